Context: an optimization exercise on an open-source flow, tuned for small area, a short achievable clock period and few clock cycles. The choices shown serve that exercise and are no tape-out recipe. RTL that was checked went through simulation tests only; none was proved equivalent to the original. The runs stand in the order in which they began. Some may have run side by side, so a run need not build on the results above it, and the first need not be the original design. Some runs may be left out. An edit can pass the tests and still lose a function that they never use. No functional check of the RTL was part of runs 4 to 7, 10, 17 to 20 and 24 to 26. Power is estimated from default activity; no workload was simulated.

File: config.mk
export PLATFORM = sky130hd
export DESIGN_NAME = qsc_encoder
export DESIGN_NICKNAME = qsc_encoder
export VERILOG_FILES = /design/flow/design.v
export SDC_FILE = /design/flow/constraint.sdc
export NUM_CORES = 4
export LEC_CHECK = 0
export CAP_MARGIN = 20
export CORE_MARGIN = 2
export CORE_UTILIZATION = 40
export SLEW_MARGIN = 20
File: constraint.sdc
create_clock -name core_clock -period 12.0 [get_ports {clk}]
set_input_delay 2.4000 -clock core_clock [delete_from_list [all_inputs] [get_ports {clk}]]
set_output_delay 2.4000 -clock core_clock [all_outputs]
set_load 0.01 [all_outputs]
File: design.v
module qsc_encoder (
    input  wire        clk,
    input  wire        rst,
    input  wire        cmd_valid,
    output wire        cmd_ready,
    input  wire [5:0]  cmd_width_m1,
    input  wire [5:0]  cmd_lines_m1,
    input  wire        cmd_hist_reset,
    input  wire        in_valid,
    output wire        in_ready,
    input  wire [7:0]  in_pix,
    output wire        out_valid,
    input  wire        out_ready,
    output wire [7:0]  out_data,
    output wire        done,
    output wire [14:0] nbytes
);
    localparam [3:0] S_IDLE  = 4'd0;
    localparam [3:0] S_PIX   = 4'd1;
    localparam [3:0] S_KFOR  = 4'd2;
    localparam [3:0] S_REG   = 4'd3;
    localparam [3:0] S_ZEROS = 4'd4;
    localparam [3:0] S_ONE   = 4'd5;
    localparam [3:0] S_VAL   = 4'd6;
    localparam [3:0] S_RUN   = 4'd7;
    localparam [3:0] S_EOL   = 4'd8;
    localparam [3:0] S_FLUSH = 4'd9;
    localparam [3:0] S_LAST  = 4'd10;
    localparam [3:0] S_DONE  = 4'd11;
    reg [3:0]  state;
    reg [5:0]  w_m1;
    reg [5:0]  l_m1;
    reg [7:0]  line_mem [0:63];
    reg [15:0] acc [0:15];
    reg [5:0]  cnt_n [0:15];
    reg [4:0]  ri;
    reg [5:0]  j;
    reg [5:0]  ln;
    reg        j_end;
    reg [7:0]  a_reg;
    reg [7:0]  c_reg;
    reg        after_run;
    reg [3:0]  ctx;
    reg [7:0]  pred;
    reg [2:0]  k;
    reg [7:0]  run_val;
    reg [6:0]  run_cnt;            
    reg [4:0]  zcnt;
    reg        one_f;
    reg [3:0]  nbits;
    reg [7:0]  val;
    reg [3:0]  ret;
    reg [6:0]  pk;                 
    reg [2:0]  pk_n;
    reg [7:0]  obyte;
    reg        ob_full;
    reg [14:0] bytes;
    integer i, kk;
    function [1:0] qz;
        input [7:0] d;
        begin
            if (d == 8'd0)       qz = 2'd0;
            else if (d <= 8'd3)  qz = 2'd1;
            else if (d <= 8'd15) qz = 2'd2;
            else                 qz = 2'd3;
        end
    endfunction
    function [7:0] absdiff;
        input [7:0] x;
        input [7:0] y;
        begin
            absdiff = (x > y) ? (x - y) : (y - x);
        end
    endfunction
    function [7:0] med;
        input [7:0] a;
        input [7:0] b;
        input [7:0] c;
        reg [7:0] mx, mn;
        begin
            mx = (a > b) ? a : b;
            mn = (a > b) ? b : a;
            if (c >= mx)      med = mn;
            else if (c <= mn) med = mx;
            else              med = a + b - c;
        end
    endfunction
    function [3:0] jtab;
        input [4:0] r;
        begin
            case (r)
                5'd0,  5'd1,  5'd2,  5'd3:  jtab = 4'd0;
                5'd4,  5'd5,  5'd6,  5'd7:  jtab = 4'd1;
                5'd8,  5'd9,  5'd10, 5'd11: jtab = 4'd2;
                5'd12, 5'd13, 5'd14, 5'd15: jtab = 4'd3;
                5'd16, 5'd17:               jtab = 4'd4;
                5'd18, 5'd19:               jtab = 4'd5;
                5'd20, 5'd21:               jtab = 4'd6;
                5'd22, 5'd23:               jtab = 4'd7;
                5'd24:                      jtab = 4'd8;
                5'd25:                      jtab = 4'd9;
                5'd26:                      jtab = 4'd10;
                5'd27:                      jtab = 4'd11;
                5'd28:                      jtab = 4'd12;
                5'd29:                      jtab = 4'd13;
                5'd30:                      jtab = 4'd14;
                default:                    jtab = 4'd15;
            endcase
        end
    endfunction
    wire [7:0] b_cur = line_mem[j];
    wire [7:0] a_cur = (j == 6'd0) ? b_cur : a_reg;
    wire [7:0] c_cur = (j == 6'd0) ? b_cur : c_reg;
    wire       flat  = (a_cur == b_cur) && (b_cur == c_cur);
    wire [3:0] ctx_cur = {qz(absdiff(b_cur, c_cur)), qz(absdiff(a_cur, c_cur))};
    wire [15:0] acc_c = acc[ctx];
    wire [15:0] n_c   = {10'd0, cnt_n[ctx]};
    reg  [2:0]  k_cur;
    always @(*) begin
        k_cur = 3'd7;
        for (kk = 6; kk >= 0; kk = kk - 1)
            if ((n_c << kk) >= acc_c) k_cur = kk[2:0];
    end
    wire [7:0] e8    = in_pix - pred;
    wire [8:0] m9    = e8[7] ? (9'd511 - {e8, 1'b0}) : {e8, 1'b0};
    wire [7:0] m_cur = m9[7:0];
    wire [7:0] q_cur = m_cur >> k;
    wire [3:0]  jr    = jtab(ri);
    wire [7:0]  chunk = 8'd1 << jr;        
    wire last_j    = (j == w_m1);
    wire last_line = (ln == l_m1);
    reg  bit_we;
    reg  bit_v;
    always @(*) begin
        bit_we = 1'b0;
        bit_v  = 1'b0;
        if (!ob_full) begin
            case (state)
                S_ZEROS: begin bit_we = (zcnt != 5'd0); bit_v = 1'b0; end
                S_ONE:   begin bit_we = 1'b1; bit_v = 1'b1;          end
                S_VAL:   begin bit_we = 1'b1; bit_v = val[nbits - 4'd1]; end
                default: ;
            endcase
        end
    end
    assign cmd_ready = (state == S_IDLE);
    assign in_ready  = ((state == S_REG) ||
                        ((state == S_RUN) && !j_end && in_pix == run_val)) && !ob_full;
    assign out_valid = ob_full;
    assign out_data  = obyte;
    assign done      = (state == S_DONE);
    assign nbytes    = bytes;
    always @(posedge clk) begin
        if (rst) begin
            state   <= S_IDLE;
            ob_full <= 1'b0;
            pk_n    <= 3'd0;
            bytes   <= 15'd0;
        end else begin
            if (ob_full && out_ready) ob_full <= 1'b0;
            if (bit_we) begin
                if (pk_n == 3'd7) begin
                    obyte   <= {pk, bit_v};
                    ob_full <= 1'b1;
                    bytes   <= bytes + 15'd1;
                    pk_n    <= 3'd0;
                end else begin
                    pk   <= {pk[5:0], bit_v};
                    pk_n <= pk_n + 3'd1;
                end
            end
            case (state)
                S_IDLE: begin
                    if (cmd_valid) begin
                        w_m1      <= cmd_width_m1;
                        l_m1      <= cmd_lines_m1;
                        j         <= 6'd0;
                        j_end     <= 1'b0;
                        ln        <= 6'd0;
                        after_run <= 1'b0;
                        pk_n      <= 3'd0;
                        bytes     <= 15'd0;
                        if (cmd_hist_reset) begin
                            for (i = 0; i < 64; i = i + 1) line_mem[i] <= 8'd0;
                            for (i = 0; i < 16; i = i + 1) begin
                                acc[i]   <= 16'd4;
                                cnt_n[i] <= 6'd1;
                            end
                            ri <= 5'd0;
                        end
                        state <= S_PIX;
                    end
                end
                S_PIX: begin
                    if (flat && !after_run) begin
                        run_val <= a_cur;
                        run_cnt <= 7'd0;
                        state   <= S_RUN;
                    end else begin
                        ctx   <= ctx_cur;
                        pred  <= med(a_cur, b_cur, c_cur);
                        state <= S_KFOR;
                    end
                end
                S_KFOR: begin
                    k     <= k_cur;
                    state <= S_REG;
                end
                S_REG: begin
                    if (in_ready && in_valid) begin
                        line_mem[j] <= in_pix;
                        c_reg       <= b_cur;
                        a_reg       <= in_pix;
                        after_run   <= 1'b0;
                        if (cnt_n[ctx] == 6'd63) begin
                            acc[ctx]   <= (acc[ctx] + {8'd0, m_cur}) >> 1;
                            cnt_n[ctx] <= 6'd32;
                        end else begin
                            acc[ctx]   <= acc[ctx] + {8'd0, m_cur};
                            cnt_n[ctx] <= cnt_n[ctx] + 6'd1;
                        end
                        if (q_cur < 8'd23) begin
                            zcnt  <= q_cur[4:0];
                            nbits <= {1'b0, k};
                        end else begin
                            zcnt  <= 5'd23;
                            nbits <= 4'd8;
                        end
                        one_f <= 1'b1;
                        val   <= m_cur;
                        if (last_j) begin
                            ret <= S_EOL;
                        end else begin
                            j   <= j + 6'd1;
                            ret <= S_PIX;
                        end
                        state <= S_ZEROS;
                    end
                end
                S_RUN: begin
                    if (j_end) begin
                        if (run_cnt != 7'd0) begin
                            zcnt  <= 5'd0;
                            one_f <= 1'b1;
                            nbits <= 4'd0;
                            ret   <= S_EOL;
                            state <= S_ZEROS;
                        end else begin
                            state <= S_EOL;
                        end
                    end else if (!ob_full && in_valid) begin
                        if (in_pix == run_val) begin
                            line_mem[j] <= in_pix;
                            c_reg       <= b_cur;
                            a_reg       <= in_pix;
                            if (last_j) j_end <= 1'b1;
                            else        j     <= j + 6'd1;
                            if ({1'b0, run_cnt} + 8'd1 == chunk) begin
                                run_cnt <= 7'd0;
                                if (ri != 5'd31) ri <= ri + 5'd1;
                                zcnt  <= 5'd0;
                                one_f <= 1'b1;
                                nbits <= 4'd0;
                                ret   <= S_RUN;
                                state <= S_ZEROS;
                            end else begin
                                run_cnt <= run_cnt + 7'd1;
                            end
                        end else begin
                            zcnt      <= 5'd1;
                            one_f     <= 1'b0;
                            nbits     <= jr;
                            val       <= {1'b0, run_cnt};
                            if (ri != 5'd0) ri <= ri - 5'd1;
                            after_run <= 1'b1;
                            ret       <= S_PIX;
                            state     <= S_ZEROS;
                        end
                    end
                end
                S_ZEROS: begin
                    if (zcnt == 5'd0) begin
                        state <= one_f ? S_ONE : (nbits != 4'd0) ? S_VAL : ret;
                    end else if (!ob_full) begin
                        zcnt <= zcnt - 5'd1;
                        if (zcnt == 5'd1)
                            state <= one_f ? S_ONE : (nbits != 4'd0) ? S_VAL : ret;
                    end
                end
                S_ONE: begin
                    if (!ob_full) state <= (nbits != 4'd0) ? S_VAL : ret;
                end
                S_VAL: begin
                    if (!ob_full) begin
                        nbits <= nbits - 4'd1;
                        if (nbits == 4'd1) state <= ret;
                    end
                end
                S_EOL: begin
                    j         <= 6'd0;
                    j_end     <= 1'b0;
                    after_run <= 1'b0;
                    if (last_line) begin
                        state <= S_FLUSH;
                    end else begin
                        ln    <= ln + 6'd1;
                        state <= S_PIX;
                    end
                end
                S_FLUSH: begin
                    if (pk_n == 3'd0) begin
                        state <= S_LAST;
                    end else if (!ob_full) begin
                        obyte   <= {pk, 1'b0} << (3'd7 - pk_n);
                        ob_full <= 1'b1;
                        bytes   <= bytes + 15'd1;
                        pk_n    <= 3'd0;
                        state   <= S_LAST;
                    end
                end
                S_LAST: begin
                    if (!ob_full || out_ready) state <= S_DONE;
                end
                S_DONE: begin
                    state <= S_IDLE;
                end
                default: state <= S_IDLE;
            endcase
        end
    end
endmodule
File: run.sh
#!/bin/bash
# synth_recipe.tcl (not shown) runs the flow's synth.tcl, then flattens the netlist and writes it again
# the make line also repeats each setting of config.mk as NAME=value (left out here)
make -C /OpenROAD-flow-scripts/flow DESIGN_CONFIG=/design/flow/config.mk WORK_HOME=/design/flow/orfs CLKGATE_MAP_FILE= SYNTH_SCRIPT=/design/flow/synth_recipe.tcl finish
==> key figures, run 1 <==
Critical path
  – Max stage delay on crit path: about 640 ps
  – Setup CP Type: flop to flop
  – CP endpoint kind: flop
  – Most common cell on crit path: a21oi_1
  – WP data arrival: between 8000 and 9000 ps
  – CP top delay family: compound AO/OA/AOI/OAI gates
  – Buf/Inv on CP: 4
  – Worst EP required: about 12000 ps
  – Worst path slowest cell: a21oi_1
  – Startpoint Class: flop
  – Critical-path maximum fanout: between 70 and 80

Power and ir drop
  – Sw Share: around 36%
  – Comb power frac: 36.8%
  – Int Pwr: around 7.6 mW
  – Worst VDD drop: ~0.22 mV
  – Clock power share: 26.8%
  – Leak: 19.6 nW
  – PD cells: 210 mW/mm2
  – Sequential power share: between 30% and 40%
  – Switching Power: roughly 4.3 mW

Routing
  – DRC viols: 0
  – DRT iter0 DRCs: 3687
  – DR pass1 iterations: 5
  – DR vias: 31900
  – Routed Antenna Nets: 0
  – Final WL: 135000 um
  – WL/cell: approximately 24 um
  – Drt via density: approximately 5.7

Synthesis
  – Post-synth cell types: between 80 and 90
  – Register area share after synthesis: 58.5%
  – Syn_nets: just over 4000
  – Flip-flop and latch count after synthesis: between 1000 and 1500
  – Syn_area_per_cell: 13.3 um2
  – Yosys synthesis warning count: 1
  – Main flop type after synthesis: edfxtp_1
  – Mapped Cells: approximately 3900
  – Synth async-reset ratio: 0%
  – Cell area after synthesis: just over 0.05 mm2
  – Post-synth EDFFs: between 900 and 1000

Worst hold path
  – Hold Path Class: flop to flop

Final layout
  – Final nets: 4040
  – Largest register FFs: just over 500
  – Biggest regs: line_mem x512, acc x256, cnt_n x96
  – Area Overhead vs Synth: 11.3%
  – Inserted Diodes: 0
  – Most frequent cells in the layout: 977 x edfxtp_1, 507 x nor2_1, 455 x and2_1
  – Commonest non-fill, non-tap cell in the layout: edfxtp_1
  – Largest Register: line_mem
  – Share of cells above drive strength 1: between 15 and 20%

Outcome
  – Status: no timing/DRC/antenna violations

Clocking
  – H-tree Lvls: 3
  – Clock root cell: clkbuf_16
  – Clock Path Buffers: 3
  – Worst-path clk slew: about 60 ps
  – PostCTS Resize Cnt: 0
  – CTS tree: built
  – Clock sink count: a little over 1000
  – Worst-Skew Late Latency: about 730 ps
  – Hold-fix buffers, CTS: 0
  – Post-CTS Setup Inserts: 0
  – CTS Buf Count: roughly 110

STA
  – Max Clock Freq: 0.119 GHz
  – Final Max Slew Viols: 0
  – Unrepaired setup endpoints after global routing: false
  – Slew HR: 22.7%
  – Worst Max-Slew Pin Slew: 1160 ps
  – Final hold slack: a little over 500 ps
  – Final period util: a little over two thirds
  – Final Hold Violating Endpoints: 0
  – Sum Neg Setup Slack: 0 ps
  – Clock Skew: 32.3 ps
  – Final Critical Period: 8400 ps
  – Final setup vio count: 0

Global routing
  – Global-route wire length before repair: between 200000 and 250000 um
  – Largest net degree at the start of global routing: 93
  – Gr ovfl total: 0
  – Initial antenna violation count: 3
  – Vias in the first global route: between 30000 and 40000
  – GRT Util Overall: a little over 20%

Placement
  – Placer Congestion: about 0.87
  – Port bufs: 52
  – DPL Wire Length: 85400 um

Flow run
  – Max cap viols: 0

Floorplan
  – Die H: 362 um
  – Row cnt: ~130
  – DIE WIDTH: ~360 um
  – Core area: 0.127 mm2
  – Die area: approximately 0.13 mm2
  – Initial Utilization: around two fifths
  – Num ports: 53
[through the flow]
step,area [um2],setup WS (ps),power (mW),util [%],cells
finish,57000,3600,12.0,44.8,5609
global placement,53700,3740,8.73,42.2,5419
global route,57000,2830,12.6,44.8,5609
detailed placement,53700,3580,8.78,42.2,5419
CTS,57000,3570,12.0,44.8,5609
floorplan,51200,4640,7.44,-,3852
[kinds of logic (layout without fill, tap and decap cells)]
| kind of cell | Yosys count | in the layout | synth area share (%) |
|---|---|---|---|
| AND/OR/NAND/NOR | 1443 | 1443 | 14.2 |
| flip-flops | 1010 | 1010 | 58.5 |
| AO/OA/AOI/OAI | 445 | 445 | 5.62 |
| buffers and inverters | 375 | 470 | 3.03 |
| multiplexers | 344 | 344 | 13.4 |
| adder cells (fa/ha/maj) | 149 | 149 | 3.84 |
| XOR/XNOR | 86 | 86 | 1.47 |
[routing by layer]
metal  wire [um]  global-route usage, %  part of all wire (%)
met5          34                      0                 0.025
met4        3290                   6.45                   2.4
met3       10800                   4.30                   8.0
met2       61700                   31.9                    46
met1       59600                   29.5                    44
[synth_stat cells (all sizes together) (9+ instances only)]
cell type  instances  share of area [%]
dfxtp             33                1.3
mux2i             60                1.2
clkbuf           206                1.5
and3              21               0.26
a22oi             20               0.29
nand2            160                1.2
nor4              11               0.19
mux4             265                 12
o31ai             11               0.16
mux2              19               0.42
buf               68               0.78
xnor2             42               0.72
a211oi            13               0.20
nand4             23               0.28
fa                14               0.55
o21a              16               0.23
nand3             66               0.66
xor2              44               0.75
nor2b             24               0.29
ha               135                3.3
edfxtp           977                 57
inv              100               0.73
nand2b            20               0.24
a31oi             12               0.15
nor3             100               0.99
or2               12               0.15
a21oi            117                1.2
nand3b             9               0.13
a21o              25               0.37
and2             456                5.6
nor2             508                3.7
a311oi            10               0.17
or3               12               0.15
o21ai            136                1.3
[worst paths after layout]
check                           start  endpoint  slack, ps  cells past startpoint
worst max-delay path             flop   pred[7]       3600                     27
worst min register to register  pk[5]     pk[6]        510                      0
worst max register to register   flop   pred[7]       3600                     27
worst min-delay path            pk[5]     pk[6]        510                      0
[power by group through the flow]
stage	combinational (mW)	sequential, mW	clock, mW
6_report	4.41	4.35	3.21
5_1_grt	4.80	4.38	3.40
3_3_place_gp	4.32	4.42	0
4_1_cts	4.38	4.35	3.27
2_1_floorplan	3.12	4.32	0
3_5_place_dp	4.35	4.42	0
[layout make-up]
| type | count | area, um2 |
|---|---|---|
| clock buffer | 139 | 2820 |
| multi-input combinational | 2467 | 19800 |
| clock inverter | 51 | 507 |
| timing repair buffer | 179 | 1490 |
| sequential | 1010 | 30000 |
| tap | 1662 | 2080 |
| inverter | 101 | 379 |
| fill | 11400 | 70300 |
Testbench counts, summed over its fixed seeds: cycles 929,073.
==> run 2, diff against run 1 <==
==> design.v (replaced) <==
module qsc_encoder (
    input  wire        clk,
    input  wire        rst,
    input  wire        cmd_valid,
    output wire        cmd_ready,
    input  wire [5:0]  cmd_width_m1,
    input  wire [5:0]  cmd_lines_m1,
    input  wire        cmd_hist_reset,
    input  wire        in_valid,
    output wire        in_ready,
    input  wire [7:0]  in_pix,
    output wire        out_valid,
    input  wire        out_ready,
    output wire [7:0]  out_data,
    output wire        done,
    output wire [14:0] nbytes
);
    integer i;
    wire adv;
    reg        nc_valid;
    reg [5:0]  nc_w, nc_l;
    reg        nc_hr;
    reg        active;
    reg [5:0]  cur_w, cur_l;
    reg        cur_hr;
    reg [5:0]  j, ln;
    wire last_j  = (j == cur_w);
    wire last_l  = (ln == cur_l);
    wire cmd_acc = cmd_valid && !nc_valid;
    wire take    = in_valid && in_ready;
    assign cmd_ready = !nc_valid;
    assign in_ready  = active && adv;
    always @(posedge clk) begin
        if (rst) begin
            nc_valid <= 1'b0;
            active   <= 1'b0;
            j        <= 6'd0;
            ln       <= 6'd0;
        end else begin
            if (cmd_acc) begin
                nc_valid <= 1'b1;
                nc_w     <= cmd_width_m1;
                nc_l     <= cmd_lines_m1;
                nc_hr    <= cmd_hist_reset;
            end
            if (!active) begin
                if (nc_valid) begin
                    active   <= 1'b1;
                    cur_w    <= nc_w;
                    cur_l    <= nc_l;
                    cur_hr   <= nc_hr;
                    nc_valid <= 1'b0;
                end
            end else if (take) begin
                if (last_j) begin
                    j <= 6'd0;
                    if (last_l) begin
                        ln <= 6'd0;
                        if (nc_valid) begin
                            cur_w    <= nc_w;
                            cur_l    <= nc_l;
                            cur_hr   <= nc_hr;
                            nc_valid <= 1'b0;
                        end else begin
                            active <= 1'b0;
                        end
                    end else begin
                        ln <= ln + 6'd1;
                    end
                end else begin
                    j <= j + 6'd1;
                end
            end
        end
    end
    reg        v0;
    reg [7:0]  x0;
    reg        f0_first, f0_last, f0_end, f0_hrf, f0_z;
    reg [5:0]  w0;
    always @(posedge clk) begin
        if (rst)      v0 <= 1'b0;
        else if (adv) v0 <= take;
        if (adv) begin
            x0       <= in_pix;
            f0_first <= (j == 6'd0);
            f0_last  <= last_j;
            f0_end   <= last_j && last_l;
            f0_hrf   <= cur_hr && (j == 6'd0) && (ln == 6'd0);
            f0_z     <= cur_hr && (ln == 6'd0);
            w0       <= cur_w;
        end
    end
    reg [7:0]  lb [0:63];
    reg [7:0]  last_pix, c_reg;
    wire [5:0] wi    = ~w0;                     
    wire [7:0] tap   = lb[6'd63 - {3'd0, wi[2:0]}];
    wire [7:0] b_cur = f0_z ? 8'd0 : tap;
    wire [7:0] a_cur = f0_first ? b_cur : last_pix;
    wire [7:0] c_cur = f0_first ? b_cur : c_reg;
    wire       sh    = v0 && adv;
    always @(posedge clk) begin
        if (sh) begin
            lb[0] <= x0;
            for (i = 1; i < 64; i = i + 1)
                lb[i] <= ((i % 8) == 0 && wi[5:3] == (i / 8)) ? x0 : lb[i-1];
            last_pix <= x0;
            c_reg    <= b_cur;
        end
    end
    reg        v1;
    reg [7:0]  x1, a1, b1, c1;
    reg        f1_first, f1_last, f1_end, f1_hrf;
    always @(posedge clk) begin
        if (rst)      v1 <= 1'b0;
        else if (adv) v1 <= v0;
        if (adv) begin
            x1       <= x0;
            a1       <= a_cur;
            b1       <= b_cur;
            c1       <= c_cur;
            f1_first <= f0_first;
            f1_last  <= f0_last;
            f1_end   <= f0_end;
            f1_hrf   <= f0_hrf;
        end
    end
    function [1:0] qz;
        input [7:0] d;
        begin
            if (d == 8'd0)       qz = 2'd0;
            else if (d <= 8'd3)  qz = 2'd1;
            else if (d <= 8'd15) qz = 2'd2;
            else                 qz = 2'd3;
        end
    endfunction
    function [7:0] absdiff;
        input [7:0] x;
        input [7:0] y;
        begin
            absdiff = (x > y) ? (x - y) : (y - x);
        end
    endfunction
    function [2:0] jtab;
        input [4:0] r;
        begin
            case (r)
                5'd0,  5'd1,  5'd2,  5'd3:  jtab = 3'd0;
                5'd4,  5'd5,  5'd6,  5'd7:  jtab = 3'd1;
                5'd8,  5'd9,  5'd10, 5'd11: jtab = 3'd2;
                5'd12, 5'd13, 5'd14, 5'd15: jtab = 3'd3;
                5'd16, 5'd17:               jtab = 3'd4;
                5'd18, 5'd19:               jtab = 3'd5;
                5'd20, 5'd21:               jtab = 3'd6;
                default:                    jtab = 3'd7;    
            endcase
        end
    endfunction
    reg [4:0]  ri;
    reg [6:0]  cnt;           
    reg        run_cont;      
    wire       flat   = (a1 == b1) && (b1 == c1);
    wire       match  = (x1 == a1);
    wire       inrun  = f1_first || run_cont || flat;
    wire [4:0] ri_cur = f1_hrf ? 5'd0 : ri;
    wire [2:0] jr     = jtab(ri_cur);
    wire [6:0] cnt1   = cnt + 7'd1;
    wire       hit    = ({1'b0, cnt1} == (8'd1 << jr));
    wire       gab  = (a1 > b1);
    wire       cga  = (c1 >= a1);
    wire       cgb  = (c1 >= b1);
    wire       cla  = (c1 <= a1);
    wire       clb  = (c1 <= b1);
    wire [7:0] e_a  = x1 - a1;
    wire [7:0] e_b  = x1 - b1;
    wire [7:0] e_ab = x1 - a1 - b1 + c1;
    reg  [7:0] e;
    always @(*) begin
        if (cga && cgb)      e = gab ? e_b : e_a;     
        else if (cla && clb) e = gab ? e_a : e_b;     
        else                 e = e_ab;
    end
    wire [7:0] m_cur   = {e[6:0] ^ {7{e[7]}}, e[7]};
    wire [3:0] ctx_cur = {qz(absdiff(b1, c1)), qz(absdiff(a1, c1))};
    reg        v2;
    reg [7:0]  m2;
    reg [3:0]  ctx2;
    reg        regv2, rone2, rzero2, end2;
    reg [6:0]  cnt2;
    reg [2:0]  j2;
    always @(posedge clk) begin
        if (rst) begin
            v2       <= 1'b0;
            run_cont <= 1'b0;
            cnt      <= 7'd0;
        end else if (adv) begin
            v2 <= v1;
            if (v1) begin
                if (inrun && match) begin
                    if (hit) begin
                        ri  <= (ri_cur == 5'd31) ? ri_cur : ri_cur + 5'd1;
                        cnt <= 7'd0;
                    end else begin
                        ri  <= ri_cur;
                        cnt <= f1_last ? 7'd0 : cnt1;
                    end
                    run_cont <= !f1_last;
                end else if (inrun) begin
                    ri       <= (ri_cur == 5'd0) ? ri_cur : ri_cur - 5'd1;
                    cnt      <= 7'd0;
                    run_cont <= 1'b0;
                end else begin
                    run_cont <= 1'b0;
                end
            end
        end
        if (adv) begin
            m2     <= m_cur;
            ctx2   <= ctx_cur;
            regv2  <= !(inrun && match);
            rone2  <= inrun && match && (hit || f1_last);
            rzero2 <= inrun && !match;
            cnt2   <= cnt;
            j2     <= jr;
            end2   <= f1_end;
        end
    end
    reg [13:0] sa [0:15];     
    reg [5:0]  sn [0:15];
    wire [13:0] a_rd  = sa[ctx2];
    wire [5:0]  n_rd  = sn[ctx2];
    wire [13:0] a_add = a_rd + {6'd0, m2};
    wire        s_rst = adv && v1 && f1_hrf;
    wire        s_upd = adv && v2 && regv2;
    reg [2:0] k_cur;
    integer kk;
    always @(*) begin
        k_cur = 3'd7;
        for (kk = 6; kk >= 0; kk = kk - 1)
            if (({8'd0, n_rd} << kk) >= a_rd) k_cur = kk[2:0];
    end
    always @(posedge clk) begin
        for (i = 0; i < 16; i = i + 1) begin
            if (s_rst) begin
                sa[i] <= 14'd4;
                sn[i] <= 6'd1;
            end else if (s_upd && ctx2 == i) begin
                if (n_rd == 6'd63) begin
                    sa[i] <= a_add >> 1;
                    sn[i] <= 6'd32;
                end else begin
                    sa[i] <= a_add;
                    sn[i] <= n_rd + 6'd1;
                end
            end
        end
    end
    reg        v3;
    reg [7:0]  m3;
    reg [2:0]  k3;
    reg        regv3, rone3, rzero3, end3;
    reg [6:0]  cnt3;
    reg [2:0]  j3;
    always @(posedge clk) begin
        if (rst)      v3 <= 1'b0;
        else if (adv) v3 <= v2;
        if (adv) begin
            m3     <= m2;
            k3     <= k_cur;
            regv3  <= regv2;
            rone3  <= rone2;
            rzero3 <= rzero2;
            cnt3   <= cnt2;
            j3     <= j2;
            end3   <= end2;
        end
    end
    wire [7:0] q      = m3 >> k3;
    wire       esc    = (q >= 8'd23);
    wire [4:0] qpos   = esc ? 5'd23 : q[4:0];
    wire [5:0] reglen = esc ? 6'd32 : ({1'b0, q[4:0]} + {3'd0, k3} + 6'd1);
    wire [7:0] m_sh   = m3 << (4'd8 - {1'b0, k3});
    wire [8:0] regf   = !regv3 ? 9'd0 : esc ? {1'b1, m3} : {1'b1, m_sh};
    wire [6:0] cnt_sh = cnt3 << (3'd7 - j3);
    wire [3:0] runlen = rone3 ? 4'd1 : rzero3 ? ({1'b0, j3} + 4'd1) : 4'd0;
    wire [7:0] runf   = rone3 ? 8'h80 : rzero3 ? {1'b0, cnt_sh} : 8'h00;
    reg        v4;
    reg [7:0]  runf4;
    reg [8:0]  regf4;
    reg [4:0]  off4;
    reg [5:0]  len4;
    reg        end4;
    always @(posedge clk) begin
        if (rst)      v4 <= 1'b0;
        else if (adv) v4 <= v3;
        if (adv) begin
            runf4 <= runf;
            regf4 <= regf;
            off4  <= {1'b0, runlen} + qpos;
            len4  <= {2'b0, runlen} + (regv3 ? reglen : 6'd0);
            end4  <= end3;
        end
    end
    reg [55:0] obuf;
    reg [5:0]  fill;
    reg        closing;
    reg        done_r;
    reg [14:0] nbc;
    wire        can_ins = (fill < 6'd16) && !closing;
    wire        ins     = v4 && can_ins;
    assign      adv     = !(v4 && !can_ins);
    wire [5:0]  pos     = fill + {1'b0, off4};
    wire [55:0] insv    = ({runf4, 48'd0} >> fill) | ({regf4, 47'd0} >> pos);
    wire [5:0]  fsum    = fill + len4;
    wire [5:0]  fpad    = end4 ? ((fsum + 6'd7) & 6'b111000) : fsum;
    wire [55:0] obuf_i  = ins ? (obuf | insv) : obuf;
    wire [5:0]  fill_i  = ins ? fpad : fill;
    wire        byte_hs = out_valid && out_ready;
    assign out_valid = (fill >= 6'd8);
    assign out_data  = obuf[55:48];
    assign done      = done_r;
    assign nbytes    = nbc;
    always @(posedge clk) begin
        if (rst) begin
            obuf    <= 56'd0;
            fill    <= 6'd0;
            closing <= 1'b0;
            done_r  <= 1'b0;
            nbc     <= 15'd0;
        end else begin
            obuf    <= byte_hs ? {obuf_i[47:0], 8'd0} : obuf_i;
            fill    <= byte_hs ? fill_i - 6'd8 : fill_i;
            done_r  <= closing && byte_hs && (fill == 6'd8);
            if (closing && byte_hs && fill == 6'd8) closing <= 1'b0;
            else if (ins && end4)                   closing <= 1'b1;
            nbc     <= done_r ? 15'd0 : nbc + {14'd0, byte_hs};
        end
    end
endmodule
==> key figures, run 2 <==
Global routing
  – GRT Util Overall: 20.0% (was 20.7%)
  – Vias in the first global route: 31800 (was 31900)
  – Initial antenna violation count: 0 (was 3)
  – Global-route wire length before repair: 195000 um (was 205000 um)
  – Largest net degree at the start of global routing: 201 (was 93)
  – Gr ovfl total: 0 (unchanged)

Clocking
  – Clock root cell: clkbuf_16 (unchanged)
  – Clock Path Buffers: 3 (unchanged)
  – Clock sink count: 1112 (was 1010)
  – Worst-path clk slew: 70 ps (was 60 ps)
  – H-tree Lvls: 3 (unchanged)
  – Hold-fix buffers, CTS: 0 (unchanged)
  – Post-CTS Setup Inserts: 0 (unchanged)
  – CTS tree: built (unchanged)
  – Worst-Skew Late Latency: 740 ps (was 730 ps)
  – PostCTS Resize Cnt: 0 (unchanged)
  – CTS Buf Count: 112 (was 106)

Critical path
  – WP data arrival: 6990 ps (was 8830 ps)
  – Startpoint Class: flop (unchanged)
  – Setup CP Type: flop to flop (unchanged)
  – CP endpoint kind: flop (unchanged)
  – Worst EP required: 12590 ps (was 12430 ps)
  – Critical-path maximum fanout: 52 (was 74)

STA
  – Slew HR: 26.6% (was 22.7%)
  – Sum Neg Setup Slack: 0 ps (unchanged)
  – Final Max Slew Viols: 0 (unchanged)
  – Final Hold Violating Endpoints: 0 (unchanged)
  – Worst Max-Slew Pin Slew: 1100 ps (was 1160 ps)
  – Unrepaired setup endpoints after global routing: false (unchanged)
  – Clock Skew: 59.1 ps (was 32.3 ps)
  – Final Critical Period: 6400 ps (was 8400 ps)
  – Max Clock Freq: 0.156 GHz (was 0.119 GHz)
  – Final setup vio count: 0 (unchanged)
  – Final period util: 53.3% (was 70.0%)

Floorplan
  – DIE WIDTH: 353 um (was 362 um)
  – Initial Utilization: 40.2% (about the same)
  – Die H: 353 um (was 362 um)
  – Die area: 0.125 mm2 (was 0.131 mm2)
  – Core area: 0.121 mm2 (was 0.127 mm2)
  – Num ports: 53 (unchanged)
  – Row cnt: 128 (was 131)

Synthesis
  – Most frequent cell after synthesis: edfxtp_1 (unchanged)
  – Syn_area_per_cell: 11.6 um2 (was 13.3 um2)
  – Main flop type after synthesis: edfxtp_1 (unchanged)
  – Yosys top cell by area: edfxtp_1 (unchanged)
  – Yosys synthesis warning count: 4 (was 1)
  – Cell area after synthesis: 0.0488 mm2 (was 0.0512 mm2)
  – Post-synth top cells: 686 x edfxtp_1, 426 x dfxtp_1, 387 x nand2_1, 348 x nor2_1, 227 x a21oi_1 (was 977 x edfxtp_1, 508 x nor2_1, 455 x and2_1, 249 x mux4_2, 206 x clkbuf_1)
  – Register area share after synthesis: 59.7% (was 58.5%)
  – Flip-flop and latch count after synthesis: 1112 (was 1010)
  – Syn_nets: 4380 (was 4027)
  – Mapped Cells: 4191 (was 3852)
  – Post-synth EDFFs: 686 (was 977)
  – Synth async-reset ratio: 0% (unchanged)
  – Post-synth cell types: 91 (was 88)
  – Synth area leaders: edfxtp_1 42%, dfxtp_1 17%, ha_1 3.7% (was edfxtp_1 57%, mux4_2 11%, and2_1 5.6%)
  – Yosys top cell area share: 42.2% (was 57.2%)

Final layout
  – Biggest regs: lb x504, sa x224, sn x96 (was line_mem x512, acc x256, cnt_n x96)
  – Share of cells above drive strength 1: 9.75% (was 15.2%)
  – Area Overhead vs Synth: 11.8% (was 11.3%)
  – Final Non-Filler Cells: 5903 (was 5609)
  – Commonest non-fill, non-tap cell in the layout: edfxtp_1 (unchanged)
  – Largest register FFs: 504 (was 512)
  – Final nets: 4370 (was 4040)
  – Inserted Diodes: 0 (unchanged)
  – Most frequent cells in the layout: 686 x edfxtp_1, 426 x dfxtp_1, 387 x nand2_1 (was 977 x edfxtp_1, 507 x nor2_1, 455 x and2_1)
  – Largest Register: lb (was line_mem)

Placement
  – DPL Wire Length: 83200 um (was 85400 um)
  – Port bufs: 52 (unchanged)
  – Placer Congestion: 0.975 (was 0.874)
  – Post-Place Cells: 5692 (was 5419)

Flow run
  – Max cap viols: 0 (unchanged)

Routing
  – DR pass1 iterations: 6 (was 5)
  – DR vias: 33100 (was 31900)
  – DRC viols: 0 (unchanged)
  – Drt via density: 5.61 (was 5.69)
  – WL/cell: 21.6 um (was 24.1 um)
  – Final WL: 127000 um (was 135000 um)
  – Routed Antenna Nets: 0 (unchanged)
  – DRT iter0 DRCs: 3586 (was 3687)

Power and ir drop
  – Design Power: 11.5 mW (was 12.0 mW)
  – PD cells: 211 mW/mm2 (was 210 mW/mm2)
  – Worst VDD drop: 0.174 mV (was 0.220 mV)
  – Leak: 19.4 nW (was 19.6 nW)

Outcome
  – Status: no timing/DRC/antenna violations (unchanged)

Worst hold path
  – Hold Path Class: flop to flop (unchanged)
## run 2: cell types whose count changed in the layout (fill, tap and decap cells not counted), moves of 58 or more
cell      change
and2_1      -438
dfxtp_1     +396
edfxtp_1    -291
nand2_1     +233
mux4_2      -227
nor2_1      -160
a211oi_1    +132
a21oi_1     +113
nand3_1      +87
o21ai_0      +77
mux2_2       +75
mux2i_1      +58
## run 2: kinds of logic (layout without fill, tap and decap cells)
group	count (synthesis)	count (layout)	synth area share, %
multiplexers	237	237	5.68
AND/OR/NAND/NOR	1189	1189	11.2
buffers and inverters	392	479	3.48
XOR/XNOR	113	113	2.03
adder cells (fa/ha/maj)	165	165	4.51
AO/OA/AOI/OAI	983	983	13.4
flip-flops	1112	1112	59.7
## run 2: metrics by stage
step                instance area, um2  util, %  hold slack [ps]  setup WS [ps]
floorplan                        48800        -              400           1980
global placement                 50800     41.9              400           5620
detailed placement               50900     41.9              405           5580
CTS                              54500     44.9              407           5550
global route                     54600     45.0              412           5200
finish                           54600     45.0              401           5600
## run 2: routing by layer
metal  track usage, %  wire length [um]  vias up
met5                0                 0        -
li1                 -                 -    15500
met4             6.89              4350        0
met3             3.48              8970      295
met1             28.8             58000    16200
met2             30.3             56100     1176
## run 2: power breakdown
| group | total, mW | internal [mW] | switching, mW |
|---|---|---|---|
| logic | 3.48 | 1.24 | 2.24 |
| registers | 4.56 | 4.36 | 0.204 |
| clock network | 3.47 | 1.93 | 1.54 |
| total | 11.5 | 7.53 | 3.98 |
## run 2: area by class of cell
| type | count | area [um2] |
|---|---|---|
| Timing Repair Buffer | 133 | 1150 |
| Clock inverter | 74 | 722 |
| Inverter | 135 | 512 |
| Clock buffer | 137 | 2970 |
| Tap cell | 1625 | 2030 |
| Sequential cell | 1112 | 29100 |
| Fill cell | 11200 | 66800 |
| Multi-Input combinational cell | 2687 | 18100 |
## run 2: critical path: stages, from the launching register on
cell and delay, ps:
edfxtp_1 360, buf_4 340, nor2_1 890, nand2_1 480, buf_4 340, o32a_1 340
ha_1 290, fa_1 440, a211oi_1 230, o21bai_1 120, a21oi_1 370, nor2_1 110
a2111oi_2 540, nor2_1 130, nor3_2 840, nor2_1 140, a32o_1 240
## run 2: worst paths after layout
check                              start        end  slack (ps)  depth (start not counted)
worst max-delay path             ctx2[0]  sa[8][12]        5600                         16
worst max register to register   ctx2[0]  sa[8][12]        5600                         16
worst min register to register  lb[2][2]   lb[3][2]         400                          0
worst min-delay path            lb[2][2]   lb[3][2]         400                          0
Testbench counts for the RTL of run 2, summed over its fixed seeds: cycles 139,156.
==> run 3, diff against run 2 <==
==> design.v (replaced) <==
module qsc_encoder (
    input  wire        clk,
    input  wire        rst,
    input  wire        cmd_valid,
    output wire        cmd_ready,
    input  wire [5:0]  cmd_width_m1,
    input  wire [5:0]  cmd_lines_m1,
    input  wire        cmd_hist_reset,
    input  wire        in_valid,
    output wire        in_ready,
    input  wire [7:0]  in_pix,
    output wire        out_valid,
    input  wire        out_ready,
    output wire [7:0]  out_data,
    output wire        done,
    output wire [14:0] nbytes
);
    integer i;
    reg adv;            
    reg in_rdy;
    reg        nc_valid;
    reg [5:0]  nc_w, nc_l;
    reg        nc_hr;
    reg        active;
    reg [5:0]  cur_w, cur_l;
    reg        cur_hr;
    reg [5:0]  j, ln;
    wire last_j  = (j == cur_w);
    wire last_l  = (ln == cur_l);
    wire cmd_acc = cmd_valid && !nc_valid;
    wire take    = in_valid && in_rdy;
    wire blk_out = take && last_j && last_l;      
    assign cmd_ready = !nc_valid;
    assign in_ready  = in_rdy;
    wire active_nx = !active ? nc_valid : !(blk_out && !nc_valid);
    always @(posedge clk) begin
        if (rst) begin
            nc_valid <= 1'b0;
            active   <= 1'b0;
            j        <= 6'd0;
            ln       <= 6'd0;
        end else begin
            active <= active_nx;
            if (cmd_acc) begin
                nc_valid <= 1'b1;
                nc_w     <= cmd_width_m1;
                nc_l     <= cmd_lines_m1;
                nc_hr    <= cmd_hist_reset;
            end
            if ((!active || blk_out) && nc_valid) begin
                cur_w    <= nc_w;
                cur_l    <= nc_l;
                cur_hr   <= nc_hr;
                nc_valid <= 1'b0;
            end
            if (take) begin
                j  <= last_j ? 6'd0 : j + 6'd1;
                if (last_j) ln <= last_l ? 6'd0 : ln + 6'd1;
            end
        end
    end
    reg        v0;
    reg [7:0]  x0;
    reg        f0_first, f0_last, f0_end, f0_hrf, f0_z;
    reg [5:0]  w0;
    always @(posedge clk) begin
        if (rst)      v0 <= 1'b0;
        else if (adv) v0 <= take;
        if (adv) begin
            x0       <= in_pix;
            f0_first <= (j == 6'd0);
            f0_last  <= last_j;
            f0_end   <= last_j && last_l;
            f0_hrf   <= cur_hr && (j == 6'd0) && (ln == 6'd0);
            f0_z     <= cur_hr && (ln == 6'd0);
            w0       <= cur_w;
        end
    end
    reg [7:0]  lb [0:62];
    reg [7:0]  b_reg, last_pix, c_reg;
    wire [5:0] wi  = ~w0;                       
    wire       w1  = (w0 == 6'd0);
    wire [7:0] tap = lb[6'd62 - {3'd0, wi[2:0]}];
    wire       sh  = v0 && adv;
    always @(posedge clk) begin
        if (sh) begin
            lb[0] <= x0;
            for (i = 1; i < 63; i = i + 1)
                lb[i] <= ((i % 8) == 0 && wi[5:3] == (i / 8)) ? x0 : lb[i-1];
            b_reg    <= w1 ? x0 : tap;
        end
    end
    function [1:0] qz;
        input [7:0] d;
        begin
            if (d == 8'd0)       qz = 2'd0;
            else if (d <= 8'd3)  qz = 2'd1;
            else if (d <= 8'd15) qz = 2'd2;
            else                 qz = 2'd3;
        end
    endfunction
    function [7:0] absdiff;
        input [7:0] x;
        input [7:0] y;
        begin
            absdiff = (x > y) ? (x - y) : (y - x);
        end
    endfunction
    wire [7:0] bz = f0_z ? 8'd0 : b_reg;        
    wire [7:0] pa = last_pix;                   
    wire [7:0] pc = c_reg;
    wire       gab  = (pa > bz);
    wire       cga  = (pc >= pa);
    wire       cgb  = (pc >= bz);
    wire       cla  = (pc <= pa);
    wire       clb  = (pc <= bz);
    wire [7:0] e_a  = x0 - pa;
    wire [7:0] e_b  = x0 - bz;
    wire [7:0] e_ab = x0 - pa - bz + pc;
    reg  [7:0] e;
    always @(*) begin
        if (f0_first)        e = e_b;
        else if (cga && cgb) e = gab ? e_b : e_a;     
        else if (cla && clb) e = gab ? e_a : e_b;     
        else                 e = e_ab;
    end
    wire [7:0] m_cur   = {e[6:0] ^ {7{e[7]}}, e[7]};
    wire [3:0] ctx_cur = f0_first ? 4'd0 : {qz(absdiff(bz, pc)), qz(absdiff(pa, pc))};
    wire       flat    = f0_first || ((pa == bz) && (bz == pc));
    wire       match   = f0_first ? (x0 == bz) : (x0 == pa);
    always @(posedge clk) begin
        if (sh) begin
            last_pix <= x0;
            c_reg    <= bz;
        end
    end
    reg        v1;
    reg [7:0]  m1;
    reg [3:0]  ctx1;
    reg        flat1, match1;
    reg        f1_first, f1_last, f1_end, f1_hrf;
    always @(posedge clk) begin
        if (rst)      v1 <= 1'b0;
        else if (adv) v1 <= v0;
        if (adv) begin
            m1       <= m_cur;
            ctx1     <= ctx_cur;
            flat1    <= flat;
            match1   <= match;
            f1_first <= f0_first;
            f1_last  <= f0_last;
            f1_end   <= f0_end;
            f1_hrf   <= f0_hrf;
        end
    end
    function [2:0] jtab;
        input [4:0] r;
        begin
            case (r)
                5'd0,  5'd1,  5'd2,  5'd3:  jtab = 3'd0;
                5'd4,  5'd5,  5'd6,  5'd7:  jtab = 3'd1;
                5'd8,  5'd9,  5'd10, 5'd11: jtab = 3'd2;
                5'd12, 5'd13, 5'd14, 5'd15: jtab = 3'd3;
                5'd16, 5'd17:               jtab = 3'd4;
                5'd18, 5'd19:               jtab = 3'd5;
                5'd20, 5'd21:               jtab = 3'd6;
                default:                    jtab = 3'd7;    
            endcase
        end
    endfunction
    reg [4:0]  ri;
    reg [6:0]  cnt;           
    reg        run_cont;      
    wire       inrun  = run_cont || flat1;
    wire [4:0] ri_cur = f1_hrf ? 5'd0 : ri;
    wire [2:0] jr     = jtab(ri_cur);
    wire [6:0] cnt1   = cnt + 7'd1;
    wire       hit    = ({1'b0, cnt1} == (8'd1 << jr));
    wire       r_one  = inrun && match1 && (hit || f1_last);
    wire       r_zero = inrun && !match1;
    wire [6:0] cnt_sh = cnt << (3'd7 - jr);
    reg [13:0] sa [0:15];
    reg [5:0]  sn [0:15];
    reg [15:0] sv;
    reg        v2;
    reg [7:0]  m2;
    reg [3:0]  ctx2;
    reg [13:0] a2;
    reg [5:0]  n2;
    reg        regv2, end2;
    reg [7:0]  runf2;
    reg [3:0]  runl2;
    wire        s_upd  = adv && v2 && regv2;
    wire        fwd    = v2 && regv2 && (ctx1 == ctx2);
    wire [13:0] a_new;
    wire [5:0]  n_new;
    always @(posedge clk) begin
        if (rst) begin
            v2       <= 1'b0;
            run_cont <= 1'b0;
            cnt      <= 7'd0;
        end else if (adv) begin
            v2 <= v1;
            if (v1) begin
                if (inrun && match1) begin
                    if (hit) begin
                        ri  <= (ri_cur == 5'd31) ? ri_cur : ri_cur + 5'd1;
                        cnt <= 7'd0;
                    end else begin
                        ri  <= ri_cur;
                        cnt <= f1_last ? 7'd0 : cnt1;
                    end
                    run_cont <= !f1_last;
                end else if (inrun) begin
                    ri       <= (ri_cur == 5'd0) ? ri_cur : ri_cur - 5'd1;
                    cnt      <= 7'd0;
                    run_cont <= 1'b0;
                end else begin
                    run_cont <= 1'b0;
                end
            end
        end
        if (adv) begin
            m2    <= m1;
            ctx2  <= ctx1;
            regv2 <= !(inrun && match1);
            end2  <= f1_end;
            runf2 <= r_one ? 8'h80 : r_zero ? {1'b0, cnt_sh} : 8'h00;
            runl2 <= r_one ? 4'd1 : r_zero ? ({1'b0, jr} + 4'd1) : 4'd0;
            if (f1_hrf) begin
                a2 <= 14'd4;
                n2 <= 6'd1;
            end else if (fwd) begin
                a2 <= a_new;
                n2 <= n_new;
            end else if (sv[ctx1]) begin
                a2 <= sa[ctx1];
                n2 <= sn[ctx1];
            end else begin
                a2 <= 14'd4;
                n2 <= 6'd1;
            end
        end
    end
    wire [13:0] a_add = a2 + {6'd0, m2};
    assign a_new = (n2 == 6'd63) ? {1'b0, a_add[13:1]} : a_add;
    assign n_new = (n2 == 6'd63) ? 6'd32 : n2 + 6'd1;
    always @(posedge clk) begin
        if (adv && v1 && f1_hrf) sv <= 16'd0;
        else if (s_upd)          sv[ctx2] <= 1'b1;
        for (i = 0; i < 16; i = i + 1) begin
            if (s_upd && ctx2 == i) begin
                sa[i] <= a_new;
                sn[i] <= n_new;
            end
        end
    end
    reg [2:0] k_cur;
    integer kk;
    always @(*) begin
        k_cur = 3'd7;
        for (kk = 6; kk >= 0; kk = kk - 1)
            if (({8'd0, n2} << kk) >= a2) k_cur = kk[2:0];
    end
    wire [7:0] q_cur = m2 >> k_cur;
    wire       esc   = (q_cur >= 8'd23);
    reg        v3;
    reg [7:0]  m3;
    reg [2:0]  k3;
    reg [4:0]  q3;
    reg        esc3, regv3, end3;
    reg [7:0]  runf3;
    reg [3:0]  runl3;
    always @(posedge clk) begin
        if (rst)      v3 <= 1'b0;
        else if (adv) v3 <= v2;
        if (adv) begin
            m3    <= m2;
            k3    <= k_cur;
            q3    <= esc ? 5'd23 : q_cur[4:0];
            esc3  <= esc;
            regv3 <= regv2;
            end3  <= end2;
            runf3 <= runf2;
            runl3 <= runl2;
        end
    end
    wire [7:0]  m_sh   = m3 << (4'd8 - {1'b0, k3});
    wire [8:0]  regf   = !regv3 ? 9'd0 : esc3 ? {1'b1, m3} : {1'b1, m_sh};
    wire [4:0]  off    = {1'b0, runl3} + q3;
    wire [5:0]  reglen = esc3 ? 6'd32 : ({1'b0, q3} + {3'd0, k3} + 6'd1);
    wire [39:0] code   = {runf3, 32'd0} | ({regf, 31'd0} >> off);
    reg        v4;
    reg [39:0] code4;
    reg [5:0]  len4;
    reg        end4;
    always @(posedge clk) begin
        if (rst)      v4 <= 1'b0;
        else if (adv) v4 <= v3;
        if (adv) begin
            code4 <= code;
            len4  <= {2'b0, runl3} + (regv3 ? reglen : 6'd0);
            end4  <= end3;
        end
    end
    reg [55:0] obuf;
    reg [5:0]  fill;
    reg        closing;
    reg        done_r;
    reg        ov;
    reg [14:0] nbc;
    wire        can_ins = (fill < 6'd16) && !closing;
    wire        ins     = v4 && can_ins;
    wire [55:0] insv    = {code4, 16'd0} >> fill[3:0];
    wire [5:0]  fsum    = fill + len4;
    wire [5:0]  fpad    = end4 ? ((fsum + 6'd7) & 6'b111000) : fsum;
    wire [55:0] obuf_i  = ins ? (obuf | insv) : obuf;
    wire [5:0]  fill_i  = ins ? fpad : fill;
    wire        byte_hs = ov && out_ready;
    wire [5:0]  fill_nx = byte_hs ? fill_i - 6'd8 : fill_i;
    wire        last_b  = closing && (fill == 6'd8);
    wire        clos_nx = (last_b && byte_hs) ? 1'b0 : (ins && end4) ? 1'b1 : closing;
    wire        v4_nx   = adv ? v3 : v4;
    wire        adv_nx  = !(v4_nx && !((fill_nx < 6'd16) && !clos_nx));
    wire [14:0] nbc_inc = nbc + 15'd1;
    assign out_valid = ov;
    assign out_data  = obuf[55:48];
    assign done      = done_r;
    assign nbytes    = nbc;
    always @(posedge clk) begin
        if (rst) begin
            obuf    <= 56'd0;
            fill    <= 6'd0;
            closing <= 1'b0;
            done_r  <= 1'b0;
            ov      <= 1'b0;
            nbc     <= 15'd0;
            adv     <= 1'b1;
            in_rdy  <= 1'b0;
        end else begin
            obuf    <= byte_hs ? {obuf_i[47:0], 8'd0} : obuf_i;
            fill    <= fill_nx;
            ov      <= (fill_nx >= 6'd8);
            done_r  <= last_b && byte_hs;
            closing <= clos_nx;
            nbc     <= done_r ? 15'd0 : byte_hs ? nbc_inc : nbc;
            adv     <= adv_nx;
            in_rdy  <= active_nx && adv_nx;
        end
    end
endmodule
==> key figures, run 3 <==
Power and ir drop
  – PD cells: 183 mW/mm2 (was 211 mW/mm2)
  – Design Power: 10.2 mW (was 11.5 mW)
  – Leak: 19.1 nW (was 19.4 nW)
  – Worst VDD drop: 0.133 mV (was 0.174 mV)

Critical path
  – R2R Setup Slk: 7220 ps (was 5600 ps)
  – Startpoint Class: flop (unchanged)
  – Setup CP Type: flop to flop (unchanged)
  – Critical-path maximum fanout: 8 (was 52)
  – R2r worst-path depth: 18 (was 16)
  – CP Launch Point: x0[0] (was ctx2[0])
  – WP data arrival: 5180 ps (was 6990 ps)
  – Worst EP required: 12400 ps (was 12590 ps)
  – Reg-to-Reg Start: x0[0] (was ctx2[0])
  – CP endpoint: m1[2] (was sa[8][12])
  – CP endpoint kind: flop (unchanged)
  – Reg2reg end: m1[2] (was sa[8][12])

Placement
  – Placer Congestion: 0.891 (was 0.975)
  – Port bufs: 52 (unchanged)
  – DPL Wire Length: 65800 um (was 83200 um)

Synthesis
  – Mapped Cells: 3471 (was 4191)
  – Synth area leaders: edfxtp_1 63%, dfxtp_1 5.0%, ha_1 3.8% (was edfxtp_1 42%, dfxtp_1 17%, ha_1 3.7%)
  – Flip-flop and latch count after synthesis: 1155 (was 1112)
  – Main flop type after synthesis: edfxtp_1 (unchanged)
  – Syn_area_per_cell: 14.2 um2 (was 11.6 um2)
  – Most frequent cell after synthesis: edfxtp_1 (unchanged)
  – Yosys top cell by area: edfxtp_1 (unchanged)
  – Register area share after synthesis: 67.7% (was 59.7%)
  – Post-synth cell types: 91 (unchanged)
  – Cell area after synthesis: 0.0494 mm2 (was 0.0488 mm2)
  – Synth async-reset ratio: 0% (unchanged)
  – Syn_nets: 3665 (was 4380)
  – Post-synth EDFFs: 1031 (was 686)
  – Post-synth top cells: 1031 x edfxtp_1, 313 x nor2_1, 150 x ha_1, 150 x nand2_1, 145 x a21oi_1 (was 686 x edfxtp_1, 426 x dfxtp_1, 387 x nand2_1, 348 x nor2_1, 227 x a21oi_1)
  – Yosys synthesis warning count: 4 (unchanged)
  – Yosys top cell area share: 62.7% (was 42.2%)

STA
  – Final Max Slew Viols: 0 (unchanged)
  – Sum Neg Setup Slack: 0 ps (unchanged)
  – Final Critical Period: 4780 ps (was 6400 ps)
  – Clock Skew: 100 ps (was 59.1 ps)
  – Unrepaired setup endpoints after global routing: false (unchanged)
  – Final setup vio count: 0 (unchanged)
  – Max Clock Freq: 0.209 GHz (was 0.156 GHz)
  – Slew HR: 26.4% (was 26.6%)
  – Final hold slack: 358 ps (was 401 ps)
  – Worst Max-Slew Pin Slew: 1100 ps (about the same)
  – Final period util: 39.8% (was 53.3%)
  – Final Hold Violating Endpoints: 0 (unchanged)

Routing
  – Routed Antenna Nets: 0 (unchanged)
  – Final WL: 108000 um (was 127000 um)
  – DRC viols: 0 (unchanged)
  – DR pass1 iterations: 7 (was 6)
  – DRT iter0 DRCs: 2607 (was 3586)
  – Drt via density: 5.46 (was 5.61)
  – WL/cell: 20.6 um (was 21.6 um)
  – DR vias: 28700 (was 33100)

Worst hold path
  – Hold Path Class: flop to flop (unchanged)
  – Min-delay src: lb[45][4] (was lb[2][2])

Clocking
  – Clock sink count: 1155 (was 1112)
  – Post-CTS Setup Inserts: 0 (unchanged)
  – Worst-Skew Late Latency: 750 ps (was 740 ps)
  – Clock Path Buffers: 3 (unchanged)
  – Hold-fix buffers, CTS: 0 (unchanged)
  – Clock root cell: clkbuf_16 (unchanged)
  – PostCTS Resize Cnt: 0 (unchanged)
  – H-tree Lvls: 3 (unchanged)
  – Worst-path clk slew: 60 ps (was 70 ps)
  – CTS tree: built (unchanged)
  – CTS Buf Count: 117 (was 112)

Global routing
  – Vias in the first global route: 27900 (was 31800)
  – Largest net degree at the start of global routing: 207 (was 201)
  – GRT Util Overall: 17.0% (was 20.0%)
  – Met2 Use GR: 26.9% (was 30.3%)
  – Global-route wire length before repair: 167000 um (was 195000 um)
  – Met1 global-route usage: 24.2% (was 28.8%)
  – Most Used Layer, Global Route: met2 (unchanged)
  – Gr ovfl total: 0 (unchanged)
  – Grt met3 use: 2.71% (was 3.48%)
  – Initial antenna violation count: 0 (unchanged)

Final layout
  – Biggest regs: lb x496, sa x224, sn x96 (was lb x504, sa x224, sn x96)
  – Area Overhead vs Synth: 12.8% (was 11.8%)
  – Fill cells: 10700 (was 11200)
  – Most frequent cells in the layout: 1031 x edfxtp_1, 299 x nor2_1, 150 x nand2_1, 150 x ha_1, 145 x a21oi_1 (was 686 x edfxtp_1, 426 x dfxtp_1, 387 x nand2_1)
  – Inserted Diodes: 0 (unchanged)
  – Largest register FFs: 496 (was 504)
  – Largest Register: lb (unchanged)
  – Commonest non-fill, non-tap cell in the layout: edfxtp_1 (unchanged)
  – Final nets: 3729 (was 4370)
  – Share of cells above drive strength 1: 11.0% (was 9.75%)

Flow run
  – Max cap viols: 0 (unchanged)

Floorplan
  – DIE WIDTH: 355 um (was 353 um)
  – Initial Utilization: 40.4% (was 40.2%)
  – Num ports: 53 (unchanged)
  – Core area: 0.122 mm2 (was 0.121 mm2)
  – Die H: 355 um (was 353 um)
  – Row cnt: 128 (unchanged)
  – Die area: 0.126 mm2 (was 0.125 mm2)

Outcome
  – Status: no timing/DRC/antenna violations (unchanged)
==> run 3: cell count changes in the layout (fill, tap and decap cells not counted), sizes merged, moves of 26 or more <==
| cell | previous run | this run |
|---|---|---|
| a211oi | 144 | 49 |
| a21oi | 227 | 146 |
| a22oi | 26 | 105 |
| buf | 82 | 53 |
| dfxtp | 426 | 124 |
| edfxtp | 686 | 1031 |
| inv | 135 | 109 |
| nand2 | 387 | 150 |
| nand3 | 151 | 56 |
| nor2 | 349 | 313 |
| nor4 | 12 | 43 |
| o211ai | 44 | 15 |
| o21ai | 198 | 90 |
==> run 3: critical path, stage by stage (launching register included) <==
cell and delay (ps):
edfxtp_1 450, inv_1 230, ha_1 210, inv_1 50, fa_1 400, nand2_1 80, nand2_1 50, a21oi_1 230
o21bai_1 100, a21oi_1 170, xnor2_1 210, fa_1 480, ha_1 260, o41ai_1 440, xnor2_1 190, xnor2_1 90
and3_1 180, a221o_1 410, xor2_1 220
==> run 3: logic make-up after synthesis <==
| family | Yosys count | share of synthesized area (%) |
|---|---|---|
| AO/OA/AOI/OAI | 683 | 9.50 |
| XOR/XNOR | 115 | 2.08 |
| adder cells (fa/ha/maj) | 168 | 4.53 |
| buffers and inverters | 265 | 2.12 |
| flip-flops | 1155 | 67.7 |
| multiplexers | 236 | 5.74 |
| AND/OR/NAND/NOR | 849 | 8.27 |
==> run 3: area by class of cell <==
type	instances	area, um2	share of cell area [%]
Multi-Input combinational cell	2051	15100	27.1
Sequential cell	1155	33400	60.1
Timing Repair Buffer	104	971	1.74
Clock buffer	150	3060	5.50
Tap cell	1625	2030	3.65
Clock inverter	70	711	1.28
Inverter	106	398	0.714
==> run 3: worst min path at each step <==
stage	endpoint	cells after the start	slack, ps
2_1_floorplan	cur_hr	0	400
3_3_place_gp	lb[39][1]	0	400
3_5_place_dp	lb[10][1]	0	400
4_1_cts	lb[46][4]	0	360
5_1_grt	lb[51][4]	0	380
6_report	lb[46][4]	0	360
==> run 3: metal layers <==
metal  share of wire (%)  wire, um
met1                  46     49600
met4                 2.5      2720
met5                   0         0
met2                  46     50300
met3                 5.2      5630
==> run 3: report_power, final <==
part | switching, mW | total [mW] | internal, mW
combinational | 1.12 | 1.81 | 0.690
sequential | 0.160 | 4.86 | 4.70
clock | 1.56 | 3.55 | 1.99
total | 2.84 | 10.2 | 7.38
==> run 3: stage by stage <==
stage,instance area [um2],util (%),setup WS (ps),cells
floorplan,49400,-,832,3471
CTS,55600,45.5,7230,5258
detailed placement,51800,42.4,7170,5038
global placement,51800,42.4,7180,5038
global route,55700,45.6,6920,5261
finish,55700,45.6,7220,5261
Testbench counts for the RTL of run 3, summed over its fixed seeds: cycles 139,156.
==> run 4, diff against run 3 <==
--- a/design.v
+++ b/design.v
@@ -77,7 +77,7 @@
         end
     end
     reg [7:0]  lb [0:62];
-    reg [7:0]  b_reg, last_pix, c_reg;
+    reg [7:0]  b_reg, last_pix;
     wire [5:0] wi  = ~w0;                       
     wire       w1  = (w0 == 6'd0);
     wire [7:0] tap = lb[6'd62 - {3'd0, wi[2:0]}];
@@ -106,34 +106,31 @@
             absdiff = (x > y) ? (x - y) : (y - x);
         end
     endfunction
-    wire [7:0] bz = f0_z ? 8'd0 : b_reg;        
-    wire [7:0] pa = last_pix;                   
-    wire [7:0] pc = c_reg;
-    wire       gab  = (pa > bz);
-    wire       cga  = (pc >= pa);
-    wire       cgb  = (pc >= bz);
-    wire       cla  = (pc <= pa);
-    wire       clb  = (pc <= bz);
-    wire [7:0] e_a  = x0 - pa;
-    wire [7:0] e_b  = x0 - bz;
-    wire [7:0] e_ab = x0 - pa - bz + pc;
-    reg  [7:0] e;
-    always @(*) begin
-        if (f0_first)        e = e_b;
-        else if (cga && cgb) e = gab ? e_b : e_a;     
-        else if (cla && clb) e = gab ? e_a : e_b;     
-        else                 e = e_ab;
-    end
-    wire [7:0] m_cur   = {e[6:0] ^ {7{e[7]}}, e[7]};
-    wire [3:0] ctx_cur = f0_first ? 4'd0 : {qz(absdiff(bz, pc)), qz(absdiff(pa, pc))};
-    wire       flat    = f0_first || ((pa == bz) && (bz == pc));
-    wire       match   = f0_first ? (x0 == bz) : (x0 == pa);
+    wire [7:0] bz  = f0_z ? 8'd0 : b_reg;
+    wire [7:0] bnz = f0_z ? 8'd0 : (w1 ? x0 : tap);
+    wire [7:0] na = x0, nb = bnz, nc = bz;
+    wire [7:0] nmx = (na > nb) ? na : nb;
+    wire [7:0] nmn = (na > nb) ? nb : na;
+    wire [7:0] npred = (nc >= nmx) ? nmn : (nc <= nmn) ? nmx : (na + nb - nc);
+    wire [3:0] nctx  = {qz(absdiff(nb, nc)), qz(absdiff(na, nc))};
+    wire       nflat = (na == nb) && (nb == nc);
+    reg  [7:0] pred_n;
+    reg  [3:0] ctx_n;
+    reg        flat_n;
     always @(posedge clk) begin
         if (sh) begin
             last_pix <= x0;
-            c_reg    <= bz;
+            pred_n   <= npred;
+            ctx_n    <= nctx;
+            flat_n   <= nflat;
         end
     end
+    wire [7:0] pred    = f0_first ? bz : pred_n;
+    wire [7:0] e       = x0 - pred;
+    wire [7:0] m_cur   = {e[6:0] ^ {7{e[7]}}, e[7]};
+    wire [3:0] ctx_cur = f0_first ? 4'd0 : ctx_n;
+    wire       flat    = f0_first || flat_n;
+    wire       match   = x0 == (f0_first ? bz : last_pix);
     reg        v1;
     reg [7:0]  m1;
     reg [3:0]  ctx1;
@@ -169,13 +166,17 @@
         end
     endfunction
     reg [4:0]  ri;
+    reg [2:0]  jri;           
     reg [6:0]  cnt;           
     reg        run_cont;      
     wire       inrun  = run_cont || flat1;
     wire [4:0] ri_cur = f1_hrf ? 5'd0 : ri;
-    wire [2:0] jr     = jtab(ri_cur);
+    wire [2:0] jr     = f1_hrf ? 3'd0 : jri;
     wire [6:0] cnt1   = cnt + 7'd1;
-    wire       hit    = ({1'b0, cnt1} == (8'd1 << jr));
+    wire [6:0] cmask  = ~(7'h7f << jr);         
+    wire       hit    = (cnt == cmask);
+    wire [4:0] ri_up  = (ri_cur == 5'd31) ? ri_cur : ri_cur + 5'd1;
+    wire [4:0] ri_dn  = (ri_cur == 5'd0) ? ri_cur : ri_cur - 5'd1;
     wire       r_one  = inrun && match1 && (hit || f1_last);
     wire       r_zero = inrun && !match1;
     wire [6:0] cnt_sh = cnt << (3'd7 - jr);
@@ -204,15 +205,18 @@
             if (v1) begin
                 if (inrun && match1) begin
                     if (hit) begin
-                        ri  <= (ri_cur == 5'd31) ? ri_cur : ri_cur + 5'd1;
+                        ri  <= ri_up;
+                        jri <= jtab(ri_up);
                         cnt <= 7'd0;
                     end else begin
                         ri  <= ri_cur;
+                        jri <= jr;
                         cnt <= f1_last ? 7'd0 : cnt1;
                     end
                     run_cont <= !f1_last;
                 end else if (inrun) begin
-                    ri       <= (ri_cur == 5'd0) ? ri_cur : ri_cur - 5'd1;
+                    ri       <= ri_dn;
+                    jri      <= jtab(ri_dn);
                     cnt      <= 7'd0;
                     run_cont <= 1'b0;
                 end else begin
@@ -255,15 +259,21 @@
             end
         end
     end
-    reg [2:0] k_cur;
+    reg [6:0] ge;
     integer kk;
+    always @(*)
+        for (kk = 0; kk < 7; kk = kk + 1)
+            ge[kk] = (({8'd0, n2} << kk) >= a2);
+    wire [7:0] koh = {~ge[6], ge[6:1] & ~ge[5:0], ge[0]};
+    wire [2:0] k_cur = {|koh[7:4], |{koh[7:6], koh[3:2]}, |{koh[7], koh[5], koh[3], koh[1]}};
+    reg  [7:0] q_cur;
     always @(*) begin
-        k_cur = 3'd7;
-        for (kk = 6; kk >= 0; kk = kk - 1)
-            if (({8'd0, n2} << kk) >= a2) k_cur = kk[2:0];
+        q_cur = 8'd0;
+        for (kk = 0; kk < 8; kk = kk + 1)
+            q_cur = q_cur | ({8{koh[kk]}} & (m2 >> kk));
     end
-    wire [7:0] q_cur = m2 >> k_cur;
-    wire       esc   = (q_cur >= 8'd23);
+    wire esc = (koh[0] && m2 >= 8'd23) || (koh[1] && m2 >= 8'd46) ||
+               (koh[2] && m2 >= 8'd92) || (koh[3] && m2 >= 8'd184);
     reg        v3;
     reg [7:0]  m3;
     reg [2:0]  k3;
--- a/config.mk
+++ b/config.mk
@@ -8,4 +8,7 @@
 export CAP_MARGIN = 20
 export CORE_MARGIN = 2
 export CORE_UTILIZATION = 40
+export CTS_BUF_LIST = sky130_fd_sc_hd__clkbuf_16
+export CTS_CLUSTER_DIAMETER = 100
+export CTS_CLUSTER_SIZE = 30
 export SLEW_MARGIN = 20
==> key figures, run 4 <==
Clocking
  – Post-CTS Setup Inserts: 0 (unchanged)
  – Clock root cell: clkbuf_16 (unchanged)
  – Worst-Skew Late Latency: 690 ps (was 750 ps)
  – CTS Buf Count: 47 (was 117)
  – PostCTS Resize Cnt: 0 (unchanged)
  – H-tree Lvls: 2 (was 3)
  – Worst-path clk slew: 110 ps (was 60 ps)
  – CTS tree: built (unchanged)
  – Clock sink count: 1163 (was 1155)
  – Hold-fix buffers, CTS: 0 (unchanged)
  – Clock Path Buffers: 3 (unchanged)

Final layout
  – Share of cells above drive strength 1: 8.44% (was 11.0%)
  – Most frequent cells in the layout: 1039 x edfxtp_1, 261 x nor2_1, 187 x nand2_1 (was 1031 x edfxtp_1, 299 x nor2_1, 150 x nand2_1, 150 x ha_1, 145 x a21oi_1)
  – Biggest regs: lb x496, sa x224, sn x96 (unchanged)
  – Largest register FFs: 496 (unchanged)
  – Fill cells: 11200 (was 10700)
  – Area Overhead vs Synth: 8.08% (was 12.8%)
  – Commonest non-fill, non-tap cell in the layout: edfxtp_1 (unchanged)
  – Final Non-Filler Cells: 5192 (was 5261)
  – Final instance area: 0.0541 mm2 (was 0.0557 mm2)
  – Inserted Diodes: 0 (unchanged)
  – Final nets: 3732 (was 3729)
  – Largest Register: lb (unchanged)
  – Register area: 0.0337 mm2 (was 0.0334 mm2)
  – Multi-input gate area: 0.0155 mm2 (was 0.0151 mm2)

STA
  – Final setup vio count: 0 (unchanged)
  – Unrepaired setup endpoints after global routing: false (unchanged)
  – Final hold slack: 397 ps (was 358 ps)
  – Final Max Slew Viols: 0 (unchanged)
  – Worst Max-Slew Pin Slew: 1110 ps (was 1100 ps)
  – Max Clock Freq: 0.157 GHz (was 0.209 GHz)
  – Final Hold Violating Endpoints: 0 (unchanged)
  – Final period util: 53.0% (was 39.8%)
  – Sum Neg Setup Slack: 0 ps (unchanged)
  – Final Critical Period: 6370 ps (was 4780 ps)
  – Slew HR: 25.7% (was 26.4%)
  – Clock Skew: 65.3 ps (was 100 ps)

Floorplan
  – Die area: 0.128 mm2 (was 0.126 mm2)
  – Die H: 358 um (was 355 um)
  – Initial Utilization: 40.4% (about the same)
  – Num ports: 53 (unchanged)
  – DIE WIDTH: 358 um (was 355 um)
  – Core area: 0.124 mm2 (was 0.122 mm2)
  – Row cnt: 129 (was 128)

Flow run
  – Max cap viols: 0 (unchanged)

Worst hold path
  – Hold Path Class: flop to flop (unchanged)
  – Hold Path Depth: 0 (unchanged)
  – Min-delay src: lb[24][2] (was lb[45][4])

Synthesis
  – Register area share after synthesis: 67.3% (was 67.7%)
  – Mapped Cells: 3534 (was 3471)
  – Synth async-reset ratio: 0% (unchanged)
  – Post-synth EDFFs: 1039 (was 1031)
  – Yosys top cell area share: 62.4% (was 62.7%)
  – Cell area after synthesis: 0.0500 mm2 (was 0.0494 mm2)
  – Syn_area_per_cell: 14.2 um2 (about the same)
  – Synth area leaders: edfxtp_1 62%, dfxtp_1 5.0%, ha_1 3.9% (was edfxtp_1 63%, dfxtp_1 5.0%, ha_1 3.8%)
  – Yosys synthesis warning count: 4 (unchanged)
  – Post-synth top cells: 1039 x edfxtp_1, 275 x nor2_1, 188 x nand2_1, 156 x mux2i_1, 155 x ha_1 (was 1031 x edfxtp_1, 313 x nor2_1, 150 x ha_1, 150 x nand2_1, 145 x a21oi_1)
  – Most frequent cell after synthesis: edfxtp_1 (unchanged)
  – Main flop type after synthesis: edfxtp_1 (unchanged)
  – Flip-flop and latch count after synthesis: 1163 (was 1155)
  – Post-synth cell types: 91 (unchanged)
  – Yosys top cell by area: edfxtp_1 (unchanged)
  – Syn_nets: 3732 (was 3665)

Critical path
  – Startpoint Class: flop (unchanged)
  – CP endpoint: pred_n[6] (was m1[2])
  – Critical-path maximum fanout: 26 (was 8)
  – CP endpoint kind: flop (unchanged)
  – WP data arrival: 6820 ps (was 5180 ps)
  – Worst EP required: 12460 ps (was 12400 ps)
  – Reg-to-Reg Start: w0[2] (was x0[0])
  – CP Launch Point: w0[2] (was x0[0])
  – R2R Setup Slk: 5630 ps (was 7220 ps)
  – Setup CP Type: flop to flop (unchanged)
  – R2r worst-path depth: 23 (was 18)
  – Reg2reg end: pred_n[6] (was m1[2])

Global routing
  – Most Used Layer, Global Route: met2 (unchanged)
  – GRT Util Overall: 16.8% (was 17.0%)
  – Met2 Use GR: 27.1% (was 26.9%)
  – Met1 global-route usage: 24.4% (was 24.2%)
  – Global-route wire length before repair: 167000 um (about the same)
  – Gr ovfl total: 0 (unchanged)
  – Largest net degree at the start of global routing: 190 (was 207)
  – Grt met3 use: 2.23% (was 2.71%)
  – Initial antenna violation count: 5 (was 0)
  – Vias in the first global route: 27700 (was 27900)

Routing
  – DRC viols: 0 (unchanged)
  – DRT iter0 DRCs: 3004 (was 2607)
  – Routed Antenna Nets: 0 (unchanged)
  – WL/cell: 21.0 um (was 20.6 um)
  – DR vias: 28600 (was 28700)
  – Drt via density: 5.52 (was 5.46)
  – DR pass1 iterations: 6 (was 7)
  – Final WL: 109000 um (was 108000 um)

Placement
  – Placer Congestion: 0.837 (was 0.891)
  – Post-Place Cells: 5122 (was 5038)
  – Port bufs: 52 (unchanged)
  – DPL Wire Length: 68000 um (was 65800 um)
  – DP Area: 0.0526 mm2 (was 0.0518 mm2)

Power and ir drop
  – PD cells: 161 mW/mm2 (was 183 mW/mm2)
  – Worst VDD drop: 0.113 mV (was 0.133 mV)
  – Leak: 18.2 nW (was 19.1 nW)

Outcome
  – Status: no timing/DRC/antenna violations (unchanged)
## run 4: cell types whose count changed after synthesis, moves of 11 or more
| cell | previous run | this run |
|---|---|---|
| nor2b_1 | 28 | 48 |
| a21oi_1 | 145 | 132 |
| nand2_1 | 150 | 188 |
| nor2_1 | 313 | 275 |
| buf_2 | 13 | 24 |
| o21ai_0 | 82 | 111 |
| a22oi_1 | 104 | 89 |
| mux2i_1 | 128 | 156 |
## run 4: metal layers
layer / share of wire, % / wire [um]
met1: 46 / 50100
met2: 47 / 51200
met3: 5.1 / 5550
met4: 2.1 / 2320
met5: 0.0092 / 10
## run 4: logic make-up (layout without fill, tap and decap cells)
| logic type | count (synthesis) | count (layout) | synth area share [%] |
|---|---|---|---|
| mux | 250 | 250 | 5.80 |
| xor+xnor | 112 | 112 | 2.00 |
| buf+inv | 275 | 296 | 2.22 |
| simple gates | 876 | 876 | 8.58 |
| fa+ha+maj | 172 | 172 | 4.56 |
| compound gates | 686 | 686 | 9.50 |
| flops | 1163 | 1163 | 67.3 |
## run 4: layout make-up
type | count | area share [%]
repair buffers | 120 | 1.92
inverters | 106 | 0.736
flip-flops and latches | 1163 | 62.3
clock inverters | 21 | 0.370
well taps | 1637 | 3.79
clock buffers | 49 | 2.27
multi-input cells | 2096 | 28.6
## run 4: how the worst min path moves through the flow
stage	to	slack, ps
after detailed placement	cur_w[0]	400
after CTS	lb[25][2]	390
after global placement	lb[7][1]	400
after floorplan	cur_hr	400
final	lb[25][2]	400
after global routing	lb[25][2]	400
## run 4: report_power, final
group	leakage, nW	switching, mW	internal (mW)
logic	6.65	1.10	0.696
registers	10.8	0.167	4.74
clock network	0.729	1.24	0.769
total	18.2	2.50	6.21
## run 4: worst max-delay path, stage by stage, from the launching register on
cell,delay (ps)
edfxtp_1,1010
nor3_1,230
nand2_1,310
o22a_1,210
nor2b_1,450
inv_1,240
ha_1,360
nor2b_1,140
o21a_1,110
o21ai_0,70
a211o_1,280
a21boi_2,110
buf_4,280
nand2_1,80
o21ai_0,100
ha_1,240
nand2b_1,140
a21o_1,170
a21oi_1,180
o21ai_0,110
a311o_1,540
o21ai_0,210
o21ai_0,190
o221a_2,320
## run 4: stage by stage
step	utilization, %	worst slack, ps	power, mW
after floorplan	-	831	6.27
after global placement	42.4	5660	6.76
after detailed placement	42.5	5680	6.78
after CTS	43.6	5620	8.78
after global routing	43.6	5090	9.13
final	43.6	5630	8.71
==> run 5, diff against run 4 <==
==> flow/run.sh (new file) <==
#!/bin/bash
# The standard layout, with repair_timing asked for more setup slack than the
# period needs, so that it sizes the paths for a shorter achieved period.
bash standard.sh SETUP_SLACK_MARGIN=8.3 finish > standard.log 2>&1
==> standard.sh (new file) <==
#!/bin/bash
# synth_recipe.tcl (not shown) runs the flow's synth.tcl, then flattens the netlist and writes it again
# the make line also repeats each setting of config.mk as NAME=value (left out here)
make -C /OpenROAD-flow-scripts/flow DESIGN_CONFIG=/design/flow/config.mk WORK_HOME=/design/flow/orfs CLKGATE_MAP_FILE= SYNTH_SCRIPT=/design/flow/synth_recipe.tcl "${@:-finish}"
--- a/config.mk
+++ b/config.mk
@@ -8,7 +8,4 @@
 export CAP_MARGIN = 20
 export CORE_MARGIN = 2
 export CORE_UTILIZATION = 40
-export CTS_BUF_LIST = sky130_fd_sc_hd__clkbuf_16
-export CTS_CLUSTER_DIAMETER = 100
-export CTS_CLUSTER_SIZE = 30
 export SLEW_MARGIN = 20
removed: run.sh
==> key figures, run 5 <==
Clocking
  – H-tree Lvls: 3 (was 2)
  – Hold-fix buffers, CTS: 0 (unchanged)
  – Clock Path Buffers: 3 (unchanged)
  – Clock sink count: 1163 (unchanged)
  – CTS Buf Count: 117 (was 47)
  – CTS tree: built (unchanged)
  – Worst-path clk slew: 70 ps (was 110 ps)
  – Worst-Skew Late Latency: 750 ps (was 690 ps)
  – Clock root cell: clkbuf_16 (unchanged)

Final layout
  – Most frequent cells in the layout: 1039 x edfxtp_1, 254 x nor2_1, 186 x nand2_1 (was 1039 x edfxtp_1, 261 x nor2_1, 187 x nand2_1)
  – Biggest regs: lb x496, sa x224, sn x96 (unchanged)
  – Commonest non-fill, non-tap cell in the layout: edfxtp_1 (unchanged)
  – Largest register FFs: 496 (unchanged)
  – Largest Register: lb (unchanged)
  – Register area: 0.0337 mm2 (about the same)
  – Fill cells: 10700 (was 11200)
  – Share of cells above drive strength 1: 18.7% (was 8.44%)
  – Final instance area: 0.0587 mm2 (was 0.0541 mm2)
  – Final nets: 3946 (was 3732)
  – Area Overhead vs Synth: 17.3% (was 8.08%)
  – Multi-input gate area: 0.0162 mm2 (was 0.0155 mm2)
  – Final Non-Filler Cells: 5487 (was 5192)

Floorplan
  – DIE WIDTH: 358 um (unchanged)
  – Core area: 0.124 mm2 (unchanged)
  – Die H: 358 um (unchanged)
  – Initial Utilization: 40.4% (unchanged)
  – Num ports: 53 (unchanged)
  – Row cnt: 129 (unchanged)
  – Die area: 0.128 mm2 (unchanged)

STA
  – Unrepaired setup endpoints after global routing: true (was false)
  – Max Clock Freq: 0.199 GHz (was 0.157 GHz)
  – Clock Skew: 83.4 ps (was 65.3 ps)
  – Final Max Slew Viols: 0 (unchanged)
  – Final setup vio count: 0 (unchanged)
  – Slew HR: 28.7% (was 25.7%)
  – Sum Neg Setup Slack: 0 ps (unchanged)
  – Worst Max-Slew Pin Slew: 1070 ps (was 1110 ps)
  – Final Critical Period: 5010 ps (was 6370 ps)
  – Final period util: 41.8% (was 53.0%)
  – Final Hold Violating Endpoints: 0 (unchanged)

Worst hold path
  – Hold Path Class: flop to flop (unchanged)
  – Hold Path Depth: 0 (unchanged)
  – Hold Path End: lb[44][0] (was lb[25][2])
  – Min-delay src: lb[43][0] (was lb[24][2])

Power and ir drop
  – Worst VDD drop: 0.144 mV (was 0.113 mV)
  – Design Power: 10.5 mW (was 8.71 mW)
  – PD cells: 179 mW/mm2 (was 161 mW/mm2)
  – Leak: 20.4 nW (was 18.2 nW)

Synthesis
  – Yosys top cell by area: edfxtp_1 (unchanged)
  – Syn_area_per_cell: 14.2 um2 (unchanged)
  – Flip-flop and latch count after synthesis: 1163 (unchanged)
  – Synth area leaders: edfxtp_1 62%, dfxtp_1 5.0%, ha_1 3.9% (unchanged)
  – Synth async-reset ratio: 0% (unchanged)
  – Syn_nets: 3732 (unchanged)
  – Yosys top cell area share: 62.4% (unchanged)
  – Main flop type after synthesis: edfxtp_1 (unchanged)
  – Mapped Cells: 3534 (unchanged)
  – Post-synth top cells: 1039 x edfxtp_1, 275 x nor2_1, 188 x nand2_1, 156 x mux2i_1, 155 x ha_1 (unchanged)
  – Cell area after synthesis: 0.0500 mm2 (unchanged)
  – Yosys synthesis warning count: 4 (unchanged)
  – Post-synth cell types: 91 (unchanged)
  – Post-synth EDFFs: 1039 (unchanged)
  – Most frequent cell after synthesis: edfxtp_1 (unchanged)
  – Register area share after synthesis: 67.3% (unchanged)

Global routing
  – Initial antenna violation count: 5 (unchanged)
  – Vias in the first global route: 29100 (was 27700)
  – Gr ovfl total: 0 (unchanged)
  – Global-route wire length before repair: 176000 um (was 167000 um)
  – Largest net degree at the start of global routing: 189 (was 190)
  – GRT Util Overall: 17.8% (was 16.8%)

Routing
  – DRT iter0 DRCs: 2956 (was 3004)
  – Drt via density: 5.47 (was 5.52)
  – DRC viols: 0 (unchanged)
  – DR pass1 iterations: 6 (unchanged)
  – WL met3: 6070 um (was 5550 um)
  – Met1 wire length: 51600 um (was 50100 um)
  – Routed Antenna Nets: 0 (unchanged)
  – Top Layer Used: met4 (was met5)
  – DR vias: 30000 (was 28600)
  – WL/cell: 21.1 um (was 21.0 um)
  – Final WL: 116000 um (was 109000 um)
  – Metal2 WL: 55200 um (was 51200 um)

Flow run
  – Max cap viols: 0 (unchanged)

Placement
  – Placer Congestion: 0.854 (was 0.837)
  – Port bufs: 52 (unchanged)
  – DP Area: 0.0528 mm2 (was 0.0526 mm2)
  – Post-Place Cells: 5122 (unchanged)
  – DPL Wire Length: 69800 um (was 68000 um)

Critical path
  – Reg-to-Reg Start: w0[3] (was w0[2])
  – CP endpoint kind: flop (unchanged)
  – Critical-path maximum fanout: 6 (was 26)
  – R2r worst-path depth: 23 (unchanged)
  – Startpoint Class: flop (unchanged)
  – Worst EP required: 12430 ps (was 12460 ps)
  – Setup CP Type: flop to flop (unchanged)
  – Reg2reg end: pred_n[6] (unchanged)
  – R2R Setup Slk: 6990 ps (was 5630 ps)
  – WP data arrival: 5440 ps (was 6820 ps)

Outcome
  – Status: no timing/DRC/antenna violations (unchanged)
==> run 5: cell types whose count changed in the layout (fill, tap and decap cells not counted), moves of 20 or more <==
cell             before  now
buf_4                67  168
clkbuf_16            49  119
buf_6                 0   38
clkdlybuf4s50_1      51   24
clkinv_1              3   28
clkinv_2              1   26
inv_1               113   88
dfxtp_1             120  100
==> run 5: timing repair <==
action	CTS	global route
gates cloned	4	1
pin swaps	35	39
setup buffers	84	53
setup endpoints to repair	147	236
gates resized for setup	225	91
hold endpoints to repair	0	0
==> run 5: worst max-delay path by stage <==
| stage | start | to | depth (start not counted) | slack (ps) |
|---|---|---|---|---|
| after CTS | w0[3] | pred_n[6] | 24 | 6980 |
| after global placement | w0[2] | pred_n[2] | 20 | 5610 |
| final | w0[3] | pred_n[6] | 23 | 6990 |
| after detailed placement | w0[2] | pred_n[6] | 20 | 5550 |
| after floorplan | adv | b_reg[0] | 2 | 6100 |
| after global routing | w0[3] | pred_n[6] | 23 | 6820 |
==> run 5: kinds of logic after synthesis <==
logic type | Yosys count | synth area share [%]
fa+ha+maj | 172 | 4.56
flops | 1163 | 67.3
mux | 250 | 5.80
buf+inv | 275 | 2.22
simple gates | 876 | 8.58
xor+xnor | 112 | 2.00
compound gates | 686 | 9.50
==> run 5: where the power goes <==
group | leakage [nW] | internal (mW) | switching [mW]
combinational | 7.64 | 0.760 | 1.14
clock | 1.92 | 2.13 | 1.57
sequential | 10.8 | 4.75 | 0.166
total | 20.4 | 7.65 | 2.88
==> run 5: layout make-up <==
cell class / instances / share of cell area, %
Clock inverter: 80 / 1.50
Timing Repair Buffer: 262 / 3.93
Tap cell: 1637 / 3.49
Inverter: 106 / 0.740
Multi-Input combinational cell: 2098 / 27.7
Clock buffer: 140 / 5.22
Sequential cell: 1163 / 57.5
Antenna cell: 1 / 0.00426
==> run 5: critical path: stages, from the launching register on <==
cell and delay [ps]:
edfxtp_1 410, nor3_4 100, buf_6 130, or2_0 190, mux4_2 470, o221a_4 250
nand2b_4 90, inv_4 40, ha_4 150, nor2b_4 90, o21a_1 120, o21ai_1 60
a211o_1 310, a21boi_4 320, buf_6 170, inv_4 50, mux2i_1 110, ha_1 300
o21a_1 190, o21a_1 120, a311o_2 460, o21ai_2 180, o21ai_2 90, o221a_2 270
==> run 5: through the flow <==
step                util (%)  hold WS [ps]  setup slack, ps
floorplan                  -           400             6100
global placement        42.6           400             5610
detailed placement      42.6           405             5550
CTS                     46.6           357             6980
global route            47.3           364             6820
finish                  47.4           358             6990
==> run 5: layer usage <==
| layer | up-vias | track usage (%) |
|---|---|---|
| met5 | - | 0 |
| met4 | 0 | 5.59 |
| met3 | 191 | 2.38 |
| met2 | 834 | 28.7 |
| met1 | 15000 | 25.1 |
| li1 | 14000 | - |
==> run 6, diff against run 5 <==
==> design.v (replaced) <==
module qsc_encoder (
    input  wire        clk,
    input  wire        rst,
    input  wire        cmd_valid,
    output wire        cmd_ready,
    input  wire [5:0]  cmd_width_m1,
    input  wire [5:0]  cmd_lines_m1,
    input  wire        cmd_hist_reset,
    input  wire        in_valid,
    output wire        in_ready,
    input  wire [7:0]  in_pix,
    output wire        out_valid,
    input  wire        out_ready,
    output wire [7:0]  out_data,
    output wire        done,
    output wire [14:0] nbytes
);
    integer i;
    reg adv;            
    reg in_rdy;
    reg cmd_rdy;
    reg        active;
    reg [5:0]  cur_w, cur_l;
    reg        cur_hr;
    reg [5:0]  j, ln;
    wire last_j  = (j == cur_w);
    wire last_l  = (ln == cur_l);
    wire cmd_acc = cmd_valid && cmd_rdy;
    wire take    = in_valid && in_rdy;
    wire blk_out = take && last_j && last_l;      
    assign cmd_ready = cmd_rdy;
    assign in_ready  = in_rdy;
    wire active_nx = cmd_acc || (active && !blk_out);
    always @(posedge clk) begin
        if (rst) begin
            active <= 1'b0;
            j      <= 6'd0;
            ln     <= 6'd0;
        end else begin
            active <= active_nx;
            if (cmd_acc) begin
                cur_w  <= cmd_width_m1;
                cur_l  <= cmd_lines_m1;
                cur_hr <= cmd_hist_reset;
            end
            if (take) begin
                j  <= last_j ? 6'd0 : j + 6'd1;
                if (last_j) ln <= last_l ? 6'd0 : ln + 6'd1;
            end
        end
    end
    reg        v0;
    reg [7:0]  x0;
    reg        f0_first, f0_last, f0_end, f0_hrf, f0_z;
    always @(posedge clk) begin
        if (rst)      v0 <= 1'b0;
        else if (adv) v0 <= take;
        if (adv) begin
            x0       <= in_pix;
            f0_first <= (j == 6'd0);
            f0_last  <= last_j;
            f0_end   <= last_j && last_l;
            f0_hrf   <= cur_hr && (j == 6'd0) && (ln == 6'd0);
            f0_z     <= cur_hr && (ln == 6'd0);
        end
    end
    reg [7:0]  lb [0:61];
    reg [7:0]  bn_reg, b_reg, last_pix;
    wire [5:0] wi  = ~cur_w;                    
    wire       w1  = (cur_w == 6'd0);
    wire       w2  = (cur_w == 6'd1);
    wire [7:0] tap = lb[6'd61 - {3'd0, wi[2:0]}];
    wire       sh  = v0 && adv;
    always @(posedge clk) begin
        if (sh) begin
            lb[0] <= x0;
            for (i = 1; i < 62; i = i + 1)
                lb[i] <= ((i % 8) == 0 && wi[5:3] == (i / 8)) ? x0 : lb[i-1];
            bn_reg <= w2 ? x0 : tap;
            b_reg  <= w1 ? x0 : bn_reg;
        end
    end
    function [1:0] qz;
        input [7:0] d;
        begin
            if (d == 8'd0)       qz = 2'd0;
            else if (d <= 8'd3)  qz = 2'd1;
            else if (d <= 8'd15) qz = 2'd2;
            else                 qz = 2'd3;
        end
    endfunction
    function [7:0] absdiff;
        input [7:0] x;
        input [7:0] y;
        begin
            absdiff = (x > y) ? (x - y) : (y - x);
        end
    endfunction
    wire [7:0] bz  = f0_z ? 8'd0 : b_reg;
    wire [7:0] bnz = f0_z ? 8'd0 : (w1 ? x0 : bn_reg);
    wire [7:0] na = x0, nb = bnz, nc = bz;
    wire [7:0] nmx = (na > nb) ? na : nb;
    wire [7:0] nmn = (na > nb) ? nb : na;
    wire [7:0] npred = (nc >= nmx) ? nmn : (nc <= nmn) ? nmx : (na + nb - nc);
    wire [3:0] nctx  = {qz(absdiff(nb, nc)), qz(absdiff(na, nc))};
    wire       nflat = (na == nb) && (nb == nc);
    reg  [7:0] pred_n;
    reg  [3:0] ctx_n;
    reg        flat_n;
    always @(posedge clk) begin
        if (rst) begin
            ctx_n  <= 4'd0;
            flat_n <= 1'b1;
        end else if (sh) begin
            ctx_n  <= f0_last ? 4'd0 : nctx;
            flat_n <= f0_last || nflat;
        end
        if (sh) begin
            last_pix <= x0;
            pred_n   <= npred;
        end
    end
    wire [7:0] pred  = f0_first ? bz : pred_n;
    wire [7:0] e     = x0 - pred;
    wire [7:0] m_cur = {e[6:0] ^ {7{e[7]}}, e[7]};
    wire       match = x0 == (f0_first ? bz : last_pix);
    reg [13:0] sa [0:15];
    reg [5:0]  sn [0:15];
    reg [15:0] sv;
    reg        v1;
    reg [7:0]  m1;
    reg [3:0]  ctx1;
    reg [13:0] a1;
    reg [5:0]  n1;
    reg        flat1, match1;
    reg        f1_last, f1_end, f1_hrf;
    wire        regv;             
    wire [13:0] a_new;
    wire [5:0]  n_new;
    wire        fwd = v1 && regv && (ctx_n == ctx1);
    always @(posedge clk) begin
        if (rst)      v1 <= 1'b0;
        else if (adv) v1 <= v0;
        if (adv) begin
            m1      <= m_cur;
            ctx1    <= ctx_n;
            flat1   <= flat_n;
            match1  <= match;
            f1_last <= f0_last;
            f1_end  <= f0_end;
            f1_hrf  <= f0_hrf;
            if (f0_hrf) begin
                a1 <= 14'd4;
                n1 <= 6'd1;
            end else if (fwd) begin
                a1 <= a_new;
                n1 <= n_new;
            end else if (sv[ctx_n]) begin
                a1 <= sa[ctx_n];
                n1 <= sn[ctx_n];
            end else begin
                a1 <= 14'd4;
                n1 <= 6'd1;
            end
        end
    end
    function [2:0] jtab;
        input [4:0] r;
        begin
            case (r)
                5'd0,  5'd1,  5'd2,  5'd3:  jtab = 3'd0;
                5'd4,  5'd5,  5'd6,  5'd7:  jtab = 3'd1;
                5'd8,  5'd9,  5'd10, 5'd11: jtab = 3'd2;
                5'd12, 5'd13, 5'd14, 5'd15: jtab = 3'd3;
                5'd16, 5'd17:               jtab = 3'd4;
                5'd18, 5'd19:               jtab = 3'd5;
                5'd20, 5'd21:               jtab = 3'd6;
                default:                    jtab = 3'd7;    
            endcase
        end
    endfunction
    reg [4:0]  ri;
    reg [2:0]  jri;           
    reg [6:0]  cnt;           
    reg        run_cont;      
    wire       inrun  = run_cont || flat1;
    wire [4:0] ri_cur = f1_hrf ? 5'd0 : ri;
    wire [2:0] jr     = f1_hrf ? 3'd0 : jri;
    wire [6:0] cnt1   = cnt + 7'd1;
    wire [6:0] cmask  = ~(7'h7f << jr);         
    wire       hit    = (cnt == cmask);
    wire [4:0] ri_up  = (ri_cur == 5'd31) ? ri_cur : ri_cur + 5'd1;
    wire [4:0] ri_dn  = (ri_cur == 5'd0) ? ri_cur : ri_cur - 5'd1;
    wire       r_one  = inrun && match1 && (hit || f1_last);
    wire       r_zero = inrun && !match1;
    wire [6:0] cnt_sh = cnt << (3'd7 - jr);
    assign     regv   = !(inrun && match1);
    always @(posedge clk) begin
        if (rst) begin
            run_cont <= 1'b0;
            cnt      <= 7'd0;
        end else if (adv && v1) begin
            if (inrun && match1) begin
                if (hit) begin
                    ri  <= ri_up;
                    jri <= jtab(ri_up);
                    cnt <= 7'd0;
                end else begin
                    ri  <= ri_cur;
                    jri <= jr;
                    cnt <= f1_last ? 7'd0 : cnt1;
                end
                run_cont <= !f1_last;
            end else if (inrun) begin
                ri       <= ri_dn;
                jri      <= jtab(ri_dn);
                cnt      <= 7'd0;
                run_cont <= 1'b0;
            end else begin
                run_cont <= 1'b0;
            end
        end
    end
    wire [13:0] a_add = a1 + {6'd0, m1};
    assign a_new = (n1 == 6'd63) ? {1'b0, a_add[13:1]} : a_add;
    assign n_new = (n1 == 6'd63) ? 6'd32 : n1 + 6'd1;
    wire   s_upd = adv && v1 && regv;
    always @(posedge clk) begin
        if (adv && v0 && f0_hrf) sv <= 16'd0;
        else if (s_upd)          sv[ctx1] <= 1'b1;
        for (i = 0; i < 16; i = i + 1) begin
            if (s_upd && ctx1 == i) begin
                sa[i] <= a_new;
                sn[i] <= n_new;
            end
        end
    end
    reg [6:0] ge;
    integer kk;
    always @(*)
        for (kk = 0; kk < 7; kk = kk + 1)
            ge[kk] = (({8'd0, n1} << kk) >= a1);
    wire [7:0] koh = {~ge[6], ge[6:1] & ~ge[5:0], ge[0]};
    wire [2:0] k_cur = {|koh[7:4], |{koh[7:6], koh[3:2]}, |{koh[7], koh[5], koh[3], koh[1]}};
    reg  [7:0] q_cur;
    always @(*) begin
        q_cur = 8'd0;
        for (kk = 0; kk < 8; kk = kk + 1)
            q_cur = q_cur | ({8{koh[kk]}} & (m1 >> kk));
    end
    wire esc = (koh[0] && m1 >= 8'd23) || (koh[1] && m1 >= 8'd46) ||
               (koh[2] && m1 >= 8'd92) || (koh[3] && m1 >= 8'd184);
    reg        v2;
    reg [7:0]  m2;
    reg [2:0]  k2;
    reg [4:0]  q2;
    reg        esc2, regv2, end2;
    reg [7:0]  runf2;
    reg [3:0]  runl2;
    always @(posedge clk) begin
        if (rst)      v2 <= 1'b0;
        else if (adv) v2 <= v1;
        if (adv) begin
            m2    <= m1;
            k2    <= k_cur;
            q2    <= esc ? 5'd23 : q_cur[4:0];
            esc2  <= esc;
            regv2 <= regv;
            end2  <= f1_end;
            runf2 <= r_one ? 8'h80 : r_zero ? {1'b0, cnt_sh} : 8'h00;
            runl2 <= r_one ? 4'd1 : r_zero ? ({1'b0, jr} + 4'd1) : 4'd0;
        end
    end
    wire [7:0]  m_sh   = m2 << (4'd8 - {1'b0, k2});
    wire [8:0]  regf   = !regv2 ? 9'd0 : esc2 ? {1'b1, m2} : {1'b1, m_sh};
    wire [4:0]  off    = {1'b0, runl2} + q2;
    wire [5:0]  reglen = esc2 ? 6'd32 : ({1'b0, q2} + {3'd0, k2} + 6'd1);
    wire [39:0] code   = {runf2, 32'd0} | ({regf, 31'd0} >> off);
    reg        v3;
    reg [39:0] code3;
    reg [5:0]  len3;
    reg        end3;
    always @(posedge clk) begin
        if (rst)      v3 <= 1'b0;
        else if (adv) v3 <= v2;
        if (adv) begin
            code3 <= code;
            len3  <= {2'b0, runl2} + (regv2 ? reglen : 6'd0);
            end3  <= end2;
        end
    end
    reg [55:0] obuf;
    reg [5:0]  fill;
    reg        closing;
    reg        done_r;
    reg        ov;
    reg [14:0] nbc;
    wire        can_ins = (fill < 6'd16) && !closing;
    wire        ins     = v3 && can_ins;
    wire [55:0] insv    = {code3, 16'd0} >> fill[3:0];
    wire [5:0]  fsum    = fill + len3;
    wire [5:0]  fpad    = end3 ? ((fsum + 6'd7) & 6'b111000) : fsum;
    wire [55:0] obuf_i  = ins ? (obuf | insv) : obuf;
    wire [5:0]  fill_i  = ins ? fpad : fill;
    wire        byte_hs = ov && out_ready;
    wire [5:0]  fill_nx = byte_hs ? fill_i - 6'd8 : fill_i;
    wire        last_b  = closing && (fill == 6'd8);
    wire        clos_nx = (last_b && byte_hs) ? 1'b0 : (ins && end3) ? 1'b1 : closing;
    wire        v3_nx   = adv ? v2 : v3;
    wire        adv_nx  = !(v3_nx && !((fill_nx < 6'd16) && !clos_nx));
    wire [14:0] nbc_inc = nbc + 15'd1;
    assign out_valid = ov;
    assign out_data  = obuf[55:48];
    assign done      = done_r;
    assign nbytes    = nbc;
    always @(posedge clk) begin
        if (rst) begin
            obuf    <= 56'd0;
            fill    <= 6'd0;
            closing <= 1'b0;
            done_r  <= 1'b0;
            ov      <= 1'b0;
            nbc     <= 15'd0;
            adv     <= 1'b1;
            in_rdy  <= 1'b0;
            cmd_rdy <= 1'b1;
        end else begin
            obuf    <= byte_hs ? {obuf_i[47:0], 8'd0} : obuf_i;
            fill    <= fill_nx;
            ov      <= (fill_nx >= 6'd8);
            done_r  <= last_b && byte_hs;
            closing <= clos_nx;
            nbc     <= done_r ? 15'd0 : byte_hs ? nbc_inc : nbc;
            adv     <= adv_nx;
            in_rdy  <= active_nx && adv_nx;
            cmd_rdy <= !active_nx;
        end
    end
endmodule
==> run.sh (new file) <==
#!/bin/bash
# synth_recipe.tcl (not shown) runs the flow's synth.tcl, then flattens the netlist and writes it again
# the make line also repeats each setting of config.mk as NAME=value (left out here)
make -C /OpenROAD-flow-scripts/flow DESIGN_CONFIG=/design/flow/config.mk WORK_HOME=/design/flow/orfs CLKGATE_MAP_FILE= SYNTH_SCRIPT=/design/flow/synth_recipe.tcl finish
--- a/config.mk
+++ b/config.mk
@@ -8,4 +8,7 @@
 export CAP_MARGIN = 20
 export CORE_MARGIN = 2
 export CORE_UTILIZATION = 40
+export CTS_BUF_LIST = sky130_fd_sc_hd__clkbuf_16
+export CTS_CLUSTER_DIAMETER = 100
+export CTS_CLUSTER_SIZE = 30
 export SLEW_MARGIN = 20
removed: flow/run.sh
removed: standard.sh
==> key figures, run 6 <==
Power and ir drop
  – Sequential power share: 53.5% (was 46.7%)
  – Worst VDD drop: 0.136 mV (was 0.144 mV)
  – Sw Share: 31.1% (was 27.4%)
  – Switching Power: 2.84 mW (was 2.88 mW)
  – Int Pwr: 6.29 mW (was 7.65 mW)
  – Design Power: 9.13 mW (was 10.5 mW)
  – Comb power frac: 25.3% (was 18.1%)
  – PD cells: 171 mW/mm2 (was 179 mW/mm2)
  – Leak: 17.9 nW (was 20.4 nW)
  – Clock power share: 21.3% (was 35.2%)

Critical path
  – Worst EP required: 12450 ps (was 12430 ps)
  – CP endpoint kind: flop (unchanged)
  – WP data arrival: 7050 ps (was 5440 ps)
  – CP Cell Sequence: buf_4 > nor2_1 > nand2_1 > nor2_1 > a21oi_1 > nor2_1 > inv_1 > ha_1 > nor2b_1 > o21a_1 > o21ai_0 > a211o_1 > a21oi_2 > buf_4 > mux2i_1 > ha_1 > nand2b_1 > a21o_1 > a21o_1 > a21o_1 > a21o_1 > a21oi_1 > o21ai_1 > mux2_2 (was nor3_4 > buf_6 > or2_0 > mux4_2 > o221a_4 > nand2b_4 > inv_4 > ha_4 > nor2b_4 > o21a_1 > o21ai_1 > a211o_1 > a21boi_4 > buf_6 > inv_4 > mux2i_1 > ha_1 > o21a_1 > o21a_1 > a311o_2 > o21ai_2 > o21ai_2 > o221a_2)
  – Startpoint Class: flop (unchanged)
  – Max stage delay on crit path: 570 ps (was 470 ps)
  – Setup CP Type: flop to flop (unchanged)
  – Worst path slowest cell: nand2_1 (was mux4_2)
  – Critical-path maximum fanout: 48 (was 6)
  – Most common cell on crit path: a21o_1 (was o21a_1)

Clocking
  – Clock sink count: 1117 (was 1163)
  – Clock root cell: clkbuf_16 (unchanged)
  – CTS tree: built (unchanged)
  – Hold-fix buffers, CTS: 0 (unchanged)
  – CTS Buf Count: 46 (was 117)
  – Post-CTS Setup Inserts: 0 (was 84)
  – Clock Path Buffers: 3 (unchanged)
  – H-tree Lvls: 2 (was 3)
  – PostCTS Resize Cnt: 0 (was 225)
  – Worst-path clk slew: 120 ps (was 70 ps)
  – Worst-Skew Late Latency: 690 ps (was 750 ps)

Global routing
  – Global-route wire length before repair: 170000 um (was 176000 um)
  – Vias in the first global route: 27800 (was 29100)
  – GRT Util Overall: 17.3% (was 17.8%)
  – Initial antenna violation count: 1 (was 5)
  – Gr ovfl total: 0 (unchanged)
  – Largest net degree at the start of global routing: 174 (was 189)

Synthesis
  – Simple-gate portion of the synthesized area: 8.91% (was 8.58%)
  – Main combinational cell family by area after synthesis: compound AO/OA/AOI/OAI gates (unchanged)
  – Post-synth top cells: 989 x edfxtp_1, 282 x nor2_1, 175 x nand2_1, 162 x mux2i_1, 160 x ha_1 (was 1039 x edfxtp_1, 275 x nor2_1, 188 x nand2_1, 156 x mux2i_1, 155 x ha_1)
  – Adder-Cell Fraction of Synth Area: 4.74% (was 4.56%)
  – Mapped Cells: 3621 (was 3534)
  – Synth area leaders: edfxtp_1 60%, dfxtp_1 5.2%, ha_1 4.1% (was edfxtp_1 62%, dfxtp_1 5.0%, ha_1 3.9%)
  – Main flop type after synthesis: edfxtp_1 (unchanged)
  – Flip-flop and latch count after synthesis: 1117 (was 1163)
  – Yosys synthesis warning count: 4 (unchanged)
  – Most frequent cell after synthesis: edfxtp_1 (unchanged)
  – Mux contribution to synthesized area: 6.16% (was 5.80%)
  – Register area share after synthesis: 65.3% (was 67.3%)
  – Syn_nets: 3824 (was 3732)
  – Yosys top cell by area: edfxtp_1 (unchanged)
  – Yosys top cell area share: 60.1% (was 62.4%)
  – Post-synth EDFFs: 989 (was 1039)
  – Post-synth cell types: 97 (was 91)
  – Synth async-reset ratio: 0% (unchanged)
  – Cell area after synthesis: 0.0494 mm2 (was 0.0500 mm2)
  – Syn_area_per_cell: 13.6 um2 (was 14.2 um2)
  – Xor and xnor area share after synthesis: 1.90% (was 2.00%)
  – Post-synthesis compound-gate area fraction: 10.4% (was 9.50%)

Placement
  – DPL Wire Length: 70100 um (was 69800 um)
  – Placer Congestion: 0.857 (was 0.854)
  – Port bufs: 52 (unchanged)

Outcome
  – Status: no timing/DRC/antenna violations (unchanged)

Final layout
  – Inserted Diodes: 0 (was 1)
  – Area Overhead vs Synth: 7.73% (was 17.3%)
  – Share of cells above drive strength 1: 7.96% (was 18.7%)
  – Commonest non-fill, non-tap cell in the layout: edfxtp_1 (unchanged)
  – Most frequent cells in the layout: 989 x edfxtp_1, 270 x nor2_1, 174 x nand2_1 (was 1039 x edfxtp_1, 254 x nor2_1, 186 x nand2_1)
  – Final nets: 3802 (was 3946)
  – Largest register FFs: 488 (was 496)
  – Largest Register: lb (unchanged)
  – Biggest regs: lb x488, sa x224, sn x96 (was lb x496, sa x224, sn x96)

Routing
  – DR pass1 iterations: 6 (unchanged)
  – Drt via density: 5.59 (was 5.47)
  – DR vias: 29300 (was 30000)
  – WL/cell: 21.3 um (was 21.1 um)
  – Final WL: 112000 um (was 116000 um)
  – Routed Antenna Nets: 0 (unchanged)
  – DRC viols: 0 (unchanged)
  – DRT iter0 DRCs: 2934 (was 2956)

Floorplan
  – Num ports: 53 (unchanged)
  – Initial Utilization: 40.4% (about the same)
  – Row cnt: 128 (was 129)
  – Die H: 356 um (was 358 um)
  – Die area: 0.126 mm2 (was 0.128 mm2)
  – DIE WIDTH: 356 um (was 358 um)
  – Core area: 0.122 mm2 (was 0.124 mm2)

STA
  – Final hold slack: 385 ps (was 358 ps)
  – Final Max Slew Viols: 0 (unchanged)
  – Clock Skew: 68.0 ps (was 83.4 ps)
  – Slew HR: 25.9% (was 28.7%)
  – Unrepaired setup endpoints after global routing: false (was true)
  – Max Clock Freq: 0.152 GHz (was 0.199 GHz)
  – Final Critical Period: 6600 ps (was 5010 ps)
  – Worst Max-Slew Pin Slew: 1110 ps (was 1070 ps)
  – Final Hold Violating Endpoints: 0 (unchanged)
  – Final period util: 55.0% (was 41.8%)
  – Sum Neg Setup Slack: 0 ps (unchanged)
  – Final setup vio count: 0 (unchanged)

Worst hold path
  – Hold Path Class: flop to flop (unchanged)

Flow run
  – Max cap viols: 0 (unchanged)
-- run 6: cell families after synthesis --
logic type,Yosys count
muxes,258
DFF,1117
and+or+nand+nor,899
buffers and inverters,306
adders and majority gates,177
xor gates and xnor gates,107
AOI/OAI and AO/OA,757
-- run 6: routing by layer --
metal	part of all wire, %	wire (um)	GRT usage, %	vias up
met1	46	51000	24.8	14700
met4	2.0	2230	3.85	0
met5	0	0	0	-
met2	48	53200	28.3	728
li1	-	-	-	13800
met3	4.6	5160	1.87	131
-- run 6: critical path, delay by kind of cell, from the launching register on --
| kind | cells | cell delay [ps] |
|---|---|---|
| compound gates | 11 | 1900 |
| flops | 1 | 380 |
| fa+ha+maj | 2 | 630 |
| mux | 2 | 690 |
| simple gates | 6 | 1900 |
| buf+inv | 3 | 840 |
-- run 6: final cells by class --
cell class	count	area, um2
fill	11000	69000
sequential	1117	32300
multi-input combinational	2198	16100
tap	1625	2030
clock buffer	46	1150
timing repair buffer	113	993
inverter	123	465
clock inverter	22	229
-- run 6: stage by stage --
step                      cells  worst slack [ps]  util [%]  instance area [um2]
after floorplan            3621              1370         -                49400
after global placement     5176              5500      42.4                51800
after detailed placement   5176              5510      42.4                51800
after CTS                  5244              5450      43.5                53200
after global routing       5244              5090      43.6                53200
final                      5244              5400      43.6                53200
-- run 6: power by group through the flow --
| stage | Sequential (mW) | Clock [mW] | Combinational, mW |
|---|---|---|---|
| final | 4.88 | 1.94 | 2.31 |
| after global routing | 4.92 | 2.12 | 2.56 |
| after CTS | 4.89 | 2.00 | 2.30 |
| after detailed placement | 4.98 | 0 | 2.28 |
| after global placement | 4.97 | 0 | 2.27 |
| after floorplan | 4.89 | 0 | 1.71 |
-- run 6: final timing paths --
check        startpoint   endpoint  slack, ps  depth (start not counted)
min reg2reg   lb[12][2]  lb[13][2]        390                          0
max            cur_w[0]  pred_n[0]       5400                         24
max reg2reg    cur_w[0]  pred_n[0]       5400                         24
min           lb[12][2]  lb[13][2]        390                          0
==> run 7, diff against run 6 <==
==> flow/run.sh (new file) <==
#!/bin/bash
# The standard layout, with repair_timing asked for more setup slack than the
# period needs, so that it sizes the paths for a shorter achieved period.
bash standard.sh SETUP_SLACK_MARGIN=8.0 finish > standard.log 2>&1
==> standard.sh (new file) <==
#!/bin/bash
# synth_recipe.tcl (not shown) runs the flow's synth.tcl, then flattens the netlist and writes it again
# the make line also repeats each setting of config.mk as NAME=value (left out here)
make -C /OpenROAD-flow-scripts/flow DESIGN_CONFIG=/design/flow/config.mk WORK_HOME=/design/flow/orfs CLKGATE_MAP_FILE= SYNTH_SCRIPT=/design/flow/synth_recipe.tcl "${@:-finish}"
removed: run.sh
==> key figures, run 7 <==
Floorplan
  – Core area: 0.122 mm2 (unchanged)
  – Num ports: 53 (unchanged)
  – Die H: 356 um (unchanged)
  – Die area: 0.126 mm2 (unchanged)
  – Row cnt: 128 (unchanged)
  – Initial Utilization: 40.4% (unchanged)
  – DIE WIDTH: 356 um (unchanged)

Synthesis
  – Syn_nets: 3824 (unchanged)
  – Cell area after synthesis: 0.0494 mm2 (unchanged)
  – Flip-flop and latch count after synthesis: 1117 (unchanged)
  – Main flop type after synthesis: edfxtp_1 (unchanged)
  – Post-synth EDFFs: 989 (unchanged)
  – Post-synth cell types: 97 (unchanged)
  – Syn_area_per_cell: 13.6 um2 (unchanged)
  – Yosys top cell by area: edfxtp_1 (unchanged)
  – Register area share after synthesis: 65.3% (unchanged)
  – Post-synth top cells: 989 x edfxtp_1, 282 x nor2_1, 175 x nand2_1, 162 x mux2i_1, 160 x ha_1 (unchanged)
  – Synth area leaders: edfxtp_1 60%, dfxtp_1 5.2%, ha_1 4.1% (unchanged)
  – Synth async-reset ratio: 0% (unchanged)
  – Yosys top cell area share: 60.1% (unchanged)
  – Yosys synthesis warning count: 4 (unchanged)
  – Mapped Cells: 3621 (unchanged)
  – Most frequent cell after synthesis: edfxtp_1 (unchanged)

Critical path
  – Startpoint Class: flop (unchanged)
  – Worst EP required: 12410 ps (was 12450 ps)
  – Critical-path maximum fanout: 6 (was 48)
  – CP endpoint kind: flop (unchanged)
  – Setup CP Type: flop to flop (unchanged)
  – WP data arrival: 5080 ps (was 7050 ps)

Clocking
  – H-tree Lvls: 2 (unchanged)
  – Hold-fix buffers, CTS: 0 (unchanged)
  – Clock root cell: clkbuf_16 (unchanged)
  – CTS Buf Count: 45 (was 46)
  – CTS tree: built (unchanged)
  – Clock sink count: 1117 (unchanged)
  – Worst-Skew Late Latency: 700 ps (was 690 ps)
  – Clock Path Buffers: 3 (unchanged)
  – Worst-path clk slew: 110 ps (was 120 ps)

Routing
  – Final WL: 114000 um (was 112000 um)
  – DRT iter0 DRCs: 2754 (was 2934)
  – DR vias: 29400 (was 29300)
  – WL/cell: 21.5 um (was 21.3 um)
  – Top Layer Used: met4 (unchanged)
  – Routed Antenna Nets: 0 (unchanged)
  – Met1 wire length: 52100 um (was 51000 um)
  – Drt via density: 5.54 (was 5.59)
  – Metal2 WL: 54400 um (was 53200 um)
  – WL met3: 5480 um (was 5160 um)
  – DR pass1 iterations: 5 (was 6)
  – DRC viols: 0 (unchanged)

STA
  – Final setup vio count: 0 (unchanged)
  – Max Clock Freq: 0.214 GHz (was 0.152 GHz)
  – Final Hold Violating Endpoints: 0 (unchanged)
  – Clock Skew: 46.1 ps (was 68.0 ps)
  – Worst Max-Slew Pin Slew: 1090 ps (was 1110 ps)
  – Final Critical Period: 4670 ps (was 6600 ps)
  – Unrepaired setup endpoints after global routing: true (was false)
  – Slew HR: 27.3% (was 25.9%)
  – Sum Neg Setup Slack: 0 ps (unchanged)
  – Final period util: 38.9% (was 55.0%)
  – Final Max Slew Viols: 0 (unchanged)

Final layout
  – Final nets: 3868 (was 3802)
  – Most frequent cells in the layout: 989 x edfxtp_1, 253 x nor2_1, 171 x nand2_1 (was 989 x edfxtp_1, 270 x nor2_1, 174 x nand2_1)
  – Inserted Diodes: 0 (unchanged)
  – Share of cells above drive strength 1: 11.4% (was 7.96%)
  – Area Overhead vs Synth: 9.80% (was 7.73%)
  – Largest register FFs: 488 (unchanged)
  – Final Non-Filler Cells: 5315 (was 5244)
  – Commonest non-fill, non-tap cell in the layout: edfxtp_1 (unchanged)
  – Largest Register: lb (unchanged)
  – Biggest regs: lb x488, sa x224, sn x96 (unchanged)
  – Final instance area: 0.0543 mm2 (was 0.0532 mm2)

Placement
  – Placer Congestion: 0.841 (was 0.857)
  – Post-Place Cells: 5172 (was 5176)
  – DPL Wire Length: 70600 um (was 70100 um)
  – DP Area: 0.0519 mm2 (was 0.0518 mm2)
  – Port bufs: 52 (unchanged)

Power and ir drop
  – Leak: 18.5 nW (was 17.9 nW)
  – Comb power frac: 25.8% (was 25.3%)
  – Int Pwr: 6.34 mW (was 6.29 mW)
  – Switching Power: 2.84 mW (about the same)
  – PD cells: 169 mW/mm2 (was 171 mW/mm2)
  – Clock power share: 21.0% (was 21.3%)
  – Worst VDD drop: 0.129 mV (was 0.136 mV)
  – Sw Share: 30.9% (was 31.1%)
  – Sequential power share: 53.2% (was 53.5%)

Flow run
  – Max cap viols: 0 (unchanged)

Global routing
  – Gr ovfl total: 0 (unchanged)
  – Largest net degree at the start of global routing: 179 (was 174)
  – Initial antenna violation count: 3 (was 1)
  – GRT Util Overall: 17.7% (was 17.3%)
  – Vias in the first global route: 28600 (was 27800)
  – Global-route wire length before repair: 174000 um (was 170000 um)

Worst hold path
  – Hold Path Class: flop to flop (unchanged)

Outcome
  – Status: no timing/DRC/antenna violations (unchanged)
## run 7: changes by cell type in the layout (fill, tap and decap cells not counted), sizes merged, moves of 2 or more
cell           change
bufbuf             +3
buf               +61
inv                +3
clkdlybuf4s50     -25
clkinv             +2
dlygate4sd2       +25
## run 7: final cells by class
class | instances | area [um2]
fill | 10900 | 67900
sequential | 1117 | 32300
multi-input combinational | 2199 | 16400
tap | 1625 | 2030
timing repair buffer | 179 | 1660
clock buffer | 45 | 1130
inverter | 123 | 469
clock inverter | 27 | 245
## run 7: stage by stage
step           total power, mW  setup WS, ps  util (%)  hold slack [ps]
2_1_floorplan             6.61          2670         -              400
3_3_place_gp              7.24          6310      42.5              400
3_5_place_dp              7.26          6250      42.5              405
4_1_cts                   9.21          7340      44.0              382
5_1_grt                   9.66          7180      44.4              394
6_report                  9.18          7330      44.4              387
## run 7: logic make-up (layout without fill, tap and decap cells)
group	Yosys count	count (layout)	share of synthesized area (%)
adder cells (fa/ha/maj)	177	177	4.74
buffers and inverters	306	374	2.57
XOR/XNOR	107	107	1.90
flip-flops	1117	1117	65.3
multiplexers	258	258	6.16
AND/OR/NAND/NOR	899	900	8.91
AO/OA/AOI/OAI	757	757	10.4
## run 7: critical path, stage by stage, from the launching register on
cell and delay (ps):
edfxtp_1 450, nor4_4 310, buf_6 170, nand2_8 90, nor2_4 120, a21oi_4 50
nor2_4 120, inv_4 60, ha_4 260, nor2b_4 120, o21a_1 130, o21ai_2 50
a211o_1 290, a21oi_4 160, buf_6 150, mux2i_4 230, ha_1 250, nand2b_1 140
a21o_1 170, a21o_1 180, a21o_1 190, a21o_1 170, a21oi_2 170, o21ai_4 110
buf_12 150, mux2i_1 140
## run 7: metal layers
metal / vias to the layer above / GRT usage, %
li1: 14000 / -
met1: 14700 / 25.3
met2: 698 / 29.2
met3: 117 / 1.78
met4: 0 / 3.98
met5: - / 0
## run 7: power by group through the flow
stage               Clock (mW)  Sequential [mW]  Combinational (mW)
global route              2.11             4.91                2.64
floorplan                    0             4.89                1.72
CTS                       1.99             4.88                2.34
detailed placement           0             4.98                2.29
global placement             0             4.97                2.27
finish                    1.93             4.88                2.37
## run 7: repair_timing
action,4_1_cts,5_1_grt
endpoints found under the setup margin,55,20
resized for setup,83,31
pin swaps,18,7
setup buffers,34,31
cloned,4,2
## run 7: path summary, 6_finish.rpt
path	from	to	slack, ps	depth (start not counted)
max	cur_w[3]	pred_n[5]	7330	25
min	lb[14][0]	lb[15][0]	390	0
max reg2reg	cur_w[3]	pred_n[5]	7330	25
min reg2reg	lb[14][0]	lb[15][0]	390	0
==> run 8, diff against run 7 <==
--- a/design.v
+++ b/design.v
@@ -80,30 +80,38 @@
             b_reg  <= w1 ? x0 : bn_reg;
         end
     end
-    function [1:0] qz;
-        input [7:0] d;
-        begin
-            if (d == 8'd0)       qz = 2'd0;
-            else if (d <= 8'd3)  qz = 2'd1;
-            else if (d <= 8'd15) qz = 2'd2;
-            else                 qz = 2'd3;
-        end
-    endfunction
-    function [7:0] absdiff;
-        input [7:0] x;
-        input [7:0] y;
+    wire [7:0] bz  = f0_z ? 8'd0 : b_reg;
+    wire [7:0] bnz = f0_z ? 8'd0 : bn_reg;
+    wire [7:0] na = x0, nb = bnz, nc = bz;
+    wire [8:0] d_bc = {1'b0, nb} - {1'b0, nc};
+    wire [8:0] d_ac = {1'b0, na} - {1'b0, nc};
+    wire [8:0] d_ab = {1'b0, na} - {1'b0, nb};
+    wire       z_bc = (nb == nc);
+    wire       z_ac = (na == nc);
+    wire       gab  = !d_ab[8] && !(na == nb);       
+    wire       cgea = d_ac[8] || z_ac;               
+    wire       cgeb = d_bc[8] || z_bc;               
+    wire       clea = !d_ac[8];                      
+    wire       cleb = !d_bc[8];                      
+    wire [7:0] p_ab = na + nb - nc;
+    reg  [7:0] npred;
+    always @(*) begin
+        if (cgea && cgeb)      npred = gab ? nb : na;    
+        else if (clea && cleb) npred = gab ? na : nb;    
+        else                   npred = p_ab;
+    end
+    function [1:0] qzd;
+        input [8:0] d;
+        input       z;
         begin
-            absdiff = (x > y) ? (x - y) : (y - x);
+            if (z)                                                        qzd = 2'd0;
+            else if (d[8:2] == 7'd0 || (d[8:2] == 7'h7f && d[1:0] != 2'd0)) qzd = 2'd1;
+            else if (d[8:4] == 5'd0 || (d[8:4] == 5'h1f && d[3:0] != 4'd0)) qzd = 2'd2;
+            else                                                          qzd = 2'd3;
         end
     endfunction
-    wire [7:0] bz  = f0_z ? 8'd0 : b_reg;
-    wire [7:0] bnz = f0_z ? 8'd0 : (w1 ? x0 : bn_reg);
-    wire [7:0] na = x0, nb = bnz, nc = bz;
-    wire [7:0] nmx = (na > nb) ? na : nb;
-    wire [7:0] nmn = (na > nb) ? nb : na;
-    wire [7:0] npred = (nc >= nmx) ? nmn : (nc <= nmn) ? nmx : (na + nb - nc);
-    wire [3:0] nctx  = {qz(absdiff(nb, nc)), qz(absdiff(na, nc))};
-    wire       nflat = (na == nb) && (nb == nc);
+    wire [3:0] nctx  = {qzd(d_bc, z_bc), qzd(d_ac, z_ac)};
+    wire       nflat = z_bc && z_ac;
     reg  [7:0] pred_n;
     reg  [3:0] ctx_n;
     reg        flat_n;
@@ -250,73 +258,75 @@
     end
     wire esc = (koh[0] && m1 >= 8'd23) || (koh[1] && m1 >= 8'd46) ||
                (koh[2] && m1 >= 8'd92) || (koh[3] && m1 >= 8'd184);
+    reg  [7:0] m_sh;
+    always @(*) begin
+        m_sh = 8'd0;
+        for (kk = 0; kk < 8; kk = kk + 1)
+            m_sh = m_sh | ({8{koh[kk]}} & (m1 << (8 - kk)));
+    end
     reg        v2;
-    reg [7:0]  m2;
-    reg [2:0]  k2;
-    reg [4:0]  q2;
-    reg        esc2, regv2, end2;
     reg [7:0]  runf2;
     reg [3:0]  runl2;
+    reg [4:0]  q2;
+    reg [8:0]  fld2;
+    reg [3:0]  flen2;
+    reg        end2;
     always @(posedge clk) begin
         if (rst)      v2 <= 1'b0;
         else if (adv) v2 <= v1;
         if (adv) begin
-            m2    <= m1;
-            k2    <= k_cur;
-            q2    <= esc ? 5'd23 : q_cur[4:0];
-            esc2  <= esc;
-            regv2 <= regv;
-            end2  <= f1_end;
             runf2 <= r_one ? 8'h80 : r_zero ? {1'b0, cnt_sh} : 8'h00;
             runl2 <= r_one ? 4'd1 : r_zero ? ({1'b0, jr} + 4'd1) : 4'd0;
+            q2    <= !regv ? 5'd0 : esc ? 5'd23 : q_cur[4:0];
+            fld2  <= !regv ? 9'd0 : esc ? {1'b1, m1} : {1'b1, m_sh};
+            flen2 <= !regv ? 4'd0 : esc ? 4'd9 : ({1'b0, k_cur} + 4'd1);
+            end2  <= f1_end;
         end
     end
-    wire [7:0]  m_sh   = m2 << (4'd8 - {1'b0, k2});
-    wire [8:0]  regf   = !regv2 ? 9'd0 : esc2 ? {1'b1, m2} : {1'b1, m_sh};
-    wire [4:0]  off    = {1'b0, runl2} + q2;
-    wire [5:0]  reglen = esc2 ? 6'd32 : ({1'b0, q2} + {3'd0, k2} + 6'd1);
-    wire [39:0] code   = {runf2, 32'd0} | ({regf, 31'd0} >> off);
-    reg        v3;
-    reg [39:0] code3;
-    reg [5:0]  len3;
-    reg        end3;
-    always @(posedge clk) begin
-        if (rst)      v3 <= 1'b0;
-        else if (adv) v3 <= v2;
-        if (adv) begin
-            code3 <= code;
-            len3  <= {2'b0, runl2} + (regv2 ? reglen : 6'd0);
-            end3  <= end2;
-        end
-    end
-    reg [55:0] obuf;
+    reg [23:0] obuf;
     reg [5:0]  fill;
+    reg        pend;
+    reg [8:0]  pfld;
+    reg [3:0]  pflen;
+    reg        pend_end;
     reg        closing;
     reg        done_r;
     reg        ov;
     reg [14:0] nbc;
-    wire        can_ins = (fill < 6'd16) && !closing;
-    wire        ins     = v3 && can_ins;
-    wire [55:0] insv    = {code3, 16'd0} >> fill[3:0];
-    wire [5:0]  fsum    = fill + len3;
-    wire [5:0]  fpad    = end3 ? ((fsum + 6'd7) & 6'b111000) : fsum;
-    wire [55:0] obuf_i  = ins ? (obuf | insv) : obuf;
-    wire [5:0]  fill_i  = ins ? fpad : fill;
+    wire        can_acc = (fill < 6'd16) && !pend && !closing;
+    wire        take_c  = v2 && can_acc;
+    wire [5:0]  pz      = fill + {2'b0, runl2} + {1'b0, q2};    
+    wire [8:0]  f_src   = pend ? pfld : fld2;
+    wire [3:0]  f_len   = pend ? pflen : flen2;
+    wire [5:0]  f_pos   = pend ? fill : pz;
+    wire [6:0]  f_end   = {1'b0, f_pos} + {3'b0, f_len};
+    wire        f_fits  = (f_end <= 7'd24);
+    wire        f_ins   = (take_c || pend) && f_fits;
+    wire [23:0] ins_r   = take_c ? ({runf2, 16'd0} >> fill[3:0]) : 24'd0;
+    wire [23:0] ins_f   = f_ins ? ({f_src, 15'd0} >> f_pos[4:0]) : 24'd0;
+    wire        cmpl    = take_c ? f_fits : (pend && f_fits);    
+    wire        c_end   = pend ? pend_end : end2;
+    wire [5:0]  fsum    = f_fits ? f_end[5:0] : f_pos;
+    wire [5:0]  fpad    = (cmpl && c_end) ? ((fsum + 6'd7) & 6'b111000) : fsum;
+    wire [5:0]  fill_i  = (take_c || pend) ? fpad : fill;
+    wire [23:0] obuf_i  = obuf | ins_r | ins_f;
     wire        byte_hs = ov && out_ready;
     wire [5:0]  fill_nx = byte_hs ? fill_i - 6'd8 : fill_i;
+    wire        pend_nx = (take_c || pend) && !f_fits;
     wire        last_b  = closing && (fill == 6'd8);
-    wire        clos_nx = (last_b && byte_hs) ? 1'b0 : (ins && end3) ? 1'b1 : closing;
-    wire        v3_nx   = adv ? v2 : v3;
-    wire        adv_nx  = !(v3_nx && !((fill_nx < 6'd16) && !clos_nx));
+    wire        clos_nx = (last_b && byte_hs) ? 1'b0 : (cmpl && c_end) ? 1'b1 : closing;
+    wire        v2_nx   = adv ? v1 : v2;
+    wire        adv_nx  = !(v2_nx && !((fill_nx < 6'd16) && !pend_nx && !clos_nx));
     wire [14:0] nbc_inc = nbc + 15'd1;
     assign out_valid = ov;
-    assign out_data  = obuf[55:48];
+    assign out_data  = obuf[23:16];
     assign done      = done_r;
     assign nbytes    = nbc;
     always @(posedge clk) begin
         if (rst) begin
-            obuf    <= 56'd0;
+            obuf    <= 24'd0;
             fill    <= 6'd0;
+            pend    <= 1'b0;
             closing <= 1'b0;
             done_r  <= 1'b0;
             ov      <= 1'b0;
@@ -325,8 +335,9 @@
             in_rdy  <= 1'b0;
             cmd_rdy <= 1'b1;
         end else begin
-            obuf    <= byte_hs ? {obuf_i[47:0], 8'd0} : obuf_i;
+            obuf    <= byte_hs ? {obuf_i[15:0], 8'd0} : obuf_i;
             fill    <= fill_nx;
+            pend    <= pend_nx;
             ov      <= (fill_nx >= 6'd8);
             done_r  <= last_b && byte_hs;
             closing <= clos_nx;
@@ -335,5 +346,10 @@
             in_rdy  <= active_nx && adv_nx;
             cmd_rdy <= !active_nx;
         end
+        if (take_c) begin
+            pfld     <= fld2;
+            pflen    <= flen2;
+            pend_end <= end2;
+        end
     end
 endmodule
==> key figures, run 8 <==
Outcome
  – Status: no timing/DRC/antenna violations (unchanged)

Critical path
  – Worst EP required: 12550 ps (was 12410 ps)
  – R2r worst-path depth: 19 (was 25)
  – Worst path slowest cell: fa_1 (was edfxtp_1)
  – Critical-path maximum fanout: 5 (was 6)
  – CP Cell Sequence: inv_2 > fa_1 > inv_2 > ha_4 > fa_2 > mux2i_4 > inv_4 > ha_4 > xor2_2 > or3_4 > a311oi_2 > mux2_4 > a21o_4 > a31oi_4 > o31a_1 > ha_4 > a221o_1 > o211ai_1 > a21oi_1
  – Startpoint Class: flop (unchanged)
  – Setup CP Type: flop to flop (unchanged)
  – CP endpoint kind: flop (unchanged)
  – WP data arrival: 5140 ps (was 5080 ps)
  – R2R Setup Slk: 7410 ps (was 7330 ps)
  – Max stage delay on crit path: 550 ps (was 450 ps)
  – Reg2reg end: in_rdy (was pred_n[5])
  – Most common cell on crit path: ha_4 (was a21o_1)
  – Reg-to-Reg Start: q2[1] (was cur_w[3])

Synthesis
  – Most frequent cell after synthesis: edfxtp_1 (unchanged)
  – Yosys top cell by area: edfxtp_1 (unchanged)
  – Mapped Cells: 3188 (was 3621)
  – Yosys top cell area share: 64.2% (was 60.1%)
  – Flip-flop and latch count after synthesis: 1053 (was 1117)
  – Simple-gate portion of the synthesized area: 8.41% (was 8.91%)
  – Post-synthesis compound-gate area fraction: 10.5% (was 10.4%)
  – Adder-Cell Fraction of Synth Area: 4.20% (was 4.74%)
  – Mux contribution to synthesized area: 3.94% (was 6.16%)
  – Synth async-reset ratio: 0% (unchanged)
  – Syn_nets: 3354 (was 3824)
  – Syn_area_per_cell: 14.0 um2 (was 13.6 um2)
  – Register area share after synthesis: 68.5% (was 65.3%)
  – Main combinational cell family by area after synthesis: compound AO/OA/AOI/OAI gates (unchanged)
  – Post-synth EDFFs: 956 (was 989)
  – Post-synth cell types: 85 (was 97)
  – Synth area leaders: edfxtp_1 64%, dfxtp_1 4.3%, ha_1 3.4% (was edfxtp_1 60%, dfxtp_1 5.2%, ha_1 4.1%)
  – Cell area after synthesis: 0.0447 mm2 (was 0.0494 mm2)
  – Xor and xnor area share after synthesis: 2.13% (was 1.90%)
  – Yosys synthesis warning count: 4 (unchanged)
  – Post-synth top cells: 956 x edfxtp_1, 203 x nand2_1, 200 x nor2_1, 142 x o21ai_0, 138 x a21oi_1 (was 989 x edfxtp_1, 282 x nor2_1, 175 x nand2_1, 162 x mux2i_1, 160 x ha_1)
  – Main flop type after synthesis: edfxtp_1 (unchanged)

Power and ir drop
  – PD cells: 201 mW/mm2 (was 169 mW/mm2)
  – Worst VDD drop: 0.175 mV (was 0.129 mV)
  – Design Power: 9.88 mW (was 9.18 mW)
  – Leak: 16.6 nW (was 18.5 nW)

STA
  – Max Clock Freq: 0.218 GHz (was 0.214 GHz)
  – Sum Neg Setup Slack: 0 ps (unchanged)
  – Final Hold Violating Endpoints: 0 (unchanged)
  – Final period util: 38.3% (was 38.9%)
  – Unrepaired setup endpoints after global routing: true (unchanged)
  – Final Max Slew Viols: 0 (unchanged)
  – Final Critical Period: 4590 ps (was 4670 ps)
  – Clock Skew: 54.2 ps (was 46.1 ps)
  – Final setup vio count: 0 (unchanged)
  – Worst Max-Slew Pin Slew: 1220 ps (was 1090 ps)
  – Slew HR: 18.5% (was 27.3%)

Final layout
  – Area Overhead vs Synth: 9.89% (was 9.80%)
  – Final Util: 44.4% (about the same)
  – Commonest non-fill, non-tap cell in the layout: edfxtp_1 (unchanged)
  – Largest register FFs: 488 (unchanged)
  – Final nets: 3396 (was 3868)
  – Final instance area: 0.0492 mm2 (was 0.0543 mm2)
  – Most frequent cells in the layout: 956 x edfxtp_1, 199 x nand2_1, 189 x nor2_1 (was 989 x edfxtp_1, 253 x nor2_1, 171 x nand2_1)
  – Share of cells above drive strength 1: 11.1% (was 11.4%)
  – Biggest regs: lb x488, sa x224, sn x96 (unchanged)
  – Largest Register: lb (unchanged)
  – Inserted Diodes: 0 (unchanged)

Worst hold path
  – Hold Path Depth: 0 (unchanged)
  – Hold Path Class: flop to flop (unchanged)
  – Hold Path End: lb[58][7] (was lb[15][0])
  – Min-delay src: lb[57][7] (was lb[14][0])

Floorplan
  – Core area: 0.111 mm2 (was 0.122 mm2)
  – Row cnt: 122 (was 128)
  – Die area: 0.115 mm2 (was 0.126 mm2)
  – DIE WIDTH: 338 um (was 356 um)
  – Num ports: 53 (unchanged)
  – Initial Utilization: 40.4% (about the same)
  – Die H: 338 um (was 356 um)

Routing
  – DR vias: 26300 (was 29400)
  – DRT iter0 DRCs: 2787 (was 2754)
  – Routed Antenna Nets: 0 (unchanged)
  – WL/cell: 21.8 um (was 21.5 um)
  – Drt via density: 5.53 (was 5.54)
  – Final WL: 104000 um (was 114000 um)
  – DR pass1 iterations: 6 (was 5)
  – DRC viols: 0 (unchanged)

Global routing
  – GRT Util Overall: 17.5% (was 17.7%)
  – Vias in the first global route: 25200 (was 28600)
  – Initial antenna violation count: 5 (was 3)
  – Global-route wire length before repair: 156000 um (was 174000 um)
  – Largest net degree at the start of global routing: 189 (was 179)
  – Gr ovfl total: 0 (unchanged)

Clocking
  – Worst-path clk slew: 120 ps (was 110 ps)
  – Clock sink count: 1053 (was 1117)
  – CTS Buf Count: 44 (was 45)
  – Worst-Skew Late Latency: 670 ps (was 700 ps)
  – Clock Path Buffers: 3 (unchanged)
  – CTS tree: built (unchanged)
  – Clock root cell: clkbuf_16 (unchanged)
  – H-tree Lvls: 2 (unchanged)
  – Hold-fix buffers, CTS: 0 (unchanged)

Placement
  – DP Area: 0.0472 mm2 (was 0.0519 mm2)
  – Port bufs: 52 (unchanged)
  – Placer Congestion: 0.832 (was 0.841)
  – DPL Wire Length: 63800 um (was 70600 um)

Flow run
  – Max cap viols: 0 (unchanged)
## run 8: kinds of logic after synthesis
| logic type | Yosys count |
|---|---|
| adder cells (fa/ha/maj) | 140 |
| AO/OA/AOI/OAI | 694 |
| XOR/XNOR | 109 |
| flip-flops | 1053 |
| multiplexers | 160 |
| buffers and inverters | 260 |
| AND/OR/NAND/NOR | 772 |
## run 8: power by group
part	total (mW)	internal (mW)	leakage, nW	switching [mW]
combinational	3.34	1.39	6.17	1.96
clock	1.91	0.763	0.768	1.15
sequential	4.63	4.43	9.65	0.197
total	9.88	6.58	16.6	3.30
## run 8: critical path, delay by kind of cell (launching register included)
family,cells,cell delay [ps]
AOI/OAI and AO/OA,7,1400
xor gates and xnor gates,1,150
adders and majority gates,5,1640
buffers and inverters,3,150
DFF,1,360
muxes,2,420
and+or+nand+nor,1,380
## run 8: layer usage
layer | share of wire, % | track usage [%] | vias up
met5 | 0.053 | 0 | -
met4 | 2.4 | 4.57 | 8
met3 | 5.4 | 2.14 | 123
met2 | 47 | 27.9 | 695
met1 | 46 | 25.4 | 13200
li1 | - | - | 12300
## run 8: worst max path at each step
stage | start | endpoint | slack [ps]
floorplan | adv | b_reg[0] | 3010
global placement | fill[2] | in_rdy | 6270
detailed placement | fill[2] | in_rdy | 6140
CTS | runl2[1] | in_rdy | 7350
global route | q2[1] | in_rdy | 7300
finish | q2[1] | in_rdy | 7410
## run 8: repair_timing
| action | 4_1_cts | 5_1_grt |
|---|---|---|
| setup buffers | 15 | 19 |
| hold endpoints to repair | 0 | 0 |
| setup endpoints to repair | 185 | 67 |
| resized for setup | 76 | 28 |
| pin swaps | 24 | 16 |
## run 8: cell type report
| type | instances | area [um2] |
|---|---|---|
| flip-flops and latches | 1053 | 30700 |
| repair buffers | 145 | 1220 |
| clock inverters | 34 | 315 |
| fillers | 10000 | 61600 |
| multi-input cells | 1875 | 13500 |
| clock buffers | 45 | 1130 |
| well taps | 1488 | 1860 |
| inverters | 111 | 439 |
## run 8: through the flow
stage          cells  hold WS (ps)  worst slack, ps
6_report        4751           392             7410
5_1_grt         4751           390             7300
4_1_cts         4731           392             7350
3_5_place_dp    4637           405             6140
3_3_place_gp    4637           400             6270
2_1_floorplan   3188           400             3010
Testbench counts for the RTL of run 8, summed over its fixed seeds: cycles 139,132.
==> run 9, diff against run 8 <==
==> run.sh (new file) <==
#!/bin/bash
# synth_recipe.tcl (not shown) runs the flow's synth.tcl, then flattens the netlist and writes it again
# the make line also repeats each setting of config.mk as NAME=value (left out here)
make -C /OpenROAD-flow-scripts/flow DESIGN_CONFIG=/design/flow/config.mk WORK_HOME=/design/flow/orfs CLKGATE_MAP_FILE= SYNTH_SCRIPT=/design/flow/synth_recipe.tcl finish
removed: flow/run.sh
removed: standard.sh
==> key figures, run 9 <==
Outcome
  – Status: no timing/DRC/antenna violations (unchanged)

STA
  – Final Max Slew Viols: 0 (unchanged)
  – Slew HR: 27.6% (was 18.5%)
  – Clock Skew: 47.1 ps (was 54.2 ps)
  – Final Critical Period: 6270 ps (was 4590 ps)
  – Sum Neg Setup Slack: 0 ps (unchanged)
  – Max Clock Freq: 0.160 GHz (was 0.218 GHz)
  – Worst Max-Slew Pin Slew: 1090 ps (was 1220 ps)
  – Setup WS post-layout: 5730 ps (was 7410 ps)
  – Final setup vio count: 0 (unchanged)
  – Final period util: 52.2% (was 38.3%)
  – Final Hold Violating Endpoints: 0 (unchanged)
  – Unrepaired setup endpoints after global routing: false (was true)

Flow run
  – Max cap viols: 0 (unchanged)

Global routing
  – Most Used Layer, Global Route: met2 (unchanged)
  – Met1 global-route usage: 25.1% (was 25.4%)
  – Largest net degree at the start of global routing: 185 (was 189)
  – Met2 Use GR: 28.2% (was 27.9%)
  – Initial antenna violation count: 1 (was 5)
  – Grt met3 use: 2.22% (was 2.14%)
  – Gr ovfl total: 0 (unchanged)
  – Global-route wire length before repair: 156000 um (about the same)
  – Vias in the first global route: 25200 (about the same)
  – GRT Util Overall: 17.5% (about the same)

Final layout
  – Largest register FFs: 488 (unchanged)
  – Inserted Diodes: 0 (unchanged)
  – Register area: 0.0307 mm2 (about the same)
  – Largest Register: lb (unchanged)
  – Most frequent cells in the layout: 956 x edfxtp_1, 203 x nand2_1, 192 x nor2_1 (was 956 x edfxtp_1, 199 x nand2_1, 189 x nor2_1)
  – Final nets: 3368 (was 3396)
  – Biggest regs: lb x488, sa x224, sn x96 (unchanged)
  – Fill cells: 10100 (was 10000)
  – Multi-input gate area: 0.0132 mm2 (was 0.0135 mm2)
  – Commonest non-fill, non-tap cell in the layout: edfxtp_1 (unchanged)
  – Area Overhead vs Synth: 8.60% (was 9.89%)
  – Share of cells above drive strength 1: 8.17% (was 11.1%)

Routing
  – Final WL: 102000 um (was 104000 um)
  – DR vias: 26200 (was 26300)
  – Routed Antenna Nets: 0 (unchanged)
  – DRC viols: 0 (unchanged)
  – Drt via density: 5.54 (was 5.53)
  – DR pass1 iterations: 7 (was 6)
  – WL/cell: 21.7 um (was 21.8 um)
  – DRT iter0 DRCs: 2723 (was 2787)

Clocking
  – Worst-Skew Late Latency: 670 ps (about the same)
  – PostCTS Resize Cnt: 0 (was 76)
  – Clock root cell: clkbuf_16 (unchanged)
  – Clock sink count: 1053 (unchanged)
  – Worst-path clk slew: 110 ps (was 120 ps)
  – CTS tree: built (unchanged)
  – Post-CTS Setup Inserts: 0 (was 15)
  – H-tree Lvls: 2 (unchanged)
  – CTS Buf Count: 45 (was 44)
  – Clock Path Buffers: 3 (unchanged)
  – Hold-fix buffers, CTS: 0 (unchanged)

Critical path
  – WP data arrival: 6800 ps (was 5140 ps)
  – Setup CP Type: flop to flop (unchanged)
  – Worst EP required: 12530 ps (was 12550 ps)
  – CP endpoint kind: flop (unchanged)
  – Startpoint Class: flop (unchanged)
  – Critical-path maximum fanout: 17 (was 5)

Floorplan
  – Initial Utilization: 40.4% (unchanged)
  – Row cnt: 122 (unchanged)
  – Die area: 0.115 mm2 (unchanged)
  – Num ports: 53 (unchanged)
  – Core area: 0.111 mm2 (unchanged)
  – Die H: 338 um (unchanged)
  – DIE WIDTH: 338 um (unchanged)

Synthesis
  – Synth async-reset ratio: 0% (unchanged)
  – Yosys top cell area share: 64.2% (unchanged)
  – Register area share after synthesis: 68.5% (unchanged)
  – Post-synth EDFFs: 956 (unchanged)
  – Synth area leaders: edfxtp_1 64%, dfxtp_1 4.3%, ha_1 3.4% (unchanged)
  – Most frequent cell after synthesis: edfxtp_1 (unchanged)
  – Post-synth cell types: 85 (unchanged)
  – Flip-flop and latch count after synthesis: 1053 (unchanged)
  – Main flop type after synthesis: edfxtp_1 (unchanged)
  – Yosys top cell by area: edfxtp_1 (unchanged)
  – Syn_area_per_cell: 14.0 um2 (unchanged)
  – Post-synth top cells: 956 x edfxtp_1, 203 x nand2_1, 200 x nor2_1, 142 x o21ai_0, 138 x a21oi_1 (unchanged)
  – Syn_nets: 3354 (unchanged)
  – Yosys synthesis warning count: 4 (unchanged)
  – Cell area after synthesis: 0.0447 mm2 (unchanged)
  – Mapped Cells: 3188 (unchanged)

Power and ir drop
  – Leak: 16.2 nW (was 16.6 nW)
  – Worst VDD drop: 0.145 mV (was 0.175 mV)
  – Design Power: 9.37 mW (was 9.88 mW)
  – PD cells: 193 mW/mm2 (was 201 mW/mm2)

Placement
  – DPL Wire Length: 64000 um (was 63800 um)
  – Placer Congestion: 0.865 (was 0.832)
  – Port bufs: 52 (unchanged)
  – Pre-CTS setup slack: 5760 ps (was 6140 ps)

Worst hold path
  – Hold Path Class: flop to flop (unchanged)
[run 9: cell counts after synthesis]
No cell type changed its count.
[run 9: worst max-delay path: stages, from the launching register on]
cell and delay (ps):
dfxtp_1 640, inv_2 190, fa_1 520, inv_1 40, ha_1 220, fa_1 420
mux2i_1 660, inv_2 320, ha_1 410, xor2_1 180, or3_1 410, a311oi_1 270
mux2_2 240, a21o_1 240, a31oi_1 110, o31a_1 320, ha_1 300, a221o_1 360
o211ai_1 190, a21oi_1 100
[run 9: metal layers]
metal	vias up	part of all wire, %
met5	-	0.013
met4	2	2.5
met2	703	47
met3	126	5.2
li1	12200	-
met1	13100	46
[run 9: final timing paths]
path              startpoint        end  slack, ps  cells after the start
setup / recovery     fill[1]     in_rdy       5730                     19
hold / removal     lb[36][7]  lb[37][7]        400                      0
setup reg to reg     fill[1]     in_rdy       5730                     19
hold reg to reg    lb[36][7]  lb[37][7]        400                      0
[run 9: cells by family (layout without fill, tap and decap cells)]
kind of cell | count (synthesis) | count (layout) | synth area share, %
adders and majority gates | 140 | 140 | 4.20
and+or+nand+nor | 772 | 772 | 8.41
DFF | 1053 | 1053 | 68.5
muxes | 160 | 160 | 3.94
buffers and inverters | 260 | 305 | 2.29
AOI/OAI and AO/OA | 694 | 694 | 10.5
xor gates and xnor gates | 109 | 109 | 2.13
[run 9: through the flow]
stage / util, % / cell area (um2) / hold slack (ps) / std cells
finish: 43.9 / 48600 / 403 / 4721
CTS: 43.8 / 48600 / 401 / 4720
detailed placement: 42.6 / 47200 / 405 / 4642
global route: 43.9 / 48600 / 405 / 4721
global placement: 42.5 / 47100 / 401 / 4642
floorplan: - / 44800 / 400 / 3188
[run 9: cell type report]
class                           instances  share of cell area [%]
Timing Repair Buffer                  116                    2.11
Tap cell                             1488                    3.83
Clock inverter                         32                   0.569
Multi-Input combinational cell       1875                    27.2
Inverter                              111                   0.865
Clock buffer                           46                    2.37
Sequential cell                      1053                    63.1
[run 9: report_power, final]
group | internal [mW] | total, mW | switching (mW)
Combinational | 1.04 | 2.85 | 1.82
Clock | 0.741 | 1.89 | 1.15
Sequential | 4.43 | 4.62 | 0.198
Total | 6.21 | 9.37 | 3.17
==> run 10, diff against run 9 <==
--- a/design.v
+++ b/design.v
@@ -296,11 +296,14 @@
     wire        can_acc = (fill < 6'd16) && !pend && !closing;
     wire        take_c  = v2 && can_acc;
     wire [5:0]  pz      = fill + {2'b0, runl2} + {1'b0, q2};    
+    wire [6:0]  fe_t    = {1'b0, fill} + {3'b0, runl2} + {2'b0, q2} + {3'b0, flen2};
+    wire [6:0]  fe_p    = {1'b0, fill} + {3'b0, pflen};
+    wire        fits_t  = (fe_t <= 7'd24);
+    wire        fits_p  = (fe_p <= 7'd24);
     wire [8:0]  f_src   = pend ? pfld : fld2;
-    wire [3:0]  f_len   = pend ? pflen : flen2;
     wire [5:0]  f_pos   = pend ? fill : pz;
-    wire [6:0]  f_end   = {1'b0, f_pos} + {3'b0, f_len};
-    wire        f_fits  = (f_end <= 7'd24);
+    wire [6:0]  f_end   = pend ? fe_p : fe_t;
+    wire        f_fits  = pend ? fits_p : fits_t;
     wire        f_ins   = (take_c || pend) && f_fits;
     wire [23:0] ins_r   = take_c ? ({runf2, 16'd0} >> fill[3:0]) : 24'd0;
     wire [23:0] ins_f   = f_ins ? ({f_src, 15'd0} >> f_pos[4:0]) : 24'd0;
@@ -316,7 +319,24 @@
     wire        last_b  = closing && (fill == 6'd8);
     wire        clos_nx = (last_b && byte_hs) ? 1'b0 : (cmpl && c_end) ? 1'b1 : closing;
     wire        v2_nx   = adv ? v1 : v2;
-    wire        adv_nx  = !(v2_nx && !((fill_nx < 6'd16) && !pend_nx && !clos_nx));
+    wire        acc_0   = take_c ? (fits_t && !end2 && fe_t < 7'd16) :
+                          pend   ? (fits_p && !pend_end && fe_p < 7'd16) :
+                                   (fill < 6'd16 && !closing);
+    wire        acc_1h  = take_c ? (fits_t && !end2 && fe_t < 7'd24) :
+                          pend   ? (fits_p && !pend_end && fe_p < 7'd24) :
+                                   (fill < 6'd24 && !(closing && !last_b));
+    wire        acc_1   = ov ? acc_1h : acc_0;
+    wire        adv_0   = !(v2_nx && !acc_0);
+    wire        adv_1   = !(v2_nx && !acc_1);
+    wire        adv_nx  = out_ready ? adv_1 : adv_0;
+    wire        act_0   = cmd_acc || active;
+    wire        act_1   = cmd_acc || (active && !(in_rdy && last_j && last_l));
+    wire        act_nx  = in_valid ? act_1 : act_0;
+    wire        rdy_00  = act_0 && adv_0;
+    wire        rdy_01  = act_0 && adv_1;
+    wire        rdy_10  = act_1 && adv_0;
+    wire        rdy_11  = act_1 && adv_1;
+    wire        rdy_nx  = in_valid ? (out_ready ? rdy_11 : rdy_10) : (out_ready ? rdy_01 : rdy_00);
     wire [14:0] nbc_inc = nbc + 15'd1;
     assign out_valid = ov;
     assign out_data  = obuf[23:16];
@@ -343,8 +363,8 @@
             closing <= clos_nx;
             nbc     <= done_r ? 15'd0 : byte_hs ? nbc_inc : nbc;
             adv     <= adv_nx;
-            in_rdy  <= active_nx && adv_nx;
-            cmd_rdy <= !active_nx;
+            in_rdy  <= rdy_nx;
+            cmd_rdy <= !act_nx;
         end
         if (take_c) begin
             pfld     <= fld2;
==> flow/run.sh (new file) <==
#!/bin/bash
# The standard layout, with two changes to how it is made:
#  - the port buffers are buf_4 cells instead of the resizer's default choice
#    (a slow delay buffer);
#  - repair_timing is asked for more setup slack than the period needs, so
#    that it sizes the paths for a shorter achieved period.
# The clock period and all constraints are the design's own.
bash standard.sh "BUFFER_PORTS_ARGS=-buffer_cell sky130_fd_sc_hd__buf_4" SETUP_SLACK_MARGIN=8.3 finish > standard.log 2>&1
==> standard.sh (new file) <==
#!/bin/bash
# synth_recipe.tcl (not shown) runs the flow's synth.tcl, then flattens the netlist and writes it again
# the make line also repeats each setting of config.mk as NAME=value (left out here)
make -C /OpenROAD-flow-scripts/flow DESIGN_CONFIG=/design/flow/config.mk WORK_HOME=/design/flow/orfs CLKGATE_MAP_FILE= SYNTH_SCRIPT=/design/flow/synth_recipe.tcl "${@:-finish}"
removed: run.sh
==> key figures, run 10 <==
Global routing
  – Global-route wire length before repair: 165000 um (was 156000 um)
  – Largest net degree at the start of global routing: 196 (was 185)
  – Gr ovfl total: 0 (unchanged)
  – Vias in the first global route: 26000 (was 25200)
  – GRT Util Overall: 18.5% (was 17.5%)
  – Initial antenna violation count: 3 (was 1)

Synthesis
  – Cell area after synthesis: 0.0453 mm2 (was 0.0447 mm2)
  – Mapped Cells: 3220 (was 3188)
  – Synth async-reset ratio: 0% (unchanged)
  – Flip-flop and latch count after synthesis: 1053 (unchanged)
  – Post-synth EDFFs: 956 (unchanged)
  – Yosys top cell by area: edfxtp_1 (unchanged)
  – Post-synth cell types: 84 (was 85)
  – Yosys synthesis warning count: 4 (unchanged)
  – Yosys top cell area share: 63.4% (was 64.2%)
  – Syn_area_per_cell: 14.1 um2 (was 14.0 um2)
  – Syn_nets: 3402 (was 3354)
  – Main flop type after synthesis: edfxtp_1 (unchanged)
  – Post-synth top cells: 956 x edfxtp_1, 195 x nor2_1, 172 x nand2_1, 141 x a21oi_1, 131 x ha_1 (was 956 x edfxtp_1, 203 x nand2_1, 200 x nor2_1, 142 x o21ai_0, 138 x a21oi_1)
  – Register area share after synthesis: 67.7% (was 68.5%)
  – Synth area leaders: edfxtp_1 63%, dfxtp_1 4.3%, ha_1 3.6% (was edfxtp_1 64%, dfxtp_1 4.3%, ha_1 3.4%)
  – Most frequent cell after synthesis: edfxtp_1 (unchanged)

Floorplan
  – Die area: 0.116 mm2 (was 0.115 mm2)
  – Row cnt: 123 (was 122)
  – Num ports: 53 (unchanged)
  – Initial Utilization: 40.3% (was 40.4%)
  – DIE WIDTH: 340 um (was 338 um)
  – Core area: 0.112 mm2 (was 0.111 mm2)
  – Die H: 340 um (was 338 um)

Critical path
  – WP depth: 21 (was 19)
  – Reg2reg end: ov (was in_rdy)
  – Worst path slowest cell: fa_1 (was mux2i_1)
  – Startpoint Class: flop (unchanged)
  – WP data arrival: 5000 ps (was 6800 ps)
  – CP Cell Sequence: inv_2 > fa_1 > inv_1 > fa_1 > ha_2 > inv_2 > fa_2 > nor2b_1 > o21ai_1 > o31a_1 > a21oi_2 > o221ai_4 > and2_4 > xor2_1 > mux2i_1 > ha_2 > nand2_1 > nor2_1 > o21ai_0 > o311ai_1 > o211ai_1 (was inv_2 > fa_1 > inv_1 > ha_1 > fa_1 > mux2i_1 > inv_2 > ha_1 > xor2_1 > or3_1 > a311oi_1 > mux2_2 > a21o_1 > a31oi_1 > o31a_1 > ha_1 > a221o_1 > o211ai_1 > a21oi_1)
  – R2r worst-path depth: 21 (was 19)
  – CP top delay family: adder cells (unchanged)
  – Critical-path maximum fanout: 4 (was 17)
  – R2R Setup Slk: 7620 ps (was 5730 ps)
  – Reg-to-Reg Start: flen2[1] (was fill[1])
  – Setup CP Type: flop to flop (unchanged)
  – Buf/Inv on CP: 3 (unchanged)
  – Worst EP required: 12610 ps (was 12530 ps)
  – Max stage delay on crit path: 520 ps (was 660 ps)
  – CP endpoint kind: flop (unchanged)

STA
  – Final hold slack: 418 ps (was 403 ps)
  – Final period util: 36.5% (was 52.2%)
  – Final setup vio count: 0 (unchanged)
  – Final Max Slew Viols: 0 (unchanged)
  – Worst Max-Slew Pin Slew: 1170 ps (was 1090 ps)
  – Clock Skew: 57.0 ps (was 47.1 ps)
  – Max Clock Freq: 0.228 GHz (was 0.160 GHz)
  – Slew HR: 22.0% (was 27.6%)
  – Final Hold Violating Endpoints: 0 (unchanged)
  – Unrepaired setup endpoints after global routing: true (was false)
  – Final Critical Period: 4380 ps (was 6270 ps)
  – Sum Neg Setup Slack: 0 ps (unchanged)

Routing
  – DR vias: 27500 (was 26200)
  – Final WL: 110000 um (was 102000 um)
  – WL/cell: 23.0 um (was 21.7 um)
  – Drt via density: 5.73 (was 5.54)
  – DRT iter0 DRCs: 3099 (was 2723)
  – DRC viols: 0 (unchanged)
  – DR pass1 iterations: 5 (was 7)
  – Routed Antenna Nets: 0 (unchanged)

Placement
  – Port bufs: 52 (unchanged)
  – Post-Place Cells: 4682 (was 4642)
  – DP Area: 0.0478 mm2 (was 0.0472 mm2)
  – Placer Congestion: 0.878 (was 0.865)
  – DPL Wire Length: 66500 um (was 64000 um)

Clocking
  – CTS tree: built (unchanged)
  – H-tree Lvls: 2 (unchanged)
  – Clock root cell: clkbuf_16 (unchanged)
  – Hold-fix buffers, CTS: 0 (unchanged)
  – Worst-Skew Late Latency: 690 ps (was 670 ps)
  – Clock sink count: 1053 (unchanged)
  – Worst-path clk slew: 110 ps (about the same)
  – CTS Buf Count: 43 (was 45)
  – Clock Path Buffers: 3 (unchanged)

Final layout
  – Largest Register: lb (unchanged)
  – Inserted Diodes: 0 (unchanged)
  – Biggest regs: lb x488, sa x224, sn x96 (unchanged)
  – Commonest non-fill, non-tap cell in the layout: edfxtp_1 (unchanged)
  – Largest register FFs: 488 (unchanged)
  – Final Util: 44.6% (was 43.9%)
  – Most frequent cells in the layout: 956 x edfxtp_1, 177 x nor2_1, 169 x nand2_1 (was 956 x edfxtp_1, 203 x nand2_1, 192 x nor2_1)
  – Final instance area: 0.0501 mm2 (was 0.0486 mm2)
  – Multi-input gate area: 0.0144 mm2 (was 0.0132 mm2)
  – Fill cells: 10100 (about the same)
  – Final nets: 3473 (was 3368)
  – Final Non-Filler Cells: 4804 (was 4721)
  – Area Overhead vs Synth: 10.6% (was 8.60%)
  – Register area: 0.0307 mm2 (about the same)
  – Share of cells above drive strength 1: 13.6% (was 8.17%)

Worst hold path
  – Min-delay src: lb[45][7] (was lb[36][7])
  – Hold Path End: lb[46][7] (was lb[37][7])
  – Hold Path Class: flop to flop (unchanged)
  – Hold Path Depth: 0 (unchanged)

Power and ir drop
  – PD cells: 189 mW/mm2 (was 193 mW/mm2)
  – Leak: 16.8 nW (was 16.2 nW)
  – Worst VDD drop: 0.189 mV (was 0.145 mV)

Outcome
  – Status: no timing/DRC/antenna violations (unchanged)

Flow run
  – Max cap viols: 0 (unchanged)
-- run 10: cell types whose count changed in the layout (fill, tap and decap cells not counted), sizes merged, moves of 9 or more --
cell / delta
nand2: -31
nor3: +11
mux2: -16
a21o: +9
clkdlybuf4s50: -52
a22oi: +22
buf: +101
o221ai: +12
o21ai: -22
-- run 10: layout make-up --
type,count,share of cell area (%)
timing repair buffer,165,2.68
clock inverter,15,0.377
tap,1500,3.75
clock buffer,43,2.15
sequential,1053,61.3
multi-input combinational,1897,28.8
inverter,131,1.00
-- run 10: how the worst max path moves through the flow --
stage	endpoint	start	slack [ps]
after detailed placement	ov	fill[1]	7510
after CTS	ov	fill[1]	7620
after global routing	ov	flen2[1]	7350
after floorplan	b_reg[0]	adv	3010
after global placement	ov	q2[1]	7560
final	ov	flen2[1]	7620
-- run 10: kinds of logic after synthesis --
family,synth area share [%]
buffers and inverters,2.47
and+or+nand+nor,8.29
AOI/OAI and AO/OA,11.0
xor gates and xnor gates,1.97
adders and majority gates,4.73
DFF,67.7
muxes,3.82
-- run 10: report_power, final --
| group | switching [mW] | leakage, nW | total [mW] | internal, mW |
|---|---|---|---|---|
| registers | 0.186 | 9.66 | 4.55 | 4.36 |
| logic | 1.84 | 6.51 | 3.08 | 1.24 |
| clock network | 1.13 | 0.628 | 1.83 | 0.702 |
-- run 10: metrics by stage --
step           power, mW  setup WS, ps
6_report            9.45          7620
5_1_grt             9.92          7350
4_1_cts             9.33          7620
3_5_place_dp        7.29          7510
3_3_place_gp        7.26          7560
2_1_floorplan       6.62          3010
-- run 10: what timing repair did --
action | in CTS | in global routing
endpoints found under the setup margin | 234 | 558
cloned | 9 | 4
pin swaps | 37 | 28
endpoints found under the hold margin | 0 | 0
resized for setup | 61 | 55
setup buffers | 17 | 34
-- run 10: worst register-to-register path, delay by kind of cell, from the launching register on --
| kind | cells | cell delay [ps] |
|---|---|---|
| adder cells (fa/ha/maj) | 5 | 1880 |
| AO/OA/AOI/OAI | 7 | 1200 |
| AND/OR/NAND/NOR | 4 | 420 |
| flip-flops | 1 | 370 |
| multiplexers | 1 | 190 |
| XOR/XNOR | 1 | 150 |
| buffers and inverters | 3 | 140 |
-- run 10: routing by layer --
layer | up-vias | share of wire [%] | track usage (%)
met4 | 6 | 2.8 | 5.31
met5 | - | 0.033 | 0
met3 | 179 | 7.0 | 2.96
met1 | 13800 | 45 | 27.3
li1 | 12500 | - | -
met2 | 1010 | 45 | 28.4
==> run 11, diff against run 10 <==
--- a/design.v
+++ b/design.v
@@ -250,24 +250,33 @@
             ge[kk] = (({8'd0, n1} << kk) >= a1);
     wire [7:0] koh = {~ge[6], ge[6:1] & ~ge[5:0], ge[0]};
     wire [2:0] k_cur = {|koh[7:4], |{koh[7:6], koh[3:2]}, |{koh[7], koh[5], koh[3], koh[1]}};
-    reg  [7:0] q_cur;
-    always @(*) begin
-        q_cur = 8'd0;
-        for (kk = 0; kk < 8; kk = kk + 1)
-            q_cur = q_cur | ({8{koh[kk]}} & (m1 >> kk));
-    end
-    wire esc = (koh[0] && m1 >= 8'd23) || (koh[1] && m1 >= 8'd46) ||
-               (koh[2] && m1 >= 8'd92) || (koh[3] && m1 >= 8'd184);
+    reg  [4:0] qz_k  [0:7];
+    reg  [5:0] len_k [0:7];
+    reg  [7:0] esc_k;
+    reg  [4:0] qsel;
+    reg  [5:0] lsel;
     reg  [7:0] m_sh;
+    reg  [7:0] mk;
     always @(*) begin
+        qsel = 5'd0;
+        lsel = 6'd0;
         m_sh = 8'd0;
-        for (kk = 0; kk < 8; kk = kk + 1)
-            m_sh = m_sh | ({8{koh[kk]}} & (m1 << (8 - kk)));
+        for (kk = 0; kk < 8; kk = kk + 1) begin
+            mk         = m1 >> kk;
+            esc_k[kk]  = (kk < 4) && (mk >= 8'd23);
+            qz_k[kk]   = esc_k[kk] ? 5'd23 : mk[4:0];
+            len_k[kk]  = esc_k[kk] ? 6'd32 : ({1'b0, mk[4:0]} + kk + 1);
+            qsel       = qsel | ({5{koh[kk]}} & qz_k[kk]);
+            lsel       = lsel | ({6{koh[kk]}} & len_k[kk]);
+            m_sh       = m_sh | ({8{koh[kk]}} & (m1 << (8 - kk)));
+        end
     end
+    wire esc = |(koh & esc_k);
+    wire [3:0] runl = r_one ? 4'd1 : r_zero ? ({1'b0, jr} + 4'd1) : 4'd0;
     reg        v2;
     reg [7:0]  runf2;
-    reg [3:0]  runl2;
-    reg [4:0]  q2;
+    reg [4:0]  rq2;           
+    reg [5:0]  rqf2;          
     reg [8:0]  fld2;
     reg [3:0]  flen2;
     reg        end2;
@@ -276,8 +285,8 @@
         else if (adv) v2 <= v1;
         if (adv) begin
             runf2 <= r_one ? 8'h80 : r_zero ? {1'b0, cnt_sh} : 8'h00;
-            runl2 <= r_one ? 4'd1 : r_zero ? ({1'b0, jr} + 4'd1) : 4'd0;
-            q2    <= !regv ? 5'd0 : esc ? 5'd23 : q_cur[4:0];
+            rq2   <= {1'b0, runl} + (regv ? qsel : 5'd0);
+            rqf2  <= {2'b0, runl} + (regv ? lsel : 6'd0);
             fld2  <= !regv ? 9'd0 : esc ? {1'b1, m1} : {1'b1, m_sh};
             flen2 <= !regv ? 4'd0 : esc ? 4'd9 : ({1'b0, k_cur} + 4'd1);
             end2  <= f1_end;
@@ -295,27 +304,26 @@
     reg [14:0] nbc;
     wire        can_acc = (fill < 6'd16) && !pend && !closing;
     wire        take_c  = v2 && can_acc;
-    wire [5:0]  pz      = fill + {2'b0, runl2} + {1'b0, q2};    
-    wire [6:0]  fe_t    = {1'b0, fill} + {3'b0, runl2} + {2'b0, q2} + {3'b0, flen2};
+    wire [5:0]  pz      = fill + {1'b0, rq2};                   
+    wire [6:0]  fe_t    = {1'b0, fill} + {1'b0, rqf2};
     wire [6:0]  fe_p    = {1'b0, fill} + {3'b0, pflen};
     wire        fits_t  = (fe_t <= 7'd24);
     wire        fits_p  = (fe_p <= 7'd24);
     wire [8:0]  f_src   = pend ? pfld : fld2;
     wire [5:0]  f_pos   = pend ? fill : pz;
-    wire [6:0]  f_end   = pend ? fe_p : fe_t;
     wire        f_fits  = pend ? fits_p : fits_t;
-    wire        f_ins   = (take_c || pend) && f_fits;
     wire [23:0] ins_r   = take_c ? ({runf2, 16'd0} >> fill[3:0]) : 24'd0;
-    wire [23:0] ins_f   = f_ins ? ({f_src, 15'd0} >> f_pos[4:0]) : 24'd0;
-    wire        cmpl    = take_c ? f_fits : (pend && f_fits);    
+    wire [23:0] ins_f   = (take_c || pend) ? ({f_src, 15'd0} >> f_pos) : 24'd0;
+    wire        cmpl    = take_c ? fits_t : (pend && fits_p);    
     wire        c_end   = pend ? pend_end : end2;
-    wire [5:0]  fsum    = f_fits ? f_end[5:0] : f_pos;
-    wire [5:0]  fpad    = (cmpl && c_end) ? ((fsum + 6'd7) & 6'b111000) : fsum;
-    wire [5:0]  fill_i  = (take_c || pend) ? fpad : fill;
+    wire [5:0]  fa_t    = end2 ? {fe_t[5:3] + {2'b0, |fe_t[2:0]}, 3'd0} : fe_t[5:0];
+    wire [5:0]  fa_p    = pend_end ? {fe_p[5:3] + {2'b0, |fe_p[2:0]}, 3'd0} : fe_p[5:0];
+    wire [5:0]  fill_i  = take_c ? (fits_t ? fa_t : pz) :
+                          pend   ? (fits_p ? fa_p : fill) : fill;
     wire [23:0] obuf_i  = obuf | ins_r | ins_f;
     wire        byte_hs = ov && out_ready;
-    wire [5:0]  fill_nx = byte_hs ? fill_i - 6'd8 : fill_i;
-    wire        pend_nx = (take_c || pend) && !f_fits;
+    wire [5:0]  fill_nx = byte_hs ? {fill_i[5:3] - 3'd1, fill_i[2:0]} : fill_i;
+    wire        pend_nx = take_c ? !fits_t : (pend && !fits_p);
     wire        last_b  = closing && (fill == 6'd8);
     wire        clos_nx = (last_b && byte_hs) ? 1'b0 : (cmpl && c_end) ? 1'b1 : closing;
     wire        v2_nx   = adv ? v1 : v2;
==> key figures, run 11 <==
STA
  – Worst Max-Slew Pin Slew: 1090 ps (was 1170 ps)
  – Final period util: 31.1% (was 36.5%)
  – Max Clock Freq: 0.268 GHz (was 0.228 GHz)
  – Unrepaired setup endpoints after global routing: true (unchanged)
  – Final Critical Period: 3730 ps (was 4380 ps)
  – Slew HR: 27.3% (was 22.0%)
  – Final Hold Violating Endpoints: 0 (unchanged)
  – Final setup vio count: 0 (unchanged)
  – Clock Skew: 72.6 ps (was 57.0 ps)
  – Sum Neg Setup Slack: 0 ps (unchanged)
  – Final Max Slew Viols: 0 (unchanged)

Synthesis
  – Post-synth cell types: 87 (was 84)
  – Register area share after synthesis: 66.6% (was 67.7%)
  – Most frequent cell after synthesis: edfxtp_1 (unchanged)
  – Flip-flop and latch count after synthesis: 1055 (was 1053)
  – Main flop type after synthesis: edfxtp_1 (unchanged)
  – Synth async-reset ratio: 0% (unchanged)
  – Yosys top cell area share: 62.4% (was 63.4%)
  – Cell area after synthesis: 0.0461 mm2 (was 0.0453 mm2)
  – Yosys top cell by area: edfxtp_1 (unchanged)
  – Syn_nets: 3554 (was 3402)
  – Mapped Cells: 3357 (was 3220)
  – Post-synth top cells: 958 x edfxtp_1, 217 x nor2_1, 202 x nand2_1, 156 x o21ai_0, 155 x ha_1 (was 956 x edfxtp_1, 195 x nor2_1, 172 x nand2_1, 141 x a21oi_1, 131 x ha_1)
  – Syn_area_per_cell: 13.7 um2 (was 14.1 um2)
  – Post-synth EDFFs: 958 (was 956)
  – Post-synthesis compound-gate area fraction: 11.6% (was 11.0%)
  – Yosys synthesis warning count: 6 (was 4)
  – Adder-Cell Fraction of Synth Area: 4.90% (was 4.73%)
  – Mux contribution to synthesized area: 3.63% (was 3.82%)
  – Xor and xnor area share after synthesis: 2.41% (was 1.97%)
  – Synth area leaders: edfxtp_1 62%, dfxtp_1 4.2%, ha_1 4.2% (was edfxtp_1 63%, dfxtp_1 4.3%, ha_1 3.6%)
  – Main combinational cell family by area after synthesis: compound AO/OA/AOI/OAI gates (unchanged)
  – Simple-gate portion of the synthesized area: 8.43% (was 8.29%)

Clocking
  – Worst-path clk slew: 120 ps (was 110 ps)
  – Worst-Skew Late Latency: 680 ps (was 690 ps)
  – Clock Path Buffers: 3 (unchanged)
  – Clock root cell: clkbuf_16 (unchanged)
  – H-tree Lvls: 2 (unchanged)
  – Clock sink count: 1055 (was 1053)
  – CTS Buf Count: 45 (was 43)
  – CTS tree: built (unchanged)

Routing
  – Final WL: 109000 um (was 110000 um)
  – DRT iter0 DRCs: 3087 (was 3099)
  – Drt via density: 5.61 (was 5.73)
  – WL/cell: 21.9 um (was 23.0 um)
  – Routed Antenna Nets: 0 (unchanged)
  – DRC viols: 0 (unchanged)
  – DR vias: 28000 (was 27500)
  – DR pass1 iterations: 5 (unchanged)

Global routing
  – Vias in the first global route: 26900 (was 26000)
  – Met1 global-route usage: 26.3% (was 27.3%)
  – Global-route wire length before repair: 166000 um (was 165000 um)
  – GRT Util Overall: 18.2% (was 18.5%)
  – Met2 Use GR: 29.5% (was 28.4%)
  – Grt met3 use: 2.23% (was 2.96%)
  – Gr ovfl total: 0 (unchanged)
  – Initial antenna violation count: 2 (was 3)
  – Most Used Layer, Global Route: met2 (unchanged)
  – Largest net degree at the start of global routing: 111 (was 196)

Critical path
  – Max stage delay on crit path: 500 ps (was 520 ps)
  – CP endpoint kind: flop (unchanged)
  – R2R Setup Slk: 8270 ps (was 7620 ps)
  – Startpoint Class: flop (unchanged)
  – Worst path slowest cell: edfxtp_1 (was fa_1)
  – Worst EP required: 12430 ps (was 12610 ps)
  – Reg-to-Reg Start: n1[1] (was flen2[1])
  – Reg2reg end: rqf2[5] (was ov)
  – Setup CP Type: flop to flop (unchanged)
  – CP Cell Sequence: buf_4 > ha_1 > nand3b_1 > o31ai_4 > a41oi_2 > buf_4 > a22oi_2 > o221ai_2 > a211oi_1 > a21oi_1 > ha_2 > a21o_1 > a21oi_2 > inv_1 > a21oi_2 > a31o_2 > xor2_1 > nor2_1 (was inv_2 > fa_1 > inv_1 > fa_1 > ha_2 > inv_2 > fa_2 > nor2b_1 > o21ai_1 > o31a_1 > a21oi_2 > o221ai_4 > and2_4 > xor2_1 > mux2i_1 > ha_2 > nand2_1 > nor2_1 > o21ai_0 > o311ai_1 > o211ai_1)
  – R2r worst-path depth: 18 (was 21)
  – Critical-path maximum fanout: 4 (unchanged)
  – WP data arrival: 4160 ps (was 5000 ps)

Placement
  – Port bufs: 52 (unchanged)
  – DPL Wire Length: 66000 um (was 66500 um)
  – Placer Congestion: 0.870 (was 0.878)

Floorplan
  – Core area: 0.114 mm2 (was 0.112 mm2)
  – Row cnt: 124 (was 123)
  – Initial Utilization: 40.3% (about the same)
  – DIE WIDTH: 344 um (was 340 um)
  – Num ports: 53 (unchanged)
  – Die area: 0.118 mm2 (was 0.116 mm2)
  – Die H: 344 um (was 340 um)

Worst hold path
  – Hold Path Depth: 0 (unchanged)
  – Hold Path Class: flop to flop (unchanged)
  – Min-delay src: lb[14][5] (was lb[45][7])
  – Hold Path End: lb[15][5] (was lb[46][7])

Final layout
  – Fill cells: 10200 (was 10100)
  – Largest Register: lb (unchanged)
  – Commonest non-fill, non-tap cell in the layout: edfxtp_1 (unchanged)
  – Most frequent cells in the layout: 958 x edfxtp_1, 200 x nor2_1, 196 x nand2_1 (was 956 x edfxtp_1, 177 x nor2_1, 169 x nand2_1)
  – Area Overhead vs Synth: 11.4% (was 10.6%)
  – Largest register FFs: 488 (unchanged)
  – Biggest regs: lb x488, sa x224, sn x96 (unchanged)
  – Inserted Diodes: 0 (unchanged)
  – Share of cells above drive strength 1: 15.1% (was 13.6%)
  – Final nets: 3642 (was 3473)
  – Final Util: 44.9% (was 44.6%)

Power and ir drop
  – Worst VDD drop: 0.136 mV (was 0.189 mV)
  – Leak: 17.6 nW (was 16.8 nW)
  – PD cells: 185 mW/mm2 (was 189 mW/mm2)

Outcome
  – Status: no timing/DRC/antenna violations (unchanged)

Flow run
  – Max cap viols: 0 (unchanged)
## run 11: changes by cell type after synthesis, moves of 11 or more
cell      delta
nand2_1     +30
o21ai_0     +27
ha_1        +24
nor2_1      +22
clkbuf_1    +15
mux2i_1     -15
xor2_1      +15
o21a_1      +13
a22oi_1     -12
a211oi_1    +11
## run 11: cell families (layout without fill, tap and decap cells)
family          count (synthesis)  in the layout
fa+ha+maj                     171            171
mux                           140            140
xor+xnor                      126            126
compound gates                778            778
buf+inv                       289            399
flops                        1055           1055
simple gates                  798            798
## run 11: critical path: cells and delay by family, from the launching register on
kind	cells	cell delay (ps)
AOI/OAI and AO/OA	10	1670
xor gates and xnor gates	1	150
adders and majority gates	2	530
buffers and inverters	3	460
DFF	1	500
and+or+nand+nor	2	210
## run 11: through the flow
step	hold slack (ps)	setup WS, ps	instances	power [mW]	area [um2]
6_report	416	8270	4979	9.52	51400
5_1_grt	426	8080	4979	10.0	51400
4_1_cts	412	8250	4945	9.32	50700
3_5_place_dp	405	7440	4814	7.15	48400
3_3_place_gp	400	7510	4813	7.14	48400
2_1_floorplan	400	2990	3357	6.44	46100
## run 11: what timing repair did
item | in CTS | in global routing
setup buffers | 61 | 34
hold buffers | 0 | 0
gates resized for setup | 89 | 90
endpoints found under the setup margin | 200 | 96
gates cloned | 1 | 0
pin swaps | 18 | 46
## run 11: power breakdown
part	internal (mW)	leakage (nW)	switching [mW]
Sequential	4.41	9.67	0.123
Clock	0.737	0.713	1.16
Combinational	1.28	7.19	1.80
## run 11: routing by layer
| layer | vias up | part of all wire [%] |
|---|---|---|
| li1 | 13000 | - |
| met1 | 14000 | 45 |
| met2 | 788 | 47 |
| met3 | 121 | 5.5 |
| met4 | 0 | 1.9 |
| met5 | - | 0 |
## run 11: layout make-up
class	count	area, um2	share of cell area (%)
Timing Repair Buffer	207	1700	3.31
Multi-Input combinational cell	2013	15200	29.5
Inverter	123	472	0.918
Tap cell	1512	1890	3.68
Sequential cell	1055	30700	59.8
Clock buffer	46	1150	2.24
Clock inverter	23	250	0.487
## run 11: worst max path at each step
| stage | from | endpoint | slack, ps | depth (start not counted) |
|---|---|---|---|---|
| after detailed placement | f1_hrf | rqf2[4] | 7440 | 15 |
| after global placement | f1_hrf | rqf2[4] | 7510 | 15 |
| after floorplan | adv | b_reg[0] | 2990 | 2 |
| after global routing | f1_hrf | rqf2[4] | 8080 | 16 |
| final | n1[1] | rqf2[5] | 8270 | 18 |
| after CTS | n1[4] | rqf2[4] | 8250 | 16 |
Testbench counts for the RTL of run 11, summed over its fixed seeds: cycles 139,132.
==> run 12, diff against run 11 <==
--- a/config.mk
+++ b/config.mk
@@ -9,6 +9,6 @@
 export CORE_MARGIN = 2
 export CORE_UTILIZATION = 40
 export CTS_BUF_LIST = sky130_fd_sc_hd__clkbuf_16
-export CTS_CLUSTER_DIAMETER = 100
-export CTS_CLUSTER_SIZE = 30
+export CTS_CLUSTER_DIAMETER = 80
+export CTS_CLUSTER_SIZE = 24
 export SLEW_MARGIN = 20
==> key figures, run 12 <==
Synthesis
  – Synth async-reset ratio: 0% (unchanged)
  – Syn_area_per_cell: 13.7 um2 (unchanged)
  – Register area share after synthesis: 66.6% (unchanged)
  – Cell area after synthesis: 0.0461 mm2 (unchanged)
  – Synth area leaders: edfxtp_1 62%, dfxtp_1 4.2%, ha_1 4.2% (unchanged)
  – Flip-flop and latch count after synthesis: 1055 (unchanged)
  – Mapped Cells: 3357 (unchanged)
  – Syn_nets: 3554 (unchanged)
  – Main flop type after synthesis: edfxtp_1 (unchanged)
  – Post-synth cell types: 87 (unchanged)
  – Yosys top cell area share: 62.4% (unchanged)
  – Yosys top cell by area: edfxtp_1 (unchanged)
  – Post-synth top cells: 958 x edfxtp_1, 217 x nor2_1, 202 x nand2_1, 156 x o21ai_0, 155 x ha_1 (unchanged)
  – Most frequent cell after synthesis: edfxtp_1 (unchanged)
  – Yosys synthesis warning count: 6 (unchanged)
  – Post-synth EDFFs: 958 (unchanged)

Clocking
  – CTS tree: built (unchanged)
  – CTS Buf Count: 54 (was 45)
  – Worst-Skew Late Latency: 720 ps (was 680 ps)
  – Clock sink count: 1055 (unchanged)
  – Clock Path Buffers: 3 (unchanged)
  – Worst-path clk slew: 100 ps (was 120 ps)
  – Hold-fix buffers, CTS: 0 (unchanged)
  – Clock root cell: clkbuf_16 (unchanged)
  – H-tree Lvls: 2 (unchanged)

Floorplan
  – Num ports: 53 (unchanged)
  – DIE WIDTH: 344 um (unchanged)
  – Core area: 0.114 mm2 (unchanged)
  – Initial Utilization: 40.3% (unchanged)
  – Row cnt: 124 (unchanged)
  – Die area: 0.118 mm2 (unchanged)
  – Die H: 344 um (unchanged)

Critical path
  – Worst path slowest cell: or4bb_1 (was edfxtp_1)
  – Most common cell on crit path: a21oi_2
  – Critical-path maximum fanout: 5 (was 4)
  – Setup CP Type: flop to flop (unchanged)
  – CP Cell Sequence: ha_1 > or4bb_1 > a21oi_2 > o221a_4 > o21a_4 > nand2_4 > o22a_1 > a41oi_2 > ha_1 > a21o_1 > a21oi_2 > inv_1 > a21oi_2 > a31o_2 > xor2_1 > nor2_1 (was buf_4 > ha_1 > nand3b_1 > o31ai_4 > a41oi_2 > buf_4 > a22oi_2 > o221ai_2 > a211oi_1 > a21oi_1 > ha_2 > a21o_1 > a21oi_2 > inv_1 > a21oi_2 > a31o_2 > xor2_1 > nor2_1)
  – WP data arrival: 4180 ps (was 4160 ps)
  – CP endpoint kind: flop (unchanged)
  – Startpoint Class: flop (unchanged)
  – Max stage delay on crit path: 500 ps (about the same)
  – Worst EP required: 12440 ps (was 12430 ps)

STA
  – Worst Max-Slew Pin Slew: 1090 ps (about the same)
  – Final Hold Violating Endpoints: 0 (unchanged)
  – Final setup vio count: 0 (unchanged)
  – Sum Neg Setup Slack: 0 ps (unchanged)
  – Max Clock Freq: 0.268 GHz (about the same)
  – Final Critical Period: 3740 ps (was 3730 ps)
  – Final Max Slew Viols: 0 (unchanged)
  – Slew HR: 26.9% (was 27.3%)
  – Unrepaired setup endpoints after global routing: true (unchanged)
  – Clock Skew: 62.9 ps (was 72.6 ps)
  – Final period util: 31.1% (about the same)

Final layout
  – Largest register FFs: 488 (unchanged)
  – Largest Register: lb (unchanged)
  – Inserted Diodes: 0 (unchanged)
  – Commonest non-fill, non-tap cell in the layout: edfxtp_1 (unchanged)
  – Final instance area: 0.0516 mm2 (was 0.0514 mm2)
  – Share of cells above drive strength 1: 15.0% (was 15.1%)
  – Area Overhead vs Synth: 11.9% (was 11.4%)
  – Most frequent cells in the layout: 958 x edfxtp_1, 200 x nor2_1, 197 x nand2_1 (was 958 x edfxtp_1, 200 x nor2_1, 196 x nand2_1)
  – Biggest regs: lb x488, sa x224, sn x96 (unchanged)
  – Final nets: 3646 (was 3642)

Routing
  – DR vias: 28000 (about the same)
  – Metal2 WL: 51600 um (was 51800 um)
  – Top Layer Used: met4 (unchanged)
  – WL met3: 6060 um (was 5990 um)
  – Drt via density: 5.61 (about the same)
  – DRT iter0 DRCs: 2933 (was 3087)
  – Met1 wire length: 49500 um (was 49400 um)
  – Final WL: 109000 um (about the same)
  – Routed Antenna Nets: 0 (unchanged)
  – WL/cell: 21.9 um (about the same)
  – DRC viols: 0 (unchanged)
  – DR pass1 iterations: 6 (was 5)

Power and ir drop
  – Worst VDD drop: 0.163 mV (was 0.136 mV)
  – PD cells: 186 mW/mm2 (was 185 mW/mm2)
  – Sequential power share: 47.2% (was 47.6%)
  – Int Pwr: 6.50 mW (was 6.42 mW)
  – Comb power frac: 31.2% (was 32.4%)
  – Clock power share: 21.5% (was 20.0%)
  – Switching Power: 3.09 mW (about the same)
  – Leak: 17.7 nW (was 17.6 nW)
  – Sw Share: 32.3% (was 32.5%)
  – Design Power: 9.59 mW (was 9.52 mW)

Global routing
  – Global-route wire length before repair: 166000 um (about the same)
  – GRT Util Overall: 18.2% (about the same)
  – Initial antenna violation count: 1 (was 2)
  – Gr ovfl total: 0 (unchanged)
  – Vias in the first global route: 26900 (about the same)
  – Largest net degree at the start of global routing: 111 (unchanged)

Placement
  – DP Area: 0.0484 mm2 (unchanged)
  – Placer Congestion: 0.870 (unchanged)
  – DPL Wire Length: 66000 um (unchanged)
  – Port bufs: 52 (unchanged)

Outcome
  – Status: no timing/DRC/antenna violations (unchanged)

Worst hold path
  – Hold Path Class: flop to flop (unchanged)

Flow run
  – Max cap viols: 0 (unchanged)
run 12: power groups by stage:
stage	clock network [mW]	registers (mW)	logic [mW]
after global placement	0	4.69	2.44
after detailed placement	0	4.70	2.46
after global routing	2.24	4.55	3.28
after CTS	2.13	4.55	2.81
after floorplan	0	4.59	1.85
final	2.07	4.53	3.00
run 12: cells by family after synthesis:
logic type | share of synthesized area (%)
XOR/XNOR | 2.41
AND/OR/NAND/NOR | 8.43
AO/OA/AOI/OAI | 11.6
multiplexers | 3.63
adder cells (fa/ha/maj) | 4.90
flip-flops | 66.6
buffers and inverters | 2.43
run 12: worst max-delay path: cells and delay by family (launching register included):
kind | cells | cell delay [ps]
buffers and inverters | 1 | 70
flip-flops | 1 | 460
XOR/XNOR | 1 | 130
AO/OA/AOI/OAI | 9 | 1630
adder cells (fa/ha/maj) | 2 | 570
AND/OR/NAND/NOR | 3 | 620
run 12: metal layers:
layer	vias up	track usage, %
li1	13100	-
met1	14000	26.4
met2	865	29.4
met3	130	2.14
met4	0	4.08
met5	-	0
run 12: per-stage QoR:
step           setup WS, ps  hold WS, ps  instances  utilization [%]
2_1_floorplan          2990          400       3357                -
3_3_place_gp           7510          400       4813             42.3
3_5_place_dp           7440          405       4814             42.3
4_1_cts                8200          381       4968             44.6
5_1_grt                8110          399       4999             45.1
6_report               8260          375       4999             45.1
run 12: worst paths after layout:
check | from | endpoint | slack (ps) | cells after the start
setup reg to reg | n1[1] | rqf2[5] | 8260 | 16
hold / removal | lb[14][1] | lb[15][1] | 370 | 0
setup / recovery | n1[1] | rqf2[5] | 8260 | 16
hold reg to reg | lb[14][1] | lb[15][1] | 370 | 0
run 12: timing repair:
action                     CTS  global route
setup buffers               59            30
cloned                       1             1
pin swaps                   22            31
gates resized for setup     95            74
setup endpoints to repair  196           103
run 12: final cells by class:
class	count	area (um2)
tap	1512	1890
clock inverter	39	318
sequential	1055	30700
timing repair buffer	202	1640
multi-input combinational	2013	15200
fill	10200	62700
inverter	123	469
clock buffer	55	1380
==> run 13, diff against run 12 <==
--- a/config.mk
+++ b/config.mk
@@ -5,6 +5,7 @@
 export SDC_FILE = /design/flow/constraint.sdc
 export NUM_CORES = 4
 export LEC_CHECK = 0
+export ABC_AREA = 1
 export CAP_MARGIN = 20
 export CORE_MARGIN = 2
 export CORE_UTILIZATION = 40
==> key figures, run 13 <==
Routing
  – WL/cell: 18.1 um (was 21.9 um)
  – Met1 wire length: 51700 um (was 49500 um)
  – DR vias: 31100 (was 28000)
  – Metal2 WL: 49300 um (was 51600 um)
  – DRT iter0 DRCs: 2914 (was 2933)
  – DR pass1 iterations: 6 (unchanged)
  – Top Layer Used: met5 (was met4)
  – Drt via density: 5.17 (was 5.61)
  – WL met3: 5800 um (was 6060 um)
  – Final WL: 109000 um (about the same)
  – DRC viols: 0 (unchanged)
  – Routed Antenna Nets: 0 (unchanged)

Critical path
  – R2r worst-path depth: 21 (was 16)
  – Max stage delay on crit path: 400 ps (was 500 ps)
  – Worst path slowest cell: dfxtp_2 (was or4bb_1)
  – WP data arrival: 1240 ps (was 4180 ps)
  – Buf/Inv on CP: 1 (unchanged)
  – Reg2reg end: rqf2[5] (unchanged)
  – Critical-path maximum fanout: 6 (was 5)
  – R2R Setup Slk: 8490 ps (was 8260 ps)
  – Startpoint Class: flop (unchanged)
  – Reg-to-Reg Start: a1[5] (was n1[1])
  – CP Cell Sequence: buf_4 (was ha_1 > or4bb_1 > a21oi_2 > o221a_4 > o21a_4 > nand2_4 > o22a_1 > a41oi_2 > ha_1 > a21o_1 > a21oi_2 > inv_1 > a21oi_2 > a31o_2 > xor2_1 > nor2_1)
  – CP endpoint kind: output port (was flop)
  – CP top delay family: flip-flops (was compound AO/OA/AOI/OAI gates)
  – CP Launch Point: nbc[7] (was n1[1])
  – Setup CP Type: flop to output port (was flop to flop)
  – Worst EP required: 9600 ps (was 12440 ps)

Final layout
  – Most frequent cells in the layout: 1119 x nand2_1, 958 x edfxtp_1, 420 x inv_1 (was 958 x edfxtp_1, 200 x nor2_1, 197 x nand2_1)
  – Share of cells above drive strength 1: 8.30% (was 15.0%)
  – Commonest non-fill, non-tap cell in the layout: nand2_1 (was edfxtp_1)
  – Final Util: 44.2% (was 45.1%)
  – Largest register FFs: 488 (unchanged)
  – Area Overhead vs Synth: 9.85% (was 11.9%)
  – Biggest regs: lb x488, sa x224, sn x96 (unchanged)
  – Largest Register: lb (unchanged)
  – Fill cells: 11000 (was 10200)
  – Final instance area: 0.0520 mm2 (was 0.0516 mm2)
  – Final nets: 4630 (was 3646)

Clocking
  – Clock root cell: clkbuf_16 (unchanged)
  – Clock Path Buffers: 3 (unchanged)
  – Worst-path clk slew: 90 ps (was 100 ps)
  – Clock sink count: 1055 (unchanged)
  – H-tree Lvls: 2 (unchanged)
  – Worst-Skew Late Latency: 740 ps (was 720 ps)
  – CTS tree: built (unchanged)
  – CTS Buf Count: 59 (was 54)
  – Hold-fix buffers, CTS: 0 (unchanged)

Synthesis
  – Syn_area_per_cell: 10.9 um2 (was 13.7 um2)
  – Post-synth top cells: 1122 x nand2_1, 958 x edfxtp_1, 398 x inv_1, 281 x nand3_1, 246 x o21ai_0 (was 958 x edfxtp_1, 217 x nor2_1, 202 x nand2_1, 156 x o21ai_0, 155 x ha_1)
  – Yosys top cell by area: edfxtp_1 (unchanged)
  – Syn_nets: 4542 (was 3554)
  – Synth async-reset ratio: 0% (unchanged)
  – Cell area after synthesis: 0.0474 mm2 (was 0.0461 mm2)
  – Mapped Cells: 4345 (was 3357)
  – Main flop type after synthesis: edfxtp_1 (unchanged)
  – Yosys top cell area share: 60.7% (was 62.4%)
  – Synth area leaders: edfxtp_1 61%, nand2_1 8.9%, dfxtp_1 4.1% (was edfxtp_1 62%, dfxtp_1 4.2%, ha_1 4.2%)
  – Register area share after synthesis: 64.8% (was 66.6%)
  – Post-synth cell types: 62 (was 87)
  – Post-synth EDFFs: 958 (unchanged)
  – Most frequent cell after synthesis: nand2_1 (was edfxtp_1)
  – Flip-flop and latch count after synthesis: 1055 (unchanged)
  – Yosys synthesis warning count: 6 (unchanged)

STA
  – Final Critical Period: 3640 ps (was 3740 ps)
  – Sum Neg Setup Slack: 0 ps (unchanged)
  – Final Hold Violating Endpoints: 0 (unchanged)
  – Unrepaired setup endpoints after global routing: true (unchanged)
  – Final Max Slew Viols: 0 (unchanged)
  – Final setup vio count: 0 (unchanged)
  – Slew HR: 20.9% (was 26.9%)
  – Worst Max-Slew Pin Slew: 1190 ps (was 1090 ps)
  – Max Clock Freq: 0.275 GHz (was 0.268 GHz)
  – Final period util: 30.3% (was 31.1%)
  – Clock Skew: 76.0 ps (was 62.9 ps)

Global routing
  – Global-route wire length before repair: 169000 um (was 166000 um)
  – Vias in the first global route: 29000 (was 26900)
  – Gr ovfl total: 0 (unchanged)
  – Largest net degree at the start of global routing: 197 (was 111)
  – GRT Util Overall: 17.6% (was 18.2%)
  – Initial antenna violation count: 2 (was 1)

Flow run
  – Max cap viols: 0 (unchanged)

Power and ir drop
  – Worst VDD drop: 0.130 mV (was 0.163 mV)
  – Sequential power share: 46.9% (was 47.2%)
  – Sw Share: 35.1% (was 32.3%)
  – Int Pwr: 6.35 mW (was 6.50 mW)
  – Switching Power: 3.43 mW (was 3.09 mW)
  – Clock power share: 22.7% (was 21.5%)
  – PD cells: 188 mW/mm2 (was 186 mW/mm2)
  – Comb power frac: 30.4% (was 31.2%)
  – Leak: 19.9 nW (was 17.7 nW)

Floorplan
  – Core area: 0.118 mm2 (was 0.114 mm2)
  – Die H: 348 um (was 344 um)
  – Row cnt: 126 (was 124)
  – Initial Utilization: 40.2% (was 40.3%)
  – DIE WIDTH: 348 um (was 344 um)
  – Num ports: 53 (unchanged)
  – Die area: 0.121 mm2 (was 0.118 mm2)

Placement
  – Placer Congestion: 0.905 (was 0.870)
  – DPL Wire Length: 72000 um (was 66000 um)
  – DP Area: 0.0497 mm2 (was 0.0484 mm2)
  – Port bufs: 52 (unchanged)

Worst hold path
  – Hold Path End: lb[3][5] (was lb[15][1])
  – Hold Path Class: flop to flop (unchanged)
  – Hold Path Depth: 0 (unchanged)
  – Min-delay src: lb[2][5] (was lb[14][1])

Outcome
  – Status: no timing/DRC/antenna violations (unchanged)
[run 13: power by group through the flow]
stage | logic [mW] | clock network (mW) | registers (mW)
2_1_floorplan | 2.11 | 0 | 4.64
3_3_place_gp | 2.79 | 0 | 4.72
3_5_place_dp | 2.82 | 0 | 4.72
4_1_cts | 2.88 | 2.30 | 4.62
5_1_grt | 3.36 | 2.43 | 4.61
6_report | 2.97 | 2.23 | 4.59
[run 13: per-stage QoR]
step,hold WS [ps],cells,setup slack [ps],power [mW]
4_1_cts,381,5989,8310,9.79
2_1_floorplan,400,4345,2990,6.75
5_1_grt,389,6020,8200,10.4
3_3_place_gp,401,5868,7710,7.51
3_5_place_dp,405,5871,7710,7.54
6_report,374,6021,8360,9.79
[run 13: layout make-up]
type / instances / area [um2] / area share (%)
repair buffers: 148 / 1150 / 2.22
clock inverters: 53 / 487 / 0.935
inverters: 426 / 1620 / 3.12
multi-input cells: 2743 / 14700 / 28.2
clock buffers: 59 / 1480 / 2.84
flip-flops and latches: 1055 / 30700 / 59.0
well taps: 1536 / 1920 / 3.69
diodes: 1 / 2.50 / 0.00481
[run 13: what timing repair did]
| item | in CTS | in global routing |
|---|---|---|
| setup buffers | 6 | 31 |
| gates resized for setup | 18 | 26 |
| cloned | 0 | 0 |
| setup endpoints to repair | 104 | 115 |
| pin swaps | 0 | 1 |
[run 13: routing by layer]
metal	vias up	global-route usage, %
met3	141	2.28
met5	-	0
li1	15300	-
met1	15000	26.0
met2	745	27.6
met4	4	4.13
[run 13: worst max path at each step]
stage                     cells past startpoint  slack [ps]        end
after floorplan                               2        2990   b_reg[0]
after global placement                       10        7710    nbc[13]
after detailed placement                     10        7710    nbc[13]
after CTS                                     1        8310  nbytes[8]
after global routing                         21        8200    rqf2[4]
final                                         1        8360  nbytes[7]
[run 13: cell families after synthesis]
family / share of synthesized area [%]
adder cells (fa/ha/maj): 4.77
AND/OR/NAND/NOR: 17.2
XOR/XNOR: 1.35
buffers and inverters: 4.59
multiplexers: 0.0211
flip-flops: 64.8
AO/OA/AOI/OAI: 7.24
==> run 14, diff against run 13 <==
--- a/design.v
+++ b/design.v
@@ -245,9 +245,14 @@
     end
     reg [6:0] ge;
     integer kk;
+    reg [13:0] ahi;
+    reg        alo;
     always @(*)
-        for (kk = 0; kk < 7; kk = kk + 1)
-            ge[kk] = (({8'd0, n1} << kk) >= a1);
+        for (kk = 0; kk < 7; kk = kk + 1) begin
+            ahi    = a1 >> kk;
+            alo    = |(a1 & ~(14'h3fff << kk));
+            ge[kk] = !((ahi[13:6] != 8'd0) || (ahi[5:0] > n1) || (ahi[5:0] == n1 && alo));
+        end
     wire [7:0] koh = {~ge[6], ge[6:1] & ~ge[5:0], ge[0]};
     wire [2:0] k_cur = {|koh[7:4], |{koh[7:6], koh[3:2]}, |{koh[7], koh[5], koh[3], koh[1]}};
     reg  [4:0] qz_k  [0:7];
--- a/config.mk
+++ b/config.mk
@@ -6,10 +6,10 @@
 export NUM_CORES = 4
 export LEC_CHECK = 0
 export ABC_AREA = 1
-export CAP_MARGIN = 20
+export CAP_MARGIN = 5
 export CORE_MARGIN = 2
 export CORE_UTILIZATION = 40
 export CTS_BUF_LIST = sky130_fd_sc_hd__clkbuf_16
 export CTS_CLUSTER_DIAMETER = 80
 export CTS_CLUSTER_SIZE = 24
-export SLEW_MARGIN = 20
+export SLEW_MARGIN = 5
==> key figures, run 14 <==
Floorplan
  – Die area: 0.120 mm2 (was 0.121 mm2)
  – Die H: 346 um (was 348 um)
  – Row cnt: 125 (was 126)
  – Num ports: 53 (unchanged)
  – Initial Utilization: 40.3% (was 40.2%)
  – Core area: 0.116 mm2 (was 0.118 mm2)
  – DIE WIDTH: 346 um (was 348 um)

Critical path
  – R2r worst-path depth: 20 (was 21)
  – CP endpoint kind: output port (unchanged)
  – Critical-path maximum fanout: 4 (was 6)
  – Reg-to-Reg Start: n1[5] (was a1[5])
  – Buf/Inv on CP: 1 (unchanged)
  – Reg2reg end: rq2[4] (was rqf2[5])
  – R2R Setup Slk: 8480 ps (was 8490 ps)
  – Max stage delay on crit path: 390 ps (was 400 ps)
  – Startpoint Class: flop (unchanged)
  – WP data arrival: 1230 ps (was 1240 ps)
  – Worst path slowest cell: dfxtp_1 (was dfxtp_2)
  – Setup CP Type: flop to output port (unchanged)
  – Worst EP required: 9600 ps (about the same)
  – CP top delay family: flip-flops (unchanged)
  – CP Cell Sequence: buf_4 (unchanged)

Placement
  – Pre-CTS setup slack: 7520 ps (was 7710 ps)
  – Port bufs: 52 (unchanged)
  – Placer Congestion: 0.889 (was 0.905)
  – DPL Wire Length: 70700 um (was 72000 um)

STA
  – Sum Neg Setup Slack: 0 ps (unchanged)
  – Slew HR: 19.9% (was 20.9%)
  – Worst Max-Slew Pin Slew: 1200 ps (was 1190 ps)
  – Unrepaired setup endpoints after global routing: true (unchanged)
  – Setup WS post-layout: 8370 ps (was 8360 ps)
  – Max Clock Freq: 0.275 GHz (about the same)
  – Final Critical Period: 3630 ps (was 3640 ps)
  – Final Hold Violating Endpoints: 0 (unchanged)
  – Final Max Slew Viols: 0 (unchanged)
  – Final period util: 30.3% (about the same)
  – Final setup vio count: 0 (unchanged)
  – Clock Skew: 68.5 ps (was 76.0 ps)

Synthesis
  – Yosys synthesis warning count: 6 (unchanged)
  – Syn_area_per_cell: 11.2 um2 (was 10.9 um2)
  – Yosys top cell by area: edfxtp_1 (unchanged)
  – Most frequent cell after synthesis: nand2_1 (unchanged)
  – Main flop type after synthesis: edfxtp_1 (unchanged)
  – Post-synth EDFFs: 958 (unchanged)
  – Post-synth cell types: 63 (was 62)
  – Cell area after synthesis: 0.0468 mm2 (was 0.0474 mm2)
  – Synth area leaders: edfxtp_1 61%, nand2_1 8.0%, dfxtp_1 4.1% (was edfxtp_1 61%, nand2_1 8.9%, dfxtp_1 4.1%)
  – Yosys top cell area share: 61.4% (was 60.7%)
  – Post-synth top cells: 1004 x nand2_1, 958 x edfxtp_1, 385 x inv_1, 261 x nor2_1, 254 x o21ai_0 (was 1122 x nand2_1, 958 x edfxtp_1, 398 x inv_1, 281 x nand3_1, 246 x o21ai_0)
  – Mapped Cells: 4190 (was 4345)
  – Register area share after synthesis: 65.6% (was 64.8%)
  – Flip-flop and latch count after synthesis: 1055 (unchanged)
  – Synth async-reset ratio: 0% (unchanged)
  – Syn_nets: 4384 (was 4542)

Routing
  – WL/cell: 18.7 um (was 18.1 um)
  – Drt via density: 5.20 (was 5.17)
  – Final WL: 109000 um (about the same)
  – DRC viols: 0 (unchanged)
  – DR pass1 iterations: 6 (unchanged)
  – Routed Antenna Nets: 0 (unchanged)
  – DR vias: 30400 (was 31100)
  – DRT iter0 DRCs: 2808 (was 2914)

Clocking
  – Clock root cell: clkbuf_16 (unchanged)
  – H-tree Lvls: 2 (unchanged)
  – Worst-Skew Late Latency: 700 ps (was 740 ps)
  – Clock Path Buffers: 3 (unchanged)
  – Clock sink count: 1055 (unchanged)
  – CTS tree: built (unchanged)
  – CTS Buf Count: 54 (was 59)
  – Worst-path clk slew: 90 ps (about the same)

Worst hold path
  – Hold Path Depth: 0 (unchanged)
  – Min-delay src: lb[43][5] (was lb[2][5])
  – Hold Path Class: flop to flop (unchanged)
  – Hold Path End: lb[44][5] (was lb[3][5])

Global routing
  – Largest net degree at the start of global routing: 209 (was 197)
  – Initial antenna violation count: 4 (was 2)
  – Gr ovfl total: 0 (unchanged)
  – GRT Util Overall: 17.7% (was 17.6%)
  – Global-route wire length before repair: 167000 um (was 169000 um)
  – Vias in the first global route: 28300 (was 29000)

Power and ir drop
  – Worst VDD drop: 0.138 mV (was 0.130 mV)
  – PD cells: 192 mW/mm2 (was 188 mW/mm2)
  – Leak: 19.4 nW (was 19.9 nW)

Final layout
  – Most frequent cells in the layout: 996 x nand2_1, 958 x edfxtp_1, 394 x inv_1 (was 1119 x nand2_1, 958 x edfxtp_1, 420 x inv_1)
  – Biggest regs: lb x488, sa x224, sn x96 (unchanged)
  – Fill cells: 10700 (was 11000)
  – Area Overhead vs Synth: 9.83% (was 9.85%)
  – Inserted Diodes: 0 (was 1)
  – Commonest non-fill, non-tap cell in the layout: nand2_1 (unchanged)
  – Final nets: 4476 (was 4630)
  – Largest register FFs: 488 (unchanged)
  – Largest Register: lb (unchanged)
  – Share of cells above drive strength 1: 8.31% (was 8.30%)

Outcome
  – Status: no timing/DRC/antenna violations (unchanged)

Flow run
  – Max cap viols: 0 (unchanged)
[run 14: timing repair]
action                     in CTS  in global routing
setup buffers                   4                 42
setup endpoints to repair     300                265
hold buffers                    0                  0
gates cloned                    3                  1
resized for setup              15                 41
pin swaps                       2                  9
[run 14: power breakdown]
part / internal (mW) / switching, mW
logic: 1.02 / 2.09
registers: 4.49 / 0.148
clock network: 0.937 / 1.18
[run 14: cell families (layout without fill, tap and decap cells)]
group	after synthesis	in the layout	synth area share, %
buffers and inverters	522	649	4.47
xor gates and xnor gates	90	90	1.70
muxes	4	4	0.0855
DFF	1055	1055	65.6
AOI/OAI and AO/OA	644	644	7.83
and+or+nand+nor	1707	1709	15.6
adders and majority gates	168	168	4.75
[run 14: how the worst max path moves through the flow]
stage	startpoint	to	cells past startpoint
after detailed placement	out_ready	nbc[12]	9
after floorplan	adv	b_reg[0]	2
after CTS	nbc[10]	nbytes[10]	1
final	nbc[1]	nbytes[1]	1
after global routing	n1[5]	rq2[4]	20
after global placement	out_ready	nbc[12]	9
[run 14: area by class of cell]
| cell class | instances | area, um2 | share of cell area, % |
|---|---|---|---|
| multi-input cells | 2615 | 14300 | 27.7 |
| clock inverters | 37 | 348 | 0.676 |
| inverters | 403 | 1550 | 3.02 |
| clock buffers | 56 | 1400 | 2.73 |
| well taps | 1524 | 1910 | 3.71 |
| repair buffers | 152 | 1210 | 2.36 |
| flip-flops and latches | 1055 | 30700 | 59.8 |
| repair inverters | 1 | 5.00 | 0.00973 |
[run 14: per-stage QoR]
step	power [mW]	hold slack [ps]	std cells	cell area, um2	utilization (%)
finish	9.86	413	5843	51400	44.2
floorplan	6.85	400	4190	46800	-
CTS	9.79	408	5800	50900	43.8
global route	10.5	419	5843	51400	44.2
detailed placement	7.65	405	5700	49000	42.2
global placement	7.61	400	5700	49000	42.2
[run 14: routing by layer]
layer / up-vias / GRT usage, % / part of all wire (%) / wire, um
met5: - / 0 / 0 / 0
li1: 14800 / - / - / -
met4: 0 / 4.40 / 2.1 / 2340
met2: 807 / 28.7 / 47 / 50900
met1: 14700 / 25.5 / 46 / 50400
met3: 125 / 1.91 / 5.0 / 5400
Testbench counts for the RTL of run 14, summed over its fixed seeds: cycles 139,132.
==> run 15, diff against run 14 <==
--- a/config.mk
+++ b/config.mk
@@ -6,10 +6,10 @@
 export NUM_CORES = 4
 export LEC_CHECK = 0
 export ABC_AREA = 1
-export CAP_MARGIN = 5
+export CAP_MARGIN = 20
 export CORE_MARGIN = 2
 export CORE_UTILIZATION = 40
 export CTS_BUF_LIST = sky130_fd_sc_hd__clkbuf_16
 export CTS_CLUSTER_DIAMETER = 80
 export CTS_CLUSTER_SIZE = 24
-export SLEW_MARGIN = 5
+export SLEW_MARGIN = 20
==> key figures, run 15 <==
Synthesis
  – Post-synth cell types: 63 (unchanged)
  – Register area share after synthesis: 65.6% (unchanged)
  – Main flop type after synthesis: edfxtp_1 (unchanged)
  – Yosys synthesis warning count: 6 (unchanged)
  – Syn_area_per_cell: 11.2 um2 (unchanged)
  – Post-synth top cells: 1004 x nand2_1, 958 x edfxtp_1, 385 x inv_1, 261 x nor2_1, 254 x o21ai_0 (unchanged)
  – Synth async-reset ratio: 0% (unchanged)
  – Post-synth EDFFs: 958 (unchanged)
  – Most frequent cell after synthesis: nand2_1 (unchanged)
  – Yosys top cell area share: 61.4% (unchanged)
  – Cell area after synthesis: 0.0468 mm2 (unchanged)
  – Syn_nets: 4384 (unchanged)
  – Yosys top cell by area: edfxtp_1 (unchanged)
  – Flip-flop and latch count after synthesis: 1055 (unchanged)
  – Synth area leaders: edfxtp_1 61%, nand2_1 8.0%, dfxtp_1 4.1% (unchanged)
  – Mapped Cells: 4190 (unchanged)

Power and ir drop
  – PD cells: 192 mW/mm2 (about the same)
  – Sw Share: 34.6% (about the same)
  – Comb power frac: 31.5% (about the same)
  – Design Power: 9.86 mW (about the same)
  – Sequential power share: 47.0% (about the same)
  – Int Pwr: 6.45 mW (about the same)
  – Switching Power: 3.41 mW (about the same)
  – Clock power share: 21.5% (about the same)
  – Worst VDD drop: 0.138 mV (about the same)
  – Leak: 19.4 nW (about the same)

Critical path
  – Startpoint Class: flop (unchanged)
  – Max stage delay on crit path: 390 ps (about the same)
  – Setup CP Type: flop to output port (unchanged)
  – CP Cell Sequence: buf_4 (unchanged)
  – Worst path slowest cell: dfxtp_1 (unchanged)
  – Worst EP required: 9600 ps (about the same)
  – WP data arrival: 1230 ps (about the same)
  – Buf/Inv on CP: 1 (unchanged)
  – Critical-path maximum fanout: 4 (unchanged)
  – CP top delay family: flip-flops (unchanged)
  – CP endpoint kind: output port (unchanged)

Final layout
  – Share of cells above drive strength 1: 8.43% (was 8.31%)
  – Most frequent cells in the layout: 996 x nand2_1, 958 x edfxtp_1, 394 x inv_1 (unchanged)
  – Final instance area: 0.0514 mm2 (about the same)
  – Largest Register: lb (unchanged)
  – Multi-input gate area: 0.0143 mm2 (about the same)
  – Biggest regs: lb x488, sa x224, sn x96 (unchanged)
  – Area Overhead vs Synth: 9.87% (was 9.83%)
  – Commonest non-fill, non-tap cell in the layout: nand2_1 (unchanged)
  – Final nets: 4477 (was 4476)
  – Fill cells: 10700 (about the same)
  – Largest register FFs: 488 (unchanged)
  – Register area: 0.0307 mm2 (unchanged)
  – Final Util: 44.3% (was 44.2%)
  – Inserted Diodes: 0 (unchanged)

Global routing
  – Largest net degree at the start of global routing: 209 (unchanged)
  – Gr ovfl total: 0 (unchanged)
  – Global-route wire length before repair: 167000 um (unchanged)
  – Vias in the first global route: 28300 (unchanged)
  – Initial antenna violation count: 4 (unchanged)
  – GRT Util Overall: 17.7% (unchanged)

Worst hold path
  – Hold Path Class: flop to flop (unchanged)

Floorplan
  – Num ports: 53 (unchanged)
  – Core area: 0.116 mm2 (unchanged)
  – Initial Utilization: 40.3% (unchanged)
  – Row cnt: 125 (unchanged)
  – Die H: 346 um (unchanged)
  – Die area: 0.120 mm2 (unchanged)
  – DIE WIDTH: 346 um (unchanged)

Routing
  – DR vias: 30400 (about the same)
  – Routed Antenna Nets: 0 (unchanged)
  – WL/cell: 18.6 um (was 18.7 um)
  – DRT iter0 DRCs: 2797 (was 2808)
  – Final WL: 109000 um (about the same)
  – Drt via density: 5.20 (about the same)
  – DR pass1 iterations: 6 (unchanged)
  – DRC viols: 0 (unchanged)

STA
  – Clock Skew: 66.2 ps (was 68.5 ps)
  – Final period util: 30.2% (was 30.3%)
  – Sum Neg Setup Slack: 0 ps (unchanged)
  – Final Max Slew Viols: 0 (unchanged)
  – Unrepaired setup endpoints after global routing: true (unchanged)
  – Final setup vio count: 0 (unchanged)
  – Max Clock Freq: 0.276 GHz (was 0.275 GHz)
  – Slew HR: 31.8% (was 19.9%)
  – Final Hold Violating Endpoints: 0 (unchanged)
  – Setup WS post-layout: 8370 ps (about the same)
  – Final Critical Period: 3630 ps (about the same)
  – Worst Max-Slew Pin Slew: 1020 ps (was 1200 ps)

Placement
  – Port bufs: 52 (unchanged)
  – Pre-CTS setup slack: 7520 ps (unchanged)
  – DP Area: 0.0490 mm2 (unchanged)
  – Placer Congestion: 0.889 (unchanged)
  – DPL Wire Length: 70700 um (unchanged)

Clocking
  – CTS tree: built (unchanged)
  – Worst-path clk slew: 90 ps (about the same)
  – Clock sink count: 1055 (unchanged)
  – Worst-Skew Late Latency: 700 ps (about the same)
  – Clock Path Buffers: 3 (unchanged)
  – CTS Buf Count: 54 (unchanged)
  – H-tree Lvls: 2 (unchanged)
  – Clock root cell: clkbuf_16 (unchanged)

Flow run
  – Max cap viols: 0 (unchanged)

Outcome
  – Status: no timing/DRC/antenna violations (unchanged)
[run 15: final cells by class]
cell class	instances	share of cell area, %
clock buffer	56	2.72
clock inverter	37	0.676
inverter	403	3.02
multi-input combinational	2615	27.8
sequential	1055	59.7
tap	1524	3.71
timing repair buffer	153	2.37
timing repair inverter	1	0.00973
[run 15: power groups by stage]
stage | registers [mW] | logic [mW] | clock network (mW)
final | 4.64 | 3.11 | 2.12
after detailed placement | 4.75 | 2.90 | 0
after global routing | 4.66 | 3.50 | 2.30
after CTS | 4.66 | 2.95 | 2.19
after floorplan | 4.68 | 2.17 | 0
after global placement | 4.75 | 2.87 | 0
[run 15: worst paths after layout]
| check | start | endpoint | slack [ps] | cells past startpoint |
|---|---|---|---|---|
| worst max-delay path | nbc[1] | nbytes[1] | 8370 | 1 |
| worst min-delay path | lb[43][5] | lb[44][5] | 410 | 0 |
| worst max register to register | n1[5] | rq2[4] | 8480 | 20 |
| worst min register to register | lb[43][5] | lb[44][5] | 410 | 0 |
[run 15: repair_timing]
item / 4_1_cts / 5_1_grt
pin swaps: 2 / 9
resized for setup: 15 / 41
setup buffers: 4 / 42
hold buffers: 0 / 0
cloned: 3 / 1
setup endpoints to repair: 300 / 260
endpoints found under the hold margin: 0 / 0
[run 15: layer usage]
layer  track usage [%]  part of all wire (%)  wire length (um)  vias to the layer above
met3              1.91                   4.5              4950                      128
met1              25.5                    47             50800                    14700
met5                 0                     0                 0                        -
met2              28.7                    47             50800                      753
li1                  -                     -                 -                    14800
met4              4.40                   2.2              2410                        0
[run 15: logic make-up after synthesis]
logic type	after synthesis	share of synthesized area (%)
buf+inv	522	4.47
flops	1055	65.6
mux	4	0.0855
compound gates	644	7.83
simple gates	1707	15.6
xor+xnor	90	1.70
fa+ha+maj	168	4.75
[run 15: metrics by stage]
stage | hold WS, ps | std cells
after global placement | 400 | 5700
after detailed placement | 405 | 5700
final | 414 | 5844
after CTS | 408 | 5800
after global routing | 419 | 5844
after floorplan | 400 | 4190
==> run 16, diff against run 15 <==
==> flow/run.sh (replaced) <==
#!/bin/bash
# The standard layout, with two changes to how it is made:
#  - the port buffers are buf_4 cells instead of the resizer's default choice
#    (a slow delay buffer);
#  - repair_timing is asked for more setup slack than the period needs, so
#    that it sizes the paths for a shorter achieved period.
# The clock period and all constraints are the design's own.
bash standard.sh "BUFFER_PORTS_ARGS=-buffer_cell sky130_fd_sc_hd__buf_4" SETUP_SLACK_MARGIN=8.5 finish > standard.log 2>&1
--- a/config.mk
+++ b/config.mk
@@ -6,10 +6,10 @@
 export NUM_CORES = 4
 export LEC_CHECK = 0
 export ABC_AREA = 1
-export CAP_MARGIN = 20
+export CAP_MARGIN = 5
 export CORE_MARGIN = 2
 export CORE_UTILIZATION = 40
 export CTS_BUF_LIST = sky130_fd_sc_hd__clkbuf_16
 export CTS_CLUSTER_DIAMETER = 80
 export CTS_CLUSTER_SIZE = 24
-export SLEW_MARGIN = 20
+export SLEW_MARGIN = 5
==> key figures, run 16 <==
Synthesis
  – Most frequent cell after synthesis: nand2_1 (unchanged)
  – Post-synth top cells: 1004 x nand2_1, 958 x edfxtp_1, 385 x inv_1, 261 x nor2_1, 254 x o21ai_0 (unchanged)
  – Syn_nets: 4384 (unchanged)
  – Post-synth EDFFs: 958 (unchanged)
  – Yosys top cell area share: 61.4% (unchanged)
  – Register area share after synthesis: 65.6% (unchanged)
  – Post-synth cell types: 63 (unchanged)
  – Synth async-reset ratio: 0% (unchanged)
  – Main flop type after synthesis: edfxtp_1 (unchanged)
  – Yosys top cell by area: edfxtp_1 (unchanged)
  – Flip-flop and latch count after synthesis: 1055 (unchanged)
  – Cell area after synthesis: 0.0468 mm2 (unchanged)
  – Mapped Cells: 4190 (unchanged)
  – Synth area leaders: edfxtp_1 61%, nand2_1 8.0%, dfxtp_1 4.1% (unchanged)
  – Syn_area_per_cell: 11.2 um2 (unchanged)
  – Yosys synthesis warning count: 6 (unchanged)

Placement
  – Port bufs: 52 (unchanged)
  – Post-Place Cells: 5703 (was 5700)
  – DPL Wire Length: 71600 um (was 70700 um)
  – Placer Congestion: 0.872 (was 0.889)
  – DP Area: 0.0491 mm2 (was 0.0490 mm2)

Critical path
  – Reg-to-Reg Start: n1[5] (unchanged)
  – Max stage delay on crit path: 380 ps (was 390 ps)
  – CP endpoint kind: output port (unchanged)
  – CP top delay family: flip-flops (unchanged)
  – Buf/Inv on CP: 1 (unchanged)
  – WP depth: 1 (unchanged)
  – Startpoint Class: flop (unchanged)
  – R2r worst-path depth: 21 (was 20)
  – CP Cell Sequence: buf_6 (was buf_4)
  – Critical-path maximum fanout: 2 (was 4)
  – Reg2reg end: rqf2[4] (was rq2[4])
  – WP data arrival: 1180 ps (was 1230 ps)
  – Worst EP required: 9600 ps (about the same)
  – Worst path slowest cell: dfxtp_2 (was dfxtp_1)
  – Setup CP Type: flop to output port (unchanged)
  – R2R Setup Slk: 8460 ps (was 8480 ps)

Floorplan
  – Row cnt: 125 (unchanged)
  – Initial Utilization: 40.3% (unchanged)
  – DIE WIDTH: 346 um (unchanged)
  – Die area: 0.120 mm2 (unchanged)
  – Die H: 346 um (unchanged)
  – Num ports: 53 (unchanged)
  – Core area: 0.116 mm2 (unchanged)

Clocking
  – Worst-path clk slew: 90 ps (about the same)
  – CTS Buf Count: 54 (unchanged)
  – Hold-fix buffers, CTS: 0 (unchanged)
  – H-tree Lvls: 2 (unchanged)
  – Clock root cell: clkbuf_16 (unchanged)
  – Worst-Skew Late Latency: 710 ps (was 700 ps)
  – Clock sink count: 1055 (unchanged)
  – Clock Path Buffers: 3 (unchanged)
  – CTS tree: built (unchanged)

Power and ir drop
  – Design Power: 10.1 mW (was 9.86 mW)
  – PD cells: 194 mW/mm2 (was 192 mW/mm2)
  – Worst VDD drop: 0.131 mV (was 0.138 mV)
  – Leak: 19.6 nW (was 19.4 nW)

Worst hold path
  – Hold Path End: lb[18][3] (was lb[44][5])
  – Min-delay src: lb[17][3] (was lb[43][5])
  – Hold Path Class: flop to flop (unchanged)
  – Hold Path Depth: 0 (unchanged)

Final layout
  – Biggest regs: lb x488, sa x224, sn x96 (unchanged)
  – Final instance area: 0.0519 mm2 (was 0.0514 mm2)
  – Largest register FFs: 488 (unchanged)
  – Inserted Diodes: 0 (unchanged)
  – Register area: 0.0308 mm2 (was 0.0307 mm2)
  – Largest Register: lb (unchanged)
  – Commonest non-fill, non-tap cell in the layout: nand2_1 (unchanged)
  – Most frequent cells in the layout: 982 x nand2_1, 958 x edfxtp_1, 387 x inv_1 (was 996 x nand2_1, 958 x edfxtp_1, 394 x inv_1)
  – Share of cells above drive strength 1: 10.6% (was 8.43%)
  – Fill cells: 10600 (was 10700)
  – Area Overhead vs Synth: 10.9% (was 9.87%)
  – Final nets: 4504 (was 4477)
  – Multi-input gate area: 0.0145 mm2 (was 0.0143 mm2)
  – Final Non-Filler Cells: 5869 (was 5844)

STA
  – Unrepaired setup endpoints after global routing: true (unchanged)
  – Final setup vio count: 0 (unchanged)
  – Clock Skew: 61.0 ps (was 66.2 ps)
  – Worst Max-Slew Pin Slew: 1220 ps (was 1020 ps)
  – Final Hold Violating Endpoints: 0 (unchanged)
  – Final period util: 29.8% (was 30.2%)
  – Sum Neg Setup Slack: 0 ps (unchanged)
  – Final Critical Period: 3580 ps (was 3630 ps)
  – Slew HR: 18.0% (was 31.8%)
  – Max Clock Freq: 0.279 GHz (was 0.276 GHz)
  – Final Max Slew Viols: 0 (unchanged)
  – Final hold slack: 420 ps (was 414 ps)

Global routing
  – Met2 Use GR: 28.5% (was 28.7%)
  – Most Used Layer, Global Route: met2 (unchanged)
  – Largest net degree at the start of global routing: 189 (was 209)
  – Initial antenna violation count: 3 (was 4)
  – Met1 global-route usage: 25.1% (was 25.5%)
  – Gr ovfl total: 0 (unchanged)
  – Grt met3 use: 2.85% (was 1.91%)
  – Global-route wire length before repair: 167000 um (about the same)
  – Vias in the first global route: 28900 (was 28300)
  – GRT Util Overall: 17.7% (about the same)

Routing
  – DR pass1 iterations: 5 (was 6)
  – DRT iter0 DRCs: 2956 (was 2797)
  – Final WL: 109000 um (about the same)
  – DRC viols: 0 (unchanged)
  – DR vias: 30600 (was 30400)
  – Routed Antenna Nets: 0 (unchanged)
  – WL/cell: 18.6 um (about the same)
  – Drt via density: 5.21 (was 5.20)

Outcome
  – Status: no timing/DRC/antenna violations (unchanged)

Flow run
  – Max cap viols: 0 (unchanged)
-- run 16: layer usage --
metal  wire length (um)  part of all wire, %  vias up
met3               6590                  6.0      149
li1                   -                    -    14900
met4               2520                  2.3        4
met2              49900                   46      893
met1              50100                   46    14700
met5                 27                0.025        -
-- run 16: how the worst max path moves through the flow --
stage | startpoint | end
6_report | cmd_rdy | cmd_ready
5_1_grt | n1[5] | rqf2[4]
4_1_cts | nbc[4] | nbytes[4]
3_5_place_dp | rst | ov
3_3_place_gp | rst | ov
2_1_floorplan | adv | b_reg[0]
-- run 16: cell type report --
| cell class | instances | share of cell area, % |
|---|---|---|
| well taps | 1524 | 3.67 |
| multi-input cells | 2613 | 27.9 |
| flip-flops and latches | 1055 | 59.2 |
| clock inverters | 37 | 0.612 |
| repair inverters | 2 | 0.0193 |
| repair buffers | 181 | 2.96 |
| clock buffers | 54 | 2.60 |
| inverters | 403 | 3.00 |
-- run 16: logic make-up (layout without fill, tap and decap cells) --
family | count (synthesis) | after routing | synth area share (%)
mux | 4 | 4 | 0.0855
flops | 1055 | 1055 | 65.6
simple gates | 1707 | 1707 | 15.6
buf+inv | 522 | 677 | 4.47
xor+xnor | 90 | 90 | 1.70
fa+ha+maj | 168 | 168 | 4.75
compound gates | 644 | 644 | 7.83
-- run 16: where the power goes --
part	total (mW)	leakage (nW)	switching, mW	internal, mW
clock network	2.06	0.875	1.19	0.871
registers	4.64	9.70	0.152	4.49
logic	3.37	9.00	2.20	1.16
-- run 16: per-stage QoR --
step           util [%]  setup slack [ps]
2_1_floorplan         -              3000
3_3_place_gp       42.3              8050
3_5_place_dp       42.3              8080
4_1_cts            44.1              8350
5_1_grt            44.7              8230
6_report           44.7              8420
-- run 16: what timing repair did --
action	in CTS	in global routing
gates cloned	1	2
resized for setup	75	99
setup buffers	30	42
hold endpoints to repair	0	0
pin swaps	1	34
endpoints found under the setup margin	300	285
==> run 17, diff against run 16 <==
--- a/design.v
+++ b/design.v
@@ -16,6 +16,9 @@
     output wire [14:0] nbytes
 );
     integer i;
+    reg rst_r;
+    always @(posedge clk) rst_r <= rst;
+    wire rst_o = rst || rst_r;
     reg adv;            
     reg in_rdy;
     reg cmd_rdy;
@@ -32,7 +35,7 @@
     assign in_ready  = in_rdy;
     wire active_nx = cmd_acc || (active && !blk_out);
     always @(posedge clk) begin
-        if (rst) begin
+        if (rst_r) begin
             active <= 1'b0;
             j      <= 6'd0;
             ln     <= 6'd0;
@@ -53,7 +56,7 @@
     reg [7:0]  x0;
     reg        f0_first, f0_last, f0_end, f0_hrf, f0_z;
     always @(posedge clk) begin
-        if (rst)      v0 <= 1'b0;
+        if (rst_r)      v0 <= 1'b0;
         else if (adv) v0 <= take;
         if (adv) begin
             x0       <= in_pix;
@@ -116,7 +119,7 @@
     reg  [3:0] ctx_n;
     reg        flat_n;
     always @(posedge clk) begin
-        if (rst) begin
+        if (rst_r) begin
             ctx_n  <= 4'd0;
             flat_n <= 1'b1;
         end else if (sh) begin
@@ -147,7 +150,7 @@
     wire [5:0]  n_new;
     wire        fwd = v1 && regv && (ctx_n == ctx1);
     always @(posedge clk) begin
-        if (rst)      v1 <= 1'b0;
+        if (rst_r)      v1 <= 1'b0;
         else if (adv) v1 <= v0;
         if (adv) begin
             m1      <= m_cur;
@@ -204,7 +207,7 @@
     wire [6:0] cnt_sh = cnt << (3'd7 - jr);
     assign     regv   = !(inrun && match1);
     always @(posedge clk) begin
-        if (rst) begin
+        if (rst_r) begin
             run_cont <= 1'b0;
             cnt      <= 7'd0;
         end else if (adv && v1) begin
@@ -286,7 +289,7 @@
     reg [3:0]  flen2;
     reg        end2;
     always @(posedge clk) begin
-        if (rst)      v2 <= 1'b0;
+        if (rst_r)      v2 <= 1'b0;
         else if (adv) v2 <= v1;
         if (adv) begin
             runf2 <= r_one ? 8'h80 : r_zero ? {1'b0, cnt_sh} : 8'h00;
@@ -356,26 +359,29 @@
     assign done      = done_r;
     assign nbytes    = nbc;
     always @(posedge clk) begin
-        if (rst) begin
+        if (rst_r) begin
             obuf    <= 24'd0;
             fill    <= 6'd0;
             pend    <= 1'b0;
             closing <= 1'b0;
-            done_r  <= 1'b0;
-            ov      <= 1'b0;
             nbc     <= 15'd0;
             adv     <= 1'b1;
-            in_rdy  <= 1'b0;
-            cmd_rdy <= 1'b1;
         end else begin
             obuf    <= byte_hs ? {obuf_i[15:0], 8'd0} : obuf_i;
             fill    <= fill_nx;
             pend    <= pend_nx;
-            ov      <= (fill_nx >= 6'd8);
-            done_r  <= last_b && byte_hs;
             closing <= clos_nx;
             nbc     <= done_r ? 15'd0 : byte_hs ? nbc_inc : nbc;
             adv     <= adv_nx;
+        end
+        if (rst_o) begin
+            done_r  <= 1'b0;
+            ov      <= 1'b0;
+            in_rdy  <= 1'b0;
+            cmd_rdy <= 1'b0;
+        end else begin
+            ov      <= (fill_nx >= 6'd8);
+            done_r  <= last_b && byte_hs;
             in_rdy  <= rdy_nx;
             cmd_rdy <= !act_nx;
         end
==> flow/run.sh (replaced) <==
#!/bin/bash
# The standard layout, with two changes to how it is made:
#  - the port buffers are buf_4 cells instead of the resizer's default choice
#    (a slow delay buffer);
#  - repair_timing is asked for more setup slack than the period needs, so
#    that it sizes the paths for a shorter achieved period.
# The clock period and all constraints are the design's own.
bash standard.sh "BUFFER_PORTS_ARGS=-buffer_cell sky130_fd_sc_hd__buf_4" SETUP_SLACK_MARGIN=8.7 finish > standard.log 2>&1
--- a/config.mk
+++ b/config.mk
@@ -10,6 +10,6 @@
 export CORE_MARGIN = 2
 export CORE_UTILIZATION = 40
 export CTS_BUF_LIST = sky130_fd_sc_hd__clkbuf_16
-export CTS_CLUSTER_DIAMETER = 80
-export CTS_CLUSTER_SIZE = 24
+export CTS_CLUSTER_DIAMETER = 70
+export CTS_CLUSTER_SIZE = 36
 export SLEW_MARGIN = 5
==> key figures, run 17 <==
Outcome
  – Status: no timing/DRC/antenna violations (unchanged)

Clocking
  – Hold-fix buffers, CTS: 0 (unchanged)
  – Clock Path Buffers: 3 (unchanged)
  – H-tree Lvls: 3 (was 2)
  – CTS tree: built (unchanged)
  – Clock sink count: 1056 (was 1055)
  – Clock root cell: clkbuf_16 (unchanged)
  – Worst-Skew Late Latency: 690 ps (was 710 ps)
  – CTS Buf Count: 72 (was 54)
  – Worst-path clk slew: 120 ps (was 90 ps)

Worst hold path
  – Hold Path Class: flop to flop (unchanged)
  – Hold Path Depth: 0 (unchanged)

Final layout
  – Share of cells above drive strength 1: 15.6% (was 10.6%)
  – Biggest regs: lb x488, sa x224, sn x96 (unchanged)
  – Commonest non-fill, non-tap cell in the layout: nand2_1 (unchanged)
  – Final instance area: 0.0545 mm2 (was 0.0519 mm2)
  – Most frequent cells in the layout: 987 x nand2_1, 958 x edfxtp_1, 336 x inv_1 (was 982 x nand2_1, 958 x edfxtp_1, 387 x inv_1)
  – Largest register FFs: 488 (unchanged)
  – Largest Register: lb (unchanged)
  – Area Overhead vs Synth: 16.3% (was 10.9%)
  – Fill cells: 10400 (was 10600)
  – Final nets: 4607 (was 4504)
  – Inserted Diodes: 0 (unchanged)

Routing
  – Routed Antenna Nets: 0 (unchanged)
  – DRT iter0 DRCs: 2918 (was 2956)
  – Metal2 WL: 51900 um (was 49900 um)
  – WL/cell: 19.2 um (was 18.6 um)
  – DR vias: 31600 (was 30600)
  – Met1 wire length: 52900 um (was 50100 um)
  – Final WL: 115000 um (was 109000 um)
  – DRC viols: 0 (unchanged)
  – WL met3: 7720 um (was 6590 um)
  – DR pass1 iterations: 5 (unchanged)
  – Drt via density: 5.27 (was 5.21)
  – Top Layer Used: met5 (unchanged)

Placement
  – DPL Wire Length: 74200 um (was 71600 um)
  – DP Area: 0.0491 mm2 (about the same)
  – Port bufs: 52 (unchanged)
  – Placer Congestion: 0.916 (was 0.872)

Critical path
  – CP endpoint kind: output port (unchanged)
  – WP data arrival: 1150 ps (was 1180 ps)
  – CP Launch Point: nbc[10] (was cmd_rdy)
  – Reg2reg end: rqf2[5] (was rqf2[4])
  – Critical-path maximum fanout: 2 (unchanged)
  – Worst EP required: 9600 ps (about the same)
  – CP endpoint: nbytes[10] (was cmd_ready)
  – R2R Setup Slk: 8590 ps (was 8460 ps)
  – Startpoint Class: flop (unchanged)
  – Buf/Inv on CP: 1 (unchanged)
  – Reg-to-Reg Start: n1[3] (was n1[5])
  – CP top delay family: flip-flops (unchanged)
  – Setup CP Type: flop to output port (unchanged)
  – Worst path slowest cell: dfxtp_4 (was dfxtp_2)
  – R2r worst-path depth: 22 (was 21)
  – WP depth: 1 (unchanged)
  – CP Cell Sequence: buf_6 (unchanged)
  – Max stage delay on crit path: 360 ps (was 380 ps)

Power and ir drop
  – Leak: 20.3 nW (was 19.6 nW)
  – Worst VDD drop: 0.108 mV (was 0.131 mV)
  – PD cells: 159 mW/mm2 (was 194 mW/mm2)

Synthesis
  – Most frequent cell after synthesis: nand2_1 (unchanged)
  – Main flop type after synthesis: edfxtp_1 (unchanged)
  – Synth async-reset ratio: 0% (unchanged)
  – Mux contribution to synthesized area: 0.107% (was 0.0855%)
  – Synth area leaders: edfxtp_1 61%, nand2_1 8.2%, dfxtp_1 4.2% (was edfxtp_1 61%, nand2_1 8.0%, dfxtp_1 4.1%)
  – Mapped Cells: 4189 (was 4190)
  – Adder-Cell Fraction of Synth Area: 4.74% (was 4.75%)
  – Xor and xnor area share after synthesis: 1.72% (was 1.70%)
  – Cell area after synthesis: 0.0469 mm2 (was 0.0468 mm2)
  – Main combinational cell family by area after synthesis: simple AND/OR/NAND/NOR gates (unchanged)
  – Yosys synthesis warning count: 6 (unchanged)
  – Post-synth cell types: 67 (was 63)
  – Syn_nets: 4383 (was 4384)
  – Yosys top cell area share: 61.4% (about the same)
  – Post-synthesis compound-gate area fraction: 7.69% (was 7.83%)
  – Flip-flop and latch count after synthesis: 1056 (was 1055)
  – Simple-gate portion of the synthesized area: 15.8% (was 15.6%)
  – Syn_area_per_cell: 11.2 um2 (about the same)
  – Post-synth EDFFs: 958 (unchanged)
  – Yosys top cell by area: edfxtp_1 (unchanged)
  – Post-synth top cells: 1027 x nand2_1, 958 x edfxtp_1, 363 x inv_1, 245 x nor2_1, 221 x o21ai_0 (was 1004 x nand2_1, 958 x edfxtp_1, 385 x inv_1, 261 x nor2_1, 254 x o21ai_0)
  – Register area share after synthesis: 65.6% (about the same)

STA
  – Final period util: 29.6% (was 29.8%)
  – Final Hold Violating Endpoints: 0 (unchanged)
  – Final Critical Period: 3550 ps (was 3580 ps)
  – Sum Neg Setup Slack: 0 ps (unchanged)
  – Unrepaired setup endpoints after global routing: true (unchanged)
  – Final setup vio count: 0 (unchanged)
  – Worst Max-Slew Pin Slew: 1130 ps (was 1220 ps)
  – Clock Skew: 46.0 ps (was 61.0 ps)
  – Final Max Slew Viols: 0 (unchanged)
  – Max Clock Freq: 0.282 GHz (was 0.279 GHz)
  – Slew HR: 24.2% (was 18.0%)

Floorplan
  – Initial Utilization: 40.3% (about the same)
  – Die area: 0.120 mm2 (about the same)
  – DIE WIDTH: 346 um (about the same)
  – Core area: 0.116 mm2 (unchanged)
  – Num ports: 53 (unchanged)
  – Die H: 346 um (about the same)
  – Row cnt: 125 (unchanged)

Global routing
  – Initial antenna violation count: 2 (was 3)
  – Gr ovfl total: 0 (unchanged)
  – Vias in the first global route: 29200 (was 28900)
  – Global-route wire length before repair: 173000 um (was 167000 um)
  – GRT Util Overall: 18.5% (was 17.7%)
  – Largest net degree at the start of global routing: 107 (was 189)

Flow run
  – Max cap viols: 0 (unchanged)
==> run 17: changes by cell type in the layout (fill, tap and decap cells not counted), moves of 17 or more <==
cell	before	now
o21ai_1	27	59
nand3_1	200	183
nor2_4	9	44
clkbuf_16	55	75
inv_1	387	336
o21ai_0	246	207
nor2_1	229	204
buf_4	144	195
==> run 17: kinds of logic after synthesis <==
group	count (synthesis)
buffers and inverters	521
AND/OR/NAND/NOR	1720
multiplexers	5
XOR/XNOR	92
AO/OA/AOI/OAI	627
adder cells (fa/ha/maj)	168
flip-flops	1056
==> run 17: worst min-delay path by stage <==
| stage | start | endpoint |
|---|---|---|
| final | lb[27][5] | lb[28][5] |
| after CTS | lb[27][5] | lb[28][5] |
| after global placement | lb[40][0] | lb[41][0] |
| after floorplan | f1_end | end2 |
| after detailed placement | lb[9][5] | lb[10][5] |
| after global routing | lb[27][5] | lb[28][5] |
==> run 17: cell type report <==
class	count	area (um2)	share of cell area [%]
clock buffers	75	1880	3.44
well taps	1524	1910	3.50
clock inverters	59	866	1.59
repair buffers	259	2370	4.35
multi-input cells	2623	15100	27.6
repair inverters	1	5.00	0.00918
inverters	400	1610	2.96
flip-flops and latches	1056	30800	56.5
==> run 17: power breakdown <==
group / switching, mW / internal [mW] / total [mW]
logic: 1.08 / 0.565 / 1.64
registers: 0.0527 / 4.17 / 4.22
clock network: 1.49 / 1.32 / 2.82
total: 2.62 / 6.05 / 8.68
==> run 17: metal layers <==
metal / up-vias / track usage [%]
li1: 15100 / -
met1: 15400 / 27.2
met2: 933 / 28.5
met3: 156 / 2.83
met4: 4 / 5.10
met5: - / 0
==> run 17: per-stage QoR <==
stage	setup slack (ps)	cells	hold WS, ps	total power [mW]	util (%)
floorplan	2990	4189	400	5.27	-
global placement	8020	5688	400	5.66	42.2
detailed placement	8020	5688	405	5.67	42.2
CTS	8390	5913	401	8.59	45.7
global route	8410	5997	392	9.05	46.9
finish	8450	5997	402	8.68	46.9
==> run 17: timing repair <==
action / CTS / global route
cloned: 6 / 7
setup buffers: 85 / 77
resized for setup: 173 / 145
setup endpoints to repair: 613 / 448
pin swaps: 29 / 86
==> run 18, diff against run 17 <==
--- a/design.v
+++ b/design.v
@@ -16,9 +16,6 @@
     output wire [14:0] nbytes
 );
     integer i;
-    reg rst_r;
-    always @(posedge clk) rst_r <= rst;
-    wire rst_o = rst || rst_r;
     reg adv;            
     reg in_rdy;
     reg cmd_rdy;
@@ -35,7 +32,7 @@
     assign in_ready  = in_rdy;
     wire active_nx = cmd_acc || (active && !blk_out);
     always @(posedge clk) begin
-        if (rst_r) begin
+        if (rst) begin
             active <= 1'b0;
             j      <= 6'd0;
             ln     <= 6'd0;
@@ -56,7 +53,7 @@
     reg [7:0]  x0;
     reg        f0_first, f0_last, f0_end, f0_hrf, f0_z;
     always @(posedge clk) begin
-        if (rst_r)      v0 <= 1'b0;
+        if (rst)      v0 <= 1'b0;
         else if (adv) v0 <= take;
         if (adv) begin
             x0       <= in_pix;
@@ -119,7 +116,7 @@
     reg  [3:0] ctx_n;
     reg        flat_n;
     always @(posedge clk) begin
-        if (rst_r) begin
+        if (rst) begin
             ctx_n  <= 4'd0;
             flat_n <= 1'b1;
         end else if (sh) begin
@@ -150,7 +147,7 @@
     wire [5:0]  n_new;
     wire        fwd = v1 && regv && (ctx_n == ctx1);
     always @(posedge clk) begin
-        if (rst_r)      v1 <= 1'b0;
+        if (rst)      v1 <= 1'b0;
         else if (adv) v1 <= v0;
         if (adv) begin
             m1      <= m_cur;
@@ -207,7 +204,7 @@
     wire [6:0] cnt_sh = cnt << (3'd7 - jr);
     assign     regv   = !(inrun && match1);
     always @(posedge clk) begin
-        if (rst_r) begin
+        if (rst) begin
             run_cont <= 1'b0;
             cnt      <= 7'd0;
         end else if (adv && v1) begin
@@ -258,25 +255,16 @@
         end
     wire [7:0] koh = {~ge[6], ge[6:1] & ~ge[5:0], ge[0]};
     wire [2:0] k_cur = {|koh[7:4], |{koh[7:6], koh[3:2]}, |{koh[7], koh[5], koh[3], koh[1]}};
-    reg  [4:0] qz_k  [0:7];
-    reg  [5:0] len_k [0:7];
-    reg  [7:0] esc_k;
-    reg  [4:0] qsel;
-    reg  [5:0] lsel;
+    reg  [7:0] q_cur;
     reg  [7:0] m_sh;
-    reg  [7:0] mk;
+    reg  [7:0] esc_k;
     always @(*) begin
-        qsel = 5'd0;
-        lsel = 6'd0;
-        m_sh = 8'd0;
+        q_cur = 8'd0;
+        m_sh  = 8'd0;
         for (kk = 0; kk < 8; kk = kk + 1) begin
-            mk         = m1 >> kk;
-            esc_k[kk]  = (kk < 4) && (mk >= 8'd23);
-            qz_k[kk]   = esc_k[kk] ? 5'd23 : mk[4:0];
-            len_k[kk]  = esc_k[kk] ? 6'd32 : ({1'b0, mk[4:0]} + kk + 1);
-            qsel       = qsel | ({5{koh[kk]}} & qz_k[kk]);
-            lsel       = lsel | ({6{koh[kk]}} & len_k[kk]);
-            m_sh       = m_sh | ({8{koh[kk]}} & (m1 << (8 - kk)));
+            esc_k[kk] = (kk < 4) && ((m1 >> kk) >= 8'd23);
+            q_cur     = q_cur | ({8{koh[kk]}} & (m1 >> kk));
+            m_sh      = m_sh | ({8{koh[kk]}} & (m1 << (8 - kk)));
         end
     end
     wire esc = |(koh & esc_k);
@@ -289,12 +277,12 @@
     reg [3:0]  flen2;
     reg        end2;
     always @(posedge clk) begin
-        if (rst_r)      v2 <= 1'b0;
+        if (rst)      v2 <= 1'b0;
         else if (adv) v2 <= v1;
         if (adv) begin
             runf2 <= r_one ? 8'h80 : r_zero ? {1'b0, cnt_sh} : 8'h00;
-            rq2   <= {1'b0, runl} + (regv ? qsel : 5'd0);
-            rqf2  <= {2'b0, runl} + (regv ? lsel : 6'd0);
+            rq2   <= {1'b0, runl} + (!regv ? 5'd0 : esc ? 5'd23 : q_cur[4:0]);
+            rqf2  <= {2'b0, runl} + (!regv ? 6'd0 : esc ? 6'd32 : ({1'b0, q_cur[4:0]} + {3'd0, k_cur} + 6'd1));
             fld2  <= !regv ? 9'd0 : esc ? {1'b1, m1} : {1'b1, m_sh};
             flen2 <= !regv ? 4'd0 : esc ? 4'd9 : ({1'b0, k_cur} + 4'd1);
             end2  <= f1_end;
@@ -359,29 +347,26 @@
     assign done      = done_r;
     assign nbytes    = nbc;
     always @(posedge clk) begin
-        if (rst_r) begin
+        if (rst) begin
             obuf    <= 24'd0;
             fill    <= 6'd0;
             pend    <= 1'b0;
             closing <= 1'b0;
+            done_r  <= 1'b0;
+            ov      <= 1'b0;
             nbc     <= 15'd0;
             adv     <= 1'b1;
+            in_rdy  <= 1'b0;
+            cmd_rdy <= 1'b1;
         end else begin
             obuf    <= byte_hs ? {obuf_i[15:0], 8'd0} : obuf_i;
             fill    <= fill_nx;
             pend    <= pend_nx;
+            ov      <= (fill_nx >= 6'd8);
+            done_r  <= last_b && byte_hs;
             closing <= clos_nx;
             nbc     <= done_r ? 15'd0 : byte_hs ? nbc_inc : nbc;
             adv     <= adv_nx;
-        end
-        if (rst_o) begin
-            done_r  <= 1'b0;
-            ov      <= 1'b0;
-            in_rdy  <= 1'b0;
-            cmd_rdy <= 1'b0;
-        end else begin
-            ov      <= (fill_nx >= 6'd8);
-            done_r  <= last_b && byte_hs;
             in_rdy  <= rdy_nx;
             cmd_rdy <= !act_nx;
         end
--- a/config.mk
+++ b/config.mk
@@ -10,6 +10,6 @@
 export CORE_MARGIN = 2
 export CORE_UTILIZATION = 40
 export CTS_BUF_LIST = sky130_fd_sc_hd__clkbuf_16
-export CTS_CLUSTER_DIAMETER = 70
-export CTS_CLUSTER_SIZE = 36
+export CTS_CLUSTER_DIAMETER = 80
+export CTS_CLUSTER_SIZE = 24
 export SLEW_MARGIN = 5
==> key figures, run 18 <==
Synthesis
  – Most frequent cell after synthesis: nand2_1 (unchanged)
  – Yosys top cell by area: edfxtp_1 (unchanged)
  – Synth area leaders: edfxtp_1 62%, nand2_1 8.4%, dfxtp_1 4.2% (was edfxtp_1 61%, nand2_1 8.2%, dfxtp_1 4.2%)
  – Post-synth top cells: 1039 x nand2_1, 958 x edfxtp_1, 376 x inv_1, 256 x nor2_1, 221 x o21ai_0 (was 1027 x nand2_1, 958 x edfxtp_1, 363 x inv_1, 245 x nor2_1, 221 x o21ai_0)
  – Syn_nets: 4308 (was 4383)
  – Flip-flop and latch count after synthesis: 1055 (was 1056)
  – Syn_area_per_cell: 11.2 um2 (about the same)
  – Post-synth EDFFs: 958 (unchanged)
  – Mapped Cells: 4121 (was 4189)
  – Register area share after synthesis: 66.3% (was 65.6%)
  – Cell area after synthesis: 0.0463 mm2 (was 0.0469 mm2)
  – Yosys synthesis warning count: 4 (was 6)
  – Yosys top cell area share: 62.1% (was 61.4%)
  – Main flop type after synthesis: edfxtp_1 (unchanged)
  – Post-synth cell types: 64 (was 67)
  – Synth async-reset ratio: 0% (unchanged)

Clocking
  – Clock sink count: 1055 (was 1056)
  – Clock root cell: clkbuf_16 (unchanged)
  – CTS tree: built (unchanged)
  – H-tree Lvls: 2 (was 3)
  – Clock Path Buffers: 3 (unchanged)
  – Hold-fix buffers, CTS: 0 (unchanged)
  – Worst-Skew Late Latency: 690 ps (about the same)
  – Worst-path clk slew: 100 ps (was 120 ps)
  – CTS Buf Count: 53 (was 72)

Routing
  – DRT iter0 DRCs: 2434 (was 2918)
  – DR vias: 30200 (was 31600)
  – DRC viols: 0 (unchanged)
  – WL/cell: 18.2 um (was 19.2 um)
  – Routed Antenna Nets: 0 (unchanged)
  – Drt via density: 5.18 (was 5.27)
  – Final WL: 107000 um (was 115000 um)
  – DR pass1 iterations: 6 (was 5)

Global routing
  – Vias in the first global route: 28100 (was 29200)
  – Gr ovfl total: 0 (unchanged)
  – Global-route wire length before repair: 163000 um (was 173000 um)
  – Largest net degree at the start of global routing: 201 (was 107)
  – GRT Util Overall: 17.5% (was 18.5%)
  – Initial antenna violation count: 1 (was 2)

Power and ir drop
  – Sw Share: 35.1% (was 30.2%)
  – Switching Power: 3.62 mW (was 2.62 mW)
  – Worst VDD drop: 0.216 mV (was 0.108 mV)
  – Clock power share: 19.6% (was 32.4%)
  – Int Pwr: 6.70 mW (was 6.05 mW)
  – Sequential power share: 44.8% (was 48.6%)
  – PD cells: 198 mW/mm2 (was 159 mW/mm2)
  – Leak: 19.7 nW (was 20.3 nW)
  – Comb power frac: 35.5% (was 18.9%)

STA
  – Slew HR: 29.0% (was 24.2%)
  – Final setup vio count: 0 (unchanged)
  – Final Hold Violating Endpoints: 0 (unchanged)
  – Final Max Slew Viols: 0 (unchanged)
  – Clock Skew: 50.8 ps (was 46.0 ps)
  – Unrepaired setup endpoints after global routing: true (unchanged)
  – Final period util: 32.3% (was 29.6%)
  – Final Critical Period: 3880 ps (was 3550 ps)
  – Sum Neg Setup Slack: 0 ps (unchanged)
  – Max Clock Freq: 0.258 GHz (was 0.282 GHz)
  – Worst Max-Slew Pin Slew: 1060 ps (was 1130 ps)

Critical path
  – WP data arrival: 4320 ps (was 1150 ps)
  – Worst EP required: 12440 ps (was 9600 ps)
  – Critical-path maximum fanout: 4 (was 2)
  – Startpoint Class: flop (unchanged)
  – R2r worst-path depth: 22 (unchanged)
  – Setup CP Type: flop to flop (was flop to output port)
  – CP endpoint kind: flop (was output port)

Floorplan
  – Initial Utilization: 40.4% (was 40.3%)
  – Num ports: 53 (unchanged)
  – Die H: 344 um (was 346 um)
  – Die area: 0.119 mm2 (was 0.120 mm2)
  – DIE WIDTH: 344 um (was 346 um)
  – Row cnt: 124 (was 125)
  – Core area: 0.115 mm2 (was 0.116 mm2)

Placement
  – Placer Congestion: 0.871 (was 0.916)
  – DPL Wire Length: 68500 um (was 74200 um)
  – Port bufs: 52 (unchanged)
  – Post-Place Cells: 5622 (was 5688)

Final layout
  – Final Non-Filler Cells: 5842 (was 5997)
  – Commonest non-fill, non-tap cell in the layout: nand2_1 (unchanged)
  – Final Util: 45.5% (was 46.9%)
  – Largest register FFs: 488 (unchanged)
  – Inserted Diodes: 0 (unchanged)
  – Share of cells above drive strength 1: 13.0% (was 15.6%)
  – Fill cells: 10500 (was 10400)
  – Final nets: 4472 (was 4607)
  – Area Overhead vs Synth: 12.7% (was 16.3%)
  – Biggest regs: lb x488, sa x224, sn x96 (unchanged)
  – Most frequent cells in the layout: 1006 x nand2_1, 958 x edfxtp_1, 379 x inv_1 (was 987 x nand2_1, 958 x edfxtp_1, 336 x inv_1)
  – Largest Register: lb (unchanged)

Flow run
  – Max cap viols: 0 (unchanged)

Outcome
  – Status: no timing/DRC/antenna violations (unchanged)

Worst hold path
  – Hold Path Class: flop to flop (unchanged)
  – Hold Path Depth: 0 (unchanged)
==> run 18: cell types whose count changed after synthesis, moves of 11 or more <==
cell,previous run,this run
a22o_1,8,19
nand2_1,1027,1039
o211ai_1,31,10
inv_1,363,376
nor2_1,245,256
inv_2,28,10
nand3_1,199,210
o21ai_1,52,37
==> run 18: area by class of cell <==
class                   count  area [um2]  share of cell area (%)
inverters                 392        1550                    2.97
clock inverters            46         297                   0.568
well taps                1512        1890                    3.62
repair buffers            225        1890                    3.62
clock buffers              54        1350                    2.59
repair inverters            1        7.51                  0.0144
flip-flops and latches   1055       30800                    58.9
multi-input cells        2557       14500                    27.7
==> run 18: timing repair <==
action / in CTS / in global routing
setup buffers: 67 / 52
endpoints found under the hold margin: 0 / 0
setup endpoints to repair: 201 / 475
pin swaps: 32 / 46
gates cloned: 1 / 0
resized for setup: 122 / 140
==> run 18: cell families after synthesis <==
family | after synthesis | share of synthesized area, %
compound gates | 592 | 7.37
xor+xnor | 86 | 1.63
mux | 1 | 0.0216
flops | 1055 | 66.3
simple gates | 1717 | 15.7
buf+inv | 509 | 4.40
fa+ha+maj | 161 | 4.62
==> run 18: per-layer routing <==
metal / global-route usage, % / share of wire [%]
met2: 28.0 / 46
met1: 25.5 / 46
met5: 0 / 0
met4: 4.07 / 2.2
met3: 2.32 / 5.8
==> run 18: final timing paths <==
| path | from | to | slack [ps] |
|---|---|---|---|
| setup / recovery | a1[6] | rqf2[4] | 8120 |
| hold reg to reg | lb[5][1] | lb[6][1] | 400 |
| setup reg to reg | a1[6] | rqf2[4] | 8120 |
| hold / removal | lb[5][1] | lb[6][1] | 400 |
==> run 18: critical path, cell delays in order, from the launching register on <==
cell      delay [ps]
edfxtp_1         450
buf_4            170
ha_4             240
nand2_2          100
o21bai_1         140
nand3_2          130
a21oi_4          280
inv_2             60
nand2_2           90
buf_6            110
o22ai_1           80
nor2_1           200
nand2_2          110
buf_4            150
fa_2             520
inv_2             40
nor2_4            90
inv_2             40
fa_2             340
inv_1             60
a31oi_1           90
nand3_1           80
nand2_1           50
==> run 18: through the flow <==
stage / power (mW) / setup slack (ps) / hold WS [ps] / area, um2
2_1_floorplan: 6.90 / 3000 / 400 / 46500
3_3_place_gp: 7.64 / 8030 / 400 / 48700
3_5_place_dp: 7.67 / 7970 / 405 / 48700
4_1_cts: 10.0 / 8170 / 390 / 51200
5_1_grt: 11.0 / 7940 / 408 / 52200
6_report: 10.3 / 8120 / 399 / 52200
==> run 18: power groups by stage <==
stage               Clock (mW)  Sequential (mW)  Combinational, mW
global placement             0             4.72               2.92
finish                    2.03             4.63               3.67
detailed placement           0             4.72               2.94
floorplan                    0             4.67               2.23
CTS                       2.10             4.63               3.29
global route              2.22             4.65               4.09
==> run 19, diff against run 18 <==
--- a/design.v
+++ b/design.v
@@ -25,8 +25,8 @@
     reg [5:0]  j, ln;
     wire last_j  = (j == cur_w);
     wire last_l  = (ln == cur_l);
-    wire cmd_acc = cmd_valid && cmd_rdy;
-    wire take    = in_valid && in_rdy;
+    wire cmd_acc = cmd_valid && !active;          
+    wire take    = in_valid && active && adv;     
     wire blk_out = take && last_j && last_l;      
     assign cmd_ready = cmd_rdy;
     assign in_ready  = in_rdy;
@@ -297,7 +297,9 @@
     reg        closing;
     reg        done_r;
     reg        ov;
-    reg [14:0] nbc;
+    reg [14:0] nbc;           
+    reg [14:0] nb_o;          
+    reg [7:0]  od;            
     wire        can_acc = (fill < 6'd16) && !pend && !closing;
     wire        take_c  = v2 && can_acc;
     wire [5:0]  pz      = fill + {1'b0, rq2};                   
@@ -317,7 +319,8 @@
     wire [5:0]  fill_i  = take_c ? (fits_t ? fa_t : pz) :
                           pend   ? (fits_p ? fa_p : fill) : fill;
     wire [23:0] obuf_i  = obuf | ins_r | ins_f;
-    wire        byte_hs = ov && out_ready;
+    wire        byte_hs = (fill[5:3] != 3'd0) && out_ready;    
+    wire [23:0] obuf_nx = byte_hs ? {obuf_i[15:0], 8'd0} : obuf_i;
     wire [5:0]  fill_nx = byte_hs ? {fill_i[5:3] - 3'd1, fill_i[2:0]} : fill_i;
     wire        pend_nx = take_c ? !fits_t : (pend && !fits_p);
     wire        last_b  = closing && (fill == 6'd8);
@@ -334,7 +337,7 @@
     wire        adv_1   = !(v2_nx && !acc_1);
     wire        adv_nx  = out_ready ? adv_1 : adv_0;
     wire        act_0   = cmd_acc || active;
-    wire        act_1   = cmd_acc || (active && !(in_rdy && last_j && last_l));
+    wire        act_1   = cmd_acc || (active && !(adv && last_j && last_l));
     wire        act_nx  = in_valid ? act_1 : act_0;
     wire        rdy_00  = act_0 && adv_0;
     wire        rdy_01  = act_0 && adv_1;
@@ -343,9 +346,9 @@
     wire        rdy_nx  = in_valid ? (out_ready ? rdy_11 : rdy_10) : (out_ready ? rdy_01 : rdy_00);
     wire [14:0] nbc_inc = nbc + 15'd1;
     assign out_valid = ov;
-    assign out_data  = obuf[23:16];
+    assign out_data  = od;
     assign done      = done_r;
-    assign nbytes    = nbc;
+    assign nbytes    = nb_o;
     always @(posedge clk) begin
         if (rst) begin
             obuf    <= 24'd0;
@@ -359,13 +362,15 @@
             in_rdy  <= 1'b0;
             cmd_rdy <= 1'b1;
         end else begin
-            obuf    <= byte_hs ? {obuf_i[15:0], 8'd0} : obuf_i;
+            obuf    <= obuf_nx;
             fill    <= fill_nx;
             pend    <= pend_nx;
             ov      <= (fill_nx >= 6'd8);
             done_r  <= last_b && byte_hs;
             closing <= clos_nx;
-            nbc     <= done_r ? 15'd0 : byte_hs ? nbc_inc : nbc;
+            nbc     <= (last_b && byte_hs) ? 15'd0 : byte_hs ? nbc_inc : nbc;
+            if (last_b && byte_hs) nb_o <= nbc_inc;
+            if (fill_nx >= 6'd8)   od   <= obuf_nx[23:16];
             adv     <= adv_nx;
             in_rdy  <= rdy_nx;
             cmd_rdy <= !act_nx;
==> key figures, run 19 <==
Outcome
  – Status: no timing/DRC/antenna violations (unchanged)

Floorplan
  – Die H: 347 um (was 344 um)
  – Num ports: 53 (unchanged)
  – DIE WIDTH: 347 um (was 344 um)
  – Row cnt: 125 (was 124)
  – Initial Utilization: 40.4% (about the same)
  – Die area: 0.121 mm2 (was 0.119 mm2)
  – Core area: 0.117 mm2 (was 0.115 mm2)

STA
  – Final Max Slew Viols: 0 (unchanged)
  – Final Hold Violating Endpoints: 0 (unchanged)
  – Sum Neg Setup Slack: 0 ps (unchanged)
  – Worst Max-Slew Pin Slew: 1200 ps (was 1060 ps)
  – Final hold slack: 412 ps (was 399 ps)
  – Final period util: 32.9% (was 32.3%)
  – Clock Skew: 49.1 ps (was 50.8 ps)
  – Setup WS post-layout: 8050 ps (was 8120 ps)
  – Max Clock Freq: 0.253 GHz (was 0.258 GHz)
  – Unrepaired setup endpoints after global routing: true (unchanged)
  – Slew HR: 20.1% (was 29.0%)
  – Final Critical Period: 3950 ps (was 3880 ps)
  – Final setup vio count: 0 (unchanged)

Synthesis
  – Post-synth top cells: 1008 x nand2_1, 981 x edfxtp_1, 360 x inv_1, 251 x nor2_1, 211 x nand3_1 (was 1039 x nand2_1, 958 x edfxtp_1, 376 x inv_1, 256 x nor2_1, 221 x o21ai_0)
  – Cell area after synthesis: 0.0471 mm2 (was 0.0463 mm2)
  – Mapped Cells: 4129 (was 4121)
  – Most frequent cell after synthesis: nand2_1 (unchanged)
  – Post-synth cell types: 60 (was 64)
  – Post-synth EDFFs: 981 (was 958)
  – Syn_nets: 4316 (was 4308)
  – Flip-flop and latch count after synthesis: 1078 (was 1055)
  – Synth async-reset ratio: 0% (unchanged)
  – Syn_area_per_cell: 11.4 um2 (was 11.2 um2)
  – Yosys top cell by area: edfxtp_1 (unchanged)
  – Main flop type after synthesis: edfxtp_1 (unchanged)
  – Yosys top cell area share: 62.5% (was 62.1%)
  – Register area share after synthesis: 66.7% (was 66.3%)
  – Yosys synthesis warning count: 4 (unchanged)
  – Synth area leaders: edfxtp_1 63%, nand2_1 8.0%, dfxtp_1 4.1% (was edfxtp_1 62%, nand2_1 8.4%, dfxtp_1 4.2%)

Placement
  – Port bufs: 52 (unchanged)
  – Post-Place Cells: 5631 (was 5622)
  – Placer Congestion: 0.885 (was 0.871)
  – DPL Wire Length: 69800 um (was 68500 um)
  – Pre-CTS setup slack: 7090 ps (was 7970 ps)
  – DP Area: 0.0494 mm2 (was 0.0487 mm2)

Final layout
  – Commonest non-fill, non-tap cell in the layout: edfxtp_1 (was nand2_1)
  – Largest Register: lb (unchanged)
  – Final nets: 4465 (was 4472)
  – Largest register FFs: 488 (unchanged)
  – Inserted Diodes: 0 (unchanged)
  – Final Util: 45.5% (about the same)
  – Fill cells: 10500 (about the same)
  – Biggest regs: lb x488, sa x224, sn x96 (unchanged)
  – Final instance area: 0.0530 mm2 (was 0.0522 mm2)
  – Area Overhead vs Synth: 12.5% (was 12.7%)
  – Share of cells above drive strength 1: 12.9% (was 13.0%)
  – Final Non-Filler Cells: 5839 (was 5842)
  – Most frequent cells in the layout: 981 x edfxtp_1, 976 x nand2_1, 354 x inv_1 (was 1006 x nand2_1, 958 x edfxtp_1, 379 x inv_1)

Worst hold path
  – Hold Path Class: flop to flop (unchanged)

Critical path
  – Startpoint Class: flop (unchanged)
  – WP data arrival: 4400 ps (was 4320 ps)
  – CP top delay family: simple AND/OR/NAND/NOR gates (was adder cells)
  – Most common cell on crit path: nand2_1
  – Buf/Inv on CP: 3 (was 7)
  – Critical-path maximum fanout: 4 (unchanged)
  – Setup CP Type: flop to flop (unchanged)
  – CP endpoint kind: flop (unchanged)
  – Worst path slowest cell: edfxtp_1 (was fa_2)
  – Worst EP required: 12450 ps (was 12440 ps)
  – Max stage delay on crit path: 500 ps (was 520 ps)

Clocking
  – Clock Path Buffers: 3 (unchanged)
  – CTS tree: built (unchanged)
  – Hold-fix buffers, CTS: 0 (unchanged)
  – H-tree Lvls: 2 (unchanged)
  – Worst-path clk slew: 90 ps (was 100 ps)
  – Clock root cell: clkbuf_16 (unchanged)
  – CTS Buf Count: 56 (was 53)
  – Clock sink count: 1078 (was 1055)
  – Worst-Skew Late Latency: 690 ps (about the same)

Routing
  – Top Layer Used: met4 (unchanged)
  – Final WL: 112000 um (was 107000 um)
  – DRC viols: 0 (unchanged)
  – DR vias: 30600 (was 30200)
  – WL/cell: 19.2 um (was 18.2 um)
  – WL met3: 5510 um (was 6220 um)
  – DR pass1 iterations: 6 (unchanged)
  – Met1 wire length: 51900 um (was 49200 um)
  – Metal2 WL: 51900 um (was 48800 um)
  – Drt via density: 5.24 (was 5.18)
  – Routed Antenna Nets: 0 (unchanged)
  – DRT iter0 DRCs: 2753 (was 2434)

Flow run
  – Max cap viols: 0 (unchanged)

Global routing
  – Vias in the first global route: 28900 (was 28100)
  – GRT Util Overall: 18.2% (was 17.5%)
  – Largest net degree at the start of global routing: 207 (was 201)
  – Initial antenna violation count: 2 (was 1)
  – Global-route wire length before repair: 171000 um (was 163000 um)
  – Gr ovfl total: 0 (unchanged)

Power and ir drop
  – Worst VDD drop: 0.238 mV (was 0.216 mV)
  – Design Power: 11.4 mW (was 10.3 mW)
  – PD cells: 215 mW/mm2 (was 198 mW/mm2)
  – Leak: 19.8 nW (was 19.7 nW)
run 19: cell count changes after synthesis, moves of 8 or more:
cell / delta
nand2_1: -31
edfxtp_1: +23
o21ai_0: -17
inv_1: -16
clkbuf_1: -15
a22o_1: -12
o22ai_1: +11
inv_2: +10
xor2_1: +10
o211ai_1: +9
o21ai_1: +9
or2_2: +8
run 19: final cells by class:
cell class              count  area [um2]  area share (%)
clock buffers              57        1430            2.69
multi-input cells        2552       14700            27.7
clock inverters            38         327           0.616
repair inverters            1        7.51          0.0142
flip-flops and latches   1078       31400            59.3
repair buffers            197        1680            3.17
inverters                 392        1550            2.93
well taps                1524        1910            3.60
run 19: routing by layer:
layer | track usage, % | up-vias
li1 | - | 14700
met1 | 25.9 | 15000
met2 | 29.3 | 805
met3 | 2.19 | 158
met4 | 4.94 | 0
met5 | 0 | -
run 19: worst paths after layout:
kind         depth (start not counted)  slack (ps)       from   endpoint
max                                 26        8050      a1[6]    rqf2[4]
min                                  0         410  lb[13][7]  lb[14][7]
max reg2reg                         26        8050      a1[6]    rqf2[4]
min reg2reg                          0         410  lb[13][7]  lb[14][7]
run 19: cell families after synthesis:
group	synth area share, %
muxes	0.0425
buffers and inverters	4.27
AOI/OAI and AO/OA	7.14
and+or+nand+nor	15.6
DFF	66.7
adders and majority gates	4.55
xor gates and xnor gates	1.71
run 19: timing repair:
action	CTS	global route
gates cloned	2	0
setup buffers	68	43
setup endpoints to repair	154	170
gates resized for setup	125	103
endpoints found under the hold margin	0	0
pin swaps	47	40
run 19: power breakdown:
group	leakage (nW)	switching [mW]	internal [mW]
Combinational	8.89	2.69	1.72
Sequential	9.97	0.167	4.69
Clock	0.933	1.22	0.936
Total	19.8	4.07	7.35
==> run 20, diff against run 19 <==
--- a/design.v
+++ b/design.v
@@ -255,16 +255,25 @@
         end
     wire [7:0] koh = {~ge[6], ge[6:1] & ~ge[5:0], ge[0]};
     wire [2:0] k_cur = {|koh[7:4], |{koh[7:6], koh[3:2]}, |{koh[7], koh[5], koh[3], koh[1]}};
-    reg  [7:0] q_cur;
-    reg  [7:0] m_sh;
+    reg  [4:0] qz_k  [0:7];
+    reg  [5:0] len_k [0:7];
     reg  [7:0] esc_k;
+    reg  [4:0] qsel;
+    reg  [5:0] lsel;
+    reg  [7:0] m_sh;
+    reg  [7:0] mk;
     always @(*) begin
-        q_cur = 8'd0;
-        m_sh  = 8'd0;
+        qsel = 5'd0;
+        lsel = 6'd0;
+        m_sh = 8'd0;
         for (kk = 0; kk < 8; kk = kk + 1) begin
-            esc_k[kk] = (kk < 4) && ((m1 >> kk) >= 8'd23);
-            q_cur     = q_cur | ({8{koh[kk]}} & (m1 >> kk));
-            m_sh      = m_sh | ({8{koh[kk]}} & (m1 << (8 - kk)));
+            mk         = m1 >> kk;
+            esc_k[kk]  = (kk < 4) && (mk >= 8'd23);
+            qz_k[kk]   = esc_k[kk] ? 5'd23 : mk[4:0];
+            len_k[kk]  = esc_k[kk] ? 6'd32 : ({1'b0, mk[4:0]} + kk + 1);
+            qsel       = qsel | ({5{koh[kk]}} & qz_k[kk]);
+            lsel       = lsel | ({6{koh[kk]}} & len_k[kk]);
+            m_sh       = m_sh | ({8{koh[kk]}} & (m1 << (8 - kk)));
         end
     end
     wire esc = |(koh & esc_k);
@@ -281,8 +290,8 @@
         else if (adv) v2 <= v1;
         if (adv) begin
             runf2 <= r_one ? 8'h80 : r_zero ? {1'b0, cnt_sh} : 8'h00;
-            rq2   <= {1'b0, runl} + (!regv ? 5'd0 : esc ? 5'd23 : q_cur[4:0]);
-            rqf2  <= {2'b0, runl} + (!regv ? 6'd0 : esc ? 6'd32 : ({1'b0, q_cur[4:0]} + {3'd0, k_cur} + 6'd1));
+            rq2   <= {1'b0, runl} + (regv ? qsel : 5'd0);
+            rqf2  <= {2'b0, runl} + (regv ? lsel : 6'd0);
             fld2  <= !regv ? 9'd0 : esc ? {1'b1, m1} : {1'b1, m_sh};
             flen2 <= !regv ? 4'd0 : esc ? 4'd9 : ({1'b0, k_cur} + 4'd1);
             end2  <= f1_end;
==> key figures, run 20 <==
Global routing
  – Vias in the first global route: 28800 (was 28900)
  – Met2 Use GR: 28.4% (was 29.3%)
  – Grt met3 use: 1.83% (was 2.19%)
  – Most Used Layer, Global Route: met2 (unchanged)
  – Largest net degree at the start of global routing: 205 (was 207)
  – GRT Util Overall: 17.8% (was 18.2%)
  – Global-route wire length before repair: 169000 um (was 171000 um)
  – Initial antenna violation count: 1 (was 2)
  – Gr ovfl total: 0 (unchanged)
  – Met1 global-route usage: 26.0% (was 25.9%)

Worst hold path
  – Hold Path Class: flop to flop (unchanged)
  – Hold Path End: lb[29][4] (was lb[14][7])
  – Hold Path Depth: 0 (unchanged)
  – Min-delay src: lb[28][4] (was lb[13][7])

STA
  – Final Hold Violating Endpoints: 0 (unchanged)
  – Final hold slack: 417 ps (was 412 ps)
  – Max Clock Freq: 0.273 GHz (was 0.253 GHz)
  – Sum Neg Setup Slack: 0 ps (unchanged)
  – Clock Skew: 77.3 ps (was 49.1 ps)
  – Worst Max-Slew Pin Slew: 1100 ps (was 1200 ps)
  – Final Critical Period: 3670 ps (was 3950 ps)
  – Unrepaired setup endpoints after global routing: true (unchanged)
  – Final setup vio count: 0 (unchanged)
  – Setup WS post-layout: 8330 ps (was 8050 ps)
  – Final Max Slew Viols: 0 (unchanged)
  – Final period util: 30.5% (was 32.9%)
  – Slew HR: 26.4% (was 20.1%)

Floorplan
  – Core area: 0.118 mm2 (was 0.117 mm2)
  – DIE WIDTH: 349 um (was 347 um)
  – Row cnt: 126 (was 125)
  – Die area: 0.122 mm2 (was 0.121 mm2)
  – Initial Utilization: 40.4% (about the same)
  – Num ports: 53 (unchanged)
  – Die H: 349 um (was 347 um)

Critical path
  – R2r worst-path depth: 18 (was 26)
  – Worst path slowest cell: edfxtp_1 (unchanged)
  – Setup CP Type: flop to output port (was flop to flop)
  – Max stage delay on crit path: 400 ps (was 500 ps)
  – R2R Setup Slk: 8640 ps (was 8050 ps)
  – CP Cell Sequence: buf_6
  – Worst EP required: 9600 ps (was 12450 ps)
  – Critical-path maximum fanout: 1 (was 4)
  – Reg-to-Reg Start: a1[9] (was a1[6])
  – CP endpoint kind: output port (was flop)
  – Buf/Inv on CP: 1 (was 3)
  – CP top delay family: flip-flops (was simple AND/OR/NAND/NOR gates)
  – WP data arrival: 1270 ps (was 4400 ps)
  – Reg2reg end: rqf2[4] (unchanged)
  – Startpoint Class: flop (unchanged)

Clocking
  – Hold-fix buffers, CTS: 0 (unchanged)
  – CTS tree: built (unchanged)
  – H-tree Lvls: 2 (unchanged)
  – Clock Path Buffers: 3 (unchanged)
  – Worst-Skew Late Latency: 720 ps (was 690 ps)
  – Clock sink count: 1078 (unchanged)
  – Worst-path clk slew: 100 ps (was 90 ps)
  – CTS Buf Count: 57 (was 56)
  – Clock root cell: clkbuf_16 (unchanged)

Synthesis
  – Post-synth cell types: 59 (was 60)
  – Flip-flop and latch count after synthesis: 1078 (unchanged)
  – Syn_nets: 4441 (was 4316)
  – Synth async-reset ratio: 0% (unchanged)
  – Mapped Cells: 4247 (was 4129)
  – Yosys top cell area share: 61.7% (was 62.5%)
  – Synth area leaders: edfxtp_1 62%, nand2_1 8.2%, dfxtp_1 4.1% (was edfxtp_1 63%, nand2_1 8.0%, dfxtp_1 4.1%)
  – Syn_area_per_cell: 11.2 um2 (was 11.4 um2)
  – Register area share after synthesis: 65.8% (was 66.7%)
  – Main flop type after synthesis: edfxtp_1 (unchanged)
  – Yosys synthesis warning count: 6 (was 4)
  – Post-synth EDFFs: 981 (unchanged)
  – Yosys top cell by area: edfxtp_1 (unchanged)
  – Most frequent cell after synthesis: nand2_1 (unchanged)
  – Post-synth top cells: 1044 x nand2_1, 981 x edfxtp_1, 369 x inv_1, 265 x nor2_1, 238 x o21ai_0 (was 1008 x nand2_1, 981 x edfxtp_1, 360 x inv_1, 251 x nor2_1, 211 x nand3_1)
  – Cell area after synthesis: 0.0477 mm2 (was 0.0471 mm2)

Routing
  – WL/cell: 18.5 um (was 19.2 um)
  – DR vias: 31100 (was 30600)
  – Drt via density: 5.20 (was 5.24)
  – Final WL: 111000 um (was 112000 um)
  – Routed Antenna Nets: 0 (unchanged)
  – DR pass1 iterations: 6 (unchanged)
  – DRC viols: 0 (unchanged)
  – DRT iter0 DRCs: 2724 (was 2753)

Final layout
  – Share of cells above drive strength 1: 12.9% (about the same)
  – Commonest non-fill, non-tap cell in the layout: nand2_1 (was edfxtp_1)
  – Fill cells: 10800 (was 10500)
  – Final Util: 45.5% (about the same)
  – Largest Register: lb (unchanged)
  – Area Overhead vs Synth: 12.8% (was 12.5%)
  – Final nets: 4610 (was 4465)
  – Largest register FFs: 488 (unchanged)
  – Most frequent cells in the layout: 1012 x nand2_1, 981 x edfxtp_1, 359 x inv_1 (was 981 x edfxtp_1, 976 x nand2_1, 354 x inv_1)
  – Biggest regs: lb x488, sa x224, sn x96 (unchanged)
  – Final Non-Filler Cells: 5987 (was 5839)

Placement
  – Post-Place Cells: 5776 (was 5631)
  – Placer Congestion: 0.875 (was 0.885)
  – DPL Wire Length: 72100 um (was 69800 um)
  – Pre-CTS setup slack: 7610 ps (was 7090 ps)
  – Port bufs: 52 (unchanged)

Power and ir drop
  – Leak: 20.3 nW (was 19.8 nW)
  – PD cells: 213 mW/mm2 (was 215 mW/mm2)
  – Worst VDD drop: 0.194 mV (was 0.238 mV)

Flow run
  – Max cap viols: 0 (unchanged)

Outcome
  – Status: no timing/DRC/antenna violations (unchanged)
[run 20: cell count changes after synthesis, moves of 8 or more]
cell / previous run / this run
a22o_1: 7 / 23
nor2_1: 251 / 265
inv_1: 360 / 369
nand2_1: 1008 / 1044
xnor2_1: 20 / 29
a31oi_1: 24 / 14
o21ai_0: 204 / 238
clkbuf_1: 64 / 74
a21oi_1: 176 / 184
nor3_1: 33 / 42
ha_1: 144 / 152
[run 20: cell families after synthesis]
kind of cell,share of synthesized area (%)
compound gates,7.67
mux,0.0419
flops,65.8
fa+ha+maj,4.66
buf+inv,4.25
xor+xnor,1.85
simple gates,15.7
[run 20: final cells by class]
class                      count  area [um2]  area share, %
sequential                  1078       31400           58.4
multi-input combinational   2662       15200           28.3
tap                         1536        1920           3.57
timing repair buffer         221        1860           3.46
inverter                     395        1560           2.89
clock buffer                  58        1450           2.70
clock inverter                35         382          0.709
timing repair inverter         1        5.00        0.00930
antenna                        1        2.50        0.00465
[run 20: routing by layer]
metal  wire [um]  part of all wire [%]
met1       52500                    47
met2       51300                    46
met3        5060                   4.6
met4        2210                   2.0
met5           0                     0
[run 20: what timing repair did]
item | CTS | global route
endpoints found under the setup margin | 476 | 194
setup buffers | 64 | 51
gates resized for setup | 124 | 146
pin swaps | 31 | 80
cloned | 1 | 1
[run 20: where the power goes]
| part | total [mW] | switching, mW | internal (mW) |
|---|---|---|---|
| sequential | 4.87 | 0.179 | 4.69 |
| combinational | 4.41 | 2.77 | 1.64 |
| clock | 2.19 | 1.25 | 0.941 |
[run 20: per-stage QoR]
step / power, mW / instance area, um2
2_1_floorplan: 7.54 / 47800
3_5_place_dp: 8.44 / 50100
5_1_grt: 12.2 / 53800
4_1_cts: 11.0 / 52800
6_report: 11.5 / 53800
3_3_place_gp: 8.39 / 50100
[run 20: how the worst max path moves through the flow]
stage                     startpoint    endpoint  slack (ps)  depth (start not counted)
after global placement     out_ready     obuf[6]        7620                          6
after CTS                   nb_o[12]  nbytes[12]        8280                          1
after floorplan                  adv    b_reg[0]        2990                          2
after detailed placement   out_ready     obuf[6]        7610                          6
final                        nb_o[1]   nbytes[1]        8330                          1
after global routing         nb_o[6]   nbytes[6]        8270                          1
==> run 21, diff against run 20 <==
==> design.v: back to that of run 14 <==
==> key figures, run 21 <==
Routing
  – Final WL: 110000 um (was 111000 um)
  – WL/cell: 18.7 um (was 18.5 um)
  – DRC viols: 0 (unchanged)
  – Metal2 WL: 50700 um (was 51300 um)
  – DRT iter0 DRCs: 2769 (was 2724)
  – DR vias: 31000 (was 31100)
  – Top Layer Used: met4 (unchanged)
  – Routed Antenna Nets: 0 (unchanged)
  – WL met3: 5340 um (was 5060 um)
  – Met1 wire length: 51900 um (was 52500 um)
  – Drt via density: 5.26 (was 5.20)
  – DR pass1 iterations: 5 (was 6)

Final layout
  – Share of cells above drive strength 1: 12.2% (was 12.9%)
  – Biggest regs: lb x488, sa x224, sn x96 (unchanged)
  – Final nets: 4543 (was 4610)
  – Fill cells: 10700 (was 10800)
  – Final Util: 45.1% (was 45.5%)
  – Final Non-Filler Cells: 5897 (was 5987)
  – Commonest non-fill, non-tap cell in the layout: nand2_1 (unchanged)
  – Area Overhead vs Synth: 12.0% (was 12.8%)
  – Most frequent cells in the layout: 982 x nand2_1, 958 x edfxtp_1, 368 x inv_1 (was 1012 x nand2_1, 981 x edfxtp_1, 359 x inv_1)
  – Largest Register: lb (unchanged)
  – Largest register FFs: 488 (unchanged)

Clocking
  – CTS tree: built (unchanged)
  – CTS Buf Count: 54 (was 57)
  – Clock Path Buffers: 3 (unchanged)
  – H-tree Lvls: 2 (unchanged)
  – Clock root cell: clkbuf_16 (unchanged)
  – Hold-fix buffers, CTS: 0 (unchanged)
  – Clock sink count: 1055 (was 1078)
  – Worst-path clk slew: 100 ps (about the same)
  – Worst-Skew Late Latency: 700 ps (was 720 ps)

STA
  – Unrepaired setup endpoints after global routing: true (unchanged)
  – Final period util: 29.9% (was 30.5%)
  – Sum Neg Setup Slack: 0 ps (unchanged)
  – Final setup vio count: 0 (unchanged)
  – Final Hold Violating Endpoints: 0 (unchanged)
  – Max Clock Freq: 0.279 GHz (was 0.273 GHz)
  – Worst Max-Slew Pin Slew: 1110 ps (was 1100 ps)
  – Clock Skew: 58.7 ps (was 77.3 ps)
  – Final Critical Period: 3590 ps (was 3670 ps)
  – Slew HR: 26.0% (was 26.4%)
  – Final Max Slew Viols: 0 (unchanged)

Placement
  – DPL Wire Length: 72000 um (was 72100 um)
  – Post-Place Cells: 5698 (was 5776)
  – Port bufs: 52 (unchanged)
  – Placer Congestion: 0.888 (was 0.875)

Synthesis
  – Post-synth EDFFs: 958 (was 981)
  – Mapped Cells: 4190 (was 4247)
  – Main flop type after synthesis: edfxtp_1 (unchanged)
  – Syn_area_per_cell: 11.2 um2 (about the same)
  – Yosys synthesis warning count: 6 (unchanged)
  – Post-synth cell types: 63 (was 59)
  – Register area share after synthesis: 65.6% (was 65.8%)
  – Most frequent cell after synthesis: nand2_1 (unchanged)
  – Cell area after synthesis: 0.0468 mm2 (was 0.0477 mm2)
  – Synth area leaders: edfxtp_1 61%, nand2_1 8.0%, dfxtp_1 4.1% (was edfxtp_1 62%, nand2_1 8.2%, dfxtp_1 4.1%)
  – Yosys top cell by area: edfxtp_1 (unchanged)
  – Yosys top cell area share: 61.4% (was 61.7%)
  – Syn_nets: 4384 (was 4441)
  – Flip-flop and latch count after synthesis: 1055 (was 1078)
  – Post-synth top cells: 1004 x nand2_1, 958 x edfxtp_1, 385 x inv_1, 261 x nor2_1, 254 x o21ai_0 (was 1044 x nand2_1, 981 x edfxtp_1, 369 x inv_1, 265 x nor2_1, 238 x o21ai_0)
  – Synth async-reset ratio: 0% (unchanged)

Global routing
  – Initial antenna violation count: 8 (was 1)
  – Global-route wire length before repair: 169000 um (about the same)
  – Largest net degree at the start of global routing: 195 (was 205)
  – Vias in the first global route: 28700 (was 28800)
  – Gr ovfl total: 0 (unchanged)
  – GRT Util Overall: 17.9% (was 17.8%)

Critical path
  – WP depth: 1 (unchanged)
  – R2r worst-path depth: 22 (was 18)
  – Worst path slowest cell: dfxtp_4 (was edfxtp_1)
  – R2R Setup Slk: 8560 ps (was 8640 ps)
  – Buf/Inv on CP: 1 (unchanged)
  – CP top delay family: flip-flops (unchanged)
  – CP Cell Sequence: buf_6 (unchanged)
  – CP endpoint kind: output port (unchanged)
  – Worst EP required: 9600 ps (about the same)
  – WP data arrival: 1190 ps (was 1270 ps)
  – CP endpoint: cmd_ready (was nbytes[1])
  – Startpoint Class: flop (unchanged)
  – CP Launch Point: cmd_rdy (was nb_o[1])
  – Critical-path maximum fanout: 2 (was 1)
  – Setup CP Type: flop to output port (unchanged)
  – Reg2reg end: rqf2[4] (unchanged)
  – Reg-to-Reg Start: n1[1] (was a1[9])
  – Max stage delay on crit path: 370 ps (was 400 ps)

Floorplan
  – Row cnt: 125 (was 126)
  – Core area: 0.116 mm2 (was 0.118 mm2)
  – DIE WIDTH: 346 um (was 349 um)
  – Die area: 0.120 mm2 (was 0.122 mm2)
  – Num ports: 53 (unchanged)
  – Die H: 346 um (was 349 um)
  – Initial Utilization: 40.3% (was 40.4%)

Worst hold path
  – Min-delay src: lb[13][5] (was lb[28][4])
  – Hold Path Class: flop to flop (unchanged)

Power and ir drop
  – Leak: 19.7 nW (was 20.3 nW)
  – PD cells: 195 mW/mm2 (was 213 mW/mm2)
  – Worst VDD drop: 0.176 mV (was 0.194 mV)

Outcome
  – Status: no timing/DRC/antenna violations (unchanged)

Flow run
  – Max cap viols: 0 (unchanged)
-- run 21: cell types whose count changed after synthesis, sizes merged, moves of 6 or more --
cell    before   now
nor3        52    41
a21oi      191   201
xnor2       30    21
edfxtp     981   958
nor2       280   274
inv        392   399
o21ai      292   281
buf         39    47
a211oi      24    18
nor4        17    24
nand3      217   209
a31oi       14    21
o211ai      14    29
nand2     1054  1014
-- run 21: per-stage QoR --
stage               total power [mW]  hold slack (ps)  setup WS [ps]  area, um2
floorplan                       6.85              400           3000      46900
global placement                7.65              400           8040      49100
detailed placement              7.68              405           8040      49100
CTS                             9.97              408           8340      51600
global route                    10.8              420           8360      52400
finish                          10.2              411           8410      52400
-- run 21: report_power, final --
group          switching [mW]  internal (mW)
clock                    1.19          0.910
sequential              0.129           4.49
combinational            2.29           1.23
total                    3.60           6.63
-- run 21: how the worst min path moves through the flow --
stage | endpoint | slack, ps | depth (start not counted)
floorplan | end2 | 400 | 0
global placement | lb[20][1] | 400 | 0
global route | lb[12][2] | 420 | 0
finish | lb[14][5] | 410 | 0
CTS | lb[14][5] | 410 | 0
detailed placement | lb[11][0] | 400 | 0
-- run 21: final cells by class --
type | count | area (um2) | share of cell area, %
inverters | 403 | 1580 | 3.02
diodes | 1 | 2.50 | 0.00477
clock buffers | 54 | 1350 | 2.58
clock inverters | 25 | 315 | 0.601
multi-input cells | 2616 | 14700 | 28.0
well taps | 1524 | 1910 | 3.64
repair buffers | 217 | 1800 | 3.43
flip-flops and latches | 1055 | 30800 | 58.7
repair inverters | 2 | 12.5 | 0.0239
-- run 21: timing repair --
action,in CTS,in global routing
setup buffers,58,56
cloned,0,5
resized for setup,118,107
endpoints found under the setup margin,213,402
pin swaps,15,21
-- run 21: kinds of logic after synthesis --
family                   Yosys count  synth area share [%]
multiplexers                       4                0.0855
XOR/XNOR                          90                  1.70
flip-flops                      1055                  65.6
adder cells (fa/ha/maj)          168                  4.75
buffers and inverters            522                  4.47
AND/OR/NAND/NOR                 1707                  15.6
AO/OA/AOI/OAI                    644                  7.83
-- run 21: worst reg2reg max path: stages (launching register included) --
cell	delay, ps
edfxtp_1	400
clkinvlp_4	220
buf_6	170
buf_6	110
ha_4	230
inv_2	40
nor2_1	30
o21ai_1	120
nand4_1	110
nand2_2	110
nand2_4	110
buf_4	180
o21ai_0	170
a21oi_1	60
nand3_1	100
nand2_1	50
inv_1	70
ha_2	190
inv_2	50
fa_2	350
nor2_1	110
a211oi_1	60
xor2_1	160
-- run 21: layer usage --
layer,track usage (%),vias to the layer above
li1,-,15000
met1,26.1,15100
met2,28.7,821
met3,1.98,154
met4,4.17,0
met5,0,-
Testbench counts for the RTL of run 21, summed over its fixed seeds: cycles 139,132.
==> run 22, diff against run 21 <==
--- a/config.mk
+++ b/config.mk
@@ -8,7 +8,7 @@
 export ABC_AREA = 1
 export CAP_MARGIN = 5
 export CORE_MARGIN = 2
-export CORE_UTILIZATION = 40
+export CORE_UTILIZATION = 55
 export CTS_BUF_LIST = sky130_fd_sc_hd__clkbuf_16
 export CTS_CLUSTER_DIAMETER = 80
 export CTS_CLUSTER_SIZE = 24
==> key figures, run 22 <==
STA
  – Final hold slack: 406 ps (was 411 ps)
  – Final setup vio count: 0 (unchanged)
  – Worst Max-Slew Pin Slew: 1040 ps (was 1110 ps)
  – Final Hold Violating Endpoints: 0 (unchanged)
  – Final Critical Period: 3520 ps (was 3590 ps)
  – Clock Skew: 65.6 ps (was 58.7 ps)
  – Unrepaired setup endpoints after global routing: true (unchanged)
  – Final period util: 29.3% (was 29.9%)
  – Final Max Slew Viols: 0 (unchanged)
  – Slew HR: 30.3% (was 26.0%)
  – Sum Neg Setup Slack: 0 ps (unchanged)
  – Max Clock Freq: 0.284 GHz (was 0.279 GHz)

Synthesis
  – Yosys synthesis warning count: 6 (unchanged)
  – Post-synth top cells: 1004 x nand2_1, 958 x edfxtp_1, 385 x inv_1, 261 x nor2_1, 254 x o21ai_0 (unchanged)
  – Syn_area_per_cell: 11.2 um2 (unchanged)
  – Register area share after synthesis: 65.6% (unchanged)
  – Syn_nets: 4384 (unchanged)
  – Most frequent cell after synthesis: nand2_1 (unchanged)
  – Post-synthesis compound-gate area fraction: 7.83% (unchanged)
  – Cell area after synthesis: 0.0468 mm2 (unchanged)
  – Synth async-reset ratio: 0% (unchanged)
  – Adder-Cell Fraction of Synth Area: 4.75% (unchanged)
  – Post-synth EDFFs: 958 (unchanged)
  – Post-synth cell types: 63 (unchanged)
  – Synth area leaders: edfxtp_1 61%, nand2_1 8.0%, dfxtp_1 4.1% (unchanged)
  – Simple-gate portion of the synthesized area: 15.6% (unchanged)
  – Main flop type after synthesis: edfxtp_1 (unchanged)
  – Yosys top cell by area: edfxtp_1 (unchanged)
  – Mapped Cells: 4190 (unchanged)
  – Mux contribution to synthesized area: 0.0855% (unchanged)
  – Flip-flop and latch count after synthesis: 1055 (unchanged)
  – Main combinational cell family by area after synthesis: simple AND/OR/NAND/NOR gates (unchanged)
  – Xor and xnor area share after synthesis: 1.70% (unchanged)
  – Yosys top cell area share: 61.4% (unchanged)

Power and ir drop
  – Sw Share: 35.5% (was 35.2%)
  – Worst VDD drop: 0.143 mV (was 0.176 mV)
  – Sequential power share: 43.8% (was 45.1%)
  – Leak: 20.1 nW (was 19.7 nW)
  – Int Pwr: 6.79 mW (was 6.63 mW)
  – Clock power share: 19.8% (was 20.5%)
  – Switching Power: 3.74 mW (was 3.60 mW)
  – Comb power frac: 36.5% (was 34.4%)
  – PD cells: 200 mW/mm2 (was 195 mW/mm2)

Critical path
  – Buf/Inv on CP: 1 (unchanged)
  – Startpoint Class: flop (unchanged)
  – Worst EP required: 9600 ps (about the same)
  – Setup CP Type: flop to output port (unchanged)
  – Critical-path maximum fanout: 2 (unchanged)
  – CP Cell Sequence: buf_6 (unchanged)
  – WP data arrival: 1120 ps (was 1190 ps)
  – Max stage delay on crit path: 360 ps (was 370 ps)
  – CP endpoint kind: output port (unchanged)
  – Worst path slowest cell: dfxtp_2 (was dfxtp_4)
  – CP top delay family: flip-flops (unchanged)

Global routing
  – Initial antenna violation count: 4 (was 8)
  – GRT Util Overall: 24.5% (was 17.9%)
  – Met2 Use GR: 38.4% (was 28.7%)
  – Most Used Layer, Global Route: met2 (unchanged)
  – Grt met3 use: 2.56% (was 1.98%)
  – Global-route wire length before repair: 165000 um (was 169000 um)
  – Met1 global-route usage: 37.1% (was 26.1%)
  – Vias in the first global route: 28700 (about the same)
  – Gr ovfl total: 0 (unchanged)
  – Largest net degree at the start of global routing: 101 (was 195)

Final layout
  – Most frequent cells in the layout: 974 x nand2_1, 958 x edfxtp_1, 383 x inv_1 (was 982 x nand2_1, 958 x edfxtp_1, 368 x inv_1)
  – Largest Register: lb (unchanged)
  – Multi-input gate area: 0.0150 mm2 (was 0.0147 mm2)
  – Area Overhead vs Synth: 12.6% (was 12.0%)
  – Commonest non-fill, non-tap cell in the layout: nand2_1 (unchanged)
  – Share of cells above drive strength 1: 13.3% (was 12.2%)
  – Inserted Diodes: 0 (was 1)
  – Final instance area: 0.0527 mm2 (was 0.0524 mm2)
  – Largest register FFs: 488 (unchanged)
  – Biggest regs: lb x488, sa x224, sn x96 (unchanged)
  – Fill cells: 6680 (was 10700)
  – Final nets: 4571 (was 4543)
  – Register area: 0.0308 mm2 (about the same)

Routing
  – WL/cell: 19.6 um (was 18.7 um)
  – Drt via density: 5.55 (was 5.26)
  – DRC viols: 0 (unchanged)
  – DR pass1 iterations: 5 (unchanged)
  – Routed Antenna Nets: 0 (unchanged)
  – DRT iter0 DRCs: 2828 (was 2769)
  – DR vias: 30800 (was 31000)
  – Final WL: 109000 um (was 110000 um)

Flow run
  – Max cap viols: 0 (unchanged)

Floorplan
  – Core area: 0.0840 mm2 (was 0.116 mm2)
  – Num ports: 53 (unchanged)
  – Die area: 0.0875 mm2 (was 0.120 mm2)
  – Initial Utilization: 55.8% (was 40.3%)
  – DIE WIDTH: 296 um (was 346 um)
  – Row cnt: 106 (was 125)
  – Die H: 296 um (was 346 um)

Placement
  – DPL Wire Length: 70700 um (was 72000 um)
  – DP Area: 0.0486 mm2 (was 0.0491 mm2)
  – Placer Congestion: 0.897 (was 0.888)
  – Port bufs: 52 (unchanged)

Clocking
  – Hold-fix buffers, CTS: 0 (unchanged)
  – Clock Path Buffers: 3 (unchanged)
  – CTS Buf Count: 55 (was 54)
  – H-tree Lvls: 2 (unchanged)
  – Clock sink count: 1055 (unchanged)
  – Worst-Skew Late Latency: 690 ps (was 700 ps)
  – Worst-path clk slew: 90 ps (was 100 ps)
  – Clock root cell: clkbuf_16 (unchanged)
  – CTS tree: built (unchanged)

Outcome
  – Status: no timing/DRC/antenna violations (unchanged)

Worst hold path
  – Hold Path Class: flop to flop (unchanged)
[run 22: per-stage QoR]
step	total power, mW	instances	utilization [%]	setup WS (ps)
floorplan	6.85	4190	-	3000
global placement	7.68	5308	57.9	8020
detailed placement	7.69	5308	57.9	7990
CTS	10.2	5494	61.6	8450
global route	11.1	5548	62.8	8420
finish	10.5	5548	62.8	8480
[run 22: metal layers]
| layer | routed length (um) | share of wire [%] |
|---|---|---|
| met1 | 51500 | 47 |
| met2 | 49600 | 46 |
| met3 | 5770 | 5.3 |
| met4 | 2030 | 1.9 |
| met5 | 13 | 0.012 |
[run 22: final cells by class]
cell class,instances,area share (%)
Sequential cell,1055,58.4
Multi-Input combinational cell,2614,28.5
Timing Repair Buffer,247,4.09
Inverter,403,3.01
Clock buffer,57,2.71
Tap cell,1134,2.69
Clock inverter,37,0.613
Timing Repair inverter,1,0.00950
[run 22: what timing repair did]
item / CTS / global route
resized for setup: 157 / 129
pin swaps: 36 / 60
cloned: 3 / 1
endpoints found under the setup margin: 516 / 448
setup buffers: 89 / 53
[run 22: cells by family after synthesis]
kind of cell / after synthesis
DFF: 1055
adders and majority gates: 168
buffers and inverters: 522
muxes: 4
and+or+nand+nor: 1707
AOI/OAI and AO/OA: 644
xor gates and xnor gates: 90
[run 22: final timing paths]
| check | start | end | slack (ps) | depth (start not counted) |
|---|---|---|---|---|
| worst min register to register | lb[24][2] | lb[25][2] | 410 | 0 |
| worst max register to register | a1[7] | rqf2[4] | 8630 | 21 |
| worst min-delay path | lb[24][2] | lb[25][2] | 410 | 0 |
| worst max-delay path | in_rdy | in_ready | 8480 | 1 |
[run 22: power groups by stage]
stage / Combinational (mW) / Clock, mW / Sequential (mW)
6_report: 3.84 / 2.09 / 4.61
4_1_cts: 3.42 / 2.14 / 4.62
3_3_place_gp: 2.94 / 0 / 4.75
2_1_floorplan: 2.17 / 0 / 4.68
5_1_grt: 4.24 / 2.25 / 4.63
3_5_place_dp: 2.94 / 0 / 4.75
==> run 23, diff against run 22 <==
--- a/config.mk
+++ b/config.mk
@@ -8,7 +8,7 @@
 export ABC_AREA = 1
 export CAP_MARGIN = 5
 export CORE_MARGIN = 2
-export CORE_UTILIZATION = 55
+export CORE_UTILIZATION = 65
 export CTS_BUF_LIST = sky130_fd_sc_hd__clkbuf_16
 export CTS_CLUSTER_DIAMETER = 80
 export CTS_CLUSTER_SIZE = 24
==> key figures, run 23 <==
Synthesis
  – Synth area leaders: edfxtp_1 61%, nand2_1 8.0%, dfxtp_1 4.1% (unchanged)
  – Main flop type after synthesis: edfxtp_1 (unchanged)
  – Register area share after synthesis: 65.6% (unchanged)
  – Syn_area_per_cell: 11.2 um2 (unchanged)
  – Yosys synthesis warning count: 6 (unchanged)
  – Yosys top cell by area: edfxtp_1 (unchanged)
  – Syn_nets: 4384 (unchanged)
  – Post-synth cell types: 63 (unchanged)
  – Flip-flop and latch count after synthesis: 1055 (unchanged)
  – Cell area after synthesis: 0.0468 mm2 (unchanged)
  – Most frequent cell after synthesis: nand2_1 (unchanged)
  – Post-synth EDFFs: 958 (unchanged)
  – Yosys top cell area share: 61.4% (unchanged)
  – Post-synth top cells: 1004 x nand2_1, 958 x edfxtp_1, 385 x inv_1, 261 x nor2_1, 254 x o21ai_0 (unchanged)
  – Mapped Cells: 4190 (unchanged)
  – Synth async-reset ratio: 0% (unchanged)

Routing
  – Routed Antenna Nets: 0 (unchanged)
  – DRC viols: 0 (unchanged)
  – DRT iter0 DRCs: 2664 (was 2828)
  – Final WL: 104000 um (was 109000 um)
  – WL/cell: 19.5 um (was 19.6 um)
  – DR vias: 31100 (was 30800)
  – Drt via density: 5.85 (was 5.55)
  – DR pass1 iterations: 6 (was 5)

Floorplan
  – Num ports: 53 (unchanged)
  – Initial Utilization: 65.6% (was 55.8%)
  – Core area: 0.0714 mm2 (was 0.0840 mm2)
  – DIE WIDTH: 272 um (was 296 um)
  – Die area: 0.0742 mm2 (was 0.0875 mm2)
  – Row cnt: 98 (was 106)
  – Die H: 272 um (was 296 um)

Final layout
  – Fill cells: 5108 (was 6680)
  – Final nets: 4539 (was 4571)
  – Commonest non-fill, non-tap cell in the layout: nand2_1 (unchanged)
  – Largest register FFs: 488 (unchanged)
  – Register area: 0.0308 mm2 (about the same)
  – Largest Register: lb (unchanged)
  – Biggest regs: lb x488, sa x224, sn x96 (unchanged)
  – Most frequent cells in the layout: 981 x nand2_1, 958 x edfxtp_1, 380 x inv_1 (was 974 x nand2_1, 958 x edfxtp_1, 383 x inv_1)
  – Share of cells above drive strength 1: 11.9% (was 13.3%)
  – Area Overhead vs Synth: 10.1% (was 12.6%)
  – Final instance area: 0.0515 mm2 (was 0.0527 mm2)
  – Multi-input gate area: 0.0146 mm2 (was 0.0150 mm2)

Critical path
  – Worst path slowest cell: dfxtp_2 (unchanged)
  – Buf/Inv on CP: 1 (unchanged)
  – CP endpoint kind: output port (unchanged)
  – Setup CP Type: flop to output port (unchanged)
  – R2R Setup Slk: 8520 ps (was 8630 ps)
  – Critical-path maximum fanout: 2 (unchanged)
  – CP Launch Point: nbc[14] (was in_rdy)
  – CP Cell Sequence: buf_6 (unchanged)
  – R2r worst-path depth: 23 (was 21)
  – Reg-to-Reg Start: n1[3] (was a1[7])
  – Reg2reg end: rqf2[4] (unchanged)
  – Max stage delay on crit path: 360 ps (about the same)
  – WP data arrival: 1110 ps (was 1120 ps)
  – Worst EP required: 9600 ps (about the same)
  – CP top delay family: flip-flops (unchanged)
  – Startpoint Class: flop (unchanged)

Worst hold path
  – Min-delay src: lb[5][4] (was lb[24][2])
  – Hold Path End: lb[6][4] (was lb[25][2])
  – Hold Path Class: flop to flop (unchanged)
  – Hold Path Depth: 0 (unchanged)

STA
  – Final setup vio count: 0 (unchanged)
  – Final period util: 29.3% (about the same)
  – Setup WS post-layout: 8490 ps (was 8480 ps)
  – Max Clock Freq: 0.285 GHz (was 0.284 GHz)
  – Clock Skew: 55.2 ps (was 65.6 ps)
  – Worst Max-Slew Pin Slew: 1200 ps (was 1040 ps)
  – Slew HR: 19.7% (was 30.3%)
  – Final Hold Violating Endpoints: 0 (unchanged)
  – Sum Neg Setup Slack: 0 ps (unchanged)
  – Final Critical Period: 3510 ps (was 3520 ps)
  – Final Max Slew Viols: 0 (unchanged)
  – Unrepaired setup endpoints after global routing: true (unchanged)

Clocking
  – Worst-path clk slew: 100 ps (was 90 ps)
  – Clock root cell: clkbuf_16 (unchanged)
  – Clock sink count: 1055 (unchanged)
  – CTS tree: built (unchanged)
  – Worst-Skew Late Latency: 660 ps (was 690 ps)
  – Clock Path Buffers: 3 (unchanged)
  – H-tree Lvls: 2 (unchanged)
  – CTS Buf Count: 53 (was 55)

Global routing
  – Gr ovfl total: 0 (unchanged)
  – Largest net degree at the start of global routing: 91 (was 101)
  – GRT Util Overall: 27.5% (was 24.5%)
  – Initial antenna violation count: 2 (was 4)
  – Global-route wire length before repair: 159000 um (was 165000 um)
  – Vias in the first global route: 29100 (was 28700)

Flow run
  – Max cap viols: 0 (unchanged)

Power and ir drop
  – PD cells: 196 mW/mm2 (was 200 mW/mm2)
  – Leak: 19.7 nW (was 20.1 nW)
  – Worst VDD drop: 0.192 mV (was 0.143 mV)

Placement
  – Port bufs: 52 (unchanged)
  – DP Area: 0.0484 mm2 (was 0.0486 mm2)
  – Pre-CTS setup slack: 7810 ps (was 7990 ps)
  – DPL Wire Length: 66800 um (was 70700 um)
  – Placer Congestion: 0.949 (was 0.897)

Outcome
  – Status: no timing/DRC/antenna violations (unchanged)
## run 23: changes by cell type in the layout (fill, tap and decap cells not counted), sizes merged
cell	previous run	this run
clkinvlp	13	17
buf	245	215
clkinv	10	8
bufbuf	2	0
clkbuf	57	53
diode	0	1
inv	418	415
## run 23: timing repair
action / 4_1_cts / 5_1_grt
hold buffers: 0 / 0
resized for setup: 122 / 95
gates cloned: 2 / 2
pin swaps: 14 / 35
setup buffers: 58 / 53
endpoints found under the setup margin: 571 / 329
## run 23: metrics by stage
stage / power (mW) / instances / hold WS, ps / util (%)
finish: 10.1 / 5328 / 409 / 72.2
global route: 10.6 / 5327 / 425 / 72.2
CTS: 9.79 / 5272 / 420 / 71.2
detailed placement: 7.62 / 5125 / 405 / 67.8
global placement: 7.58 / 5125 / 400 / 67.8
floorplan: 6.85 / 4190 / 400 / -
## run 23: cell families (layout without fill, tap and decap cells)
kind of cell    count (synthesis)  count (layout)  share of synthesized area, %
fa+ha+maj                     168             168                          4.75
other cells                     0               1                             0
xor+xnor                       90              90                          1.70
simple gates                 1707            1708                          15.6
compound gates                644             644                          7.83
flops                        1055            1055                          65.6
mux                             4               4                        0.0855
buf+inv                       522             708                          4.47
## run 23: worst max-delay path by stage
stage / endpoint / slack, ps / cells past startpoint
finish: nbytes[14] / 8490 / 1
global route: rqf2[4] / 8330 / 22
CTS: nbytes[14] / 8460 / 1
detailed placement: obuf[5] / 7810 / 6
global placement: obuf[2] / 7930 / 6
floorplan: b_reg[0] / 3000 / 2
## run 23: area by class of cell
| cell class | count | area share (%) |
|---|---|---|
| inverter | 403 | 3.08 |
| sequential | 1055 | 59.7 |
| timing repair inverter | 3 | 0.0291 |
| antenna | 1 | 0.00486 |
| clock buffer | 53 | 2.57 |
| timing repair buffer | 215 | 3.42 |
| multi-input combinational | 2614 | 28.4 |
| tap | 950 | 2.31 |
| clock inverter | 34 | 0.483 |
## run 23: worst register-to-register path, stage by stage (launching register included)
cell        delay [ps]
edfxtp_1           420
clkinvlp_4         130
buf_12             160
buf_6              110
buf_6              110
ha_4               240
nand2_4             60
nor2_4              40
o21ai_2             60
nand4_1            120
nand2_2            100
nand2_4            100
buf_4              170
o21ai_1            120
a21oi_1             60
nand3_1            120
nand2_1             60
inv_1               80
ha_2               180
inv_2               40
fa_2               370
nor2_2             120
a211oi_2            70
xor2_1             140
## run 23: layer usage
layer  vias to the layer above  part of all wire, %  global-route usage [%]
li1                      14900                    -                       -
met1                     14900                   43                    39.8
met2                      1167                   47                    43.7
met3                       188                  7.2                    4.13
met4                         0                  2.8                    8.05
met5                         -                    0                       0
## run 23: report_power, final
part / internal (mW) / switching (mW)
Sequential: 4.49 / 0.124
Clock: 0.828 / 1.13
Combinational: 1.25 / 2.27
==> run 24, diff against run 23 <==
--- a/design.v
+++ b/design.v
@@ -25,8 +25,8 @@
     reg [5:0]  j, ln;
     wire last_j  = (j == cur_w);
     wire last_l  = (ln == cur_l);
-    wire cmd_acc = cmd_valid && cmd_rdy;
-    wire take    = in_valid && in_rdy;
+    wire cmd_acc = cmd_valid && !active;          
+    wire take    = in_valid && active && adv;     
     wire blk_out = take && last_j && last_l;      
     assign cmd_ready = cmd_rdy;
     assign in_ready  = in_rdy;
@@ -306,7 +306,9 @@
     reg        closing;
     reg        done_r;
     reg        ov;
-    reg [14:0] nbc;
+    reg [14:0] nbc;           
+    reg [14:0] nb_o;          
+    reg [7:0]  od;            
     wire        can_acc = (fill < 6'd16) && !pend && !closing;
     wire        take_c  = v2 && can_acc;
     wire [5:0]  pz      = fill + {1'b0, rq2};                   
@@ -326,7 +328,8 @@
     wire [5:0]  fill_i  = take_c ? (fits_t ? fa_t : pz) :
                           pend   ? (fits_p ? fa_p : fill) : fill;
     wire [23:0] obuf_i  = obuf | ins_r | ins_f;
-    wire        byte_hs = ov && out_ready;
+    wire        byte_hs = (fill[5:3] != 3'd0) && out_ready;    
+    wire [23:0] obuf_nx = byte_hs ? {obuf_i[15:0], 8'd0} : obuf_i;
     wire [5:0]  fill_nx = byte_hs ? {fill_i[5:3] - 3'd1, fill_i[2:0]} : fill_i;
     wire        pend_nx = take_c ? !fits_t : (pend && !fits_p);
     wire        last_b  = closing && (fill == 6'd8);
@@ -343,7 +346,7 @@
     wire        adv_1   = !(v2_nx && !acc_1);
     wire        adv_nx  = out_ready ? adv_1 : adv_0;
     wire        act_0   = cmd_acc || active;
-    wire        act_1   = cmd_acc || (active && !(in_rdy && last_j && last_l));
+    wire        act_1   = cmd_acc || (active && !(adv && last_j && last_l));
     wire        act_nx  = in_valid ? act_1 : act_0;
     wire        rdy_00  = act_0 && adv_0;
     wire        rdy_01  = act_0 && adv_1;
@@ -352,9 +355,9 @@
     wire        rdy_nx  = in_valid ? (out_ready ? rdy_11 : rdy_10) : (out_ready ? rdy_01 : rdy_00);
     wire [14:0] nbc_inc = nbc + 15'd1;
     assign out_valid = ov;
-    assign out_data  = obuf[23:16];
+    assign out_data  = od;
     assign done      = done_r;
-    assign nbytes    = nbc;
+    assign nbytes    = nb_o;
     always @(posedge clk) begin
         if (rst) begin
             obuf    <= 24'd0;
@@ -368,17 +371,19 @@
             in_rdy  <= 1'b0;
             cmd_rdy <= 1'b1;
         end else begin
-            obuf    <= byte_hs ? {obuf_i[15:0], 8'd0} : obuf_i;
+            obuf    <= obuf_nx;
             fill    <= fill_nx;
             pend    <= pend_nx;
             ov      <= (fill_nx >= 6'd8);
             done_r  <= last_b && byte_hs;
             closing <= clos_nx;
-            nbc     <= done_r ? 15'd0 : byte_hs ? nbc_inc : nbc;
+            nbc     <= (last_b && byte_hs) ? 15'd0 : byte_hs ? nbc_inc : nbc;
             adv     <= adv_nx;
             in_rdy  <= rdy_nx;
             cmd_rdy <= !act_nx;
         end
+        nb_o <= nbc_inc;
+        od   <= (fill_nx >= 6'd8) ? obuf_nx[23:16] : 8'd0;
         if (take_c) begin
             pfld     <= fld2;
             pflen    <= flen2;
==> key figures, run 24 <==
Critical path
  – CP top delay family: flip-flops (unchanged)
  – CP Cell Sequence: buf_6 (unchanged)
  – CP endpoint kind: output port (unchanged)
  – Max stage delay on crit path: 360 ps (about the same)
  – Worst EP required: 9600 ps (about the same)
  – Setup CP Type: flop to output port (unchanged)
  – Critical-path maximum fanout: 1 (was 2)
  – Buf/Inv on CP: 1 (unchanged)
  – Worst path slowest cell: dfxtp_2 (unchanged)
  – Startpoint Class: flop (unchanged)
  – WP data arrival: 1120 ps (was 1110 ps)

Final layout
  – Share of cells above drive strength 1: 12.5% (was 11.9%)
  – Largest Register: lb (unchanged)
  – Area Overhead vs Synth: 10.9% (was 10.1%)
  – Final nets: 4602 (was 4539)
  – Most frequent cells in the layout: 1047 x nand2_1, 958 x edfxtp_1, 342 x inv_1 (was 981 x nand2_1, 958 x edfxtp_1, 380 x inv_1)
  – Largest register FFs: 488 (unchanged)
  – Final Util: 72.5% (was 72.2%)
  – Commonest non-fill, non-tap cell in the layout: nand2_1 (unchanged)
  – Biggest regs: lb x488, sa x224, sn x96 (unchanged)

Synthesis
  – Synth area leaders: edfxtp_1 61%, nand2_1 8.5%, dfxtp_1 5.1% (was edfxtp_1 61%, nand2_1 8.0%, dfxtp_1 4.1%)
  – Flip-flop and latch count after synthesis: 1078 (was 1055)
  – Syn_nets: 4450 (was 4384)
  – Post-synth top cells: 1071 x nand2_1, 958 x edfxtp_1, 360 x inv_1, 248 x nor2_1, 239 x nand3_1 (was 1004 x nand2_1, 958 x edfxtp_1, 385 x inv_1, 261 x nor2_1, 254 x o21ai_0)
  – Post-synth EDFFs: 958 (unchanged)
  – Post-synth cell types: 68 (was 63)
  – Most frequent cell after synthesis: nand2_1 (unchanged)
  – Yosys top cell by area: edfxtp_1 (unchanged)
  – Yosys top cell area share: 60.6% (was 61.4%)
  – Register area share after synthesis: 65.7% (was 65.6%)
  – Yosys synthesis warning count: 6 (unchanged)
  – Mapped Cells: 4256 (was 4190)
  – Cell area after synthesis: 0.0475 mm2 (was 0.0468 mm2)
  – Synth async-reset ratio: 0% (unchanged)
  – Syn_area_per_cell: 11.2 um2 (about the same)
  – Main flop type after synthesis: edfxtp_1 (unchanged)

Placement
  – Placer Congestion: 0.958 (was 0.949)
  – Port bufs: 52 (unchanged)
  – DPL Wire Length: 67900 um (was 66800 um)

STA
  – Slew HR: 13.7% (was 19.7%)
  – Clock Skew: 51.2 ps (was 55.2 ps)
  – Final Critical Period: 3520 ps (was 3510 ps)
  – Sum Neg Setup Slack: 0 ps (unchanged)
  – Unrepaired setup endpoints after global routing: true (unchanged)
  – Max Clock Freq: 0.284 GHz (was 0.285 GHz)
  – Final setup vio count: 0 (unchanged)
  – Final Hold Violating Endpoints: 0 (unchanged)
  – Worst Max-Slew Pin Slew: 1290 ps (was 1200 ps)
  – Final period util: 29.3% (about the same)
  – Final Max Slew Viols: 0 (unchanged)

Routing
  – DR vias: 31800 (was 31100)
  – Final WL: 111000 um (was 104000 um)
  – DRT iter0 DRCs: 3439 (was 2664)
  – Routed Antenna Nets: 0 (unchanged)
  – DRC viols: 0 (unchanged)
  – Drt via density: 5.90 (was 5.85)
  – DR pass1 iterations: 7 (was 6)
  – WL/cell: 20.5 um (was 19.5 um)

Global routing
  – Global-route wire length before repair: 165000 um (was 159000 um)
  – Largest net degree at the start of global routing: 93 (was 91)
  – GRT Util Overall: 28.7% (was 27.5%)
  – Initial antenna violation count: 1 (was 2)
  – Vias in the first global route: 28700 (was 29100)
  – Gr ovfl total: 0 (unchanged)

Power and ir drop
  – Switching Power: 4.03 mW (was 3.52 mW)
  – Sequential power share: 43.4% (was 45.7%)
  – Sw Share: 36.1% (was 34.9%)
  – Clock power share: 18.4% (was 19.4%)
  – PD cells: 212 mW/mm2 (was 196 mW/mm2)
  – Leak: 20.0 nW (was 19.7 nW)
  – Worst VDD drop: 0.168 mV (was 0.192 mV)
  – Comb power frac: 38.2% (was 34.9%)
  – Int Pwr: 7.12 mW (was 6.57 mW)

Floorplan
  – DIE WIDTH: 274 um (was 272 um)
  – Initial Utilization: 65.4% (was 65.6%)
  – Die area: 0.0752 mm2 (was 0.0742 mm2)
  – Num ports: 53 (unchanged)
  – Die H: 274 um (was 272 um)
  – Core area: 0.0726 mm2 (was 0.0714 mm2)
  – Row cnt: 99 (was 98)

Clocking
  – Clock sink count: 1078 (was 1055)
  – H-tree Lvls: 2 (unchanged)
  – Worst-Skew Late Latency: 680 ps (was 660 ps)
  – Clock Path Buffers: 3 (unchanged)
  – CTS Buf Count: 55 (was 53)
  – Worst-path clk slew: 100 ps (about the same)
  – CTS tree: built (unchanged)
  – Clock root cell: clkbuf_16 (unchanged)

Outcome
  – Status: no timing/DRC/antenna violations (unchanged)

Flow run
  – Max cap viols: 0 (unchanged)

Worst hold path
  – Hold Path Class: flop to flop (unchanged)
-- run 24: final cells by class --
class,instances,area (um2)
clock inverters,26,269
fillers,5175,20000
diodes,4,10.0
well taps,959,1200
multi-input cells,2688,15200
clock buffers,56,1400
flip-flops and latches,1078,31200
inverters,384,1510
repair inverters,4,22.5
repair buffers,197,1770
-- run 24: worst paths after layout --
check | from | to | slack (ps) | cells past startpoint
setup / recovery | nb_o[0] | nbytes[0] | 8480 | 1
hold / removal | lb[45][5] | lb[46][5] | 420 | 0
setup reg to reg | a1[7] | rq2[4] | 8520 | 21
hold reg to reg | lb[45][5] | lb[46][5] | 420 | 0
-- run 24: logic make-up (layout without fill, tap and decap cells) --
logic type | after synthesis | in the layout | synth area share (%)
other cells | 0 | 4 | 0
compound gates | 603 | 603 | 7.25
mux | 3 | 3 | 0.0712
fa+ha+maj | 168 | 168 | 4.68
flops | 1078 | 1078 | 65.7
buf+inv | 498 | 667 | 4.14
xor+xnor | 106 | 106 | 1.96
simple gates | 1800 | 1808 | 16.2
-- run 24: power groups by stage --
stage	combinational (mW)	sequential, mW	clock (mW)
floorplan	2.52	4.91	0
global placement	3.27	4.96	0
global route	4.70	4.86	2.21
finish	4.26	4.84	2.05
CTS	3.73	4.85	2.08
detailed placement	3.31	4.96	0
-- run 24: stage by stage --
| step | hold slack, ps | setup slack [ps] | power (mW) | cell area, um2 | cells |
|---|---|---|---|---|---|
| 2_1_floorplan | 400 | 2990 | 7.42 | 47500 | 4256 |
| 3_3_place_gp | 400 | 7730 | 8.23 | 49000 | 5193 |
| 5_1_grt | 417 | 8380 | 11.8 | 52600 | 5392 |
| 3_5_place_dp | 405 | 7640 | 8.28 | 49000 | 5193 |
| 4_1_cts | 416 | 8450 | 10.7 | 51600 | 5334 |
| 6_report | 415 | 8480 | 11.2 | 52600 | 5396 |
-- run 24: metal layers --
layer  track usage, %  wire length, um  share of wire [%]
met1             42.4            47700                 43
met5                0                0                  0
met2             44.1            49700                 45
met4             10.7             4490                4.1
met3             3.49             8580                7.8
-- run 24: timing repair --
item	4_1_cts	5_1_grt
setup buffers	55	50
setup endpoints to repair	451	622
hold buffers	0	0
gates resized for setup	150	129
pin swaps	29	54
cloned	4	8
==> run 25, diff against run 24 <==
--- a/design.v
+++ b/design.v
@@ -25,8 +25,8 @@
     reg [5:0]  j, ln;
     wire last_j  = (j == cur_w);
     wire last_l  = (ln == cur_l);
-    wire cmd_acc = cmd_valid && !active;          
-    wire take    = in_valid && active && adv;     
+    wire cmd_acc = cmd_valid && cmd_rdy;
+    wire take    = in_valid && in_rdy;
     wire blk_out = take && last_j && last_l;      
     assign cmd_ready = cmd_rdy;
     assign in_ready  = in_rdy;
@@ -297,7 +297,9 @@
             end2  <= f1_end;
         end
     end
-    reg [23:0] obuf;
+    localparam OW = 32;      
+    localparam TH = 24;      
+    reg [OW-1:0] obuf;
     reg [5:0]  fill;
     reg        pend;
     reg [8:0]  pfld;
@@ -306,47 +308,44 @@
     reg        closing;
     reg        done_r;
     reg        ov;
-    reg [14:0] nbc;           
-    reg [14:0] nb_o;          
-    reg [7:0]  od;            
-    wire        can_acc = (fill < 6'd16) && !pend && !closing;
+    reg [14:0] nbc;
+    wire        can_acc = (fill < TH) && !pend && !closing;
     wire        take_c  = v2 && can_acc;
     wire [5:0]  pz      = fill + {1'b0, rq2};                   
     wire [6:0]  fe_t    = {1'b0, fill} + {1'b0, rqf2};
     wire [6:0]  fe_p    = {1'b0, fill} + {3'b0, pflen};
-    wire        fits_t  = (fe_t <= 7'd24);
-    wire        fits_p  = (fe_p <= 7'd24);
+    wire        fits_t  = (fe_t <= OW);
+    wire        fits_p  = (fe_p <= OW);
     wire [8:0]  f_src   = pend ? pfld : fld2;
     wire [5:0]  f_pos   = pend ? fill : pz;
     wire        f_fits  = pend ? fits_p : fits_t;
-    wire [23:0] ins_r   = take_c ? ({runf2, 16'd0} >> fill[3:0]) : 24'd0;
-    wire [23:0] ins_f   = (take_c || pend) ? ({f_src, 15'd0} >> f_pos) : 24'd0;
+    wire [OW-1:0] ins_r = take_c ? ({runf2, {(OW-8){1'b0}}} >> fill) : {OW{1'b0}};
+    wire [OW-1:0] ins_f = (take_c || pend) ? ({f_src, {(OW-9){1'b0}}} >> f_pos) : {OW{1'b0}};
     wire        cmpl    = take_c ? fits_t : (pend && fits_p);    
     wire        c_end   = pend ? pend_end : end2;
     wire [5:0]  fa_t    = end2 ? {fe_t[5:3] + {2'b0, |fe_t[2:0]}, 3'd0} : fe_t[5:0];
     wire [5:0]  fa_p    = pend_end ? {fe_p[5:3] + {2'b0, |fe_p[2:0]}, 3'd0} : fe_p[5:0];
     wire [5:0]  fill_i  = take_c ? (fits_t ? fa_t : pz) :
                           pend   ? (fits_p ? fa_p : fill) : fill;
-    wire [23:0] obuf_i  = obuf | ins_r | ins_f;
-    wire        byte_hs = (fill[5:3] != 3'd0) && out_ready;    
-    wire [23:0] obuf_nx = byte_hs ? {obuf_i[15:0], 8'd0} : obuf_i;
+    wire [OW-1:0] obuf_i = obuf | ins_r | ins_f;
+    wire        byte_hs = ov && out_ready;
     wire [5:0]  fill_nx = byte_hs ? {fill_i[5:3] - 3'd1, fill_i[2:0]} : fill_i;
     wire        pend_nx = take_c ? !fits_t : (pend && !fits_p);
     wire        last_b  = closing && (fill == 6'd8);
     wire        clos_nx = (last_b && byte_hs) ? 1'b0 : (cmpl && c_end) ? 1'b1 : closing;
     wire        v2_nx   = adv ? v1 : v2;
-    wire        acc_0   = take_c ? (fits_t && !end2 && fe_t < 7'd16) :
-                          pend   ? (fits_p && !pend_end && fe_p < 7'd16) :
-                                   (fill < 6'd16 && !closing);
-    wire        acc_1h  = take_c ? (fits_t && !end2 && fe_t < 7'd24) :
-                          pend   ? (fits_p && !pend_end && fe_p < 7'd24) :
-                                   (fill < 6'd24 && !(closing && !last_b));
+    wire        acc_0   = take_c ? (fits_t && !end2 && fe_t < TH) :
+                          pend   ? (fits_p && !pend_end && fe_p < TH) :
+                                   (fill < TH && !closing);
+    wire        acc_1h  = take_c ? (fits_t && !end2 && fe_t < TH + 8) :
+                          pend   ? (fits_p && !pend_end && fe_p < TH + 8) :
+                                   (fill < TH + 8 && !(closing && !last_b));
     wire        acc_1   = ov ? acc_1h : acc_0;
     wire        adv_0   = !(v2_nx && !acc_0);
     wire        adv_1   = !(v2_nx && !acc_1);
     wire        adv_nx  = out_ready ? adv_1 : adv_0;
     wire        act_0   = cmd_acc || active;
-    wire        act_1   = cmd_acc || (active && !(adv && last_j && last_l));
+    wire        act_1   = cmd_acc || (active && !(in_rdy && last_j && last_l));
     wire        act_nx  = in_valid ? act_1 : act_0;
     wire        rdy_00  = act_0 && adv_0;
     wire        rdy_01  = act_0 && adv_1;
@@ -355,12 +354,12 @@
     wire        rdy_nx  = in_valid ? (out_ready ? rdy_11 : rdy_10) : (out_ready ? rdy_01 : rdy_00);
     wire [14:0] nbc_inc = nbc + 15'd1;
     assign out_valid = ov;
-    assign out_data  = od;
+    assign out_data  = obuf[OW-1:OW-8];
     assign done      = done_r;
-    assign nbytes    = nb_o;
+    assign nbytes    = nbc;
     always @(posedge clk) begin
         if (rst) begin
-            obuf    <= 24'd0;
+            obuf    <= {OW{1'b0}};
             fill    <= 6'd0;
             pend    <= 1'b0;
             closing <= 1'b0;
@@ -371,19 +370,17 @@
             in_rdy  <= 1'b0;
             cmd_rdy <= 1'b1;
         end else begin
-            obuf    <= obuf_nx;
+            obuf    <= byte_hs ? {obuf_i[OW-9:0], 8'd0} : obuf_i;
             fill    <= fill_nx;
             pend    <= pend_nx;
             ov      <= (fill_nx >= 6'd8);
             done_r  <= last_b && byte_hs;
             closing <= clos_nx;
-            nbc     <= (last_b && byte_hs) ? 15'd0 : byte_hs ? nbc_inc : nbc;
+            nbc     <= done_r ? 15'd0 : byte_hs ? nbc_inc : nbc;
             adv     <= adv_nx;
             in_rdy  <= rdy_nx;
             cmd_rdy <= !act_nx;
         end
-        nb_o <= nbc_inc;
-        od   <= (fill_nx >= 6'd8) ? obuf_nx[23:16] : 8'd0;
         if (take_c) begin
             pfld     <= fld2;
             pflen    <= flen2;
==> key figures, run 25 <==
Synthesis
  – Syn_area_per_cell: 10.9 um2 (was 11.2 um2)
  – Post-synth cell types: 64 (was 68)
  – Main flop type after synthesis: edfxtp_1 (unchanged)
  – Post-synth top cells: 1146 x nand2_1, 958 x edfxtp_1, 392 x inv_1, 288 x nor2_1, 253 x o21ai_0 (was 1071 x nand2_1, 958 x edfxtp_1, 360 x inv_1, 248 x nor2_1, 239 x nand3_1)
  – Flip-flop and latch count after synthesis: 1063 (was 1078)
  – Most frequent cell after synthesis: nand2_1 (unchanged)
  – Register area share after synthesis: 65.0% (was 65.7%)
  – Yosys top cell by area: edfxtp_1 (unchanged)
  – Post-synth EDFFs: 958 (unchanged)
  – Syn_nets: 4545 (was 4450)
  – Yosys synthesis warning count: 6 (unchanged)
  – Cell area after synthesis: 0.0475 mm2 (about the same)
  – Synth area leaders: edfxtp_1 61%, nand2_1 9.1%, dfxtp_1 4.4% (was edfxtp_1 61%, nand2_1 8.5%, dfxtp_1 5.1%)
  – Yosys top cell area share: 60.5% (was 60.6%)
  – Synth async-reset ratio: 0% (unchanged)
  – Mapped Cells: 4351 (was 4256)

Critical path
  – Critical-path maximum fanout: 2 (was 1)
  – WP data arrival: 1130 ps (was 1120 ps)
  – Worst path slowest cell: dfxtp_4 (was dfxtp_2)
  – CP endpoint kind: output port (unchanged)
  – Startpoint Class: flop (unchanged)
  – Setup CP Type: flop to output port (unchanged)
  – Max stage delay on crit path: 370 ps (was 360 ps)
  – R2r worst-path depth: 21 (unchanged)
  – Buf/Inv on CP: 1 (unchanged)
  – CP endpoint: in_ready (was nbytes[0])
  – Reg-to-Reg Start: a1[5] (was a1[7])
  – CP top delay family: flip-flops (unchanged)
  – CP Launch Point: in_rdy (was nb_o[0])
  – Reg2reg end: rqf2[4] (was rq2[4])
  – Worst EP required: 9600 ps (about the same)
  – WP depth: 1 (unchanged)
  – R2R Setup Slk: 8510 ps (was 8520 ps)
  – CP Cell Sequence: buf_6 (unchanged)

STA
  – Final Critical Period: 3530 ps (was 3520 ps)
  – Final period util: 29.4% (was 29.3%)
  – Clock Skew: 50.7 ps (was 51.2 ps)
  – Final Max Slew Viols: 0 (unchanged)
  – Worst Max-Slew Pin Slew: 1210 ps (was 1290 ps)
  – Slew HR: 19.4% (was 13.7%)
  – Final setup vio count: 0 (unchanged)
  – Final hold slack: 414 ps (was 415 ps)
  – Final Hold Violating Endpoints: 0 (unchanged)
  – Max Clock Freq: 0.283 GHz (was 0.284 GHz)
  – Sum Neg Setup Slack: 0 ps (unchanged)
  – Unrepaired setup endpoints after global routing: true (unchanged)
  – Setup WS post-layout: 8470 ps (was 8480 ps)

Final layout
  – Inserted Diodes: 0 (was 4)
  – Largest register FFs: 488 (unchanged)
  – Final nets: 4729 (was 4602)
  – Biggest regs: lb x488, sa x224, sn x96 (unchanged)
  – Most frequent cells in the layout: 1112 x nand2_1, 958 x edfxtp_1, 393 x inv_1 (was 1047 x nand2_1, 958 x edfxtp_1, 342 x inv_1)
  – Area Overhead vs Synth: 11.3% (was 10.9%)
  – Largest Register: lb (unchanged)
  – Share of cells above drive strength 1: 12.3% (was 12.5%)
  – Commonest non-fill, non-tap cell in the layout: nand2_1 (unchanged)
  – Final Non-Filler Cells: 5531 (was 5396)

Clocking
  – Worst-Skew Late Latency: 670 ps (was 680 ps)
  – CTS tree: built (unchanged)
  – Clock Path Buffers: 3 (unchanged)
  – Clock root cell: clkbuf_16 (unchanged)
  – Clock sink count: 1063 (was 1078)
  – Worst-path clk slew: 90 ps (was 100 ps)
  – Hold-fix buffers, CTS: 0 (unchanged)
  – H-tree Lvls: 2 (unchanged)
  – CTS Buf Count: 54 (was 55)

Global routing
  – GRT Util Overall: 28.5% (was 28.7%)
  – Largest net degree at the start of global routing: 90 (was 93)
  – Gr ovfl total: 0 (unchanged)
  – Global-route wire length before repair: 165000 um (about the same)
  – Initial antenna violation count: 0 (was 1)
  – Vias in the first global route: 29300 (was 28700)

Routing
  – Final WL: 110000 um (was 111000 um)
  – DR pass1 iterations: 6 (was 7)
  – Drt via density: 5.85 (was 5.90)
  – DRT iter0 DRCs: 3439 (unchanged)
  – WL/cell: 19.8 um (was 20.5 um)
  – DRC viols: 0 (unchanged)
  – DR vias: 32400 (was 31800)
  – Routed Antenna Nets: 0 (unchanged)

Placement
  – DPL Wire Length: 68900 um (was 67900 um)
  – Pre-CTS setup slack: 8010 ps (was 7640 ps)
  – Port bufs: 52 (unchanged)
  – Placer Congestion: 0.964 (was 0.958)
  – Post-Place Cells: 5291 (was 5193)

Power and ir drop
  – Leak: 20.4 nW (was 20.0 nW)
  – Worst VDD drop: 0.174 mV (was 0.168 mV)
  – Sw Share: 35.6% (was 36.1%)
  – Switching Power: 3.80 mW (was 4.03 mW)
  – Sequential power share: 43.7% (was 43.4%)
  – Clock power share: 19.3% (was 18.4%)
  – Comb power frac: 37.0% (was 38.2%)
  – PD cells: 202 mW/mm2 (was 212 mW/mm2)
  – Int Pwr: 6.86 mW (was 7.12 mW)

Floorplan
  – Die H: 274 um (about the same)
  – Core area: 0.0727 mm2 (was 0.0726 mm2)
  – Num ports: 53 (unchanged)
  – Die area: 0.0753 mm2 (was 0.0752 mm2)
  – Initial Utilization: 65.3% (was 65.4%)
  – DIE WIDTH: 274 um (about the same)
  – Row cnt: 99 (unchanged)

Flow run
  – Max cap viols: 0 (unchanged)

Worst hold path
  – Hold Path Class: flop to flop (unchanged)

Outcome
  – Status: no timing/DRC/antenna violations (unchanged)
-- run 25: cell count changes in the layout (fill, tap and decap cells not counted), moves of 12 or more --
cell / change
a21oi_1: -28
a22o_1: +22
buf_4: +49
dfxtp_1: -17
inv_1: +51
nand2_1: +65
nand3_1: -30
nand4_1: -12
nor2_1: +38
nor2_4: -13
nor3_1: +15
o21ai_0: +28
xnor2_1: -12
-- run 25: power groups by stage --
stage	Clock [mW]	Combinational (mW)	Sequential, mW
floorplan	0	2.26	4.72
global placement	0	2.96	4.79
detailed placement	0	2.98	4.80
CTS	2.09	3.31	4.68
global route	2.21	4.34	4.68
finish	2.06	3.94	4.66
-- run 25: cell families after synthesis --
logic type	Yosys count	share of synthesized area (%)
AOI/OAI and AO/OA	620	7.51
xor gates and xnor gates	88	1.64
adders and majority gates	168	4.68
buffers and inverters	530	4.42
DFF	1063	65.0
muxes	1	0.0211
and+or+nand+nor	1881	16.8
-- run 25: metal layers --
layer | global-route usage, % | share of wire (%)
met1 | 42.3 | 44
met2 | 45.2 | 46
met3 | 3.30 | 7.4
met4 | 7.85 | 2.8
met5 | 0 | 0
-- run 25: cell type report --
class	count	area, um2
repair buffers	241	2030
multi-input cells	2759	15400
clock buffers	55	1380
repair inverters	1	5.00
fillers	5093	19800
flip-flops and latches	1063	30900
inverters	415	1640
well taps	959	1200
clock inverters	38	325
-- run 25: worst min path at each step --
stage,startpoint,end,cells past startpoint
detailed placement,lb[9][0],lb[10][0],0
floorplan,f1_end,end2,0
CTS,lb[12][7],lb[13][7],0
finish,lb[38][5],lb[39][5],0
global placement,lb[26][7],lb[27][7],0
global route,lb[35][4],lb[36][4],0
-- run 25: per-stage QoR --
step	utilization (%)	power [mW]	cell area, um2
final	72.7	10.7	52900
after detailed placement	67.5	7.77	49100
after global placement	67.5	7.76	49100
after floorplan	-	6.98	47600
after CTS	71.2	10.1	51800
after global routing	72.7	11.2	52900
-- run 25: repair_timing --
item                                    4_1_cts  5_1_grt
resized for setup                           128      143
setup buffers                                73       72
endpoints found under the setup margin      333      435
pin swaps                                    20       64
cloned                                        1        1
==> run 26, diff against run 25 <==
--- a/design.v
+++ b/design.v
@@ -297,8 +297,8 @@
             end2  <= f1_end;
         end
     end
-    localparam OW = 32;      
-    localparam TH = 24;      
+    localparam OW = 40;      
+    localparam TH = 32;      
     reg [OW-1:0] obuf;
     reg [5:0]  fill;
     reg        pend;
==> key figures, run 26 <==
Global routing
  – Vias in the first global route: 30000 (was 29300)
  – Gr ovfl total: 0 (unchanged)
  – Initial antenna violation count: 0 (unchanged)
  – Global-route wire length before repair: 169000 um (was 165000 um)
  – Largest net degree at the start of global routing: 112 (was 90)
  – GRT Util Overall: 29.1% (was 28.5%)

Placement
  – DP Area: 0.0495 mm2 (was 0.0491 mm2)
  – Post-Place Cells: 5353 (was 5291)
  – DPL Wire Length: 71600 um (was 68900 um)
  – Pre-CTS setup slack: 7950 ps (was 8010 ps)
  – Placer Congestion: 0.957 (was 0.964)
  – Port bufs: 52 (unchanged)

Routing
  – DR pass1 iterations: 17 (was 6)
  – Routed Antenna Nets: 0 (unchanged)
  – DRT iter0 DRCs: 3631 (was 3439)
  – Final WL: 112000 um (was 110000 um)
  – DRC viols: 0 (unchanged)
  – WL met3: 8000 um (was 8110 um)
  – Met1 wire length: 48200 um (was 47900 um)
  – Top Layer Used: met4 (unchanged)
  – Drt via density: 5.86 (was 5.85)
  – WL/cell: 20.2 um (was 19.8 um)
  – DR vias: 32700 (was 32400)
  – Metal2 WL: 51800 um (was 50600 um)

STA
  – Final period util: 29.3% (was 29.4%)
  – Slew HR: 15.7% (was 19.4%)
  – Final Critical Period: 3510 ps (was 3530 ps)
  – Clock Skew: 69.6 ps (was 50.7 ps)
  – Final Max Slew Viols: 0 (unchanged)
  – Worst Max-Slew Pin Slew: 1260 ps (was 1210 ps)
  – Max Clock Freq: 0.285 GHz (was 0.283 GHz)
  – Final setup vio count: 0 (unchanged)
  – Final Hold Violating Endpoints: 0 (unchanged)
  – Setup WS post-layout: 8490 ps (was 8470 ps)
  – Final hold slack: 412 ps (was 414 ps)
  – Sum Neg Setup Slack: 0 ps (unchanged)
  – Unrepaired setup endpoints after global routing: true (unchanged)

Critical path
  – R2R Setup Slk: 8490 ps (was 8510 ps)
  – Startpoint Class: flop (unchanged)
  – Worst path slowest cell: dfxtp_4 (unchanged)
  – Reg2reg end: rqf2[4] (unchanged)
  – CP endpoint kind: output port (unchanged)
  – Buf/Inv on CP: 1 (unchanged)
  – R2r worst-path depth: 22 (was 21)
  – Worst EP required: 9600 ps (about the same)
  – CP top delay family: flip-flops (unchanged)
  – Setup CP Type: flop to output port (unchanged)
  – WP data arrival: 1110 ps (was 1130 ps)
  – Max stage delay on crit path: 370 ps (about the same)
  – Reg-to-Reg Start: n1[3] (was a1[5])
  – Critical-path maximum fanout: 2 (unchanged)
  – CP Cell Sequence: buf_6 (unchanged)
  – WP depth: 1 (unchanged)

Synthesis
  – Synth async-reset ratio: 0% (unchanged)
  – Flip-flop and latch count after synthesis: 1071 (was 1063)
  – Register area share after synthesis: 64.6% (was 65.0%)
  – Post-synth cell types: 67 (was 64)
  – Post-synth EDFFs: 958 (unchanged)
  – Yosys top cell area share: 59.9% (was 60.5%)
  – Post-synth top cells: 1158 x nand2_1, 958 x edfxtp_1, 381 x inv_1, 286 x nor2_1, 251 x nand3_1 (was 1146 x nand2_1, 958 x edfxtp_1, 392 x inv_1, 288 x nor2_1, 253 x o21ai_0)
  – Syn_area_per_cell: 10.8 um2 (was 10.9 um2)
  – Synth area leaders: edfxtp_1 60%, nand2_1 9.0%, dfxtp_1 4.7% (was edfxtp_1 61%, nand2_1 9.1%, dfxtp_1 4.4%)
  – Syn_nets: 4624 (was 4545)
  – Most frequent cell after synthesis: nand2_1 (unchanged)
  – Yosys top cell by area: edfxtp_1 (unchanged)
  – Mapped Cells: 4430 (was 4351)
  – Yosys synthesis warning count: 6 (unchanged)
  – Main flop type after synthesis: edfxtp_1 (unchanged)
  – Cell area after synthesis: 0.0480 mm2 (was 0.0475 mm2)

Final layout
  – Largest Register: lb (unchanged)
  – Final nets: 4761 (was 4729)
  – Largest register FFs: 488 (unchanged)
  – Share of cells above drive strength 1: 12.1% (was 12.3%)
  – Area Overhead vs Synth: 10.6% (was 11.3%)
  – Final instance area: 0.0531 mm2 (was 0.0529 mm2)
  – Most frequent cells in the layout: 1124 x nand2_1, 958 x edfxtp_1, 391 x inv_1 (was 1112 x nand2_1, 958 x edfxtp_1, 393 x inv_1)
  – Inserted Diodes: 0 (unchanged)
  – Fill cells: 5103 (was 5093)
  – Biggest regs: lb x488, sa x224, sn x96 (unchanged)
  – Commonest non-fill, non-tap cell in the layout: nand2_1 (unchanged)
  – Final Non-Filler Cells: 5573 (was 5531)
  – Final Util: 72.7% (about the same)

Floorplan
  – Die area: 0.0761 mm2 (was 0.0753 mm2)
  – DIE WIDTH: 276 um (was 274 um)
  – Initial Utilization: 65.7% (was 65.3%)
  – Num ports: 53 (unchanged)
  – Die H: 276 um (was 274 um)
  – Row cnt: 99 (unchanged)
  – Core area: 0.0731 mm2 (was 0.0727 mm2)

Power and ir drop
  – Design Power: 10.5 mW (was 10.7 mW)
  – Leak: 20.6 nW (was 20.4 nW)
  – PD cells: 198 mW/mm2 (was 202 mW/mm2)
  – Worst VDD drop: 0.173 mV (was 0.174 mV)

Outcome
  – Status: no timing/DRC/antenna violations (unchanged)

Clocking
  – H-tree Lvls: 2 (unchanged)
  – CTS Buf Count: 55 (was 54)
  – Clock Path Buffers: 3 (unchanged)
  – CTS tree: built (unchanged)
  – Clock sink count: 1071 (was 1063)
  – Worst-path clk slew: 90 ps (about the same)
  – Worst-Skew Late Latency: 690 ps (was 670 ps)
  – Clock root cell: clkbuf_16 (unchanged)

Worst hold path
  – Min-delay src: lb[4][3] (was lb[38][5])
  – Hold Path Depth: 0 (unchanged)
  – Hold Path End: lb[5][3] (was lb[39][5])
  – Hold Path Class: flop to flop (unchanged)

Flow run
  – Max cap viols: 0 (unchanged)
## run 26: changes by cell type in the layout (fill, tap and decap cells not counted), sizes merged, moves of 6 or more
cell    previous run  this run
nand3            207       253
buf              240       205
nor3              59        37
a22o              34        13
a21oi            177       192
o22ai             18        31
inv              427       439
nand2           1156      1167
dfxtp            105       113
xor2              68        61
clkinv            13        19
nand3b            15         9
o21ai            289       283
## run 26: area by class of cell
cell class                 instances  area, um2  share of cell area, %
sequential                      1071      31100                   58.5
timing repair inverter             1       7.51                 0.0141
timing repair buffer             206       1820                   3.43
clock buffer                      55       1380                   2.59
tap                              959       1200                   2.26
inverter                         420       1650                   3.10
clock inverter                    49        353                  0.664
multi-input combinational       2812      15600                   29.4
## run 26: metal layers
metal,global-route usage [%],vias up
li1,-,15600
met1,41.9,15500
met2,46.4,1302
met3,3.30,246
met4,10.8,0
met5,0,-
## run 26: repair_timing
item,CTS,global route
cloned,1,1
hold buffers,0,0
setup buffers,76,38
endpoints found under the setup margin,462,306
pin swaps,47,58
gates resized for setup,180,102
## run 26: power breakdown
group	internal, mW	switching [mW]	leakage [nW]
sequential	4.51	0.128	9.83
clock	0.872	1.19	0.950
combinational	1.38	2.44	9.78
## run 26: how the worst max path moves through the flow
stage / from / endpoint
floorplan: adv / b_reg[0]
global placement: out_ready / nbc[14]
detailed placement: out_ready / nbc[12]
CTS: obuf[38] / out_data[6]
global route: n1[3] / rqf2[4]
finish: ov / out_valid
## run 26: cell families (layout without fill, tap and decap cells)
family	Yosys count	count (layout)	synth area share, %
DFF	1071	1071	64.6
buffers and inverters	547	731	4.56
adders and majority gates	168	168	4.63
xor gates and xnor gates	84	84	1.53
AOI/OAI and AO/OA	636	636	7.67
and+or+nand+nor	1924	1924	17.0
==> run 27, diff against run 26 <==
==> design.v: back to that of run 14 <==
--- a/config.mk
+++ b/config.mk
@@ -13,3 +13,4 @@
 export CTS_CLUSTER_DIAMETER = 80
 export CTS_CLUSTER_SIZE = 24
 export SLEW_MARGIN = 5
+export TNS_END_PERCENT = 10
==> key figures, run 27 <==
Critical path
  – Worst path slowest cell: dfxtp_1 (was dfxtp_4)
  – WP data arrival: 1160 ps (was 1110 ps)
  – Setup CP Type: flop to output port (unchanged)
  – Startpoint Class: flop (unchanged)
  – Critical-path maximum fanout: 3 (was 2)
  – CP endpoint kind: output port (unchanged)
  – CP Cell Sequence: buf_4 (was buf_6)
  – CP top delay family: flip-flops (unchanged)
  – Max stage delay on crit path: 380 ps (was 370 ps)
  – Buf/Inv on CP: 1 (unchanged)
  – Worst EP required: 9600 ps (about the same)

Power and ir drop
  – PD cells: 197 mW/mm2 (was 198 mW/mm2)
  – Design Power: 10.1 mW (was 10.5 mW)
  – Leak: 19.6 nW (was 20.6 nW)
  – Worst VDD drop: 0.164 mV (was 0.173 mV)

STA
  – Worst Max-Slew Pin Slew: 1260 ps (about the same)
  – Final setup vio count: 0 (unchanged)
  – Setup WS post-layout: 8440 ps (was 8490 ps)
  – Max Clock Freq: 0.281 GHz (was 0.285 GHz)
  – Final Critical Period: 3560 ps (was 3510 ps)
  – Clock Skew: 49.7 ps (was 69.6 ps)
  – Sum Neg Setup Slack: 0 ps (unchanged)
  – Slew HR: 16.0% (was 15.7%)
  – Unrepaired setup endpoints after global routing: true (unchanged)
  – Final period util: 29.7% (was 29.3%)
  – Final Hold Violating Endpoints: 0 (unchanged)
  – Final Max Slew Viols: 0 (unchanged)

Synthesis
  – Syn_area_per_cell: 11.2 um2 (was 10.8 um2)
  – Syn_nets: 4384 (was 4624)
  – Main flop type after synthesis: edfxtp_1 (unchanged)
  – Mapped Cells: 4190 (was 4430)
  – Post-synth cell types: 63 (was 67)
  – Flip-flop and latch count after synthesis: 1055 (was 1071)
  – Most frequent cell after synthesis: nand2_1 (unchanged)
  – Register area share after synthesis: 65.6% (was 64.6%)
  – Post-synth top cells: 1004 x nand2_1, 958 x edfxtp_1, 385 x inv_1, 261 x nor2_1, 254 x o21ai_0 (was 1158 x nand2_1, 958 x edfxtp_1, 381 x inv_1, 286 x nor2_1, 251 x nand3_1)
  – Yosys top cell area share: 61.4% (was 59.9%)
  – Cell area after synthesis: 0.0468 mm2 (was 0.0480 mm2)
  – Post-synth EDFFs: 958 (unchanged)
  – Yosys top cell by area: edfxtp_1 (unchanged)
  – Synth area leaders: edfxtp_1 61%, nand2_1 8.0%, dfxtp_1 4.1% (was edfxtp_1 60%, nand2_1 9.0%, dfxtp_1 4.7%)
  – Synth async-reset ratio: 0% (unchanged)
  – Yosys synthesis warning count: 6 (unchanged)

Final layout
  – Area Overhead vs Synth: 9.27% (was 10.6%)
  – Inserted Diodes: 0 (unchanged)
  – Share of cells above drive strength 1: 9.99% (was 12.1%)
  – Largest Register: lb (unchanged)
  – Final nets: 4503 (was 4761)
  – Largest register FFs: 488 (unchanged)
  – Biggest regs: lb x488, sa x224, sn x96 (unchanged)
  – Multi-input gate area: 0.0145 mm2 (was 0.0156 mm2)
  – Fill cells: 5133 (was 5103)
  – Register area: 0.0307 mm2 (was 0.0311 mm2)
  – Final Util: 71.7% (was 72.7%)
  – Commonest non-fill, non-tap cell in the layout: nand2_1 (unchanged)
  – Most frequent cells in the layout: 984 x nand2_1, 958 x edfxtp_1, 399 x inv_1 (was 1124 x nand2_1, 958 x edfxtp_1, 391 x inv_1)

Routing
  – Routed Antenna Nets: 0 (unchanged)
  – Drt via density: 5.84 (was 5.86)
  – WL/cell: 19.3 um (was 20.2 um)
  – DRC viols: 0 (unchanged)
  – DRT iter0 DRCs: 3242 (was 3631)
  – DR vias: 31000 (was 32700)
  – DR pass1 iterations: 6 (was 17)
  – Final WL: 103000 um (was 112000 um)

Clocking
  – Worst-path clk slew: 100 ps (was 90 ps)
  – Clock sink count: 1055 (was 1071)
  – Clock Path Buffers: 3 (unchanged)
  – CTS tree: built (unchanged)
  – CTS Buf Count: 54 (was 55)
  – Clock root cell: clkbuf_16 (unchanged)
  – Hold-fix buffers, CTS: 0 (unchanged)
  – Worst-Skew Late Latency: 670 ps (was 690 ps)
  – H-tree Lvls: 2 (unchanged)

Global routing
  – Global-route wire length before repair: 159000 um (was 169000 um)
  – Gr ovfl total: 0 (unchanged)
  – Vias in the first global route: 29300 (was 30000)
  – GRT Util Overall: 27.4% (was 29.1%)
  – Initial antenna violation count: 2 (was 0)
  – Largest net degree at the start of global routing: 220 (was 112)

Flow run
  – Max cap viols: 0 (unchanged)

Floorplan
  – Initial Utilization: 65.6% (was 65.7%)
  – Die H: 272 um (was 276 um)
  – Die area: 0.0742 mm2 (was 0.0761 mm2)
  – DIE WIDTH: 272 um (was 276 um)
  – Num ports: 53 (unchanged)
  – Row cnt: 98 (was 99)
  – Core area: 0.0714 mm2 (was 0.0731 mm2)

Placement
  – DPL Wire Length: 66600 um (was 71600 um)
  – Port bufs: 52 (unchanged)
  – Placer Congestion: 0.948 (was 0.957)
  – Pre-CTS setup slack: 7460 ps (was 7950 ps)

Worst hold path
  – Hold Path Class: flop to flop (unchanged)

Outcome
  – Status: no timing/DRC/antenna violations (unchanged)
run 27: timing repair:
action / CTS / global route
endpoints found under the setup margin: 429 / 289
resized for setup: 118 / 20
pin swaps: 53 / 3
gates cloned: 1 / 1
setup buffers: 62 / 14
run 27: path summary, 6_finish.rpt:
kind | start | cells after the start | endpoint | slack [ps]
worst max register to register | n1[3] | 22 | rqf2[4] | 8590
worst min register to register | lb[46][7] | 0 | lb[47][7] | 410
worst max-delay path | nbc[2] | 1 | nbytes[2] | 8440
worst min-delay path | lb[46][7] | 0 | lb[47][7] | 410
run 27: cell families after synthesis:
logic type,count (synthesis),share of synthesized area (%)
compound gates,644,7.83
xor+xnor,90,1.70
fa+ha+maj,168,4.75
buf+inv,522,4.47
flops,1055,65.6
mux,4,0.0855
simple gates,1707,15.6
run 27: routing by layer:
layer / wire, um / up-vias / global-route usage (%) / share of wire [%]
met5: 13 / - / 0 / 0.013
met4: 2940 / 2 / 8.44 / 2.9
met3: 7270 / 204 / 3.31 / 7.1
met2: 47100 / 1123 / 43.8 / 46
met1: 45300 / 14800 / 40.0 / 44
li1: - / 14900 / - / -
run 27: final cells by class:
type	instances	share of cell area (%)
Clock buffer	54	2.64
Tap cell	950	2.32
Multi-Input combinational cell	2613	28.3
Sequential cell	1055	60.1
Inverter	403	3.07
Clock inverter	48	0.665
Timing Repair inverter	1	0.00978
Timing Repair Buffer	181	2.89
run 27: metrics by stage:
stage / area (um2) / hold slack (ps) / cells
floorplan: 46800 / 400 / 4190
global placement: 48300 / 400 / 5125
detailed placement: 48300 / 405 / 5125
CTS: 50900 / 415 / 5290
global route: 51200 / 416 / 5305
finish: 51200 / 414 / 5305
run 27: power breakdown:
part           switching [mW]  total (mW)  internal (mW)  leakage [nW]
clock                    1.17        2.02          0.857         0.941
sequential              0.135        4.62           4.49          9.69
combinational            2.21        3.41           1.20          8.97
Testbench counts for the RTL of run 27, summed over its fixed seeds: cycles 139,132.
==> run 28, diff against run 27 <==
--- a/design.v
+++ b/design.v
@@ -255,33 +255,26 @@
         end
     wire [7:0] koh = {~ge[6], ge[6:1] & ~ge[5:0], ge[0]};
     wire [2:0] k_cur = {|koh[7:4], |{koh[7:6], koh[3:2]}, |{koh[7], koh[5], koh[3], koh[1]}};
-    reg  [4:0] qz_k  [0:7];
-    reg  [5:0] len_k [0:7];
-    reg  [7:0] esc_k;
-    reg  [4:0] qsel;
-    reg  [5:0] lsel;
+    reg  [7:0] q_cur;
     reg  [7:0] m_sh;
-    reg  [7:0] mk;
+    reg  [7:0] esc_k;
     always @(*) begin
-        qsel = 5'd0;
-        lsel = 6'd0;
-        m_sh = 8'd0;
+        q_cur = 8'd0;
+        m_sh  = 8'd0;
         for (kk = 0; kk < 8; kk = kk + 1) begin
-            mk         = m1 >> kk;
-            esc_k[kk]  = (kk < 4) && (mk >= 8'd23);
-            qz_k[kk]   = esc_k[kk] ? 5'd23 : mk[4:0];
-            len_k[kk]  = esc_k[kk] ? 6'd32 : ({1'b0, mk[4:0]} + kk + 1);
-            qsel       = qsel | ({5{koh[kk]}} & qz_k[kk]);
-            lsel       = lsel | ({6{koh[kk]}} & len_k[kk]);
-            m_sh       = m_sh | ({8{koh[kk]}} & (m1 << (8 - kk)));
+            esc_k[kk] = (kk < 4) && ((m1 >> kk) >= 8'd23);
+            q_cur     = q_cur | ({8{koh[kk]}} & (m1 >> kk));
+            m_sh      = m_sh | ({8{koh[kk]}} & (m1 << (8 - kk)));
         end
     end
     wire esc = |(koh & esc_k);
     wire [3:0] runl = r_one ? 4'd1 : r_zero ? ({1'b0, jr} + 4'd1) : 4'd0;
+    wire [3:0] flen = !regv ? 4'd0 : esc ? 4'd9 : ({1'b0, k_cur} + 4'd1);
     reg        v2;
     reg [7:0]  runf2;
-    reg [4:0]  rq2;           
-    reg [5:0]  rqf2;          
+    reg [3:0]  runl2;         
+    reg [4:0]  q2;            
+    reg [4:0]  rlfl2;         
     reg [8:0]  fld2;
     reg [3:0]  flen2;
     reg        end2;
@@ -290,10 +283,11 @@
         else if (adv) v2 <= v1;
         if (adv) begin
             runf2 <= r_one ? 8'h80 : r_zero ? {1'b0, cnt_sh} : 8'h00;
-            rq2   <= {1'b0, runl} + (regv ? qsel : 5'd0);
-            rqf2  <= {2'b0, runl} + (regv ? lsel : 6'd0);
+            runl2 <= runl;
+            q2    <= !regv ? 5'd0 : esc ? 5'd23 : q_cur[4:0];
+            rlfl2 <= {1'b0, runl} + {1'b0, flen};
             fld2  <= !regv ? 9'd0 : esc ? {1'b1, m1} : {1'b1, m_sh};
-            flen2 <= !regv ? 4'd0 : esc ? 4'd9 : ({1'b0, k_cur} + 4'd1);
+            flen2 <= flen;
             end2  <= f1_end;
         end
     end
@@ -309,8 +303,8 @@
     reg [14:0] nbc;
     wire        can_acc = (fill < 6'd16) && !pend && !closing;
     wire        take_c  = v2 && can_acc;
-    wire [5:0]  pz      = fill + {1'b0, rq2};                   
-    wire [6:0]  fe_t    = {1'b0, fill} + {1'b0, rqf2};
+    wire [5:0]  pz      = fill + {2'b0, runl2} + {1'b0, q2};    
+    wire [6:0]  fe_t    = {1'b0, fill} + {2'b0, q2} + {2'b0, rlfl2};
     wire [6:0]  fe_p    = {1'b0, fill} + {3'b0, pflen};
     wire        fits_t  = (fe_t <= 7'd24);
     wire        fits_p  = (fe_p <= 7'd24);
--- a/config.mk
+++ b/config.mk
@@ -13,4 +13,3 @@
 export CTS_CLUSTER_DIAMETER = 80
 export CTS_CLUSTER_SIZE = 24
 export SLEW_MARGIN = 5
-export TNS_END_PERCENT = 10
==> key figures, run 28 <==
Final layout
  – Area Overhead vs Synth: 11.1% (was 9.27%)
  – Most frequent cells in the layout: 975 x nand2_1, 961 x edfxtp_1, 390 x inv_1 (was 984 x nand2_1, 958 x edfxtp_1, 399 x inv_1)
  – Share of cells above drive strength 1: 12.8% (was 9.99%)
  – Largest Register: lb (unchanged)
  – Biggest regs: lb x488, sa x224, sn x96 (unchanged)
  – Final Non-Filler Cells: 5249 (was 5305)
  – Largest register FFs: 488 (unchanged)
  – Commonest non-fill, non-tap cell in the layout: nand2_1 (unchanged)
  – Final nets: 4445 (was 4503)

Floorplan
  – Num ports: 53 (unchanged)
  – Die H: 271 um (was 272 um)
  – Initial Utilization: 65.9% (was 65.6%)
  – Core area: 0.0703 mm2 (was 0.0714 mm2)
  – Row cnt: 97 (was 98)
  – Die area: 0.0734 mm2 (was 0.0742 mm2)
  – DIE WIDTH: 271 um (was 272 um)

Clocking
  – Clock root cell: clkbuf_16 (unchanged)
  – Clock Path Buffers: 3 (unchanged)
  – CTS tree: built (unchanged)
  – Worst-Skew Late Latency: 680 ps (was 670 ps)
  – Worst-path clk slew: 90 ps (was 100 ps)
  – H-tree Lvls: 2 (unchanged)
  – Hold-fix buffers, CTS: 0 (unchanged)
  – Clock sink count: 1058 (was 1055)
  – CTS Buf Count: 54 (unchanged)

Critical path
  – Setup CP Type: flop to output port (unchanged)
  – CP endpoint: out_data[2] (was nbytes[2])
  – Worst path slowest cell: dfxtp_4 (was dfxtp_1)
  – Critical-path maximum fanout: 2 (was 3)
  – CP Cell Sequence: buf_6 (was buf_4)
  – CP endpoint kind: output port (unchanged)
  – Reg2reg end: ov (was rqf2[4])
  – R2R Setup Slk: 8730 ps (was 8590 ps)
  – CP Launch Point: obuf[18] (was nbc[2])
  – WP data arrival: 1130 ps (was 1160 ps)
  – Startpoint Class: flop (unchanged)
  – Buf/Inv on CP: 1 (unchanged)
  – R2r worst-path depth: 17 (was 22)
  – CP top delay family: flip-flops (unchanged)
  – Reg-to-Reg Start: rlfl2[1] (was n1[3])
  – WP depth: 1 (unchanged)
  – Max stage delay on crit path: 370 ps (was 380 ps)
  – Worst EP required: 9600 ps (about the same)

STA
  – Final hold slack: 404 ps (was 414 ps)
  – Unrepaired setup endpoints after global routing: true (unchanged)
  – Final Max Slew Viols: 0 (unchanged)
  – Final period util: 29.4% (was 29.7%)
  – Slew HR: 18.8% (was 16.0%)
  – Final setup vio count: 0 (unchanged)
  – Clock Skew: 62.3 ps (was 49.7 ps)
  – Worst Max-Slew Pin Slew: 1210 ps (was 1260 ps)
  – Sum Neg Setup Slack: 0 ps (unchanged)
  – Final Critical Period: 3530 ps (was 3560 ps)
  – Final Hold Violating Endpoints: 0 (unchanged)
  – Max Clock Freq: 0.284 GHz (was 0.281 GHz)

Global routing
  – Met1 global-route usage: 39.6% (was 40.0%)
  – Met2 Use GR: 42.7% (was 43.8%)
  – GRT Util Overall: 26.8% (was 27.4%)
  – Initial antenna violation count: 0 (was 2)
  – Grt met3 use: 3.42% (was 3.31%)
  – Largest net degree at the start of global routing: 94 (was 220)
  – Vias in the first global route: 27800 (was 29300)
  – Gr ovfl total: 0 (unchanged)
  – Most Used Layer, Global Route: met2 (unchanged)
  – Global-route wire length before repair: 154000 um (was 159000 um)

Outcome
  – Status: no timing/DRC/antenna violations (unchanged)

Synthesis
  – Syn_area_per_cell: 11.3 um2 (was 11.2 um2)
  – Synth area leaders: edfxtp_1 62%, nand2_1 8.2%, dfxtp_1 4.2% (was edfxtp_1 61%, nand2_1 8.0%, dfxtp_1 4.1%)
  – Register area share after synthesis: 66.5% (was 65.6%)
  – Synth async-reset ratio: 0% (unchanged)
  – Yosys top cell by area: edfxtp_1 (unchanged)
  – Main flop type after synthesis: edfxtp_1 (unchanged)
  – Yosys synthesis warning count: 4 (was 6)
  – Most frequent cell after synthesis: nand2_1 (unchanged)
  – Syn_nets: 4285 (was 4384)
  – Post-synth top cells: 1012 x nand2_1, 961 x edfxtp_1, 386 x inv_1, 253 x nor2_1, 246 x o21ai_0 (was 1004 x nand2_1, 958 x edfxtp_1, 385 x inv_1, 261 x nor2_1, 254 x o21ai_0)
  – Mapped Cells: 4102 (was 4190)
  – Yosys top cell area share: 62.3% (was 61.4%)
  – Post-synth cell types: 63 (unchanged)
  – Cell area after synthesis: 0.0463 mm2 (was 0.0468 mm2)
  – Flip-flop and latch count after synthesis: 1058 (was 1055)
  – Post-synth EDFFs: 961 (was 958)

Power and ir drop
  – Sw Share: 34.5% (was 34.9%)
  – Comb power frac: 34.9% (was 33.9%)
  – PD cells: 199 mW/mm2 (was 197 mW/mm2)
  – Design Power: 10.3 mW (was 10.1 mW)
  – Int Pwr: 6.72 mW (was 6.55 mW)
  – Worst VDD drop: 0.189 mV (was 0.164 mV)
  – Clock power share: 20.2% (was 20.1%)
  – Sequential power share: 44.8% (was 46.0%)
  – Leak: 19.7 nW (was 19.6 nW)
  – Switching Power: 3.54 mW (was 3.51 mW)

Placement
  – Placer Congestion: 0.932 (was 0.948)
  – Post-Place Cells: 5031 (was 5125)
  – DPL Wire Length: 64400 um (was 66600 um)
  – Port bufs: 52 (unchanged)

Routing
  – Drt via density: 5.74 (was 5.84)
  – DR pass1 iterations: 6 (unchanged)
  – WL/cell: 19.1 um (was 19.3 um)
  – DRT iter0 DRCs: 2952 (was 3242)
  – Final WL: 100000 um (was 103000 um)
  – Routed Antenna Nets: 0 (unchanged)
  – DRC viols: 0 (unchanged)
  – DR vias: 30100 (was 31000)

Flow run
  – Max cap viols: 0 (unchanged)

Worst hold path
  – Min-delay src: lb[26][4] (was lb[46][7])
  – Hold Path Class: flop to flop (unchanged)
run 28: changes by cell type in the layout (fill, tap and decap cells not counted), sizes merged, moves of 16 or more:
cell / delta
a22o: +19
buf: +41
xor2: -17
nand4: -16
a21oi: -31
ha: -19
run 28: cell families (layout without fill, tap and decap cells):
kind of cell	Yosys count	after routing	synth area share [%]
AO/OA/AOI/OAI	599	599	7.53
XOR/XNOR	70	70	1.32
adder cells (fa/ha/maj)	157	157	4.63
buffers and inverters	517	722	4.44
flip-flops	1058	1058	66.5
multiplexers	4	4	0.0864
other	0	1	0
AND/OR/NAND/NOR	1697	1698	15.5
run 28: final cells by class:
cell class	instances	area [um2]
Tap cell	940	1180
Clock buffer	55	1380
Multi-Input combinational cell	2528	14300
Sequential cell	1058	30900
Timing Repair inverter	1	5.00
Inverter	398	1570
Clock inverter	47	382
Antenna cell	1	2.50
Fill cell	4812	18800
Timing Repair Buffer	221	1810
run 28: metrics by stage:
stage	util, %	setup WS (ps)	cell area, um2
3_5_place_dp	68.2	8140	47900
4_1_cts	71.7	8440	50400
6_report	73.3	8470	51500
3_3_place_gp	68.2	8160	47900
5_1_grt	73.3	8450	51500
2_1_floorplan	-	2980	46400
run 28: what timing repair did:
action	in CTS	in global routing
pin swaps	24	66
gates resized for setup	132	124
setup buffers	39	74
endpoints found under the setup margin	299	201
cloned	1	1
run 28: routing by layer:
layer	wire (um)	share of wire (%)	vias up
met5	0	0	-
met4	2300	2.3	0
met3	6670	6.6	174
met2	46500	46	1034
met1	44900	45	14300
li1	-	-	14600
run 28: how the worst min path moves through the flow:
stage	end	slack, ps	cells past startpoint
2_1_floorplan	end2	400	0
3_3_place_gp	lb[35][2]	400	0
3_5_place_dp	lb[18][0]	400	0
4_1_cts	lb[27][4]	410	0
5_1_grt	lb[25][3]	410	0
6_report	lb[27][4]	400	0
run 28: power groups by stage:
stage / clock, mW / sequential [mW] / combinational, mW
2_1_floorplan: 0 / 4.64 / 2.14
3_3_place_gp: 0 / 4.69 / 2.74
3_5_place_dp: 0 / 4.69 / 2.77
4_1_cts: 2.12 / 4.61 / 3.04
5_1_grt: 2.23 / 4.62 / 4.00
6_report: 2.08 / 4.60 / 3.58
Testbench counts for the RTL of run 28, summed over its fixed seeds: cycles 139,132.
==> run 29, diff against run 28 <==
--- a/config.mk
+++ b/config.mk
@@ -13,3 +13,4 @@
 export CTS_CLUSTER_DIAMETER = 80
 export CTS_CLUSTER_SIZE = 24
 export SLEW_MARGIN = 5
+export TNS_END_PERCENT = 10
==> key figures, run 29 <==
Final layout
  – Inserted Diodes: 0 (was 1)
  – Largest Register: lb (unchanged)
  – Largest register FFs: 488 (unchanged)
  – Share of cells above drive strength 1: 12.7% (was 12.8%)
  – Final nets: 4443 (was 4445)
  – Biggest regs: lb x488, sa x224, sn x96 (unchanged)
  – Area Overhead vs Synth: 10.9% (was 11.1%)
  – Commonest non-fill, non-tap cell in the layout: nand2_1 (unchanged)
  – Most frequent cells in the layout: 972 x nand2_1, 961 x edfxtp_1, 388 x inv_1 (was 975 x nand2_1, 961 x edfxtp_1, 390 x inv_1)

Routing
  – WL/cell: 19.0 um (was 19.1 um)
  – Routed Antenna Nets: 0 (unchanged)
  – DRC viols: 0 (unchanged)
  – Final WL: 99700 um (was 100000 um)
  – DR pass1 iterations: 9 (was 6)
  – DRT iter0 DRCs: 3261 (was 2952)
  – Drt via density: 5.76 (was 5.74)
  – DR vias: 30200 (was 30100)

Critical path
  – Setup CP Type: flop to output port (unchanged)
  – CP Cell Sequence: buf_4 (was buf_6)
  – CP endpoint kind: output port (unchanged)
  – Max stage delay on crit path: 340 ps (was 370 ps)
  – WP depth: 1 (unchanged)
  – R2R Setup Slk: 8620 ps (was 8730 ps)
  – Worst path slowest cell: dfxtp_2 (was dfxtp_4)
  – Critical-path maximum fanout: 2 (unchanged)
  – Worst EP required: 9600 ps (about the same)
  – CP endpoint: nbytes[2] (was out_data[2])
  – CP top delay family: flip-flops (unchanged)
  – Reg2reg end: rlfl2[3] (was ov)
  – Reg-to-Reg Start: n1[4] (was rlfl2[1])
  – Startpoint Class: flop (unchanged)
  – Buf/Inv on CP: 1 (unchanged)
  – CP Launch Point: nbc[2] (was obuf[18])
  – WP data arrival: 1120 ps (was 1130 ps)
  – R2r worst-path depth: 18 (was 17)

Synthesis
  – Yosys top cell area share: 62.3% (unchanged)
  – Mapped Cells: 4102 (unchanged)
  – Main flop type after synthesis: edfxtp_1 (unchanged)
  – Syn_nets: 4285 (unchanged)
  – Synth area leaders: edfxtp_1 62%, nand2_1 8.2%, dfxtp_1 4.2% (unchanged)
  – Post-synth top cells: 1012 x nand2_1, 961 x edfxtp_1, 386 x inv_1, 253 x nor2_1, 246 x o21ai_0 (unchanged)
  – Most frequent cell after synthesis: nand2_1 (unchanged)
  – Register area share after synthesis: 66.5% (unchanged)
  – Post-synth EDFFs: 961 (unchanged)
  – Syn_area_per_cell: 11.3 um2 (unchanged)
  – Flip-flop and latch count after synthesis: 1058 (unchanged)
  – Yosys top cell by area: edfxtp_1 (unchanged)
  – Yosys synthesis warning count: 4 (unchanged)
  – Cell area after synthesis: 0.0463 mm2 (unchanged)
  – Synth async-reset ratio: 0% (unchanged)
  – Post-synth cell types: 63 (unchanged)

STA
  – Sum Neg Setup Slack: 0 ps (unchanged)
  – Final Hold Violating Endpoints: 0 (unchanged)
  – Slew HR: 10.7% (was 18.8%)
  – Clock Skew: 39.8 ps (was 62.3 ps)
  – Final Max Slew Viols: 0 (unchanged)
  – Final Critical Period: 3520 ps (was 3530 ps)
  – Worst Max-Slew Pin Slew: 1340 ps (was 1210 ps)
  – Max Clock Freq: 0.284 GHz (about the same)
  – Final period util: 29.3% (was 29.4%)
  – Unrepaired setup endpoints after global routing: true (unchanged)
  – Final setup vio count: 0 (unchanged)
  – Setup WS post-layout: 8480 ps (was 8470 ps)

Clocking
  – CTS Buf Count: 53 (was 54)
  – Worst-path clk slew: 90 ps (about the same)
  – CTS tree: built (unchanged)
  – Clock root cell: clkbuf_16 (unchanged)
  – Worst-Skew Late Latency: 660 ps (was 680 ps)
  – H-tree Lvls: 2 (unchanged)
  – Clock sink count: 1058 (unchanged)
  – Clock Path Buffers: 3 (unchanged)

Floorplan
  – Initial Utilization: 65.9% (unchanged)
  – Row cnt: 97 (unchanged)
  – Die H: 271 um (unchanged)
  – DIE WIDTH: 271 um (unchanged)
  – Core area: 0.0703 mm2 (unchanged)
  – Num ports: 53 (unchanged)
  – Die area: 0.0734 mm2 (unchanged)

Power and ir drop
  – PD cells: 200 mW/mm2 (was 199 mW/mm2)
  – Leak: 19.6 nW (was 19.7 nW)
  – Worst VDD drop: 0.174 mV (was 0.189 mV)

Placement
  – Pre-CTS setup slack: 7750 ps (was 8140 ps)
  – DPL Wire Length: 63700 um (was 64400 um)
  – Placer Congestion: 0.925 (was 0.932)
  – Port bufs: 52 (unchanged)

Global routing
  – Global-route wire length before repair: 151000 um (was 154000 um)
  – Vias in the first global route: 27400 (was 27800)
  – Largest net degree at the start of global routing: 227 (was 94)
  – Gr ovfl total: 0 (unchanged)
  – Initial antenna violation count: 1 (was 0)
  – GRT Util Overall: 26.4% (was 26.8%)

Outcome
  – Status: no timing/DRC/antenna violations (unchanged)

Flow run
  – Max cap viols: 0 (unchanged)

Worst hold path
  – Hold Path Class: flop to flop (unchanged)
## run 29: cell types whose count changed in the layout (fill, tap and decap cells not counted), moves of 3 or more
cell / change
nand2_1: -3
buf_12: +7
ha_1: -6
ha_4: +6
buf_6: -22
a21oi_2: +3
clkinvlp_4: +4
nor2_2: +5
inv_2: -5
nor2_4: -5
nand2_4: +6
inv_4: -3
buf_4: +13
dfxtp_2: -3
## run 29: per-stage QoR
stage | total power, mW | instance area [um2] | hold slack, ps | utilization, % | cells
floorplan | 6.76 | 46400 | 400 | - | 4102
global placement | 7.42 | 47800 | 400 | 68.0 | 5026
detailed placement | 7.46 | 47800 | 405 | 68.0 | 5026
CTS | 9.54 | 49800 | 410 | 70.8 | 5142
global route | 10.9 | 51400 | 408 | 73.1 | 5236
finish | 10.3 | 51400 | 407 | 73.1 | 5236
## run 29: power by group
group	internal, mW	total, mW	switching (mW)
sequential	4.45	4.60	0.152
combinational	1.42	3.68	2.26
clock	0.833	1.97	1.13
total	6.70	10.3	3.55
## run 29: worst min-delay path by stage
stage,from,to,slack [ps],depth (start not counted)
after floorplan,f1_end,end2,400,0
after global placement,lb[30][4],lb[31][4],400,0
after detailed placement,lb[13][7],lb[14][7],400,0
after CTS,lb[26][4],lb[27][4],410,0
after global routing,lb[26][4],lb[27][4],410,0
final,lb[26][4],lb[27][4],410,0
## run 29: routing by layer
metal / up-vias / wire [um] / track usage (%)
li1: 14600 / - / -
met1: 14500 / 45100 / 39.7
met2: 950 / 46400 / 41.3
met3: 143 / 6320 / 3.67
met4: 2 / 1950 / 5.80
met5: - / 13 / 0
## run 29: layout make-up
class                      count  area (um2)
clock buffer                  53        1330
timing repair inverter         2        15.0
clock inverter                38         297
tap                          940        1180
sequential                  1058       30900
timing repair buffer         219        1800
inverter                     398        1580
fill                        4877       18900
multi-input combinational   2528       14300
## run 29: logic make-up after synthesis
logic type               Yosys count  share of synthesized area [%]
AND/OR/NAND/NOR                 1697                           15.5
flip-flops                      1058                           66.5
AO/OA/AOI/OAI                    599                           7.53
buffers and inverters            517                           4.44
adder cells (fa/ha/maj)          157                           4.63
XOR/XNOR                          70                           1.32
multiplexers                       4                         0.0864
## run 29: what timing repair did
action	4_1_cts	5_1_grt
hold buffers	0	0
setup buffers	24	92
gates resized for setup	60	189
endpoints found under the setup margin	99	315
gates cloned	1	2
pin swaps	3	72
==> run 30, diff against run 29 <==
--- a/config.mk
+++ b/config.mk
@@ -8,7 +8,7 @@
 export ABC_AREA = 1
 export CAP_MARGIN = 5
 export CORE_MARGIN = 2
-export CORE_UTILIZATION = 65
+export CORE_UTILIZATION = 75
 export CTS_BUF_LIST = sky130_fd_sc_hd__clkbuf_16
 export CTS_CLUSTER_DIAMETER = 80
 export CTS_CLUSTER_SIZE = 24
==> key figures, run 30 <==
Outcome
  – Status: no timing/DRC/antenna violations (unchanged)

Synthesis
  – Mapped Cells: 4102 (unchanged)
  – Synth async-reset ratio: 0% (unchanged)
  – Most frequent cell after synthesis: nand2_1 (unchanged)
  – Post-synth cell types: 63 (unchanged)
  – Post-synth EDFFs: 961 (unchanged)
  – Yosys top cell area share: 62.3% (unchanged)
  – Yosys top cell by area: edfxtp_1 (unchanged)
  – Main flop type after synthesis: edfxtp_1 (unchanged)
  – Cell area after synthesis: 0.0463 mm2 (unchanged)
  – Syn_nets: 4285 (unchanged)
  – Syn_area_per_cell: 11.3 um2 (unchanged)
  – Register area share after synthesis: 66.5% (unchanged)
  – Yosys synthesis warning count: 4 (unchanged)
  – Post-synth top cells: 1012 x nand2_1, 961 x edfxtp_1, 386 x inv_1, 253 x nor2_1, 246 x o21ai_0 (unchanged)
  – Flip-flop and latch count after synthesis: 1058 (unchanged)
  – Synth area leaders: edfxtp_1 62%, nand2_1 8.2%, dfxtp_1 4.2% (unchanged)

Final layout
  – Largest register FFs: 488 (unchanged)
  – Final Util: 81.2% (was 73.1%)
  – Most frequent cells in the layout: 997 x nand2_1, 961 x edfxtp_1, 386 x inv_1 (was 972 x nand2_1, 961 x edfxtp_1, 388 x inv_1)
  – Biggest regs: lb x488, sa x224, sn x96 (unchanged)
  – Largest Register: lb (unchanged)
  – Area Overhead vs Synth: 7.60% (was 10.9%)
  – Final instance area: 0.0499 mm2 (was 0.0514 mm2)
  – Fill cells: 3500 (was 4877)
  – Inserted Diodes: 0 (unchanged)
  – Share of cells above drive strength 1: 9.25% (was 12.7%)
  – Commonest non-fill, non-tap cell in the layout: nand2_1 (unchanged)
  – Final nets: 4368 (was 4443)

Clocking
  – H-tree Lvls: 2 (unchanged)
  – Worst-path clk slew: 90 ps (about the same)
  – Worst-Skew Late Latency: 660 ps (about the same)
  – CTS tree: built (unchanged)
  – Clock root cell: clkbuf_16 (unchanged)
  – Clock sink count: 1058 (unchanged)
  – CTS Buf Count: 51 (was 53)
  – Hold-fix buffers, CTS: 0 (unchanged)
  – Clock Path Buffers: 3 (unchanged)

STA
  – Final Critical Period: 3510 ps (was 3520 ps)
  – Final period util: 29.3% (about the same)
  – Slew HR: 9.94% (was 10.7%)
  – Setup WS post-layout: 8490 ps (was 8480 ps)
  – Unrepaired setup endpoints after global routing: true (unchanged)
  – Final setup vio count: 0 (unchanged)
  – Final Hold Violating Endpoints: 0 (unchanged)
  – Clock Skew: 32.4 ps (was 39.8 ps)
  – Max Clock Freq: 0.285 GHz (was 0.284 GHz)
  – Final Max Slew Viols: 0 (unchanged)
  – Worst Max-Slew Pin Slew: 1350 ps (was 1340 ps)
  – Sum Neg Setup Slack: 0 ps (unchanged)

Floorplan
  – Row cnt: 91 (was 97)
  – Core area: 0.0614 mm2 (was 0.0703 mm2)
  – Die area: 0.0638 mm2 (was 0.0734 mm2)
  – Num ports: 53 (unchanged)
  – Die H: 253 um (was 271 um)
  – Initial Utilization: 75.5% (was 65.9%)
  – DIE WIDTH: 253 um (was 271 um)

Global routing
  – Gr ovfl total: 0 (unchanged)
  – Largest net degree at the start of global routing: 95 (was 227)
  – Met2 Use GR: 53.7% (was 41.3%)
  – GRT Util Overall: 33.1% (was 26.4%)
  – Initial antenna violation count: 1 (unchanged)
  – Global-route wire length before repair: 162000 um (was 151000 um)
  – Most Used Layer, Global Route: met2 (unchanged)
  – Vias in the first global route: 29500 (was 27400)
  – Met1 global-route usage: 46.7% (was 39.7%)
  – Grt met3 use: 4.78% (was 3.67%)

Critical path
  – CP Cell Sequence: buf_6 (was buf_4)
  – Startpoint Class: flop (unchanged)
  – Setup CP Type: flop to output port (unchanged)
  – Max stage delay on crit path: 370 ps (was 340 ps)
  – Worst path slowest cell: dfxtp_4 (was dfxtp_2)
  – CP top delay family: flip-flops (unchanged)
  – Critical-path maximum fanout: 2 (unchanged)
  – Buf/Inv on CP: 1 (unchanged)
  – WP data arrival: 1110 ps (was 1120 ps)
  – Worst EP required: 9600 ps (about the same)
  – CP endpoint kind: output port (unchanged)
  – R2R Setup Slk: 8540 ps (was 8620 ps)

Power and ir drop
  – PD cells: 194 mW/mm2 (was 200 mW/mm2)
  – Worst VDD drop: 0.149 mV (was 0.174 mV)
  – Leak: 19.1 nW (was 19.6 nW)

Routing
  – Final WL: 105000 um (was 99700 um)
  – DRT iter0 DRCs: 3938 (was 3261)
  – DRC viols: 0 (unchanged)
  – Drt via density: 6.22 (was 5.76)
  – Routed Antenna Nets: 0 (unchanged)
  – DR vias: 31200 (was 30200)
  – DR pass1 iterations: 6 (was 9)
  – WL/cell: 21.1 um (was 19.0 um)

Placement
  – DPL Wire Length: 65700 um (was 63700 um)
  – Pre-CTS setup slack: 7770 ps (was 7750 ps)
  – Port bufs: 52 (unchanged)
  – DP Area: 0.0476 mm2 (was 0.0478 mm2)
  – Placer Congestion: 0.958 (was 0.925)

Flow run
  – Max cap viols: 0 (unchanged)

Worst hold path
  – Hold Path Class: flop to flop (unchanged)
run 30: cell counts after synthesis:
Identical to the previous run, type by type.
run 30: final timing paths:
kind	start	endpoint	cells after the start
worst max-delay path	obuf[17]	out_data[1]	1
worst min-delay path	lb[22][3]	lb[23][3]	0
worst max register to register	f0_z	pred_n[4]	15
worst min register to register	lb[22][3]	lb[23][3]	0
run 30: final cells by class:
type	instances	area [um2]	area share (%)
Tap cell	790	988	1.98
Clock inverter	33	219	0.439
Multi-Input combinational cell	2528	13800	27.6
Sequential cell	1058	30900	61.9
Inverter	398	1550	3.11
Timing Repair Buffer	148	1160	2.32
Clock buffer	52	1300	2.61
run 30: report_power, final:
part / switching [mW] / internal [mW] / total [mW]
clock: 1.12 / 0.814 / 1.94
sequential: 0.165 / 4.45 / 4.62
combinational: 2.06 / 1.06 / 3.12
total: 3.35 / 6.33 / 9.67
run 30: routing by layer:
metal,up-vias,part of all wire (%)
li1,14400,-
met1,14700,39
met2,1754,48
met3,279,9.5
met4,0,3.2
met5,-,0
run 30: kinds of logic (layout without fill, tap and decap cells):
| family | after synthesis | after routing | synth area share, % |
|---|---|---|---|
| AND/OR/NAND/NOR | 1697 | 1698 | 15.5 |
| flip-flops | 1058 | 1058 | 66.5 |
| AO/OA/AOI/OAI | 599 | 599 | 7.53 |
| buffers and inverters | 517 | 631 | 4.44 |
| adder cells (fa/ha/maj) | 157 | 157 | 4.63 |
| XOR/XNOR | 70 | 70 | 1.32 |
| multiplexers | 4 | 4 | 0.0864 |
run 30: timing repair:
item / 4_1_cts / 5_1_grt
resized for setup: 68 / 62
setup endpoints to repair: 257 / 373
gates cloned: 1 / 0
pin swaps: 11 / 3
setup buffers: 32 / 13
run 30: stage by stage:
stage	hold WS (ps)	cells	total power [mW]
5_1_grt	424	5007	10.2
2_1_floorplan	400	4102	6.76
4_1_cts	414	4994	9.49
3_3_place_gp	400	4876	7.35
3_5_place_dp	405	4876	7.42
6_report	413	5007	9.67
==> run 31, diff against run 30 <==
--- a/config.mk
+++ b/config.mk
@@ -8,7 +8,7 @@
 export ABC_AREA = 1
 export CAP_MARGIN = 5
 export CORE_MARGIN = 2
-export CORE_UTILIZATION = 75
+export CORE_UTILIZATION = 85
 export CTS_BUF_LIST = sky130_fd_sc_hd__clkbuf_16
 export CTS_CLUSTER_DIAMETER = 80
 export CTS_CLUSTER_SIZE = 24
==> key figures, run 31 <==
Outcome
  – Status: stopped before the end (was no timing/DRC/antenna violations)
  – Stopped at: 5_1_grt
  – Error: [ERROR GRT-0232] Routing congestion too high. Check the congestion heatmap in the GUI.

Synthesis
  – Synth async-reset ratio: 0% (unchanged)
  – Post-synth EDFFs: 961 (unchanged)
  – Mapped Cells: 4102 (unchanged)
  – Register area share after synthesis: 66.5% (unchanged)
  – Yosys synthesis warning count: 4 (unchanged)
  – Flip-flop and latch count after synthesis: 1058 (unchanged)
  – Yosys top cell by area: edfxtp_1 (unchanged)
  – Main flop type after synthesis: edfxtp_1 (unchanged)
  – Syn_area_per_cell: 11.3 um2 (unchanged)
  – Synth area leaders: edfxtp_1 62%, nand2_1 8.2%, dfxtp_1 4.2% (unchanged)
  – Syn_nets: 4285 (unchanged)
  – Yosys top cell area share: 62.3% (unchanged)
  – Post-synth top cells: 1012 x nand2_1, 961 x edfxtp_1, 386 x inv_1, 253 x nor2_1, 246 x o21ai_0 (unchanged)
  – Cell area after synthesis: 0.0463 mm2 (unchanged)
  – Most frequent cell after synthesis: nand2_1 (unchanged)
  – Post-synth cell types: 63 (unchanged)

Floorplan
  – Die H: 237 um (was 253 um)
  – Row cnt: 85 (was 91)
  – Num ports: 53 (unchanged)
  – DIE WIDTH: 237 um (was 253 um)
  – Initial Utilization: 86.1% (was 75.5%)

Clocking
  – Clock sink count: 1058 (unchanged)
  – Clock root cell: clkbuf_16 (unchanged)
  – Clock Path Buffers: 3 (unchanged)
  – CTS Buf Count: 51 (unchanged)
  – H-tree Lvls: 2 (unchanged)

Global routing
  – Largest net degree at the start of global routing: 218
  – Gr ovfl total: between 400 and 500
  – GRT Util Overall: a little over four fifths

Placement
  – Placer Congestion: 0.970 (was 0.958)
  – Post-Place Cells: 4783 (was 4876)
  – Port bufs: 52 (unchanged)
  – DP Area: 0.0475 mm2 (was 0.0476 mm2)
  – DPL Wire Length: 78800 um (was 65700 um)
==> run 31: repair_timing <==
| item | in CTS |
|---|---|
| pin swaps | 17 |
| gates cloned | 1 |
| hold buffers | 0 |
| gates resized for setup | 155 |
| setup buffers | 44 |
| setup endpoints to repair | 207 |
==> run 31: kinds of logic after synthesis <==
family,count (synthesis),share of synthesized area [%]
and+or+nand+nor,1697,15.5
DFF,1058,66.5
AOI/OAI and AO/OA,599,7.53
buffers and inverters,517,4.44
adders and majority gates,157,4.63
xor gates and xnor gates,70,1.32
muxes,4,0.0864
==> run 31: per-layer routing <==
layer / track usage [%] / GRT overflow
met5: 51.9 / 3
met4: 80.2 / 157
met3: 76.1 / 35
met2: 95.4 / 190
met1: 85.3 / 28
==> run 31: power groups by stage <==
stage	Combinational, mW	Clock [mW]	Sequential [mW]
3_5_place_dp	2.80	0	4.70
2_1_floorplan	2.12	0	4.64
4_1_cts	3.20	1.97	4.63
3_3_place_gp	2.64	0	4.68
==> run 31: worst min-delay path by stage <==
stage / start / to
after floorplan: f1_end / end2
after global placement: lb[6][1] / lb[7][1]
after detailed placement: lb[14][0] / lb[15][0]
after CTS: lb[20][7] / lb[21][7]
==> run 31: metrics by stage <==
stage | setup slack [ps] | utilization, %
after CTS | 8490 | 92.7
after detailed placement | 7790 | 88.3
after global placement | 7840 | 88.3
after floorplan | 2980 | -
==> run 32, diff against run 31 <==
--- a/design.v
+++ b/design.v
@@ -81,8 +81,7 @@
         end
     end
     wire [7:0] bz  = f0_z ? 8'd0 : b_reg;
-    wire [7:0] bnz = f0_z ? 8'd0 : bn_reg;
-    wire [7:0] na = x0, nb = bnz, nc = bz;
+    wire [7:0] na = x0, nb = bn_reg, nc = b_reg;
     wire [8:0] d_bc = {1'b0, nb} - {1'b0, nc};
     wire [8:0] d_ac = {1'b0, na} - {1'b0, nc};
     wire [8:0] d_ab = {1'b0, na} - {1'b0, nb};
@@ -96,7 +95,8 @@
     wire [7:0] p_ab = na + nb - nc;
     reg  [7:0] npred;
     always @(*) begin
-        if (cgea && cgeb)      npred = gab ? nb : na;    
+        if (f0_z)              npred = na;
+        else if (cgea && cgeb) npred = gab ? nb : na;    
         else if (clea && cleb) npred = gab ? na : nb;    
         else                   npred = p_ab;
     end
@@ -110,8 +110,9 @@
             else                                                          qzd = 2'd3;
         end
     endfunction
-    wire [3:0] nctx  = {qzd(d_bc, z_bc), qzd(d_ac, z_ac)};
-    wire       nflat = z_bc && z_ac;
+    wire [1:0] qz_a0 = (na == 8'd0) ? 2'd0 : (na <= 8'd3) ? 2'd1 : (na <= 8'd15) ? 2'd2 : 2'd3;
+    wire [3:0] nctx  = f0_z ? {2'd0, qz_a0} : {qzd(d_bc, z_bc), qzd(d_ac, z_ac)};
+    wire       nflat = f0_z ? (na == 8'd0) : (z_bc && z_ac);
     reg  [7:0] pred_n;
     reg  [3:0] ctx_n;
     reg        flat_n;
--- a/config.mk
+++ b/config.mk
@@ -8,7 +8,7 @@
 export ABC_AREA = 1
 export CAP_MARGIN = 5
 export CORE_MARGIN = 2
-export CORE_UTILIZATION = 85
+export CORE_UTILIZATION = 75
 export CTS_BUF_LIST = sky130_fd_sc_hd__clkbuf_16
 export CTS_CLUSTER_DIAMETER = 80
 export CTS_CLUSTER_SIZE = 24
==> key figures, run 32 <==
Outcome
  – Status: no timing/DRC/antenna violations (was stopped before the end)

Global routing
  – GRT Util Overall: about two fifths
  – Initial antenna violation count: 4
  – Gr ovfl total: 0
  – Global-route wire length before repair: approximately 190000 um
  – Vias in the first global route: 32400
  – Largest net degree at the start of global routing: between 150 and 200

Final layout
  – Area Overhead vs Synth: 9.52%
  – Final nets: ~4400
  – Most frequent cells in the layout: 961 x edfxtp_1, 921 x nand2_1, 385 x inv_1
  – Biggest regs: lb x488, sa x224, sn x96
  – Commonest non-fill, non-tap cell in the layout: edfxtp_1
  – Largest Register: lb
  – Register area: roughly 0.031 mm2
  – Final Non-Filler Cells: 5021
  – Multi-input gate area: between 0.01 and 0.015 mm2
  – Largest register FFs: approximately 500
  – Share of cells above drive strength 1: 11.2%
  – Fill cells: between 2000 and 3000

Routing
  – DRC viols: 0
  – Drt via density: 6.75
  – Routed Antenna Nets: 0
  – WL/cell: 24.9 um
  – DR vias: approximately 34000
  – DRT iter0 DRCs: between 5000 and 6000
  – Final WL: roughly 130000 um
  – DR pass1 iterations: 10

STA
  – Final Max Slew Viols: 0
  – Unrepaired setup endpoints after global routing: true
  – Final setup vio count: 0
  – Final Critical Period: 3510 ps
  – Final Hold Violating Endpoints: 0
  – Final period util: between 20 and 30%
  – Worst Max-Slew Pin Slew: about 1300 ps
  – Slew HR: between 10 and 15%
  – Max Clock Freq: between 0.2 and 0.3 GHz
  – Clock Skew: around 67 ps
  – Sum Neg Setup Slack: 0 ps

Power and ir drop
  – Int Pwr: 6.55 mW
  – Comb power frac: 34.7%
  – Switching Power: 3.57 mW
  – Leak: 19.1 nW
  – PD cells: roughly 200 mW/mm2
  – Sw Share: 35.3%
  – Sequential power share: a little under half
  – Clock power share: between 10% and 20%
  – Worst VDD drop: 0.197 mV

Synthesis
  – Yosys synthesis warning count: 4 (unchanged)
  – Syn_area_per_cell: 11.4 um2 (was 11.3 um2)
  – Register area share after synthesis: 66.7% (was 66.5%)
  – Yosys top cell by area: edfxtp_1 (unchanged)
  – Synth area leaders: edfxtp_1 63%, nand2_1 7.6%, dfxtp_1 4.2% (was edfxtp_1 62%, nand2_1 8.2%, dfxtp_1 4.2%)
  – Synth async-reset ratio: 0% (unchanged)
  – Post-synth top cells: 961 x edfxtp_1, 939 x nand2_1, 377 x inv_1, 259 x nor2_1, 222 x o21ai_0 (was 1012 x nand2_1, 961 x edfxtp_1, 386 x inv_1, 253 x nor2_1, 246 x o21ai_0)
  – Mapped Cells: 4048 (was 4102)
  – Post-synth EDFFs: 961 (unchanged)
  – Flip-flop and latch count after synthesis: 1058 (unchanged)
  – Main flop type after synthesis: edfxtp_1 (unchanged)
  – Most frequent cell after synthesis: edfxtp_1 (was nand2_1)
  – Post-synth cell types: 60 (was 63)
  – Syn_nets: 4234 (was 4285)
  – Yosys top cell area share: 62.5% (was 62.3%)
  – Cell area after synthesis: 0.0461 mm2 (was 0.0463 mm2)

Placement
  – Post-Place Cells: 4809 (was 4783)
  – DPL Wire Length: 73200 um (was 78800 um)
  – Port bufs: 52 (unchanged)
  – Placer Congestion: 0.940 (was 0.970)

Clocking
  – Clock Path Buffers: 3 (unchanged)
  – Worst-path clk slew: around 100 ps
  – Clock sink count: 1058 (unchanged)
  – Worst-Skew Late Latency: ~700 ps
  – CTS tree: built
  – Clock root cell: clkbuf_16 (unchanged)
  – H-tree Lvls: 2 (unchanged)
  – CTS Buf Count: 52 (was 51)

Critical path
  – CP Cell Sequence: clkinvlp_4 > ha_1 > fa_1 > inv_1 > nand2_1 > nand2_1 > a21oi_1 > inv_1 > nand2_1 > nand2_1 > inv_1 > o211ai_1 > nand3_1 > nand2_1
  – Worst path slowest cell: edfxtp_1
  – Startpoint Class: flop
  – Worst EP required: 12560 ps
  – Buf/Inv on CP: 4
  – Max stage delay on crit path: 650 ps
  – Critical-path maximum fanout: 12
  – Setup CP Type: flop to flop
  – WP data arrival: about 4000 ps
  – CP endpoint kind: flop
  – CP top delay family: simple AND/OR/NAND/NOR gates
  – Most common cell on crit path: nand2_1

Floorplan
  – Row cnt: 90 (was 85)
  – Initial Utilization: 76.2% (was 86.1%)
  – Num ports: 53 (unchanged)
  – DIE WIDTH: 252 um (was 237 um)
  – Core area: a little over 0.06 mm2
  – Die H: 252 um (was 237 um)
  – Die area: 0.0635 mm2

Worst hold path
  – Hold Path Class: flop to flop

Flow run
  – Max cap viols: 0
run 32: path summary, 6_finish.rpt:
| check | start | to | slack (ps) | depth (start not counted) |
|---|---|---|---|---|
| setup / recovery | x0[0] | pred_n[5] | 8490 | 14 |
| hold / removal | lb[14][0] | lb[15][0] | 410 | 0 |
| setup reg to reg | x0[0] | pred_n[5] | 8490 | 14 |
| hold reg to reg | lb[14][0] | lb[15][0] | 410 | 0 |
run 32: repair_timing:
item | CTS | global route
hold buffers | 0 | 0
endpoints found under the setup margin | 316 | 340
gates cloned | 1 | 1
gates resized for setup | 84 | 109
setup buffers | 40 | 70
pin swaps | 26 | 42
run 32: cell type report:
type,count,share of cell area [%]
sequential,1058,61.0
multi-input combinational,2477,27.5
timing repair buffer,202,3.23
inverter,402,3.15
clock buffer,53,2.62
tap,782,1.94
clock inverter,45,0.542
timing repair inverter,1,0.00990
antenna,1,0.00495
run 32: cells by family (layout without fill, tap and decap cells):
group	after synthesis	count (layout)	share of synthesized area, %
buf+inv	513	703	4.40
other cells	0	1	0
mux	4	4	0.0868
simple gates	1623	1623	15.0
compound gates	610	610	7.51
flops	1058	1058	66.7
fa+ha+maj	160	160	4.73
xor+xnor	80	80	1.52
run 32: power groups by stage:
stage                     Clock, mW  Combinational, mW  Sequential, mW
after CTS                      1.99               2.86            4.59
after global placement            0               2.48            4.66
after floorplan                   0               1.97            4.62
after detailed placement          0               2.61            4.67
final                          2.01               3.51            4.60
after global routing           2.11               3.79            4.61
run 32: metrics by stage:
stage / setup slack (ps) / utilization, % / instance area (um2) / hold WS (ps) / power (mW)
after floorplan: 2990 / - / 46200 / 400 / 6.59
after global placement: 7880 / 78.2 / 47400 / 400 / 7.14
after detailed placement: 7820 / 78.2 / 47400 / 405 / 7.28
after CTS: 8460 / 81.8 / 49600 / 415 / 9.45
after global routing: 8430 / 83.4 / 50500 / 421 / 10.5
final: 8490 / 83.4 / 50500 / 414 / 10.1
run 32: per-layer routing:
metal,GRT usage (%),part of all wire (%),up-vias
li1,-,-,14400
met1,49.0,34,15800
met2,62.5,47,2935
met3,8.94,13,746
met4,21.0,6.8,6
met5,0.154,0.040,-
Testbench counts for the RTL of run 32, summed over its fixed seeds: cycles 139,132.
==> run 33, diff against run 32 <==
--- a/config.mk
+++ b/config.mk
@@ -13,4 +13,3 @@
 export CTS_CLUSTER_DIAMETER = 80
 export CTS_CLUSTER_SIZE = 24
 export SLEW_MARGIN = 5
-export TNS_END_PERCENT = 10
==> key figures, run 33 <==
Outcome
  – Status: no timing/DRC/antenna violations (unchanged)

Synthesis
  – Register area share after synthesis: 66.7% (unchanged)
  – Yosys synthesis warning count: 4 (unchanged)
  – Synth async-reset ratio: 0% (unchanged)
  – Post-synth top cells: 961 x edfxtp_1, 939 x nand2_1, 377 x inv_1, 259 x nor2_1, 222 x o21ai_0 (unchanged)
  – Cell area after synthesis: 0.0461 mm2 (unchanged)
  – Syn_nets: 4234 (unchanged)
  – Synth area leaders: edfxtp_1 63%, nand2_1 7.6%, dfxtp_1 4.2% (unchanged)
  – Syn_area_per_cell: 11.4 um2 (unchanged)
  – Post-synth EDFFs: 961 (unchanged)
  – Post-synth cell types: 60 (unchanged)
  – Mapped Cells: 4048 (unchanged)
  – Flip-flop and latch count after synthesis: 1058 (unchanged)
  – Most frequent cell after synthesis: edfxtp_1 (unchanged)
  – Yosys top cell by area: edfxtp_1 (unchanged)
  – Yosys top cell area share: 62.5% (unchanged)
  – Main flop type after synthesis: edfxtp_1 (unchanged)

Clocking
  – CTS tree: built (unchanged)
  – Worst-Skew Late Latency: 680 ps (was 710 ps)
  – Clock Path Buffers: 3 (unchanged)
  – Clock sink count: 1058 (unchanged)
  – H-tree Lvls: 2 (unchanged)
  – Worst-path clk slew: 110 ps (was 100 ps)
  – CTS Buf Count: 53 (was 52)
  – Clock root cell: clkbuf_16 (unchanged)

Power and ir drop
  – Leak: 19.3 nW (was 19.1 nW)
  – PD cells: 197 mW/mm2 (was 200 mW/mm2)
  – Worst VDD drop: 0.220 mV (was 0.197 mV)

Flow run
  – Max cap viols: 0 (unchanged)

STA
  – Slew HR: 20.1% (was 11.1%)
  – Worst Max-Slew Pin Slew: 1190 ps (was 1330 ps)
  – Final setup vio count: 0 (unchanged)
  – Max Clock Freq: 0.283 GHz (was 0.285 GHz)
  – Final Critical Period: 3530 ps (was 3510 ps)
  – Sum Neg Setup Slack: 0 ps (unchanged)
  – Final period util: 29.5% (was 29.3%)
  – Unrepaired setup endpoints after global routing: true (unchanged)
  – Final Max Slew Viols: 0 (unchanged)
  – Clock Skew: 50.2 ps (was 66.8 ps)
  – Final hold slack: 402 ps (was 414 ps)
  – Final Hold Violating Endpoints: 0 (unchanged)

Floorplan
  – Die area: 0.0635 mm2 (unchanged)
  – Die H: 252 um (unchanged)
  – Initial Utilization: 76.2% (unchanged)
  – Row cnt: 90 (unchanged)
  – DIE WIDTH: 252 um (unchanged)
  – Num ports: 53 (unchanged)
  – Core area: 0.0606 mm2 (unchanged)

Global routing
  – Largest net degree at the start of global routing: 102 (was 180)
  – GRT Util Overall: 35.7% (was 38.6%)
  – Gr ovfl total: 0 (unchanged)
  – Global-route wire length before repair: 171000 um (was 185000 um)
  – Vias in the first global route: 30700 (was 32400)
  – Initial antenna violation count: 5 (was 4)

Final layout
  – Biggest regs: lb x488, sa x224, sn x96 (unchanged)
  – Most frequent cells in the layout: 961 x edfxtp_1, 918 x nand2_1, 374 x inv_1 (was 961 x edfxtp_1, 921 x nand2_1, 385 x inv_1)
  – Final nets: 4402 (was 4380)
  – Final instance area: 0.0510 mm2 (was 0.0505 mm2)
  – Area Overhead vs Synth: 10.5% (was 9.52%)
  – Commonest non-fill, non-tap cell in the layout: edfxtp_1 (unchanged)
  – Fill cells: 3063 (was 2933)
  – Largest register FFs: 488 (unchanged)
  – Share of cells above drive strength 1: 12.1% (was 11.2%)
  – Largest Register: lb (unchanged)

Critical path
  – WP data arrival: 1130 ps (was 4080 ps)
  – Critical-path maximum fanout: 2 (was 12)
  – Setup CP Type: flop to output port (was flop to flop)
  – R2R Setup Slk: 8600 ps (was 8490 ps)
  – Max stage delay on crit path: 370 ps (was 650 ps)
  – CP Cell Sequence: buf_6 (was clkinvlp_4 > ha_1 > fa_1 > inv_1 > nand2_1 > nand2_1 > a21oi_1 > inv_1 > nand2_1 > nand2_1 > inv_1 > o211ai_1 > nand3_1 > nand2_1)
  – Startpoint Class: flop (unchanged)
  – CP top delay family: flip-flops (was simple AND/OR/NAND/NOR gates)
  – Worst EP required: 9600 ps (was 12560 ps)
  – Buf/Inv on CP: 1 (was 4)
  – CP endpoint kind: output port (was flop)
  – Worst path slowest cell: dfxtp_4 (was edfxtp_1)

Routing
  – WL/cell: 22.9 um (was 24.9 um)
  – DR vias: 32300 (was 33900)
  – DRT iter0 DRCs: 4204 (was 5522)
  – DRC viols: 0 (unchanged)
  – Routed Antenna Nets: 0 (unchanged)
  – DR pass1 iterations: 9 (was 10)
  – Final WL: 115000 um (was 125000 um)
  – Drt via density: 6.41 (was 6.75)

Placement
  – Port bufs: 52 (unchanged)
  – DPL Wire Length: 66100 um (was 73200 um)
  – DP Area: 0.0475 mm2 (was 0.0474 mm2)
  – Placer Congestion: 0.944 (was 0.940)

Worst hold path
  – Hold Path Class: flop to flop (unchanged)
run 33: changes by cell type in the layout (fill, tap and decap cells not counted), sizes merged:
cell / change
clkinvlp: -4
inv: -8
clkinv: +4
buf: +9
bufbuf: +1
nor2: +11
run 33: metrics by stage:
stage	std cells	setup WS (ps)	utilization, %	power, mW
floorplan	4048	2990	-	6.60
global placement	4802	8200	78.3	7.14
detailed placement	4802	8130	78.3	7.21
CTS	4971	8450	82.8	9.40
global route	5033	8440	84.2	10.5
finish	5034	8470	84.2	10.1
run 33: kinds of logic (layout without fill, tap and decap cells):
kind of cell | count (synthesis) | in the layout | synth area share [%]
adder cells (fa/ha/maj) | 160 | 160 | 4.73
AO/OA/AOI/OAI | 610 | 610 | 7.51
buffers and inverters | 513 | 705 | 4.40
other | 0 | 1 | 0
XOR/XNOR | 80 | 80 | 1.52
multiplexers | 4 | 4 | 0.0868
flip-flops | 1058 | 1058 | 66.7
AND/OR/NAND/NOR | 1623 | 1634 | 15.0
run 33: layout make-up:
type / count / area, um2 / share of cell area (%)
timing repair buffer: 212 / 1930 / 3.78
antenna: 1 / 2.50 / 0.00491
clock buffer: 53 / 1330 / 2.60
clock inverter: 37 / 263 / 0.515
sequential: 1058 / 30900 / 60.5
inverter: 402 / 1590 / 3.11
timing repair inverter: 1 / 5.00 / 0.00981
multi-input combinational: 2488 / 14100 / 27.6
tap: 782 / 978 / 1.92
run 33: what timing repair did:
action	4_1_cts	5_1_grt
pin swaps	37	54
resized for setup	130	91
setup buffers	69	58
cloned	10	4
endpoints found under the setup margin	861	289
hold buffers	0	0
run 33: routing by layer:
metal | vias up | track usage (%) | part of all wire (%)
met5 | - | 0 | 0.051
met4 | 6 | 15.9 | 5.2
met3 | 483 | 6.93 | 12
met2 | 2225 | 57.6 | 47
met1 | 15100 | 48.0 | 36
li1 | 14500 | - | -
run 33: report_power, final:
part	switching (mW)	internal (mW)
registers	0.151	4.43
clock network	1.18	0.831
logic	2.15	1.30
total	3.49	6.57
run 33: final timing paths:
path              from  cells past startpoint          end
min reg2reg  lb[33][5]                      0    lb[34][5]
min          lb[33][5]                      0    lb[34][5]
max reg2reg      q2[1]                     18           ov
max           obuf[22]                      1  out_data[6]
==> run 34, diff against run 33 <==
--- a/config.mk
+++ b/config.mk
@@ -8,8 +8,9 @@
 export ABC_AREA = 1
 export CAP_MARGIN = 5
 export CORE_MARGIN = 2
-export CORE_UTILIZATION = 75
+export CORE_UTILIZATION = 70
 export CTS_BUF_LIST = sky130_fd_sc_hd__clkbuf_16
 export CTS_CLUSTER_DIAMETER = 80
 export CTS_CLUSTER_SIZE = 24
 export SLEW_MARGIN = 5
+export TNS_END_PERCENT = 10
==> key figures, run 34 <==
Power and ir drop
  – Leak: 18.8 nW (was 19.3 nW)
  – Worst VDD drop: 0.180 mV (was 0.220 mV)
  – PD cells: 193 mW/mm2 (was 197 mW/mm2)
  – Sequential power share: 47.6% (was 45.6%)
  – Clock power share: 20.1% (was 20.0%)
  – Sw Share: 34.5% (was 34.7%)
  – Switching Power: 3.33 mW (was 3.49 mW)
  – Int Pwr: 6.32 mW (was 6.57 mW)
  – Comb power frac: 32.3% (was 34.4%)

Final layout
  – Largest Register: lb (unchanged)
  – Biggest regs: lb x488, sa x224, sn x96 (unchanged)
  – Largest register FFs: 488 (unchanged)
  – Inserted Diodes: 0 (was 1)
  – Most frequent cells in the layout: 961 x edfxtp_1, 926 x nand2_1, 378 x inv_1 (was 961 x edfxtp_1, 918 x nand2_1, 374 x inv_1)
  – Final nets: 4343 (was 4402)
  – Area Overhead vs Synth: 8.57% (was 10.5%)
  – Final Non-Filler Cells: 5052 (was 5034)
  – Commonest non-fill, non-tap cell in the layout: edfxtp_1 (unchanged)
  – Share of cells above drive strength 1: 9.77% (was 12.1%)

Flow run
  – Max cap viols: 0 (unchanged)

Critical path
  – WP data arrival: 1140 ps (was 1130 ps)
  – CP endpoint kind: output port (unchanged)
  – Buf/Inv on CP: 1 (unchanged)
  – CP Cell Sequence: buf_4 (was buf_6)
  – Reg-to-Reg Start: q2[1] (unchanged)
  – Max stage delay on crit path: 370 ps (about the same)
  – R2r worst-path depth: 18 (unchanged)
  – Reg2reg end: ov (unchanged)
  – Worst EP required: 9600 ps (about the same)
  – Startpoint Class: flop (unchanged)
  – Setup CP Type: flop to output port (unchanged)
  – CP top delay family: flip-flops (unchanged)
  – R2R Setup Slk: 8600 ps (about the same)
  – Worst path slowest cell: dfxtp_4 (unchanged)
  – Critical-path maximum fanout: 5 (was 2)

STA
  – Worst Max-Slew Pin Slew: 1250 ps (was 1190 ps)
  – Slew HR: 16.2% (was 20.1%)
  – Final Hold Violating Endpoints: 0 (unchanged)
  – Final hold slack: 415 ps (was 402 ps)
  – Final setup vio count: 0 (unchanged)
  – Max Clock Freq: 0.283 GHz (about the same)
  – Final Critical Period: 3540 ps (was 3530 ps)
  – Unrepaired setup endpoints after global routing: true (unchanged)
  – Clock Skew: 44.7 ps (was 50.2 ps)
  – Final Max Slew Viols: 0 (unchanged)
  – Final period util: 29.5% (about the same)
  – Sum Neg Setup Slack: 0 ps (unchanged)

Routing
  – DRT iter0 DRCs: 4311 (was 4204)
  – WL/cell: 21.8 um (was 22.9 um)
  – DR pass1 iterations: 7 (was 9)
  – Final WL: 110000 um (was 115000 um)
  – DR vias: 31800 (was 32300)
  – Routed Antenna Nets: 0 (unchanged)
  – Drt via density: 6.29 (was 6.41)
  – DRC viols: 0 (unchanged)

Placement
  – Post-Place Cells: 4891 (was 4802)
  – Port bufs: 52 (unchanged)
  – DPL Wire Length: 68000 um (was 66100 um)
  – Placer Congestion: 0.929 (was 0.944)

Synthesis
  – Post-synth top cells: 961 x edfxtp_1, 939 x nand2_1, 377 x inv_1, 259 x nor2_1, 222 x o21ai_0 (unchanged)
  – Register area share after synthesis: 66.7% (unchanged)
  – Synth area leaders: edfxtp_1 63%, nand2_1 7.6%, dfxtp_1 4.2% (unchanged)
  – Yosys top cell by area: edfxtp_1 (unchanged)
  – Post-synth EDFFs: 961 (unchanged)
  – Flip-flop and latch count after synthesis: 1058 (unchanged)
  – Mapped Cells: 4048 (unchanged)
  – Synth async-reset ratio: 0% (unchanged)
  – Syn_area_per_cell: 11.4 um2 (unchanged)
  – Post-synth cell types: 60 (unchanged)
  – Most frequent cell after synthesis: edfxtp_1 (unchanged)
  – Yosys top cell area share: 62.5% (unchanged)
  – Syn_nets: 4234 (unchanged)
  – Cell area after synthesis: 0.0461 mm2 (unchanged)
  – Yosys synthesis warning count: 4 (unchanged)
  – Main flop type after synthesis: edfxtp_1 (unchanged)

Clocking
  – CTS Buf Count: 52 (was 53)
  – Clock Path Buffers: 3 (unchanged)
  – Worst-path clk slew: 90 ps (was 110 ps)
  – Clock root cell: clkbuf_16 (unchanged)
  – Worst-Skew Late Latency: 660 ps (was 680 ps)
  – CTS tree: built (unchanged)
  – H-tree Lvls: 2 (unchanged)
  – Clock sink count: 1058 (unchanged)

Floorplan
  – Row cnt: 94 (was 90)
  – DIE WIDTH: 261 um (was 252 um)
  – Core area: 0.0655 mm2 (was 0.0606 mm2)
  – Die H: 261 um (was 252 um)
  – Initial Utilization: 70.4% (was 76.2%)
  – Num ports: 53 (unchanged)
  – Die area: 0.0680 mm2 (was 0.0635 mm2)

Global routing
  – GRT Util Overall: 32.0% (was 35.7%)
  – Largest net degree at the start of global routing: 212 (was 102)
  – Initial antenna violation count: 0 (was 5)
  – Gr ovfl total: 0 (unchanged)
  – Vias in the first global route: 30500 (was 30700)
  – Global-route wire length before repair: 167000 um (was 171000 um)

Worst hold path
  – Hold Path Class: flop to flop (unchanged)
  – Hold Path End: lb[13][3] (was lb[34][5])
  – Hold Path Depth: 0 (unchanged)
  – Min-delay src: lb[12][3] (was lb[33][5])

Outcome
  – Status: no timing/DRC/antenna violations (unchanged)
[run 34: cell count changes in the layout (fill, tap and decap cells not counted), sizes merged, moves of 2 or more]
| cell | delta |
|---|---|
| inv | -2 |
| clkinv | -6 |
| buf | -46 |
| bufbuf | -2 |
| clkinvlp | +5 |
| nor2 | -11 |
[run 34: cell families (layout without fill, tap and decap cells)]
family          Yosys count  after routing  synth area share, %
fa+ha+maj               160            160                 4.73
mux                       4              4               0.0868
simple gates           1623           1623                 15.0
flops                  1058           1058                 66.7
xor+xnor                 80             80                 1.52
buf+inv                 513            653                 4.40
compound gates          610            610                 7.51
[run 34: layer usage]
metal | GRT usage, % | wire [um] | vias to the layer above
li1 | - | - | 14300
met2 | 52.4 | 52500 | 1902
met1 | 44.1 | 42200 | 15300
met5 | 0 | 0 | -
met3 | 4.05 | 10800 | 322
met4 | 13.0 | 4470 | 0
[run 34: layout make-up]
cell class	count	area (um2)
fillers	3918	15400
clock inverters	33	225
repair buffers	164	1300
well taps	864	1080
repair inverters	2	15.0
clock buffers	52	1300
flip-flops and latches	1058	30800
inverters	402	1570
multi-input cells	2477	13800
[run 34: repair_timing]
| item | CTS | global route |
|---|---|---|
| setup buffers | 26 | 48 |
| setup endpoints to repair | 144 | 251 |
| pin swaps | 26 | 5 |
| resized for setup | 97 | 30 |
| hold buffers | 0 | 0 |
| cloned | 2 | 0 |
[run 34: through the flow]
stage	power, mW	instance area [um2]	setup WS (ps)	util (%)
2_1_floorplan	6.59	46200	2990	-
3_3_place_gp	7.16	47500	7890	72.5
3_5_place_dp	7.28	47500	7830	72.5
4_1_cts	9.49	49600	8440	75.8
5_1_grt	10.1	50100	8440	76.5
6_report	9.65	50100	8460	76.5
[run 34: worst max path at each step]
| stage | from | to | slack, ps | cells after the start |
|---|---|---|---|---|
| final | nbc[13] | nbytes[13] | 8460 | 1 |
| after global routing | n1[0] | n1[1] | 8440 | 8 |
| after CTS | ov | out_valid | 8440 | 1 |
| after detailed placement | out_ready | ov | 7830 | 8 |
| after global placement | out_ready | ov | 7890 | 8 |
| after floorplan | adv | b_reg[0] | 2990 | 2 |
[run 34: power groups by stage]
stage          Combinational, mW  Sequential (mW)  Clock [mW]
2_1_floorplan               1.97             4.62           0
5_1_grt                     3.44             4.61        2.07
3_3_place_gp                2.49             4.66           0
6_report                    3.12             4.59        1.94
4_1_cts                     2.94             4.59        1.96
3_5_place_dp                2.61             4.67           0
==> run 35, diff against run 34 <==
==> flow/run.sh (replaced) <==
#!/bin/bash
# The standard layout, with two changes to how it is made:
#  - the port buffers are buf_4 cells instead of the resizer's default choice
#    (a slow delay buffer);
#  - repair_timing is asked for more setup slack than the period needs, so
#    that it sizes the paths for a shorter achieved period.
# The clock period and all constraints are the design's own.
bash standard.sh "BUFFER_PORTS_ARGS=-buffer_cell sky130_fd_sc_hd__buf_4" SETUP_SLACK_MARGIN=8.4 finish > standard.log 2>&1
==> key figures, run 35 <==
Power and ir drop
  – Clock power share: 20.5% (was 20.1%)
  – PD cells: 192 mW/mm2 (was 193 mW/mm2)
  – Int Pwr: 6.24 mW (was 6.32 mW)
  – Sequential power share: 48.5% (was 47.6%)
  – Leak: 18.6 nW (was 18.8 nW)
  – Sw Share: 34.1% (was 34.5%)
  – Comb power frac: 31.0% (was 32.3%)
  – Worst VDD drop: 0.167 mV (was 0.180 mV)
  – Switching Power: 3.23 mW (was 3.33 mW)

Synthesis
  – Synth area leaders: edfxtp_1 63%, nand2_1 7.6%, dfxtp_1 4.2% (unchanged)
  – Post-synth top cells: 961 x edfxtp_1, 939 x nand2_1, 377 x inv_1, 259 x nor2_1, 222 x o21ai_0 (unchanged)
  – Main flop type after synthesis: edfxtp_1 (unchanged)
  – Post-synth EDFFs: 961 (unchanged)
  – Syn_area_per_cell: 11.4 um2 (unchanged)
  – Register area share after synthesis: 66.7% (unchanged)
  – Yosys synthesis warning count: 4 (unchanged)
  – Post-synth cell types: 60 (unchanged)
  – Most frequent cell after synthesis: edfxtp_1 (unchanged)
  – Flip-flop and latch count after synthesis: 1058 (unchanged)
  – Yosys top cell area share: 62.5% (unchanged)
  – Mapped Cells: 4048 (unchanged)
  – Syn_nets: 4234 (unchanged)
  – Synth async-reset ratio: 0% (unchanged)
  – Yosys top cell by area: edfxtp_1 (unchanged)
  – Cell area after synthesis: 0.0461 mm2 (unchanged)

Routing
  – DRC viols: 0 (unchanged)
  – DR pass1 iterations: 7 (unchanged)
  – DR vias: 31500 (was 31800)
  – Drt via density: 6.27 (was 6.29)
  – WL/cell: 21.7 um (was 21.8 um)
  – DRT iter0 DRCs: 4351 (was 4311)
  – Routed Antenna Nets: 0 (unchanged)
  – Final WL: 109000 um (was 110000 um)

Clocking
  – Worst-path clk slew: 90 ps (about the same)
  – Clock sink count: 1058 (unchanged)
  – Hold-fix buffers, CTS: 0 (unchanged)
  – CTS Buf Count: 52 (unchanged)
  – H-tree Lvls: 2 (unchanged)
  – Worst-Skew Late Latency: 660 ps (about the same)
  – CTS tree: built (unchanged)
  – Clock Path Buffers: 3 (unchanged)
  – Clock root cell: clkbuf_16 (unchanged)

Final layout
  – Most frequent cells in the layout: 961 x edfxtp_1, 933 x nand2_1, 388 x inv_1 (was 961 x edfxtp_1, 926 x nand2_1, 378 x inv_1)
  – Final Non-Filler Cells: 5017 (was 5052)
  – Area Overhead vs Synth: 7.18% (was 8.57%)
  – Largest register FFs: 488 (unchanged)
  – Inserted Diodes: 0 (unchanged)
  – Final Util: 75.5% (was 76.5%)
  – Fill cells: 4008 (was 3918)
  – Commonest non-fill, non-tap cell in the layout: edfxtp_1 (unchanged)
  – Largest Register: lb (unchanged)
  – Final nets: 4308 (was 4343)
  – Biggest regs: lb x488, sa x224, sn x96 (unchanged)
  – Share of cells above drive strength 1: 7.51% (was 9.77%)

STA
  – Final period util: 30.7% (was 29.5%)
  – Unrepaired setup endpoints after global routing: true (unchanged)
  – Final Max Slew Viols: 0 (unchanged)
  – Setup WS post-layout: 8320 ps (was 8460 ps)
  – Final Critical Period: 3680 ps (was 3540 ps)
  – Final setup vio count: 0 (unchanged)
  – Final Hold Violating Endpoints: 0 (unchanged)
  – Max Clock Freq: 0.272 GHz (was 0.283 GHz)
  – Clock Skew: 48.6 ps (was 44.7 ps)
  – Worst Max-Slew Pin Slew: 1280 ps (was 1250 ps)
  – Slew HR: 15.0% (was 16.2%)
  – Sum Neg Setup Slack: 0 ps (unchanged)

Floorplan
  – DIE WIDTH: 261 um (unchanged)
  – Die area: 0.0680 mm2 (unchanged)
  – Row cnt: 94 (unchanged)
  – Core area: 0.0655 mm2 (unchanged)
  – Num ports: 53 (unchanged)
  – Initial Utilization: 70.4% (unchanged)
  – Die H: 261 um (unchanged)

Critical path
  – WP data arrival: 4050 ps (was 1140 ps)
  – Worst path slowest cell: edfxtp_1 (was dfxtp_4)
  – R2r worst-path depth: 19 (was 18)
  – R2R Setup Slk: 8320 ps (was 8600 ps)
  – Setup CP Type: flop to flop (was flop to output port)
  – Worst EP required: 12370 ps (was 9600 ps)
  – Max stage delay on crit path: 420 ps (was 370 ps)
  – Reg-to-Reg Start: n1[1] (was q2[1])
  – CP top delay family: simple AND/OR/NAND/NOR gates (was flip-flops)
  – CP Cell Sequence: clkinvlp_4 > buf_4 > ha_1 > inv_1 > o21bai_1 > nand4_1 > nand3_1 > o21ai_0 > nand3_2 > inv_1 > o21ai_0 > nand2_1 > nor2_4 > nand2_1 > nor2_2 > ha_4 > a21oi_1 > nand2_1 > xor2_1 (was buf_4)
  – Reg2reg end: rlfl2[3] (was ov)
  – Startpoint Class: flop (unchanged)
  – Buf/Inv on CP: 4 (was 1)
  – Critical-path maximum fanout: 10 (was 5)
  – CP endpoint kind: flop (was output port)
  – Most common cell on crit path: nand2_1

Outcome
  – Status: no timing/DRC/antenna violations (unchanged)

Global routing
  – GRT Util Overall: 31.7% (was 32.0%)
  – Vias in the first global route: 30200 (was 30500)
  – Global-route wire length before repair: 165000 um (was 167000 um)
  – Largest net degree at the start of global routing: 212 (unchanged)
  – Initial antenna violation count: 0 (unchanged)
  – Gr ovfl total: 0 (unchanged)

Placement
  – Post-Place Cells: 4891 (unchanged)
  – DPL Wire Length: 68000 um (unchanged)
  – Port bufs: 52 (unchanged)
  – Placer Congestion: 0.929 (unchanged)
  – Pre-CTS setup slack: 7830 ps (unchanged)

Worst hold path
  – Hold Path Depth: 0 (unchanged)
  – Hold Path End: lb[13][3] (unchanged)
  – Hold Path Class: flop to flop (unchanged)
  – Min-delay src: lb[12][3] (unchanged)

Flow run
  – Max cap viols: 0 (unchanged)
[run 35: worst register-to-register path, stage by stage, from the launching register on]
cell        delay [ps]
edfxtp_1           420
clkinvlp_4         250
buf_4              210
ha_1               260
inv_1               50
o21bai_1           160
nand4_1            130
nand3_1             90
o21ai_0            110
nand3_2            150
inv_1               70
o21ai_0             80
nand2_1            110
nor2_4             270
nand2_1            170
nor2_2             210
ha_4               250
a21oi_1            160
nand2_1            110
xor2_1             170
[run 35: cell type report]
| class | instances | area, um2 | area share (%) |
|---|---|---|---|
| Inverter | 402 | 1540 | 3.11 |
| Sequential cell | 1058 | 30800 | 62.3 |
| Clock inverter | 33 | 225 | 0.455 |
| Multi-Input combinational cell | 2477 | 13500 | 27.3 |
| Tap cell | 864 | 1080 | 2.19 |
| Timing Repair Buffer | 131 | 993 | 2.01 |
| Clock buffer | 52 | 1300 | 2.63 |
[run 35: kinds of logic after synthesis]
group	count (synthesis)	share of synthesized area [%]
AO/OA/AOI/OAI	610	7.51
XOR/XNOR	80	1.52
adder cells (fa/ha/maj)	160	4.73
buffers and inverters	513	4.40
flip-flops	1058	66.7
multiplexers	4	0.0868
AND/OR/NAND/NOR	1623	15.0
[run 35: what timing repair did]
item / in CTS / in global routing
setup buffers: 0 / 41
endpoints found under the hold margin: 0 / 0
gates resized for setup: 1 / 39
setup endpoints to repair: 15 / 83
pin swaps: 0 / 14
[run 35: power groups by stage]
stage,Combinational (mW),Clock [mW],Sequential (mW)
floorplan,1.97,0,4.62
global placement,2.49,0,4.66
detailed placement,2.61,0,4.67
CTS,2.64,1.96,4.59
global route,3.27,2.07,4.61
finish,2.93,1.94,4.60
[run 35: metrics by stage]
step	hold slack [ps]	area (um2)	power, mW
floorplan	400	46200	6.59
global placement	400	47500	7.16
detailed placement	405	47500	7.28
CTS	419	49000	9.19
global route	424	49500	9.95
finish	415	49500	9.47
[run 35: worst max path at each step]
stage | startpoint | to | slack (ps) | depth (start not counted)
2_1_floorplan | adv | b_reg[0] | 2990 | 2
5_1_grt | n1[4] | rlfl2[3] | 8080 | 20
4_1_cts | n1[5] | rlfl2[3] | 8310 | 16
6_report | n1[1] | rlfl2[3] | 8320 | 19
3_3_place_gp | out_ready | ov | 7890 | 8
3_5_place_dp | out_ready | ov | 7830 | 8
[run 35: layer usage]
metal | global-route usage [%] | up-vias | part of all wire, % | wire length (um)
li1 | - | 14300 | - | -
met5 | 0 | - | 0 | 0
met4 | 12.3 | 0 | 3.8 | 4130
met2 | 52.0 | 1767 | 48 | 52000
met3 | 4.02 | 315 | 9.5 | 10400
met1 | 43.9 | 15100 | 39 | 42300
==> run 36, diff against run 35 <==
==> flow/run.sh (replaced) <==
#!/bin/bash
# The standard layout, with two changes to how it is made:
#  - the port buffers are buf_4 cells instead of the resizer's default choice
#    (a slow delay buffer);
#  - repair_timing is asked for more setup slack than the period needs, so
#    that it sizes the paths for a shorter achieved period.
# The clock period and all constraints are the design's own.
bash standard.sh "BUFFER_PORTS_ARGS=-buffer_cell sky130_fd_sc_hd__buf_4" SETUP_SLACK_MARGIN=8.5 finish > standard.log 2>&1
==> key figures, run 36 <==
Outcome
  – Status: no timing/DRC/antenna violations (unchanged)

Clocking
  – CTS Buf Count: 52 (unchanged)
  – Clock Path Buffers: 3 (unchanged)
  – Worst-path clk slew: 90 ps (about the same)
  – H-tree Lvls: 2 (unchanged)
  – Clock sink count: 1058 (unchanged)
  – CTS tree: built (unchanged)
  – Clock root cell: clkbuf_16 (unchanged)
  – Worst-Skew Late Latency: 660 ps (about the same)
  – Hold-fix buffers, CTS: 0 (unchanged)

Power and ir drop
  – Comb power frac: 31.2% (was 31.0%)
  – Sw Share: 34.3% (was 34.1%)
  – Int Pwr: 6.25 mW (was 6.24 mW)
  – Worst VDD drop: 0.167 mV (about the same)
  – Leak: 18.7 nW (was 18.6 nW)
  – Switching Power: 3.26 mW (was 3.23 mW)
  – Clock power share: 20.4% (was 20.5%)
  – PD cells: 191 mW/mm2 (was 192 mW/mm2)
  – Sequential power share: 48.4% (was 48.5%)

Synthesis
  – Cell area after synthesis: 0.0461 mm2 (unchanged)
  – Synth async-reset ratio: 0% (unchanged)
  – Post-synth cell types: 60 (unchanged)
  – Yosys top cell area share: 62.5% (unchanged)
  – Syn_nets: 4234 (unchanged)
  – Post-synth top cells: 961 x edfxtp_1, 939 x nand2_1, 377 x inv_1, 259 x nor2_1, 222 x o21ai_0 (unchanged)
  – Main flop type after synthesis: edfxtp_1 (unchanged)
  – Post-synth EDFFs: 961 (unchanged)
  – Syn_area_per_cell: 11.4 um2 (unchanged)
  – Mapped Cells: 4048 (unchanged)
  – Most frequent cell after synthesis: edfxtp_1 (unchanged)
  – Yosys top cell by area: edfxtp_1 (unchanged)
  – Synth area leaders: edfxtp_1 63%, nand2_1 7.6%, dfxtp_1 4.2% (unchanged)
  – Register area share after synthesis: 66.7% (unchanged)
  – Flip-flop and latch count after synthesis: 1058 (unchanged)
  – Yosys synthesis warning count: 4 (unchanged)

Final layout
  – Inserted Diodes: 0 (unchanged)
  – Biggest regs: lb x488, sa x224, sn x96 (unchanged)
  – Commonest non-fill, non-tap cell in the layout: edfxtp_1 (unchanged)
  – Area Overhead vs Synth: 7.68% (was 7.18%)
  – Share of cells above drive strength 1: 8.12% (was 7.51%)
  – Largest register FFs: 488 (unchanged)
  – Fill cells: 3973 (was 4008)
  – Final instance area: 0.0497 mm2 (was 0.0495 mm2)
  – Most frequent cells in the layout: 961 x edfxtp_1, 932 x nand2_1, 385 x inv_1 (was 961 x edfxtp_1, 933 x nand2_1, 388 x inv_1)
  – Final Non-Filler Cells: 5027 (was 5017)
  – Largest Register: lb (unchanged)
  – Final nets: 4318 (was 4308)

Floorplan
  – Initial Utilization: 70.4% (unchanged)
  – Row cnt: 94 (unchanged)
  – Core area: 0.0655 mm2 (unchanged)
  – Die H: 261 um (unchanged)
  – DIE WIDTH: 261 um (unchanged)
  – Num ports: 53 (unchanged)
  – Die area: 0.0680 mm2 (unchanged)

Routing
  – Final WL: 109000 um (about the same)
  – DR pass1 iterations: 12 (was 7)
  – DR vias: 31600 (was 31500)
  – WL/cell: 21.8 um (was 21.7 um)
  – DRT iter0 DRCs: 4177 (was 4351)
  – Drt via density: 6.28 (was 6.27)
  – DRC viols: 0 (unchanged)
  – Routed Antenna Nets: 0 (unchanged)

Global routing
  – GRT Util Overall: 31.8% (was 31.7%)
  – Gr ovfl total: 0 (unchanged)
  – Largest net degree at the start of global routing: 212 (unchanged)
  – Vias in the first global route: 30300 (was 30200)
  – Global-route wire length before repair: 166000 um (was 165000 um)
  – Initial antenna violation count: 0 (unchanged)

Critical path
  – R2R Setup Slk: 8430 ps (was 8320 ps)
  – CP Launch Point: nbc[12] (was n1[1])
  – Worst path slowest cell: dfxtp_1 (was edfxtp_1)
  – Critical-path maximum fanout: 6 (was 10)
  – Max stage delay on crit path: 430 ps (was 420 ps)
  – Reg-to-Reg Start: n1[4] (was n1[1])
  – Buf/Inv on CP: 1 (was 4)
  – Startpoint Class: flop (unchanged)
  – CP endpoint kind: output port (was flop)
  – WP data arrival: 1210 ps (was 4050 ps)
  – CP Cell Sequence: buf_4 (was clkinvlp_4 > buf_4 > ha_1 > inv_1 > o21bai_1 > nand4_1 > nand3_1 > o21ai_0 > nand3_2 > inv_1 > o21ai_0 > nand2_1 > nor2_4 > nand2_1 > nor2_2 > ha_4 > a21oi_1 > nand2_1 > xor2_1)
  – Setup CP Type: flop to output port (was flop to flop)
  – Worst EP required: 9600 ps (was 12370 ps)
  – CP top delay family: flip-flops (was simple AND/OR/NAND/NOR gates)

STA
  – Final Hold Violating Endpoints: 0 (unchanged)
  – Slew HR: 14.7% (was 15.0%)
  – Max Clock Freq: 0.277 GHz (was 0.272 GHz)
  – Sum Neg Setup Slack: 0 ps (unchanged)
  – Worst Max-Slew Pin Slew: 1280 ps (about the same)
  – Final hold slack: 414 ps (was 415 ps)
  – Final Max Slew Viols: 0 (unchanged)
  – Clock Skew: 43.6 ps (was 48.6 ps)
  – Final Critical Period: 3610 ps (was 3680 ps)
  – Unrepaired setup endpoints after global routing: true (unchanged)
  – Final period util: 30.1% (was 30.7%)
  – Final setup vio count: 0 (unchanged)

Placement
  – Port bufs: 52 (unchanged)
  – Placer Congestion: 0.929 (unchanged)
  – DP Area: 0.0475 mm2 (unchanged)
  – Post-Place Cells: 4891 (unchanged)
  – DPL Wire Length: 68000 um (unchanged)

Flow run
  – Max cap viols: 0 (unchanged)

Worst hold path
  – Hold Path Class: flop to flop (unchanged)
  – Min-delay src: lb[34][2] (was lb[12][3])
-- run 36: changes by cell type in the layout (fill, tap and decap cells not counted), sizes merged --
| cell | before | now |
|---|---|---|
| clkinvlp | 8 | 14 |
| buf | 130 | 139 |
| clkbuf | 53 | 52 |
| inv | 417 | 413 |
-- run 36: final timing paths --
path	cells after the start	to
worst max-delay path	1	nbytes[12]
worst min-delay path	0	lb[35][2]
worst max register to register	17	rlfl2[2]
worst min register to register	0	lb[35][2]
-- run 36: layout make-up --
type                    count  area, um2  share of cell area, %
clock buffers              52       1300                   2.62
clock inverters            33        225                  0.453
inverters                 402       1550                   3.13
multi-input cells        2477      13600                   27.4
flip-flops and latches   1058      30800                   62.0
well taps                 864       1080                   2.18
repair buffers            139       1080                   2.18
repair inverters            2       15.0                 0.0302
-- run 36: cell families (layout without fill, tap and decap cells) --
kind of cell               Yosys count  count (layout)  synth area share (%)
AOI/OAI and AO/OA                  610             610                  7.51
and+or+nand+nor                   1623            1623                  15.0
DFF                               1058            1058                  66.7
buffers and inverters              513             628                  4.40
xor gates and xnor gates            80              80                  1.52
muxes                                4               4                0.0868
adders and majority gates          160             160                  4.73
-- run 36: stage by stage --
step	worst slack (ps)	util, %	power, mW
after floorplan	2990	-	6.59
after global placement	7890	72.5	7.16
after detailed placement	7830	72.5	7.28
after CTS	8350	75.3	9.29
after global routing	8220	75.9	9.99
final	8390	75.9	9.50
-- run 36: timing repair --
item / in CTS / in global routing
resized for setup: 33 / 28
setup buffers: 12 / 37
pin swaps: 12 / 9
setup endpoints to repair: 68 / 163
cloned: 2 / 0
-- run 36: power groups by stage --
stage	clock network, mW	logic, mW	registers (mW)
6_report	1.94	2.97	4.60
5_1_grt	2.07	3.31	4.61
4_1_cts	1.96	2.73	4.59
3_5_place_dp	0	2.61	4.67
3_3_place_gp	0	2.49	4.66
2_1_floorplan	0	1.97	4.62
-- run 36: metal layers --
metal	global-route usage, %	wire [um]	vias up
li1	-	-	14300
met1	44.0	42300	15100
met2	52.2	51800	1856
met3	4.05	10700	345
met4	12.6	4710	0
met5	0	0	-
==> run 37, diff against run 36 <==
==> flow/run.sh (replaced) <==
#!/bin/bash
# The standard layout, with two changes to how it is made:
#  - the port buffers are buf_4 cells instead of the resizer's default choice
#    (a slow delay buffer);
#  - repair_timing is asked for more setup slack than the period needs, so
#    that it sizes the paths for a shorter achieved period.
# The clock period and all constraints are the design's own.
bash standard.sh "BUFFER_PORTS_ARGS=-buffer_cell sky130_fd_sc_hd__buf_4" SETUP_SLACK_MARGIN=8.9 finish > standard.log 2>&1
==> key figures, run 37 <==
Critical path
  – Reg2reg end: ov (was rlfl2[2])
  – Buf/Inv on CP: 1 (unchanged)
  – CP Cell Sequence: buf_6 (was buf_4)
  – Startpoint Class: flop (unchanged)
  – CP endpoint kind: output port (unchanged)
  – Reg-to-Reg Start: q2[1] (was n1[4])
  – Critical-path maximum fanout: 3 (was 6)
  – CP top delay family: flip-flops (unchanged)
  – Setup CP Type: flop to output port (unchanged)
  – R2R Setup Slk: 8610 ps (was 8430 ps)
  – Worst EP required: 9600 ps (about the same)
  – CP endpoint: out_valid (was nbytes[12])
  – Worst path slowest cell: dfxtp_4 (was dfxtp_1)
  – R2r worst-path depth: 18 (was 17)
  – CP Launch Point: ov (was nbc[12])
  – WP depth: 1 (unchanged)
  – WP data arrival: 1130 ps (was 1210 ps)
  – Max stage delay on crit path: 380 ps (was 430 ps)

Global routing
  – GRT Util Overall: 32.2% (was 31.8%)
  – Most Used Layer, Global Route: met2 (unchanged)
  – Met2 Use GR: 53.0% (was 52.2%)
  – Met1 global-route usage: 44.3% (was 44.0%)
  – Grt met3 use: 4.11% (was 4.05%)
  – Initial antenna violation count: 0 (unchanged)
  – Global-route wire length before repair: 168000 um (was 166000 um)
  – Gr ovfl total: 0 (unchanged)
  – Vias in the first global route: 30700 (was 30300)
  – Largest net degree at the start of global routing: 212 (unchanged)

Clocking
  – Clock Path Buffers: 3 (unchanged)
  – Worst-path clk slew: 100 ps (was 90 ps)
  – Worst-Skew Late Latency: 660 ps (about the same)
  – Clock root cell: clkbuf_16 (unchanged)
  – H-tree Lvls: 2 (unchanged)
  – CTS tree: built (unchanged)
  – Clock sink count: 1058 (unchanged)
  – CTS Buf Count: 52 (unchanged)

Routing
  – DRT iter0 DRCs: 4260 (was 4177)
  – DR pass1 iterations: 6 (was 12)
  – DRC viols: 0 (unchanged)
  – Final WL: 111000 um (was 109000 um)
  – Drt via density: 6.27 (was 6.28)
  – Routed Antenna Nets: 0 (unchanged)
  – DR vias: 32100 (was 31600)
  – WL/cell: 21.7 um (was 21.8 um)

Synthesis
  – Adder-Cell Fraction of Synth Area: 4.73% (unchanged)
  – Simple-gate portion of the synthesized area: 15.0% (unchanged)
  – Syn_nets: 4234 (unchanged)
  – Mapped Cells: 4048 (unchanged)
  – Synth async-reset ratio: 0% (unchanged)
  – Syn_area_per_cell: 11.4 um2 (unchanged)
  – Mux contribution to synthesized area: 0.0868% (unchanged)
  – Synth area leaders: edfxtp_1 63%, nand2_1 7.6%, dfxtp_1 4.2% (unchanged)
  – Xor and xnor area share after synthesis: 1.52% (unchanged)
  – Yosys top cell by area: edfxtp_1 (unchanged)
  – Main combinational cell family by area after synthesis: simple AND/OR/NAND/NOR gates (unchanged)
  – Post-synth cell types: 60 (unchanged)
  – Main flop type after synthesis: edfxtp_1 (unchanged)
  – Flip-flop and latch count after synthesis: 1058 (unchanged)
  – Yosys top cell area share: 62.5% (unchanged)
  – Post-synth top cells: 961 x edfxtp_1, 939 x nand2_1, 377 x inv_1, 259 x nor2_1, 222 x o21ai_0 (unchanged)
  – Most frequent cell after synthesis: edfxtp_1 (unchanged)
  – Cell area after synthesis: 0.0461 mm2 (unchanged)
  – Register area share after synthesis: 66.7% (unchanged)
  – Yosys synthesis warning count: 4 (unchanged)
  – Post-synthesis compound-gate area fraction: 7.51% (unchanged)
  – Post-synth EDFFs: 961 (unchanged)

Final layout
  – Share of cells above drive strength 1: 12.4% (was 8.12%)
  – Largest Register: lb (unchanged)
  – Final Non-Filler Cells: 5123 (was 5027)
  – Inserted Diodes: 0 (unchanged)
  – Final instance area: 0.0510 mm2 (was 0.0497 mm2)
  – Largest register FFs: 488 (unchanged)
  – Area Overhead vs Synth: 10.5% (was 7.68%)
  – Most frequent cells in the layout: 961 x edfxtp_1, 918 x nand2_1, 368 x inv_1 (was 961 x edfxtp_1, 932 x nand2_1, 385 x inv_1)
  – Commonest non-fill, non-tap cell in the layout: edfxtp_1 (unchanged)
  – Final nets: 4414 (was 4318)
  – Fill cells: 3817 (was 3973)
  – Final Util: 77.8% (was 75.9%)
  – Biggest regs: lb x488, sa x224, sn x96 (unchanged)

Placement
  – DP Area: 0.0475 mm2 (unchanged)
  – Pre-CTS setup slack: 7830 ps (unchanged)
  – Port bufs: 52 (unchanged)
  – Post-Place Cells: 4891 (unchanged)
  – Placer Congestion: 0.929 (unchanged)
  – DPL Wire Length: 68000 um (unchanged)

STA
  – Setup WS post-layout: 8470 ps (was 8390 ps)
  – Max Clock Freq: 0.283 GHz (was 0.277 GHz)
  – Sum Neg Setup Slack: 0 ps (unchanged)
  – Unrepaired setup endpoints after global routing: true (unchanged)
  – Final hold slack: 417 ps (was 414 ps)
  – Final Hold Violating Endpoints: 0 (unchanged)
  – Clock Skew: 45.1 ps (was 43.6 ps)
  – Final setup vio count: 0 (unchanged)
  – Slew HR: 11.0% (was 14.7%)
  – Final period util: 29.4% (was 30.1%)
  – Final Critical Period: 3530 ps (was 3610 ps)
  – Worst Max-Slew Pin Slew: 1340 ps (was 1280 ps)
  – Final Max Slew Viols: 0 (unchanged)

Floorplan
  – Die area: 0.0680 mm2 (unchanged)
  – Die H: 261 um (unchanged)
  – Initial Utilization: 70.4% (unchanged)
  – DIE WIDTH: 261 um (unchanged)
  – Core area: 0.0655 mm2 (unchanged)
  – Num ports: 53 (unchanged)
  – Row cnt: 94 (unchanged)

Flow run
  – Max cap viols: 0 (unchanged)

Power and ir drop
  – Design Power: 9.97 mW (was 9.50 mW)
  – Worst VDD drop: 0.167 mV (about the same)
  – Leak: 19.2 nW (was 18.7 nW)
  – PD cells: 195 mW/mm2 (was 191 mW/mm2)

Worst hold path
  – Hold Path Class: flop to flop (unchanged)

Outcome
  – Status: no timing/DRC/antenna violations (unchanged)
==> run 37: changes by cell type in the layout (fill, tap and decap cells not counted), sizes merged <==
cell | previous run | this run
clkinv | 10 | 8
inv | 413 | 408
buf | 139 | 234
clkinvlp | 14 | 22
==> run 37: how the worst min path moves through the flow <==
| stage | to | cells past startpoint | start |
|---|---|---|---|
| after floorplan | end2 | 0 | f1_end |
| after global placement | lb[39][7] | 0 | lb[38][7] |
| after detailed placement | lb[12][1] | 0 | lb[11][1] |
| after CTS | pflen[3] | 0 | flen2[3] |
| after global routing | lb[47][1] | 0 | lb[46][1] |
| final | pflen[3] | 0 | flen2[3] |
==> run 37: power breakdown <==
part           leakage, nW  internal, mW  switching [mW]
Sequential            9.72          4.43           0.145
Clock                0.819         0.808            1.13
Combinational         8.67          1.27            2.18
Total                 19.2          6.51            3.46
==> run 37: logic make-up after synthesis <==
kind of cell	count (synthesis)
simple gates	1623
flops	1058
compound gates	610
buf+inv	513
fa+ha+maj	160
xor+xnor	80
mux	4
==> run 37: final cells by class <==
cell class | count | area [um2] | share of cell area (%)
well taps | 864 | 1080 | 2.12
clock buffers | 52 | 1300 | 2.55
clock inverters | 33 | 225 | 0.442
repair buffers | 234 | 1890 | 3.70
flip-flops and latches | 1058 | 30800 | 60.5
multi-input cells | 2477 | 14000 | 27.5
inverters | 402 | 1610 | 3.15
repair inverters | 3 | 22.5 | 0.0442
==> run 37: worst reg2reg max path: cells and delay by family (launching register included) <==
| family | cells | cell delay (ps) |
|---|---|---|
| adder cells (fa/ha/maj) | 6 | 1950 |
| buffers and inverters | 3 | 140 |
| AND/OR/NAND/NOR | 6 | 420 |
| flip-flops | 1 | 440 |
| AO/OA/AOI/OAI | 3 | 350 |
==> run 37: per-layer routing <==
| layer | routed length, um | up-vias |
|---|---|---|
| li1 | - | 14500 |
| met1 | 42700 | 15400 |
| met2 | 53400 | 1896 |
| met3 | 10800 | 347 |
| met4 | 4560 | 0 |
| met5 | 0 | - |
==> run 37: repair_timing <==
item,in CTS,in global routing
hold buffers,0,0
endpoints found under the hold margin,0,0
endpoints found under the setup margin,240,458
setup buffers,55,89
gates cloned,2,1
resized for setup,144,81
pin swaps,44,16
==> run 38, diff against run 37 <==
==> flow/run.sh (replaced) <==
#!/bin/bash
# The standard layout, with two changes to how it is made:
#  - the port buffers are buf_4 cells instead of the resizer's default choice
#    (a slow delay buffer);
#  - repair_timing is asked for more setup slack than the period needs, so
#    that it sizes the paths for a shorter achieved period.
# The clock period and all constraints are the design's own.
bash standard.sh "BUFFER_PORTS_ARGS=-buffer_cell sky130_fd_sc_hd__buf_4" SETUP_SLACK_MARGIN=9.2 finish > standard.log 2>&1
==> key figures, run 38 <==
Floorplan
  – Num ports: 53 (unchanged)
  – Initial Utilization: 70.4% (unchanged)
  – Die H: 261 um (unchanged)
  – Die area: 0.0680 mm2 (unchanged)
  – DIE WIDTH: 261 um (unchanged)
  – Row cnt: 94 (unchanged)
  – Core area: 0.0655 mm2 (unchanged)

Global routing
  – Vias in the first global route: 30800 (was 30700)
  – GRT Util Overall: 32.3% (was 32.2%)
  – Global-route wire length before repair: 168000 um (about the same)
  – Largest net degree at the start of global routing: 212 (unchanged)
  – Initial antenna violation count: 0 (unchanged)
  – Gr ovfl total: 0 (unchanged)

Routing
  – Routed Antenna Nets: 0 (unchanged)
  – DR pass1 iterations: 6 (unchanged)
  – DRC viols: 0 (unchanged)
  – DR vias: 32400 (was 32100)
  – Final WL: 113000 um (was 111000 um)
  – WL/cell: 21.9 um (was 21.7 um)
  – DRT iter0 DRCs: 4167 (was 4260)
  – Drt via density: 6.29 (was 6.27)

Final layout
  – Most frequent cells in the layout: 961 x edfxtp_1, 902 x nand2_1, 355 x inv_1 (was 961 x edfxtp_1, 918 x nand2_1, 368 x inv_1)
  – Area Overhead vs Synth: 12.1% (was 10.5%)
  – Inserted Diodes: 0 (unchanged)
  – Biggest regs: lb x488, sa x224, sn x96 (unchanged)
  – Final instance area: 0.0517 mm2 (was 0.0510 mm2)
  – Largest Register: lb (unchanged)
  – Final nets: 4445 (was 4414)
  – Largest register FFs: 488 (unchanged)
  – Commonest non-fill, non-tap cell in the layout: edfxtp_1 (unchanged)
  – Share of cells above drive strength 1: 14.9% (was 12.4%)

STA
  – Final period util: 29.4% (about the same)
  – Final Max Slew Viols: 0 (unchanged)
  – Final Hold Violating Endpoints: 0 (unchanged)
  – Clock Skew: 48.0 ps (was 45.1 ps)
  – Final Critical Period: 3530 ps (about the same)
  – Final setup vio count: 0 (unchanged)
  – Max Clock Freq: 0.284 GHz (was 0.283 GHz)
  – Unrepaired setup endpoints after global routing: true (unchanged)
  – Sum Neg Setup Slack: 0 ps (unchanged)
  – Slew HR: 11.8% (was 11.0%)
  – Setup WS post-layout: 8470 ps (about the same)
  – Worst Max-Slew Pin Slew: 1320 ps (was 1340 ps)

Clocking
  – Clock root cell: clkbuf_16 (unchanged)
  – Worst-path clk slew: 100 ps (about the same)
  – H-tree Lvls: 2 (unchanged)
  – Worst-Skew Late Latency: 660 ps (about the same)
  – CTS tree: built (unchanged)
  – CTS Buf Count: 52 (unchanged)
  – Clock Path Buffers: 3 (unchanged)
  – Clock sink count: 1058 (unchanged)
  – Hold-fix buffers, CTS: 0 (unchanged)

Synthesis
  – Post-synth cell types: 60 (unchanged)
  – Synth area leaders: edfxtp_1 63%, nand2_1 7.6%, dfxtp_1 4.2% (unchanged)
  – Main flop type after synthesis: edfxtp_1 (unchanged)
  – Synth async-reset ratio: 0% (unchanged)
  – Syn_area_per_cell: 11.4 um2 (unchanged)
  – Yosys synthesis warning count: 4 (unchanged)
  – Mapped Cells: 4048 (unchanged)
  – Flip-flop and latch count after synthesis: 1058 (unchanged)
  – Syn_nets: 4234 (unchanged)
  – Post-synth top cells: 961 x edfxtp_1, 939 x nand2_1, 377 x inv_1, 259 x nor2_1, 222 x o21ai_0 (unchanged)
  – Register area share after synthesis: 66.7% (unchanged)
  – Yosys top cell area share: 62.5% (unchanged)
  – Post-synth EDFFs: 961 (unchanged)
  – Yosys top cell by area: edfxtp_1 (unchanged)
  – Most frequent cell after synthesis: edfxtp_1 (unchanged)
  – Cell area after synthesis: 0.0461 mm2 (unchanged)

Worst hold path
  – Hold Path Class: flop to flop (unchanged)

Flow run
  – Max cap viols: 0 (unchanged)

Power and ir drop
  – PD cells: 201 mW/mm2 (was 195 mW/mm2)
  – Design Power: 10.4 mW (was 9.97 mW)
  – Leak: 19.5 nW (was 19.2 nW)
  – Worst VDD drop: 0.180 mV (was 0.167 mV)

Critical path
  – Max stage delay on crit path: 380 ps (about the same)
  – CP top delay family: flip-flops (unchanged)
  – CP endpoint kind: output port (unchanged)
  – Worst EP required: 9600 ps (about the same)
  – Critical-path maximum fanout: 3 (unchanged)
  – Startpoint Class: flop (unchanged)
  – CP Cell Sequence: buf_6 (unchanged)
  – Worst path slowest cell: dfxtp_4 (unchanged)
  – Setup CP Type: flop to output port (unchanged)
  – WP data arrival: 1130 ps (about the same)
  – Buf/Inv on CP: 1 (unchanged)

Outcome
  – Status: no timing/DRC/antenna violations (unchanged)

Placement
  – Pre-CTS setup slack: 7830 ps (unchanged)
  – Port bufs: 52 (unchanged)
  – Placer Congestion: 0.929 (unchanged)
  – DPL Wire Length: 68000 um (unchanged)
  – DP Area: 0.0475 mm2 (unchanged)
==> run 38: report_power, final <==
part	internal, mW	switching [mW]	leakage, nW
clock network	0.809	1.14	0.819
logic	1.50	2.39	8.91
registers	4.43	0.147	9.72
==> run 38: final timing paths <==
kind / slack, ps / cells past startpoint / from / end
min: 410 / 0 / lb[34][2] / lb[35][2]
max reg2reg: 8620 / 18 / q2[1] / ov
max: 8470 / 1 / ov / out_valid
min reg2reg: 410 / 0 / lb[34][2] / lb[35][2]
==> run 38: final cells by class <==
class,instances,area [um2]
Tap cell,864,1080
Multi-Input combinational cell,2477,14400
Clock buffer,52,1300
Timing Repair inverter,5,35.0
Inverter,402,1620
Timing Repair Buffer,263,2230
Clock inverter,33,225
Sequential cell,1058,30900
Fill cell,3718,13800
==> run 38: timing repair <==
| item | CTS | global route |
|---|---|---|
| gates resized for setup | 182 | 193 |
| setup buffers | 71 | 101 |
| cloned | 3 | 3 |
| setup endpoints to repair | 705 | 931 |
| pin swaps | 51 | 72 |
==> run 38: kinds of logic (layout without fill, tap and decap cells) <==
| logic type | Yosys count | in the layout | synth area share [%] |
|---|---|---|---|
| AND/OR/NAND/NOR | 1623 | 1623 | 15.0 |
| flip-flops | 1058 | 1058 | 66.7 |
| AO/OA/AOI/OAI | 610 | 610 | 7.51 |
| buffers and inverters | 513 | 755 | 4.40 |
| adder cells (fa/ha/maj) | 160 | 160 | 4.73 |
| XOR/XNOR | 80 | 80 | 1.52 |
| multiplexers | 4 | 4 | 0.0868 |
==> run 38: per-layer routing <==
layer	routed length, um	share of wire (%)	vias to the layer above	GRT usage (%)
li1	-	-	14500	-
met1	43100	38	15600	44.1
met2	54200	48	1943	53.3
met3	11100	9.8	365	4.22
met4	4680	4.1	0	12.9
met5	0	0	-	0
==> run 38: worst reg2reg max path, cell delays in order, from the launching register on <==
cell      delay, ps
edfxtp_1        450
fa_1            560
ha_2            190
inv_2            40
fa_2            530
nand3_2         100
ha_4            180
ha_4            260
o21ai_2          50
a21oi_2         130
nand2_1          60
nand2_1          50
inv_1            50
nand2_2          80
inv_2            50
ha_4            250
nor2_2           30
a21oi_2         130
nand3_1          90
==> run 38: metrics by stage <==
stage	hold WS (ps)	utilization [%]	instances
after floorplan	400	-	4048
after global placement	400	72.5	4891
after detailed placement	405	72.5	4891
after CTS	419	76.8	5050
after global routing	424	79.0	5154
final	412	79.0	5154
==> run 39, diff against run 38 <==
==> flow/run.sh (replaced) <==
#!/bin/bash
# The standard layout, with two changes to how it is made:
#  - the port buffers are buf_4 cells instead of the resizer's default choice
#    (a slow delay buffer);
#  - repair_timing is asked for more setup slack than the period needs, so
#    that it sizes the paths for a shorter achieved period.
# The clock period and all constraints are the design's own.
bash standard.sh "BUFFER_PORTS_ARGS=-buffer_cell sky130_fd_sc_hd__buf_4" SETUP_SLACK_MARGIN=8.7 finish > standard.log 2>&1
--- a/config.mk
+++ b/config.mk
@@ -10,7 +10,7 @@
 export CORE_MARGIN = 2
 export CORE_UTILIZATION = 70
 export CTS_BUF_LIST = sky130_fd_sc_hd__clkbuf_16
-export CTS_CLUSTER_DIAMETER = 80
-export CTS_CLUSTER_SIZE = 24
+export CTS_CLUSTER_DIAMETER = 60
+export CTS_CLUSTER_SIZE = 20
 export SLEW_MARGIN = 5
 export TNS_END_PERCENT = 10
==> key figures, run 39 <==
Final layout
  – Most frequent cells in the layout: 961 x edfxtp_1, 925 x nand2_1, 364 x inv_1 (was 961 x edfxtp_1, 902 x nand2_1, 355 x inv_1)
  – Area Overhead vs Synth: 10.0% (was 12.1%)
  – Largest Register: lb (unchanged)
  – Final Util: 77.5% (was 79.0%)
  – Inserted Diodes: 0 (unchanged)
  – Largest register FFs: 488 (unchanged)
  – Final Non-Filler Cells: 5081 (was 5154)
  – Fill cells: 3800 (was 3718)
  – Final instance area: 0.0508 mm2 (was 0.0517 mm2)
  – Final nets: 4368 (was 4445)
  – Biggest regs: lb x488, sa x224, sn x96 (unchanged)
  – Commonest non-fill, non-tap cell in the layout: edfxtp_1 (unchanged)
  – Share of cells above drive strength 1: 10.6% (was 14.9%)

STA
  – Setup WS post-layout: 8490 ps (was 8470 ps)
  – Unrepaired setup endpoints after global routing: true (unchanged)
  – Sum Neg Setup Slack: 0 ps (unchanged)
  – Final period util: 29.2% (was 29.4%)
  – Max Clock Freq: 0.285 GHz (was 0.284 GHz)
  – Slew HR: 16.1% (was 11.8%)
  – Final Max Slew Viols: 0 (unchanged)
  – Final setup vio count: 0 (unchanged)
  – Worst Max-Slew Pin Slew: 1260 ps (was 1320 ps)
  – Clock Skew: 54.0 ps (was 48.0 ps)
  – Final Critical Period: 3510 ps (was 3530 ps)
  – Final hold slack: 407 ps (was 412 ps)
  – Final Hold Violating Endpoints: 0 (unchanged)

Global routing
  – Most Used Layer, Global Route: met2 (unchanged)
  – Met2 Use GR: 53.7% (was 53.3%)
  – GRT Util Overall: 33.1% (was 32.3%)
  – Vias in the first global route: 31300 (was 30800)
  – Grt met3 use: 4.96% (was 4.22%)
  – Initial antenna violation count: 2 (was 0)
  – Gr ovfl total: 0 (unchanged)
  – Met1 global-route usage: 44.7% (was 44.1%)
  – Global-route wire length before repair: 172000 um (was 168000 um)
  – Largest net degree at the start of global routing: 212 (unchanged)

Clocking
  – CTS tree: built (unchanged)
  – Worst-Skew Late Latency: 660 ps (about the same)
  – Clock root cell: clkbuf_16 (unchanged)
  – Hold-fix buffers, CTS: 0 (unchanged)
  – Clock sink count: 1058 (unchanged)
  – H-tree Lvls: 3 (was 2)
  – Worst-path clk slew: 80 ps (was 100 ps)
  – CTS Buf Count: 71 (was 52)
  – Clock Path Buffers: 3 (unchanged)

Power and ir drop
  – Leak: 19.1 nW (was 19.5 nW)
  – Sequential power share: 45.2% (was 44.0%)
  – Comb power frac: 30.9% (was 37.3%)
  – Sw Share: 34.4% (was 35.3%)
  – Design Power: 10.2 mW (was 10.4 mW)
  – Int Pwr: 6.67 mW (was 6.74 mW)
  – Worst VDD drop: 0.175 mV (was 0.180 mV)
  – Clock power share: 23.9% (was 18.7%)
  – PD cells: 200 mW/mm2 (was 201 mW/mm2)
  – Switching Power: 3.50 mW (was 3.67 mW)

Critical path
  – Setup CP Type: flop to output port (unchanged)
  – Worst path slowest cell: dfxtp_4 (unchanged)
  – R2R Setup Slk: 8580 ps (was 8620 ps)
  – Startpoint Class: flop (unchanged)
  – Max stage delay on crit path: 370 ps (was 380 ps)
  – WP data arrival: 1110 ps (was 1130 ps)
  – Critical-path maximum fanout: 3 (unchanged)
  – CP endpoint kind: output port (unchanged)
  – Buf/Inv on CP: 1 (unchanged)
  – CP top delay family: flip-flops (unchanged)
  – CP Cell Sequence: buf_6 (unchanged)
  – Worst EP required: 9600 ps (about the same)

Flow run
  – Max cap viols: 0 (unchanged)

Placement
  – Post-Place Cells: 4891 (unchanged)
  – DP Area: 0.0475 mm2 (unchanged)
  – DPL Wire Length: 68000 um (unchanged)
  – Port bufs: 52 (unchanged)
  – Pre-CTS setup slack: 7830 ps (unchanged)
  – Placer Congestion: 0.929 (unchanged)

Synthesis
  – Yosys top cell by area: edfxtp_1 (unchanged)
  – Synth area leaders: edfxtp_1 63%, nand2_1 7.6%, dfxtp_1 4.2% (unchanged)
  – Yosys synthesis warning count: 4 (unchanged)
  – Yosys top cell area share: 62.5% (unchanged)
  – Mapped Cells: 4048 (unchanged)
  – Flip-flop and latch count after synthesis: 1058 (unchanged)
  – Cell area after synthesis: 0.0461 mm2 (unchanged)
  – Main flop type after synthesis: edfxtp_1 (unchanged)
  – Post-synth cell types: 60 (unchanged)
  – Syn_nets: 4234 (unchanged)
  – Register area share after synthesis: 66.7% (unchanged)
  – Most frequent cell after synthesis: edfxtp_1 (unchanged)
  – Synth async-reset ratio: 0% (unchanged)
  – Post-synth EDFFs: 961 (unchanged)
  – Syn_area_per_cell: 11.4 um2 (unchanged)
  – Post-synth top cells: 961 x edfxtp_1, 939 x nand2_1, 377 x inv_1, 259 x nor2_1, 222 x o21ai_0 (unchanged)

Floorplan
  – DIE WIDTH: 261 um (unchanged)
  – Core area: 0.0655 mm2 (unchanged)
  – Row cnt: 94 (unchanged)
  – Die H: 261 um (unchanged)
  – Die area: 0.0680 mm2 (unchanged)
  – Initial Utilization: 70.4% (unchanged)
  – Num ports: 53 (unchanged)

Worst hold path
  – Hold Path Class: flop to flop (unchanged)

Routing
  – WL/cell: 22.2 um (was 21.9 um)
  – DRT iter0 DRCs: 4409 (was 4167)
  – Final WL: 113000 um (about the same)
  – DR pass1 iterations: 6 (unchanged)
  – DRC viols: 0 (unchanged)
  – Drt via density: 6.33 (was 6.29)
  – Routed Antenna Nets: 0 (unchanged)
  – DR vias: 32200 (was 32400)

Outcome
  – Status: no timing/DRC/antenna violations (unchanged)
run 39: cell counts after synthesis:
Identical to the previous run, type by type.
run 39: cells by family (layout without fill, tap and decap cells):
family	Yosys count	in the layout	synth area share, %
compound gates	610	610	7.51
xor+xnor	80	80	1.52
fa+ha+maj	160	160	4.73
buf+inv	513	682	4.40
flops	1058	1058	66.7
mux	4	4	0.0868
simple gates	1623	1623	15.0
run 39: routing by layer:
metal	wire [um]	part of all wire, %	vias up
met4	5290	4.7	4
met2	53400	47	2022
met3	11100	9.8	415
li1	-	-	14400
met1	43000	38	15300
met5	26	0.023	-
run 39: worst paths after layout:
| check | start | end | cells past startpoint |
|---|---|---|---|
| setup / recovery | ov | out_valid | 1 |
| hold / removal | lb[44][2] | lb[45][2] | 0 |
| setup reg to reg | n1[5] | rlfl2[3] | 19 |
| hold reg to reg | lb[44][2] | lb[45][2] | 0 |
run 39: area by class of cell:
type	count	area, um2	share of cell area (%)
repair buffers	170	1350	2.65
clock inverters	37	408	0.803
inverters	402	1580	3.11
repair inverters	2	15.0	0.0296
well taps	864	1080	2.13
clock buffers	71	1780	3.50
flip-flops and latches	1058	30800	60.7
multi-input cells	2477	13700	27.0
run 39: what timing repair did:
item | in CTS | in global routing
pin swaps | 38 | 3
endpoints found under the hold margin | 0 | 0
endpoints found under the setup margin | 143 | 247
setup buffers | 35 | 45
cloned | 2 | 0
gates resized for setup | 104 | 25
run 39: power groups by stage:
stage / clock network (mW) / logic, mW / registers [mW]
2_1_floorplan: 0 / 1.97 / 4.62
3_3_place_gp: 0 / 2.49 / 4.66
3_5_place_dp: 0 / 2.61 / 4.67
4_1_cts: 2.44 / 2.96 / 4.59
5_1_grt: 2.56 / 3.47 / 4.61
6_report: 2.43 / 3.14 / 4.60
==> run 40, diff against run 39 <==
--- a/config.mk
+++ b/config.mk
@@ -11,6 +11,6 @@
 export CORE_UTILIZATION = 70
 export CTS_BUF_LIST = sky130_fd_sc_hd__clkbuf_16
 export CTS_CLUSTER_DIAMETER = 60
-export CTS_CLUSTER_SIZE = 20
+export CTS_CLUSTER_SIZE = 30
 export SLEW_MARGIN = 5
 export TNS_END_PERCENT = 10
==> key figures, run 40 <==
Synthesis
  – Register area share after synthesis: 66.7% (unchanged)
  – Yosys top cell by area: edfxtp_1 (unchanged)
  – Most frequent cell after synthesis: edfxtp_1 (unchanged)
  – Mapped Cells: 4048 (unchanged)
  – Synth async-reset ratio: 0% (unchanged)
  – Syn_nets: 4234 (unchanged)
  – Post-synth top cells: 961 x edfxtp_1, 939 x nand2_1, 377 x inv_1, 259 x nor2_1, 222 x o21ai_0 (unchanged)
  – Cell area after synthesis: 0.0461 mm2 (unchanged)
  – Flip-flop and latch count after synthesis: 1058 (unchanged)
  – Post-synth EDFFs: 961 (unchanged)
  – Main flop type after synthesis: edfxtp_1 (unchanged)
  – Yosys top cell area share: 62.5% (unchanged)
  – Yosys synthesis warning count: 4 (unchanged)
  – Post-synth cell types: 60 (unchanged)
  – Syn_area_per_cell: 11.4 um2 (unchanged)
  – Synth area leaders: edfxtp_1 63%, nand2_1 7.6%, dfxtp_1 4.2% (unchanged)

Clocking
  – Worst-path clk slew: 100 ps (was 80 ps)
  – Hold-fix buffers, CTS: 0 (unchanged)
  – CTS tree: built (unchanged)
  – CTS Buf Count: 57 (was 71)
  – Clock Path Buffers: 3 (unchanged)
  – Clock sink count: 1058 (unchanged)
  – Worst-Skew Late Latency: 680 ps (was 660 ps)
  – H-tree Lvls: 2 (was 3)
  – Clock root cell: clkbuf_16 (unchanged)

Worst hold path
  – Hold Path Class: flop to flop (unchanged)
  – Hold Path Depth: 0 (unchanged)

STA
  – Setup WS post-layout: 8490 ps (about the same)
  – Max Clock Freq: 0.285 GHz (about the same)
  – Final period util: 29.3% (was 29.2%)
  – Unrepaired setup endpoints after global routing: true (unchanged)
  – Final Hold Violating Endpoints: 0 (unchanged)
  – Final Max Slew Viols: 0 (unchanged)
  – Slew HR: 15.3% (was 16.1%)
  – Final setup vio count: 0 (unchanged)
  – Clock Skew: 73.8 ps (was 54.0 ps)
  – Final Critical Period: 3510 ps (about the same)
  – Sum Neg Setup Slack: 0 ps (unchanged)
  – Worst Max-Slew Pin Slew: 1270 ps (was 1260 ps)

Floorplan
  – Die area: 0.0680 mm2 (unchanged)
  – Die H: 261 um (unchanged)
  – Num ports: 53 (unchanged)
  – Row cnt: 94 (unchanged)
  – DIE WIDTH: 261 um (unchanged)
  – Core area: 0.0655 mm2 (unchanged)
  – Initial Utilization: 70.4% (unchanged)

Global routing
  – GRT Util Overall: 32.5% (was 33.1%)
  – Vias in the first global route: 30800 (was 31300)
  – Gr ovfl total: 0 (unchanged)
  – Global-route wire length before repair: 169000 um (was 172000 um)
  – Initial antenna violation count: 0 (was 2)
  – Largest net degree at the start of global routing: 212 (unchanged)

Critical path
  – CP top delay family: flip-flops (unchanged)
  – CP Launch Point: nbc[14] (was ov)
  – CP endpoint kind: output port (unchanged)
  – Reg2reg end: ov (was rlfl2[3])
  – CP endpoint: nbytes[14] (was out_valid)
  – R2r worst-path depth: 18 (was 19)
  – CP Cell Sequence: buf_4 (was buf_6)
  – Startpoint Class: flop (unchanged)
  – R2R Setup Slk: 8590 ps (was 8580 ps)
  – WP depth: 1 (unchanged)
  – Reg-to-Reg Start: q2[1] (was n1[5])
  – Worst path slowest cell: dfxtp_1 (was dfxtp_4)
  – WP data arrival: 1110 ps (about the same)
  – Critical-path maximum fanout: 3 (unchanged)
  – Setup CP Type: flop to output port (unchanged)
  – Worst EP required: 9600 ps (about the same)
  – Max stage delay on crit path: 360 ps (was 370 ps)
  – Buf/Inv on CP: 1 (unchanged)

Routing
  – DR pass1 iterations: 6 (unchanged)
  – DRT iter0 DRCs: 4592 (was 4409)
  – Final WL: 112000 um (was 113000 um)
  – Routed Antenna Nets: 0 (unchanged)
  – DRC viols: 0 (unchanged)
  – Drt via density: 6.30 (was 6.33)
  – WL/cell: 22.0 um (was 22.2 um)
  – DR vias: 32100 (was 32200)

Power and ir drop
  – PD cells: 199 mW/mm2 (was 200 mW/mm2)
  – Leak: 19.1 nW (about the same)
  – Worst VDD drop: 0.207 mV (was 0.175 mV)
  – Design Power: 10.1 mW (was 10.2 mW)

Outcome
  – Status: no timing/DRC/antenna violations (unchanged)

Final layout
  – Share of cells above drive strength 1: 11.3% (was 10.6%)
  – Inserted Diodes: 0 (unchanged)
  – Commonest non-fill, non-tap cell in the layout: edfxtp_1 (unchanged)
  – Final nets: 4374 (was 4368)
  – Fill cells: 3802 (was 3800)
  – Final Non-Filler Cells: 5087 (was 5081)
  – Largest register FFs: 488 (unchanged)
  – Biggest regs: lb x488, sa x224, sn x96 (unchanged)
  – Area Overhead vs Synth: 10.1% (was 10.0%)
  – Largest Register: lb (unchanged)
  – Most frequent cells in the layout: 961 x edfxtp_1, 921 x nand2_1, 356 x inv_1 (was 961 x edfxtp_1, 925 x nand2_1, 364 x inv_1)

Placement
  – DPL Wire Length: 68000 um (unchanged)
  – Post-Place Cells: 4891 (unchanged)
  – Pre-CTS setup slack: 7830 ps (unchanged)
  – Port bufs: 52 (unchanged)
  – Placer Congestion: 0.929 (unchanged)

Flow run
  – Max cap viols: 0 (unchanged)
## run 40: kinds of logic (layout without fill, tap and decap cells)
family	after synthesis	count (layout)	share of synthesized area (%)
muxes	4	4	0.0868
AOI/OAI and AO/OA	610	610	7.51
DFF	1058	1058	66.7
adders and majority gates	160	160	4.73
and+or+nand+nor	1623	1623	15.0
xor gates and xnor gates	80	80	1.52
buffers and inverters	513	688	4.40
## run 40: metal layers
metal	GRT usage, %	up-vias	routed length (um)
met2	53.4	1955	53200
met1	44.5	15300	42500
li1	-	14400	-
met5	0	-	0
met4	13.2	0	4880
met3	4.36	373	11300
## run 40: metrics by stage
step	hold WS [ps]	utilization, %	area (um2)
2_1_floorplan	400	-	46200
3_3_place_gp	400	72.5	47500
3_5_place_dp	405	72.5	47500
4_1_cts	420	76.4	50100
5_1_grt	419	77.5	50800
6_report	413	77.5	50800
## run 40: power by group
group	leakage, nW	switching, mW	internal, mW
registers	9.71	0.158	4.43
logic	8.43	2.10	1.17
clock network	0.949	1.29	0.976
## run 40: worst min path at each step
stage,startpoint,to,slack [ps]
finish,lb[29][4],lb[30][4],410
global route,lb[43][3],lb[44][3],420
detailed placement,lb[11][1],lb[12][1],400
global placement,lb[38][7],lb[39][7],400
CTS,lb[29][4],lb[30][4],420
floorplan,f1_end,end2,400
## run 40: what timing repair did
action,CTS,global route
setup endpoints to repair,136,258
endpoints found under the hold margin,0,0
setup buffers,32,67
gates cloned,2,1
pin swaps,33,19
gates resized for setup,102,51
## run 40: area by class of cell
type                            count  area (um2)  share of cell area [%]
Multi-Input combinational cell   2477       13800                    27.2
Timing Repair Buffer              189        1500                    2.96
Sequential cell                  1058       30800                    60.7
Timing Repair inverter              3        20.0                  0.0394
Inverter                          402        1580                    3.11
Clock inverter                     36         509                    1.00
Tap cell                          864        1080                    2.13
Clock buffer                       58        1450                    2.86

re-timing with driven ports:
The results above use ideal ports. As a check the final layouts listed here were re-extracted and re-timed, cells and wires unchanged. Step 1, drivers: a clkbuf_16 drives clk and a buf_2 each remaining input, both assumed. Step 2 adds t to the input delays and takes it off the output delays; t is the mean of the earliest and latest rising clock arrival at the registers after step 1. Input paths then give back, and output paths get back, about the clock's delay inside the block. Three values: ideal ports, drivers, drivers and shift; two values: the first two.
run	t, ns	setup WS [ns]	worst setup path after step 2	worst data-port slew with drivers (ns)
run 1	0.783	3.600 / 3.600 / 3.600	register to register	0.09
run 2	0.780	5.604 / 5.604 / 5.604	register to register	0.04
run 3	0.773	7.222 / 7.222 / 7.222	register to register	0.17
run 4	0.730	5.635 / 5.635 / 5.635	register to register	0.07
run 5	0.782	6.985 / 6.985 / 6.985	register to register	0.06
run 6	0.730	5.405 / 5.405 / 5.405	register to register	0.04
run 7	0.748	7.326 / 7.326 / 7.326	register to register	0.05
run 8	0.713	7.408 / 7.408 / 7.408	register to register	0.10
run 9	0.710	5.731 / 5.731 / 5.731	register to register	0.14
run 10	0.725	7.616 / 7.616 / 7.616	register to register	0.12
run 11	0.716	8.268 / 8.268 / 7.895	input to register	0.03
run 12	0.763	8.264 / 8.264 / 7.841	input to register	0.03
run 13	0.770	8.360 / 8.286 / 7.813	input to register	0.15
run 14	0.737	8.368 / 8.299 / 7.758	input to register	0.07
run 15	0.734	8.372 / 8.303 / 7.756	input to register	0.07
run 16	0.752	8.422 / 8.349 / 8.056	input to register	0.15
run 17	0.735	8.452 / 8.380 / 8.108	input to register	0.09
run 18	0.733	8.123 / 8.123 / 8.123	register to register	0.04
run 19	0.744	8.049 / 8.048 / 8.048	register to register	0.04
run 20	0.748	8.335 / 8.268 / 8.066	input to register	0.09
run 21	0.740	8.412 / 8.347 / 8.198	input to register	0.10
run 22	0.721	8.482 / 8.414 / 8.178	input to register	0.08
run 23	0.706	8.488 / 8.415 / 8.072	input to register	0.09
run 24	0.728	8.481 / 8.412 / 8.061	input to register	0.05
run 25	0.718	8.470 / 8.400 / 8.113	input to register	0.05
run 26	0.726	8.486 / 8.417 / 8.003	input to register	0.05
run 27	0.714	8.437 / 8.367 / 7.960	input to register	0.04
run 28	0.721	8.474 / 8.406 / 8.033	input to register	0.07
run 29	0.714	8.479 / 8.411 / 8.035	input to register	0.05
run 30	0.710	8.487 / 8.418 / 8.087	input to register	0.05
run 32	0.732	8.485 / 8.419 / 8.038	input to register	0.06
run 33	0.730	8.465 / 8.396 / 8.134	input to register	0.06
run 34	0.714	8.464 / 8.392 / 8.017	input to register	0.05
run 35	0.707	8.318 / 8.290 / 7.866	input to register	0.05
run 36	0.707	8.394 / 8.326 / 7.857	input to register	0.05
run 37	0.710	8.468 / 8.397 / 8.113	input to register	0.05
run 38	0.708	8.474 / 8.405 / 8.074	input to register	0.05
run 39	0.701	8.492 / 8.422 / 7.966	input to register	0.05
run 40	0.712	8.489 / 8.421 / 8.004	input to register	0.05
After both steps every run listed still meets setup and hold. The setup slack of run 15, which loses most, moves by -0.069 ns with the drivers and by -0.616 ns with both steps.
